This is an optimization exercise on Yosys and OpenROAD, whose aim is small area, not a production implementation. Only simulation tests tie the RTL to the original design; equivalence was not proved. The runs stand in the order in which they began. Some may have run side by side, so a run need not build on the results above it, and the first need not be the original design. The series may have gaps, and a smaller design here may also do less where the tests do not look.

$ cat flow/design.v
module mxfp4_block_dot (
    input  wire         clk,
    input  wire         rst,
    input  wire         in_valid,
    input  wire         in_first,
    input  wire         in_last,
    input  wire [127:0] in_a,       
    input  wire [127:0] in_b,
    input  wire [7:0]   in_sa,      
    input  wire [7:0]   in_sb,      
    output reg          out_valid,
    output wire [31:0]  out_d
);
    function [3:0] e2m1_mag;
        input [2:0] c;
        begin
            case (c)
                3'd0: e2m1_mag = 4'd0;
                3'd1: e2m1_mag = 4'd1;
                3'd2: e2m1_mag = 4'd2;
                3'd3: e2m1_mag = 4'd3;
                3'd4: e2m1_mag = 4'd4;
                3'd5: e2m1_mag = 4'd6;
                3'd6: e2m1_mag = 4'd8;
                default: e2m1_mag = 4'd12;
            endcase
        end
    endfunction
    reg signed [14:0] blk_sum;
    reg        [7:0]  prod;
    integer k;
    always @(*) begin
        blk_sum = 15'sd0;
        for (k = 0; k < 32; k = k + 1) begin
            prod = e2m1_mag(in_a[4*k +: 3]) * e2m1_mag(in_b[4*k +: 3]);
            if (in_a[4*k+3] ^ in_b[4*k+3])
                blk_sum = blk_sum - $signed({7'd0, prod});
            else
                blk_sum = blk_sum + $signed({7'd0, prod});
        end
    end
    reg               s1_valid;
    reg               s1_first;
    reg               s1_last;
    reg               s1_nan;
    reg signed [14:0] s1_sum;
    reg        [8:0]  s1_exp;      
    always @(posedge clk) begin
        if (rst)
            s1_valid <= 1'b0;
        else
            s1_valid <= in_valid;
        s1_first <= in_first;
        s1_last  <= in_last;
        s1_nan   <= (in_sa == 8'hFF) || (in_sb == 8'hFF);
        s1_sum   <= blk_sum;
        s1_exp   <= {1'b0, in_sa} + {1'b0, in_sb};
    end
    reg  [31:0] acc;
    reg         acc_nan;
    wire [31:0] a_op = s1_first ? 32'd0 : acc;
    wire        a_nan = s1_first ? 1'b0 : acc_nan;
    wire        sgn_a = a_op[31];
    wire [7:0]  exp_a = a_op[30:23];
    wire [23:0] ma    = {exp_a != 8'd0, a_op[22:0]};
    wire signed [11:0] xa = $signed({4'd0, (exp_a == 8'd0) ? 8'd1 : exp_a}) - 12'sd150;
    wire        a_inf = (exp_a == 8'hFF);
    wire        sgn_b = s1_sum[14];
    wire [13:0] mag_b = sgn_b ? 14'd0 - s1_sum[13:0] : s1_sum[13:0];
    reg  [4:0]  lz_b;
    integer i;
    always @(*) begin
        lz_b = 5'd23;
        for (i = 0; i < 14; i = i + 1)
            if (mag_b[i])
                lz_b = 5'd23 - i[4:0];
    end
    wire [23:0] mb = {10'd0, mag_b} << lz_b;
    wire signed [11:0] xb = $signed({3'd0, s1_exp}) - 12'sd256 - $signed({7'd0, lz_b});
    wire        a_big  = (xa >= xb);
    wire [23:0] m_big  = a_big ? ma : mb;
    wire [23:0] m_sml  = a_big ? mb : ma;
    wire        s_big  = a_big ? sgn_a : sgn_b;
    wire        s_sml  = a_big ? sgn_b : sgn_a;
    wire signed [11:0] x_big = a_big ? xa : xb;
    wire [11:0] xdiff   = a_big ? xa - xb : xb - xa;
    wire [5:0]  sh     = (xdiff > 12'd51) ? 6'd51 : xdiff[5:0];
    wire [50:0] big_al  = {m_big, 27'd0};
    wire [50:0] sml_ext = {m_sml, 27'd0};
    wire [50:0] sml_shr = sml_ext >> sh;
    wire [50:0] lost    = sml_ext & ~({51{1'b1}} << sh);
    wire [50:0] sml_al  = sml_shr | {50'd0, |lost};
    reg  [51:0] sum;
    reg         sgn_r;
    always @(*) begin
        if (s_big == s_sml) begin
            sum   = {1'b0, big_al} + {1'b0, sml_al};
            sgn_r = s_big;
        end else if (big_al >= sml_al) begin
            sum   = {1'b0, big_al} - {1'b0, sml_al};
            sgn_r = s_big;
        end else begin
            sum   = {1'b0, sml_al} - {1'b0, big_al};
            sgn_r = s_sml;
        end
    end
    reg [5:0] msb;
    integer j;
    always @(*) begin
        msb = 6'd0;
        for (j = 0; j < 52; j = j + 1)
            if (sum[j])
                msb = j[5:0];
    end
    wire signed [12:0] lsb_norm = $signed({7'd0, msb}) - 13'sd23;
    wire signed [12:0] lsb_sub  = -13'sd149 + 13'sd27 - $signed({x_big[11], x_big});
    wire signed [12:0] lsb_pos  = (lsb_norm > lsb_sub) ? lsb_norm : lsb_sub;
    wire signed [12:0] e_lsb    = lsb_pos + $signed({x_big[11], x_big}) - 13'sd27;
    reg [24:0] mant;
    reg        guard;
    reg        sticky;
    reg [6:0]  rs;
    always @(*) begin
        guard  = 1'b0;
        sticky = 1'b0;
        if (lsb_pos <= 0) begin
            rs   = 7'd0;
            mant = sum[24:0] << (-lsb_pos);
        end else begin
            rs   = (lsb_pos > 13'sd53) ? 7'd53 : lsb_pos[6:0];
            mant = sum >> rs;
            if (rs <= 7'd52)
                guard = sum[rs - 7'd1];
            sticky = |(sum & ~({52{1'b1}} << (rs - 7'd1)));
            if (guard && (sticky || mant[0]))
                mant = mant + 25'd1;
        end
    end
    wire signed [39:0] packed_r = ($signed({{27{e_lsb[12]}}, e_lsb}) + 40'sd149) * 40'sd8388608
                                  + $signed({15'd0, mant});
    reg [31:0] add_res;
    always @(*) begin
        if (a_inf)
            add_res = a_op;                              
        else if (mag_b == 14'd0)
            add_res = a_op;                              
        else if (mant == 25'd0)
            add_res = 32'd0;                             
        else if (packed_r >= 40'sh7F800000)
            add_res = {sgn_r, 8'hFF, 23'd0};             
        else
            add_res = {sgn_r, packed_r[30:0]};
    end
    always @(posedge clk) begin
        if (rst)
            out_valid <= 1'b0;
        else
            out_valid <= s1_valid && s1_last;
        if (s1_valid) begin
            acc     <= add_res;
            acc_nan <= a_nan || s1_nan;
        end
    end
    assign out_d = acc_nan ? 32'h7FC00000 : acc;
endmodule
$ cat flow/constraint.sdc
create_clock -name core_clock -period 35.0 [get_ports {clk}]
set_input_delay 7.0000 -clock core_clock [delete_from_list [all_inputs] [get_ports {clk}]]
set_output_delay 7.0000 -clock core_clock [all_outputs]
set_load 0.01 [all_outputs]
$ cat flow/run.sh
#!/bin/bash
# synth_recipe.tcl (not shown) runs the flow's synth.tcl, then flattens the netlist and writes it again
# the make line also repeats each setting of config.mk as NAME=value (left out here)
make -C /OpenROAD-flow-scripts/flow DESIGN_CONFIG=/design/flow/config.mk WORK_HOME=/design/flow/orfs CLKGATE_MAP_FILE= SYNTH_SCRIPT=/design/flow/synth_recipe.tcl finish
$ cat flow/config.mk
export PLATFORM = sky130hd
export DESIGN_NAME = mxfp4_block_dot
export DESIGN_NICKNAME = mxfp4_block_dot
export VERILOG_FILES = /design/flow/design.v
export SDC_FILE = /design/flow/constraint.sdc
export NUM_CORES = 4
export LEC_CHECK = 0
export ABC_AREA = 1
export CAP_MARGIN = 20
export CORE_MARGIN = 2
export CORE_UTILIZATION = 40
export SLEW_MARGIN = 20
==> impl_metrics.env, run 1 <==
export IMPL_status="no timing/DRC/antenna violations"
export IMPL_critPathMaxStageDelay_ps=550
export IMPL_nets=12288
export IMPL_setup_viol=0
export IMPL_finalHoldWorstSlack_ps=409
export IMPL_r2r_end="acc[15]"
export IMPL_antenna_found_initial=14
export IMPL_cts_root_buf="clkbuf_16"
export IMPL_clkSinkCount=62
export IMPL_ys_ff_latch=62
export IMPL_hold_viol=0
export IMPL_die_width_um=399
export IMPL_fin_worst_skew_ps=16.0
export IMPL_insertion_delay_ps=390
export IMPL_cts_tree="done"
export IMPL_ys_async_sr_fraction_pct=0
export IMPL_numCtsBuffers=9
export IMPL_drv_cap=0
export IMPL_die_y_um=399
export IMPL_r2r_cells=148
export IMPL_reg2reg_from="s1_sum[14]"
export IMPL_crit_type="in2reg"
export IMPL_drtIter0Drc=4632
export IMPL_syn_num_nets=12144
export IMPL_grt_pass1_wl_um=319000
export IMPL_final_common_cell="nand2_1"
export IMPL_routabilityCongestion=0.973
export IMPL_startpoint_type="input port"
export IMPL_cp_max_fo=4
export IMPL_wl_um=197000
export IMPL_grtUsageTotal_pct=24.1
export IMPL_core_mm2=0.156
export IMPL_min_period_over_period_pct=87.0
export IMPL_vias_per_cell=5.16
export IMPL_hold_buffers=0
export IMPL_avgSynthCellArea_um2=5.85
export IMPL_min_path_type="reg2reg"
export IMPL_initial_core_util_pct=40.1
export IMPL_crit_end="s1_sum[14]"
export IMPL_h_tree_depth=3
export IMPL_syn2layout_area_growth_pct=8.37
export IMPL_num_rows=145
export IMPL_drc_errors=0
export IMPL_num_vias=66626
export IMPL_ys_seq_area_share_pct=2.51
export IMPL_cts_resized=0
export IMPL_worst_path_most_repeated_cell="inv_1"
export IMPL_synth_edf_count=33
export IMPL_cts_setup_buffers=0
export IMPL_whs_path_depth=2
export IMPL_drive_above_1_share_pct=2.20
export IMPL_rsz0062_at_grt="false"
export IMPL_port_buffers=309
export IMPL_clock_path_buffers=2
export IMPL_ys_types=76
export IMPL_fin_tns_setup_ps=0
export IMPL_finalCriticalPeriod_ps=30450
export IMPL_grt_max_degree=79
export IMPL_most_common_layout_cells="nand2_1 (2374), inv_1 (1974), nor2_1 (1030)"
export IMPL_syn_area_mm2=0.0626
export IMPL_fmax_mhz=32.8
export IMPL_grt_ovfl_total=0
export IMPL_cp_arrival_ps=30720
export IMPL_cp_startpoint="in_a[6]"
export IMPL_grt_pass1_vias=63737
export IMPL_die_area_mm2=0.160
export IMPL_worst_ep_required_time_ps=35270
export IMPL_ios=310
export IMPL_yosysWarnings=1
export IMPL_finalMaxSlewViolations=0
export IMPL_multi_input_area_mm2=0.0522
export IMPL_syn_inst=10698
export IMPL_wl_per_cell_um=15.3
export IMPL_cpMaxStageDelayCell="fa_1"
export IMPL_fillers=17046
export IMPL_drtPass1Iterations=9
export IMPL_worstMarginPinSlew_ps=1050
export IMPL_regArea_mm2=0.00157
export IMPL_crit_path_end_kind="flip-flop"
export IMPL_path_clk_slew_ps=60
export IMPL_drtAntennaViolNets=0
export IMPL_synthFlopType="edfxtp_1"
export IMPL_ff2ff_setup_slack_ps=5960
export IMPL_dp_final_hpwl_um=171000
export IMPL_maxSlewHeadroom_pct=28.4
-- cells in the mapped netlist (9+ instances only) --
master	count	area, µm²
o21ai_0	511	2560
buf_4	15	113
and2_1	61	382
a21o_1	35	263
nor2_1	1031	3870
clkbuf_1	114	428
o21a_1	17	128
ha_1	1002	12500
o211ai_1	28	210
nand4_1	75	469
o22ai_1	13	81.3
nor2_4	9	101
clkinv_1	14	52.6
or2_2	40	250
fa_1	167	3340
edfxtp_1	33	991
nand3b_1	28	210
buf_1	15	56.3
xnor2_1	207	1810
o31ai_1	34	255
o21ai_1	91	455
inv_2	60	225
inv_1	1975	7410
nor2_2	15	93.8
buf_2	57	285
a21oi_1	711	3560
nand2_1	2374	8910
xor2_1	635	5560
buf_6	15	169
nor3_1	95	475
dfxtp_1	29	581
nand3_1	953	4770
o21bai_1	80	601
nand2_2	17	106
a31oi_1	31	194
-- routing by layer --
metal | global-route usage [%] | vias to the layer above | wire length (µm) | share of wire (%)
met5 | 0.363 | - | 210 | 0.11
met4 | 5.59 | 24 | 5040 | 2.6
met3 | 2.86 | 238 | 11200 | 5.7
met2 | 42.6 | 1626 | 92700 | 47
met1 | 31.0 | 30345 | 88400 | 45
li1 | - | 34393 | - | -
-- sequential cells by signal, summed over array words and instances (netlist names) --
register	flops
out_valid	1
s1_sum	15
s1_first	1
s1_nan	1
acc	32
acc_nan	1
s1_exp	9
s1_valid	1
s1_last	1
-- worst max-delay path: cells and delay by family --
kind                       cells  cell delay [ps]
buffers and inverters         55             4400
xor gates and xnor gates      31             4700
AOI/OAI and AO/OA             11             2170
adders and majority gates     34            11360
and+or+nand+nor               11             1070
-- final cells by class --
type	instances	share of cell area, %
well taps	2058	3.80
diodes	2	0.00738
flip-flops and latches	62	2.32
repair buffers	350	5.02
inverters	2050	11.4
multi-input cells	8369	77.1
clock inverters	7	0.118
clock buffers	9	0.332
-- per-stage QoR --
stage          util [%]  instance area [µm²]  cells  setup slack [ps]
2_1_floorplan         -                62600  10698              6590
3_3_place_gp       43.3                67500  12889              4260
3_5_place_dp       43.3                67500  12889              4240
4_1_cts            43.5                67800  12905              4490
5_1_grt            43.5                67800  12907              2180
6_report           43.5                67800  12907              4550
-- logic make-up (layout without fill, tap and decap cells) --
| family | Yosys count | after routing | synth area share (%) |
|---|---|---|---|
| and+or+nand+nor | 4739 | 4739 | 32.0 |
| buffers and inverters | 2267 | 2416 | 14.0 |
| AOI/OAI and AO/OA | 1615 | 1615 | 14.2 |
| adders and majority gates | 1169 | 1169 | 25.4 |
| xor gates and xnor gates | 844 | 844 | 11.8 |
| DFF | 62 | 62 | 2.51 |
| muxes | 2 | 2 | 0.0320 |
| other | 0 | 2 | 0 |
-- worst min-delay path by stage --
stage | end | start | slack [ps]
final | out_valid | s1_last | 410
after global routing | out_valid | s1_last | 430
after CTS | out_valid | s1_last | 410
after detailed placement | out_valid | s1_last | 400
after global placement | out_valid | s1_last | 400
after floorplan | out_valid | s1_last | 400
Power of run 1 is not shown: default switching activity piles up to over one toggle a cycle in this logic, so the estimate is an artifact.
==> inputs of run 2 (changes only) <==
==> flow/design.v (replaced) <==
module mxfp4_block_dot (
    input  wire         clk,
    input  wire         rst,
    input  wire         in_valid,
    input  wire         in_first,
    input  wire         in_last,
    input  wire [127:0] in_a,       
    input  wire [127:0] in_b,
    input  wire [7:0]   in_sa,      
    input  wire [7:0]   in_sb,      
    output reg          out_valid,
    output wire [31:0]  out_d
);
    function [7:0] pmag;
        input [2:0] a;
        input [2:0] b;
        reg na, nb, a0, a1, a2, b0, b1, b2, s0, s1, s2, s3, s4, m0, m1, m2, m3;
        begin
            na = a[2] | a[1];
            nb = b[2] | b[1];
            a0 = ~a[2];  a1 = a[2] & ~a[1];  a2 = a[2] & a[1];
            b0 = ~b[2];  b1 = b[2] & ~b[1];  b2 = b[2] & b[1];
            s0 = a0 & b0;
            s1 = (a0 & b1) | (a1 & b0);
            s2 = (a0 & b2) | (a1 & b1) | (a2 & b0);
            s3 = (a1 & b2) | (a2 & b1);
            s4 = a2 & b2;
            m0 = a[0] & b[0];
            m1 = (na & b[0]) ^ (a[0] & nb);
            m2 = na & nb & ~m0;
            m3 = na & nb & m0;
            pmag[0] = m0 & s0;
            pmag[1] = (m1 & s0) | (m0 & s1);
            pmag[2] = (m2 & s0) | (m1 & s1) | (m0 & s2);
            pmag[3] = (m3 & s0) | (m2 & s1) | (m1 & s2) | (m0 & s3);
            pmag[4] = (m3 & s1) | (m2 & s2) | (m1 & s3) | (m0 & s4);
            pmag[5] = (m3 & s2) | (m2 & s3) | (m1 & s4);
            pmag[6] = (m3 & s3) | (m2 & s4);
            pmag[7] = m3 & s4;
        end
    endfunction
    wire [31:0] sg;
    assign sg[0] = in_a[3] ^ in_b[3];
    wire [7:0] q0 = pmag(in_a[2:0], in_b[2:0]) ^ {8{sg[0]}};
    assign sg[1] = in_a[7] ^ in_b[7];
    wire [7:0] q1 = pmag(in_a[6:4], in_b[6:4]) ^ {8{sg[1]}};
    assign sg[2] = in_a[11] ^ in_b[11];
    wire [7:0] q2 = pmag(in_a[10:8], in_b[10:8]) ^ {8{sg[2]}};
    assign sg[3] = in_a[15] ^ in_b[15];
    wire [7:0] q3 = pmag(in_a[14:12], in_b[14:12]) ^ {8{sg[3]}};
    assign sg[4] = in_a[19] ^ in_b[19];
    wire [7:0] q4 = pmag(in_a[18:16], in_b[18:16]) ^ {8{sg[4]}};
    assign sg[5] = in_a[23] ^ in_b[23];
    wire [7:0] q5 = pmag(in_a[22:20], in_b[22:20]) ^ {8{sg[5]}};
    assign sg[6] = in_a[27] ^ in_b[27];
    wire [7:0] q6 = pmag(in_a[26:24], in_b[26:24]) ^ {8{sg[6]}};
    assign sg[7] = in_a[31] ^ in_b[31];
    wire [7:0] q7 = pmag(in_a[30:28], in_b[30:28]) ^ {8{sg[7]}};
    assign sg[8] = in_a[35] ^ in_b[35];
    wire [7:0] q8 = pmag(in_a[34:32], in_b[34:32]) ^ {8{sg[8]}};
    assign sg[9] = in_a[39] ^ in_b[39];
    wire [7:0] q9 = pmag(in_a[38:36], in_b[38:36]) ^ {8{sg[9]}};
    assign sg[10] = in_a[43] ^ in_b[43];
    wire [7:0] q10 = pmag(in_a[42:40], in_b[42:40]) ^ {8{sg[10]}};
    assign sg[11] = in_a[47] ^ in_b[47];
    wire [7:0] q11 = pmag(in_a[46:44], in_b[46:44]) ^ {8{sg[11]}};
    assign sg[12] = in_a[51] ^ in_b[51];
    wire [7:0] q12 = pmag(in_a[50:48], in_b[50:48]) ^ {8{sg[12]}};
    assign sg[13] = in_a[55] ^ in_b[55];
    wire [7:0] q13 = pmag(in_a[54:52], in_b[54:52]) ^ {8{sg[13]}};
    assign sg[14] = in_a[59] ^ in_b[59];
    wire [7:0] q14 = pmag(in_a[58:56], in_b[58:56]) ^ {8{sg[14]}};
    assign sg[15] = in_a[63] ^ in_b[63];
    wire [7:0] q15 = pmag(in_a[62:60], in_b[62:60]) ^ {8{sg[15]}};
    assign sg[16] = in_a[67] ^ in_b[67];
    wire [7:0] q16 = pmag(in_a[66:64], in_b[66:64]) ^ {8{sg[16]}};
    assign sg[17] = in_a[71] ^ in_b[71];
    wire [7:0] q17 = pmag(in_a[70:68], in_b[70:68]) ^ {8{sg[17]}};
    assign sg[18] = in_a[75] ^ in_b[75];
    wire [7:0] q18 = pmag(in_a[74:72], in_b[74:72]) ^ {8{sg[18]}};
    assign sg[19] = in_a[79] ^ in_b[79];
    wire [7:0] q19 = pmag(in_a[78:76], in_b[78:76]) ^ {8{sg[19]}};
    assign sg[20] = in_a[83] ^ in_b[83];
    wire [7:0] q20 = pmag(in_a[82:80], in_b[82:80]) ^ {8{sg[20]}};
    assign sg[21] = in_a[87] ^ in_b[87];
    wire [7:0] q21 = pmag(in_a[86:84], in_b[86:84]) ^ {8{sg[21]}};
    assign sg[22] = in_a[91] ^ in_b[91];
    wire [7:0] q22 = pmag(in_a[90:88], in_b[90:88]) ^ {8{sg[22]}};
    assign sg[23] = in_a[95] ^ in_b[95];
    wire [7:0] q23 = pmag(in_a[94:92], in_b[94:92]) ^ {8{sg[23]}};
    assign sg[24] = in_a[99] ^ in_b[99];
    wire [7:0] q24 = pmag(in_a[98:96], in_b[98:96]) ^ {8{sg[24]}};
    assign sg[25] = in_a[103] ^ in_b[103];
    wire [7:0] q25 = pmag(in_a[102:100], in_b[102:100]) ^ {8{sg[25]}};
    assign sg[26] = in_a[107] ^ in_b[107];
    wire [7:0] q26 = pmag(in_a[106:104], in_b[106:104]) ^ {8{sg[26]}};
    assign sg[27] = in_a[111] ^ in_b[111];
    wire [7:0] q27 = pmag(in_a[110:108], in_b[110:108]) ^ {8{sg[27]}};
    assign sg[28] = in_a[115] ^ in_b[115];
    wire [7:0] q28 = pmag(in_a[114:112], in_b[114:112]) ^ {8{sg[28]}};
    assign sg[29] = in_a[119] ^ in_b[119];
    wire [7:0] q29 = pmag(in_a[118:116], in_b[118:116]) ^ {8{sg[29]}};
    assign sg[30] = in_a[123] ^ in_b[123];
    wire [7:0] q30 = pmag(in_a[122:120], in_b[122:120]) ^ {8{sg[30]}};
    assign sg[31] = in_a[127] ^ in_b[127];
    wire [7:0] q31 = pmag(in_a[126:124], in_b[126:124]) ^ {8{sg[31]}};
    wire [13:0] blk_sum;
    wire ts1 = q0[0] ^ sg[0];
    wire tc2 = q0[0] & sg[0];
    wire ts3 = ts1 ^ q1[0] ^ sg[1];
    wire tc4 = (ts1 & q1[0]) | (ts1 & sg[1]) | (q1[0] & sg[1]);
    wire ts5 = q2[0] ^ sg[2] ^ q3[0];
    wire tc6 = (q2[0] & sg[2]) | (q2[0] & q3[0]) | (sg[2] & q3[0]);
    wire ts7 = sg[3] ^ q4[0] ^ sg[4];
    wire tc8 = (sg[3] & q4[0]) | (sg[3] & sg[4]) | (q4[0] & sg[4]);
    wire ts9 = q5[0] ^ sg[5] ^ q6[0];
    wire tc10 = (q5[0] & sg[5]) | (q5[0] & q6[0]) | (sg[5] & q6[0]);
    wire ts11 = sg[6] ^ q7[0] ^ sg[7];
    wire tc12 = (sg[6] & q7[0]) | (sg[6] & sg[7]) | (q7[0] & sg[7]);
    wire ts13 = q8[0] ^ sg[8] ^ q9[0];
    wire tc14 = (q8[0] & sg[8]) | (q8[0] & q9[0]) | (sg[8] & q9[0]);
    wire ts15 = sg[9] ^ q10[0] ^ sg[10];
    wire tc16 = (sg[9] & q10[0]) | (sg[9] & sg[10]) | (q10[0] & sg[10]);
    wire ts17 = q11[0] ^ sg[11] ^ q12[0];
    wire tc18 = (q11[0] & sg[11]) | (q11[0] & q12[0]) | (sg[11] & q12[0]);
    wire ts19 = sg[12] ^ q13[0] ^ sg[13];
    wire tc20 = (sg[12] & q13[0]) | (sg[12] & sg[13]) | (q13[0] & sg[13]);
    wire ts21 = q14[0] ^ sg[14] ^ q15[0];
    wire tc22 = (q14[0] & sg[14]) | (q14[0] & q15[0]) | (sg[14] & q15[0]);
    wire ts23 = sg[15] ^ q16[0];
    wire tc24 = sg[15] & q16[0];
    wire ts25 = q0[1] ^ q1[1] ^ q2[1];
    wire tc26 = (q0[1] & q1[1]) | (q0[1] & q2[1]) | (q1[1] & q2[1]);
    wire ts27 = ts3 ^ ts5 ^ ts7;
    wire tc28 = (ts3 & ts5) | (ts3 & ts7) | (ts5 & ts7);
    wire ts29 = ts9 ^ ts11 ^ ts13;
    wire tc30 = (ts9 & ts11) | (ts9 & ts13) | (ts11 & ts13);
    wire ts31 = ts15 ^ ts17 ^ ts19;
    wire tc32 = (ts15 & ts17) | (ts15 & ts19) | (ts17 & ts19);
    wire ts33 = ts21 ^ ts23 ^ sg[16];
    wire tc34 = (ts21 & ts23) | (ts21 & sg[16]) | (ts23 & sg[16]);
    wire ts35 = q17[0] ^ sg[17] ^ q18[0];
    wire tc36 = (q17[0] & sg[17]) | (q17[0] & q18[0]) | (sg[17] & q18[0]);
    wire ts37 = sg[18] ^ q19[0] ^ sg[19];
    wire tc38 = (sg[18] & q19[0]) | (sg[18] & sg[19]) | (q19[0] & sg[19]);
    wire ts39 = q20[0] ^ sg[20] ^ q21[0];
    wire tc40 = (q20[0] & sg[20]) | (q20[0] & q21[0]) | (sg[20] & q21[0]);
    wire ts41 = ts25 ^ q3[1] ^ q4[1];
    wire tc42 = (ts25 & q3[1]) | (ts25 & q4[1]) | (q3[1] & q4[1]);
    wire ts43 = q5[1] ^ q6[1] ^ q7[1];
    wire tc44 = (q5[1] & q6[1]) | (q5[1] & q7[1]) | (q6[1] & q7[1]);
    wire ts45 = q8[1] ^ q9[1] ^ q10[1];
    wire tc46 = (q8[1] & q9[1]) | (q8[1] & q10[1]) | (q9[1] & q10[1]);
    wire ts47 = q11[1] ^ q12[1] ^ q13[1];
    wire tc48 = (q11[1] & q12[1]) | (q11[1] & q13[1]) | (q12[1] & q13[1]);
    wire ts49 = q14[1] ^ q15[1] ^ q16[1];
    wire tc50 = (q14[1] & q15[1]) | (q14[1] & q16[1]) | (q15[1] & q16[1]);
    wire ts51 = q17[1] ^ q18[1] ^ q19[1];
    wire tc52 = (q17[1] & q18[1]) | (q17[1] & q19[1]) | (q18[1] & q19[1]);
    wire ts53 = q20[1] ^ q21[1] ^ q22[1];
    wire tc54 = (q20[1] & q21[1]) | (q20[1] & q22[1]) | (q21[1] & q22[1]);
    wire ts55 = q23[1] ^ q24[1] ^ q25[1];
    wire tc56 = (q23[1] & q24[1]) | (q23[1] & q25[1]) | (q24[1] & q25[1]);
    wire ts57 = q26[1] ^ q27[1] ^ q28[1];
    wire tc58 = (q26[1] & q27[1]) | (q26[1] & q28[1]) | (q27[1] & q28[1]);
    wire ts59 = q29[1] ^ q30[1] ^ q31[1];
    wire tc60 = (q29[1] & q30[1]) | (q29[1] & q31[1]) | (q30[1] & q31[1]);
    wire ts61 = tc2 ^ tc4;
    wire tc62 = tc2 & tc4;
    wire ts63 = q0[2] ^ q1[2] ^ q2[2];
    wire tc64 = (q0[2] & q1[2]) | (q0[2] & q2[2]) | (q1[2] & q2[2]);
    wire ts65 = q3[2] ^ q4[2] ^ q5[2];
    wire tc66 = (q3[2] & q4[2]) | (q3[2] & q5[2]) | (q4[2] & q5[2]);
    wire ts67 = q6[2] ^ q7[2] ^ q8[2];
    wire tc68 = (q6[2] & q7[2]) | (q6[2] & q8[2]) | (q7[2] & q8[2]);
    wire ts69 = q9[2] ^ q10[2] ^ q11[2];
    wire tc70 = (q9[2] & q10[2]) | (q9[2] & q11[2]) | (q10[2] & q11[2]);
    wire ts71 = q12[2] ^ q13[2] ^ q14[2];
    wire tc72 = (q12[2] & q13[2]) | (q12[2] & q14[2]) | (q13[2] & q14[2]);
    wire ts73 = q15[2] ^ q16[2] ^ q17[2];
    wire tc74 = (q15[2] & q16[2]) | (q15[2] & q17[2]) | (q16[2] & q17[2]);
    wire ts75 = q18[2] ^ q19[2] ^ q20[2];
    wire tc76 = (q18[2] & q19[2]) | (q18[2] & q20[2]) | (q19[2] & q20[2]);
    wire ts77 = q21[2] ^ q22[2] ^ q23[2];
    wire tc78 = (q21[2] & q22[2]) | (q21[2] & q23[2]) | (q22[2] & q23[2]);
    wire ts79 = q0[3] ^ q1[3] ^ q2[3];
    wire tc80 = (q0[3] & q1[3]) | (q0[3] & q2[3]) | (q1[3] & q2[3]);
    wire ts81 = q3[3] ^ q4[3] ^ q5[3];
    wire tc82 = (q3[3] & q4[3]) | (q3[3] & q5[3]) | (q4[3] & q5[3]);
    wire ts83 = q6[3] ^ q7[3] ^ q8[3];
    wire tc84 = (q6[3] & q7[3]) | (q6[3] & q8[3]) | (q7[3] & q8[3]);
    wire ts85 = q9[3] ^ q10[3] ^ q11[3];
    wire tc86 = (q9[3] & q10[3]) | (q9[3] & q11[3]) | (q10[3] & q11[3]);
    wire ts87 = q12[3] ^ q13[3] ^ q14[3];
    wire tc88 = (q12[3] & q13[3]) | (q12[3] & q14[3]) | (q13[3] & q14[3]);
    wire ts89 = q15[3] ^ q16[3] ^ q17[3];
    wire tc90 = (q15[3] & q16[3]) | (q15[3] & q17[3]) | (q16[3] & q17[3]);
    wire ts91 = q0[4] ^ q1[4] ^ q2[4];
    wire tc92 = (q0[4] & q1[4]) | (q0[4] & q2[4]) | (q1[4] & q2[4]);
    wire ts93 = q3[4] ^ q4[4] ^ q5[4];
    wire tc94 = (q3[4] & q4[4]) | (q3[4] & q5[4]) | (q4[4] & q5[4]);
    wire ts95 = q6[4] ^ q7[4] ^ q8[4];
    wire tc96 = (q6[4] & q7[4]) | (q6[4] & q8[4]) | (q7[4] & q8[4]);
    wire ts97 = q9[4] ^ q10[4] ^ q11[4];
    wire tc98 = (q9[4] & q10[4]) | (q9[4] & q11[4]) | (q10[4] & q11[4]);
    wire ts99 = q12[4] ^ q13[4] ^ q14[4];
    wire tc100 = (q12[4] & q13[4]) | (q12[4] & q14[4]) | (q13[4] & q14[4]);
    wire ts101 = q0[5] ^ q1[5] ^ q2[5];
    wire tc102 = (q0[5] & q1[5]) | (q0[5] & q2[5]) | (q1[5] & q2[5]);
    wire ts103 = q3[5] ^ q4[5] ^ q5[5];
    wire tc104 = (q3[5] & q4[5]) | (q3[5] & q5[5]) | (q4[5] & q5[5]);
    wire ts105 = q6[5] ^ q7[5] ^ q8[5];
    wire tc106 = (q6[5] & q7[5]) | (q6[5] & q8[5]) | (q7[5] & q8[5]);
    wire ts107 = q9[5] ^ q10[5] ^ q11[5];
    wire tc108 = (q9[5] & q10[5]) | (q9[5] & q11[5]) | (q10[5] & q11[5]);
    wire ts109 = q12[5] ^ q13[5];
    wire tc110 = q12[5] & q13[5];
    wire ts111 = q0[6] ^ q1[6] ^ q2[6];
    wire tc112 = (q0[6] & q1[6]) | (q0[6] & q2[6]) | (q1[6] & q2[6]);
    wire ts113 = q3[6] ^ q4[6] ^ q5[6];
    wire tc114 = (q3[6] & q4[6]) | (q3[6] & q5[6]) | (q4[6] & q5[6]);
    wire ts115 = q6[6] ^ q7[6] ^ q8[6];
    wire tc116 = (q6[6] & q7[6]) | (q6[6] & q8[6]) | (q7[6] & q8[6]);
    wire ts117 = q9[6] ^ q10[6] ^ q11[6];
    wire tc118 = (q9[6] & q10[6]) | (q9[6] & q11[6]) | (q10[6] & q11[6]);
    wire ts119 = q12[6] ^ q13[6];
    wire tc120 = q12[6] & q13[6];
    wire ts121 = q0[7] ^ q1[7] ^ q2[7];
    wire tc122 = (q0[7] & q1[7]) | (q0[7] & q2[7]) | (q1[7] & q2[7]);
    wire ts123 = q3[7] ^ q4[7] ^ q5[7];
    wire tc124 = (q3[7] & q4[7]) | (q3[7] & q5[7]) | (q4[7] & q5[7]);
    wire ts125 = q6[7] ^ q7[7] ^ q8[7];
    wire tc126 = (q6[7] & q7[7]) | (q6[7] & q8[7]) | (q7[7] & q8[7]);
    wire ts127 = q9[7] ^ q10[7] ^ q11[7];
    wire tc128 = (q9[7] & q10[7]) | (q9[7] & q11[7]) | (q10[7] & q11[7]);
    wire ts129 = q12[7] ^ q13[7];
    wire tc130 = q12[7] & q13[7];
    wire ts131 = ~sg[0] ^ ~sg[1] ^ ~sg[2];
    wire tc132 = (~sg[0] & ~sg[1]) | (~sg[0] & ~sg[2]) | (~sg[1] & ~sg[2]);
    wire ts133 = ~sg[3] ^ ~sg[4] ^ ~sg[5];
    wire tc134 = (~sg[3] & ~sg[4]) | (~sg[3] & ~sg[5]) | (~sg[4] & ~sg[5]);
    wire ts135 = ~sg[6] ^ ~sg[7] ^ ~sg[8];
    wire tc136 = (~sg[6] & ~sg[7]) | (~sg[6] & ~sg[8]) | (~sg[7] & ~sg[8]);
    wire ts137 = ~sg[9] ^ ~sg[10] ^ ~sg[11];
    wire tc138 = (~sg[9] & ~sg[10]) | (~sg[9] & ~sg[11]) | (~sg[10] & ~sg[11]);
    wire ts139 = ~sg[12] ^ ~sg[13];
    wire tc140 = ~sg[12] & ~sg[13];
    wire ts141 = ts27 ^ ts29 ^ ts31;
    wire tc142 = (ts27 & ts29) | (ts27 & ts31) | (ts29 & ts31);
    wire ts143 = ts33 ^ ts35 ^ ts37;
    wire tc144 = (ts33 & ts35) | (ts33 & ts37) | (ts35 & ts37);
    wire ts145 = ts39 ^ sg[21] ^ q22[0];
    wire tc146 = (ts39 & sg[21]) | (ts39 & q22[0]) | (sg[21] & q22[0]);
    wire ts147 = sg[22] ^ q23[0] ^ sg[23];
    wire tc148 = (sg[22] & q23[0]) | (sg[22] & sg[23]) | (q23[0] & sg[23]);
    wire ts149 = q24[0] ^ sg[24];
    wire tc150 = q24[0] & sg[24];
    wire ts151 = ts41 ^ ts43 ^ ts45;
    wire tc152 = (ts41 & ts43) | (ts41 & ts45) | (ts43 & ts45);
    wire ts153 = ts47 ^ ts49 ^ ts51;
    wire tc154 = (ts47 & ts49) | (ts47 & ts51) | (ts49 & ts51);
    wire ts155 = ts53 ^ ts55 ^ ts57;
    wire tc156 = (ts53 & ts55) | (ts53 & ts57) | (ts55 & ts57);
    wire ts157 = ts59 ^ ts61 ^ tc6;
    wire tc158 = (ts59 & ts61) | (ts59 & tc6) | (ts61 & tc6);
    wire ts159 = tc8 ^ tc10 ^ tc12;
    wire tc160 = (tc8 & tc10) | (tc8 & tc12) | (tc10 & tc12);
    wire ts161 = tc14 ^ tc16 ^ tc18;
    wire tc162 = (tc14 & tc16) | (tc14 & tc18) | (tc16 & tc18);
    wire ts163 = tc20 ^ tc22 ^ tc24;
    wire tc164 = (tc20 & tc22) | (tc20 & tc24) | (tc22 & tc24);
    wire ts165 = ts63 ^ ts65 ^ ts67;
    wire tc166 = (ts63 & ts65) | (ts63 & ts67) | (ts65 & ts67);
    wire ts167 = ts69 ^ ts71 ^ ts73;
    wire tc168 = (ts69 & ts71) | (ts69 & ts73) | (ts71 & ts73);
    wire ts169 = ts75 ^ ts77 ^ q24[2];
    wire tc170 = (ts75 & ts77) | (ts75 & q24[2]) | (ts77 & q24[2]);
    wire ts171 = q25[2] ^ q26[2] ^ q27[2];
    wire tc172 = (q25[2] & q26[2]) | (q25[2] & q27[2]) | (q26[2] & q27[2]);
    wire ts173 = q28[2] ^ q29[2] ^ q30[2];
    wire tc174 = (q28[2] & q29[2]) | (q28[2] & q30[2]) | (q29[2] & q30[2]);
    wire ts175 = q31[2] ^ tc26 ^ tc42;
    wire tc176 = (q31[2] & tc26) | (q31[2] & tc42) | (tc26 & tc42);
    wire ts177 = tc44 ^ tc46 ^ tc48;
    wire tc178 = (tc44 & tc46) | (tc44 & tc48) | (tc46 & tc48);
    wire ts179 = tc50 ^ tc52 ^ tc54;
    wire tc180 = (tc50 & tc52) | (tc50 & tc54) | (tc52 & tc54);
    wire ts181 = ts79 ^ ts81 ^ ts83;
    wire tc182 = (ts79 & ts81) | (ts79 & ts83) | (ts81 & ts83);
    wire ts183 = ts85 ^ ts87 ^ ts89;
    wire tc184 = (ts85 & ts87) | (ts85 & ts89) | (ts87 & ts89);
    wire ts185 = q18[3] ^ q19[3] ^ q20[3];
    wire tc186 = (q18[3] & q19[3]) | (q18[3] & q20[3]) | (q19[3] & q20[3]);
    wire ts187 = q21[3] ^ q22[3] ^ q23[3];
    wire tc188 = (q21[3] & q22[3]) | (q21[3] & q23[3]) | (q22[3] & q23[3]);
    wire ts189 = q24[3] ^ q25[3] ^ q26[3];
    wire tc190 = (q24[3] & q25[3]) | (q24[3] & q26[3]) | (q25[3] & q26[3]);
    wire ts191 = q27[3] ^ q28[3] ^ q29[3];
    wire tc192 = (q27[3] & q28[3]) | (q27[3] & q29[3]) | (q28[3] & q29[3]);
    wire ts193 = q30[3] ^ q31[3] ^ tc64;
    wire tc194 = (q30[3] & q31[3]) | (q30[3] & tc64) | (q31[3] & tc64);
    wire ts195 = tc66 ^ tc68 ^ tc70;
    wire tc196 = (tc66 & tc68) | (tc66 & tc70) | (tc68 & tc70);
    wire ts197 = tc72 ^ tc74;
    wire tc198 = tc72 & tc74;
    wire ts199 = ts91 ^ ts93 ^ ts95;
    wire tc200 = (ts91 & ts93) | (ts91 & ts95) | (ts93 & ts95);
    wire ts201 = ts97 ^ ts99 ^ q15[4];
    wire tc202 = (ts97 & ts99) | (ts97 & q15[4]) | (ts99 & q15[4]);
    wire ts203 = q16[4] ^ q17[4] ^ q18[4];
    wire tc204 = (q16[4] & q17[4]) | (q16[4] & q18[4]) | (q17[4] & q18[4]);
    wire ts205 = q19[4] ^ q20[4] ^ q21[4];
    wire tc206 = (q19[4] & q20[4]) | (q19[4] & q21[4]) | (q20[4] & q21[4]);
    wire ts207 = q22[4] ^ q23[4] ^ q24[4];
    wire tc208 = (q22[4] & q23[4]) | (q22[4] & q24[4]) | (q23[4] & q24[4]);
    wire ts209 = q25[4] ^ q26[4] ^ q27[4];
    wire tc210 = (q25[4] & q26[4]) | (q25[4] & q27[4]) | (q26[4] & q27[4]);
    wire ts211 = q28[4] ^ q29[4] ^ q30[4];
    wire tc212 = (q28[4] & q29[4]) | (q28[4] & q30[4]) | (q29[4] & q30[4]);
    wire ts213 = q31[4] ^ tc80 ^ tc82;
    wire tc214 = (q31[4] & tc80) | (q31[4] & tc82) | (tc80 & tc82);
    wire ts215 = tc84 ^ tc86 ^ tc88;
    wire tc216 = (tc84 & tc86) | (tc84 & tc88) | (tc86 & tc88);
    wire ts217 = ts101 ^ ts103 ^ ts105;
    wire tc218 = (ts101 & ts103) | (ts101 & ts105) | (ts103 & ts105);
    wire ts219 = ts107 ^ ts109 ^ q14[5];
    wire tc220 = (ts107 & ts109) | (ts107 & q14[5]) | (ts109 & q14[5]);
    wire ts221 = q15[5] ^ q16[5] ^ q17[5];
    wire tc222 = (q15[5] & q16[5]) | (q15[5] & q17[5]) | (q16[5] & q17[5]);
    wire ts223 = q18[5] ^ q19[5] ^ q20[5];
    wire tc224 = (q18[5] & q19[5]) | (q18[5] & q20[5]) | (q19[5] & q20[5]);
    wire ts225 = q21[5] ^ q22[5] ^ q23[5];
    wire tc226 = (q21[5] & q22[5]) | (q21[5] & q23[5]) | (q22[5] & q23[5]);
    wire ts227 = q24[5] ^ q25[5] ^ q26[5];
    wire tc228 = (q24[5] & q25[5]) | (q24[5] & q26[5]) | (q25[5] & q26[5]);
    wire ts229 = q27[5] ^ q28[5] ^ q29[5];
    wire tc230 = (q27[5] & q28[5]) | (q27[5] & q29[5]) | (q28[5] & q29[5]);
    wire ts231 = q30[5] ^ q31[5] ^ tc92;
    wire tc232 = (q30[5] & q31[5]) | (q30[5] & tc92) | (q31[5] & tc92);
    wire ts233 = tc94 ^ tc96 ^ tc98;
    wire tc234 = (tc94 & tc96) | (tc94 & tc98) | (tc96 & tc98);
    wire ts235 = ts111 ^ ts113 ^ ts115;
    wire tc236 = (ts111 & ts113) | (ts111 & ts115) | (ts113 & ts115);
    wire ts237 = ts117 ^ ts119 ^ q14[6];
    wire tc238 = (ts117 & ts119) | (ts117 & q14[6]) | (ts119 & q14[6]);
    wire ts239 = q15[6] ^ q16[6] ^ q17[6];
    wire tc240 = (q15[6] & q16[6]) | (q15[6] & q17[6]) | (q16[6] & q17[6]);
    wire ts241 = q18[6] ^ q19[6] ^ q20[6];
    wire tc242 = (q18[6] & q19[6]) | (q18[6] & q20[6]) | (q19[6] & q20[6]);
    wire ts243 = q21[6] ^ q22[6] ^ q23[6];
    wire tc244 = (q21[6] & q22[6]) | (q21[6] & q23[6]) | (q22[6] & q23[6]);
    wire ts245 = q24[6] ^ q25[6] ^ q26[6];
    wire tc246 = (q24[6] & q25[6]) | (q24[6] & q26[6]) | (q25[6] & q26[6]);
    wire ts247 = q27[6] ^ q28[6] ^ q29[6];
    wire tc248 = (q27[6] & q28[6]) | (q27[6] & q29[6]) | (q28[6] & q29[6]);
    wire ts249 = q30[6] ^ q31[6] ^ tc102;
    wire tc250 = (q30[6] & q31[6]) | (q30[6] & tc102) | (q31[6] & tc102);
    wire ts251 = tc104 ^ tc106 ^ tc108;
    wire tc252 = (tc104 & tc106) | (tc104 & tc108) | (tc106 & tc108);
    wire ts253 = ts121 ^ ts123 ^ ts125;
    wire tc254 = (ts121 & ts123) | (ts121 & ts125) | (ts123 & ts125);
    wire ts255 = ts127 ^ ts129 ^ q14[7];
    wire tc256 = (ts127 & ts129) | (ts127 & q14[7]) | (ts129 & q14[7]);
    wire ts257 = q15[7] ^ q16[7] ^ q17[7];
    wire tc258 = (q15[7] & q16[7]) | (q15[7] & q17[7]) | (q16[7] & q17[7]);
    wire ts259 = q18[7] ^ q19[7] ^ q20[7];
    wire tc260 = (q18[7] & q19[7]) | (q18[7] & q20[7]) | (q19[7] & q20[7]);
    wire ts261 = q21[7] ^ q22[7] ^ q23[7];
    wire tc262 = (q21[7] & q22[7]) | (q21[7] & q23[7]) | (q22[7] & q23[7]);
    wire ts263 = q24[7] ^ q25[7] ^ q26[7];
    wire tc264 = (q24[7] & q25[7]) | (q24[7] & q26[7]) | (q25[7] & q26[7]);
    wire ts265 = q27[7] ^ q28[7] ^ q29[7];
    wire tc266 = (q27[7] & q28[7]) | (q27[7] & q29[7]) | (q28[7] & q29[7]);
    wire ts267 = q30[7] ^ q31[7] ^ tc112;
    wire tc268 = (q30[7] & q31[7]) | (q30[7] & tc112) | (q31[7] & tc112);
    wire ts269 = tc114 ^ tc116 ^ tc118;
    wire tc270 = (tc114 & tc116) | (tc114 & tc118) | (tc116 & tc118);
    wire ts271 = ts131 ^ ts133 ^ ts135;
    wire tc272 = (ts131 & ts133) | (ts131 & ts135) | (ts133 & ts135);
    wire ts273 = ts137 ^ ts139 ^ ~sg[14];
    wire tc274 = (ts137 & ts139) | (ts137 & ~sg[14]) | (ts139 & ~sg[14]);
    wire ts275 = ~sg[15] ^ ~sg[16] ^ ~sg[17];
    wire tc276 = (~sg[15] & ~sg[16]) | (~sg[15] & ~sg[17]) | (~sg[16] & ~sg[17]);
    wire ts277 = ~sg[18] ^ ~sg[19] ^ ~sg[20];
    wire tc278 = (~sg[18] & ~sg[19]) | (~sg[18] & ~sg[20]) | (~sg[19] & ~sg[20]);
    wire ts279 = ~sg[21] ^ ~sg[22] ^ ~sg[23];
    wire tc280 = (~sg[21] & ~sg[22]) | (~sg[21] & ~sg[23]) | (~sg[22] & ~sg[23]);
    wire ts281 = ~sg[24] ^ ~sg[25] ^ ~sg[26];
    wire tc282 = (~sg[24] & ~sg[25]) | (~sg[24] & ~sg[26]) | (~sg[25] & ~sg[26]);
    wire ts283 = ~sg[27] ^ ~sg[28] ^ ~sg[29];
    wire tc284 = (~sg[27] & ~sg[28]) | (~sg[27] & ~sg[29]) | (~sg[28] & ~sg[29]);
    wire ts285 = ~sg[30] ^ ~sg[31] ^ tc122;
    wire tc286 = (~sg[30] & ~sg[31]) | (~sg[30] & tc122) | (~sg[31] & tc122);
    wire ts287 = tc124 ^ tc126 ^ tc128;
    wire tc288 = (tc124 & tc126) | (tc124 & tc128) | (tc126 & tc128);
    wire ts289 = ts141 ^ ts143 ^ ts145;
    wire tc290 = (ts141 & ts143) | (ts141 & ts145) | (ts143 & ts145);
    wire ts291 = ts147 ^ ts149 ^ q25[0];
    wire tc292 = (ts147 & ts149) | (ts147 & q25[0]) | (ts149 & q25[0]);
    wire ts293 = sg[25] ^ q26[0] ^ sg[26];
    wire tc294 = (sg[25] & q26[0]) | (sg[25] & sg[26]) | (q26[0] & sg[26]);
    wire ts295 = ts151 ^ ts153 ^ ts155;
    wire tc296 = (ts151 & ts153) | (ts151 & ts155) | (ts153 & ts155);
    wire ts297 = ts157 ^ ts159 ^ ts161;
    wire tc298 = (ts157 & ts159) | (ts157 & ts161) | (ts159 & ts161);
    wire ts299 = ts163 ^ tc28 ^ tc30;
    wire tc300 = (ts163 & tc28) | (ts163 & tc30) | (tc28 & tc30);
    wire ts301 = tc32 ^ tc34 ^ tc36;
    wire tc302 = (tc32 & tc34) | (tc32 & tc36) | (tc34 & tc36);
    wire ts303 = tc38 ^ tc40;
    wire tc304 = tc38 & tc40;
    wire ts305 = ts165 ^ ts167 ^ ts169;
    wire tc306 = (ts165 & ts167) | (ts165 & ts169) | (ts167 & ts169);
    wire ts307 = ts171 ^ ts173 ^ ts175;
    wire tc308 = (ts171 & ts173) | (ts171 & ts175) | (ts173 & ts175);
    wire ts309 = ts177 ^ ts179 ^ tc56;
    wire tc310 = (ts177 & ts179) | (ts177 & tc56) | (ts179 & tc56);
    wire ts311 = tc58 ^ tc60 ^ tc62;
    wire tc312 = (tc58 & tc60) | (tc58 & tc62) | (tc60 & tc62);
    wire ts313 = tc152 ^ tc154 ^ tc156;
    wire tc314 = (tc152 & tc154) | (tc152 & tc156) | (tc154 & tc156);
    wire ts315 = tc158 ^ tc160;
    wire tc316 = tc158 & tc160;
    wire ts317 = ts181 ^ ts183 ^ ts185;
    wire tc318 = (ts181 & ts183) | (ts181 & ts185) | (ts183 & ts185);
    wire ts319 = ts187 ^ ts189 ^ ts191;
    wire tc320 = (ts187 & ts189) | (ts187 & ts191) | (ts189 & ts191);
    wire ts321 = ts193 ^ ts195 ^ ts197;
    wire tc322 = (ts193 & ts195) | (ts193 & ts197) | (ts195 & ts197);
    wire ts323 = tc76 ^ tc78 ^ tc166;
    wire tc324 = (tc76 & tc78) | (tc76 & tc166) | (tc78 & tc166);
    wire ts325 = tc168 ^ tc170 ^ tc172;
    wire tc326 = (tc168 & tc170) | (tc168 & tc172) | (tc170 & tc172);
    wire ts327 = tc174 ^ tc176 ^ tc178;
    wire tc328 = (tc174 & tc176) | (tc174 & tc178) | (tc176 & tc178);
    wire ts329 = ts199 ^ ts201 ^ ts203;
    wire tc330 = (ts199 & ts201) | (ts199 & ts203) | (ts201 & ts203);
    wire ts331 = ts205 ^ ts207 ^ ts209;
    wire tc332 = (ts205 & ts207) | (ts205 & ts209) | (ts207 & ts209);
    wire ts333 = ts211 ^ ts213 ^ ts215;
    wire tc334 = (ts211 & ts213) | (ts211 & ts215) | (ts213 & ts215);
    wire ts335 = tc90 ^ tc182 ^ tc184;
    wire tc336 = (tc90 & tc182) | (tc90 & tc184) | (tc182 & tc184);
    wire ts337 = tc186 ^ tc188 ^ tc190;
    wire tc338 = (tc186 & tc188) | (tc186 & tc190) | (tc188 & tc190);
    wire ts339 = tc192 ^ tc194 ^ tc196;
    wire tc340 = (tc192 & tc194) | (tc192 & tc196) | (tc194 & tc196);
    wire ts341 = ts217 ^ ts219 ^ ts221;
    wire tc342 = (ts217 & ts219) | (ts217 & ts221) | (ts219 & ts221);
    wire ts343 = ts223 ^ ts225 ^ ts227;
    wire tc344 = (ts223 & ts225) | (ts223 & ts227) | (ts225 & ts227);
    wire ts345 = ts229 ^ ts231 ^ ts233;
    wire tc346 = (ts229 & ts231) | (ts229 & ts233) | (ts231 & ts233);
    wire ts347 = tc100 ^ tc200 ^ tc202;
    wire tc348 = (tc100 & tc200) | (tc100 & tc202) | (tc200 & tc202);
    wire ts349 = tc204 ^ tc206 ^ tc208;
    wire tc350 = (tc204 & tc206) | (tc204 & tc208) | (tc206 & tc208);
    wire ts351 = tc210 ^ tc212 ^ tc214;
    wire tc352 = (tc210 & tc212) | (tc210 & tc214) | (tc212 & tc214);
    wire ts353 = ts235 ^ ts237 ^ ts239;
    wire tc354 = (ts235 & ts237) | (ts235 & ts239) | (ts237 & ts239);
    wire ts355 = ts241 ^ ts243 ^ ts245;
    wire tc356 = (ts241 & ts243) | (ts241 & ts245) | (ts243 & ts245);
    wire ts357 = ts247 ^ ts249 ^ ts251;
    wire tc358 = (ts247 & ts249) | (ts247 & ts251) | (ts249 & ts251);
    wire ts359 = tc110 ^ tc218 ^ tc220;
    wire tc360 = (tc110 & tc218) | (tc110 & tc220) | (tc218 & tc220);
    wire ts361 = tc222 ^ tc224 ^ tc226;
    wire tc362 = (tc222 & tc224) | (tc222 & tc226) | (tc224 & tc226);
    wire ts363 = tc228 ^ tc230 ^ tc232;
    wire tc364 = (tc228 & tc230) | (tc228 & tc232) | (tc230 & tc232);
    wire ts365 = ts253 ^ ts255 ^ ts257;
    wire tc366 = (ts253 & ts255) | (ts253 & ts257) | (ts255 & ts257);
    wire ts367 = ts259 ^ ts261 ^ ts263;
    wire tc368 = (ts259 & ts261) | (ts259 & ts263) | (ts261 & ts263);
    wire ts369 = ts265 ^ ts267 ^ ts269;
    wire tc370 = (ts265 & ts267) | (ts265 & ts269) | (ts267 & ts269);
    wire ts371 = tc120 ^ tc236 ^ tc238;
    wire tc372 = (tc120 & tc236) | (tc120 & tc238) | (tc236 & tc238);
    wire ts373 = tc240 ^ tc242 ^ tc244;
    wire tc374 = (tc240 & tc242) | (tc240 & tc244) | (tc242 & tc244);
    wire ts375 = tc246 ^ tc248 ^ tc250;
    wire tc376 = (tc246 & tc248) | (tc246 & tc250) | (tc248 & tc250);
    wire ts377 = ts271 ^ ts273 ^ ts275;
    wire tc378 = (ts271 & ts273) | (ts271 & ts275) | (ts273 & ts275);
    wire ts379 = ts277 ^ ts279 ^ ts281;
    wire tc380 = (ts277 & ts279) | (ts277 & ts281) | (ts279 & ts281);
    wire ts381 = ts283 ^ ts285 ^ ts287;
    wire tc382 = (ts283 & ts285) | (ts283 & ts287) | (ts285 & ts287);
    wire ts383 = tc130 ^ tc254 ^ tc256;
    wire tc384 = (tc130 & tc254) | (tc130 & tc256) | (tc254 & tc256);
    wire ts385 = tc258 ^ tc260 ^ tc262;
    wire tc386 = (tc258 & tc260) | (tc258 & tc262) | (tc260 & tc262);
    wire ts387 = tc264 ^ tc266 ^ tc268;
    wire tc388 = (tc264 & tc266) | (tc264 & tc268) | (tc266 & tc268);
    wire ts389 = tc132 ^ tc134 ^ tc136;
    wire tc390 = (tc132 & tc134) | (tc132 & tc136) | (tc134 & tc136);
    wire ts391 = tc138 ^ tc140 ^ tc272;
    wire tc392 = (tc138 & tc140) | (tc138 & tc272) | (tc140 & tc272);
    wire ts393 = tc274 ^ tc276 ^ tc278;
    wire tc394 = (tc274 & tc276) | (tc274 & tc278) | (tc276 & tc278);
    wire ts395 = tc280 ^ tc282;
    wire tc396 = tc280 & tc282;
    wire ts397 = ts289 ^ ts291 ^ ts293;
    wire tc398 = (ts289 & ts291) | (ts289 & ts293) | (ts291 & ts293);
    wire ts399 = q27[0] ^ sg[27] ^ q28[0];
    wire tc400 = (q27[0] & sg[27]) | (q27[0] & q28[0]) | (sg[27] & q28[0]);
    wire ts401 = ts295 ^ ts297 ^ ts299;
    wire tc402 = (ts295 & ts297) | (ts295 & ts299) | (ts297 & ts299);
    wire ts403 = ts301 ^ ts303 ^ tc142;
    wire tc404 = (ts301 & ts303) | (ts301 & tc142) | (ts303 & tc142);
    wire ts405 = tc144 ^ tc146 ^ tc148;
    wire tc406 = (tc144 & tc146) | (tc144 & tc148) | (tc146 & tc148);
    wire ts407 = ts305 ^ ts307 ^ ts309;
    wire tc408 = (ts305 & ts307) | (ts305 & ts309) | (ts307 & ts309);
    wire ts409 = ts311 ^ ts313 ^ ts315;
    wire tc410 = (ts311 & ts313) | (ts311 & ts315) | (ts313 & ts315);
    wire ts411 = tc162 ^ tc164 ^ tc296;
    wire tc412 = (tc162 & tc164) | (tc162 & tc296) | (tc164 & tc296);
    wire ts413 = tc298 ^ tc300;
    wire tc414 = tc298 & tc300;
    wire ts415 = ts317 ^ ts319 ^ ts321;
    wire tc416 = (ts317 & ts319) | (ts317 & ts321) | (ts319 & ts321);
    wire ts417 = ts323 ^ ts325 ^ ts327;
    wire tc418 = (ts323 & ts325) | (ts323 & ts327) | (ts325 & ts327);
    wire ts419 = tc180 ^ tc306 ^ tc308;
    wire tc420 = (tc180 & tc306) | (tc180 & tc308) | (tc306 & tc308);
    wire ts421 = tc310 ^ tc312 ^ tc314;
    wire tc422 = (tc310 & tc312) | (tc310 & tc314) | (tc312 & tc314);
    wire ts423 = ts329 ^ ts331 ^ ts333;
    wire tc424 = (ts329 & ts331) | (ts329 & ts333) | (ts331 & ts333);
    wire ts425 = ts335 ^ ts337 ^ ts339;
    wire tc426 = (ts335 & ts337) | (ts335 & ts339) | (ts337 & ts339);
    wire ts427 = tc198 ^ tc318 ^ tc320;
    wire tc428 = (tc198 & tc318) | (tc198 & tc320) | (tc318 & tc320);
    wire ts429 = tc322 ^ tc324 ^ tc326;
    wire tc430 = (tc322 & tc324) | (tc322 & tc326) | (tc324 & tc326);
    wire ts431 = ts341 ^ ts343 ^ ts345;
    wire tc432 = (ts341 & ts343) | (ts341 & ts345) | (ts343 & ts345);
    wire ts433 = ts347 ^ ts349 ^ ts351;
    wire tc434 = (ts347 & ts349) | (ts347 & ts351) | (ts349 & ts351);
    wire ts435 = tc216 ^ tc330 ^ tc332;
    wire tc436 = (tc216 & tc330) | (tc216 & tc332) | (tc330 & tc332);
    wire ts437 = tc334 ^ tc336 ^ tc338;
    wire tc438 = (tc334 & tc336) | (tc334 & tc338) | (tc336 & tc338);
    wire ts439 = ts353 ^ ts355 ^ ts357;
    wire tc440 = (ts353 & ts355) | (ts353 & ts357) | (ts355 & ts357);
    wire ts441 = ts359 ^ ts361 ^ ts363;
    wire tc442 = (ts359 & ts361) | (ts359 & ts363) | (ts361 & ts363);
    wire ts443 = tc234 ^ tc342 ^ tc344;
    wire tc444 = (tc234 & tc342) | (tc234 & tc344) | (tc342 & tc344);
    wire ts445 = tc346 ^ tc348 ^ tc350;
    wire tc446 = (tc346 & tc348) | (tc346 & tc350) | (tc348 & tc350);
    wire ts447 = ts365 ^ ts367 ^ ts369;
    wire tc448 = (ts365 & ts367) | (ts365 & ts369) | (ts367 & ts369);
    wire ts449 = ts371 ^ ts373 ^ ts375;
    wire tc450 = (ts371 & ts373) | (ts371 & ts375) | (ts373 & ts375);
    wire ts451 = tc252 ^ tc354 ^ tc356;
    wire tc452 = (tc252 & tc354) | (tc252 & tc356) | (tc354 & tc356);
    wire ts453 = tc358 ^ tc360 ^ tc362;
    wire tc454 = (tc358 & tc360) | (tc358 & tc362) | (tc360 & tc362);
    wire ts455 = ts377 ^ ts379 ^ ts381;
    wire tc456 = (ts377 & ts379) | (ts377 & ts381) | (ts379 & ts381);
    wire ts457 = ts383 ^ ts385 ^ ts387;
    wire tc458 = (ts383 & ts385) | (ts383 & ts387) | (ts385 & ts387);
    wire ts459 = tc270 ^ tc366 ^ tc368;
    wire tc460 = (tc270 & tc366) | (tc270 & tc368) | (tc366 & tc368);
    wire ts461 = tc370 ^ tc372 ^ tc374;
    wire tc462 = (tc370 & tc372) | (tc370 & tc374) | (tc372 & tc374);
    wire ts463 = ts389 ^ ts391 ^ ts393;
    wire tc464 = (ts389 & ts391) | (ts389 & ts393) | (ts391 & ts393);
    wire ts465 = ts395 ^ tc284 ^ tc286;
    wire tc466 = (ts395 & tc284) | (ts395 & tc286) | (tc284 & tc286);
    wire ts467 = tc288 ^ tc378 ^ tc380;
    wire tc468 = (tc288 & tc378) | (tc288 & tc380) | (tc378 & tc380);
    wire ts469 = tc382 ^ tc384 ^ tc386;
    wire tc470 = (tc382 & tc384) | (tc382 & tc386) | (tc384 & tc386);
    wire ts471 = ts397 ^ ts399 ^ sg[28];
    wire tc472 = (ts397 & ts399) | (ts397 & sg[28]) | (ts399 & sg[28]);
    wire ts473 = q29[0] ^ sg[29];
    wire tc474 = q29[0] & sg[29];
    wire ts475 = ts401 ^ ts403 ^ ts405;
    wire tc476 = (ts401 & ts403) | (ts401 & ts405) | (ts403 & ts405);
    wire ts477 = tc150 ^ tc290 ^ tc292;
    wire tc478 = (tc150 & tc290) | (tc150 & tc292) | (tc290 & tc292);
    wire ts479 = tc294 ^ tc398;
    wire tc480 = tc294 & tc398;
    wire ts481 = ts407 ^ ts409 ^ ts411;
    wire tc482 = (ts407 & ts409) | (ts407 & ts411) | (ts409 & ts411);
    wire ts483 = ts413 ^ tc302 ^ tc304;
    wire tc484 = (ts413 & tc302) | (ts413 & tc304) | (tc302 & tc304);
    wire ts485 = tc402 ^ tc404 ^ tc406;
    wire tc486 = (tc402 & tc404) | (tc402 & tc406) | (tc404 & tc406);
    wire ts487 = ts415 ^ ts417 ^ ts419;
    wire tc488 = (ts415 & ts417) | (ts415 & ts419) | (ts417 & ts419);
    wire ts489 = ts421 ^ tc316 ^ tc408;
    wire tc490 = (ts421 & tc316) | (ts421 & tc408) | (tc316 & tc408);
    wire ts491 = tc410 ^ tc412 ^ tc414;
    wire tc492 = (tc410 & tc412) | (tc410 & tc414) | (tc412 & tc414);
    wire ts493 = ts423 ^ ts425 ^ ts427;
    wire tc494 = (ts423 & ts425) | (ts423 & ts427) | (ts425 & ts427);
    wire ts495 = ts429 ^ tc328 ^ tc416;
    wire tc496 = (ts429 & tc328) | (ts429 & tc416) | (tc328 & tc416);
    wire ts497 = tc418 ^ tc420 ^ tc422;
    wire tc498 = (tc418 & tc420) | (tc418 & tc422) | (tc420 & tc422);
    wire ts499 = ts431 ^ ts433 ^ ts435;
    wire tc500 = (ts431 & ts433) | (ts431 & ts435) | (ts433 & ts435);
    wire ts501 = ts437 ^ tc340 ^ tc424;
    wire tc502 = (ts437 & tc340) | (ts437 & tc424) | (tc340 & tc424);
    wire ts503 = tc426 ^ tc428 ^ tc430;
    wire tc504 = (tc426 & tc428) | (tc426 & tc430) | (tc428 & tc430);
    wire ts505 = ts439 ^ ts441 ^ ts443;
    wire tc506 = (ts439 & ts441) | (ts439 & ts443) | (ts441 & ts443);
    wire ts507 = ts445 ^ tc352 ^ tc432;
    wire tc508 = (ts445 & tc352) | (ts445 & tc432) | (tc352 & tc432);
    wire ts509 = tc434 ^ tc436 ^ tc438;
    wire tc510 = (tc434 & tc436) | (tc434 & tc438) | (tc436 & tc438);
    wire ts511 = ts447 ^ ts449 ^ ts451;
    wire tc512 = (ts447 & ts449) | (ts447 & ts451) | (ts449 & ts451);
    wire ts513 = ts453 ^ tc364 ^ tc440;
    wire tc514 = (ts453 & tc364) | (ts453 & tc440) | (tc364 & tc440);
    wire ts515 = tc442 ^ tc444 ^ tc446;
    wire tc516 = (tc442 & tc444) | (tc442 & tc446) | (tc444 & tc446);
    wire ts517 = ts455 ^ ts457 ^ ts459;
    wire tc518 = (ts455 & ts457) | (ts455 & ts459) | (ts457 & ts459);
    wire ts519 = ts461 ^ tc376 ^ tc448;
    wire tc520 = (ts461 & tc376) | (ts461 & tc448) | (tc376 & tc448);
    wire ts521 = tc450 ^ tc452 ^ tc454;
    wire tc522 = (tc450 & tc452) | (tc450 & tc454) | (tc452 & tc454);
    wire ts523 = ts463 ^ ts465 ^ ts467;
    wire tc524 = (ts463 & ts465) | (ts463 & ts467) | (ts465 & ts467);
    wire ts525 = ts469 ^ tc388 ^ tc456;
    wire tc526 = (ts469 & tc388) | (ts469 & tc456) | (tc388 & tc456);
    wire ts527 = tc458 ^ tc460 ^ tc462;
    wire tc528 = (tc458 & tc460) | (tc458 & tc462) | (tc460 & tc462);
    wire ts529 = tc390 ^ tc392 ^ tc394;
    wire tc530 = (tc390 & tc392) | (tc390 & tc394) | (tc392 & tc394);
    wire ts531 = tc396 ^ tc464 ^ tc466;
    wire tc532 = (tc396 & tc464) | (tc396 & tc466) | (tc464 & tc466);
    wire ts533 = tc468 ^ tc470;
    wire tc534 = tc468 & tc470;
    wire ts535 = ts471 ^ ts473 ^ q30[0];
    wire tc536 = (ts471 & ts473) | (ts471 & q30[0]) | (ts473 & q30[0]);
    wire ts537 = ts475 ^ ts477 ^ ts479;
    wire tc538 = (ts475 & ts477) | (ts475 & ts479) | (ts477 & ts479);
    wire ts539 = tc400 ^ tc472;
    wire tc540 = tc400 & tc472;
    wire ts541 = ts481 ^ ts483 ^ ts485;
    wire tc542 = (ts481 & ts483) | (ts481 & ts485) | (ts483 & ts485);
    wire ts543 = tc476 ^ tc478 ^ tc480;
    wire tc544 = (tc476 & tc478) | (tc476 & tc480) | (tc478 & tc480);
    wire ts545 = ts487 ^ ts489 ^ ts491;
    wire tc546 = (ts487 & ts489) | (ts487 & ts491) | (ts489 & ts491);
    wire ts547 = tc482 ^ tc484 ^ tc486;
    wire tc548 = (tc482 & tc484) | (tc482 & tc486) | (tc484 & tc486);
    wire ts549 = ts493 ^ ts495 ^ ts497;
    wire tc550 = (ts493 & ts495) | (ts493 & ts497) | (ts495 & ts497);
    wire ts551 = tc488 ^ tc490 ^ tc492;
    wire tc552 = (tc488 & tc490) | (tc488 & tc492) | (tc490 & tc492);
    wire ts553 = ts499 ^ ts501 ^ ts503;
    wire tc554 = (ts499 & ts501) | (ts499 & ts503) | (ts501 & ts503);
    wire ts555 = tc494 ^ tc496 ^ tc498;
    wire tc556 = (tc494 & tc496) | (tc494 & tc498) | (tc496 & tc498);
    wire ts557 = ts505 ^ ts507 ^ ts509;
    wire tc558 = (ts505 & ts507) | (ts505 & ts509) | (ts507 & ts509);
    wire ts559 = tc500 ^ tc502 ^ tc504;
    wire tc560 = (tc500 & tc502) | (tc500 & tc504) | (tc502 & tc504);
    wire ts561 = ts511 ^ ts513 ^ ts515;
    wire tc562 = (ts511 & ts513) | (ts511 & ts515) | (ts513 & ts515);
    wire ts563 = tc506 ^ tc508 ^ tc510;
    wire tc564 = (tc506 & tc508) | (tc506 & tc510) | (tc508 & tc510);
    wire ts565 = ts517 ^ ts519 ^ ts521;
    wire tc566 = (ts517 & ts519) | (ts517 & ts521) | (ts519 & ts521);
    wire ts567 = tc512 ^ tc514 ^ tc516;
    wire tc568 = (tc512 & tc514) | (tc512 & tc516) | (tc514 & tc516);
    wire ts569 = ts523 ^ ts525 ^ ts527;
    wire tc570 = (ts523 & ts525) | (ts523 & ts527) | (ts525 & ts527);
    wire ts571 = tc518 ^ tc520 ^ tc522;
    wire tc572 = (tc518 & tc520) | (tc518 & tc522) | (tc520 & tc522);
    wire ts573 = ts529 ^ ts531 ^ ts533;
    wire tc574 = (ts529 & ts531) | (ts529 & ts533) | (ts531 & ts533);
    wire ts575 = tc524 ^ tc526 ^ tc528;
    wire tc576 = (tc524 & tc526) | (tc524 & tc528) | (tc526 & tc528);
    wire ts577 = tc530 ^ tc532;
    wire tc578 = tc530 & tc532;
    wire ts579 = ts535 ^ sg[30];
    wire tc580 = ts535 & sg[30];
    wire ts581 = ts537 ^ ts539 ^ tc474;
    wire tc582 = (ts537 & ts539) | (ts537 & tc474) | (ts539 & tc474);
    wire ts583 = ts541 ^ ts543 ^ tc538;
    wire tc584 = (ts541 & ts543) | (ts541 & tc538) | (ts543 & tc538);
    wire ts585 = ts545 ^ ts547 ^ tc542;
    wire tc586 = (ts545 & ts547) | (ts545 & tc542) | (ts547 & tc542);
    wire ts587 = ts549 ^ ts551 ^ tc546;
    wire tc588 = (ts549 & ts551) | (ts549 & tc546) | (ts551 & tc546);
    wire ts589 = ts553 ^ ts555 ^ tc550;
    wire tc590 = (ts553 & ts555) | (ts553 & tc550) | (ts555 & tc550);
    wire ts591 = ts557 ^ ts559 ^ tc554;
    wire tc592 = (ts557 & ts559) | (ts557 & tc554) | (ts559 & tc554);
    wire ts593 = ts561 ^ ts563 ^ tc558;
    wire tc594 = (ts561 & ts563) | (ts561 & tc558) | (ts563 & tc558);
    wire ts595 = ts565 ^ ts567 ^ tc562;
    wire tc596 = (ts565 & ts567) | (ts565 & tc562) | (ts567 & tc562);
    wire ts597 = ts569 ^ ts571 ^ tc566;
    wire tc598 = (ts569 & ts571) | (ts569 & tc566) | (ts571 & tc566);
    wire ts599 = ts573 ^ ts575 ^ tc570;
    wire tc600 = (ts573 & ts575) | (ts573 & tc570) | (ts575 & tc570);
    wire ts601 = ts577 ^ tc534 ^ tc574;
    wire tc602 = (ts577 & tc534) | (ts577 & tc574) | (tc534 & tc574);
    wire ts603 = ts579 ^ q31[0];
    wire tc604 = ts579 & q31[0];
    wire ts605 = ts581 ^ tc536 ^ tc580;
    wire tc606 = (ts581 & tc536) | (ts581 & tc580) | (tc536 & tc580);
    wire ts607 = ts583 ^ tc540 ^ tc582;
    wire tc608 = (ts583 & tc540) | (ts583 & tc582) | (tc540 & tc582);
    wire ts609 = ts585 ^ tc544 ^ tc584;
    wire tc610 = (ts585 & tc544) | (ts585 & tc584) | (tc544 & tc584);
    wire ts611 = ts587 ^ tc548 ^ tc586;
    wire tc612 = (ts587 & tc548) | (ts587 & tc586) | (tc548 & tc586);
    wire ts613 = ts589 ^ tc552 ^ tc588;
    wire tc614 = (ts589 & tc552) | (ts589 & tc588) | (tc552 & tc588);
    wire ts615 = ts591 ^ tc556 ^ tc590;
    wire tc616 = (ts591 & tc556) | (ts591 & tc590) | (tc556 & tc590);
    wire ts617 = ts593 ^ tc560 ^ tc592;
    wire tc618 = (ts593 & tc560) | (ts593 & tc592) | (tc560 & tc592);
    wire ts619 = ts595 ^ tc564 ^ tc594;
    wire tc620 = (ts595 & tc564) | (ts595 & tc594) | (tc564 & tc594);
    wire ts621 = ts597 ^ tc568 ^ tc596;
    wire tc622 = (ts597 & tc568) | (ts597 & tc596) | (tc568 & tc596);
    wire ts623 = ts599 ^ tc572 ^ tc598;
    wire tc624 = (ts599 & tc572) | (ts599 & tc598) | (tc572 & tc598);
    wire ts625 = ts601 ^ tc576 ^ tc600;
    wire tc626 = (ts601 & tc576) | (ts601 & tc600) | (tc576 & tc600);
    wire ts627 = tc578 ^ tc602;
    wire tc628 = tc578 & tc602;
    wire ts629 = ts603 ^ sg[31];
    wire tc630 = ts603 & sg[31];
    wire ts631 = ts605 ^ tc604 ^ tc630;
    wire tc632 = (ts605 & tc604) | (ts605 & tc630) | (tc604 & tc630);
    wire ts633 = ts607 ^ tc606 ^ tc632;
    wire tc634 = (ts607 & tc606) | (ts607 & tc632) | (tc606 & tc632);
    wire ts635 = ts609 ^ tc608 ^ tc634;
    wire tc636 = (ts609 & tc608) | (ts609 & tc634) | (tc608 & tc634);
    wire ts637 = ts611 ^ tc610 ^ tc636;
    wire tc638 = (ts611 & tc610) | (ts611 & tc636) | (tc610 & tc636);
    wire ts639 = ts613 ^ tc612 ^ tc638;
    wire tc640 = (ts613 & tc612) | (ts613 & tc638) | (tc612 & tc638);
    wire ts641 = ts615 ^ tc614 ^ tc640;
    wire tc642 = (ts615 & tc614) | (ts615 & tc640) | (tc614 & tc640);
    wire ts643 = ts617 ^ tc616 ^ tc642;
    wire tc644 = (ts617 & tc616) | (ts617 & tc642) | (tc616 & tc642);
    wire ts645 = ts619 ^ tc618 ^ tc644;
    wire tc646 = (ts619 & tc618) | (ts619 & tc644) | (tc618 & tc644);
    wire ts647 = ts621 ^ tc620 ^ tc646;
    wire tc648 = (ts621 & tc620) | (ts621 & tc646) | (tc620 & tc646);
    wire ts649 = ts623 ^ tc622 ^ tc648;
    wire tc650 = (ts623 & tc622) | (ts623 & tc648) | (tc622 & tc648);
    wire ts651 = ts625 ^ tc624 ^ tc650;
    wire tc652 = (ts625 & tc624) | (ts625 & tc650) | (tc624 & tc650);
    wire ts653 = ts627 ^ tc626 ^ tc652;
    wire tc654 = (ts627 & tc626) | (ts627 & tc652) | (tc626 & tc652);
    wire ts655 = 1'b1 ^ tc628 ^ tc654;
    assign blk_sum = {ts655, ts653, ts651, ts649, ts647, ts645, ts643, ts641, ts639, ts637, ts635, ts633, ts631, ts629};
    reg  [31:0] acc;
    integer i;
    wire [8:0] esum = {1'b0, in_sa} + {1'b0, in_sb};
    wire       snan = (&in_sa) | (&in_sb);
    wire [31:0] a_op  = in_first ? 32'd0 : acc;
    wire        sA    = a_op[31];
    wire [7:0]  ea    = a_op[30:23];
    wire        a_nrm = |ea;
    wire        a_inf = &ea;
    wire [23:0] MA    = {a_nrm, a_op[22:0]};
    wire [7:0]  ta    = {ea[7:1], ea[0] | ~a_nrm};    
    wire        a_nan = ~in_first & (&acc[30:22]);
    wire        sB    = blk_sum[13];
    wire        zeroB = ~|blk_sum;
    wire [12:0] MBu   = (blk_sum[12:0] ^ {13{sB}}) + {12'd0, sB};
    reg  [3:0]  lzb;
    always @(*) begin
        lzb = 4'd13;
        for (i = 0; i < 13; i = i + 1)
            if (MBu[i]) lzb = 4'd12 - i[3:0];
    end
    wire [12:0] MBn = MBu << lzb;
    wire [11:0] tb  = {3'd0, esum} - 12'd117 - {8'd0, lzb};
    wire [11:0] D    = {4'd0, ta} + ~tb;
    wire        Dneg = D[11];
    wire        eq   = &D;
    wire        bgt  = MBn > MA[23:11];
    wire        bigA = ~Dneg | (eq & ~bgt) | zeroB | a_inf;
    wire [11:0] shx  = D ^ {12{Dneg}};
    wire        sat  = a_inf | (|shx[11:5]);
    wire [23:0] big  = bigA ? MA : {MBn, 11'd0};
    wire [26:0] sm0  = ~bigA ? {MA, 3'd0} : Dneg ? {MBn, 14'd0} : {1'b0, MBn, 13'd0};
    wire [26:0] sm1 = shx[0] ? {1'd0,  sm0[26:2],  |sm0[1:0]}  : sm0;
    wire [26:0] sm2 = shx[1] ? {2'd0,  sm1[26:3],  |sm1[2:0]}  : sm1;
    wire [26:0] sm3 = shx[2] ? {4'd0,  sm2[26:5],  |sm2[4:0]}  : sm2;
    wire [26:0] sm4 = shx[3] ? {8'd0,  sm3[26:9],  |sm3[8:0]}  : sm3;
    wire [26:0] sm5 = shx[4] ? {16'd0, sm4[26:17], |sm4[16:0]} : sm4;
    wire [26:0] sal = sat ? {26'd0, |sm0} : sm5;
    wire        sub  = sA ^ sB;
    wire        sbig = bigA ? sA : sB;
    wire [27:0] R    = {1'b0, big, 3'd0} + ({1'b0, sal} ^ {28{sub}}) + {27'd0, sub};
    wire        neg  = sub & R[27];
    wire [27:0] V    = R ^ {28{neg}};
    reg  [4:0]  L0;
    always @(*) begin
        L0 = 5'd28;
        for (i = 0; i < 28; i = i + 1)
            if (V[i]) L0 = 5'd27 - i[4:0];
    end
    wire        zeroV = ~|V;
    wire [9:0]  tbig  = bigA ? {2'd0, ta} : tb[9:0];
    wire [4:0]  Lp    = (tbig < {5'd0, L0}) ? tbig[4:0] : L0;
    wire [27:0] N     = V << Lp;
    wire        inc_pos = N[3] & (N[2] | N[1] | N[0] | N[4]);
    wire        n21     = N[2] & N[1];
    wire        inc_neg = (N[3] & n21) | ((N[3] ^ n21) & (~n21 | N[4]));
    wire        inc     = neg ? inc_neg : inc_pos;
    wire [24:0] mant    = {1'b0, N[27:4]} + {24'd0, inc};
    wire [9:0]  Ep      = tbig - {5'd0, Lp};
    wire [9:0]  ex      = Ep + {8'd0, mant[24:23]};
    wire        ovf     = (ex >= 10'd255) & ~zeroV;
    wire        nanf  = snan | a_nan;
    wire        frc = ovf | a_inf | nanf;
    wire        zres  = ~|mant;
    wire        sgn   = (a_inf ? sA : (sbig ^ neg) & ~zres) & ~nanf;
    wire [31:0] res   = frc ? {sgn, 8'hFF, nanf, 22'd0}
                              : {sgn, zeroV ? 8'd0 : ex[7:0], mant[22:0]};
    always @(posedge clk) begin
        if (rst)
            out_valid <= 1'b0;
        else
            out_valid <= in_valid & in_last;
        if (in_valid)
            acc <= res;
    end
    assign out_d = acc;
endmodule
==> run 2 against run 1 <==
Effect of this change: cell area is 50% lower; highest routed layer unchanged; critical endpoint is now acc[22]; routed wire length is 49% lower; cell count is 54% lower.
==> impl_metrics.env, run 2 <==
export IMPL_clkSinkCount=33
export IMPL_drv_cap=0
export IMPL_fin_tns_setup_ps=0
export IMPL_num_rows=97
export IMPL_m1WireLength_um=47100
export IMPL_largest_register_ffs=32
export IMPL_yosys_area_share_simple_pct=31.2
export IMPL_regMostFlops="acc"
export IMPL_die_width_um=271
export IMPL_worstMarginPinSlew_ps=882
export IMPL_synth_compound_area_share_pct=13.2
export IMPL_crit_path_end_kind="flip-flop"
export IMPL_min_path_type="reg2reg"
export IMPL_crit_type="in2reg"
export IMPL_synth_edf_count=32
export IMPL_hold_viol=0
export IMPL_path_clk_slew_ps=70
export IMPL_min_period_over_period_pct=95.9
export IMPL_fillers=7330
export IMPL_hold_buffers=0
export IMPL_cts_root_buf="clkbuf_16"
export IMPL_numCtsBuffers=5
export IMPL_status="no timing/DRC/antenna violations"
export IMPL_synth_top_area_share_pct=20.7
export IMPL_yosysWarnings=1
export IMPL_final_common_cell="nand2_1"
export IMPL_initial_core_util_pct=40.5
export IMPL_synthFlopType="edfxtp_1"
export IMPL_finalHoldWorstSlack_ps=802
export IMPL_drtIter0Drc=2589
export IMPL_setup_viol=0
export IMPL_dp_final_hpwl_um=88300
export IMPL_largestRegisters="acc: 32 flops, out_valid: 1 flops"
export IMPL_syn_area_mm2=0.0285
export IMPL_clock_path_buffers=2
export IMPL_drc_errors=0
export IMPL_die_area_mm2=0.0733
export IMPL_ys_ff_latch=33
export IMPL_synthMuxAreaShare_pct=0.259
export IMPL_fin_worst_skew_ps=12.0
export IMPL_grt_max_degree=34
export IMPL_port_buffers=309
export IMPL_die_y_um=271
export IMPL_setup_slack_ps=1430
export IMPL_syn_inst=4569
export IMPL_most_common_layout_cells="nand2_1 (1185), inv_1 (827), nand3_1 (399)"
export IMPL_fin_area_mm2=0.0341
export IMPL_grt_ovfl_total=0
export IMPL_finalMaxSlewViolations=0
export IMPL_maxSlewHeadroom_pct=40.8
export IMPL_grtUsageTotal_pct=26.6
export IMPL_synth_xor_area_share_pct=13.0
export IMPL_grt_pass1_wl_um=157000
export IMPL_finalCriticalPeriod_ps=33570
export IMPL_routabilityCongestion=0.984
export IMPL_whs_path_depth=2
export IMPL_antenna_found_initial=1
export IMPL_r2r_cells=109
export IMPL_cpMaxStageDelayCell="fa_2"
export IMPL_placed_area_mm2=0.0330
export IMPL_core_mm2=0.0703
export IMPL_cts_tree="done"
export IMPL_cp_arrival_ps=33620
export IMPL_h_tree_depth=2
export IMPL_highest_layer="met5"
export IMPL_drtPass1Iterations=6
export IMPL_synth_comb_area_leader="simple AND/OR/NAND/NOR gates"
export IMPL_worst_ep_required_time_ps=35050
export IMPL_synth_top_area_cell="fa_1"
export IMPL_antennaDiodeCount=0
export IMPL_ys_seq_area_share_pct=3.45
export IMPL_route_met2_wl_um=46200
export IMPL_wl_um=101000
export IMPL_drtAntennaViolNets=0
export IMPL_fmax_mhz=29.8
export IMPL_synthTopCellsByArea="fa_1 (21%), nand2_1 (16%), inv_1 (11%)"
export IMPL_critPathMaxStageDelay_ps=540
export IMPL_insertion_delay_ps=300
export IMPL_vias_per_cell=5.17
export IMPL_avgSynthCellArea_um2=6.23
export IMPL_worst_path_most_repeated_cell="nand2_1"
export IMPL_num_vias=30369
export IMPL_nets=5623
export IMPL_post_place_ws_ps=-414
export IMPL_ys_async_sr_fraction_pct=0
export IMPL_startpoint_type="input port"
export IMPL_ios=310
export IMPL_syn2layout_area_growth_pct=19.9
export IMPL_synth_common_cells="nand2_1 (1199), inv_1 (832), nand3_1 (408)"
export IMPL_drive_above_1_share_pct=6.82
export IMPL_wl_per_cell_um=17.1
export IMPL_grt_pass1_vias=28612
export IMPL_wl_met3_um=5940
export IMPL_syn_num_nets=5254
export IMPL_yosys_area_share_adder_pct=25.7
export IMPL_yosysMostFrequentCell="nand2_1"
export IMPL_ys_types=70
export IMPL_cp_max_fo=29
==> run 2: cell types whose count changed after synthesis, moves of 75 or more <==
cell      previous run  this run
xor2_1             635       287
o21bai_1            80         5
o21ai_0            511       275
nand2_1           2374      1199
o22ai_1             13       100
clkbuf_1           114        29
a21oi_1            711       128
ha_1              1002       114
o21ai_1             91        12
nor2_1            1031       361
nand3_1            953       408
xnor2_1            207       114
inv_1             1975       832
fa_1               167       294
==> run 2: kinds of logic (layout without fill, tap and decap cells) <==
kind of cell,after synthesis,count (layout)
flops,33,33
mux,7,7
compound gates,643,643
fa+ha+maj,408,408
buf+inv,950,1319
xor+xnor,411,411
simple gates,2117,2118
==> run 2: cell type report <==
type	instances	area (µm²)	area share, %
multi-input cells	3587	24300	71.2
repair buffers	440	4230	12.4
clock inverters	3	17.5	0.0513
inverters	871	3280	9.60
flip-flops and latches	33	981	2.87
clock buffers	5	125	0.367
well taps	940	1180	3.45
==> run 2: critical path: cells and delay by family <==
family	cells	cell delay, ps
and+or+nand+nor	73	7820
AOI/OAI and AO/OA	22	3100
buffers and inverters	30	3070
xor gates and xnor gates	7	1310
adders and majority gates	33	11250
==> run 2: metrics by stage <==
| step | instances | util, % |
|---|---|---|
| finish | 5879 | 48.6 |
| global route | 5879 | 48.6 |
| CTS | 5842 | 47.3 |
| detailed placement | 5834 | 47.0 |
| global placement | 5834 | 47.0 |
| floorplan | 4569 | - |
==> run 2: per-layer routing <==
| layer | global-route usage (%) | vias up |
|---|---|---|
| met5 | 0 | - |
| met1 | 38.4 | 14056 |
| met2 | 44.3 | 1016 |
| met4 | 3.39 | 2 |
| li1 | - | 15217 |
| met3 | 1.91 | 78 |
==> run 2: worst paths after layout <==
| path | to | from | slack [ps] |
|---|---|---|---|
| max | acc[22] | in_a[4] | 1430 |
| min | acc[31] | acc[31] | 800 |
| max reg2reg | acc[22] | acc[29] | 19510 |
| min reg2reg | acc[31] | acc[31] | 800 |
==> run 2: timing repair <==
item,4_1_cts,5_1_grt
gates cloned,0,4
pin swaps,0,68
resized for setup,4,156
setup endpoints to repair,31,32
setup buffers,0,33
Power of run 2 is left out for the same reason.
==> inputs of run 3 (changes only) <==
==> flow/design.v (replaced) <==
module mxfp4_block_dot (
    input  wire         clk,
    input  wire         rst,
    input  wire         in_valid,
    input  wire         in_first,
    input  wire         in_last,
    input  wire [127:0] in_a,       
    input  wire [127:0] in_b,
    input  wire [7:0]   in_sa,      
    input  wire [7:0]   in_sb,      
    output reg          out_valid,
    output wire [31:0]  out_d
);
    function [7:0] pmag;
        input [2:0] a;
        input [2:0] b;
        reg na, nb, a0, a1, a2, b0, b1, b2, s0, s1, s2, s3, s4, m0, m1, m2, m3;
        begin
            na = a[2] | a[1];
            nb = b[2] | b[1];
            a0 = ~a[2];  a1 = a[2] & ~a[1];  a2 = a[2] & a[1];
            b0 = ~b[2];  b1 = b[2] & ~b[1];  b2 = b[2] & b[1];
            s0 = a0 & b0;
            s1 = (a0 & b1) | (a1 & b0);
            s2 = (a0 & b2) | (a1 & b1) | (a2 & b0);
            s3 = (a1 & b2) | (a2 & b1);
            s4 = a2 & b2;
            m0 = a[0] & b[0];
            m1 = (na & b[0]) ^ (a[0] & nb);
            m2 = na & nb & ~m0;
            m3 = na & nb & m0;
            pmag[0] = m0 & s0;
            pmag[1] = (m1 & s0) | (m0 & s1);
            pmag[2] = (m2 & s0) | (m1 & s1) | (m0 & s2);
            pmag[3] = (m3 & s0) | (m2 & s1) | (m1 & s2) | (m0 & s3);
            pmag[4] = (m3 & s1) | (m2 & s2) | (m1 & s3) | (m0 & s4);
            pmag[5] = (m3 & s2) | (m2 & s3) | (m1 & s4);
            pmag[6] = (m3 & s3) | (m2 & s4);
            pmag[7] = m3 & s4;
        end
    endfunction
    function [32:0] rca;
        input [31:0] a;
        input [31:0] b;
        input        ci;
        reg          c;
        integer      j;
        begin
            c = ci;
            for (j = 0; j < 32; j = j + 1) begin
                rca[j] = a[j] ^ b[j] ^ c;
                c = (a[j] & b[j]) | (a[j] & c) | (b[j] & c);
            end
            rca[32] = c;
        end
    endfunction
    wire [31:0] sg;
    assign sg[0] = in_a[3] ^ in_b[3];
    wire [7:0] q0 = pmag(in_a[2:0], in_b[2:0]) ^ {8{sg[0]}};
    assign sg[1] = in_a[7] ^ in_b[7];
    wire [7:0] q1 = pmag(in_a[6:4], in_b[6:4]) ^ {8{sg[1]}};
    assign sg[2] = in_a[11] ^ in_b[11];
    wire [7:0] q2 = pmag(in_a[10:8], in_b[10:8]) ^ {8{sg[2]}};
    assign sg[3] = in_a[15] ^ in_b[15];
    wire [7:0] q3 = pmag(in_a[14:12], in_b[14:12]) ^ {8{sg[3]}};
    assign sg[4] = in_a[19] ^ in_b[19];
    wire [7:0] q4 = pmag(in_a[18:16], in_b[18:16]) ^ {8{sg[4]}};
    assign sg[5] = in_a[23] ^ in_b[23];
    wire [7:0] q5 = pmag(in_a[22:20], in_b[22:20]) ^ {8{sg[5]}};
    assign sg[6] = in_a[27] ^ in_b[27];
    wire [7:0] q6 = pmag(in_a[26:24], in_b[26:24]) ^ {8{sg[6]}};
    assign sg[7] = in_a[31] ^ in_b[31];
    wire [7:0] q7 = pmag(in_a[30:28], in_b[30:28]) ^ {8{sg[7]}};
    assign sg[8] = in_a[35] ^ in_b[35];
    wire [7:0] q8 = pmag(in_a[34:32], in_b[34:32]) ^ {8{sg[8]}};
    assign sg[9] = in_a[39] ^ in_b[39];
    wire [7:0] q9 = pmag(in_a[38:36], in_b[38:36]) ^ {8{sg[9]}};
    assign sg[10] = in_a[43] ^ in_b[43];
    wire [7:0] q10 = pmag(in_a[42:40], in_b[42:40]) ^ {8{sg[10]}};
    assign sg[11] = in_a[47] ^ in_b[47];
    wire [7:0] q11 = pmag(in_a[46:44], in_b[46:44]) ^ {8{sg[11]}};
    assign sg[12] = in_a[51] ^ in_b[51];
    wire [7:0] q12 = pmag(in_a[50:48], in_b[50:48]) ^ {8{sg[12]}};
    assign sg[13] = in_a[55] ^ in_b[55];
    wire [7:0] q13 = pmag(in_a[54:52], in_b[54:52]) ^ {8{sg[13]}};
    assign sg[14] = in_a[59] ^ in_b[59];
    wire [7:0] q14 = pmag(in_a[58:56], in_b[58:56]) ^ {8{sg[14]}};
    assign sg[15] = in_a[63] ^ in_b[63];
    wire [7:0] q15 = pmag(in_a[62:60], in_b[62:60]) ^ {8{sg[15]}};
    assign sg[16] = in_a[67] ^ in_b[67];
    wire [7:0] q16 = pmag(in_a[66:64], in_b[66:64]) ^ {8{sg[16]}};
    assign sg[17] = in_a[71] ^ in_b[71];
    wire [7:0] q17 = pmag(in_a[70:68], in_b[70:68]) ^ {8{sg[17]}};
    assign sg[18] = in_a[75] ^ in_b[75];
    wire [7:0] q18 = pmag(in_a[74:72], in_b[74:72]) ^ {8{sg[18]}};
    assign sg[19] = in_a[79] ^ in_b[79];
    wire [7:0] q19 = pmag(in_a[78:76], in_b[78:76]) ^ {8{sg[19]}};
    assign sg[20] = in_a[83] ^ in_b[83];
    wire [7:0] q20 = pmag(in_a[82:80], in_b[82:80]) ^ {8{sg[20]}};
    assign sg[21] = in_a[87] ^ in_b[87];
    wire [7:0] q21 = pmag(in_a[86:84], in_b[86:84]) ^ {8{sg[21]}};
    assign sg[22] = in_a[91] ^ in_b[91];
    wire [7:0] q22 = pmag(in_a[90:88], in_b[90:88]) ^ {8{sg[22]}};
    assign sg[23] = in_a[95] ^ in_b[95];
    wire [7:0] q23 = pmag(in_a[94:92], in_b[94:92]) ^ {8{sg[23]}};
    assign sg[24] = in_a[99] ^ in_b[99];
    wire [7:0] q24 = pmag(in_a[98:96], in_b[98:96]) ^ {8{sg[24]}};
    assign sg[25] = in_a[103] ^ in_b[103];
    wire [7:0] q25 = pmag(in_a[102:100], in_b[102:100]) ^ {8{sg[25]}};
    assign sg[26] = in_a[107] ^ in_b[107];
    wire [7:0] q26 = pmag(in_a[106:104], in_b[106:104]) ^ {8{sg[26]}};
    assign sg[27] = in_a[111] ^ in_b[111];
    wire [7:0] q27 = pmag(in_a[110:108], in_b[110:108]) ^ {8{sg[27]}};
    assign sg[28] = in_a[115] ^ in_b[115];
    wire [7:0] q28 = pmag(in_a[114:112], in_b[114:112]) ^ {8{sg[28]}};
    assign sg[29] = in_a[119] ^ in_b[119];
    wire [7:0] q29 = pmag(in_a[118:116], in_b[118:116]) ^ {8{sg[29]}};
    assign sg[30] = in_a[123] ^ in_b[123];
    wire [7:0] q30 = pmag(in_a[122:120], in_b[122:120]) ^ {8{sg[30]}};
    assign sg[31] = in_a[127] ^ in_b[127];
    wire [7:0] q31 = pmag(in_a[126:124], in_b[126:124]) ^ {8{sg[31]}};
    wire [13:0] blk_sum;
    wire ts1 = sg[0] ^ sg[1] ^ sg[2];
    wire tc2 = (sg[0] & sg[1]) | (sg[0] & sg[2]) | (sg[1] & sg[2]);
    wire ts3 = sg[3] ^ sg[4] ^ sg[5];
    wire tc4 = (sg[3] & sg[4]) | (sg[3] & sg[5]) | (sg[4] & sg[5]);
    wire ts5 = ts1 ^ ts3 ^ sg[6];
    wire tc6 = (ts1 & ts3) | (ts1 & sg[6]) | (ts3 & sg[6]);
    wire ts7 = sg[7] ^ sg[8] ^ sg[9];
    wire tc8 = (sg[7] & sg[8]) | (sg[7] & sg[9]) | (sg[8] & sg[9]);
    wire ts9 = sg[10] ^ sg[11] ^ sg[12];
    wire tc10 = (sg[10] & sg[11]) | (sg[10] & sg[12]) | (sg[11] & sg[12]);
    wire ts11 = sg[13] ^ sg[14] ^ sg[15];
    wire tc12 = (sg[13] & sg[14]) | (sg[13] & sg[15]) | (sg[14] & sg[15]);
    wire ts13 = sg[16] ^ sg[17];
    wire tc14 = sg[16] & sg[17];
    wire ts15 = ts5 ^ ts7 ^ ts9;
    wire tc16 = (ts5 & ts7) | (ts5 & ts9) | (ts7 & ts9);
    wire ts17 = ts11 ^ ts13 ^ sg[18];
    wire tc18 = (ts11 & ts13) | (ts11 & sg[18]) | (ts13 & sg[18]);
    wire ts19 = sg[19] ^ sg[20] ^ sg[21];
    wire tc20 = (sg[19] & sg[20]) | (sg[19] & sg[21]) | (sg[20] & sg[21]);
    wire ts21 = ts15 ^ ts17 ^ ts19;
    wire tc22 = (ts15 & ts17) | (ts15 & ts19) | (ts17 & ts19);
    wire ts23 = sg[22] ^ sg[23] ^ sg[24];
    wire tc24 = (sg[22] & sg[23]) | (sg[22] & sg[24]) | (sg[23] & sg[24]);
    wire ts25 = tc2 ^ tc4 ^ tc6;
    wire tc26 = (tc2 & tc4) | (tc2 & tc6) | (tc4 & tc6);
    wire ts27 = tc8 ^ tc10;
    wire tc28 = tc8 & tc10;
    wire ts29 = ts21 ^ ts23 ^ sg[25];
    wire tc30 = (ts21 & ts23) | (ts21 & sg[25]) | (ts23 & sg[25]);
    wire ts31 = sg[26] ^ sg[27];
    wire tc32 = sg[26] & sg[27];
    wire ts33 = ts25 ^ ts27 ^ tc12;
    wire tc34 = (ts25 & ts27) | (ts25 & tc12) | (ts27 & tc12);
    wire ts35 = tc14 ^ tc16 ^ tc18;
    wire tc36 = (tc14 & tc16) | (tc14 & tc18) | (tc16 & tc18);
    wire ts37 = tc20 ^ tc22;
    wire tc38 = tc20 & tc22;
    wire ts39 = ts29 ^ ts31 ^ sg[28];
    wire tc40 = (ts29 & ts31) | (ts29 & sg[28]) | (ts31 & sg[28]);
    wire ts41 = ts33 ^ ts35 ^ ts37;
    wire tc42 = (ts33 & ts35) | (ts33 & ts37) | (ts35 & ts37);
    wire ts43 = tc24 ^ tc30;
    wire tc44 = tc24 & tc30;
    wire ts45 = tc26 ^ tc28 ^ tc34;
    wire tc46 = (tc26 & tc28) | (tc26 & tc34) | (tc28 & tc34);
    wire ts47 = tc36 ^ tc38;
    wire tc48 = tc36 & tc38;
    wire ts49 = ts39 ^ sg[29];
    wire tc50 = ts39 & sg[29];
    wire ts51 = ts41 ^ ts43 ^ tc32;
    wire tc52 = (ts41 & ts43) | (ts41 & tc32) | (ts43 & tc32);
    wire ts53 = ts45 ^ ts47 ^ tc42;
    wire tc54 = (ts45 & ts47) | (ts45 & tc42) | (ts47 & tc42);
    wire ts55 = ts49 ^ sg[30];
    wire tc56 = ts49 & sg[30];
    wire ts57 = ts51 ^ tc40 ^ tc50;
    wire tc58 = (ts51 & tc40) | (ts51 & tc50) | (tc40 & tc50);
    wire ts59 = ts53 ^ tc44 ^ tc52;
    wire tc60 = (ts53 & tc44) | (ts53 & tc52) | (tc44 & tc52);
    wire ts61 = tc46 ^ tc48 ^ tc54;
    wire tc62 = (tc46 & tc48) | (tc46 & tc54) | (tc48 & tc54);
    wire ts63 = ts55 ^ sg[31];
    wire tc64 = ts55 & sg[31];
    wire ts65 = ts57 ^ tc56 ^ tc64;
    wire tc66 = (ts57 & tc56) | (ts57 & tc64) | (tc56 & tc64);
    wire ts67 = ts59 ^ tc58 ^ tc66;
    wire tc68 = (ts59 & tc58) | (ts59 & tc66) | (tc58 & tc66);
    wire ts69 = ts61 ^ tc60 ^ tc68;
    wire tc70 = (ts61 & tc60) | (ts61 & tc68) | (tc60 & tc68);
    wire ts71 = tc62 ^ tc70;
    wire tc72 = tc62 & tc70;
    wire [5:0] nneg = {tc72, ts71, ts69, ts67, ts65, ts63};
    wire ts73 = q0[0] ^ q1[0] ^ q2[0];
    wire tc74 = (q0[0] & q1[0]) | (q0[0] & q2[0]) | (q1[0] & q2[0]);
    wire ts75 = q3[0] ^ q4[0] ^ q5[0];
    wire tc76 = (q3[0] & q4[0]) | (q3[0] & q5[0]) | (q4[0] & q5[0]);
    wire ts77 = q6[0] ^ q7[0];
    wire tc78 = q6[0] & q7[0];
    wire ts79 = q0[1] ^ q1[1] ^ q2[1];
    wire tc80 = (q0[1] & q1[1]) | (q0[1] & q2[1]) | (q1[1] & q2[1]);
    wire ts81 = q3[1] ^ q4[1] ^ q5[1];
    wire tc82 = (q3[1] & q4[1]) | (q3[1] & q5[1]) | (q4[1] & q5[1]);
    wire ts83 = q6[1] ^ q7[1] ^ q8[1];
    wire tc84 = (q6[1] & q7[1]) | (q6[1] & q8[1]) | (q7[1] & q8[1]);
    wire ts85 = q9[1] ^ q10[1] ^ q11[1];
    wire tc86 = (q9[1] & q10[1]) | (q9[1] & q11[1]) | (q10[1] & q11[1]);
    wire ts87 = q0[2] ^ q1[2] ^ q2[2];
    wire tc88 = (q0[2] & q1[2]) | (q0[2] & q2[2]) | (q1[2] & q2[2]);
    wire ts89 = q3[2] ^ q4[2] ^ q5[2];
    wire tc90 = (q3[2] & q4[2]) | (q3[2] & q5[2]) | (q4[2] & q5[2]);
    wire ts91 = q6[2] ^ q7[2] ^ q8[2];
    wire tc92 = (q6[2] & q7[2]) | (q6[2] & q8[2]) | (q7[2] & q8[2]);
    wire ts93 = q9[2] ^ q10[2] ^ q11[2];
    wire tc94 = (q9[2] & q10[2]) | (q9[2] & q11[2]) | (q10[2] & q11[2]);
    wire ts95 = q12[2] ^ q13[2];
    wire tc96 = q12[2] & q13[2];
    wire ts97 = q0[3] ^ q1[3] ^ q2[3];
    wire tc98 = (q0[3] & q1[3]) | (q0[3] & q2[3]) | (q1[3] & q2[3]);
    wire ts99 = q3[3] ^ q4[3] ^ q5[3];
    wire tc100 = (q3[3] & q4[3]) | (q3[3] & q5[3]) | (q4[3] & q5[3]);
    wire ts101 = q6[3] ^ q7[3] ^ q8[3];
    wire tc102 = (q6[3] & q7[3]) | (q6[3] & q8[3]) | (q7[3] & q8[3]);
    wire ts103 = q9[3] ^ q10[3] ^ q11[3];
    wire tc104 = (q9[3] & q10[3]) | (q9[3] & q11[3]) | (q10[3] & q11[3]);
    wire ts105 = q12[3] ^ q13[3] ^ q14[3];
    wire tc106 = (q12[3] & q13[3]) | (q12[3] & q14[3]) | (q13[3] & q14[3]);
    wire ts107 = q0[4] ^ q1[4] ^ q2[4];
    wire tc108 = (q0[4] & q1[4]) | (q0[4] & q2[4]) | (q1[4] & q2[4]);
    wire ts109 = q3[4] ^ q4[4] ^ q5[4];
    wire tc110 = (q3[4] & q4[4]) | (q3[4] & q5[4]) | (q4[4] & q5[4]);
    wire ts111 = q6[4] ^ q7[4] ^ q8[4];
    wire tc112 = (q6[4] & q7[4]) | (q6[4] & q8[4]) | (q7[4] & q8[4]);
    wire ts113 = q9[4] ^ q10[4] ^ q11[4];
    wire tc114 = (q9[4] & q10[4]) | (q9[4] & q11[4]) | (q10[4] & q11[4]);
    wire ts115 = q12[4] ^ q13[4] ^ q14[4];
    wire tc116 = (q12[4] & q13[4]) | (q12[4] & q14[4]) | (q13[4] & q14[4]);
    wire ts117 = q0[5] ^ q1[5] ^ q2[5];
    wire tc118 = (q0[5] & q1[5]) | (q0[5] & q2[5]) | (q1[5] & q2[5]);
    wire ts119 = q3[5] ^ q4[5] ^ q5[5];
    wire tc120 = (q3[5] & q4[5]) | (q3[5] & q5[5]) | (q4[5] & q5[5]);
    wire ts121 = q6[5] ^ q7[5] ^ q8[5];
    wire tc122 = (q6[5] & q7[5]) | (q6[5] & q8[5]) | (q7[5] & q8[5]);
    wire ts123 = q9[5] ^ q10[5] ^ q11[5];
    wire tc124 = (q9[5] & q10[5]) | (q9[5] & q11[5]) | (q10[5] & q11[5]);
    wire ts125 = q12[5] ^ q13[5] ^ q14[5];
    wire tc126 = (q12[5] & q13[5]) | (q12[5] & q14[5]) | (q13[5] & q14[5]);
    wire ts127 = q0[6] ^ q1[6] ^ q2[6];
    wire tc128 = (q0[6] & q1[6]) | (q0[6] & q2[6]) | (q1[6] & q2[6]);
    wire ts129 = q3[6] ^ q4[6] ^ q5[6];
    wire tc130 = (q3[6] & q4[6]) | (q3[6] & q5[6]) | (q4[6] & q5[6]);
    wire ts131 = q6[6] ^ q7[6] ^ q8[6];
    wire tc132 = (q6[6] & q7[6]) | (q6[6] & q8[6]) | (q7[6] & q8[6]);
    wire ts133 = q9[6] ^ q10[6] ^ q11[6];
    wire tc134 = (q9[6] & q10[6]) | (q9[6] & q11[6]) | (q10[6] & q11[6]);
    wire ts135 = q12[6] ^ q13[6];
    wire tc136 = q12[6] & q13[6];
    wire ts137 = q0[7] ^ q1[7] ^ q2[7];
    wire tc138 = (q0[7] & q1[7]) | (q0[7] & q2[7]) | (q1[7] & q2[7]);
    wire ts139 = q3[7] ^ q4[7] ^ q5[7];
    wire tc140 = (q3[7] & q4[7]) | (q3[7] & q5[7]) | (q4[7] & q5[7]);
    wire ts141 = q6[7] ^ q7[7] ^ q8[7];
    wire tc142 = (q6[7] & q7[7]) | (q6[7] & q8[7]) | (q7[7] & q8[7]);
    wire ts143 = q9[7] ^ q10[7] ^ q11[7];
    wire tc144 = (q9[7] & q10[7]) | (q9[7] & q11[7]) | (q10[7] & q11[7]);
    wire ts145 = q12[7] ^ q13[7];
    wire tc146 = q12[7] & q13[7];
    wire ts147 = ts73 ^ ts75 ^ ts77;
    wire tc148 = (ts73 & ts75) | (ts73 & ts77) | (ts75 & ts77);
    wire ts149 = q8[0] ^ q9[0] ^ q10[0];
    wire tc150 = (q8[0] & q9[0]) | (q8[0] & q10[0]) | (q9[0] & q10[0]);
    wire ts151 = q11[0] ^ q12[0] ^ q13[0];
    wire tc152 = (q11[0] & q12[0]) | (q11[0] & q13[0]) | (q12[0] & q13[0]);
    wire ts153 = q14[0] ^ q15[0] ^ q16[0];
    wire tc154 = (q14[0] & q15[0]) | (q14[0] & q16[0]) | (q15[0] & q16[0]);
    wire ts155 = q17[0] ^ q18[0];
    wire tc156 = q17[0] & q18[0];
    wire ts157 = ts79 ^ ts81 ^ ts83;
    wire tc158 = (ts79 & ts81) | (ts79 & ts83) | (ts81 & ts83);
    wire ts159 = ts85 ^ q12[1] ^ q13[1];
    wire tc160 = (ts85 & q12[1]) | (ts85 & q13[1]) | (q12[1] & q13[1]);
    wire ts161 = q14[1] ^ q15[1] ^ q16[1];
    wire tc162 = (q14[1] & q15[1]) | (q14[1] & q16[1]) | (q15[1] & q16[1]);
    wire ts163 = q17[1] ^ q18[1] ^ q19[1];
    wire tc164 = (q17[1] & q18[1]) | (q17[1] & q19[1]) | (q18[1] & q19[1]);
    wire ts165 = q20[1] ^ q21[1] ^ q22[1];
    wire tc166 = (q20[1] & q21[1]) | (q20[1] & q22[1]) | (q21[1] & q22[1]);
    wire ts167 = q23[1] ^ q24[1] ^ q25[1];
    wire tc168 = (q23[1] & q24[1]) | (q23[1] & q25[1]) | (q24[1] & q25[1]);
    wire ts169 = q26[1] ^ q27[1] ^ q28[1];
    wire tc170 = (q26[1] & q27[1]) | (q26[1] & q28[1]) | (q27[1] & q28[1]);
    wire ts171 = ts87 ^ ts89 ^ ts91;
    wire tc172 = (ts87 & ts89) | (ts87 & ts91) | (ts89 & ts91);
    wire ts173 = ts93 ^ ts95 ^ q14[2];
    wire tc174 = (ts93 & ts95) | (ts93 & q14[2]) | (ts95 & q14[2]);
    wire ts175 = q15[2] ^ q16[2] ^ q17[2];
    wire tc176 = (q15[2] & q16[2]) | (q15[2] & q17[2]) | (q16[2] & q17[2]);
    wire ts177 = q18[2] ^ q19[2] ^ q20[2];
    wire tc178 = (q18[2] & q19[2]) | (q18[2] & q20[2]) | (q19[2] & q20[2]);
    wire ts179 = q21[2] ^ q22[2] ^ q23[2];
    wire tc180 = (q21[2] & q22[2]) | (q21[2] & q23[2]) | (q22[2] & q23[2]);
    wire ts181 = q24[2] ^ q25[2] ^ q26[2];
    wire tc182 = (q24[2] & q25[2]) | (q24[2] & q26[2]) | (q25[2] & q26[2]);
    wire ts183 = q27[2] ^ q28[2] ^ q29[2];
    wire tc184 = (q27[2] & q28[2]) | (q27[2] & q29[2]) | (q28[2] & q29[2]);
    wire ts185 = q30[2] ^ q31[2] ^ nneg[2];
    wire tc186 = (q30[2] & q31[2]) | (q30[2] & nneg[2]) | (q31[2] & nneg[2]);
    wire ts187 = ts97 ^ ts99 ^ ts101;
    wire tc188 = (ts97 & ts99) | (ts97 & ts101) | (ts99 & ts101);
    wire ts189 = ts103 ^ ts105 ^ q15[3];
    wire tc190 = (ts103 & ts105) | (ts103 & q15[3]) | (ts105 & q15[3]);
    wire ts191 = q16[3] ^ q17[3] ^ q18[3];
    wire tc192 = (q16[3] & q17[3]) | (q16[3] & q18[3]) | (q17[3] & q18[3]);
    wire ts193 = q19[3] ^ q20[3] ^ q21[3];
    wire tc194 = (q19[3] & q20[3]) | (q19[3] & q21[3]) | (q20[3] & q21[3]);
    wire ts195 = q22[3] ^ q23[3] ^ q24[3];
    wire tc196 = (q22[3] & q23[3]) | (q22[3] & q24[3]) | (q23[3] & q24[3]);
    wire ts197 = q25[3] ^ q26[3] ^ q27[3];
    wire tc198 = (q25[3] & q26[3]) | (q25[3] & q27[3]) | (q26[3] & q27[3]);
    wire ts199 = q28[3] ^ q29[3] ^ q30[3];
    wire tc200 = (q28[3] & q29[3]) | (q28[3] & q30[3]) | (q29[3] & q30[3]);
    wire ts201 = q31[3] ^ nneg[3] ^ tc88;
    wire tc202 = (q31[3] & nneg[3]) | (q31[3] & tc88) | (nneg[3] & tc88);
    wire ts203 = tc90 ^ tc92;
    wire tc204 = tc90 & tc92;
    wire ts205 = ts107 ^ ts109 ^ ts111;
    wire tc206 = (ts107 & ts109) | (ts107 & ts111) | (ts109 & ts111);
    wire ts207 = ts113 ^ ts115 ^ q15[4];
    wire tc208 = (ts113 & ts115) | (ts113 & q15[4]) | (ts115 & q15[4]);
    wire ts209 = q16[4] ^ q17[4] ^ q18[4];
    wire tc210 = (q16[4] & q17[4]) | (q16[4] & q18[4]) | (q17[4] & q18[4]);
    wire ts211 = q19[4] ^ q20[4] ^ q21[4];
    wire tc212 = (q19[4] & q20[4]) | (q19[4] & q21[4]) | (q20[4] & q21[4]);
    wire ts213 = q22[4] ^ q23[4] ^ q24[4];
    wire tc214 = (q22[4] & q23[4]) | (q22[4] & q24[4]) | (q23[4] & q24[4]);
    wire ts215 = q25[4] ^ q26[4] ^ q27[4];
    wire tc216 = (q25[4] & q26[4]) | (q25[4] & q27[4]) | (q26[4] & q27[4]);
    wire ts217 = q28[4] ^ q29[4] ^ q30[4];
    wire tc218 = (q28[4] & q29[4]) | (q28[4] & q30[4]) | (q29[4] & q30[4]);
    wire ts219 = q31[4] ^ nneg[4] ^ tc98;
    wire tc220 = (q31[4] & nneg[4]) | (q31[4] & tc98) | (nneg[4] & tc98);
    wire ts221 = tc100 ^ tc102 ^ tc104;
    wire tc222 = (tc100 & tc102) | (tc100 & tc104) | (tc102 & tc104);
    wire ts223 = ts117 ^ ts119 ^ ts121;
    wire tc224 = (ts117 & ts119) | (ts117 & ts121) | (ts119 & ts121);
    wire ts225 = ts123 ^ ts125 ^ q15[5];
    wire tc226 = (ts123 & ts125) | (ts123 & q15[5]) | (ts125 & q15[5]);
    wire ts227 = q16[5] ^ q17[5] ^ q18[5];
    wire tc228 = (q16[5] & q17[5]) | (q16[5] & q18[5]) | (q17[5] & q18[5]);
    wire ts229 = q19[5] ^ q20[5] ^ q21[5];
    wire tc230 = (q19[5] & q20[5]) | (q19[5] & q21[5]) | (q20[5] & q21[5]);
    wire ts231 = q22[5] ^ q23[5] ^ q24[5];
    wire tc232 = (q22[5] & q23[5]) | (q22[5] & q24[5]) | (q23[5] & q24[5]);
    wire ts233 = q25[5] ^ q26[5] ^ q27[5];
    wire tc234 = (q25[5] & q26[5]) | (q25[5] & q27[5]) | (q26[5] & q27[5]);
    wire ts235 = q28[5] ^ q29[5] ^ q30[5];
    wire tc236 = (q28[5] & q29[5]) | (q28[5] & q30[5]) | (q29[5] & q30[5]);
    wire ts237 = q31[5] ^ nneg[5] ^ tc108;
    wire tc238 = (q31[5] & nneg[5]) | (q31[5] & tc108) | (nneg[5] & tc108);
    wire ts239 = tc110 ^ tc112 ^ tc114;
    wire tc240 = (tc110 & tc112) | (tc110 & tc114) | (tc112 & tc114);
    wire ts241 = ts127 ^ ts129 ^ ts131;
    wire tc242 = (ts127 & ts129) | (ts127 & ts131) | (ts129 & ts131);
    wire ts243 = ts133 ^ ts135 ^ q14[6];
    wire tc244 = (ts133 & ts135) | (ts133 & q14[6]) | (ts135 & q14[6]);
    wire ts245 = q15[6] ^ q16[6] ^ q17[6];
    wire tc246 = (q15[6] & q16[6]) | (q15[6] & q17[6]) | (q16[6] & q17[6]);
    wire ts247 = q18[6] ^ q19[6] ^ q20[6];
    wire tc248 = (q18[6] & q19[6]) | (q18[6] & q20[6]) | (q19[6] & q20[6]);
    wire ts249 = q21[6] ^ q22[6] ^ q23[6];
    wire tc250 = (q21[6] & q22[6]) | (q21[6] & q23[6]) | (q22[6] & q23[6]);
    wire ts251 = q24[6] ^ q25[6] ^ q26[6];
    wire tc252 = (q24[6] & q25[6]) | (q24[6] & q26[6]) | (q25[6] & q26[6]);
    wire ts253 = q27[6] ^ q28[6] ^ q29[6];
    wire tc254 = (q27[6] & q28[6]) | (q27[6] & q29[6]) | (q28[6] & q29[6]);
    wire ts255 = q30[6] ^ q31[6] ^ tc118;
    wire tc256 = (q30[6] & q31[6]) | (q30[6] & tc118) | (q31[6] & tc118);
    wire ts257 = tc120 ^ tc122 ^ tc124;
    wire tc258 = (tc120 & tc122) | (tc120 & tc124) | (tc122 & tc124);
    wire ts259 = ts137 ^ ts139 ^ ts141;
    wire tc260 = (ts137 & ts139) | (ts137 & ts141) | (ts139 & ts141);
    wire ts261 = ts143 ^ ts145 ^ q14[7];
    wire tc262 = (ts143 & ts145) | (ts143 & q14[7]) | (ts145 & q14[7]);
    wire ts263 = q15[7] ^ q16[7] ^ q17[7];
    wire tc264 = (q15[7] & q16[7]) | (q15[7] & q17[7]) | (q16[7] & q17[7]);
    wire ts265 = q18[7] ^ q19[7] ^ q20[7];
    wire tc266 = (q18[7] & q19[7]) | (q18[7] & q20[7]) | (q19[7] & q20[7]);
    wire ts267 = q21[7] ^ q22[7] ^ q23[7];
    wire tc268 = (q21[7] & q22[7]) | (q21[7] & q23[7]) | (q22[7] & q23[7]);
    wire ts269 = q24[7] ^ q25[7] ^ q26[7];
    wire tc270 = (q24[7] & q25[7]) | (q24[7] & q26[7]) | (q25[7] & q26[7]);
    wire ts271 = q27[7] ^ q28[7] ^ q29[7];
    wire tc272 = (q27[7] & q28[7]) | (q27[7] & q29[7]) | (q28[7] & q29[7]);
    wire ts273 = q30[7] ^ q31[7] ^ tc128;
    wire tc274 = (q30[7] & q31[7]) | (q30[7] & tc128) | (q31[7] & tc128);
    wire ts275 = tc130 ^ tc132 ^ tc134;
    wire tc276 = (tc130 & tc132) | (tc130 & tc134) | (tc132 & tc134);
    wire ts277 = ts147 ^ ts149 ^ ts151;
    wire tc278 = (ts147 & ts149) | (ts147 & ts151) | (ts149 & ts151);
    wire ts279 = ts153 ^ ts155 ^ q19[0];
    wire tc280 = (ts153 & ts155) | (ts153 & q19[0]) | (ts155 & q19[0]);
    wire ts281 = q20[0] ^ q21[0] ^ q22[0];
    wire tc282 = (q20[0] & q21[0]) | (q20[0] & q22[0]) | (q21[0] & q22[0]);
    wire ts283 = ts157 ^ ts159 ^ ts161;
    wire tc284 = (ts157 & ts159) | (ts157 & ts161) | (ts159 & ts161);
    wire ts285 = ts163 ^ ts165 ^ ts167;
    wire tc286 = (ts163 & ts165) | (ts163 & ts167) | (ts165 & ts167);
    wire ts287 = ts169 ^ q29[1] ^ q30[1];
    wire tc288 = (ts169 & q29[1]) | (ts169 & q30[1]) | (q29[1] & q30[1]);
    wire ts289 = q31[1] ^ nneg[1] ^ tc74;
    wire tc290 = (q31[1] & nneg[1]) | (q31[1] & tc74) | (nneg[1] & tc74);
    wire ts291 = tc76 ^ tc78;
    wire tc292 = tc76 & tc78;
    wire ts293 = ts171 ^ ts173 ^ ts175;
    wire tc294 = (ts171 & ts173) | (ts171 & ts175) | (ts173 & ts175);
    wire ts295 = ts177 ^ ts179 ^ ts181;
    wire tc296 = (ts177 & ts179) | (ts177 & ts181) | (ts179 & ts181);
    wire ts297 = ts183 ^ ts185 ^ tc80;
    wire tc298 = (ts183 & ts185) | (ts183 & tc80) | (ts185 & tc80);
    wire ts299 = tc82 ^ tc84 ^ tc86;
    wire tc300 = (tc82 & tc84) | (tc82 & tc86) | (tc84 & tc86);
    wire ts301 = tc158 ^ tc160 ^ tc162;
    wire tc302 = (tc158 & tc160) | (tc158 & tc162) | (tc160 & tc162);
    wire ts303 = tc164 ^ tc166;
    wire tc304 = tc164 & tc166;
    wire ts305 = ts187 ^ ts189 ^ ts191;
    wire tc306 = (ts187 & ts189) | (ts187 & ts191) | (ts189 & ts191);
    wire ts307 = ts193 ^ ts195 ^ ts197;
    wire tc308 = (ts193 & ts195) | (ts193 & ts197) | (ts195 & ts197);
    wire ts309 = ts199 ^ ts201 ^ ts203;
    wire tc310 = (ts199 & ts201) | (ts199 & ts203) | (ts201 & ts203);
    wire ts311 = tc94 ^ tc96 ^ tc172;
    wire tc312 = (tc94 & tc96) | (tc94 & tc172) | (tc96 & tc172);
    wire ts313 = tc174 ^ tc176 ^ tc178;
    wire tc314 = (tc174 & tc176) | (tc174 & tc178) | (tc176 & tc178);
    wire ts315 = tc180 ^ tc182 ^ tc184;
    wire tc316 = (tc180 & tc182) | (tc180 & tc184) | (tc182 & tc184);
    wire ts317 = ts205 ^ ts207 ^ ts209;
    wire tc318 = (ts205 & ts207) | (ts205 & ts209) | (ts207 & ts209);
    wire ts319 = ts211 ^ ts213 ^ ts215;
    wire tc320 = (ts211 & ts213) | (ts211 & ts215) | (ts213 & ts215);
    wire ts321 = ts217 ^ ts219 ^ ts221;
    wire tc322 = (ts217 & ts219) | (ts217 & ts221) | (ts219 & ts221);
    wire ts323 = tc106 ^ tc188 ^ tc190;
    wire tc324 = (tc106 & tc188) | (tc106 & tc190) | (tc188 & tc190);
    wire ts325 = tc192 ^ tc194 ^ tc196;
    wire tc326 = (tc192 & tc194) | (tc192 & tc196) | (tc194 & tc196);
    wire ts327 = tc198 ^ tc200 ^ tc202;
    wire tc328 = (tc198 & tc200) | (tc198 & tc202) | (tc200 & tc202);
    wire ts329 = ts223 ^ ts225 ^ ts227;
    wire tc330 = (ts223 & ts225) | (ts223 & ts227) | (ts225 & ts227);
    wire ts331 = ts229 ^ ts231 ^ ts233;
    wire tc332 = (ts229 & ts231) | (ts229 & ts233) | (ts231 & ts233);
    wire ts333 = ts235 ^ ts237 ^ ts239;
    wire tc334 = (ts235 & ts237) | (ts235 & ts239) | (ts237 & ts239);
    wire ts335 = tc116 ^ tc206 ^ tc208;
    wire tc336 = (tc116 & tc206) | (tc116 & tc208) | (tc206 & tc208);
    wire ts337 = tc210 ^ tc212 ^ tc214;
    wire tc338 = (tc210 & tc212) | (tc210 & tc214) | (tc212 & tc214);
    wire ts339 = tc216 ^ tc218 ^ tc220;
    wire tc340 = (tc216 & tc218) | (tc216 & tc220) | (tc218 & tc220);
    wire ts341 = ts241 ^ ts243 ^ ts245;
    wire tc342 = (ts241 & ts243) | (ts241 & ts245) | (ts243 & ts245);
    wire ts343 = ts247 ^ ts249 ^ ts251;
    wire tc344 = (ts247 & ts249) | (ts247 & ts251) | (ts249 & ts251);
    wire ts345 = ts253 ^ ts255 ^ ts257;
    wire tc346 = (ts253 & ts255) | (ts253 & ts257) | (ts255 & ts257);
    wire ts347 = tc126 ^ tc224 ^ tc226;
    wire tc348 = (tc126 & tc224) | (tc126 & tc226) | (tc224 & tc226);
    wire ts349 = tc228 ^ tc230 ^ tc232;
    wire tc350 = (tc228 & tc230) | (tc228 & tc232) | (tc230 & tc232);
    wire ts351 = tc234 ^ tc236 ^ tc238;
    wire tc352 = (tc234 & tc236) | (tc234 & tc238) | (tc236 & tc238);
    wire ts353 = ts259 ^ ts261 ^ ts263;
    wire tc354 = (ts259 & ts261) | (ts259 & ts263) | (ts261 & ts263);
    wire ts355 = ts265 ^ ts267 ^ ts269;
    wire tc356 = (ts265 & ts267) | (ts265 & ts269) | (ts267 & ts269);
    wire ts357 = ts271 ^ ts273 ^ ts275;
    wire tc358 = (ts271 & ts273) | (ts271 & ts275) | (ts273 & ts275);
    wire ts359 = tc136 ^ tc242 ^ tc244;
    wire tc360 = (tc136 & tc242) | (tc136 & tc244) | (tc242 & tc244);
    wire ts361 = tc246 ^ tc248 ^ tc250;
    wire tc362 = (tc246 & tc248) | (tc246 & tc250) | (tc248 & tc250);
    wire ts363 = tc252 ^ tc254 ^ tc256;
    wire tc364 = (tc252 & tc254) | (tc252 & tc256) | (tc254 & tc256);
    wire ts365 = ~nneg[0] ^ 1'b1 ^ tc138;
    wire tc366 = (~nneg[0] & 1'b1) | (~nneg[0] & tc138) | (1'b1 & tc138);
    wire ts367 = tc140 ^ tc142 ^ tc144;
    wire tc368 = (tc140 & tc142) | (tc140 & tc144) | (tc142 & tc144);
    wire ts369 = tc146 ^ tc260 ^ tc262;
    wire tc370 = (tc146 & tc260) | (tc146 & tc262) | (tc260 & tc262);
    wire ts371 = tc264 ^ tc266 ^ tc268;
    wire tc372 = (tc264 & tc266) | (tc264 & tc268) | (tc266 & tc268);
    wire ts373 = tc270 ^ tc272;
    wire tc374 = tc270 & tc272;
    wire ts375 = ts277 ^ ts279 ^ ts281;
    wire tc376 = (ts277 & ts279) | (ts277 & ts281) | (ts279 & ts281);
    wire ts377 = q23[0] ^ q24[0] ^ q25[0];
    wire tc378 = (q23[0] & q24[0]) | (q23[0] & q25[0]) | (q24[0] & q25[0]);
    wire ts379 = ts283 ^ ts285 ^ ts287;
    wire tc380 = (ts283 & ts285) | (ts283 & ts287) | (ts285 & ts287);
    wire ts381 = ts289 ^ ts291 ^ tc148;
    wire tc382 = (ts289 & ts291) | (ts289 & tc148) | (ts291 & tc148);
    wire ts383 = tc150 ^ tc152 ^ tc154;
    wire tc384 = (tc150 & tc152) | (tc150 & tc154) | (tc152 & tc154);
    wire ts385 = ts293 ^ ts295 ^ ts297;
    wire tc386 = (ts293 & ts295) | (ts293 & ts297) | (ts295 & ts297);
    wire ts387 = ts299 ^ ts301 ^ ts303;
    wire tc388 = (ts299 & ts301) | (ts299 & ts303) | (ts301 & ts303);
    wire ts389 = tc168 ^ tc170 ^ tc284;
    wire tc390 = (tc168 & tc170) | (tc168 & tc284) | (tc170 & tc284);
    wire ts391 = tc286 ^ tc288;
    wire tc392 = tc286 & tc288;
    wire ts393 = ts305 ^ ts307 ^ ts309;
    wire tc394 = (ts305 & ts307) | (ts305 & ts309) | (ts307 & ts309);
    wire ts395 = ts311 ^ ts313 ^ ts315;
    wire tc396 = (ts311 & ts313) | (ts311 & ts315) | (ts313 & ts315);
    wire ts397 = tc186 ^ tc294 ^ tc296;
    wire tc398 = (tc186 & tc294) | (tc186 & tc296) | (tc294 & tc296);
    wire ts399 = tc298 ^ tc300 ^ tc302;
    wire tc400 = (tc298 & tc300) | (tc298 & tc302) | (tc300 & tc302);
    wire ts401 = ts317 ^ ts319 ^ ts321;
    wire tc402 = (ts317 & ts319) | (ts317 & ts321) | (ts319 & ts321);
    wire ts403 = ts323 ^ ts325 ^ ts327;
    wire tc404 = (ts323 & ts325) | (ts323 & ts327) | (ts325 & ts327);
    wire ts405 = tc204 ^ tc306 ^ tc308;
    wire tc406 = (tc204 & tc306) | (tc204 & tc308) | (tc306 & tc308);
    wire ts407 = tc310 ^ tc312 ^ tc314;
    wire tc408 = (tc310 & tc312) | (tc310 & tc314) | (tc312 & tc314);
    wire ts409 = ts329 ^ ts331 ^ ts333;
    wire tc410 = (ts329 & ts331) | (ts329 & ts333) | (ts331 & ts333);
    wire ts411 = ts335 ^ ts337 ^ ts339;
    wire tc412 = (ts335 & ts337) | (ts335 & ts339) | (ts337 & ts339);
    wire ts413 = tc222 ^ tc318 ^ tc320;
    wire tc414 = (tc222 & tc318) | (tc222 & tc320) | (tc318 & tc320);
    wire ts415 = tc322 ^ tc324 ^ tc326;
    wire tc416 = (tc322 & tc324) | (tc322 & tc326) | (tc324 & tc326);
    wire ts417 = ts341 ^ ts343 ^ ts345;
    wire tc418 = (ts341 & ts343) | (ts341 & ts345) | (ts343 & ts345);
    wire ts419 = ts347 ^ ts349 ^ ts351;
    wire tc420 = (ts347 & ts349) | (ts347 & ts351) | (ts349 & ts351);
    wire ts421 = tc240 ^ tc330 ^ tc332;
    wire tc422 = (tc240 & tc330) | (tc240 & tc332) | (tc330 & tc332);
    wire ts423 = tc334 ^ tc336 ^ tc338;
    wire tc424 = (tc334 & tc336) | (tc334 & tc338) | (tc336 & tc338);
    wire ts425 = ts353 ^ ts355 ^ ts357;
    wire tc426 = (ts353 & ts355) | (ts353 & ts357) | (ts355 & ts357);
    wire ts427 = ts359 ^ ts361 ^ ts363;
    wire tc428 = (ts359 & ts361) | (ts359 & ts363) | (ts361 & ts363);
    wire ts429 = tc258 ^ tc342 ^ tc344;
    wire tc430 = (tc258 & tc342) | (tc258 & tc344) | (tc342 & tc344);
    wire ts431 = tc346 ^ tc348 ^ tc350;
    wire tc432 = (tc346 & tc348) | (tc346 & tc350) | (tc348 & tc350);
    wire ts433 = ts365 ^ ts367 ^ ts369;
    wire tc434 = (ts365 & ts367) | (ts365 & ts369) | (ts367 & ts369);
    wire ts435 = ts371 ^ ts373 ^ tc274;
    wire tc436 = (ts371 & ts373) | (ts371 & tc274) | (ts373 & tc274);
    wire ts437 = tc276 ^ tc354 ^ tc356;
    wire tc438 = (tc276 & tc354) | (tc276 & tc356) | (tc354 & tc356);
    wire ts439 = tc358 ^ tc360 ^ tc362;
    wire tc440 = (tc358 & tc360) | (tc358 & tc362) | (tc360 & tc362);
    wire ts441 = ~nneg[1] ^ tc366;
    wire tc442 = ~nneg[1] & tc366;
    wire ts443 = ts375 ^ ts377 ^ q26[0];
    wire tc444 = (ts375 & ts377) | (ts375 & q26[0]) | (ts377 & q26[0]);
    wire ts445 = q27[0] ^ q28[0];
    wire tc446 = q27[0] & q28[0];
    wire ts447 = ts379 ^ ts381 ^ ts383;
    wire tc448 = (ts379 & ts381) | (ts379 & ts383) | (ts381 & ts383);
    wire ts449 = tc156 ^ tc278 ^ tc280;
    wire tc450 = (tc156 & tc278) | (tc156 & tc280) | (tc278 & tc280);
    wire ts451 = tc282 ^ tc376;
    wire tc452 = tc282 & tc376;
    wire ts453 = ts385 ^ ts387 ^ ts389;
    wire tc454 = (ts385 & ts387) | (ts385 & ts389) | (ts387 & ts389);
    wire ts455 = ts391 ^ tc290 ^ tc292;
    wire tc456 = (ts391 & tc290) | (ts391 & tc292) | (tc290 & tc292);
    wire ts457 = tc380 ^ tc382 ^ tc384;
    wire tc458 = (tc380 & tc382) | (tc380 & tc384) | (tc382 & tc384);
    wire ts459 = ts393 ^ ts395 ^ ts397;
    wire tc460 = (ts393 & ts395) | (ts393 & ts397) | (ts395 & ts397);
    wire ts461 = ts399 ^ tc304 ^ tc386;
    wire tc462 = (ts399 & tc304) | (ts399 & tc386) | (tc304 & tc386);
    wire ts463 = tc388 ^ tc390 ^ tc392;
    wire tc464 = (tc388 & tc390) | (tc388 & tc392) | (tc390 & tc392);
    wire ts465 = ts401 ^ ts403 ^ ts405;
    wire tc466 = (ts401 & ts403) | (ts401 & ts405) | (ts403 & ts405);
    wire ts467 = ts407 ^ tc316 ^ tc394;
    wire tc468 = (ts407 & tc316) | (ts407 & tc394) | (tc316 & tc394);
    wire ts469 = tc396 ^ tc398 ^ tc400;
    wire tc470 = (tc396 & tc398) | (tc396 & tc400) | (tc398 & tc400);
    wire ts471 = ts409 ^ ts411 ^ ts413;
    wire tc472 = (ts409 & ts411) | (ts409 & ts413) | (ts411 & ts413);
    wire ts473 = ts415 ^ tc328 ^ tc402;
    wire tc474 = (ts415 & tc328) | (ts415 & tc402) | (tc328 & tc402);
    wire ts475 = tc404 ^ tc406 ^ tc408;
    wire tc476 = (tc404 & tc406) | (tc404 & tc408) | (tc406 & tc408);
    wire ts477 = ts417 ^ ts419 ^ ts421;
    wire tc478 = (ts417 & ts419) | (ts417 & ts421) | (ts419 & ts421);
    wire ts479 = ts423 ^ tc340 ^ tc410;
    wire tc480 = (ts423 & tc340) | (ts423 & tc410) | (tc340 & tc410);
    wire ts481 = tc412 ^ tc414 ^ tc416;
    wire tc482 = (tc412 & tc414) | (tc412 & tc416) | (tc414 & tc416);
    wire ts483 = ts425 ^ ts427 ^ ts429;
    wire tc484 = (ts425 & ts427) | (ts425 & ts429) | (ts427 & ts429);
    wire ts485 = ts431 ^ tc352 ^ tc418;
    wire tc486 = (ts431 & tc352) | (ts431 & tc418) | (tc352 & tc418);
    wire ts487 = tc420 ^ tc422 ^ tc424;
    wire tc488 = (tc420 & tc422) | (tc420 & tc424) | (tc422 & tc424);
    wire ts489 = ts433 ^ ts435 ^ ts437;
    wire tc490 = (ts433 & ts435) | (ts433 & ts437) | (ts435 & ts437);
    wire ts491 = ts439 ^ tc364 ^ tc426;
    wire tc492 = (ts439 & tc364) | (ts439 & tc426) | (tc364 & tc426);
    wire ts493 = tc428 ^ tc430 ^ tc432;
    wire tc494 = (tc428 & tc430) | (tc428 & tc432) | (tc430 & tc432);
    wire ts495 = ts441 ^ tc368 ^ tc370;
    wire tc496 = (ts441 & tc368) | (ts441 & tc370) | (tc368 & tc370);
    wire ts497 = tc372 ^ tc374 ^ tc434;
    wire tc498 = (tc372 & tc374) | (tc372 & tc434) | (tc374 & tc434);
    wire ts499 = tc436 ^ tc438 ^ tc440;
    wire tc500 = (tc436 & tc438) | (tc436 & tc440) | (tc438 & tc440);
    wire ts501 = ts443 ^ ts445 ^ q29[0];
    wire tc502 = (ts443 & ts445) | (ts443 & q29[0]) | (ts445 & q29[0]);
    wire ts503 = ts447 ^ ts449 ^ ts451;
    wire tc504 = (ts447 & ts449) | (ts447 & ts451) | (ts449 & ts451);
    wire ts505 = tc378 ^ tc444;
    wire tc506 = tc378 & tc444;
    wire ts507 = ts453 ^ ts455 ^ ts457;
    wire tc508 = (ts453 & ts455) | (ts453 & ts457) | (ts455 & ts457);
    wire ts509 = tc448 ^ tc450 ^ tc452;
    wire tc510 = (tc448 & tc450) | (tc448 & tc452) | (tc450 & tc452);
    wire ts511 = ts459 ^ ts461 ^ ts463;
    wire tc512 = (ts459 & ts461) | (ts459 & ts463) | (ts461 & ts463);
    wire ts513 = tc454 ^ tc456 ^ tc458;
    wire tc514 = (tc454 & tc456) | (tc454 & tc458) | (tc456 & tc458);
    wire ts515 = ts465 ^ ts467 ^ ts469;
    wire tc516 = (ts465 & ts467) | (ts465 & ts469) | (ts467 & ts469);
    wire ts517 = tc460 ^ tc462 ^ tc464;
    wire tc518 = (tc460 & tc462) | (tc460 & tc464) | (tc462 & tc464);
    wire ts519 = ts471 ^ ts473 ^ ts475;
    wire tc520 = (ts471 & ts473) | (ts471 & ts475) | (ts473 & ts475);
    wire ts521 = tc466 ^ tc468 ^ tc470;
    wire tc522 = (tc466 & tc468) | (tc466 & tc470) | (tc468 & tc470);
    wire ts523 = ts477 ^ ts479 ^ ts481;
    wire tc524 = (ts477 & ts479) | (ts477 & ts481) | (ts479 & ts481);
    wire ts525 = tc472 ^ tc474 ^ tc476;
    wire tc526 = (tc472 & tc474) | (tc472 & tc476) | (tc474 & tc476);
    wire ts527 = ts483 ^ ts485 ^ ts487;
    wire tc528 = (ts483 & ts485) | (ts483 & ts487) | (ts485 & ts487);
    wire ts529 = tc478 ^ tc480 ^ tc482;
    wire tc530 = (tc478 & tc480) | (tc478 & tc482) | (tc480 & tc482);
    wire ts531 = ts489 ^ ts491 ^ ts493;
    wire tc532 = (ts489 & ts491) | (ts489 & ts493) | (ts491 & ts493);
    wire ts533 = tc484 ^ tc486 ^ tc488;
    wire tc534 = (tc484 & tc486) | (tc484 & tc488) | (tc486 & tc488);
    wire ts535 = ts495 ^ ts497 ^ ts499;
    wire tc536 = (ts495 & ts497) | (ts495 & ts499) | (ts497 & ts499);
    wire ts537 = tc490 ^ tc492 ^ tc494;
    wire tc538 = (tc490 & tc492) | (tc490 & tc494) | (tc492 & tc494);
    wire ts539 = ~nneg[2] ^ tc442 ^ tc496;
    wire tc540 = (~nneg[2] & tc442) | (~nneg[2] & tc496) | (tc442 & tc496);
    wire ts541 = tc498 ^ tc500;
    wire tc542 = tc498 & tc500;
    wire ts543 = ts501 ^ q30[0];
    wire tc544 = ts501 & q30[0];
    wire ts545 = ts503 ^ ts505 ^ tc446;
    wire tc546 = (ts503 & ts505) | (ts503 & tc446) | (ts505 & tc446);
    wire ts547 = ts507 ^ ts509 ^ tc504;
    wire tc548 = (ts507 & ts509) | (ts507 & tc504) | (ts509 & tc504);
    wire ts549 = ts511 ^ ts513 ^ tc508;
    wire tc550 = (ts511 & ts513) | (ts511 & tc508) | (ts513 & tc508);
    wire ts551 = ts515 ^ ts517 ^ tc512;
    wire tc552 = (ts515 & ts517) | (ts515 & tc512) | (ts517 & tc512);
    wire ts553 = ts519 ^ ts521 ^ tc516;
    wire tc554 = (ts519 & ts521) | (ts519 & tc516) | (ts521 & tc516);
    wire ts555 = ts523 ^ ts525 ^ tc520;
    wire tc556 = (ts523 & ts525) | (ts523 & tc520) | (ts525 & tc520);
    wire ts557 = ts527 ^ ts529 ^ tc524;
    wire tc558 = (ts527 & ts529) | (ts527 & tc524) | (ts529 & tc524);
    wire ts559 = ts531 ^ ts533 ^ tc528;
    wire tc560 = (ts531 & ts533) | (ts531 & tc528) | (ts533 & tc528);
    wire ts561 = ts535 ^ ts537 ^ tc532;
    wire tc562 = (ts535 & ts537) | (ts535 & tc532) | (ts537 & tc532);
    wire ts563 = ts539 ^ ts541 ^ tc536;
    wire tc564 = (ts539 & ts541) | (ts539 & tc536) | (ts541 & tc536);
    wire ts565 = ~nneg[3] ^ tc540;
    wire tc566 = ~nneg[3] & tc540;
    wire ts567 = ts543 ^ q31[0];
    wire tc568 = ts543 & q31[0];
    wire ts569 = ts545 ^ tc502 ^ tc544;
    wire tc570 = (ts545 & tc502) | (ts545 & tc544) | (tc502 & tc544);
    wire ts571 = ts547 ^ tc506 ^ tc546;
    wire tc572 = (ts547 & tc506) | (ts547 & tc546) | (tc506 & tc546);
    wire ts573 = ts549 ^ tc510 ^ tc548;
    wire tc574 = (ts549 & tc510) | (ts549 & tc548) | (tc510 & tc548);
    wire ts575 = ts551 ^ tc514 ^ tc550;
    wire tc576 = (ts551 & tc514) | (ts551 & tc550) | (tc514 & tc550);
    wire ts577 = ts553 ^ tc518 ^ tc552;
    wire tc578 = (ts553 & tc518) | (ts553 & tc552) | (tc518 & tc552);
    wire ts579 = ts555 ^ tc522 ^ tc554;
    wire tc580 = (ts555 & tc522) | (ts555 & tc554) | (tc522 & tc554);
    wire ts581 = ts557 ^ tc526 ^ tc556;
    wire tc582 = (ts557 & tc526) | (ts557 & tc556) | (tc526 & tc556);
    wire ts583 = ts559 ^ tc530 ^ tc558;
    wire tc584 = (ts559 & tc530) | (ts559 & tc558) | (tc530 & tc558);
    wire ts585 = ts561 ^ tc534 ^ tc560;
    wire tc586 = (ts561 & tc534) | (ts561 & tc560) | (tc534 & tc560);
    wire ts587 = ts563 ^ tc538 ^ tc562;
    wire tc588 = (ts563 & tc538) | (ts563 & tc562) | (tc538 & tc562);
    wire ts589 = ts565 ^ tc542 ^ tc564;
    wire tc590 = (ts565 & tc542) | (ts565 & tc564) | (tc542 & tc564);
    wire ts591 = ~nneg[4] ^ tc566;
    wire tc592 = ~nneg[4] & tc566;
    wire ts593 = ts567 ^ nneg[0];
    wire tc594 = ts567 & nneg[0];
    wire ts595 = ts569 ^ tc568 ^ tc594;
    wire tc596 = (ts569 & tc568) | (ts569 & tc594) | (tc568 & tc594);
    wire ts597 = ts571 ^ tc570 ^ tc596;
    wire tc598 = (ts571 & tc570) | (ts571 & tc596) | (tc570 & tc596);
    wire ts599 = ts573 ^ tc572 ^ tc598;
    wire tc600 = (ts573 & tc572) | (ts573 & tc598) | (tc572 & tc598);
    wire ts601 = ts575 ^ tc574 ^ tc600;
    wire tc602 = (ts575 & tc574) | (ts575 & tc600) | (tc574 & tc600);
    wire ts603 = ts577 ^ tc576 ^ tc602;
    wire tc604 = (ts577 & tc576) | (ts577 & tc602) | (tc576 & tc602);
    wire ts605 = ts579 ^ tc578 ^ tc604;
    wire tc606 = (ts579 & tc578) | (ts579 & tc604) | (tc578 & tc604);
    wire ts607 = ts581 ^ tc580 ^ tc606;
    wire tc608 = (ts581 & tc580) | (ts581 & tc606) | (tc580 & tc606);
    wire ts609 = ts583 ^ tc582 ^ tc608;
    wire tc610 = (ts583 & tc582) | (ts583 & tc608) | (tc582 & tc608);
    wire ts611 = ts585 ^ tc584 ^ tc610;
    wire tc612 = (ts585 & tc584) | (ts585 & tc610) | (tc584 & tc610);
    wire ts613 = ts587 ^ tc586 ^ tc612;
    wire tc614 = (ts587 & tc586) | (ts587 & tc612) | (tc586 & tc612);
    wire ts615 = ts589 ^ tc588 ^ tc614;
    wire tc616 = (ts589 & tc588) | (ts589 & tc614) | (tc588 & tc614);
    wire ts617 = ts591 ^ tc590 ^ tc616;
    wire tc618 = (ts591 & tc590) | (ts591 & tc616) | (tc590 & tc616);
    wire ts619 = ~nneg[5] ^ tc592 ^ tc618;
    assign blk_sum = {ts619, ts617, ts615, ts613, ts611, ts609, ts607, ts605, ts603, ts601, ts599, ts597, ts595, ts593};
    integer i;
    wire        sB0   = blk_sum[13];
    wire        zB0   = ~|blk_sum;
    wire [32:0] mbu_r = rca({19'd0, blk_sum[12:0] ^ {13{sB0}}}, 32'd0, sB0);
    wire [12:0] MBu   = mbu_r[12:0];
    reg  [3:0]  lzb;
    always @(*) begin
        lzb = 4'd13;
        for (i = 0; i < 13; i = i + 1)
            if (MBu[i]) lzb = 4'd12 - i[3:0];
    end
    wire [12:0] MBn0  = MBu << lzb;
    wire [32:0] es_r  = rca({24'd0, in_sa}, {24'd0, in_sb}, 1'b0);
    wire [32:0] tl_r  = rca({23'd0, es_r[8:0]}, {28'hFFFFFFF, ~lzb}, 1'b1);
    wire [32:0] tb_r  = rca(tl_r[31:0], {22'h3FFFFF, 10'h38B}, 1'b0);
    reg         s1_valid, s1_first, s1_last, s1_nan, sB, zeroB;
    reg  [11:0] MBf;
    reg  [9:0]  tb;
    always @(posedge clk) begin
        if (rst)
            s1_valid <= 1'b0;
        else
            s1_valid <= in_valid;
        s1_first <= in_first;
        s1_last  <= in_last;
        s1_nan   <= (&in_sa) | (&in_sb);
        sB       <= sB0;
        zeroB    <= zB0;
        MBf      <= MBn0[11:0];
        tb       <= tb_r[9:0];
    end
    wire [12:0] MBn = {~zeroB, MBf};
    reg  [31:0] acc;
    wire [31:0] a_op  = s1_first ? 32'd0 : acc;
    wire        sA    = a_op[31];
    wire [7:0]  ea    = a_op[30:23];
    wire        a_nrm = |ea;
    wire        a_inf = &ea;
    wire [23:0] MA    = {a_nrm, a_op[22:0]};
    wire [7:0]  ta    = {ea[7:1], ea[0] | ~a_nrm};    
    wire        a_nan = &a_op[30:22];
    wire [32:0] d_r  = rca({24'd0, ta}, {{22{~tb[9]}}, ~tb}, 1'b0);
    wire [10:0] D    = d_r[10:0];
    wire        Dneg = D[10];
    wire        eq   = &D;
    wire [32:0] c_r  = rca({19'd0, MBn}, {19'd0, ~MA[23:11]}, 1'b0);
    wire        bgt  = c_r[13];                           
    wire        bigA = ~Dneg | (eq & ~bgt) | zeroB | a_inf;
    wire [10:0] shx  = D ^ {11{Dneg}};
    wire        sat  = a_inf | (|shx[10:5]);
    wire [23:0] big  = bigA ? MA : {MBn, 11'd0};
    wire [26:0] sm0  = ~bigA ? {MA, 3'd0} : Dneg ? {MBn, 14'd0} : {1'b0, MBn, 13'd0};
    wire [26:0] sm1 = shx[0] ? {1'd0,  sm0[26:2],  |sm0[1:0]}  : sm0;
    wire [26:0] sm2 = shx[1] ? {2'd0,  sm1[26:3],  |sm1[2:0]}  : sm1;
    wire [26:0] sm3 = shx[2] ? {4'd0,  sm2[26:5],  |sm2[4:0]}  : sm2;
    wire [26:0] sm4 = shx[3] ? {8'd0,  sm3[26:9],  |sm3[8:0]}  : sm3;
    wire [26:0] sm5 = shx[4] ? {16'd0, sm4[26:17], |sm4[16:0]} : sm4;
    wire [26:0] sal = sat ? {26'd0, |sm0} : sm5;
    wire        sub  = sA ^ sB;
    wire        sbig = bigA ? sA : sB;
    wire [32:0] r_r  = rca({5'd0, big, 3'd0}, {4'd0, {1'b0, sal} ^ {28{sub}}}, sub);
    wire        neg  = sub & r_r[27];
    wire [27:0] V    = r_r[27:0] ^ {28{neg}};
    reg  [4:0]  L0;
    always @(*) begin
        L0 = 5'd28;
        for (i = 0; i < 28; i = i + 1)
            if (V[i]) L0 = 5'd27 - i[4:0];
    end
    wire        zeroV = ~|V;
    wire [9:0]  tbig  = bigA ? {2'd0, ta} : tb;
    wire [32:0] l_r   = rca({22'd0, tbig}, {27'h7FFFFFF, ~L0}, 1'b0);
    wire        tlt   = l_r[10];                          
    wire [4:0]  Lp    = tlt ? tbig[4:0] : L0;
    wire [27:0] N     = V << Lp;
    wire        inc_pos = N[3] & (N[2] | N[1] | N[0] | N[4]);
    wire        n21     = N[2] & N[1];
    wire        inc_neg = (N[3] & n21) | ((N[3] ^ n21) & (~n21 | N[4]));
    wire        inc     = neg ? inc_neg : inc_pos;
    wire [32:0] m_r     = rca({8'd0, N[27:4]}, 32'd0, inc);
    wire [24:0] mant    = m_r[24:0];
    wire [32:0] e_r     = rca({22'd0, tbig}, {27'h7FFFFFF, ~Lp}, 1'b1);
    wire [32:0] x_r     = rca({22'd0, e_r[9:0]}, {30'd0, mant[24:23]}, 1'b0);
    wire [9:0]  ex      = x_r[9:0];
    wire        ovf     = ((|ex[9:8]) | (&ex[7:0])) & ~zeroV;
    wire        nanf  = s1_nan | a_nan;
    wire        frc   = ovf | a_inf | nanf;
    wire        zres  = ~|mant;
    wire        sgn   = (a_inf ? sA : (sbig ^ neg) & ~zres) & ~nanf;
    wire [31:0] res   = frc ? {sgn, 8'hFF, nanf, 22'd0}
                            : {sgn, zeroV ? 8'd0 : ex[7:0], mant[22:0]};
    always @(posedge clk) begin
        if (rst)
            out_valid <= 1'b0;
        else
            out_valid <= s1_valid & s1_last;
        if (s1_valid)
            acc <= res;
    end
    assign out_d = acc;
endmodule
--- a/flow/config.mk
+++ b/flow/config.mk
@@ -7,6 +7,6 @@
 export LEC_CHECK = 0
 export ABC_AREA = 1
-export CAP_MARGIN = 20
+export CAP_MARGIN = 10
 export CORE_MARGIN = 2
-export CORE_UTILIZATION = 40
-export SLEW_MARGIN = 20
+export CORE_UTILIZATION = 55
+export SLEW_MARGIN = 10
==> run 3 against run 2 <==
Effect of this change: utilization up 16 points; global-route usage rose by 4.8 points; synthesized cell count decreased by 13%; fmax is 16% higher; critical path depth fell by 16; setup slack better by 4800 ps.
==> impl_metrics.env, run 3 <==
export IMPL_status="no timing/DRC/antenna violations"
export IMPL_fillers=4424
export IMPL_r2r_cells=149
export IMPL_synth_top_area_share_pct=24.9
export IMPL_path_clk_slew_ps=60
export IMPL_fin_tns_setup_ps=0
export IMPL_synthMuxAreaShare_pct=0.311
export IMPL_ys_ff_latch=61
export IMPL_ys_seq_area_share_pct=5.90
export IMPL_initial_core_util_pct=55.9
export IMPL_crit_buf_inv=15
export IMPL_insertion_delay_ps=350
export IMPL_drtIter0Drc=2195
export IMPL_grt_max_degree=68
export IMPL_wl_per_cell_um=16.0
export IMPL_yosysMostFrequentCell="nand2_1"
export IMPL_critPathMaxStageDelay_ps=740
export IMPL_fmax_mhz=34.7
export IMPL_clkSinkCount=61
export IMPL_syn_num_nets=4664
export IMPL_grt_ovfl_total=0
export IMPL_syn2layout_area_growth_pct=15.6
export IMPL_most_common_layout_cells="nand2_1 (996), inv_1 (852), fa_1 (325)"
export IMPL_finalCriticalPeriod_ps=28820
export IMPL_synth_compound_area_share_pct=14.1
export IMPL_drtPass1Iterations=5
export IMPL_die_area_mm2=0.0493
export IMPL_nets=4951
export IMPL_synth_xor_area_share_pct=12.8
export IMPL_cts_setup_buffers=0
export IMPL_largestRegisters="acc: 32 flops, MBf: 12 flops, tb: 10 flops"
export IMPL_cp_top_family="adder cells"
export IMPL_die_width_um=222
export IMPL_maxSlewHeadroom_pct=30.2
export IMPL_worst_ep_required_time_ps=35090
export IMPL_hold_viol=0
export IMPL_yosys_area_share_adder_pct=29.7
export IMPL_avgSynthCellArea_um2=6.60
export IMPL_antennaDiodeCount=0
export IMPL_worstMarginPinSlew_ps=1040
export IMPL_numCtsBuffers=9
export IMPL_min_path_type="reg2reg"
export IMPL_h_tree_depth=3
export IMPL_die_y_um=222
export IMPL_port_buffers=309
export IMPL_min_period_over_period_pct=82.3
export IMPL_drc_errors=0
export IMPL_syn_area_mm2=0.0261
export IMPL_ys_types=55
export IMPL_syn_inst=3961
export IMPL_whs_path_depth=2
export IMPL_cts_root_buf="clkbuf_16"
export IMPL_synth_edf_count=32
export IMPL_fin_worst_skew_ps=7.52
export IMPL_reg2reg_from="s1_first"
export IMPL_min_from="s1_last"
export IMPL_grt_pass1_wl_um=124000
export IMPL_startpoint_type="flip-flop"
export IMPL_regMostFlops="acc"
export IMPL_finalHoldWorstSlack_ps=426
export IMPL_cts_resized=0
export IMPL_cts_tree="done"
export IMPL_antenna_found_initial=2
export IMPL_worst_path_most_repeated_cell="ha_1"
export IMPL_whs_endpoint="out_valid"
export IMPL_grtUsageTotal_pct=31.3
export IMPL_yosys_area_share_simple_pct=23.4
export IMPL_routabilityCongestion=0.982
export IMPL_yosysWarnings=1
export IMPL_final_common_cell="nand2_1"
export IMPL_cp_max_fo=39
export IMPL_synth_top_area_cell="fa_1"
export IMPL_cpMaxStageDelayCell="nand3_1"
export IMPL_num_rows=79
export IMPL_largest_register_ffs=32
export IMPL_ios=310
export IMPL_drive_above_1_share_pct=2.28
export IMPL_drv_cap=0
export IMPL_crit_type="reg2reg"
export IMPL_multi_input_area_mm2=0.0210
export IMPL_crit_path_end_kind="flip-flop"
export IMPL_drtAntennaViolNets=0
export IMPL_synthFlopType="edfxtp_1"
export IMPL_r2r_end="acc[23]"
export IMPL_core_mm2=0.0468
export IMPL_wl_um=77600
export IMPL_finalMaxSlewViolations=0
export IMPL_grt_pass1_vias=24106
export IMPL_num_vias=25735
export IMPL_synth_common_cells="nand2_1 (996), inv_1 (852), fa_1 (325)"
export IMPL_regArea_mm2=0.00154
export IMPL_synthTopCellsByArea="fa_1 (25%), nand2_1 (14%), inv_1 (12%)"
export IMPL_synth_comb_area_leader="adder cells"
export IMPL_hold_buffers=0
export IMPL_cp_arrival_ps=28900
export IMPL_rsz0062_at_grt="false"
export IMPL_ys_async_sr_fraction_pct=0
export IMPL_vias_per_cell=5.30
export IMPL_dp_final_hpwl_um=68100
export IMPL_clock_path_buffers=2
export IMPL_ff2ff_setup_slack_ps=6180
export IMPL_setup_viol=0
-- run 3: tightest hold or removal path, stage by stage (launching register included) --
cell and delay [ps]:
dfxtp_1 310, nand2_1 50, nor2_1 30
-- run 3: cell families (layout without fill, tap and decap cells) --
group,count (synthesis),after routing
fa+ha+maj,426,426
simple gates,1525,1525
buf+inv,927,1219
xor+xnor,379,379
flops,61,61
mux,8,8
compound gates,635,635
-- run 3: layer usage --
metal / up-vias / wire length (µm) / global-route usage [%]
met5: - / 30 / 0
met4: 4 / 1460 / 6.12
met3: 76 / 5850 / 4.19
met2: 899 / 33800 / 48.7
met1: 11880 / 36500 / 46.6
li1: 12876 / - / -
-- run 3: final cells by class --
type	instances	share of cell area (%)
Timing Repair Buffer	344	11.1
Tap cell	607	2.51
Clock inverter	7	0.315
Clock buffer	9	0.745
Inverter	859	10.7
Sequential cell	61	5.10
Multi-Input combinational cell	2973	69.5
-- run 3: worst max-delay path by stage --
stage	cells after the start	endpoint	from	slack, ps
final	149	acc[23]	s1_first	6180
after global routing	148	acc[23]	s1_first	4100
after CTS	149	acc[23]	s1_first	6460
after detailed placement	76	tb[8]	in_b[3]	6380
after global placement	75	tb[8]	in_b[3]	6760
after floorplan	77	tb[8]	in_b[11]	7920
-- run 3: stage by stage --
step | setup slack, ps | cells | cell area [µm²] | util (%)
5_1_grt | 4100 | 4860 | 30200 | 64.6
3_3_place_gp | 6760 | 4844 | 29900 | 63.9
4_1_cts | 6460 | 4860 | 30200 | 64.6
3_5_place_dp | 6380 | 4844 | 29900 | 63.9
2_1_floorplan | 7920 | 3961 | 26100 | -
6_report | 6180 | 4860 | 30200 | 64.6
Power of run 3 is left out for the same reason.
==> inputs of run 4 (changes only) <==
==> flow/flow/run.sh (new file) <==
#!/bin/bash
# Own layout flow: the standard layout (standard.sh, ORFS), with two changes:
#  - synthesis skips Yosys's generic "abc -fast" pre-mapping inside synth
#    (SYNTH_ARGS=-noabc), so extract_fa sees the design's full adders as
#    written; technology mapping is still the flow's own ABC run;
#  - port buffers are the smallest buffer cell (sky130_fd_sc_hd__buf_1)
#    instead of the one buffer_ports picks by default.
# Everything else (floorplan, power grid, taps, placement, CTS, routing) is
# the standard flow. Each step's full log is under orfs/logs/; make's own
# output goes to flow.log.
set -euo pipefail
bash standard.sh "SYNTH_ARGS=-noabc" \
    "BUFFER_PORTS_ARGS=-buffer_cell sky130_fd_sc_hd__buf_1" finish > flow.log 2>&1
==> flow/standard.sh (new file) <==
#!/bin/bash
# synth_recipe.tcl (not shown) runs the flow's synth.tcl, then flattens the netlist and writes it again
# the make line also repeats each setting of config.mk as NAME=value (left out here)
make -C /OpenROAD-flow-scripts/flow DESIGN_CONFIG=/design/flow/config.mk WORK_HOME=/design/flow/orfs CLKGATE_MAP_FILE= SYNTH_SCRIPT=/design/flow/synth_recipe.tcl "${@:-finish}"
removed: flow/run.sh
==> run 4 against run 3 <==
Effect of this change: still clean on timing, DRC and antenna; global-route usage rose by 5.6 points; cell count down 6.0%; synthesized cell count is 7.1% lower; routed wire length increased by 13%; hold slack lost 2.1 ps; non-clock buffer count fell by 6; sequential share of layout area up 0.55 points; critical path depth is 4 higher.
==> impl_metrics.env, run 4 <==
export IMPL_avgSynthCellArea_um2=6.85
export IMPL_drtIter0Drc=2315
export IMPL_dp_final_hpwl_um=76600
export IMPL_routabilityCongestion=1.00
export IMPL_min_period_over_period_pct=89.6
export IMPL_syn_area_mm2=0.0252
export IMPL_fillers=4293
export IMPL_synth_top_area_share_pct=25.8
export IMPL_critPathMaxStageDelay_ps=660
export IMPL_yosysMostFrequentCell="nand2_1"
export IMPL_finalMaxSlewViolations=0
export IMPL_numCtsBuffers=9
export IMPL_worst_path_most_repeated_cell="nand2_1"
export IMPL_syn2layout_area_growth_pct=8.31
export IMPL_syn_inst=3680
export IMPL_initial_core_util_pct=55.6
export IMPL_ys_ff_latch=61
export IMPL_yosys_area_share_simple_pct=24.3
export IMPL_worst_ep_required_time_ps=35090
export IMPL_drv_cap=0
export IMPL_synth_edf_count=32
export IMPL_cp_arrival_ps=31470
export IMPL_clkSinkCount=61
export IMPL_cpMaxStageDelayCell="nand3_1"
export IMPL_finalCriticalPeriod_ps=31380
export IMPL_grt_max_degree=76
export IMPL_synth_top_area_cell="fa_1"
export IMPL_port_buffers=309
export IMPL_wl_um=87500
export IMPL_path_clk_slew_ps=60
export IMPL_rsz0062_at_grt="false"
export IMPL_nets=4672
export IMPL_synth_compound_area_share_pct=14.5
export IMPL_cts_resized=0
export IMPL_hold_buffers=0
export IMPL_fin_area_mm2=0.0273
export IMPL_grt_pass1_vias=26027
export IMPL_wl_per_cell_um=19.1
export IMPL_die_area_mm2=0.0475
export IMPL_crit_type="reg2reg"
export IMPL_cts_root_buf="clkbuf_16"
export IMPL_status="no timing/DRC/antenna violations"
export IMPL_largest_register_ffs=32
export IMPL_fmax_mhz=31.9
export IMPL_fin_worst_skew_ps=10.5
export IMPL_insertion_delay_ps=340
export IMPL_drtAntennaViolNets=0
export IMPL_grt_ovfl_total=0
export IMPL_hold_viol=0
export IMPL_yosysWarnings=1
export IMPL_min_path_type="reg2reg"
export IMPL_cts_setup_buffers=0
export IMPL_grt_pass1_wl_um=137000
export IMPL_clock_path_buffers=2
export IMPL_synthTopCellsByArea="fa_1 (26%), nand2_1 (15%), xor2_1 (10%)"
export IMPL_synth_comb_area_leader="adder cells"
export IMPL_largestRegisters="acc: 32 flops, MBf: 12 flops, tb: 10 flops"
export IMPL_setup_viol=0
export IMPL_core_mm2=0.0453
export IMPL_num_rows=78
export IMPL_crit_path_end_kind="flip-flop"
export IMPL_finalHoldWorstSlack_ps=424
export IMPL_h_tree_depth=3
export IMPL_vias_per_cell=5.67
export IMPL_startpoint_type="flip-flop"
export IMPL_final_util_pct=60.3
export IMPL_drtPass1Iterations=8
export IMPL_ys_seq_area_share_pct=6.12
export IMPL_synthFlopType="edfxtp_1"
export IMPL_die_y_um=218
export IMPL_placed_area_mm2=0.0270
export IMPL_maxSlewHeadroom_pct=20.5
export IMPL_cts_tree="done"
export IMPL_final_common_cell="nand2_1"
export IMPL_synthMuxAreaShare_pct=0.477
export IMPL_die_width_um=218
export IMPL_synth_xor_area_share_pct=13.4
export IMPL_synth_common_cells="nand2_1 (1001), inv_1 (574), nor2_1 (330)"
export IMPL_ios=310
export IMPL_fin_tns_setup_ps=0
export IMPL_syn_num_nets=4390
export IMPL_cp_max_fo=75
export IMPL_worstMarginPinSlew_ps=1190
export IMPL_ys_async_sr_fraction_pct=0
export IMPL_num_vias=25891
export IMPL_yosys_area_share_adder_pct=31.2
export IMPL_drive_above_1_share_pct=1.99
export IMPL_drc_errors=0
export IMPL_antenna_found_initial=0
export IMPL_ys_types=59
export IMPL_regMostFlops="acc"
export IMPL_most_common_layout_cells="nand2_1 (1001), inv_1 (574), nor2_1 (330)"
export IMPL_grtUsageTotal_pct=36.9
run 4: cell count changes after synthesis, moves of 11 or more:
cell,change
a22oi_1,+16
nor3_1,-14
xor2_1,+39
inv_1,-278
o22a_1,+13
nand3_1,+11
xnor2_1,-33
o21ai_0,-27
o21ai_1,-12
run 4: worst paths after layout:
check | startpoint | to | slack, ps | cells after the start
worst max register to register | s1_first | acc[22] | 3620 | 153
worst max-delay path | s1_first | acc[22] | 3620 | 153
worst min register to register | s1_last | out_valid | 420 | 2
worst min-delay path | s1_last | out_valid | 420 | 2
run 4: metal layers:
metal / global-route usage [%] / routed length, µm / share of wire [%] / vias to the layer above
li1: - / - / - / 12264
met1: 41.5 / 32800 / 37 / 12344
met2: 68.0 / 44600 / 51 / 1016
met3: 2.80 / 3960 / 4.5 / 267
met4: 21.9 / 6080 / 7.0 / 0
met5: 0 / 0 / 0 / -
run 4: area by class of cell:
| type | instances | area [µm²] | share of cell area [%] |
|---|---|---|---|
| timing repair buffer | 338 | 1380 | 5.05 |
| clock buffer | 10 | 229 | 0.839 |
| multi-input combinational | 2969 | 21100 | 77.4 |
| antenna | 2 | 5.00 | 0.0183 |
| clock inverter | 6 | 77.6 | 0.284 |
| sequential | 61 | 1540 | 5.65 |
| inverter | 583 | 2190 | 8.03 |
| tap | 600 | 751 | 2.75 |
run 4: stage by stage:
stage	cells	worst slack (ps)
CTS	4567	3900
global placement	4551	4710
detailed placement	4551	3980
global route	4567	1600
floorplan	3680	8350
finish	4569	3620
run 4: critical path: cells and delay by family, from the launching register on:
family                   cells  cell delay (ps)
adder cells (fa/ha/maj)     72            20380
flip-flops                   1              520
buffers and inverters       11             2590
AO/OA/AOI/OAI                7             1630
AND/OR/NAND/NOR             62             5840
XOR/XNOR                     1              180
run 4: cells by family after synthesis:
group                    Yosys count
multiplexers                      12
XOR/XNOR                         384
AND/OR/NAND/NOR                 1532
buffers and inverters            650
adder cells (fa/ha/maj)          433
AO/OA/AOI/OAI                    608
flip-flops                        61
Power of run 4 is left out for the same reason.
==> inputs of run 5 (changes only) <==
==> flow/flow/run.sh (replaced) <==
#!/bin/bash
# Own layout flow: the standard layout (standard.sh, ORFS), with three
# changes:
#  - synthesis skips Yosys's generic "abc -fast" pre-mapping inside synth
#    (SYNTH_ARGS=-noabc), so extract_fa sees the design's full adders as
#    written;
#  - ABC's technology mapping runs flow/area.abc (&dch + &nf with area
#    recovery) instead of abc_area.script; flow/my_synth.tcl is the standard flow's
#    synth_recipe.tcl with only that change;
#  - port buffers are the smallest buffer cell (sky130_fd_sc_hd__buf_1)
#    instead of the one buffer_ports picks by default.
# Everything else (floorplan, power grid, taps, placement, CTS, routing) is
# the standard flow. Each step's full log is under orfs/logs/; make's own
# output goes to flow.log.
set -euo pipefail
here=$(pwd)
bash standard.sh "SYNTH_SCRIPT=$here/flow/my_synth.tcl" "SYNTH_ARGS=-noabc" \
    "BUFFER_PORTS_ARGS=-buffer_cell sky130_fd_sc_hd__buf_1" finish > flow.log 2>&1
==> flow/flow/area.abc (new file) <==
strash
&get -n
&dch
&nf -R 1000
&put
topo
==> flow/flow/my_synth.tcl (new file) <==
# The standard flow's synthesis script (synth_recipe.tcl, in the work folder) unchanged,
# except that ABC's technology mapping runs flow/area.abc in place of the
# flow's abc_area.script.
set my_flow_dir [file dirname [file normalize [info script]]]
set my_abc_script [file join $my_flow_dir area.abc]
proc abc {args} {
  set i [lsearch -exact $args -script]
  if { $i >= 0 } {
    lset args [expr { $i + 1 }] $::my_abc_script
  }
  yosys abc {*}$args
}
source [file join [file dirname $my_flow_dir] synth_recipe.tcl]
==> run 5 against run 4 <==
Effect of this change: global-route usage fell by 0.86 points; cell count fell by 16%; register-to-register slack got worse by 1300 ps; die area fell by 6.7%.
==> impl_metrics.env, run 5 <==
export IMPL_routabilityCongestion=1.07
export IMPL_initial_core_util_pct=55.9
export IMPL_num_rows=75
export IMPL_fmax_mhz=30.6
export IMPL_critPathMaxStageDelay_ps=870
export IMPL_nets=3978
export IMPL_cts_root_buf="clkbuf_16"
export IMPL_synth_compound_area_share_pct=18.8
export IMPL_yosysMostFrequentCell="nand2_1"
export IMPL_largest_register_ffs=32
export IMPL_cp_startpoint="s1_first"
export IMPL_ios=310
export IMPL_grt_pass1_vias=22435
export IMPL_synthMuxAreaShare_pct=3.57
export IMPL_die_y_um=211
export IMPL_maxSlewHeadroom_pct=21.4
export IMPL_cts_tree="done"
export IMPL_drtIter0Drc=2152
export IMPL_cp_arrival_ps=32770
export IMPL_die_area_mm2=0.0444
export IMPL_synth_top_area_cell="fa_1"
export IMPL_grt_ovfl_total=0
export IMPL_setup_viol=0
export IMPL_cts_setup_buffers=0
export IMPL_fin_worst_skew_ps=11.9
export IMPL_worst_path_most_repeated_cell="ha_1"
export IMPL_dp_final_hpwl_um=70200
export IMPL_ff2ff_setup_slack_ps=2320
export IMPL_ys_async_sr_fraction_pct=0
export IMPL_worstMarginPinSlew_ps=1170
export IMPL_synth_common_cells="nand2_1 (435), fa_1 (325), nor2_1 (307)"
export IMPL_rsz0062_at_grt="false"
export IMPL_most_common_layout_cells="nand2_1 (434), fa_1 (325), buf_1 (309)"
export IMPL_crit_type="reg2reg"
export IMPL_antenna_found_initial=6
export IMPL_largestRegisters="acc: 32 flops, MBf: 12 flops, tb: 10 flops"
export IMPL_path_clk_slew_ps=60
export IMPL_min_from="s1_last"
export IMPL_drc_errors=0
export IMPL_yosysWarnings=1
export IMPL_finalCriticalPeriod_ps=32680
export IMPL_worst_ep_required_time_ps=35090
export IMPL_h_tree_depth=3
export IMPL_min_path_type="reg2reg"
export IMPL_drive_above_1_share_pct=2.23
export IMPL_syn_inst=2904
export IMPL_avgSynthCellArea_um2=8.09
export IMPL_crit_path_end_kind="flip-flop"
export IMPL_startpoint_type="flip-flop"
export IMPL_ys_seq_area_share_pct=6.56
export IMPL_fin_tns_setup_ps=0
export IMPL_synth_comb_area_leader="adder cells"
export IMPL_grt_pass1_wl_um=123000
export IMPL_fillers=3801
export IMPL_syn2layout_area_growth_pct=10.8
export IMPL_num_vias=23623
export IMPL_yosys_area_share_simple_pct=20.3
export IMPL_regMostFlops="acc"
export IMPL_final_common_cell="nand2_1"
export IMPL_status="no timing/DRC/antenna violations"
export IMPL_vias_per_cell=6.19
export IMPL_core_mm2=0.0420
export IMPL_drv_cap=0
export IMPL_grtUsageTotal_pct=36.0
export IMPL_hold_buffers=0
export IMPL_cpMaxStageDelayCell="ha_2"
export IMPL_drtAntennaViolNets=0
export IMPL_synth_edf_count=32
export IMPL_synthFlopType="edfxtp_1"
export IMPL_finalMaxSlewViolations=0
export IMPL_grt_max_degree=50
export IMPL_numCtsBuffers=9
export IMPL_port_buffers=309
export IMPL_syn_num_nets=3614
export IMPL_yosys_area_share_adder_pct=33.5
export IMPL_clock_path_buffers=2
export IMPL_clkSinkCount=61
export IMPL_cp_max_fo=49
export IMPL_synth_top_area_share_pct=27.7
export IMPL_synth_xor_area_share_pct=15.8
export IMPL_hold_viol=0
export IMPL_syn_area_mm2=0.0235
export IMPL_drtPass1Iterations=6
export IMPL_synthTopCellsByArea="fa_1 (28%), xor2_1 (8.5%), xnor2_1 (7.3%)"
export IMPL_die_width_um=211
export IMPL_ys_ff_latch=61
export IMPL_reg2reg_from="s1_first"
export IMPL_insertion_delay_ps=350
export IMPL_min_period_over_period_pct=93.4
export IMPL_wl_um=80400
export IMPL_wl_per_cell_um=21.1
export IMPL_ys_types=49
-- run 5: per-layer routing --
layer	part of all wire (%)	vias up	wire length [µm]	GRT usage (%)
li1	-	11056	-	-
met1	42	11287	33500	48.8
met5	0.032	-	26	0
met2	45	1106	36500	57.6
met4	4.6	4	3740	14.9
met3	8.2	170	6580	5.87
-- run 5: cells by family (layout without fill, tap and decap cells) --
family	Yosys count	in the layout
XOR/XNOR	424	424
AO/OA/AOI/OAI	732	732
flip-flops	61	61
multiplexers	81	81
buffers and inverters	90	459
other	0	4
AND/OR/NAND/NOR	1083	1083
adder cells (fa/ha/maj)	433	433
-- run 5: critical path, delay by kind of cell (launching register included) --
kind,cells,cell delay (ps)
fa+ha+maj,72,21020
compound gates,27,4070
simple gates,16,3590
buf+inv,8,1960
mux,3,800
xor+xnor,2,530
flops,1,390
-- run 5: per-stage QoR --
stage	utilization, %	hold slack [ps]	cell area (µm²)	setup slack [ps]	cells
5_1_grt	61.9	449	26000	256	3815
3_3_place_gp	61.2	411	25700	3210	3796
6_report	61.9	415	26000	2320	3816
3_5_place_dp	61.2	418	25700	2390	3796
2_1_floorplan	-	404	23500	202	2904
4_1_cts	61.8	417	26000	2340	3812
-- run 5: worst paths after layout --
check,to,cells after the start
max reg2reg,acc[28],128
min reg2reg,out_valid,2
max,acc[28],128
min,out_valid,2
-- run 5: area by class of cell --
cell class	count	area, µm²	share of cell area (%)
Sequential cell	61	1540	5.93
Tap cell	539	674	2.59
Clock buffer	9	225	0.866
Antenna cell	4	10.0	0.0385
Clock inverter	7	42.5	0.164
Timing Repair Buffer	353	1490	5.73
Inverter	90	342	1.31
Multi-Input combinational cell	2753	21700	83.4
-- run 5: timing repair --
item                                    in CTS  in global routing
endpoints found under the setup margin       0                 31
resized for setup                            0                  1
endpoints found under the hold margin        0                  0
Power of run 5 is left out for the same reason.
==> inputs of run 6 (changes only) <==
--- a/flow/design.v
+++ b/flow/design.v
@@ -757,18 +757,14 @@
     wire [32:0] tl_r  = rca({23'd0, es_r[8:0]}, {28'hFFFFFFF, ~lzb}, 1'b1);
     wire [32:0] tb_r  = rca(tl_r[31:0], {22'h3FFFFF, 10'h38B}, 1'b0);
-    reg         s1_valid, s1_first, s1_last, s1_nan, sB, zeroB;
+    reg         s1_first, s1_lastv, s1_nan, sB, zeroB;
     reg  [11:0] MBf;
     reg  [9:0]  tb;
     always @(posedge clk) begin
-        if (rst)
-            s1_valid <= 1'b0;
-        else
-            s1_valid <= in_valid;
-        s1_first <= in_first;
-        s1_last  <= in_last;
-        s1_nan   <= (&in_sa) | (&in_sb);
+        s1_first <= in_valid & in_first;
+        s1_lastv <= in_valid & in_last & ~rst;
+        s1_nan   <= in_valid & ((&in_sa) | (&in_sb));
         sB       <= sB0;
-        zeroB    <= zB0;
-        MBf      <= MBn0[11:0];
+        zeroB    <= zB0 | ~in_valid;
+        MBf      <= MBn0[11:0] & {12{in_valid}};
         tb       <= tb_r[9:0];
     end
@@ -814,6 +810,6 @@
     wire [9:0]  tbig  = bigA ? {2'd0, ta} : tb;
     wire [32:0] l_r   = rca({22'd0, tbig}, {27'h7FFFFFF, ~L0}, 1'b0);
-    wire        tlt   = l_r[10];                          
-    wire [4:0]  Lp    = tlt ? tbig[4:0] : L0;
+    wire        clamp = l_r[10] | zeroV;                  
+    wire [4:0]  Lp    = clamp ? tbig[4:0] : L0;
     wire [27:0] N     = V << Lp;
     wire        inc_pos = N[3] & (N[2] | N[1] | N[0] | N[4]);
@@ -823,21 +819,18 @@
     wire [32:0] m_r     = rca({8'd0, N[27:4]}, 32'd0, inc);
     wire [24:0] mant    = m_r[24:0];
-    wire [32:0] e_r     = rca({22'd0, tbig}, {27'h7FFFFFF, ~Lp}, 1'b1);
-    wire [32:0] x_r     = rca({22'd0, e_r[9:0]}, {30'd0, mant[24:23]}, 1'b0);
+    wire [32:0] x_r     = rca({22'd0, l_r[9:0] & {10{~clamp}}}, {30'd0, mant[24:23]}, ~clamp);
     wire [9:0]  ex      = x_r[9:0];
-    wire        ovf     = ((|ex[9:8]) | (&ex[7:0])) & ~zeroV;
+    wire        ovf     = (|ex[9:8]) | (&ex[7:0]);
     wire        nanf  = s1_nan | a_nan;
     wire        frc   = ovf | a_inf | nanf;
     wire        zres  = ~|mant;
     wire        sgn   = (a_inf ? sA : (sbig ^ neg) & ~zres) & ~nanf;
-    wire [31:0] res   = frc ? {sgn, 8'hFF, nanf, 22'd0}
-                            : {sgn, zeroV ? 8'd0 : ex[7:0], mant[22:0]};
+    wire [31:0] res   = frc ? {sgn, 8'hFF, nanf, 22'd0} : {sgn, ex[7:0], mant[22:0]};
     always @(posedge clk) begin
         if (rst)
             out_valid <= 1'b0;
         else
-            out_valid <= s1_valid & s1_last;
-        if (s1_valid)
-            acc <= res;
+            out_valid <= s1_lastv;
+        acc <= res;
     end
     assign out_d = acc;
==> run 6 against run 5 <==
Effect of this change: via count shrank 0.13%; fmax shrank 1.9%; hold slack gained 45 ps; register-to-register slack lost 650 ps; critical path depth grew 10; utilization grew 0.52 points; sequential share of layout area shrank 1.3 points; synthesized cell count shrank 0.76%; routed wire length shrank 2.8%; global-route usage shrank 0.98 points; largest cell class unchanged.
==> impl_metrics.env, run 6 <==
export IMPL_min_path_type="reg2reg"
export IMPL_ys_ff_latch=60
export IMPL_ys_seq_area_share_pct=5.16
export IMPL_grt_pass1_wl_um=121000
export IMPL_finalMaxSlewViolations=0
export IMPL_cp_arrival_ps=33610
export IMPL_numCtsBuffers=9
export IMPL_hold_buffers=0
export IMPL_h_tree_depth=3
export IMPL_nets=3971
export IMPL_syn_area_mm2=0.0233
export IMPL_port_buffers=309
export IMPL_drtIter0Drc=1899
export IMPL_regMostFlops="acc"
export IMPL_syn2layout_area_growth_pct=12.2
export IMPL_wl_um=78200
export IMPL_fmax_mhz=30.0
export IMPL_cpMaxStageDelayCell="or4b_1"
export IMPL_synth_top_area_share_pct=28.0
export IMPL_crit_path_end_kind="flip-flop"
export IMPL_die_area_mm2=0.0440
export IMPL_synth_common_cells="nand2_1 (434), fa_1 (326), o21ai_0 (267)"
export IMPL_drive_above_1_share_pct=3.06
export IMPL_dp_final_hpwl_um=68300
export IMPL_yosysWarnings=1
export IMPL_finalCriticalPeriod_ps=33330
export IMPL_yosysMostFrequentCell="nand2_1"
export IMPL_drv_cap=0
export IMPL_num_vias=23592
export IMPL_largestRegisters="acc: 32 flops, MBf: 12 flops, tb: 10 flops"
export IMPL_worstMarginPinSlew_ps=1200
export IMPL_routabilityCongestion=1.01
export IMPL_die_width_um=210
export IMPL_setup_viol=0
export IMPL_synthFlopType="dfxtp_1"
export IMPL_synth_top_area_cell="fa_1"
export IMPL_synth_edf_count=0
export IMPL_synthTopCellsByArea="fa_1 (28%), xor2_1 (8.7%), nand2_1 (7.0%)"
export IMPL_initial_core_util_pct=55.6
export IMPL_clock_path_buffers=2
export IMPL_ios=310
export IMPL_crit_type="reg2reg"
export IMPL_grtUsageTotal_pct=35.0
export IMPL_maxSlewHeadroom_pct=19.8
export IMPL_antenna_found_initial=7
export IMPL_grt_ovfl_total=0
export IMPL_hold_viol=0
export IMPL_ys_types=51
export IMPL_cp_max_fo=52
export IMPL_num_rows=75
export IMPL_path_clk_slew_ps=50
export IMPL_insertion_delay_ps=350
export IMPL_fin_worst_skew_ps=6.01
export IMPL_cts_root_buf="clkbuf_16"
export IMPL_die_y_um=210
export IMPL_startpoint_type="flip-flop"
export IMPL_largest_register_ffs=32
export IMPL_worst_ep_required_time_ps=35280
export IMPL_syn_num_nets=3593
export IMPL_drc_errors=0
export IMPL_core_mm2=0.0419
export IMPL_cts_tree="done"
export IMPL_grt_pass1_vias=22693
export IMPL_final_common_cell="nand2_1"
export IMPL_syn_inst=2882
export IMPL_ys_async_sr_fraction_pct=0
export IMPL_most_common_layout_cells="nand2_1 (432), fa_1 (326), buf_1 (309)"
export IMPL_critPathMaxStageDelay_ps=610
export IMPL_worst_path_most_repeated_cell="ha_1"
export IMPL_vias_per_cell=6.19
export IMPL_status="no timing/DRC/antenna violations"
export IMPL_min_period_over_period_pct=95.2
export IMPL_clkSinkCount=60
export IMPL_avgSynthCellArea_um2=8.08
export IMPL_wl_per_cell_um=20.5
export IMPL_grt_max_degree=53
export IMPL_fillers=3792
export IMPL_drtPass1Iterations=8
export IMPL_final_util_pct=62.4
export IMPL_drtAntennaViolNets=0
==> run 6: cell types whose count changed after synthesis, moves of 11 or more <==
cell      previous run  this run
o22ai_1            112       100
mux2i_1             59        75
dfxtp_1             29        60
edfxtp_1            32         0
a21oi_1            185       174
a211oi_1             2        13
nor3b_1              1        16
xnor2_1            195       184
nor2_1             307       263
==> run 6: path summary, 6_finish.rpt <==
| kind | to | startpoint | cells past startpoint | slack [ps] |
|---|---|---|---|---|
| setup / recovery | acc[10] | s1_first | 138 | 1670 |
| hold / removal | out_valid | s1_lastv | 1 | 460 |
| setup reg to reg | acc[10] | s1_first | 138 | 1670 |
| hold reg to reg | out_valid | s1_lastv | 1 | 460 |
==> run 6: worst max-delay path, delay by kind of cell, from the launching register on <==
family	cells	cell delay, ps
flip-flops	1	470
AO/OA/AOI/OAI	24	3750
multiplexers	1	270
AND/OR/NAND/NOR	19	3460
XOR/XNOR	1	190
adder cells (fa/ha/maj)	82	23280
buffers and inverters	11	1820
==> run 6: through the flow <==
step	TNS [ps]	worst slack (ps)	instances	hold slack, ps	cell area [µm²]
2_1_floorplan	0	6.62	2882	408	23300
3_3_place_gp	0	1610	3778	431	25600
3_5_place_dp	0	729	3778	452	25600
4_1_cts	0	734	3794	463	25900
5_1_grt	-165	-36.1	3806	477	26100
6_report	0	1670	3813	460	26100
==> run 6: layer usage <==
metal  up-vias  wire [µm]  global-route usage [%]
met2       956      38700                    62.2
met5         -         49                       0
met4         8       5030                    20.4
met3       232       4120                    3.47
met1     11328      30300                    41.3
li1      11068          -                       -
==> run 6: layout make-up <==
cell class | count | area (µm²) | area share, %
antenna | 9 | 22.5 | 0.0862
clock buffer | 11 | 253 | 0.968
clock inverter | 5 | 108 | 0.412
inverter | 87 | 334 | 1.28
multi-input combinational | 2736 | 21900 | 83.9
sequential | 60 | 1200 | 4.61
tap | 539 | 674 | 2.58
timing repair buffer | 366 | 1610 | 6.16
==> run 6: kinds of logic after synthesis <==
group / count (synthesis) / share of synthesized area (%)
multiplexers: 103 / 4.58
buffers and inverters: 87 / 1.40
flip-flops: 60 / 5.16
AO/OA/AOI/OAI: 732 / 19.2
XOR/XNOR: 416 / 15.7
adder cells (fa/ha/maj): 434 / 33.8
AND/OR/NAND/NOR: 1050 / 20.2
==> run 6: timing repair <==
action                     CTS  global route
gates resized for setup      0            26
setup endpoints to repair    0            31
setup buffers                0             9
Power of run 6 is left out for the same reason.
==> inputs of run 7 (changes only) <==
--- a/flow/design.v
+++ b/flow/design.v
@@ -12,8 +12,12 @@
     output wire [31:0]  out_d
 );
-    function [7:0] pmag;
+    function [7:0] qsg;
         input [2:0] a;
         input [2:0] b;
-        reg na, nb, a0, a1, a2, b0, b1, b2, s0, s1, s2, s3, s4, m0, m1, m2, m3;
+        input       s;
+        reg         na, nb, a0, a1, a2, b0, b1, b2, m0;
+        reg   [4:0] sh;
+        reg   [3:0] M;
+        integer     c, k;
         begin
             na = a[2] | a[1];
@@ -21,21 +25,19 @@
             a0 = ~a[2];  a1 = a[2] & ~a[1];  a2 = a[2] & a[1];
             b0 = ~b[2];  b1 = b[2] & ~b[1];  b2 = b[2] & b[1];
-            s0 = a0 & b0;
-            s1 = (a0 & b1) | (a1 & b0);
-            s2 = (a0 & b2) | (a1 & b1) | (a2 & b0);
-            s3 = (a1 & b2) | (a2 & b1);
-            s4 = a2 & b2;
+            sh[0] = a0 & b0;
+            sh[1] = (a0 & b1) | (a1 & b0);
+            sh[2] = (a0 & b2) | (a1 & b1) | (a2 & b0);
+            sh[3] = (a1 & b2) | (a2 & b1);
+            sh[4] = a2 & b2;
             m0 = a[0] & b[0];
-            m1 = (na & b[0]) ^ (a[0] & nb);
-            m2 = na & nb & ~m0;
-            m3 = na & nb & m0;
-            pmag[0] = m0 & s0;
-            pmag[1] = (m1 & s0) | (m0 & s1);
-            pmag[2] = (m2 & s0) | (m1 & s1) | (m0 & s2);
-            pmag[3] = (m3 & s0) | (m2 & s1) | (m1 & s2) | (m0 & s3);
-            pmag[4] = (m3 & s1) | (m2 & s2) | (m1 & s3) | (m0 & s4);
-            pmag[5] = (m3 & s2) | (m2 & s3) | (m1 & s4);
-            pmag[6] = (m3 & s3) | (m2 & s4);
-            pmag[7] = m3 & s4;
+            M  = {na & nb & m0, na & nb & ~m0, (na & b[0]) ^ (a[0] & nb), m0} ^ {4{s}};
+            for (c = 0; c < 8; c = c + 1) begin
+                qsg[c] = 1'b0;
+                for (k = 0; k < 5; k = k + 1)
+                    if (c - k >= 0 && c - k <= 3)
+                        qsg[c] = qsg[c] | (sh[k] & M[c - k]);
+                    else
+                        qsg[c] = qsg[c] | (sh[k] & s);
+            end
         end
     endfunction
@@ -57,67 +59,67 @@
     wire [31:0] sg;
     assign sg[0] = in_a[3] ^ in_b[3];
-    wire [7:0] q0 = pmag(in_a[2:0], in_b[2:0]) ^ {8{sg[0]}};
+    wire [7:0] q0 = qsg(in_a[2:0], in_b[2:0], sg[0]);
     assign sg[1] = in_a[7] ^ in_b[7];
-    wire [7:0] q1 = pmag(in_a[6:4], in_b[6:4]) ^ {8{sg[1]}};
+    wire [7:0] q1 = qsg(in_a[6:4], in_b[6:4], sg[1]);
     assign sg[2] = in_a[11] ^ in_b[11];
-    wire [7:0] q2 = pmag(in_a[10:8], in_b[10:8]) ^ {8{sg[2]}};
+    wire [7:0] q2 = qsg(in_a[10:8], in_b[10:8], sg[2]);
     assign sg[3] = in_a[15] ^ in_b[15];
-    wire [7:0] q3 = pmag(in_a[14:12], in_b[14:12]) ^ {8{sg[3]}};
+    wire [7:0] q3 = qsg(in_a[14:12], in_b[14:12], sg[3]);
     assign sg[4] = in_a[19] ^ in_b[19];
-    wire [7:0] q4 = pmag(in_a[18:16], in_b[18:16]) ^ {8{sg[4]}};
+    wire [7:0] q4 = qsg(in_a[18:16], in_b[18:16], sg[4]);
     assign sg[5] = in_a[23] ^ in_b[23];
-    wire [7:0] q5 = pmag(in_a[22:20], in_b[22:20]) ^ {8{sg[5]}};
+    wire [7:0] q5 = qsg(in_a[22:20], in_b[22:20], sg[5]);
     assign sg[6] = in_a[27] ^ in_b[27];
-    wire [7:0] q6 = pmag(in_a[26:24], in_b[26:24]) ^ {8{sg[6]}};
+    wire [7:0] q6 = qsg(in_a[26:24], in_b[26:24], sg[6]);
     assign sg[7] = in_a[31] ^ in_b[31];
-    wire [7:0] q7 = pmag(in_a[30:28], in_b[30:28]) ^ {8{sg[7]}};
+    wire [7:0] q7 = qsg(in_a[30:28], in_b[30:28], sg[7]);
     assign sg[8] = in_a[35] ^ in_b[35];
-    wire [7:0] q8 = pmag(in_a[34:32], in_b[34:32]) ^ {8{sg[8]}};
+    wire [7:0] q8 = qsg(in_a[34:32], in_b[34:32], sg[8]);
     assign sg[9] = in_a[39] ^ in_b[39];
-    wire [7:0] q9 = pmag(in_a[38:36], in_b[38:36]) ^ {8{sg[9]}};
+    wire [7:0] q9 = qsg(in_a[38:36], in_b[38:36], sg[9]);
     assign sg[10] = in_a[43] ^ in_b[43];
-    wire [7:0] q10 = pmag(in_a[42:40], in_b[42:40]) ^ {8{sg[10]}};
+    wire [7:0] q10 = qsg(in_a[42:40], in_b[42:40], sg[10]);
     assign sg[11] = in_a[47] ^ in_b[47];
-    wire [7:0] q11 = pmag(in_a[46:44], in_b[46:44]) ^ {8{sg[11]}};
+    wire [7:0] q11 = qsg(in_a[46:44], in_b[46:44], sg[11]);
     assign sg[12] = in_a[51] ^ in_b[51];
-    wire [7:0] q12 = pmag(in_a[50:48], in_b[50:48]) ^ {8{sg[12]}};
+    wire [7:0] q12 = qsg(in_a[50:48], in_b[50:48], sg[12]);
     assign sg[13] = in_a[55] ^ in_b[55];
-    wire [7:0] q13 = pmag(in_a[54:52], in_b[54:52]) ^ {8{sg[13]}};
+    wire [7:0] q13 = qsg(in_a[54:52], in_b[54:52], sg[13]);
     assign sg[14] = in_a[59] ^ in_b[59];
-    wire [7:0] q14 = pmag(in_a[58:56], in_b[58:56]) ^ {8{sg[14]}};
+    wire [7:0] q14 = qsg(in_a[58:56], in_b[58:56], sg[14]);
     assign sg[15] = in_a[63] ^ in_b[63];
-    wire [7:0] q15 = pmag(in_a[62:60], in_b[62:60]) ^ {8{sg[15]}};
+    wire [7:0] q15 = qsg(in_a[62:60], in_b[62:60], sg[15]);
     assign sg[16] = in_a[67] ^ in_b[67];
-    wire [7:0] q16 = pmag(in_a[66:64], in_b[66:64]) ^ {8{sg[16]}};
+    wire [7:0] q16 = qsg(in_a[66:64], in_b[66:64], sg[16]);
     assign sg[17] = in_a[71] ^ in_b[71];
-    wire [7:0] q17 = pmag(in_a[70:68], in_b[70:68]) ^ {8{sg[17]}};
+    wire [7:0] q17 = qsg(in_a[70:68], in_b[70:68], sg[17]);
     assign sg[18] = in_a[75] ^ in_b[75];
-    wire [7:0] q18 = pmag(in_a[74:72], in_b[74:72]) ^ {8{sg[18]}};
+    wire [7:0] q18 = qsg(in_a[74:72], in_b[74:72], sg[18]);
     assign sg[19] = in_a[79] ^ in_b[79];
-    wire [7:0] q19 = pmag(in_a[78:76], in_b[78:76]) ^ {8{sg[19]}};
+    wire [7:0] q19 = qsg(in_a[78:76], in_b[78:76], sg[19]);
     assign sg[20] = in_a[83] ^ in_b[83];
-    wire [7:0] q20 = pmag(in_a[82:80], in_b[82:80]) ^ {8{sg[20]}};
+    wire [7:0] q20 = qsg(in_a[82:80], in_b[82:80], sg[20]);
     assign sg[21] = in_a[87] ^ in_b[87];
-    wire [7:0] q21 = pmag(in_a[86:84], in_b[86:84]) ^ {8{sg[21]}};
+    wire [7:0] q21 = qsg(in_a[86:84], in_b[86:84], sg[21]);
     assign sg[22] = in_a[91] ^ in_b[91];
-    wire [7:0] q22 = pmag(in_a[90:88], in_b[90:88]) ^ {8{sg[22]}};
+    wire [7:0] q22 = qsg(in_a[90:88], in_b[90:88], sg[22]);
     assign sg[23] = in_a[95] ^ in_b[95];
-    wire [7:0] q23 = pmag(in_a[94:92], in_b[94:92]) ^ {8{sg[23]}};
+    wire [7:0] q23 = qsg(in_a[94:92], in_b[94:92], sg[23]);
     assign sg[24] = in_a[99] ^ in_b[99];
-    wire [7:0] q24 = pmag(in_a[98:96], in_b[98:96]) ^ {8{sg[24]}};
+    wire [7:0] q24 = qsg(in_a[98:96], in_b[98:96], sg[24]);
     assign sg[25] = in_a[103] ^ in_b[103];
-    wire [7:0] q25 = pmag(in_a[102:100], in_b[102:100]) ^ {8{sg[25]}};
+    wire [7:0] q25 = qsg(in_a[102:100], in_b[102:100], sg[25]);
     assign sg[26] = in_a[107] ^ in_b[107];
-    wire [7:0] q26 = pmag(in_a[106:104], in_b[106:104]) ^ {8{sg[26]}};
+    wire [7:0] q26 = qsg(in_a[106:104], in_b[106:104], sg[26]);
     assign sg[27] = in_a[111] ^ in_b[111];
-    wire [7:0] q27 = pmag(in_a[110:108], in_b[110:108]) ^ {8{sg[27]}};
+    wire [7:0] q27 = qsg(in_a[110:108], in_b[110:108], sg[27]);
     assign sg[28] = in_a[115] ^ in_b[115];
-    wire [7:0] q28 = pmag(in_a[114:112], in_b[114:112]) ^ {8{sg[28]}};
+    wire [7:0] q28 = qsg(in_a[114:112], in_b[114:112], sg[28]);
     assign sg[29] = in_a[119] ^ in_b[119];
-    wire [7:0] q29 = pmag(in_a[118:116], in_b[118:116]) ^ {8{sg[29]}};
+    wire [7:0] q29 = qsg(in_a[118:116], in_b[118:116], sg[29]);
     assign sg[30] = in_a[123] ^ in_b[123];
-    wire [7:0] q30 = pmag(in_a[122:120], in_b[122:120]) ^ {8{sg[30]}};
+    wire [7:0] q30 = qsg(in_a[122:120], in_b[122:120], sg[30]);
     assign sg[31] = in_a[127] ^ in_b[127];
-    wire [7:0] q31 = pmag(in_a[126:124], in_b[126:124]) ^ {8{sg[31]}};
+    wire [7:0] q31 = qsg(in_a[126:124], in_b[126:124], sg[31]);
     wire [13:0] blk_sum;
     wire ts1 = sg[0] ^ sg[1] ^ sg[2];
@@ -787,13 +789,12 @@
     wire        bigA = ~Dneg | (eq & ~bgt) | zeroB | a_inf;
     wire [10:0] shx  = D ^ {11{Dneg}};
-    wire        sat  = a_inf | (|shx[10:5]);
+    wire [4:0]  sh   = shx[4:0] | {5{a_inf | (|shx[10:5])}};
     wire [23:0] big  = bigA ? MA : {MBn, 11'd0};
     wire [26:0] sm0  = ~bigA ? {MA, 3'd0} : Dneg ? {MBn, 14'd0} : {1'b0, MBn, 13'd0};
-    wire [26:0] sm1 = shx[0] ? {1'd0,  sm0[26:2],  |sm0[1:0]}  : sm0;
-    wire [26:0] sm2 = shx[1] ? {2'd0,  sm1[26:3],  |sm1[2:0]}  : sm1;
-    wire [26:0] sm3 = shx[2] ? {4'd0,  sm2[26:5],  |sm2[4:0]}  : sm2;
-    wire [26:0] sm4 = shx[3] ? {8'd0,  sm3[26:9],  |sm3[8:0]}  : sm3;
-    wire [26:0] sm5 = shx[4] ? {16'd0, sm4[26:17], |sm4[16:0]} : sm4;
-    wire [26:0] sal = sat ? {26'd0, |sm0} : sm5;
+    wire [26:0] sm1 = sh[0] ? {1'd0,  sm0[26:2],  |sm0[1:0]}  : sm0;
+    wire [26:0] sm2 = sh[1] ? {2'd0,  sm1[26:3],  |sm1[2:0]}  : sm1;
+    wire [26:0] sm3 = sh[2] ? {4'd0,  sm2[26:5],  |sm2[4:0]}  : sm2;
+    wire [26:0] sm4 = sh[3] ? {8'd0,  sm3[26:9],  |sm3[8:0]}  : sm3;
+    wire [26:0] sal = sh[4] ? {16'd0, sm4[26:17], |sm4[16:0]} : sm4;
     wire        sub  = sA ^ sB;
     wire        sbig = bigA ? sA : sB;
==> run 7 against run 6 <==
Effect of this change: register-to-register slack improved by 130 ps; global-route usage rose by 0.27 points; routed wire length shrank 0.44%; area after synthesis shrank 2.0%; cell count is 1.3% higher; hold slack lost 16 ps; via count up 4.3%; non-clock buffer count is 25 lower; setup slack better by 130 ps; sequential cell count unchanged; fmax is 0.38% higher.
==> impl_metrics.env, run 7 <==
export IMPL_status="no timing/DRC/antenna violations"
export IMPL_min_period_over_period_pct=94.9
export IMPL_cp_arrival_ps=33480
export IMPL_drc_errors=0
export IMPL_layout_cells_non_filler=3861
export IMPL_final_common_cell="nand2_1"
export IMPL_initial_core_util_pct=55.8
export IMPL_reg2reg_from="s1_first"
export IMPL_syn_area_mm2=0.0228
export IMPL_synthTopCellsByArea="fa_1 (29%), nand2_1 (11%), o21ai_0 (6.0%)"
export IMPL_antenna_found_initial=4
export IMPL_dp_final_hpwl_um=67100
export IMPL_whs_path_depth=1
export IMPL_wl_um=77800
export IMPL_r2r_end="acc[8]"
export IMPL_setup_viol=0
export IMPL_clock_path_buffers=2
export IMPL_largestRegisters="acc: 32 flops, MBf: 12 flops, tb: 10 flops"
export IMPL_synth_top_area_share_pct=28.6
export IMPL_grt_pass1_wl_um=121000
export IMPL_finalCriticalPeriod_ps=33200
export IMPL_h_tree_depth=3
export IMPL_grt_ovfl_total=0
export IMPL_core_mm2=0.0408
export IMPL_cp_max_fo=88
export IMPL_synth_edf_count=0
export IMPL_wl_per_cell_um=20.2
export IMPL_avgSynthCellArea_um2=7.68
export IMPL_nets=4031
export IMPL_insertion_delay_ps=350
export IMPL_synthFlopType="dfxtp_1"
export IMPL_yosysWarnings=1
export IMPL_ys_ff_latch=60
export IMPL_die_area_mm2=0.0431
export IMPL_whs_endpoint="out_valid"
export IMPL_fillers=3787
export IMPL_maxSlewHeadroom_pct=20.1
export IMPL_dp_cells=3836
export IMPL_ys_seq_area_share_pct=5.27
export IMPL_ios=310
export IMPL_num_vias=24613
export IMPL_grt_pass1_vias=22681
export IMPL_worst_ep_required_time_ps=35280
export IMPL_min_path_type="reg2reg"
export IMPL_grt_max_degree=89
export IMPL_drtAntennaViolNets=0
export IMPL_ys_async_sr_fraction_pct=0
export IMPL_drv_cap=0
export IMPL_largest_register_ffs=32
export IMPL_most_common_layout_cells="nand2_1 (651), fa_1 (326), buf_1 (309)"
export IMPL_hold_viol=0
export IMPL_cts_root_buf="clkbuf_16"
export IMPL_syn_num_nets=3678
export IMPL_syn2layout_area_growth_pct=10.9
export IMPL_die_width_um=208
export IMPL_drive_above_1_share_pct=1.92
export IMPL_hold_buffers=0
export IMPL_startpoint_type="flip-flop"
export IMPL_regMostFlops="acc"
export IMPL_min_from="s1_lastv"
export IMPL_vias_per_cell=6.37
export IMPL_ys_types=47
export IMPL_path_clk_slew_ps=60
export IMPL_drtPass1Iterations=11
export IMPL_syn_inst=2967
export IMPL_worst_path_most_repeated_cell="ha_1"
export IMPL_crit_path_end_kind="flip-flop"
export IMPL_numCtsBuffers=9
export IMPL_r2r_cells=140
export IMPL_routabilityCongestion=1.02
export IMPL_finalMaxSlewViolations=0
export IMPL_synth_top_area_cell="fa_1"
export IMPL_final_util_pct=61.9
export IMPL_yosysMostFrequentCell="nand2_1"
export IMPL_fin_worst_skew_ps=8.60
export IMPL_cts_tree="done"
export IMPL_die_y_um=208
export IMPL_drtIter0Drc=3048
export IMPL_cpMaxStageDelayCell="dfxtp_2"
export IMPL_clkSinkCount=60
export IMPL_port_buffers=309
export IMPL_crit_type="reg2reg"
export IMPL_synth_common_cells="nand2_1 (651), fa_1 (326), o21ai_0 (273)"
export IMPL_ff2ff_setup_slack_ps=1800
export IMPL_critPathMaxStageDelay_ps=520
export IMPL_fmax_mhz=30.1
export IMPL_grtUsageTotal_pct=35.3
export IMPL_num_rows=74
export IMPL_worstMarginPinSlew_ps=1200
-- run 7: cell types whose count changed after synthesis, moves of 26 or more --
cell,previous run,this run
xnor2_1,184,98
nand3_1,51,200
a222oi_1,0,96
a21oi_1,174,134
a21boi_0,1,29
o31ai_1,2,33
o221ai_1,28,2
nand2_1,434,651
xor2_1,232,76
o32ai_1,36,0
a22oi_1,16,69
a221oi_1,64,8
nor3_1,89,14
-- run 7: worst max path at each step --
stage | slack (ps) | endpoint | startpoint | depth (start not counted)
floorplan | 280 | acc[0] | s1_first | 133
global placement | 1700 | acc[12] | s1_first | 137
detailed placement | 760 | acc[14] | s1_first | 137
CTS | 720 | acc[14] | s1_first | 137
global route | -2 | acc[4] | s1_first | 141
finish | 1800 | acc[8] | s1_first | 140
-- run 7: metrics by stage --
step           area, µm²  setup WS, ps  TNS [ps]  hold WS (ps)
2_1_floorplan      22800           276         0           414
3_3_place_gp       24900          1700         0           423
3_5_place_dp       24900           756         0           429
4_1_cts            25200           717         0           448
5_1_grt            25300         -1.87     -1.87           473
6_report           25300          1800         0           444
-- run 7: final cells by class --
type | count | area (µm²) | share of cell area [%]
Clock inverter | 6 | 70.1 | 0.277
Antenna cell | 4 | 10.0 | 0.0396
Inverter | 63 | 240 | 0.950
Clock buffer | 10 | 239 | 0.945
Timing Repair Buffer | 341 | 1420 | 5.63
Multi-Input combinational cell | 2845 | 21400 | 84.8
Sequential cell | 60 | 1200 | 4.75
Tap cell | 532 | 666 | 2.63
-- run 7: timing repair --
action | CTS | global route
gates resized for setup | 0 | 10
setup endpoints to repair | 0 | 31
setup buffers | 0 | 4
-- run 7: kinds of logic (layout without fill, tap and decap cells) --
group | count (synthesis) | count (layout) | synth area share (%)
buf+inv | 63 | 420 | 1.04
flops | 60 | 60 | 5.27
simple gates | 1339 | 1340 | 25.7
other cells | 0 | 4 | 0
xor+xnor | 174 | 174 | 6.68
fa+ha+maj | 434 | 434 | 34.5
mux | 78 | 78 | 3.51
compound gates | 819 | 819 | 23.3
-- run 7: per-layer routing --
layer | vias up | track usage (%) | wire length (µm)
met5 | - | 0 | 0
li1 | 11565 | - | -
met4 | 0 | 14.7 | 3920
met2 | 1261 | 57.9 | 36000
met3 | 183 | 4.30 | 6140
met1 | 11604 | 47.4 | 31700
-- run 7: worst max-delay path, delay by kind of cell, from the launching register on --
kind / cells / cell delay, ps
AOI/OAI and AO/OA: 25 / 3800
xor gates and xnor gates: 1 / 320
adders and majority gates: 82 / 23480
buffers and inverters: 10 / 1790
DFF: 1 / 520
muxes: 1 / 350
and+or+nand+nor: 21 / 2870
Power of run 7 is left out for the same reason.
==> inputs of run 8 (changes only) <==
==> flow/design.v (replaced) <==
module mxfp4_block_dot (
    input  wire         clk,
    input  wire         rst,
    input  wire         in_valid,
    input  wire         in_first,
    input  wire         in_last,
    input  wire [127:0] in_a,       
    input  wire [127:0] in_b,
    input  wire [7:0]   in_sa,      
    input  wire [7:0]   in_sb,      
    output reg          out_valid,
    output wire [31:0]  out_d
);
    function [7:0] qsg;
        input [2:0] a;
        input [2:0] b;
        input       s;
        reg         na, nb, a0, a1, a2, b0, b1, b2, m0;
        reg   [4:0] sh;
        reg   [3:0] M;
        integer     c, k;
        begin
            na = a[2] | a[1];
            nb = b[2] | b[1];
            a0 = ~a[2];  a1 = a[2] & ~a[1];  a2 = a[2] & a[1];
            b0 = ~b[2];  b1 = b[2] & ~b[1];  b2 = b[2] & b[1];
            sh[0] = a0 & b0;
            sh[1] = (a0 & b1) | (a1 & b0);
            sh[2] = (a0 & b2) | (a1 & b1) | (a2 & b0);
            sh[3] = (a1 & b2) | (a2 & b1);
            sh[4] = a2 & b2;
            m0 = a[0] & b[0];
            M  = {na & nb & m0, na & nb & ~m0, (na & b[0]) ^ (a[0] & nb), m0} ^ {4{s}};
            for (c = 0; c < 8; c = c + 1) begin
                qsg[c] = 1'b0;
                for (k = 0; k < 5; k = k + 1)
                    if (c - k >= 0 && c - k <= 3)
                        qsg[c] = qsg[c] | (sh[k] & M[c - k]);
                    else
                        qsg[c] = qsg[c] | (sh[k] & s);
            end
        end
    endfunction
    function [32:0] rca;
        input [31:0] a;
        input [31:0] b;
        input        ci;
        reg          c;
        integer      j;
        begin
            c = ci;
            for (j = 0; j < 32; j = j + 1) begin
                rca[j] = a[j] ^ b[j] ^ c;
                c = (a[j] & b[j]) | (a[j] & c) | (b[j] & c);
            end
            rca[32] = c;
        end
    endfunction
    wire [31:0] sg;
    assign sg[0] = in_a[3] ^ in_b[3];
    wire [7:0] q0 = qsg(in_a[2:0], in_b[2:0], sg[0]);
    assign sg[1] = in_a[7] ^ in_b[7];
    wire [7:0] q1 = qsg(in_a[6:4], in_b[6:4], sg[1]);
    assign sg[2] = in_a[11] ^ in_b[11];
    wire [7:0] q2 = qsg(in_a[10:8], in_b[10:8], sg[2]);
    assign sg[3] = in_a[15] ^ in_b[15];
    wire [7:0] q3 = qsg(in_a[14:12], in_b[14:12], sg[3]);
    assign sg[4] = in_a[19] ^ in_b[19];
    wire [7:0] q4 = qsg(in_a[18:16], in_b[18:16], sg[4]);
    assign sg[5] = in_a[23] ^ in_b[23];
    wire [7:0] q5 = qsg(in_a[22:20], in_b[22:20], sg[5]);
    assign sg[6] = in_a[27] ^ in_b[27];
    wire [7:0] q6 = qsg(in_a[26:24], in_b[26:24], sg[6]);
    assign sg[7] = in_a[31] ^ in_b[31];
    wire [7:0] q7 = qsg(in_a[30:28], in_b[30:28], sg[7]);
    assign sg[8] = in_a[35] ^ in_b[35];
    wire [7:0] q8 = qsg(in_a[34:32], in_b[34:32], sg[8]);
    assign sg[9] = in_a[39] ^ in_b[39];
    wire [7:0] q9 = qsg(in_a[38:36], in_b[38:36], sg[9]);
    assign sg[10] = in_a[43] ^ in_b[43];
    wire [7:0] q10 = qsg(in_a[42:40], in_b[42:40], sg[10]);
    assign sg[11] = in_a[47] ^ in_b[47];
    wire [7:0] q11 = qsg(in_a[46:44], in_b[46:44], sg[11]);
    assign sg[12] = in_a[51] ^ in_b[51];
    wire [7:0] q12 = qsg(in_a[50:48], in_b[50:48], sg[12]);
    assign sg[13] = in_a[55] ^ in_b[55];
    wire [7:0] q13 = qsg(in_a[54:52], in_b[54:52], sg[13]);
    assign sg[14] = in_a[59] ^ in_b[59];
    wire [7:0] q14 = qsg(in_a[58:56], in_b[58:56], sg[14]);
    assign sg[15] = in_a[63] ^ in_b[63];
    wire [7:0] q15 = qsg(in_a[62:60], in_b[62:60], sg[15]);
    assign sg[16] = in_a[67] ^ in_b[67];
    wire [7:0] q16 = qsg(in_a[66:64], in_b[66:64], sg[16]);
    assign sg[17] = in_a[71] ^ in_b[71];
    wire [7:0] q17 = qsg(in_a[70:68], in_b[70:68], sg[17]);
    assign sg[18] = in_a[75] ^ in_b[75];
    wire [7:0] q18 = qsg(in_a[74:72], in_b[74:72], sg[18]);
    assign sg[19] = in_a[79] ^ in_b[79];
    wire [7:0] q19 = qsg(in_a[78:76], in_b[78:76], sg[19]);
    assign sg[20] = in_a[83] ^ in_b[83];
    wire [7:0] q20 = qsg(in_a[82:80], in_b[82:80], sg[20]);
    assign sg[21] = in_a[87] ^ in_b[87];
    wire [7:0] q21 = qsg(in_a[86:84], in_b[86:84], sg[21]);
    assign sg[22] = in_a[91] ^ in_b[91];
    wire [7:0] q22 = qsg(in_a[90:88], in_b[90:88], sg[22]);
    assign sg[23] = in_a[95] ^ in_b[95];
    wire [7:0] q23 = qsg(in_a[94:92], in_b[94:92], sg[23]);
    assign sg[24] = in_a[99] ^ in_b[99];
    wire [7:0] q24 = qsg(in_a[98:96], in_b[98:96], sg[24]);
    assign sg[25] = in_a[103] ^ in_b[103];
    wire [7:0] q25 = qsg(in_a[102:100], in_b[102:100], sg[25]);
    assign sg[26] = in_a[107] ^ in_b[107];
    wire [7:0] q26 = qsg(in_a[106:104], in_b[106:104], sg[26]);
    assign sg[27] = in_a[111] ^ in_b[111];
    wire [7:0] q27 = qsg(in_a[110:108], in_b[110:108], sg[27]);
    assign sg[28] = in_a[115] ^ in_b[115];
    wire [7:0] q28 = qsg(in_a[114:112], in_b[114:112], sg[28]);
    assign sg[29] = in_a[119] ^ in_b[119];
    wire [7:0] q29 = qsg(in_a[118:116], in_b[118:116], sg[29]);
    assign sg[30] = in_a[123] ^ in_b[123];
    wire [7:0] q30 = qsg(in_a[122:120], in_b[122:120], sg[30]);
    assign sg[31] = in_a[127] ^ in_b[127];
    wire [7:0] q31 = qsg(in_a[126:124], in_b[126:124], sg[31]);
    wire [13:0] blk_sum;
    wire ts1 = sg[0] ^ sg[1] ^ sg[2];
    wire tc2 = (sg[0] & sg[1]) | (sg[0] & sg[2]) | (sg[1] & sg[2]);
    wire ts3 = sg[3] ^ sg[4] ^ sg[5];
    wire tc4 = (sg[3] & sg[4]) | (sg[3] & sg[5]) | (sg[4] & sg[5]);
    wire ts5 = sg[6] ^ sg[7] ^ sg[8];
    wire tc6 = (sg[6] & sg[7]) | (sg[6] & sg[8]) | (sg[7] & sg[8]);
    wire ts7 = sg[9] ^ sg[10] ^ sg[11];
    wire tc8 = (sg[9] & sg[10]) | (sg[9] & sg[11]) | (sg[10] & sg[11]);
    wire ts9 = sg[12] ^ sg[13] ^ sg[14];
    wire tc10 = (sg[12] & sg[13]) | (sg[12] & sg[14]) | (sg[13] & sg[14]);
    wire ts11 = sg[15] ^ sg[16] ^ sg[17];
    wire tc12 = (sg[15] & sg[16]) | (sg[15] & sg[17]) | (sg[16] & sg[17]);
    wire ts13 = sg[18] ^ sg[19] ^ sg[20];
    wire tc14 = (sg[18] & sg[19]) | (sg[18] & sg[20]) | (sg[19] & sg[20]);
    wire ts15 = sg[21] ^ sg[22] ^ sg[23];
    wire tc16 = (sg[21] & sg[22]) | (sg[21] & sg[23]) | (sg[22] & sg[23]);
    wire ts17 = sg[24] ^ sg[25] ^ sg[26];
    wire tc18 = (sg[24] & sg[25]) | (sg[24] & sg[26]) | (sg[25] & sg[26]);
    wire ts19 = sg[27] ^ sg[28] ^ sg[29];
    wire tc20 = (sg[27] & sg[28]) | (sg[27] & sg[29]) | (sg[28] & sg[29]);
    wire ts21 = ts1 ^ ts3 ^ ts5;
    wire tc22 = (ts1 & ts3) | (ts1 & ts5) | (ts3 & ts5);
    wire ts23 = ts7 ^ ts9 ^ ts11;
    wire tc24 = (ts7 & ts9) | (ts7 & ts11) | (ts9 & ts11);
    wire ts25 = ts13 ^ ts15 ^ ts17;
    wire tc26 = (ts13 & ts15) | (ts13 & ts17) | (ts15 & ts17);
    wire ts27 = ts19 ^ sg[30] ^ sg[31];
    wire tc28 = (ts19 & sg[30]) | (ts19 & sg[31]) | (sg[30] & sg[31]);
    wire ts29 = tc2 ^ tc4 ^ tc6;
    wire tc30 = (tc2 & tc4) | (tc2 & tc6) | (tc4 & tc6);
    wire ts31 = tc8 ^ tc10 ^ tc12;
    wire tc32 = (tc8 & tc10) | (tc8 & tc12) | (tc10 & tc12);
    wire ts33 = tc14 ^ tc16 ^ tc18;
    wire tc34 = (tc14 & tc16) | (tc14 & tc18) | (tc16 & tc18);
    wire ts35 = ts21 ^ ts23 ^ ts25;
    wire tc36 = (ts21 & ts23) | (ts21 & ts25) | (ts23 & ts25);
    wire ts37 = tc22 ^ tc24 ^ tc26;
    wire tc38 = (tc22 & tc24) | (tc22 & tc26) | (tc24 & tc26);
    wire ts39 = tc28 ^ ts29 ^ ts31;
    wire tc40 = (tc28 & ts29) | (tc28 & ts31) | (ts29 & ts31);
    wire ts41 = tc30 ^ tc32 ^ tc34;
    wire tc42 = (tc30 & tc32) | (tc30 & tc34) | (tc32 & tc34);
    wire ts43 = tc36 ^ ts37 ^ ts39;
    wire tc44 = (tc36 & ts37) | (tc36 & ts39) | (ts37 & ts39);
    wire ts45 = tc38 ^ tc40 ^ ts41;
    wire tc46 = (tc38 & tc40) | (tc38 & ts41) | (tc40 & ts41);
    wire ts47 = ts43 ^ ts33 ^ tc20;
    wire tc48 = (ts43 & ts33) | (ts43 & tc20) | (ts33 & tc20);
    wire ts49 = tc48 ^ tc44 ^ ts45;
    wire tc50 = (tc48 & tc44) | (tc48 & ts45) | (tc44 & ts45);
    wire ts51 = tc50 ^ tc46 ^ tc42;
    wire tc52 = (tc50 & tc46) | (tc50 & tc42) | (tc46 & tc42);
    wire ts53 = ts35 ^ ts27;
    wire tc54 = ts35 & ts27;
    wire ts55 = ts47 ^ tc54;
    wire tc56 = ts47 & tc54;
    wire ts57 = ts49 ^ tc56;
    wire tc58 = ts49 & tc56;
    wire ts59 = ts51 ^ tc58;
    wire tc60 = ts51 & tc58;
    wire ts61 = tc52 ^ tc60;
    wire tc62 = tc52 & tc60;
    wire [5:0] nneg = {tc62, ts61, ts59, ts57, ts55, ts53};
    wire ts63 = q0[0] ^ q1[0] ^ q2[0];
    wire tc64 = (q0[0] & q1[0]) | (q0[0] & q2[0]) | (q1[0] & q2[0]);
    wire ts65 = q3[0] ^ q4[0] ^ q5[0];
    wire tc66 = (q3[0] & q4[0]) | (q3[0] & q5[0]) | (q4[0] & q5[0]);
    wire ts67 = q6[0] ^ q7[0] ^ q8[0];
    wire tc68 = (q6[0] & q7[0]) | (q6[0] & q8[0]) | (q7[0] & q8[0]);
    wire ts69 = q9[0] ^ q10[0] ^ q11[0];
    wire tc70 = (q9[0] & q10[0]) | (q9[0] & q11[0]) | (q10[0] & q11[0]);
    wire ts71 = q12[0] ^ q13[0] ^ q14[0];
    wire tc72 = (q12[0] & q13[0]) | (q12[0] & q14[0]) | (q13[0] & q14[0]);
    wire ts73 = q15[0] ^ q16[0] ^ q17[0];
    wire tc74 = (q15[0] & q16[0]) | (q15[0] & q17[0]) | (q16[0] & q17[0]);
    wire ts75 = q18[0] ^ q19[0] ^ q20[0];
    wire tc76 = (q18[0] & q19[0]) | (q18[0] & q20[0]) | (q19[0] & q20[0]);
    wire ts77 = q21[0] ^ q22[0] ^ q23[0];
    wire tc78 = (q21[0] & q22[0]) | (q21[0] & q23[0]) | (q22[0] & q23[0]);
    wire ts79 = q24[0] ^ q25[0] ^ q26[0];
    wire tc80 = (q24[0] & q25[0]) | (q24[0] & q26[0]) | (q25[0] & q26[0]);
    wire ts81 = q27[0] ^ q28[0] ^ q29[0];
    wire tc82 = (q27[0] & q28[0]) | (q27[0] & q29[0]) | (q28[0] & q29[0]);
    wire ts83 = q30[0] ^ q31[0] ^ nneg[0];
    wire tc84 = (q30[0] & q31[0]) | (q30[0] & nneg[0]) | (q31[0] & nneg[0]);
    wire ts85 = q0[1] ^ q1[1] ^ q2[1];
    wire tc86 = (q0[1] & q1[1]) | (q0[1] & q2[1]) | (q1[1] & q2[1]);
    wire ts87 = q3[1] ^ q4[1] ^ q5[1];
    wire tc88 = (q3[1] & q4[1]) | (q3[1] & q5[1]) | (q4[1] & q5[1]);
    wire ts89 = q6[1] ^ q7[1] ^ q8[1];
    wire tc90 = (q6[1] & q7[1]) | (q6[1] & q8[1]) | (q7[1] & q8[1]);
    wire ts91 = q9[1] ^ q10[1] ^ q11[1];
    wire tc92 = (q9[1] & q10[1]) | (q9[1] & q11[1]) | (q10[1] & q11[1]);
    wire ts93 = q12[1] ^ q13[1] ^ q14[1];
    wire tc94 = (q12[1] & q13[1]) | (q12[1] & q14[1]) | (q13[1] & q14[1]);
    wire ts95 = q15[1] ^ q16[1] ^ q17[1];
    wire tc96 = (q15[1] & q16[1]) | (q15[1] & q17[1]) | (q16[1] & q17[1]);
    wire ts97 = q18[1] ^ q19[1] ^ q20[1];
    wire tc98 = (q18[1] & q19[1]) | (q18[1] & q20[1]) | (q19[1] & q20[1]);
    wire ts99 = q21[1] ^ q22[1] ^ q23[1];
    wire tc100 = (q21[1] & q22[1]) | (q21[1] & q23[1]) | (q22[1] & q23[1]);
    wire ts101 = q24[1] ^ q25[1] ^ q26[1];
    wire tc102 = (q24[1] & q25[1]) | (q24[1] & q26[1]) | (q25[1] & q26[1]);
    wire ts103 = q27[1] ^ q28[1] ^ q29[1];
    wire tc104 = (q27[1] & q28[1]) | (q27[1] & q29[1]) | (q28[1] & q29[1]);
    wire ts105 = q30[1] ^ q31[1] ^ nneg[1];
    wire tc106 = (q30[1] & q31[1]) | (q30[1] & nneg[1]) | (q31[1] & nneg[1]);
    wire ts107 = q0[2] ^ q1[2] ^ q2[2];
    wire tc108 = (q0[2] & q1[2]) | (q0[2] & q2[2]) | (q1[2] & q2[2]);
    wire ts109 = q3[2] ^ q4[2] ^ q5[2];
    wire tc110 = (q3[2] & q4[2]) | (q3[2] & q5[2]) | (q4[2] & q5[2]);
    wire ts111 = q6[2] ^ q7[2] ^ q8[2];
    wire tc112 = (q6[2] & q7[2]) | (q6[2] & q8[2]) | (q7[2] & q8[2]);
    wire ts113 = q9[2] ^ q10[2] ^ q11[2];
    wire tc114 = (q9[2] & q10[2]) | (q9[2] & q11[2]) | (q10[2] & q11[2]);
    wire ts115 = q12[2] ^ q13[2] ^ q14[2];
    wire tc116 = (q12[2] & q13[2]) | (q12[2] & q14[2]) | (q13[2] & q14[2]);
    wire ts117 = q15[2] ^ q16[2] ^ q17[2];
    wire tc118 = (q15[2] & q16[2]) | (q15[2] & q17[2]) | (q16[2] & q17[2]);
    wire ts119 = q18[2] ^ q19[2] ^ q20[2];
    wire tc120 = (q18[2] & q19[2]) | (q18[2] & q20[2]) | (q19[2] & q20[2]);
    wire ts121 = q21[2] ^ q22[2] ^ q23[2];
    wire tc122 = (q21[2] & q22[2]) | (q21[2] & q23[2]) | (q22[2] & q23[2]);
    wire ts123 = q24[2] ^ q25[2] ^ q26[2];
    wire tc124 = (q24[2] & q25[2]) | (q24[2] & q26[2]) | (q25[2] & q26[2]);
    wire ts125 = q27[2] ^ q28[2] ^ q29[2];
    wire tc126 = (q27[2] & q28[2]) | (q27[2] & q29[2]) | (q28[2] & q29[2]);
    wire ts127 = q30[2] ^ q31[2] ^ nneg[2];
    wire tc128 = (q30[2] & q31[2]) | (q30[2] & nneg[2]) | (q31[2] & nneg[2]);
    wire ts129 = q0[3] ^ q1[3] ^ q2[3];
    wire tc130 = (q0[3] & q1[3]) | (q0[3] & q2[3]) | (q1[3] & q2[3]);
    wire ts131 = q3[3] ^ q4[3] ^ q5[3];
    wire tc132 = (q3[3] & q4[3]) | (q3[3] & q5[3]) | (q4[3] & q5[3]);
    wire ts133 = q6[3] ^ q7[3] ^ q8[3];
    wire tc134 = (q6[3] & q7[3]) | (q6[3] & q8[3]) | (q7[3] & q8[3]);
    wire ts135 = q9[3] ^ q10[3] ^ q11[3];
    wire tc136 = (q9[3] & q10[3]) | (q9[3] & q11[3]) | (q10[3] & q11[3]);
    wire ts137 = q12[3] ^ q13[3] ^ q14[3];
    wire tc138 = (q12[3] & q13[3]) | (q12[3] & q14[3]) | (q13[3] & q14[3]);
    wire ts139 = q15[3] ^ q16[3] ^ q17[3];
    wire tc140 = (q15[3] & q16[3]) | (q15[3] & q17[3]) | (q16[3] & q17[3]);
    wire ts141 = q18[3] ^ q19[3] ^ q20[3];
    wire tc142 = (q18[3] & q19[3]) | (q18[3] & q20[3]) | (q19[3] & q20[3]);
    wire ts143 = q21[3] ^ q22[3] ^ q23[3];
    wire tc144 = (q21[3] & q22[3]) | (q21[3] & q23[3]) | (q22[3] & q23[3]);
    wire ts145 = q24[3] ^ q25[3] ^ q26[3];
    wire tc146 = (q24[3] & q25[3]) | (q24[3] & q26[3]) | (q25[3] & q26[3]);
    wire ts147 = q27[3] ^ q28[3] ^ q29[3];
    wire tc148 = (q27[3] & q28[3]) | (q27[3] & q29[3]) | (q28[3] & q29[3]);
    wire ts149 = q30[3] ^ q31[3] ^ nneg[3];
    wire tc150 = (q30[3] & q31[3]) | (q30[3] & nneg[3]) | (q31[3] & nneg[3]);
    wire ts151 = q0[4] ^ q1[4] ^ q2[4];
    wire tc152 = (q0[4] & q1[4]) | (q0[4] & q2[4]) | (q1[4] & q2[4]);
    wire ts153 = q3[4] ^ q4[4] ^ q5[4];
    wire tc154 = (q3[4] & q4[4]) | (q3[4] & q5[4]) | (q4[4] & q5[4]);
    wire ts155 = q6[4] ^ q7[4] ^ q8[4];
    wire tc156 = (q6[4] & q7[4]) | (q6[4] & q8[4]) | (q7[4] & q8[4]);
    wire ts157 = q9[4] ^ q10[4] ^ q11[4];
    wire tc158 = (q9[4] & q10[4]) | (q9[4] & q11[4]) | (q10[4] & q11[4]);
    wire ts159 = q12[4] ^ q13[4] ^ q14[4];
    wire tc160 = (q12[4] & q13[4]) | (q12[4] & q14[4]) | (q13[4] & q14[4]);
    wire ts161 = q15[4] ^ q16[4] ^ q17[4];
    wire tc162 = (q15[4] & q16[4]) | (q15[4] & q17[4]) | (q16[4] & q17[4]);
    wire ts163 = q18[4] ^ q19[4] ^ q20[4];
    wire tc164 = (q18[4] & q19[4]) | (q18[4] & q20[4]) | (q19[4] & q20[4]);
    wire ts165 = q21[4] ^ q22[4] ^ q23[4];
    wire tc166 = (q21[4] & q22[4]) | (q21[4] & q23[4]) | (q22[4] & q23[4]);
    wire ts167 = q24[4] ^ q25[4] ^ q26[4];
    wire tc168 = (q24[4] & q25[4]) | (q24[4] & q26[4]) | (q25[4] & q26[4]);
    wire ts169 = q27[4] ^ q28[4] ^ q29[4];
    wire tc170 = (q27[4] & q28[4]) | (q27[4] & q29[4]) | (q28[4] & q29[4]);
    wire ts171 = q30[4] ^ q31[4] ^ nneg[4];
    wire tc172 = (q30[4] & q31[4]) | (q30[4] & nneg[4]) | (q31[4] & nneg[4]);
    wire ts173 = q0[5] ^ q1[5] ^ q2[5];
    wire tc174 = (q0[5] & q1[5]) | (q0[5] & q2[5]) | (q1[5] & q2[5]);
    wire ts175 = q3[5] ^ q4[5] ^ q5[5];
    wire tc176 = (q3[5] & q4[5]) | (q3[5] & q5[5]) | (q4[5] & q5[5]);
    wire ts177 = q6[5] ^ q7[5] ^ q8[5];
    wire tc178 = (q6[5] & q7[5]) | (q6[5] & q8[5]) | (q7[5] & q8[5]);
    wire ts179 = q9[5] ^ q10[5] ^ q11[5];
    wire tc180 = (q9[5] & q10[5]) | (q9[5] & q11[5]) | (q10[5] & q11[5]);
    wire ts181 = q12[5] ^ q13[5] ^ q14[5];
    wire tc182 = (q12[5] & q13[5]) | (q12[5] & q14[5]) | (q13[5] & q14[5]);
    wire ts183 = q15[5] ^ q16[5] ^ q17[5];
    wire tc184 = (q15[5] & q16[5]) | (q15[5] & q17[5]) | (q16[5] & q17[5]);
    wire ts185 = q18[5] ^ q19[5] ^ q20[5];
    wire tc186 = (q18[5] & q19[5]) | (q18[5] & q20[5]) | (q19[5] & q20[5]);
    wire ts187 = q21[5] ^ q22[5] ^ q23[5];
    wire tc188 = (q21[5] & q22[5]) | (q21[5] & q23[5]) | (q22[5] & q23[5]);
    wire ts189 = q24[5] ^ q25[5] ^ q26[5];
    wire tc190 = (q24[5] & q25[5]) | (q24[5] & q26[5]) | (q25[5] & q26[5]);
    wire ts191 = q27[5] ^ q28[5] ^ q29[5];
    wire tc192 = (q27[5] & q28[5]) | (q27[5] & q29[5]) | (q28[5] & q29[5]);
    wire ts193 = q30[5] ^ q31[5] ^ nneg[5];
    wire tc194 = (q30[5] & q31[5]) | (q30[5] & nneg[5]) | (q31[5] & nneg[5]);
    wire ts195 = q0[6] ^ q1[6] ^ q2[6];
    wire tc196 = (q0[6] & q1[6]) | (q0[6] & q2[6]) | (q1[6] & q2[6]);
    wire ts197 = q3[6] ^ q4[6] ^ q5[6];
    wire tc198 = (q3[6] & q4[6]) | (q3[6] & q5[6]) | (q4[6] & q5[6]);
    wire ts199 = q6[6] ^ q7[6] ^ q8[6];
    wire tc200 = (q6[6] & q7[6]) | (q6[6] & q8[6]) | (q7[6] & q8[6]);
    wire ts201 = q9[6] ^ q10[6] ^ q11[6];
    wire tc202 = (q9[6] & q10[6]) | (q9[6] & q11[6]) | (q10[6] & q11[6]);
    wire ts203 = q12[6] ^ q13[6] ^ q14[6];
    wire tc204 = (q12[6] & q13[6]) | (q12[6] & q14[6]) | (q13[6] & q14[6]);
    wire ts205 = q15[6] ^ q16[6] ^ q17[6];
    wire tc206 = (q15[6] & q16[6]) | (q15[6] & q17[6]) | (q16[6] & q17[6]);
    wire ts207 = q18[6] ^ q19[6] ^ q20[6];
    wire tc208 = (q18[6] & q19[6]) | (q18[6] & q20[6]) | (q19[6] & q20[6]);
    wire ts209 = q21[6] ^ q22[6] ^ q23[6];
    wire tc210 = (q21[6] & q22[6]) | (q21[6] & q23[6]) | (q22[6] & q23[6]);
    wire ts211 = q24[6] ^ q25[6] ^ q26[6];
    wire tc212 = (q24[6] & q25[6]) | (q24[6] & q26[6]) | (q25[6] & q26[6]);
    wire ts213 = q27[6] ^ q28[6] ^ q29[6];
    wire tc214 = (q27[6] & q28[6]) | (q27[6] & q29[6]) | (q28[6] & q29[6]);
    wire ts215 = q0[7] ^ q1[7] ^ q2[7];
    wire tc216 = (q0[7] & q1[7]) | (q0[7] & q2[7]) | (q1[7] & q2[7]);
    wire ts217 = q3[7] ^ q4[7] ^ q5[7];
    wire tc218 = (q3[7] & q4[7]) | (q3[7] & q5[7]) | (q4[7] & q5[7]);
    wire ts219 = q6[7] ^ q7[7] ^ q8[7];
    wire tc220 = (q6[7] & q7[7]) | (q6[7] & q8[7]) | (q7[7] & q8[7]);
    wire ts221 = q9[7] ^ q10[7] ^ q11[7];
    wire tc222 = (q9[7] & q10[7]) | (q9[7] & q11[7]) | (q10[7] & q11[7]);
    wire ts223 = q12[7] ^ q13[7] ^ q14[7];
    wire tc224 = (q12[7] & q13[7]) | (q12[7] & q14[7]) | (q13[7] & q14[7]);
    wire ts225 = q15[7] ^ q16[7] ^ q17[7];
    wire tc226 = (q15[7] & q16[7]) | (q15[7] & q17[7]) | (q16[7] & q17[7]);
    wire ts227 = q18[7] ^ q19[7] ^ q20[7];
    wire tc228 = (q18[7] & q19[7]) | (q18[7] & q20[7]) | (q19[7] & q20[7]);
    wire ts229 = q21[7] ^ q22[7] ^ q23[7];
    wire tc230 = (q21[7] & q22[7]) | (q21[7] & q23[7]) | (q22[7] & q23[7]);
    wire ts231 = q24[7] ^ q25[7] ^ q26[7];
    wire tc232 = (q24[7] & q25[7]) | (q24[7] & q26[7]) | (q25[7] & q26[7]);
    wire ts233 = q27[7] ^ q28[7] ^ q29[7];
    wire tc234 = (q27[7] & q28[7]) | (q27[7] & q29[7]) | (q28[7] & q29[7]);
    wire ts235 = ts63 ^ ts65 ^ ts67;
    wire tc236 = (ts63 & ts65) | (ts63 & ts67) | (ts65 & ts67);
    wire ts237 = ts69 ^ ts71 ^ ts73;
    wire tc238 = (ts69 & ts71) | (ts69 & ts73) | (ts71 & ts73);
    wire ts239 = ts75 ^ ts77 ^ ts79;
    wire tc240 = (ts75 & ts77) | (ts75 & ts79) | (ts77 & ts79);
    wire ts241 = tc64 ^ tc66 ^ tc68;
    wire tc242 = (tc64 & tc66) | (tc64 & tc68) | (tc66 & tc68);
    wire ts243 = tc70 ^ tc72 ^ tc74;
    wire tc244 = (tc70 & tc72) | (tc70 & tc74) | (tc72 & tc74);
    wire ts245 = tc76 ^ tc78 ^ tc80;
    wire tc246 = (tc76 & tc78) | (tc76 & tc80) | (tc78 & tc80);
    wire ts247 = tc82 ^ tc84 ^ ts85;
    wire tc248 = (tc82 & tc84) | (tc82 & ts85) | (tc84 & ts85);
    wire ts249 = ts87 ^ ts89 ^ ts91;
    wire tc250 = (ts87 & ts89) | (ts87 & ts91) | (ts89 & ts91);
    wire ts251 = ts93 ^ ts95 ^ ts97;
    wire tc252 = (ts93 & ts95) | (ts93 & ts97) | (ts95 & ts97);
    wire ts253 = ts99 ^ ts101 ^ ts103;
    wire tc254 = (ts99 & ts101) | (ts99 & ts103) | (ts101 & ts103);
    wire ts255 = tc86 ^ tc88 ^ tc90;
    wire tc256 = (tc86 & tc88) | (tc86 & tc90) | (tc88 & tc90);
    wire ts257 = tc92 ^ tc94 ^ tc96;
    wire tc258 = (tc92 & tc94) | (tc92 & tc96) | (tc94 & tc96);
    wire ts259 = tc98 ^ tc100 ^ tc102;
    wire tc260 = (tc98 & tc100) | (tc98 & tc102) | (tc100 & tc102);
    wire ts261 = tc104 ^ tc106 ^ ts107;
    wire tc262 = (tc104 & tc106) | (tc104 & ts107) | (tc106 & ts107);
    wire ts263 = ts109 ^ ts111 ^ ts113;
    wire tc264 = (ts109 & ts111) | (ts109 & ts113) | (ts111 & ts113);
    wire ts265 = ts115 ^ ts117 ^ ts119;
    wire tc266 = (ts115 & ts117) | (ts115 & ts119) | (ts117 & ts119);
    wire ts267 = ts121 ^ ts123 ^ ts125;
    wire tc268 = (ts121 & ts123) | (ts121 & ts125) | (ts123 & ts125);
    wire ts269 = tc108 ^ tc110 ^ tc112;
    wire tc270 = (tc108 & tc110) | (tc108 & tc112) | (tc110 & tc112);
    wire ts271 = tc114 ^ tc116 ^ tc118;
    wire tc272 = (tc114 & tc116) | (tc114 & tc118) | (tc116 & tc118);
    wire ts273 = tc120 ^ tc122 ^ tc124;
    wire tc274 = (tc120 & tc122) | (tc120 & tc124) | (tc122 & tc124);
    wire ts275 = tc126 ^ tc128 ^ ts129;
    wire tc276 = (tc126 & tc128) | (tc126 & ts129) | (tc128 & ts129);
    wire ts277 = ts131 ^ ts133 ^ ts135;
    wire tc278 = (ts131 & ts133) | (ts131 & ts135) | (ts133 & ts135);
    wire ts279 = ts137 ^ ts139 ^ ts141;
    wire tc280 = (ts137 & ts139) | (ts137 & ts141) | (ts139 & ts141);
    wire ts281 = ts143 ^ ts145 ^ ts147;
    wire tc282 = (ts143 & ts145) | (ts143 & ts147) | (ts145 & ts147);
    wire ts283 = tc130 ^ tc132 ^ tc134;
    wire tc284 = (tc130 & tc132) | (tc130 & tc134) | (tc132 & tc134);
    wire ts285 = tc136 ^ tc138 ^ tc140;
    wire tc286 = (tc136 & tc138) | (tc136 & tc140) | (tc138 & tc140);
    wire ts287 = tc142 ^ tc144 ^ tc146;
    wire tc288 = (tc142 & tc144) | (tc142 & tc146) | (tc144 & tc146);
    wire ts289 = tc148 ^ tc150 ^ ts151;
    wire tc290 = (tc148 & tc150) | (tc148 & ts151) | (tc150 & ts151);
    wire ts291 = ts153 ^ ts155 ^ ts157;
    wire tc292 = (ts153 & ts155) | (ts153 & ts157) | (ts155 & ts157);
    wire ts293 = ts159 ^ ts161 ^ ts163;
    wire tc294 = (ts159 & ts161) | (ts159 & ts163) | (ts161 & ts163);
    wire ts295 = ts165 ^ ts167 ^ ts169;
    wire tc296 = (ts165 & ts167) | (ts165 & ts169) | (ts167 & ts169);
    wire ts297 = tc152 ^ tc154 ^ tc156;
    wire tc298 = (tc152 & tc154) | (tc152 & tc156) | (tc154 & tc156);
    wire ts299 = tc158 ^ tc160 ^ tc162;
    wire tc300 = (tc158 & tc160) | (tc158 & tc162) | (tc160 & tc162);
    wire ts301 = tc164 ^ tc166 ^ tc168;
    wire tc302 = (tc164 & tc166) | (tc164 & tc168) | (tc166 & tc168);
    wire ts303 = tc170 ^ tc172 ^ ts173;
    wire tc304 = (tc170 & tc172) | (tc170 & ts173) | (tc172 & ts173);
    wire ts305 = ts175 ^ ts177 ^ ts179;
    wire tc306 = (ts175 & ts177) | (ts175 & ts179) | (ts177 & ts179);
    wire ts307 = ts181 ^ ts183 ^ ts185;
    wire tc308 = (ts181 & ts183) | (ts181 & ts185) | (ts183 & ts185);
    wire ts309 = ts187 ^ ts189 ^ ts191;
    wire tc310 = (ts187 & ts189) | (ts187 & ts191) | (ts189 & ts191);
    wire ts311 = tc174 ^ tc176 ^ tc178;
    wire tc312 = (tc174 & tc176) | (tc174 & tc178) | (tc176 & tc178);
    wire ts313 = tc180 ^ tc182 ^ tc184;
    wire tc314 = (tc180 & tc182) | (tc180 & tc184) | (tc182 & tc184);
    wire ts315 = tc186 ^ tc188 ^ tc190;
    wire tc316 = (tc186 & tc188) | (tc186 & tc190) | (tc188 & tc190);
    wire ts317 = tc192 ^ tc194 ^ ts195;
    wire tc318 = (tc192 & tc194) | (tc192 & ts195) | (tc194 & ts195);
    wire ts319 = ts197 ^ ts199 ^ ts201;
    wire tc320 = (ts197 & ts199) | (ts197 & ts201) | (ts199 & ts201);
    wire ts321 = ts203 ^ ts205 ^ ts207;
    wire tc322 = (ts203 & ts205) | (ts203 & ts207) | (ts205 & ts207);
    wire ts323 = ts209 ^ ts211 ^ ts213;
    wire tc324 = (ts209 & ts211) | (ts209 & ts213) | (ts211 & ts213);
    wire ts325 = tc196 ^ tc198 ^ tc200;
    wire tc326 = (tc196 & tc198) | (tc196 & tc200) | (tc198 & tc200);
    wire ts327 = tc202 ^ tc204 ^ tc206;
    wire tc328 = (tc202 & tc204) | (tc202 & tc206) | (tc204 & tc206);
    wire ts329 = tc208 ^ tc210 ^ tc212;
    wire tc330 = (tc208 & tc210) | (tc208 & tc212) | (tc210 & tc212);
    wire ts331 = tc214 ^ ts215 ^ ts217;
    wire tc332 = (tc214 & ts215) | (tc214 & ts217) | (ts215 & ts217);
    wire ts333 = ts219 ^ ts221 ^ ts223;
    wire tc334 = (ts219 & ts221) | (ts219 & ts223) | (ts221 & ts223);
    wire ts335 = ts225 ^ ts227 ^ ts229;
    wire tc336 = (ts225 & ts227) | (ts225 & ts229) | (ts227 & ts229);
    wire ts337 = ts231 ^ ts233 ^ q30[7];
    wire tc338 = (ts231 & ts233) | (ts231 & q30[7]) | (ts233 & q30[7]);
    wire ts339 = tc216 ^ tc218 ^ tc220;
    wire tc340 = (tc216 & tc218) | (tc216 & tc220) | (tc218 & tc220);
    wire ts341 = tc222 ^ tc224 ^ tc226;
    wire tc342 = (tc222 & tc224) | (tc222 & tc226) | (tc224 & tc226);
    wire ts343 = tc228 ^ tc230 ^ tc232;
    wire tc344 = (tc228 & tc230) | (tc228 & tc232) | (tc230 & tc232);
    wire ts345 = tc234 ^ ~nneg[0] ^ 1'b1;
    wire tc346 = (tc234 & ~nneg[0]) | (tc234 & 1'b1) | (~nneg[0] & 1'b1);
    wire ts347 = ts235 ^ ts237 ^ ts239;
    wire tc348 = (ts235 & ts237) | (ts235 & ts239) | (ts237 & ts239);
    wire ts349 = tc236 ^ tc238 ^ tc240;
    wire tc350 = (tc236 & tc238) | (tc236 & tc240) | (tc238 & tc240);
    wire ts351 = ts241 ^ ts243 ^ ts245;
    wire tc352 = (ts241 & ts243) | (ts241 & ts245) | (ts243 & ts245);
    wire ts353 = ts247 ^ ts249 ^ ts251;
    wire tc354 = (ts247 & ts249) | (ts247 & ts251) | (ts249 & ts251);
    wire ts355 = tc242 ^ tc244 ^ tc246;
    wire tc356 = (tc242 & tc244) | (tc242 & tc246) | (tc244 & tc246);
    wire ts357 = tc248 ^ tc250 ^ tc252;
    wire tc358 = (tc248 & tc250) | (tc248 & tc252) | (tc250 & tc252);
    wire ts359 = tc254 ^ ts255 ^ ts257;
    wire tc360 = (tc254 & ts255) | (tc254 & ts257) | (ts255 & ts257);
    wire ts361 = ts259 ^ ts261 ^ ts263;
    wire tc362 = (ts259 & ts261) | (ts259 & ts263) | (ts261 & ts263);
    wire ts363 = ts265 ^ ts267 ^ ts127;
    wire tc364 = (ts265 & ts267) | (ts265 & ts127) | (ts267 & ts127);
    wire ts365 = tc256 ^ tc258 ^ tc260;
    wire tc366 = (tc256 & tc258) | (tc256 & tc260) | (tc258 & tc260);
    wire ts367 = tc262 ^ tc264 ^ tc266;
    wire tc368 = (tc262 & tc264) | (tc262 & tc266) | (tc264 & tc266);
    wire ts369 = tc268 ^ ts269 ^ ts271;
    wire tc370 = (tc268 & ts269) | (tc268 & ts271) | (ts269 & ts271);
    wire ts371 = ts273 ^ ts275 ^ ts277;
    wire tc372 = (ts273 & ts275) | (ts273 & ts277) | (ts275 & ts277);
    wire ts373 = ts279 ^ ts281 ^ ts149;
    wire tc374 = (ts279 & ts281) | (ts279 & ts149) | (ts281 & ts149);
    wire ts375 = tc270 ^ tc272 ^ tc274;
    wire tc376 = (tc270 & tc272) | (tc270 & tc274) | (tc272 & tc274);
    wire ts377 = tc276 ^ tc278 ^ tc280;
    wire tc378 = (tc276 & tc278) | (tc276 & tc280) | (tc278 & tc280);
    wire ts379 = tc282 ^ ts283 ^ ts285;
    wire tc380 = (tc282 & ts283) | (tc282 & ts285) | (ts283 & ts285);
    wire ts381 = ts287 ^ ts289 ^ ts291;
    wire tc382 = (ts287 & ts289) | (ts287 & ts291) | (ts289 & ts291);
    wire ts383 = ts293 ^ ts295 ^ ts171;
    wire tc384 = (ts293 & ts295) | (ts293 & ts171) | (ts295 & ts171);
    wire ts385 = tc284 ^ tc286 ^ tc288;
    wire tc386 = (tc284 & tc286) | (tc284 & tc288) | (tc286 & tc288);
    wire ts387 = tc290 ^ tc292 ^ tc294;
    wire tc388 = (tc290 & tc292) | (tc290 & tc294) | (tc292 & tc294);
    wire ts389 = tc296 ^ ts297 ^ ts299;
    wire tc390 = (tc296 & ts297) | (tc296 & ts299) | (ts297 & ts299);
    wire ts391 = ts301 ^ ts303 ^ ts305;
    wire tc392 = (ts301 & ts303) | (ts301 & ts305) | (ts303 & ts305);
    wire ts393 = ts307 ^ ts309 ^ ts193;
    wire tc394 = (ts307 & ts309) | (ts307 & ts193) | (ts309 & ts193);
    wire ts395 = tc298 ^ tc300 ^ tc302;
    wire tc396 = (tc298 & tc300) | (tc298 & tc302) | (tc300 & tc302);
    wire ts397 = tc304 ^ tc306 ^ tc308;
    wire tc398 = (tc304 & tc306) | (tc304 & tc308) | (tc306 & tc308);
    wire ts399 = tc310 ^ ts311 ^ ts313;
    wire tc400 = (tc310 & ts311) | (tc310 & ts313) | (ts311 & ts313);
    wire ts401 = ts315 ^ ts317 ^ ts319;
    wire tc402 = (ts315 & ts317) | (ts315 & ts319) | (ts317 & ts319);
    wire ts403 = ts321 ^ ts323 ^ q30[6];
    wire tc404 = (ts321 & ts323) | (ts321 & q30[6]) | (ts323 & q30[6]);
    wire ts405 = tc312 ^ tc314 ^ tc316;
    wire tc406 = (tc312 & tc314) | (tc312 & tc316) | (tc314 & tc316);
    wire ts407 = tc318 ^ tc320 ^ tc322;
    wire tc408 = (tc318 & tc320) | (tc318 & tc322) | (tc320 & tc322);
    wire ts409 = tc324 ^ ts325 ^ ts327;
    wire tc410 = (tc324 & ts325) | (tc324 & ts327) | (ts325 & ts327);
    wire ts411 = ts329 ^ ts331 ^ ts333;
    wire tc412 = (ts329 & ts331) | (ts329 & ts333) | (ts331 & ts333);
    wire ts413 = ts335 ^ ts337 ^ q31[7];
    wire tc414 = (ts335 & ts337) | (ts335 & q31[7]) | (ts337 & q31[7]);
    wire ts415 = tc326 ^ tc328 ^ tc330;
    wire tc416 = (tc326 & tc328) | (tc326 & tc330) | (tc328 & tc330);
    wire ts417 = tc332 ^ tc334 ^ tc336;
    wire tc418 = (tc332 & tc334) | (tc332 & tc336) | (tc334 & tc336);
    wire ts419 = tc338 ^ ts339 ^ ts341;
    wire tc420 = (tc338 & ts339) | (tc338 & ts341) | (ts339 & ts341);
    wire ts421 = tc340 ^ tc342 ^ tc344;
    wire tc422 = (tc340 & tc342) | (tc340 & tc344) | (tc342 & tc344);
    wire ts423 = ts347 ^ ts81 ^ ts83;
    wire tc424 = (ts347 & ts81) | (ts347 & ts83) | (ts81 & ts83);
    wire ts425 = tc348 ^ ts349 ^ ts351;
    wire tc426 = (tc348 & ts349) | (tc348 & ts351) | (ts349 & ts351);
    wire ts427 = ts353 ^ ts253 ^ ts105;
    wire tc428 = (ts353 & ts253) | (ts353 & ts105) | (ts253 & ts105);
    wire ts429 = tc350 ^ tc352 ^ tc354;
    wire tc430 = (tc350 & tc352) | (tc350 & tc354) | (tc352 & tc354);
    wire ts431 = ts355 ^ ts357 ^ ts359;
    wire tc432 = (ts355 & ts357) | (ts355 & ts359) | (ts357 & ts359);
    wire ts433 = tc356 ^ tc358 ^ tc360;
    wire tc434 = (tc356 & tc358) | (tc356 & tc360) | (tc358 & tc360);
    wire ts435 = tc362 ^ tc364 ^ ts365;
    wire tc436 = (tc362 & tc364) | (tc362 & ts365) | (tc364 & ts365);
    wire ts437 = ts367 ^ ts369 ^ ts371;
    wire tc438 = (ts367 & ts369) | (ts367 & ts371) | (ts369 & ts371);
    wire ts439 = tc366 ^ tc368 ^ tc370;
    wire tc440 = (tc366 & tc368) | (tc366 & tc370) | (tc368 & tc370);
    wire ts441 = tc372 ^ tc374 ^ ts375;
    wire tc442 = (tc372 & tc374) | (tc372 & ts375) | (tc374 & ts375);
    wire ts443 = ts377 ^ ts379 ^ ts381;
    wire tc444 = (ts377 & ts379) | (ts377 & ts381) | (ts379 & ts381);
    wire ts445 = tc376 ^ tc378 ^ tc380;
    wire tc446 = (tc376 & tc378) | (tc376 & tc380) | (tc378 & tc380);
    wire ts447 = tc382 ^ tc384 ^ ts385;
    wire tc448 = (tc382 & tc384) | (tc382 & ts385) | (tc384 & ts385);
    wire ts449 = ts387 ^ ts389 ^ ts391;
    wire tc450 = (ts387 & ts389) | (ts387 & ts391) | (ts389 & ts391);
    wire ts451 = tc386 ^ tc388 ^ tc390;
    wire tc452 = (tc386 & tc388) | (tc386 & tc390) | (tc388 & tc390);
    wire ts453 = tc392 ^ tc394 ^ ts395;
    wire tc454 = (tc392 & tc394) | (tc392 & ts395) | (tc394 & ts395);
    wire ts455 = ts397 ^ ts399 ^ ts401;
    wire tc456 = (ts397 & ts399) | (ts397 & ts401) | (ts399 & ts401);
    wire ts457 = tc396 ^ tc398 ^ tc400;
    wire tc458 = (tc396 & tc398) | (tc396 & tc400) | (tc398 & tc400);
    wire ts459 = tc402 ^ tc404 ^ ts405;
    wire tc460 = (tc402 & tc404) | (tc402 & ts405) | (tc404 & ts405);
    wire ts461 = ts407 ^ ts409 ^ ts411;
    wire tc462 = (ts407 & ts409) | (ts407 & ts411) | (ts409 & ts411);
    wire ts463 = tc406 ^ tc408 ^ tc410;
    wire tc464 = (tc406 & tc408) | (tc406 & tc410) | (tc408 & tc410);
    wire ts465 = tc412 ^ tc414 ^ ts415;
    wire tc466 = (tc412 & tc414) | (tc412 & ts415) | (tc414 & ts415);
    wire ts467 = ts417 ^ ts419 ^ ts343;
    wire tc468 = (ts417 & ts419) | (ts417 & ts343) | (ts419 & ts343);
    wire ts469 = tc416 ^ tc418 ^ tc420;
    wire tc470 = (tc416 & tc418) | (tc416 & tc420) | (tc418 & tc420);
    wire ts471 = ts421 ^ tc346 ^ ~nneg[1];
    wire tc472 = (ts421 & tc346) | (ts421 & ~nneg[1]) | (tc346 & ~nneg[1]);
    wire ts473 = tc424 ^ ts425 ^ ts427;
    wire tc474 = (tc424 & ts425) | (tc424 & ts427) | (ts425 & ts427);
    wire ts475 = tc426 ^ tc428 ^ ts429;
    wire tc476 = (tc426 & tc428) | (tc426 & ts429) | (tc428 & ts429);
    wire ts477 = ts431 ^ ts361 ^ ts363;
    wire tc478 = (ts431 & ts361) | (ts431 & ts363) | (ts361 & ts363);
    wire ts479 = tc430 ^ tc432 ^ ts433;
    wire tc480 = (tc430 & tc432) | (tc430 & ts433) | (tc432 & ts433);
    wire ts481 = ts435 ^ ts437 ^ ts373;
    wire tc482 = (ts435 & ts437) | (ts435 & ts373) | (ts437 & ts373);
    wire ts483 = tc434 ^ tc436 ^ tc438;
    wire tc484 = (tc434 & tc436) | (tc434 & tc438) | (tc436 & tc438);
    wire ts485 = ts439 ^ ts441 ^ ts443;
    wire tc486 = (ts439 & ts441) | (ts439 & ts443) | (ts441 & ts443);
    wire ts487 = tc440 ^ tc442 ^ tc444;
    wire tc488 = (tc440 & tc442) | (tc440 & tc444) | (tc442 & tc444);
    wire ts489 = ts445 ^ ts447 ^ ts449;
    wire tc490 = (ts445 & ts447) | (ts445 & ts449) | (ts447 & ts449);
    wire ts491 = tc446 ^ tc448 ^ tc450;
    wire tc492 = (tc446 & tc448) | (tc446 & tc450) | (tc448 & tc450);
    wire ts493 = ts451 ^ ts453 ^ ts455;
    wire tc494 = (ts451 & ts453) | (ts451 & ts455) | (ts453 & ts455);
    wire ts495 = tc452 ^ tc454 ^ tc456;
    wire tc496 = (tc452 & tc454) | (tc452 & tc456) | (tc454 & tc456);
    wire ts497 = ts457 ^ ts459 ^ ts461;
    wire tc498 = (ts457 & ts459) | (ts457 & ts461) | (ts459 & ts461);
    wire ts499 = tc458 ^ tc460 ^ tc462;
    wire tc500 = (tc458 & tc460) | (tc458 & tc462) | (tc460 & tc462);
    wire ts501 = ts463 ^ ts465 ^ ts467;
    wire tc502 = (ts463 & ts465) | (ts463 & ts467) | (ts465 & ts467);
    wire ts503 = tc464 ^ tc466 ^ tc468;
    wire tc504 = (tc464 & tc466) | (tc464 & tc468) | (tc466 & tc468);
    wire ts505 = tc470 ^ tc472 ^ tc422;
    wire tc506 = (tc470 & tc472) | (tc470 & tc422) | (tc472 & tc422);
    wire ts507 = tc474 ^ ts475 ^ ts477;
    wire tc508 = (tc474 & ts475) | (tc474 & ts477) | (ts475 & ts477);
    wire ts509 = tc476 ^ tc478 ^ ts479;
    wire tc510 = (tc476 & tc478) | (tc476 & ts479) | (tc478 & ts479);
    wire ts511 = tc480 ^ tc482 ^ ts483;
    wire tc512 = (tc480 & tc482) | (tc480 & ts483) | (tc482 & ts483);
    wire ts513 = tc484 ^ tc486 ^ ts487;
    wire tc514 = (tc484 & tc486) | (tc484 & ts487) | (tc486 & ts487);
    wire ts515 = tc488 ^ tc490 ^ ts491;
    wire tc516 = (tc488 & tc490) | (tc488 & ts491) | (tc490 & ts491);
    wire ts517 = ts493 ^ ts403 ^ q31[6];
    wire tc518 = (ts493 & ts403) | (ts493 & q31[6]) | (ts403 & q31[6]);
    wire ts519 = tc492 ^ tc494 ^ ts495;
    wire tc520 = (tc492 & tc494) | (tc492 & ts495) | (tc494 & ts495);
    wire ts521 = tc496 ^ tc498 ^ ts499;
    wire tc522 = (tc496 & tc498) | (tc496 & ts499) | (tc498 & ts499);
    wire ts523 = tc500 ^ tc502 ^ ts503;
    wire tc524 = (tc500 & tc502) | (tc500 & ts503) | (tc502 & ts503);
    wire ts525 = tc504 ^ ts505 ^ ~nneg[2];
    wire tc526 = (tc504 & ts505) | (tc504 & ~nneg[2]) | (ts505 & ~nneg[2]);
    wire ts527 = tc508 ^ ts509 ^ ts481;
    wire tc528 = (tc508 & ts509) | (tc508 & ts481) | (ts509 & ts481);
    wire ts529 = tc510 ^ ts511 ^ ts485;
    wire tc530 = (tc510 & ts511) | (tc510 & ts485) | (ts511 & ts485);
    wire ts531 = tc512 ^ ts513 ^ ts489;
    wire tc532 = (tc512 & ts513) | (tc512 & ts489) | (ts513 & ts489);
    wire ts533 = tc514 ^ ts515 ^ ts517;
    wire tc534 = (tc514 & ts515) | (tc514 & ts517) | (ts515 & ts517);
    wire ts535 = tc516 ^ tc518 ^ ts519;
    wire tc536 = (tc516 & tc518) | (tc516 & ts519) | (tc518 & ts519);
    wire ts537 = tc520 ^ ts521 ^ ts501;
    wire tc538 = (tc520 & ts521) | (tc520 & ts501) | (ts521 & ts501);
    wire ts539 = tc522 ^ ts523 ^ ts469;
    wire tc540 = (tc522 & ts523) | (tc522 & ts469) | (ts523 & ts469);
    wire ts541 = tc526 ^ tc506 ^ ~nneg[3];
    wire tc542 = (tc526 & tc506) | (tc526 & ~nneg[3]) | (tc506 & ~nneg[3]);
    wire ts543 = tc528 ^ ts529 ^ ts383;
    wire tc544 = (tc528 & ts529) | (tc528 & ts383) | (ts529 & ts383);
    wire ts545 = tc530 ^ ts531 ^ ts393;
    wire tc546 = (tc530 & ts531) | (tc530 & ts393) | (ts531 & ts393);
    wire ts547 = tc534 ^ ts535 ^ ts497;
    wire tc548 = (tc534 & ts535) | (tc534 & ts497) | (ts535 & ts497);
    wire ts549 = tc536 ^ ts537 ^ ts345;
    wire tc550 = (tc536 & ts537) | (tc536 & ts345) | (ts537 & ts345);
    wire ts551 = tc538 ^ ts539 ^ ts471;
    wire tc552 = (tc538 & ts539) | (tc538 & ts471) | (ts539 & ts471);
    wire ts553 = tc540 ^ tc524 ^ ts525;
    wire tc554 = (tc540 & tc524) | (tc540 & ts525) | (tc524 & ts525);
    wire ts555 = tc546 ^ tc532 ^ ts533;
    wire tc556 = (tc546 & tc532) | (tc546 & ts533) | (tc532 & ts533);
    wire ts557 = tc556 ^ ts547 ^ ts413;
    wire tc558 = (tc556 & ts547) | (tc556 & ts413) | (ts547 & ts413);
    wire ts559 = tc558 ^ tc548 ^ ts549;
    wire tc560 = (tc558 & tc548) | (tc558 & ts549) | (tc548 & ts549);
    wire ts561 = tc560 ^ tc550 ^ ts551;
    wire tc562 = (tc560 & tc550) | (tc560 & ts551) | (tc550 & ts551);
    wire ts563 = tc562 ^ tc552 ^ ts553;
    wire tc564 = (tc562 & tc552) | (tc562 & ts553) | (tc552 & ts553);
    wire ts565 = tc564 ^ tc554 ^ ts541;
    wire tc566 = (tc564 & tc554) | (tc564 & ts541) | (tc554 & ts541);
    wire ts567 = tc566 ^ tc542 ^ ~nneg[4];
    wire tc568 = (tc566 & tc542) | (tc566 & ~nneg[4]) | (tc542 & ~nneg[4]);
    wire ts569 = tc544 ^ ts545;
    wire tc570 = tc544 & ts545;
    wire ts571 = ts555 ^ tc570;
    wire tc572 = ts555 & tc570;
    wire ts573 = ts557 ^ tc572;
    wire tc574 = ts557 & tc572;
    wire ts575 = ts559 ^ tc574;
    wire tc576 = ts559 & tc574;
    wire ts577 = ts561 ^ tc576;
    wire tc578 = ts561 & tc576;
    wire ts579 = ts563 ^ tc578;
    wire tc580 = ts563 & tc578;
    wire ts581 = ts565 ^ tc580;
    wire tc582 = ts565 & tc580;
    wire ts583 = ts567 ^ tc582;
    wire tc584 = ts567 & tc582;
    wire ts585 = tc568 ^ ~nneg[5] ^ tc584;
    assign blk_sum = {ts585, ts583, ts581, ts579, ts577, ts575, ts573, ts571, ts569, ts543, ts527, ts507, ts473, ts423};
    integer i;
    wire        sB0   = blk_sum[13];
    wire        zB0   = ~|blk_sum;
    wire [32:0] mbu_r = rca({19'd0, blk_sum[12:0] ^ {13{sB0}}}, 32'd0, sB0);
    wire [12:0] MBu   = mbu_r[12:0];
    reg  [3:0]  lzb;
    always @(*) begin
        lzb = 4'd13;
        for (i = 0; i < 13; i = i + 1)
            if (MBu[i]) lzb = 4'd12 - i[3:0];
    end
    wire [12:0] MBn0  = MBu << lzb;
    wire [32:0] es_r  = rca({24'd0, in_sa}, {24'd0, in_sb}, 1'b0);
    wire [32:0] tl_r  = rca({23'd0, es_r[8:0]}, {28'hFFFFFFF, ~lzb}, 1'b1);
    wire [32:0] tb_r  = rca(tl_r[31:0], {22'h3FFFFF, 10'h38B}, 1'b0);
    reg         s1_first, s1_lastv, s1_nan, sB, zeroB;
    reg  [11:0] MBf;
    reg  [9:0]  tb;
    always @(posedge clk) begin
        s1_first <= in_valid & in_first;
        s1_lastv <= in_valid & in_last & ~rst;
        s1_nan   <= in_valid & ((&in_sa) | (&in_sb));
        sB       <= sB0;
        zeroB    <= zB0 | ~in_valid;
        MBf      <= MBn0[11:0] & {12{in_valid}};
        tb       <= tb_r[9:0];
    end
    wire [12:0] MBn = {~zeroB, MBf};
    reg  [31:0] acc;
    wire [31:0] a_op  = s1_first ? 32'd0 : acc;
    wire        sA    = a_op[31];
    wire [7:0]  ea    = a_op[30:23];
    wire        a_nrm = |ea;
    wire        a_inf = &ea;
    wire [23:0] MA    = {a_nrm, a_op[22:0]};
    wire [7:0]  ta    = {ea[7:1], ea[0] | ~a_nrm};    
    wire        a_nan = &a_op[30:22];
    wire [32:0] d_r  = rca({24'd0, ta}, {{22{~tb[9]}}, ~tb}, 1'b0);
    wire [10:0] D    = d_r[10:0];
    wire        Dneg = D[10];
    wire        eq   = &D;
    wire [32:0] c_r  = rca({19'd0, MBn}, {19'd0, ~MA[23:11]}, 1'b0);
    wire        bgt  = c_r[13];                           
    wire        bigA = ~Dneg | (eq & ~bgt) | zeroB | a_inf;
    wire [10:0] shx  = D ^ {11{Dneg}};
    wire [4:0]  sh   = shx[4:0] | {5{a_inf | (|shx[10:5])}};
    wire [23:0] big  = bigA ? MA : {MBn, 11'd0};
    wire [26:0] sm0  = ~bigA ? {MA, 3'd0} : Dneg ? {MBn, 14'd0} : {1'b0, MBn, 13'd0};
    wire [26:0] sm1 = sh[0] ? {1'd0,  sm0[26:2],  |sm0[1:0]}  : sm0;
    wire [26:0] sm2 = sh[1] ? {2'd0,  sm1[26:3],  |sm1[2:0]}  : sm1;
    wire [26:0] sm3 = sh[2] ? {4'd0,  sm2[26:5],  |sm2[4:0]}  : sm2;
    wire [26:0] sm4 = sh[3] ? {8'd0,  sm3[26:9],  |sm3[8:0]}  : sm3;
    wire [26:0] sal = sh[4] ? {16'd0, sm4[26:17], |sm4[16:0]} : sm4;
    wire        sub  = sA ^ sB;
    wire        sbig = bigA ? sA : sB;
    wire [32:0] r_r  = rca({5'd0, big, 3'd0}, {4'd0, {1'b0, sal} ^ {28{sub}}}, sub);
    wire        neg  = sub & r_r[27];
    wire [27:0] V    = r_r[27:0] ^ {28{neg}};
    reg  [4:0]  L0;
    always @(*) begin
        L0 = 5'd28;
        for (i = 0; i < 28; i = i + 1)
            if (V[i]) L0 = 5'd27 - i[4:0];
    end
    wire        zeroV = ~|V;
    wire [9:0]  tbig  = bigA ? {2'd0, ta} : tb;
    wire [32:0] l_r   = rca({22'd0, tbig}, {27'h7FFFFFF, ~L0}, 1'b0);
    wire        clamp = l_r[10] | zeroV;                  
    wire [4:0]  Lp    = clamp ? tbig[4:0] : L0;
    wire [27:0] N     = V << Lp;
    wire        inc_pos = N[3] & (N[2] | N[1] | N[0] | N[4]);
    wire        n21     = N[2] & N[1];
    wire        inc_neg = (N[3] & n21) | ((N[3] ^ n21) & (~n21 | N[4]));
    wire        inc     = neg ? inc_neg : inc_pos;
    wire [32:0] m_r     = rca({8'd0, N[27:4]}, 32'd0, inc);
    wire [24:0] mant    = m_r[24:0];
    wire [32:0] x_r     = rca({22'd0, l_r[9:0] & {10{~clamp}}}, {30'd0, mant[24:23]}, ~clamp);
    wire [9:0]  ex      = x_r[9:0];
    wire        ovf     = (|ex[9:8]) | (&ex[7:0]);
    wire        nanf  = s1_nan | a_nan;
    wire        frc   = ovf | a_inf | nanf;
    wire        zres  = ~|mant;
    wire        sgn   = (a_inf ? sA : (sbig ^ neg) & ~zres) & ~nanf;
    wire [31:0] res   = frc ? {sgn, 8'hFF, nanf, 22'd0} : {sgn, ex[7:0], mant[22:0]};
    always @(posedge clk) begin
        if (rst)
            out_valid <= 1'b0;
        else
            out_valid <= s1_lastv;
        acc <= res;
    end
    assign out_d = acc;
endmodule
==> flow/flow/run.sh (replaced) <==
#!/bin/bash
# Own layout flow: the standard layout (standard.sh, ORFS), with four
# changes:
#  - synthesis skips Yosys's generic "abc -fast" pre-mapping inside synth
#    (SYNTH_ARGS=-noabc), so extract_fa sees the design's full adders as
#    written;
#  - ABC's technology mapping runs flow/area.abc (&dch + &nf with area
#    recovery) instead of abc_area.script; flow/my_synth.tcl is the standard flow's
#    synth_recipe.tcl with only that change;
#  - port buffers are the smallest buffer cell (sky130_fd_sc_hd__buf_1)
#    instead of the one buffer_ports picks by default;
#  - clock tree synthesis builds the tree from clkbuf_4 cells (clkbuf_8 at
#    the root) instead of clkbuf_16, without dummy loads.
# Everything else (floorplan, power grid, taps, placement, CTS, routing) is
# the standard flow. Each step's full log is under orfs/logs/; make's own
# output goes to flow.log.
set -euo pipefail
here=$(pwd)
bash standard.sh "SYNTH_SCRIPT=$here/flow/my_synth.tcl" "SYNTH_ARGS=-noabc" \
    "BUFFER_PORTS_ARGS=-buffer_cell sky130_fd_sc_hd__buf_1" \
    "CTS_ARGS=-sink_clustering_enable -repair_clock_nets -dont_use_dummy_load -buf_list sky130_fd_sc_hd__clkbuf_4 -root_buf sky130_fd_sc_hd__clkbuf_8" \
    finish > flow.log 2>&1
==> run 8 against run 7 <==
Effect of this change: setup slack gained 210 ps; sequential cell count is the same; utilization shrank 0.75 points.
==> impl_metrics.env, run 8 <==
export IMPL_cp_max_fo=35
export IMPL_core_mm2=0.0408
export IMPL_antenna_found_initial=1
export IMPL_avgSynthCellArea_um2=7.69
export IMPL_grt_max_degree=49
export IMPL_syn_num_nets=3647
export IMPL_startpoint_type="flip-flop"
export IMPL_clkSinkCount=60
export IMPL_finalCriticalPeriod_ps=32990
export IMPL_syn_area_mm2=0.0227
export IMPL_syn2layout_area_growth_pct=10.0
export IMPL_finalMaxSlewViolations=0
export IMPL_use_met1_pct=42.2
export IMPL_ys_ff_latch=60
export IMPL_path_clk_slew_ps=60
export IMPL_wl_um=76800
export IMPL_synth_compound_area_share_pct=23.1
export IMPL_num_rows=74
export IMPL_fmax_mhz=30.3
export IMPL_cp_arrival_ps=33280
export IMPL_min_period_over_period_pct=94.3
export IMPL_wl_per_cell_um=20.0
export IMPL_drtAntennaViolNets=0
export IMPL_synthMuxAreaShare_pct=3.82
export IMPL_num_vias=24274
export IMPL_grt_pass1_wl_um=120000
export IMPL_fin_tns_setup_ps=0
export IMPL_worstMarginPinSlew_ps=1210
export IMPL_nets=4000
export IMPL_synthFlopType="dfxtp_1"
export IMPL_most_common_layout_cells="nand2_1 (618), fa_1 (326), buf_1 (309)"
export IMPL_worst_path_most_repeated_cell="ha_1"
export IMPL_die_y_um=207
export IMPL_die_width_um=207
export IMPL_yosysWarnings=1
export IMPL_critPathMaxStageDelay_ps=520
export IMPL_grtUsageMet3_pct=2.44
export IMPL_dp_final_hpwl_um=66800
export IMPL_hold_viol=0
export IMPL_crit_path_end_kind="flip-flop"
export IMPL_drtIter0Drc=2540
export IMPL_ys_seq_area_share_pct=5.29
export IMPL_largest_register_ffs=32
export IMPL_vias_per_cell=6.33
export IMPL_fin_worst_skew_ps=20.0
export IMPL_syn_inst=2953
export IMPL_die_area_mm2=0.0429
export IMPL_cts_root_buf="clkbuf_8"
export IMPL_status="no timing/DRC/antenna violations"
export IMPL_cts_tree="done"
export IMPL_largestRegisters="acc: 32 flops, MBf: 12 flops, tb: 10 flops"
export IMPL_synth_edf_count=0
export IMPL_min_path_type="reg2reg"
export IMPL_drtPass1Iterations=12
export IMPL_top_usage_layer="met2"
export IMPL_synth_xor_area_share_pct=7.10
export IMPL_initial_core_util_pct=55.6
export IMPL_grt_pass1_vias=22817
export IMPL_regMostFlops="acc"
export IMPL_synth_top_area_cell="fa_1"
export IMPL_cpMaxStageDelayCell="dfxtp_4"
export IMPL_synthTopCellsByArea="fa_1 (29%), nand2_1 (10%), o21ai_0 (6.2%)"
export IMPL_clock_path_buffers=2
export IMPL_drv_cap=0
export IMPL_synth_top_area_share_pct=28.7
export IMPL_grt_util_met2_pct=62.3
export IMPL_yosysMostFrequentCell="nand2_1"
export IMPL_drc_errors=0
export IMPL_worst_ep_required_time_ps=35290
export IMPL_port_buffers=309
export IMPL_synth_comb_area_leader="adder cells"
export IMPL_rsz0062_at_grt="false"
export IMPL_ys_async_sr_fraction_pct=0
export IMPL_setup_viol=0
export IMPL_yosys_area_share_simple_pct=25.9
export IMPL_grtUsageTotal_pct=34.8
export IMPL_numCtsBuffers=9
export IMPL_crit_type="reg2reg"
export IMPL_final_common_cell="nand2_1"
export IMPL_h_tree_depth=3
export IMPL_ys_types=46
export IMPL_grt_ovfl_total=0
export IMPL_drive_above_1_share_pct=1.69
export IMPL_synth_common_cells="nand2_1 (621), fa_1 (326), o21ai_0 (281)"
export IMPL_maxSlewHeadroom_pct=18.6
export IMPL_insertion_delay_ps=360
export IMPL_routabilityCongestion=1.04
export IMPL_ios=310
export IMPL_yosys_area_share_adder_pct=33.8
run 8: changes by cell type in the layout (fill, tap and decap cells not counted), moves of 9 or more:
cell       change
nand2b_1      +33
ha_1          -17
xnor2_1       +18
nand2_1       -33
o21ai_0       +11
a21oi_1        -9
clkbuf_16      -9
nor2b_1       -11
run 8: logic make-up after synthesis:
family	after synthesis
flip-flops	60
buffers and inverters	66
AND/OR/NAND/NOR	1333
XOR/XNOR	184
multiplexers	84
adder cells (fa/ha/maj)	417
AO/OA/AOI/OAI	809
run 8: worst max-delay path, delay by kind of cell, from the launching register on:
family | cells | cell delay [ps]
adder cells (fa/ha/maj) | 82 | 23390
AO/OA/AOI/OAI | 26 | 3800
AND/OR/NAND/NOR | 20 | 3620
buffers and inverters | 7 | 910
flip-flops | 1 | 520
XOR/XNOR | 1 | 360
multiplexers | 1 | 350
run 8: path summary, 6_finish.rpt:
| check | startpoint | to | slack (ps) | cells after the start |
|---|---|---|---|---|
| max | s1_first | acc[14] | 2010 | 137 |
| min | s1_lastv | out_valid | 450 | 1 |
| max reg2reg | s1_first | acc[14] | 2010 | 137 |
| min reg2reg | s1_lastv | out_valid | 450 | 1 |
run 8: metrics by stage:
stage	util (%)	hold WS [ps]	instances	cell area, µm²	setup slack (ps)
2_1_floorplan	-	414	2953	22700	189
3_3_place_gp	60.6	428	3819	24800	1700
3_5_place_dp	60.6	441	3819	24800	1000
4_1_cts	60.9	454	3828	24900	958
5_1_grt	61.2	462	3836	25000	29.3
6_report	61.2	450	3837	25000	2010
run 8: metal layers:
layer	wire [µm]	share of wire, %
met4	4230	5.5
met2	38400	50
met5	0	0
met3	4220	5.5
met1	30000	39
run 8: layout make-up:
cell class	instances	area (µm²)
multi-input cells	2828	21300
fillers	3737	15800
repair buffers	341	1400
flip-flops and latches	60	1200
well taps	532	666
inverters	66	255
clock buffers	9	124
diodes	1	2.50
run 8: repair_timing:
action,4_1_cts,5_1_grt
hold buffers,0,0
gates resized for setup,0,10
setup buffers,0,7
setup endpoints to repair,0,31
endpoints found under the hold margin,0,0
Power of run 8 is left out for the same reason.
==> inputs of run 9 (changes only) <==
--- a/flow/design.v
+++ b/flow/design.v
@@ -777,5 +777,6 @@
     wire [9:0]  tbig  = bigA ? {2'd0, ta} : tb;
     wire [32:0] l_r   = rca({22'd0, tbig}, {27'h7FFFFFF, ~L0}, 1'b0);
-    wire        clamp = l_r[10] | zeroV;                  
+    wire [32:0] k_r   = rca({27'd0, L0}, {27'h7FFFFFF, ~tbig[4:0]}, 1'b1);
+    wire        clamp = (~|tbig[9:5] & ~k_r[5]) | zeroV;    
     wire [4:0]  Lp    = clamp ? tbig[4:0] : L0;
     wire [27:0] N     = V << Lp;
@@ -786,5 +787,6 @@
     wire [32:0] m_r     = rca({8'd0, N[27:4]}, 32'd0, inc);
     wire [24:0] mant    = m_r[24:0];
-    wire [32:0] x_r     = rca({22'd0, l_r[9:0] & {10{~clamp}}}, {30'd0, mant[24:23]}, ~clamp);
+    wire        c23     = inc & (&N[26:4]);
+    wire [32:0] x_r     = rca({22'd0, l_r[9:0] & {10{~clamp}}}, {30'd0, N[27] & c23, N[27] ^ c23}, ~clamp);
     wire [9:0]  ex      = x_r[9:0];
     wire        ovf     = (|ex[9:8]) | (&ex[7:0]);
==> run 9 against run 8 <==
Effect of this change: setup slack better by 1800 ps; first-iteration DRC count up 19%; fmax up 5.7%; routed wire length up 3.2%; register-to-register slack better by 1800 ps; utilization about the same; clock skew up 4.1 ps; cell count up 1.0%; critical path type unchanged; highest routed layer is now met5.
==> impl_metrics.env, run 9 <==
export IMPL_crit_buf_inv=8
export IMPL_ys_ff_latch=60
export IMPL_synth_common_cells="nand2_1 (650), fa_1 (326), nor2_1 (283)"
export IMPL_cts_setup_buffers=0
export IMPL_hold_viol=0
export IMPL_cts_tree="done"
export IMPL_cp_top_family="adder cells"
export IMPL_startpoint_type="flip-flop"
export IMPL_ys_seq_area_share_pct=5.27
export IMPL_synthTopCellsByArea="fa_1 (29%), nand2_1 (11%), o21ai_0 (6.0%)"
export IMPL_ys_types=44
export IMPL_die_y_um=208
export IMPL_drv_cap=0
export IMPL_worstMarginPinSlew_ps=1180
export IMPL_antenna_found_initial=3
export IMPL_drive_above_1_share_pct=1.41
export IMPL_synthFlopType="dfxtp_1"
export IMPL_cts_resized=0
export IMPL_largest_register_ffs=32
export IMPL_grtUsageTotal_pct=35.6
export IMPL_wl_per_cell_um=20.5
export IMPL_insertion_delay_ps=350
export IMPL_worst_ep_required_time_ps=35220
export IMPL_finalMaxSlewViolations=0
export IMPL_routabilityCongestion=1.05
export IMPL_final_common_cell="nand2_1"
export IMPL_numCtsBuffers=9
export IMPL_cpMaxStageDelayCell="ha_2"
export IMPL_fin_tns_setup_ps=0
export IMPL_setup_viol=0
export IMPL_yosysWarnings=1
export IMPL_grt_pass1_vias=23047
export IMPL_status="no timing/DRC/antenna violations"
export IMPL_wl_um=79300
export IMPL_largestRegisters="acc: 32 flops, MBf: 12 flops, tb: 10 flops"
export IMPL_most_common_layout_cells="nand2_1 (650), fa_1 (326), buf_1 (309)"
export IMPL_critPathMaxStageDelay_ps=820
export IMPL_syn_num_nets=3696
export IMPL_drtIter0Drc=3020
export IMPL_grt_max_degree=73
export IMPL_drc_errors=0
export IMPL_clkSinkCount=60
export IMPL_yosysMostFrequentCell="nand2_1"
export IMPL_initial_core_util_pct=55.8
export IMPL_drtAntennaViolNets=0
export IMPL_synth_top_area_share_pct=28.6
export IMPL_num_rows=74
export IMPL_port_buffers=309
export IMPL_num_vias=24783
export IMPL_syn_inst=2997
export IMPL_die_width_um=208
export IMPL_grt_pass1_wl_um=122000
export IMPL_hold_buffers=0
export IMPL_maxSlewHeadroom_pct=21.0
export IMPL_grt_ovfl_total=0
export IMPL_fmax_mhz=32.0
export IMPL_ios=310
export IMPL_die_area_mm2=0.0431
export IMPL_min_period_over_period_pct=89.2
export IMPL_path_clk_slew_ps=70
export IMPL_avgSynthCellArea_um2=7.61
export IMPL_cp_max_fo=72
export IMPL_finalCriticalPeriod_ps=31210
export IMPL_vias_per_cell=6.39
export IMPL_rsz0062_at_grt="false"
export IMPL_syn2layout_area_growth_pct=9.62
export IMPL_clock_path_buffers=2
export IMPL_cp_arrival_ps=31430
export IMPL_dp_final_hpwl_um=68200
export IMPL_core_mm2=0.0408
export IMPL_min_path_type="reg2reg"
export IMPL_crit_path_end_kind="flip-flop"
export IMPL_fin_worst_skew_ps=24.1
export IMPL_synth_edf_count=0
export IMPL_cts_root_buf="clkbuf_8"
export IMPL_ys_async_sr_fraction_pct=0
export IMPL_crit_type="reg2reg"
export IMPL_syn_area_mm2=0.0228
export IMPL_nets=4043
export IMPL_drtPass1Iterations=12
export IMPL_h_tree_depth=3
export IMPL_synth_top_area_cell="fa_1"
export IMPL_regMostFlops="acc"
export IMPL_worst_path_most_repeated_cell="ha_1"
run 9: changes by cell type after synthesis, moves of 5 or more:
cell and delta:
a22oi_1 +8, mux2i_1 -8, o21ai_0 -9, nor3_1 +13, nand2b_1 -43, a21boi_0 -5
nand2_1 +29, or3_1 +8, ha_1 +5, clkinv_1 +7, nor2_1 +20, and3_1 +9
nor3b_1 -6, a21oi_1 +14
run 9: layout make-up:
cell class | instances | area, µm²
Antenna cell | 2 | 5.00
Clock buffer | 9 | 124
Fill cell | 3752 | 15800
Inverter | 73 | 274
Multi-Input combinational cell | 2864 | 21400
Sequential cell | 60 | 1200
Tap cell | 532 | 666
Timing Repair Buffer | 336 | 1360
run 9: through the flow:
| stage | setup WS (ps) | hold slack [ps] | instances | util [%] | cell area, µm² |
|---|---|---|---|---|---|
| final | 3790 | 452 | 3876 | 61.2 | 25000 |
| after global routing | 1880 | 472 | 3876 | 61.2 | 25000 |
| after CTS | 4210 | 452 | 3874 | 61.2 | 25000 |
| after detailed placement | 4270 | 432 | 3865 | 60.9 | 24900 |
| after global placement | 4880 | 416 | 3865 | 60.9 | 24900 |
| after floorplan | 2260 | 414 | 2997 | - | 22800 |
run 9: cells by family (layout without fill, tap and decap cells):
| group | after synthesis | count (layout) | synth area share (%) |
|---|---|---|---|
| flip-flops | 60 | 60 | 5.27 |
| multiplexers | 74 | 74 | 3.35 |
| AO/OA/AOI/OAI | 820 | 820 | 23.2 |
| buffers and inverters | 73 | 418 | 1.20 |
| AND/OR/NAND/NOR | 1361 | 1361 | 25.9 |
| adder cells (fa/ha/maj) | 422 | 422 | 33.9 |
| other | 0 | 2 | 0 |
| XOR/XNOR | 187 | 187 | 7.18 |
run 9: worst paths after layout:
kind,cells after the start,from,endpoint,slack [ps]
worst min register to register,1,s1_lastv,out_valid,450
worst max register to register,126,s1_first,acc[31],3790
worst min-delay path,1,s1_lastv,out_valid,450
worst max-delay path,126,s1_first,acc[31],3790
run 9: layer usage:
metal / part of all wire, % / track usage, % / vias up
met5: 0.016 / 0 / -
met4: 6.1 / 19.0 / 2
met3: 6.3 / 2.77 / 229
met2: 49 / 62.1 / 1272
met1: 38 / 43.9 / 11664
li1: - / - / 11616
Power of run 9 is left out for the same reason.
==> inputs of run 10 (changes only) <==
--- a/flow/config.mk
+++ b/flow/config.mk
@@ -7,6 +7,7 @@
 export LEC_CHECK = 0
 export ABC_AREA = 1
-export CAP_MARGIN = 10
+export CAP_MARGIN = 5
 export CORE_MARGIN = 2
-export CORE_UTILIZATION = 55
-export SLEW_MARGIN = 10
+export CORE_UTILIZATION = 60
+export GPL_TIMING_DRIVEN = 0
+export SLEW_MARGIN = 5
==> run 10 against run 9 <==
Effect of this change: still clean on timing, DRC and antenna; via count decreased by 0.63%; critical path depth stayed put; first-iteration DRC count down 20%; clock-buffer cell count stayed put; register-to-register slack worse by 600 ps; hold slack better by 6.5 ps; non-clock buffer count shrank 17; utilization is 5.3 points higher; critical endpoint unchanged; highest routed layer unchanged.
==> impl_metrics.env, run 10 <==
export IMPL_status="no timing/DRC/antenna violations"
export IMPL_most_common_layout_cells="nand2_1 (650), fa_1 (326), buf_1 (309)"
export IMPL_path_clk_slew_ps=100
export IMPL_cp_depth=126
export IMPL_vias_per_cell=6.41
export IMPL_yosysMostFrequentCell="nand2_1"
export IMPL_numCtsBuffers=9
export IMPL_initial_core_util_pct=60.7
export IMPL_finalCriticalPeriod_ps=31810
export IMPL_h_tree_depth=3
export IMPL_grt_pass1_vias=22876
export IMPL_whs_path_depth=1
export IMPL_clock_path_buffers=2
export IMPL_m1WireLength_um=28000
export IMPL_yosysWarnings=1
export IMPL_crit_path_end_kind="flip-flop"
export IMPL_critPathMaxStageDelay_ps=800
export IMPL_avgSynthCellArea_um2=7.61
export IMPL_cpMaxStageDelayCell="clkinv_1"
export IMPL_die_width_um=199
export IMPL_grtUsageTotal_pct=37.5
export IMPL_grt_pass1_wl_um=116000
export IMPL_drive_above_1_share_pct=1.05
export IMPL_syn_num_nets=3696
export IMPL_layout_cells_non_filler=3842
export IMPL_die_area_mm2=0.0396
export IMPL_synth_common_cells="nand2_1 (650), fa_1 (326), nor2_1 (283)"
export IMPL_r2r_cells=126
export IMPL_worst_ep_required_time_ps=35290
export IMPL_rsz0062_at_grt="false"
export IMPL_ios=310
export IMPL_fin_worst_skew_ps=45.9
export IMPL_cts_setup_buffers=0
export IMPL_syn_inst=2997
export IMPL_worstMarginPinSlew_ps=1240
export IMPL_synth_top_area_cell="fa_1"
export IMPL_clkSinkCount=60
export IMPL_min_path_type="reg2reg"
export IMPL_min_period_over_period_pct=90.9
export IMPL_wl_um=74600
export IMPL_startpoint_type="flip-flop"
export IMPL_synth_edf_count=0
export IMPL_hold_buffers=0
export IMPL_synth_top_area_share_pct=28.6
export IMPL_wl_met3_um=5210
export IMPL_largestRegisters="acc: 32 flops, MBf: 12 flops, tb: 10 flops"
export IMPL_regMostFlops="acc"
export IMPL_setup_viol=0
export IMPL_grt_ovfl_total=0
export IMPL_num_rows=71
export IMPL_port_buffers=309
export IMPL_cts_resized=0
export IMPL_finalMaxSlewViolations=0
export IMPL_drtAntennaViolNets=0
export IMPL_syn2layout_area_growth_pct=9.64
export IMPL_num_vias=24626
export IMPL_fmax_mhz=31.4
export IMPL_ys_types=44
export IMPL_nets=4026
export IMPL_ys_async_sr_fraction_pct=0
export IMPL_routabilityCongestion=1.04
export IMPL_route_met2_wl_um=36300
export IMPL_dp_cells=3827
export IMPL_crit_type="reg2reg"
export IMPL_hold_viol=0
export IMPL_drtPass1Iterations=10
export IMPL_crit_buf_inv=9
export IMPL_die_y_um=199
export IMPL_synthFlopType="dfxtp_1"
export IMPL_core_mm2=0.0376
export IMPL_ys_seq_area_share_pct=5.27
export IMPL_highest_layer="met5"
export IMPL_final_util_pct=66.5
export IMPL_cp_max_fo=39
export IMPL_antenna_found_initial=5
export IMPL_final_common_cell="nand2_1"
export IMPL_grt_max_degree=48
export IMPL_largest_register_ffs=32
export IMPL_wl_per_cell_um=19.4
export IMPL_drc_errors=0
export IMPL_dp_final_hpwl_um=63900
export IMPL_cp_top_family="adder cells"
export IMPL_maxSlewHeadroom_pct=16.5
export IMPL_drv_cap=0
export IMPL_ys_ff_latch=60
export IMPL_drtIter0Drc=2429
export IMPL_syn_area_mm2=0.0228
export IMPL_cts_root_buf="clkbuf_8"
export IMPL_synthTopCellsByArea="fa_1 (29%), nand2_1 (11%), o21ai_0 (6.0%)"
export IMPL_cts_tree="done"
export IMPL_insertion_delay_ps=390
export IMPL_cp_arrival_ps=32100
## run 10: kinds of logic after synthesis
kind of cell               Yosys count  synth area share [%]
DFF                                 60                  5.27
buffers and inverters               73                  1.20
adders and majority gates          422                  33.9
and+or+nand+nor                   1361                  25.9
muxes                               74                  3.35
xor gates and xnor gates           187                  7.18
AOI/OAI and AO/OA                  820                  23.2
## run 10: per-stage QoR
| step | setup TNS, ps | area [µm²] | setup slack (ps) | hold slack [ps] |
|---|---|---|---|---|
| after global routing | 0 | 25000 | 1430 | 466 |
| final | 0 | 25000 | 3190 | 458 |
| after CTS | 0 | 25000 | 3700 | 457 |
| after floorplan | 0 | 22800 | 2260 | 414 |
| after detailed placement | 0 | 24800 | 3750 | 436 |
| after global placement | -74270 | 24600 | -3360 | 423 |
## run 10: path summary, 6_finish.rpt
check,start,endpoint,slack (ps)
worst min-delay path,s1_lastv,out_valid,460
worst max register to register,s1_first,acc[31],3190
worst max-delay path,s1_first,acc[31],3190
worst min register to register,s1_lastv,out_valid,460
## run 10: final cells by class
type,count,area (µm²)
multi-input cells,2864,21400
fillers,3295,12600
repair buffers,319,1320
flip-flops and latches,60,1200
well taps,511,639
inverters,73,274
clock buffers,9,124
diodes,6,15.0
## run 10: metal layers
layer	vias to the layer above	GRT usage, %
met5	-	0
met4	4	23.0
met3	223	4.20
met2	1182	65.3
met1	11624	44.4
li1	11593	-
Power of run 10 is left out for the same reason.
==> inputs of run 11 (changes only) <==
--- a/flow/design.v
+++ b/flow/design.v
@@ -723,6 +723,6 @@
     wire [12:0] MBn0  = MBu << lzb;
     wire [32:0] es_r  = rca({24'd0, in_sa}, {24'd0, in_sb}, 1'b0);
-    wire [32:0] tl_r  = rca({23'd0, es_r[8:0]}, {28'hFFFFFFF, ~lzb}, 1'b1);
-    wire [32:0] tb_r  = rca(tl_r[31:0], {22'h3FFFFF, 10'h38B}, 1'b0);
+    wire [4:0]  pm    = 5'd11 - {1'b0, lzb};
+    wire [32:0] tb_r  = rca({23'd0, es_r[8:0]}, {22'h3FFFFF, pm[4] ? 5'b11011 : 5'b11100, pm}, 1'b0);
     reg         s1_first, s1_lastv, s1_nan, sB, zeroB;
     reg  [11:0] MBf;
--- a/flow/config.mk
+++ b/flow/config.mk
@@ -7,7 +7,6 @@
 export LEC_CHECK = 0
 export ABC_AREA = 1
-export CAP_MARGIN = 5
+export CAP_MARGIN = 10
 export CORE_MARGIN = 2
-export CORE_UTILIZATION = 60
-export GPL_TIMING_DRIVEN = 0
-export SLEW_MARGIN = 5
+export CORE_UTILIZATION = 55
+export SLEW_MARGIN = 10
==> run 11 against run 10 <==
Effect of this change: sequential cell count stayed put; fmax grew 6.2%; cell count is 0.78% higher; area after synthesis shrank 0.14%; die area grew 8.8%; synthesized cell count is 0.30% lower; routed wire length rose by 2.7%; clock skew shrank 30 ps; global-route usage fell by 2.8 points; via count about the same; utilization shrank 5.3 points; largest cell class unchanged; highest routed layer unchanged.
==> impl_metrics.env, run 11 <==
export IMPL_status="no timing/DRC/antenna violations"
export IMPL_die_width_um=207
export IMPL_num_rows=74
export IMPL_synth_common_cells="nand2_1 (657), fa_1 (329), o21ai_0 (282)"
export IMPL_maxSlewHeadroom_pct=22.7
export IMPL_cts_root_buf="clkbuf_8"
export IMPL_nets=4034
export IMPL_syn2layout_area_growth_pct=9.84
export IMPL_regMostFlops="acc"
export IMPL_num_vias=24618
export IMPL_grt_pass1_wl_um=121000
export IMPL_synth_top_area_cell="fa_1"
export IMPL_route_met2_wl_um=37900
export IMPL_wl_um=76700
export IMPL_ff2ff_setup_slack_ps=5050
export IMPL_yosysWarnings=1
export IMPL_initial_core_util_pct=55.7
export IMPL_synth_edf_count=0
export IMPL_hold_buffers=0
export IMPL_dp_final_hpwl_um=66000
export IMPL_rsz0062_at_grt="false"
export IMPL_wl_met3_um=4620
export IMPL_ys_seq_area_share_pct=5.28
export IMPL_avgSynthCellArea_um2=7.62
export IMPL_yosysMostFrequentCell="nand2_1"
export IMPL_syn_area_mm2=0.0228
export IMPL_synth_top_area_share_pct=28.9
export IMPL_antenna_found_initial=2
export IMPL_port_buffers=309
export IMPL_wl_per_cell_um=19.8
export IMPL_h_tree_depth=3
export IMPL_largestRegisters="acc: 32 flops, MBf: 12 flops, tb: 10 flops"
export IMPL_drtAntennaViolNets=0
export IMPL_synthTopCellsByArea="fa_1 (29%), nand2_1 (11%), o21ai_0 (6.2%)"
export IMPL_vias_per_cell=6.36
export IMPL_cts_setup_buffers=0
export IMPL_worst_path_most_repeated_cell="ha_1"
export IMPL_cp_arrival_ps=30200
export IMPL_clkSinkCount=60
export IMPL_startpoint_type="flip-flop"
export IMPL_routabilityCongestion=1.06
export IMPL_drtIter0Drc=2963
export IMPL_clock_path_buffers=2
export IMPL_path_clk_slew_ps=80
export IMPL_cp_max_fo=51
export IMPL_m1WireLength_um=30400
export IMPL_grt_pass1_vias=22914
export IMPL_critPathMaxStageDelay_ps=580
export IMPL_grtUsageTotal_pct=34.7
export IMPL_finalMaxSlewViolations=0
export IMPL_drc_errors=0
export IMPL_worstMarginPinSlew_ps=1150
export IMPL_cts_tree="done"
export IMPL_grt_max_degree=67
export IMPL_ios=310
export IMPL_drive_above_1_share_pct=1.59
export IMPL_syn_inst=2988
export IMPL_ys_types=46
export IMPL_insertion_delay_ps=360
export IMPL_most_common_layout_cells="nand2_1 (657), fa_1 (329), buf_1 (309)"
export IMPL_drtPass1Iterations=10
export IMPL_hold_viol=0
export IMPL_cts_resized=0
export IMPL_min_path_type="reg2reg"
export IMPL_finalCriticalPeriod_ps=29950
export IMPL_fmax_mhz=33.4
export IMPL_worst_ep_required_time_ps=35250
export IMPL_fin_tns_setup_ps=0
export IMPL_grt_ovfl_total=0
export IMPL_die_area_mm2=0.0430
export IMPL_ys_async_sr_fraction_pct=0
export IMPL_fin_worst_skew_ps=16.1
export IMPL_cpMaxStageDelayCell="dfxtp_1"
export IMPL_final_common_cell="nand2_1"
export IMPL_crit_path_end_kind="flip-flop"
export IMPL_highest_layer="met5"
export IMPL_die_y_um=207
export IMPL_drv_cap=0
export IMPL_min_period_over_period_pct=85.6
export IMPL_ys_ff_latch=60
export IMPL_synthFlopType="dfxtp_1"
export IMPL_numCtsBuffers=9
export IMPL_crit_type="reg2reg"
export IMPL_largest_register_ffs=32
export IMPL_setup_viol=0
export IMPL_syn_num_nets=3681
export IMPL_core_mm2=0.0408
run 11: changes by cell type after synthesis, sizes merged, moves of 8 or more:
| cell | change |
|---|---|
| nor3b | +10 |
| a22oi | -9 |
| nand2b | +13 |
| ha | -9 |
| nor2 | -8 |
| o21ai | +10 |
| or3 | -10 |
| clkinv | -14 |
| nand4 | +8 |
run 11: path summary, 6_finish.rpt:
| check | from | endpoint | cells after the start |
|---|---|---|---|
| worst max-delay path | s1_first | acc[31] | 127 |
| worst min register to register | s1_lastv | out_valid | 1 |
| worst max register to register | s1_first | acc[31] | 127 |
| worst min-delay path | s1_lastv | out_valid | 1 |
run 11: per-layer routing:
layer	vias to the layer above	global-route usage, %
met1	11639	43.8
met2	1170	61.3
met4	2	14.8
met3	202	2.50
li1	11605	-
met5	-	0
run 11: cell type report:
type	instances	area, µm²
antenna	1	2.50
timing repair buffer	342	1410
sequential	60	1200
fill	3744	15800
multi-input combinational	2869	21400
clock buffer	9	124
tap	532	666
inverter	59	221
run 11: critical path, delay by kind of cell, from the launching register on:
family,cells,cell delay (ps)
adders and majority gates,64,18800
AOI/OAI and AO/OA,28,4380
and+or+nand+nor,22,2940
buffers and inverters,11,2430
DFF,1,580
muxes,1,350
xor gates and xnor gates,1,280
run 11: stage by stage:
step	util (%)	setup WS (ps)	hold slack, ps	instances	instance area (µm²)
6_report	61.2	5050	476	3872	25000
5_1_grt	61.2	3380	488	3872	25000
4_1_cts	61.2	5440	470	3871	25000
3_5_place_dp	60.9	5470	481	3862	24900
3_3_place_gp	60.9	5990	491	3862	24900
2_1_floorplan	-	152	414	2988	22800
run 11: kinds of logic (layout without fill, tap and decap cells):
kind of cell,Yosys count,after routing,synth area share (%)
AO/OA/AOI/OAI,815,815,23.1
XOR/XNOR,186,186,7.16
adder cells (fa/ha/maj),416,416,33.7
buffers and inverters,59,410,0.973
flip-flops,60,60,5.28
multiplexers,75,75,3.38
other,0,1,0
AND/OR/NAND/NOR,1377,1377,26.4
Power of run 11 is left out for the same reason.
==> inputs of run 12 (changes only) <==
--- a/flow/flow/run.sh
+++ b/flow/flow/run.sh
@@ -5,5 +5,5 @@
 #    (SYNTH_ARGS=-noabc), so extract_fa sees the design's full adders as
 #    written;
-#  - ABC's technology mapping runs flow/area.abc (&dch + &nf with area
+#  - ABC's technology mapping runs flow/area.abc (&deepsyn, then &dch + &nf with area
 #    recovery) instead of abc_area.script; flow/my_synth.tcl is the standard flow's
 #    synth_recipe.tcl with only that change;
==> flow/flow/area.abc (replaced) <==
strash
&get -n
&deepsyn -T 60
&dch
&nf -R 1000
&put
topo
==> run 12 against run 11 <==
Effect of this change: routed wire length shrank 2.3%; first-iteration DRC count shrank 25%; fmax grew 1.1%; global-route usage grew 0.097 points; area after synthesis shrank 1.1%; largest cell class unchanged.
==> impl_metrics.env, run 12 <==
export IMPL_fmax_mhz=33.8
export IMPL_port_buffers=309
export IMPL_r2r_end="acc[31]"
export IMPL_cp_max_fo=59
export IMPL_h_tree_depth=3
export IMPL_maxSlewHeadroom_pct=30.9
export IMPL_die_width_um=206
export IMPL_initial_core_util_pct=55.4
export IMPL_synthFlopType="dfxtp_1"
export IMPL_fin_tns_setup_ps=0
export IMPL_dp_final_hpwl_um=64700
export IMPL_ys_async_sr_fraction_pct=0
export IMPL_drive_above_1_share_pct=1.55
export IMPL_largestRegisters="acc: 32 flops, MBf: 12 flops, tb: 10 flops"
export IMPL_worst_ep_required_time_ps=35220
export IMPL_drtIter0Drc=2235
export IMPL_syn2layout_area_growth_pct=10.0
export IMPL_wl_per_cell_um=19.6
export IMPL_cts_setup_buffers=0
export IMPL_grt_max_degree=60
export IMPL_antenna_found_initial=3
export IMPL_fillers=3770
export IMPL_status="no timing/DRC/antenna violations"
export IMPL_die_area_mm2=0.0426
export IMPL_most_common_layout_cells="nand2_1 (566), nor2_1 (367), fa_1 (329)"
export IMPL_nets=3975
export IMPL_ff2ff_setup_slack_ps=5380
export IMPL_ys_types=49
export IMPL_finalCriticalPeriod_ps=29620
export IMPL_setup_viol=0
export IMPL_startpoint_type="flip-flop"
export IMPL_drtAntennaViolNets=0
export IMPL_cpMaxStageDelayCell="nor2b_1"
export IMPL_ys_seq_area_share_pct=5.33
export IMPL_grtUsageTotal_pct=34.8
export IMPL_die_y_um=206
export IMPL_drc_errors=0
export IMPL_finalMaxSlewViolations=0
export IMPL_ys_ff_latch=60
export IMPL_final_util_pct=60.9
export IMPL_cp_startpoint="s1_first"
export IMPL_rsz0062_at_grt="false"
export IMPL_highest_layer="met5"
export IMPL_drv_cap=0
export IMPL_synthTopCellsByArea="fa_1 (29%), nand2_1 (9.4%), o21ai_0 (6.2%)"
export IMPL_cts_resized=0
export IMPL_worstMarginPinSlew_ps=1030
export IMPL_grt_ovfl_total=0
export IMPL_fin_worst_skew_ps=19.4
export IMPL_min_period_over_period_pct=84.6
export IMPL_route_met2_wl_um=37800
export IMPL_core_mm2=0.0406
export IMPL_vias_per_cell=6.19
export IMPL_syn_num_nets=3624
export IMPL_insertion_delay_ps=350
export IMPL_worst_path_most_repeated_cell="ha_1"
export IMPL_numCtsBuffers=9
export IMPL_wl_um=74900
export IMPL_synth_top_area_share_pct=29.3
export IMPL_regMostFlops="acc"
export IMPL_synth_common_cells="nand2_1 (566), nor2_1 (368), fa_1 (329)"
export IMPL_grt_pass1_vias=21964
export IMPL_syn_area_mm2=0.0225
export IMPL_m1WireLength_um=29100
export IMPL_crit_path_end_kind="flip-flop"
export IMPL_largest_register_ffs=32
export IMPL_num_vias=23621
export IMPL_r2r_cells=126
export IMPL_hold_buffers=0
export IMPL_critPathMaxStageDelay_ps=860
export IMPL_cts_tree="done"
export IMPL_reg2reg_from="s1_first"
export IMPL_min_path_type="reg2reg"
export IMPL_grt_pass1_wl_um=116000
export IMPL_cts_root_buf="clkbuf_8"
export IMPL_yosysWarnings=1
export IMPL_yosysMostFrequentCell="nand2_1"
export IMPL_clkSinkCount=60
export IMPL_drtPass1Iterations=9
export IMPL_synth_top_area_cell="fa_1"
export IMPL_cp_arrival_ps=29830
export IMPL_crit_type="reg2reg"
export IMPL_avgSynthCellArea_um2=7.68
export IMPL_num_rows=74
export IMPL_clock_path_buffers=2
export IMPL_crit_end="acc[31]"
export IMPL_wl_met3_um=4510
export IMPL_syn_inst=2931
export IMPL_path_clk_slew_ps=60
export IMPL_ios=310
export IMPL_hold_viol=0
export IMPL_synth_edf_count=0
export IMPL_routabilityCongestion=0.992
export IMPL_final_common_cell="nand2_1"
run 12: changes by cell type in the layout (fill, tap and decap cells not counted), sizes merged, moves of 22 or more:
cell    change
a21boi     -29
a21oi      +56
a222oi     -44
a22oi      +87
clkinv     +22
nand2      -91
nand2b     -56
nand3     -103
nor2       +93
nor2b      +31
o22ai      -92
xnor2      +34
xor2       -29
run 12: kinds of logic after synthesis:
logic type      synth area share, %
compound gates                 22.6
xor+xnor                       7.43
fa+ha+maj                      34.1
buf+inv                        1.35
flops                          5.33
mux                            5.13
simple gates                   24.0
run 12: worst max-delay path: cells and delay by family (launching register included):
kind | cells | cell delay, ps
buffers and inverters | 8 | 1790
adders and majority gates | 64 | 18540
and+or+nand+nor | 19 | 3110
AOI/OAI and AO/OA | 33 | 4640
muxes | 1 | 340
DFF | 1 | 740
xor gates and xnor gates | 1 | 220
run 12: worst min-delay path by stage:
stage,from,endpoint,cells after the start
after global placement,s1_lastv,out_valid,1
final,s1_lastv,out_valid,1
after floorplan,s1_lastv,out_valid,1
after detailed placement,s1_lastv,out_valid,1
after CTS,s1_lastv,out_valid,1
after global routing,s1_lastv,out_valid,1
run 12: stage by stage:
step	std cells	setup slack (ps)	hold slack [ps]	cell area, µm²
final	3813	5380	460	24800
after global routing	3812	3690	489	24800
after CTS	3812	5820	459	24800
after detailed placement	3803	5870	441	24600
after global placement	3803	6560	428	24600
after floorplan	2931	4040	414	22500
run 12: final cells by class:
class	count	area, µm²	area share, %
Multi-Input combinational cell	2790	21100	85.1
Timing Repair Buffer	340	1390	5.62
Sequential cell	60	1200	4.85
Tap cell	532	666	2.69
Inverter	81	304	1.23
Clock buffer	9	124	0.500
Antenna cell	1	2.50	0.0101
run 12: routing by layer:
metal | GRT usage [%] | vias to the layer above
met2 | 62.7 | 1003
met5 | 0 | -
met3 | 4.15 | 188
li1 | - | 11190
met1 | 41.9 | 11236
met4 | 14.5 | 4
Power of run 12 is left out for the same reason.
==> inputs of run 13 (changes only) <==
--- a/flow/config.mk
+++ b/flow/config.mk
@@ -7,6 +7,6 @@
 export LEC_CHECK = 0
 export ABC_AREA = 1
-export CAP_MARGIN = 10
+export CAP_MARGIN = 0
 export CORE_MARGIN = 2
 export CORE_UTILIZATION = 55
-export SLEW_MARGIN = 10
+export SLEW_MARGIN = 0
==> run 13 against run 12 <==
Effect of this change: hold slack unchanged; via count unchanged; global-route usage stayed put; fmax stayed put; non-clock buffer count unchanged; sequential cell count is the same; sequential share of layout area unchanged; critical path depth unchanged; area after synthesis stayed put; critical path type unchanged.
==> impl_metrics.env, run 13 <==
export IMPL_syn_area_mm2=0.0225
export IMPL_crit_buf_inv=8
export IMPL_drv_cap=0
export IMPL_num_rows=74
export IMPL_min_period_over_period_pct=84.6
export IMPL_drive_above_1_share_pct=1.55
export IMPL_routabilityCongestion=0.992
export IMPL_largest_register_ffs=32
export IMPL_final_util_pct=60.9
export IMPL_rsz0062_at_grt="false"
export IMPL_fin_tns_setup_ps=0
export IMPL_yosysWarnings=1
export IMPL_num_vias=23621
export IMPL_setup_viol=0
export IMPL_clock_path_buffers=2
export IMPL_cpMaxStageDelayCell="nor2b_1"
export IMPL_maxSlewHeadroom_pct=30.9
export IMPL_antenna_found_initial=3
export IMPL_largestRegisters="acc: 32 flops, MBf: 12 flops, tb: 10 flops"
export IMPL_synth_top_area_cell="fa_1"
export IMPL_synth_top_area_share_pct=29.3
export IMPL_final_common_cell="nand2_1"
export IMPL_status="no timing/DRC/antenna violations"
export IMPL_synth_edf_count=0
export IMPL_cp_arrival_ps=29830
export IMPL_cts_root_buf="clkbuf_8"
export IMPL_grtUsageTotal_pct=34.8
export IMPL_startpoint_type="flip-flop"
export IMPL_grt_ovfl_total=0
export IMPL_avgSynthCellArea_um2=7.68
export IMPL_synth_common_cells="nand2_1 (566), nor2_1 (368), fa_1 (329)"
export IMPL_die_area_mm2=0.0426
export IMPL_cp_max_fo=59
export IMPL_ios=310
export IMPL_vias_per_cell=6.19
export IMPL_finalHoldWorstSlack_ps=460
export IMPL_syn_num_nets=3624
export IMPL_syn_inst=2931
export IMPL_worst_path_most_repeated_cell="ha_1"
export IMPL_initial_core_util_pct=55.4
export IMPL_ys_ff_latch=60
export IMPL_fmax_mhz=33.8
export IMPL_most_common_layout_cells="nand2_1 (566), nor2_1 (367), fa_1 (329)"
export IMPL_wl_um=74900
export IMPL_clkSinkCount=60
export IMPL_regMostFlops="acc"
export IMPL_worst_ep_required_time_ps=35220
export IMPL_synthFlopType="dfxtp_1"
export IMPL_critPathMaxStageDelay_ps=860
export IMPL_drc_errors=0
export IMPL_dp_final_hpwl_um=64700
export IMPL_hold_buffers=0
export IMPL_grt_pass1_wl_um=116000
export IMPL_drtAntennaViolNets=0
export IMPL_ys_seq_area_share_pct=5.33
export IMPL_cts_setup_buffers=0
export IMPL_synthTopCellsByArea="fa_1 (29%), nand2_1 (9.4%), o21ai_0 (6.2%)"
export IMPL_grt_max_degree=60
export IMPL_min_path_type="reg2reg"
export IMPL_numCtsBuffers=9
export IMPL_yosysMostFrequentCell="nand2_1"
export IMPL_ys_types=49
export IMPL_path_clk_slew_ps=60
export IMPL_h_tree_depth=3
export IMPL_ys_async_sr_fraction_pct=0
export IMPL_core_mm2=0.0406
export IMPL_finalCriticalPeriod_ps=29620
export IMPL_drtPass1Iterations=9
export IMPL_cts_tree="done"
export IMPL_drtIter0Drc=2235
export IMPL_die_y_um=206
export IMPL_finalMaxSlewViolations=0
export IMPL_nets=3975
export IMPL_fin_worst_skew_ps=19.4
export IMPL_crit_path_end_kind="flip-flop"
export IMPL_port_buffers=309
export IMPL_crit_type="reg2reg"
export IMPL_grt_pass1_vias=21964
export IMPL_hold_viol=0
export IMPL_die_width_um=206
export IMPL_worstMarginPinSlew_ps=1030
export IMPL_cp_top_family="adder cells"
export IMPL_wl_per_cell_um=19.6
export IMPL_insertion_delay_ps=350
export IMPL_syn2layout_area_growth_pct=10.0
export IMPL_cts_resized=0
run 13: cell type report:
type | count | area [µm²]
sequential | 60 | 1200
antenna | 1 | 2.50
fill | 3770 | 15900
tap | 532 | 666
inverter | 81 | 304
clock buffer | 9 | 124
multi-input combinational | 2790 | 21100
timing repair buffer | 340 | 1390
run 13: kinds of logic after synthesis:
logic type / count (synthesis) / synth area share (%)
muxes: 111 / 5.13
DFF: 60 / 5.33
buffers and inverters: 81 / 1.35
and+or+nand+nor: 1263 / 24.0
AOI/OAI and AO/OA: 808 / 22.6
adders and majority gates: 417 / 34.1
xor gates and xnor gates: 191 / 7.43
run 13: routing by layer:
metal  GRT usage (%)  share of wire [%]  routed length (µm)
met1            41.9                 39               29100
met2            62.7                 50               37800
met3            4.15                6.0                4510
met4            14.5                4.6                3480
met5               0              0.031                  23
run 13: worst register-to-register path, delay by kind of cell, from the launching register on:
kind / cells / cell delay (ps)
buffers and inverters: 8 / 1790
AOI/OAI and AO/OA: 33 / 4640
and+or+nand+nor: 19 / 3130
adders and majority gates: 64 / 18560
xor gates and xnor gates: 1 / 240
DFF: 1 / 740
muxes: 1 / 340
run 13: worst paths after layout:
path | to | startpoint | cells past startpoint | slack, ps
max | acc[31] | s1_first | 126 | 5380
min | out_valid | s1_lastv | 1 | 460
max reg2reg | acc[31] | s1_first | 126 | 5380
min reg2reg | out_valid | s1_lastv | 1 | 460
run 13: metrics by stage:
stage | worst slack (ps) | instances | cell area (µm²)
after CTS | 5820 | 3812 | 24800
after detailed placement | 5870 | 3803 | 24600
after floorplan | 4040 | 2931 | 22500
after global routing | 3690 | 3812 | 24800
after global placement | 6560 | 3803 | 24600
final | 5380 | 3813 | 24800
Power of run 13 is left out for the same reason.
==> inputs of run 14 (changes only) <==
--- a/flow/design.v
+++ b/flow/design.v
@@ -725,5 +725,6 @@
     wire [4:0]  pm    = 5'd11 - {1'b0, lzb};
     wire [32:0] tb_r  = rca({23'd0, es_r[8:0]}, {22'h3FFFFF, pm[4] ? 5'b11011 : 5'b11100, pm}, 1'b0);
-    reg         s1_first, s1_lastv, s1_nan, sB, zeroB;
+    wire        nan0 = in_valid & ((&in_sa) | (&in_sb));
+    reg         s1_first, s1_lastv, sB, zeroB;
     reg  [11:0] MBf;
     reg  [9:0]  tb;
@@ -731,14 +732,14 @@
         s1_first <= in_valid & in_first;
         s1_lastv <= in_valid & in_last & ~rst;
-        s1_nan   <= in_valid & ((&in_sa) | (&in_sb));
         sB       <= sB0;
-        zeroB    <= zB0 | ~in_valid;
-        MBf      <= MBn0[11:0] & {12{in_valid}};
+        zeroB    <= zB0 | ~in_valid | nan0;
+        MBf      <= {MBn0[11:1] & {11{in_valid}}, (MBn0[0] & in_valid) | nan0};
         tb       <= tb_r[9:0];
     end
     wire [12:0] MBn = {~zeroB, MBf};
+    wire        s1_nan = zeroB & MBf[0];
     reg  [31:0] acc;
-    wire [31:0] a_op  = s1_first ? 32'd0 : acc;
-    wire        sA    = a_op[31];
+    wire [30:0] a_op  = s1_first ? 31'd0 : acc[30:0];
+    wire        sA    = acc[31];
     wire [7:0]  ea    = a_op[30:23];
     wire        a_nrm = |ea;
--- a/flow/config.mk
+++ b/flow/config.mk
@@ -7,6 +7,6 @@
 export LEC_CHECK = 0
 export ABC_AREA = 1
-export CAP_MARGIN = 0
+export CAP_MARGIN = 10
 export CORE_MARGIN = 2
 export CORE_UTILIZATION = 55
-export SLEW_MARGIN = 0
+export SLEW_MARGIN = 10
==> run 14 against run 13 <==
Effect of this change: still clean on timing, DRC and antenna; routed wire length is 2.1% higher; clock skew is 2.9 ps higher; via count is 0.41% higher; sequential cell count down 1; critical path type unchanged; critical endpoint unchanged; highest routed layer unchanged.
==> impl_metrics.env, run 14 <==
export IMPL_drtIter0Drc=2297
export IMPL_synth_edf_count=0
export IMPL_worst_ep_required_time_ps=35260
export IMPL_fin_tns_setup_ps=0
export IMPL_worstMarginPinSlew_ps=1120
export IMPL_crit_path_end_kind="flip-flop"
export IMPL_drv_cap=0
export IMPL_largest_register_ffs=32
export IMPL_syn_inst=2927
export IMPL_core_mm2=0.0406
export IMPL_critPathMaxStageDelay_ps=810
export IMPL_r2r_end="acc[31]"
export IMPL_min_from="s1_lastv"
export IMPL_rsz0062_at_grt="false"
export IMPL_num_rows=74
export IMPL_die_y_um=206
export IMPL_crit_end="acc[31]"
export IMPL_h_tree_depth=3
export IMPL_drive_above_1_share_pct=1.50
export IMPL_antenna_found_initial=5
export IMPL_finalCriticalPeriod_ps=30050
export IMPL_avgSynthCellArea_um2=7.68
export IMPL_grt_pass1_vias=22246
export IMPL_most_common_layout_cells="nand2_1 (564), nor2_1 (361), fa_1 (329)"
export IMPL_final_common_cell="nand2_1"
export IMPL_dp_final_hpwl_um=65200
export IMPL_cts_root_buf="clkbuf_8"
export IMPL_ios=310
export IMPL_syn_area_mm2=0.0225
export IMPL_cts_resized=0
export IMPL_insertion_delay_ps=390
export IMPL_die_area_mm2=0.0425
export IMPL_numCtsBuffers=9
export IMPL_cp_startpoint="s1_first"
export IMPL_ys_seq_area_share_pct=5.25
export IMPL_synthTopCellsByArea="fa_1 (29%), nand2_1 (9.4%), o21ai_0 (6.0%)"
export IMPL_hold_buffers=0
export IMPL_startpoint_type="flip-flop"
export IMPL_synth_top_area_share_pct=29.3
export IMPL_die_width_um=206
export IMPL_wl_um=76500
export IMPL_crit_type="reg2reg"
export IMPL_drtAntennaViolNets=0
export IMPL_grt_max_degree=58
export IMPL_grt_ovfl_total=0
export IMPL_reg2reg_from="s1_first"
export IMPL_drc_errors=0
export IMPL_fin_worst_skew_ps=22.3
export IMPL_num_vias=23717
export IMPL_routabilityCongestion=1.01
export IMPL_yosysMostFrequentCell="nand2_1"
export IMPL_syn_num_nets=3620
export IMPL_regMostFlops="acc"
export IMPL_min_path_type="reg2reg"
export IMPL_nets=3970
export IMPL_grt_pass1_wl_um=118000
export IMPL_synth_common_cells="nand2_1 (564), nor2_1 (361), fa_1 (329)"
export IMPL_min_period_over_period_pct=85.9
export IMPL_fillers=3759
export IMPL_path_clk_slew_ps=70
export IMPL_grtUsageTotal_pct=36.0
export IMPL_drtPass1Iterations=10
export IMPL_cpMaxStageDelayCell="o21a_1"
export IMPL_synth_top_area_cell="fa_1"
export IMPL_ys_ff_latch=59
export IMPL_r2r_cells=122
export IMPL_wl_per_cell_um=20.1
export IMPL_clock_path_buffers=2
export IMPL_cts_tree="done"
export IMPL_initial_core_util_pct=55.4
export IMPL_status="no timing/DRC/antenna violations"
export IMPL_largestRegisters="acc: 32 flops, MBf: 12 flops, tb: 10 flops"
export IMPL_maxSlewHeadroom_pct=24.9
export IMPL_fmax_mhz=33.3
export IMPL_hold_viol=0
export IMPL_cts_setup_buffers=0
export IMPL_ys_async_sr_fraction_pct=0
export IMPL_worst_path_most_repeated_cell="ha_1"
export IMPL_cp_max_fo=42
export IMPL_clkSinkCount=59
export IMPL_syn2layout_area_growth_pct=9.92
export IMPL_finalMaxSlewViolations=0
export IMPL_setup_viol=0
export IMPL_vias_per_cell=6.22
export IMPL_synthFlopType="dfxtp_1"
export IMPL_ff2ff_setup_slack_ps=4950
export IMPL_yosysWarnings=1
export IMPL_ys_types=51
export IMPL_port_buffers=309
export IMPL_cp_arrival_ps=30310
-- run 14: cell count changes in the layout (fill, tap and decap cells not counted), moves of 7 or more --
cell and change:
a21oi_1 -10, and2_0 -20, and3_1 +32, nand3_1 +11
o21ai_0 -7, o22ai_1 +7, o31ai_1 -7
-- run 14: how the worst min path moves through the flow --
| stage | to | slack (ps) | cells past startpoint |
|---|---|---|---|
| after floorplan | out_valid | 410 | 1 |
| after global placement | out_valid | 420 | 1 |
| after detailed placement | out_valid | 440 | 1 |
| after CTS | out_valid | 460 | 1 |
| after global routing | out_valid | 470 | 1 |
| final | out_valid | 450 | 1 |
-- run 14: area by class of cell --
class / instances / area [µm²] / area share [%]
Multi-Input combinational cell: 2782 / 21000 / 85.1
Clock buffer: 9 / 124 / 0.501
Antenna cell: 3 / 7.51 / 0.0304
Sequential cell: 59 / 1180 / 4.78
Inverter: 85 / 319 / 1.29
Timing Repair Buffer: 340 / 1390 / 5.63
Tap cell: 532 / 666 / 2.69
-- run 14: routing by layer --
metal	vias to the layer above	track usage (%)	part of all wire (%)
li1	11181	-	-
met1	11260	43.2	38
met2	1087	62.8	50
met3	183	5.00	6.8
met4	6	18.5	5.4
met5	-	0	0.047
-- run 14: kinds of logic after synthesis --
kind of cell               count (synthesis)  share of synthesized area (%)
AOI/OAI and AO/OA                        797                           22.5
xor gates and xnor gates                 188                           7.32
adders and majority gates                416                           34.1
buffers and inverters                     86                           1.45
DFF                                       59                           5.25
muxes                                    105                           4.84
and+or+nand+nor                         1276                           24.5
-- run 14: through the flow --
step,worst slack (ps),cell area (µm²),std cells,util (%),hold slack [ps]
final,4950,24700,3810,60.9,447
after detailed placement,5210,24600,3797,60.6,438
after CTS,5170,24700,3806,60.9,456
after global placement,5930,24600,3797,60.6,416
after global routing,3060,24700,3807,60.9,467
after floorplan,2110,22500,2927,-,414
-- run 14: worst max-delay path: cells and delay by family (launching register included) --
kind	cells	cell delay, ps
buffers and inverters	7	1170
AOI/OAI and AO/OA	28	4840
and+or+nand+nor	18	3300
adders and majority gates	64	18620
DFF	1	700
xor gates and xnor gates	1	270
muxes	4	980
Power of run 14 is left out for the same reason.

[separate check: timing with driven ports]
Ports are ideal in the flow. The routed layouts listed here were re-timed in OpenROAD.
Step 1, drivers: a clkbuf_16 drives clk and a buf_2 each remaining input, both assumed.
Step 2 moves the port delays by t, midway between the first and last clock arrival at a register: inputs arrive t later, outputs are due t later. That takes back most of the time a late clock gives input paths.
Slacks: ideal / step 1 / step 2; pairs: ideal / step 1.
| run | shift t [ns] | setup slack, ns | worst setup path at the end | worst data-port slew with drivers (ns) |
|---|---|---|---|---|
| run 1 | 0.431 | 4.552 / 4.580 / 4.149 | input to register | 0.12 |
| run 2 | 0.333 | 1.431 / 1.439 / 1.106 | input to register | 0.08 |
| run 3 | 0.381 | 6.182 / 6.182 / 6.182 | register to register | 0.08 |
| run 4 | 0.377 | 3.623 / 3.623 / 3.623 | register to register | 0.13 |
| run 5 | 0.392 | 2.320 / 2.320 / 2.320 | register to register | 0.11 |
| run 6 | 0.393 | 1.675 / 1.674 / 1.674 | register to register | 0.12 |
| run 7 | 0.388 | 1.800 / 1.800 / 1.800 | register to register | 0.13 |
| run 8 | 0.401 | 2.010 / 2.010 / 2.010 | register to register | 0.05 |
| run 9 | 0.376 | 3.793 / 3.793 / 3.793 | register to register | 0.10 |
| run 10 | 0.414 | 3.192 / 3.192 / 3.192 | register to register | 0.10 |
| run 11 | 0.393 | 5.045 / 5.045 / 5.045 | register to register | 0.11 |
| run 12 | 0.382 | 5.383 / 5.383 / 5.383 | register to register | 0.11 |
| run 13 | 0.382 | 5.383 / 5.383 / 5.383 | register to register | 0.11 |
| run 14 | 0.420 | 4.947 / 4.947 / 4.947 | register to register | 0.13 |
After both steps setup and hold are still met in every run listed. For run 1, which loses most, drivers alone change the setup slack by +0.028 ns; drivers and shift together by -0.403 ns.
